Background: an optimization exercise with open tools, aiming at small area, a short achievable clock period and few clock cycles per item. Do not read the settings as production practice. RTL that was checked went through simulation tests only; none was proved equivalent to the original. The runs stand in the order in which they began. Some may have run side by side, so a run need not build on the results above it, and the first need not be the original design. The series may have gaps, and a smaller design here may also do less where the tests do not look. Only the layout flow was run in runs 4 to 6, 9 to 11, 13, 14, 16, 19 to 22, 30 and 32; the RTL was not checked for function there. Power is estimated from default activity; no workload was simulated.

File: flow/config.mk
export PLATFORM = sky130hd
export DESIGN_NAME = loop_frame
export DESIGN_NICKNAME = loop_frame
export VERILOG_FILES = /design/flow/design.v
export SDC_FILE = /design/flow/constraint.sdc
export NUM_CORES = 8
export LEC_CHECK = 0
export CAP_MARGIN = 20
export CORE_MARGIN = 2
export CORE_UTILIZATION = 40
export SLEW_MARGIN = 20
File: flow/constraint.sdc
create_clock -name core_clock -period 32.0 [get_ports {clk}]
set_input_delay 6.4000 -clock core_clock [delete_from_list [all_inputs] [get_ports {clk}]]
set_output_delay 6.4000 -clock core_clock [all_outputs]
set_load 0.01 [all_outputs]
File: flow/design.v
module loop_frame (
    input  wire        clk,
    input  wire        rst,
    input  wire        cmd_valid,
    output wire        cmd_ready,
    input  wire [1:0]  cmd_op,
    input  wire [5:0]  cmd_addr,
    input  wire [31:0] cmd_data,
    input  wire [31:0] in_y,
    input  wire [31:0] in_r,
    input  wire [31:0] in_x1,
    input  wire [31:0] in_x2,
    input  wire [31:0] in_x3,
    output reg         out_valid,
    output reg  [31:0] out_value,
    output reg  [1:0]  out_lim,
    output reg  [11:0] out_flags
);
    localparam signed [31:0] SMAX = 32'sh7fffffff;
    localparam signed [31:0] SMIN = -32'sh7fffffff - 32'sd1;
    localparam F_SHAPE = 0, F_ERROR = 1, F_PID = 2, F_INTEG = 3, F_BQ0 = 4,
               F_FF = 8, F_CLAMP = 9, F_RATE = 10, F_PSAT = 11;
    reg signed [31:0] p_alpha, p_dr, p_kp, p_ki, p_kd, p_bias;
    reg signed [31:0] p_k1, p_k2, p_k3, p_omin, p_omax, p_du, p_ostart;
    reg               p_rev;
    reg signed [31:0] p_b0 [0:3];
    reg signed [31:0] p_b1 [0:3];
    reg signed [31:0] p_b2 [0:3];
    reg signed [31:0] p_a1 [0:3];
    reg signed [31:0] p_a2 [0:3];
    reg signed [31:0] st_rs, st_eprev, st_i, st_out;
    reg signed [31:0] st_s1 [0:3];
    reg signed [31:0] st_s2 [0:3];
    reg        [1:0]  st_lim;
    reg               st_frozen;     
    reg [1:0]         op_q;
    reg signed [31:0] t_q, y_q, r_q, x1_q, x2_q, x3_q;
    reg signed [31:0] w_dr, w_e, w_p, w_d, w_gi, w_f, w_u, w_b;
    reg signed [71:0] acc;
    reg [11:0]        flags;
    reg [5:0]         step;
    reg [1:0]         bq;
    reg               busy;
    assign cmd_ready = !busy;
    function signed [31:0] sat32;
        input signed [71:0] x;
        begin
            if (x > $signed({{40{1'b0}}, SMAX})) sat32 = SMAX;
            else if (x < $signed({{40{1'b1}}, SMIN})) sat32 = SMIN;
            else sat32 = x[31:0];
        end
    endfunction
    function is_sat;
        input signed [71:0] x;
        begin
            is_sat = (x > $signed({{40{1'b0}}, SMAX})) || (x < $signed({{40{1'b1}}, SMIN}));
        end
    endfunction
    function signed [71:0] rnd24;
        input signed [71:0] x;
        reg   signed [71:0] m;
        begin
            if (x < 0) begin
                m = -x;
                rnd24 = -((m + 72'sd8388608) >>> 24);
            end else begin
                rnd24 = (x + 72'sd8388608) >>> 24;
            end
        end
    endfunction
    function signed [71:0] ext;
        input signed [31:0] v;
        begin
            ext = {{40{v[31]}}, v};
        end
    endfunction
    reg  signed [31:0] m_a, m_b;
    wire signed [63:0] m_p = m_a * m_b;
    wire signed [71:0] prod = {{8{m_p[63]}}, m_p};
    wire signed [71:0] acc_rnd = rnd24(acc);
    wire signed [31:0] acc_nar = sat32(acc_rnd);
    wire               acc_sat = is_sat(acc_rnd);
    localparam [5:0] S_DR = 6'd0,  S_AL = 6'd1,  S_RS = 6'd2,  S_E  = 6'd3,
                     S_P  = 6'd4,  S_D1 = 6'd5,  S_D2 = 6'd6,  S_I1 = 6'd7,
                     S_I2 = 6'd8,  S_F1 = 6'd9,  S_F2 = 6'd10, S_F3 = 6'd11,
                     S_F4 = 6'd12, S_B0 = 6'd13, S_B1 = 6'd14, S_B2 = 6'd15,
                     S_B3 = 6'd16, S_B4 = 6'd17, S_B5 = 6'd18, S_Q0 = 6'd19,
                     S_Q1 = 6'd20, S_Q2 = 6'd21, S_Q3 = 6'd22, S_OUT = 6'd23,
                     S_U  = 6'd24;
    always @(*) begin
        m_a = 32'sd0;
        m_b = 32'sd0;
        case (step)
            S_AL: begin m_a = p_alpha;   m_b = w_dr;    end
            S_P:  begin m_a = p_kp;      m_b = w_e;     end
            S_D1: begin m_a = p_kd;      m_b = w_e;     end
            S_D2: begin m_a = p_kd;      m_b = st_eprev; end
            S_I1: begin m_a = p_ki;      m_b = w_e;     end
            S_F1: begin m_a = p_k1;      m_b = x1_q;    end
            S_F2: begin m_a = p_k2;      m_b = x2_q;    end
            S_F3: begin m_a = p_k3;      m_b = x3_q;    end
            S_B0: begin m_a = p_b0[bq];  m_b = w_u;     end
            S_B1: begin m_a = p_b1[bq];  m_b = w_u;     end
            S_B2: begin m_a = p_a1[bq];  m_b = w_b;     end
            S_B3: begin m_a = p_b2[bq];  m_b = w_u;     end
            S_B4: begin m_a = p_a2[bq];  m_b = w_b;     end
            S_Q0: begin m_a = p_b0[bq];  m_b = w_u;     end
            S_Q1: begin m_a = p_b2[bq];  m_b = w_u;     end
            S_Q2: begin m_a = p_a2[bq];  m_b = w_u;     end
            default: ;
        endcase
    end
    wire signed [71:0] dr_full   = ext(r_q) - ext(st_rs);
    wire signed [71:0] step_lo   = -ext(p_dr);
    wire signed [71:0] step_hi   = ext(p_dr);
    wire signed [71:0] step_m    = (ext(acc_nar) < step_lo) ? step_lo : ext(acc_nar);
    wire signed [71:0] step_c    = (step_m > step_hi) ? step_hi : step_m;
    wire signed [71:0] rs_full   = ext(st_rs) + step_c;
    wire signed [71:0] e_full    = p_rev ? (ext(y_q) - ext(st_rs)) : (ext(st_rs) - ext(y_q));
    wire signed [71:0] i_full    = ext(st_i) + ext(w_gi);
    wire signed [71:0] u_full    = ext(w_p) + ext(st_i) + ext(w_d);
    wire signed [71:0] pu_full   = ext(t_q) - ext(w_f);             
    wire signed [31:0] pu        = sat32(pu_full);
    wire signed [71:0] pi_full   = ext(pu) - ext(w_p) - ext(w_d);   
    wire signed [71:0] v_full    = ext(w_u) + ext(w_f);
    wire signed [31:0] v_sat     = sat32(v_full);
    wire signed [31:0] o_cl      = (v_sat < p_omin) ? p_omin : v_sat;
    wire signed [31:0] o_val     = (o_cl > p_omax) ? p_omax : o_cl;
    wire signed [31:0] prev_out  = (op_q == 2'd1) ? t_q : st_out;
    wire signed [71:0] r_lo      = ext(prev_out) - ext(p_du);
    wire signed [71:0] r_hi      = ext(prev_out) + ext(p_du);
    wire signed [71:0] w_cl      = (ext(o_val) < r_lo) ? r_lo : ext(o_val);
    wire signed [71:0] w_rt      = (w_cl > r_hi) ? r_hi : w_cl;
    wire signed [71:0] w_c1      = (w_rt < ext(p_omin)) ? ext(p_omin) : w_rt;
    wire signed [71:0] w_fin     = (w_c1 > ext(p_omax)) ? ext(p_omax) : w_c1;
    wire        [1:0]  lim_new   = (ext(v_sat) > w_rt) ? 2'b01 :
                                   (ext(v_sat) < w_rt) ? 2'b11 : 2'b00;
    integer j;
    always @(posedge clk) begin
        if (rst) begin
            busy      <= 1'b0;
            step      <= S_DR;
            bq        <= 2'd0;
            out_valid <= 1'b0;
            out_value <= 32'd0;
            out_lim   <= 2'd0;
            out_flags <= 12'd0;
            p_alpha   <= 32'sh01000000;
            p_dr      <= SMAX;
            p_kp      <= 32'sd0;
            p_ki      <= 32'sd0;
            p_kd      <= 32'sd0;
            p_bias    <= 32'sd0;
            p_k1      <= 32'sd0;
            p_k2      <= 32'sd0;
            p_k3      <= 32'sd0;
            p_omin    <= SMIN;
            p_omax    <= SMAX;
            p_du      <= SMAX;
            p_ostart  <= 32'sd0;
            p_rev     <= 1'b0;
            for (j = 0; j < 4; j = j + 1) begin
                p_b0[j]  <= 32'sh01000000;
                p_b1[j]  <= 32'sd0;
                p_b2[j]  <= 32'sd0;
                p_a1[j]  <= 32'sd0;
                p_a2[j]  <= 32'sd0;
                st_s1[j] <= 32'sd0;
                st_s2[j] <= 32'sd0;
            end
            st_rs     <= 32'sd0;
            st_eprev  <= 32'sd0;
            st_i      <= 32'sd0;
            st_out    <= 32'sd0;
            st_lim    <= 2'd0;
            st_frozen <= 1'b0;
        end else begin
            out_valid <= 1'b0;
            if (!busy) begin
                if (cmd_valid) begin
                    if (cmd_op == 2'd3) begin
                        case (cmd_addr)
                            6'd0:  p_alpha  <= cmd_data;
                            6'd1:  p_dr     <= cmd_data;
                            6'd2:  p_kp     <= cmd_data;
                            6'd3:  p_ki     <= cmd_data;
                            6'd4:  p_kd     <= cmd_data;
                            6'd5:  p_bias   <= cmd_data;
                            6'd6:  p_k1     <= cmd_data;
                            6'd7:  p_k2     <= cmd_data;
                            6'd8:  p_k3     <= cmd_data;
                            6'd9:  p_omin   <= cmd_data;
                            6'd10: p_omax   <= cmd_data;
                            6'd11: p_du     <= cmd_data;
                            6'd12: p_ostart <= cmd_data;
                            6'd13: p_rev    <= cmd_data[0];
                            6'd62: begin
                                st_rs    <= cmd_data;
                                st_eprev <= 32'sd0;
                                st_i     <= 32'sd0;
                                st_lim   <= 2'd0;
                                st_out   <= p_ostart;
                                for (j = 0; j < 4; j = j + 1) begin
                                    st_s1[j] <= 32'sd0;
                                    st_s2[j] <= 32'sd0;
                                end
                            end
                            default: begin
                                if (cmd_addr >= 6'd16 && cmd_addr < 6'd36) begin
                                    case ((cmd_addr - 6'd16) % 5)
                                        0: p_b0[(cmd_addr - 6'd16) / 5] <= cmd_data;
                                        1: p_b1[(cmd_addr - 6'd16) / 5] <= cmd_data;
                                        2: p_b2[(cmd_addr - 6'd16) / 5] <= cmd_data;
                                        3: p_a1[(cmd_addr - 6'd16) / 5] <= cmd_data;
                                        default: p_a2[(cmd_addr - 6'd16) / 5] <= cmd_data;
                                    endcase
                                end
                            end
                        endcase
                    end else begin
                        busy  <= 1'b1;
                        step  <= S_DR;
                        op_q  <= cmd_op;
                        t_q   <= cmd_data;
                        y_q   <= in_y;
                        r_q   <= in_r;
                        x1_q  <= in_x1;
                        x2_q  <= in_x2;
                        x3_q  <= in_x3;
                        flags <= 12'd0;
                    end
                end
            end else begin
                case (step)
                    S_DR: begin
                        w_dr <= sat32(dr_full);
                        if (is_sat(dr_full)) flags[F_SHAPE] <= 1'b1;
                        step <= S_AL;
                    end
                    S_AL: begin
                        acc  <= prod;
                        step <= S_RS;
                    end
                    S_RS: begin
                        st_rs <= sat32(rs_full);
                        if (acc_sat || is_sat(rs_full)) flags[F_SHAPE] <= 1'b1;
                        if (op_q == 2'd2) begin
                            st_frozen <= 1'b1;
                            out_valid <= 1'b1;
                            out_value <= st_out;
                            out_lim   <= st_lim;
                            out_flags <= flags | ((acc_sat || is_sat(rs_full)) ? 12'd1 : 12'd0);
                            busy      <= 1'b0;
                        end else begin
                            step <= S_E;
                        end
                    end
                    S_E: begin
                        w_e <= sat32(e_full);
                        if (is_sat(e_full)) flags[F_ERROR] <= 1'b1;
                        step <= S_P;
                    end
                    S_P: begin
                        acc  <= prod;
                        step <= S_D1;
                    end
                    S_D1: begin
                        w_p <= acc_nar;
                        if (acc_sat) flags[F_PID] <= 1'b1;
                        acc  <= prod;
                        step <= S_D2;
                    end
                    S_D2: begin
                        acc  <= acc - prod;
                        step <= S_I1;
                    end
                    S_I1: begin
                        if (st_frozen) begin
                            w_d <= 32'sd0;
                        end else begin
                            w_d <= acc_nar;
                            if (acc_sat) flags[F_PID] <= 1'b1;
                        end
                        acc  <= prod;
                        step <= S_I2;
                    end
                    S_I2: begin
                        w_gi <= acc_nar;
                        if (acc_sat && op_q == 2'd0) flags[F_INTEG] <= 1'b1;
                        step <= S_F1;
                    end
                    S_F1: begin
                        if (op_q == 2'd0) begin
                            if (!((st_lim == 2'b01) && (w_gi > 0)) &&
                                !((st_lim == 2'b11) && (w_gi < 0))) begin
                                st_i <= sat32(i_full);
                                if (is_sat(i_full)) flags[F_INTEG] <= 1'b1;
                            end
                        end
                        acc  <= (ext(p_bias) <<< 24) + prod;
                        step <= S_F2;
                    end
                    S_F2: begin
                        acc  <= acc + prod;
                        step <= S_F3;
                    end
                    S_F3: begin
                        acc  <= acc + prod;
                        step <= S_F4;
                    end
                    S_F4: begin
                        w_f <= acc_nar;
                        if (acc_sat) flags[F_FF] <= 1'b1;
                        st_eprev <= w_e;
                        step <= S_U;
                    end
                    S_U: begin
                        bq <= 2'd0;
                        if (op_q == 2'd1) begin
                            w_u  <= pu;
                            st_i <= sat32(pi_full);
                            if (is_sat(pu_full) || is_sat(pi_full)) flags[F_PSAT] <= 1'b1;
                            step <= S_Q0;
                        end else begin
                            w_u <= sat32(u_full);
                            if (is_sat(u_full)) flags[F_PID] <= 1'b1;
                            step <= S_B0;
                        end
                    end
                    S_B0: begin
                        acc  <= prod + (ext(st_s1[bq]) <<< 24);
                        step <= S_B1;
                    end
                    S_B1: begin
                        w_b <= acc_nar;
                        if (acc_sat) flags[F_BQ0 + bq] <= 1'b1;
                        acc  <= prod + (ext(st_s2[bq]) <<< 24);
                        step <= S_B2;
                    end
                    S_B2: begin
                        acc  <= acc - prod;
                        step <= S_B3;
                    end
                    S_B3: begin
                        st_s1[bq] <= acc_nar;
                        if (acc_sat) flags[F_BQ0 + bq] <= 1'b1;
                        acc  <= prod;
                        step <= S_B4;
                    end
                    S_B4: begin
                        acc  <= acc - prod;
                        step <= S_B5;
                    end
                    S_B5: begin
                        st_s2[bq] <= acc_nar;
                        if (acc_sat) flags[F_BQ0 + bq] <= 1'b1;
                        w_u  <= w_b;
                        bq   <= bq + 2'd1;
                        step <= (bq == 2'd3) ? S_OUT : S_B0;
                    end
                    S_Q0: begin
                        acc  <= (ext(w_u) <<< 24) - prod;
                        step <= S_Q1;
                    end
                    S_Q1: begin
                        st_s1[bq] <= acc_nar;
                        if (acc_sat) flags[F_BQ0 + bq] <= 1'b1;
                        acc  <= prod;
                        step <= S_Q2;
                    end
                    S_Q2: begin
                        acc  <= acc - prod;
                        step <= S_Q3;
                    end
                    S_Q3: begin
                        st_s2[bq] <= acc_nar;
                        if (acc_sat) flags[F_BQ0 + bq] <= 1'b1;
                        bq   <= bq + 2'd1;
                        step <= (bq == 2'd3) ? S_OUT : S_Q0;
                    end
                    S_OUT: begin
                        st_out    <= w_fin[31:0];
                        st_lim    <= lim_new;
                        st_frozen <= 1'b0;
                        out_valid <= 1'b1;
                        out_value <= w_fin[31:0];
                        out_lim   <= lim_new;
                        out_flags <= flags
                                   | (is_sat(v_full) ? (12'd1 << F_FF) : 12'd0)
                                   | (((o_val != v_sat) || (w_fin != w_rt)) ? (12'd1 << F_CLAMP) : 12'd0)
                                   | ((w_rt != ext(o_val)) ? (12'd1 << F_RATE) : 12'd0);
                        busy      <= 1'b0;
                        step      <= S_DR;
                    end
                    default: step <= S_DR;
                endcase
            end
        end
    end
endmodule
File: flow/run.sh
#!/bin/bash
# synth_recipe.tcl (not shown) runs the flow's synth.tcl, then flattens the netlist and writes it again
# the make line also repeats each setting of config.mk as NAME=value (left out here)
make -C /OpenROAD-flow-scripts/flow DESIGN_CONFIG=/design/flow/config.mk WORK_HOME=/design/flow/orfs CLKGATE_MAP_FILE= SYNTH_SCRIPT=/design/flow/synth_recipe.tcl finish
==> reports/qor.yml, run 1 <==
synth_xor_area_frac: 0.0446
die_area_um2: 442000
crit_path_frequent_cell: "a21oi_1"
num_io_pins: 251
cp.required_ps: 32820
yosysWarnings: 1
yosys-mux-area-fraction: 0.0421
finalCritPeriodShare: 0.853
postCtsSetupRepairBufs: 0
routabilityCongestion: 1.06
ctsResizeCount: 0
htree_levels: 4
final_common_cell: "nand2_1"
layout.nets: 21484
grt_usage: 0.339
ys_seq_area_frac: 0.315
die_w_um: 664
crit_slowest_cell: "mux2i_1"
dr_total_vias: 154327
insertion_delay_ps: 1030
synthDominantCellAreaShare: 0.246
cts_tree: "done"
vias_per_cell: 6.20
coreArea_um2: 435000
setup_viol: 0
powerDensity_nw_per_um2: 35.5
drcViolationCount: 0
ir_drop_mv: 0.0585
fin_skew_ps: 123
period_minus_slack_ps: 27300
drv_slew: 0
rows: 242
antenna_left: 0
cts_root_buf: "clkbuf_16"
post_drt_wl_per_cell_um: 30.9
yosysTopAreaCell: "edfxtp_1"
area_growth_syn_to_layout_pct: 10.1
synth_edf_count: 1428
setup.worst_path.class: "reg -> reg"
rrSetupSlack_ps: 4700
synthTopCellsByArea: "edfxtp_1, fa_1, ha_1, dfxtp_1, nand2_1"
async_flop_share: 0
synth_flop_cell: "edfxtp_1"
ctsHoldBuffers: 0
clk_pin_slew_worst_paths_ps: 70
synth_comb_area_leader: "adder cells"
path_delay_family: "compound AO/OA/AOI/OAI gates"
cp-end-kind: "register"
clock-sinks: 2033
max_stage_delay_ps: 710
crit_arrival_ps: 28110
status: "complete, no violations"
synth_compound_gate_area_share: 0.155
grt_pass1_vias: 145196
synth_simple_gate_area_frac: 0.158
wirelength_um: 770000
drt_iter0_drc: 20714
relSlewSlack: 0.188
synth.distinct_cells: 116
synth_nets: 21614
die_height_um: 664
netlist_area_um2: 174000
crit_fanout: 55
grt_max_degree: 155
dpl.hpwl_um: 566000
start_kind: "register"
crit_buf_inv: 11
synthCells: 19051
fin_tns_setup_ps: 0
worst_pin_slew_ps: 1210
synthAdderAreaFrac: 0.220
max-cap-violations: 0
hold_violations: 0
cts_buffers: 229
drt_first_pass_iters: 9
hold_class: "reg -> reg"
p_leak_nw: 79.2
p_total_w: 0.00682
grt_pass1_wl_um: 1080000
clk_path_buf_depth: 4
grt.overflow.total: 0
antenna_found_initial: 73
mostFrequentLayoutCells: "nand2_1, inv_1, nor2_1, edfxtp_1, a21oi_1"
max_freq_mhz: 36.6
drive_gt1_frac: 0.0799
grt_setup_unrepaired: "no"
start_util: 0.402
avgSynthCellArea_um2: 9.16
synth-seq-cells: 2033
port_buffers: 250
-- synth_stat cells, drive strengths merged, types with 98 or more instances --
master / number
fa: 1161
nand2b: 169
xnor2: 642
nand3: 266
o211ai: 171
a211oi: 98
a22oi: 208
nor2: 1675
nand2: 2507
mux4: 224
xor2: 243
mux2i: 117
o21bai: 98
and2: 124
dfxtp: 605
nor3: 526
and3: 106
a21oi: 1388
buf: 113
nand4: 213
mux2: 101
nor2b: 148
edfxtp: 1428
a21o: 389
ha: 1199
o21a: 128
clkbuf: 1001
inv: 1844
o21ai: 715
-- worst register-to-register path, delay by kind of cell (launching register included) --
kind | cells | cell delay, ps
AO/OA/AOI/OAI | 54 | 14150
AND/OR/NAND/NOR | 18 | 4730
buffers and inverters | 11 | 3160
multiplexers | 5 | 2330
adder cells (fa/ha/maj) | 7 | 2280
flip-flops | 1 | 510
-- logic make-up after synthesis --
| logic type | count (synthesis) |
|---|---|
| XOR/XNOR | 885 |
| buffers and inverters | 2986 |
| flip-flops | 2033 |
| AO/OA/AOI/OAI | 4167 |
| AND/OR/NAND/NOR | 6164 |
| multiplexers | 442 |
| adder cells (fa/ha/maj) | 2374 |
-- final cells by class --
class / instances / area [µm²]
sequential: 2033 / 55000
clock buffer: 288 / 6120
antenna: 51 / 128
fill: 41971 / 242000
inverter: 1872 / 7030
multi-input combinational: 14032 / 109000
tap: 5734 / 7170
timing repair buffer: 753 / 6170
clock inverter: 136 / 1410
-- power breakdown --
group	leakage (nW)	internal (W)	switching (W)
clock network	3.63	0.00152	0.00121
registers	19.2	0.00286	0.0000247
logic	56.3	0.000375	0.000831
total	79.2	0.00475	0.00207
-- sequential cells by signal, indices dropped and copies added, names as in the netlist, 72 cells and up, named ones only --
| name | flops |
|---|---|
| p_a1 | 128 |
| p_a2 | 128 |
| p_b0 | 128 |
| p_b1 | 128 |
| p_b2 | 128 |
| st_s1 | 128 |
| st_s2 | 128 |
| acc | 72 |
-- per-layer routing --
metal | up-vias | track usage | share of wire
met5 | - | 0 | 0.00030
met4 | 34 | 0.201 | 0.070
met3 | 1889 | 0.0922 | 0.13
met2 | 9750 | 0.493 | 0.42
met1 | 76422 | 0.449 | 0.39
li1 | 66232 | - | -
-- final timing paths --
path,cells after the start,startpoint,endpoint
max,95,w_u[1]$_DFFE_PP_,out_flags[9]$_SDFFE_PP0P_
min,2,p_alpha[0]$_SDFFE_PP0P_,p_alpha[0]$_SDFFE_PP0P_
max reg2reg,95,w_u[1]$_DFFE_PP_,out_flags[9]$_SDFFE_PP0P_
min reg2reg,2,p_alpha[0]$_SDFFE_PP0P_,p_alpha[0]$_SDFFE_PP0P_
-- through the flow --
| step | utilization | hold slack (ps) | area, µm² | worst slack, ps | cells |
|---|---|---|---|---|---|
| after floorplan | - | 432 | 174000 | 10690 | 19051 |
| after global placement | 0.425 | 440 | 184000 | 5450 | 24423 |
| final | 0.442 | 451 | 192000 | 4700 | 24899 |
| after CTS | 0.442 | 451 | 192000 | 5500 | 24847 |
| after detailed placement | 0.425 | 445 | 184000 | 5590 | 24423 |
| after global routing | 0.442 | 466 | 192000 | 3110 | 24856 |
Testbench counts, summed over its fixed seeds: cycles 64,008, frames 1,600.
==> run 2: too many edits to list; what changed since run 1 <==
flow/design.v: 400 -> 2895 lines; modules unchanged: 0
  loop_frame: edited, 400 -> 465 lines, not shown
  lf_mac32: new, 1201 lines, not shown
  lf_mac33: new, 1229 lines, shown in part
==> module lf_mac33 as of run 2, first 38 of 1229 lines <==
module lf_mac33 (
    input  wire [32:0] x,
    input  wire [31:0] y,
    input  wire        neg,
    input  wire [64:0] row,
    input  wire        st,
    output wire [64:0] z
);
    wire [32:0] yb = {y, 1'b0};
    wire [34:0] xs = {{2{x[32]}}, x};
    wire [34:0] x2 = {x[32], x, 1'b0};
    wire d0_one = yb[0] ^ yb[1];
    wire d0_two = (yb[2] & ~yb[1] & ~yb[0]) | (~yb[2] & yb[1] & yb[0]);
    wire d0_neg = yb[2] ^ neg;
    wire [34:0] d0_p = (({35{d0_one}} & xs) | ({35{d0_two}} & x2)) ^ {35{d0_neg}};
    wire d1_one = yb[2] ^ yb[3];
    wire d1_two = (yb[4] & ~yb[3] & ~yb[2]) | (~yb[4] & yb[3] & yb[2]);
    wire d1_neg = yb[4] ^ neg;
    wire [34:0] d1_p = (({35{d1_one}} & xs) | ({35{d1_two}} & x2)) ^ {35{d1_neg}};
    wire d2_one = yb[4] ^ yb[5];
    wire d2_two = (yb[6] & ~yb[5] & ~yb[4]) | (~yb[6] & yb[5] & yb[4]);
    wire d2_neg = yb[6] ^ neg;
    wire [34:0] d2_p = (({35{d2_one}} & xs) | ({35{d2_two}} & x2)) ^ {35{d2_neg}};
    wire d3_one = yb[6] ^ yb[7];
    wire d3_two = (yb[8] & ~yb[7] & ~yb[6]) | (~yb[8] & yb[7] & yb[6]);
    wire d3_neg = yb[8] ^ neg;
    wire [34:0] d3_p = (({35{d3_one}} & xs) | ({35{d3_two}} & x2)) ^ {35{d3_neg}};
    wire d4_one = yb[8] ^ yb[9];
    wire d4_two = (yb[10] & ~yb[9] & ~yb[8]) | (~yb[10] & yb[9] & yb[8]);
    wire d4_neg = yb[10] ^ neg;
    wire [34:0] d4_p = (({35{d4_one}} & xs) | ({35{d4_two}} & x2)) ^ {35{d4_neg}};
    wire d5_one = yb[10] ^ yb[11];
    wire d5_two = (yb[12] & ~yb[11] & ~yb[10]) | (~yb[12] & yb[11] & yb[10]);
    wire d5_neg = yb[12] ^ neg;
    wire [34:0] d5_p = (({35{d5_one}} & xs) | ({35{d5_two}} & x2)) ^ {35{d5_neg}};
    wire d6_one = yb[12] ^ yb[13];
    wire d6_two = (yb[14] & ~yb[13] & ~yb[12]) | (~yb[14] & yb[13] & yb[12]);
    wire d6_neg = yb[14] ^ neg;
--- a/flow/config.mk
+++ b/flow/config.mk
@@ -7,2 +7,3 @@
 export LEC_CHECK = 0
+export ABC_AREA = 1
 export CAP_MARGIN = 20
==> run 2 against run 1 <==
  * Still clean on timing, DRC and antenna
  * Flip-flop and latch count increased by 615
  * Count of clock-buffer cells in the layout rose by 142
  * Cell count rose by 50%
  * Maximum frequency rose by 120%
  * Non-clock buffer count is 112 higher
  * Register-to-register slack gained 15000 ps
  * Final area up 38%
  * Core utilization grew 0.12 points
==> reports/qor.yml, run 2 <==
status: "complete, no violations"
relSlewSlack: 0.0673  # -0.120
antenna_left: 0  # unchanged
rows: 284  # +17%
area_growth_syn_to_layout_pct: 10.4
drv_slew: 0  # unchanged
synth_edf_count: 1031  # -28%
ctsHoldBuffers: 0  # unchanged
yosysMostFrequentCell: "inv_1"
hold_class: "reg -> reg"
synth_nets: 32856  # +52%
cp-end-kind: "register"
netlist_area_um2: 241000  # +38%
vias_per_cell: 6.00  # -3.2%
period_minus_slack_ps: 12270  # -15030 ps
grt_usage: 0.391  # +0.0525
grt.overflow.total: 0  # unchanged
drcViolationCount: 0  # unchanged
regArea_um2: 63400  # +15%
htree_levels: 5  # +1
yosys-mux-area-fraction: 0.000546  # -0.0416
dpl.hpwl_um: 942000  # +66%
worst_pin_slew_ps: 1380  # +173 ps
whs_ps: 286  # -164 ps
drive_gt1_frac: 0.0658  # -0.0141
synthDominantCellAreaShare: 0.170  # -0.0755
synthTopCellsByArea: "fa_1, dfxtp_1, edfxtp_1, xor2_1, ha_1"
crit_slowest_cell: "nor2_1"
die_area_um2: 608000  # +38%
grt_max_degree: 146  # -5.8%
die_height_um: 779  # +17%
dr_total_vias: 223325  # +45%
ys_seq_area_frac: 0.263  # -0.0518
postCtsSetupRepairBufs: 0  # unchanged
final_common_cell: "inv_1"
yosysTopAreaCell: "fa_1"
clk_pin_slew_worst_paths_ps: 60  # about the same
setup_viol: 0  # unchanged
post_drt_wl_per_cell_um: 32.8  # +6.0%
setup.worst_path.class: "reg -> reg"
avgSynthCellArea_um2: 8.24  # -10%
die_w_um: 779  # +17%
cts_root_buf: "clkbuf_16"
crit_arrival_ps: 13110  # -15000 ps
coreArea_um2: 599000  # +38%
dp_worst_setup_slack_ps: 20190  # +14600 ps
synth.distinct_cells: 95  # -18%
synth-seq-cells: 2648  # +30%
yosysWarnings: 1  # unchanged
cts_tree: "done"
synth_xor_area_frac: 0.107  # +0.0620
wirelength_um: 1220000  # +58%
fin_skew_ps: 129  # +6.32 ps
max_stage_delay_ps: 840  # +130 ps
synthAdderAreaFrac: 0.244  # +0.0239
crit_fanout: 51  # -7.3%
start_util: 0.402  # about the same
synth_flop_cell: "dfxtp_1"
start_kind: "register"
ctsResizeCount: 0  # unchanged
layout_setup_ws_ps: 19730  # +15030 ps
num_io_pins: 251  # unchanged
synth_comb_area_leader: "adder cells"
antenna_found_initial: 179  # +150%
grt_pass1_wl_um: 1680000  # +56%
synthTopCellsByCount: "inv_1, nand2_1, xor2_1, o22ai_1, fa_1"
hold_violations: 0  # unchanged
mostFrequentLayoutCells: "inv_1, nand2_1, xor2_1, o22ai_1, fa_1"
cp.required_ps: 32840  # +20 ps
drt_first_pass_iters: 10  # +1
layout.nets: 32465  # +51%
multi_input_area_um2: 157000  # +43%
async_flop_share: 0  # unchanged
grt_setup_unrepaired: "no"
routabilityCongestion: 1.08  # +1.3%
clk_path_buf_depth: 4  # unchanged
clock-sinks: 2648  # +30%
port_buffers: 250  # unchanged
post-route-util: 0.443  # +0.00120
max-cap-violations: 0  # unchanged
synth_simple_gate_area_frac: 0.131  # -0.0272
nFillCells: 59536  # +42%
synth_compound_gate_area_share: 0.158  # +0.00246
grt_pass1_vias: 212071  # +46%
fin_tns_setup_ps: 0  # unchanged
drt_iter0_drc: 31011  # +50%
finalCritPeriodShare: 0.383  # -0.470
insertion_delay_ps: 1050  # +20 ps
max_freq_mhz: 81.5  # +120%
synthCells: 29205  # +53%
cts_buffers: 311  # +36%
-- run 2: cell types whose count changed after synthesis, moves of 344 or more --
cell	change
inv_1	+2613
xor2_1	+2298
o22ai_1	+2042
nand2_1	+1780
dfxtp_1	+1012
o21ai_0	+951
fa_1	+884
nand3_1	+518
edfxtp_1	-397
xnor2_1	-349
clkbuf_1	+344
-- run 2: final timing paths --
path                                        start  slack [ps]                 end  cells after the start
worst min register to register  ring1[60]$_DFF_P_         290   ring1[28]$_DFF_P_                      0
worst min-delay path            ring1[60]$_DFF_P_         290   ring1[28]$_DFF_P_                      0
worst max-delay path                  x0b$_DFF_P_       19730  b0_q[16]$_DFFE_PP_                     35
worst max register to register        x0b$_DFF_P_       19730  b0_q[16]$_DFFE_PP_                     35
-- run 2: final cells by class --
type / instances / share of cell area
flip-flops and latches: 2648 / 0.239
inverters: 4581 / 0.0649
repair buffers: 865 / 0.0269
diodes: 152 / 0.00143
multi-input cells: 20407 / 0.590
clock buffers: 430 / 0.0342
well taps: 8008 / 0.0377
clock inverters: 149 / 0.00643
-- run 2: cell families after synthesis --
kind of cell               after synthesis
AOI/OAI and AO/OA                     6484
xor gates and xnor gates              2883
adders and majority gates             3464
buffers and inverters                 6150
DFF                                   2648
muxes                                   11
and+or+nand+nor                       7565
-- run 2: through the flow --
step                cell area [µm²]  std cells
floorplan                    241000      29205
global placement             254000      36504
detailed placement           254000      36505
CTS                          265000      37084
global route                 265000      37134
finish                       265000      37240
-- run 2: routing by layer --
| metal | wire, µm | GRT usage |
|---|---|---|
| met1 | 474000 | 0.509 |
| met2 | 496000 | 0.552 |
| met3 | 154000 | 0.132 |
| met4 | 95700 | 0.253 |
| met5 | 543 | 0.00259 |
-- run 2: worst max-delay path: cells and delay by family (launching register included) --
family	cells	cell delay, ps
simple gates	13	3350
fa+ha+maj	7	3400
compound gates	4	1170
buf+inv	10	3070
xor+xnor	1	120
flops	1	770
Testbench counts for the RTL of run 2, summed over its fixed seeds: cycles 11,296, frames 1,600.
Power of run 2 is not shown: default switching activity piles up to over one toggle a cycle in this logic, so the estimate is an artifact.
==> run 3: too many edits to list; what changed since run 2 <==
flow/design.v: 2895 -> 4017 lines; modules unchanged: 0
  loop_frame: edited, 465 -> 459 lines
  lf_mac32: edited, 1201 -> 1765 lines, not shown
  lf_mac33: edited, 1229 -> 1793 lines, shown in part
==> module loop_frame, changes in run 3 <==
@@ -51,14 +51,2 @@
     endfunction
-    function [32:0] nar;    
-        input [64:0] z;
-        reg c, ovp, ovn;
-        reg [31:0] v;
-        begin
-            c   = (&z[23:0]) & ~z[64];
-            ovp = ~z[64] & ((|z[63:55]) | ((&z[54:24]) & c));
-            ovn = z[64] & ~(&z[63:55]);
-            v   = z[55:24] + {31'd0, c};
-            nar = {ovp | ovn, ovp ? SMAX : (ovn ? SMIN : v)};
-        end
-    endfunction
     function [32:0] sx33;
@@ -210,4 +198,3 @@
     reg [31:0] r_q, y_q, x1_q, x2_q, x3_q, t_q;
-    reg [31:0] dr_q, step_q, e_q, p_q, gi_q, d_q, f_q, u_q;
-    reg [32:0] ed_q;
+    reg [31:0] step_q, p_q, gi_q, d_q, f_q, u_q;
     reg [31:0] b0_q, b1_q, b2_q, b3_q;
@@ -218,11 +205,7 @@
     reg        st_fz;
-    reg       x0u, x0b, x0d, x0e, g0, i0, t0, a0s1, a0s2, a0u;
-    reg       x1b0, x1b1, x1e, g1, i1, t1, a1s11, a1s12, a1s2, a1u;
-    reg       x2b1, x2b2, x2e, g2, i2, t2, a2s2, a2s1, a2u;
-    reg       x3b2, x3b3, x3x1, x3x2, x3x3, g3, i3, t3, a3b, a3s2;
+    reg       g0, i0, t0, a0s1, a0s2, a0u;
+    reg       g1, i1, t1, a1s11, a1s12, a1s2, a1u;
+    reg       g2, i2, t2, a2s2, a2s1, a2u;
+    reg       g3, i3, t3, a3b, a3s2;
     always @(posedge clk) begin
-        x0u  <= sl_n[1] | sl_n[2] | sl_n[5];
-        x0b  <= sl_n[0] | sl_n[4];
-        x0d  <= sl_n[3];
-        x0e  <= sl_n[6];
         i0   <= sl_n[0] | sl_n[4];
@@ -233,5 +216,2 @@
         a0s2 <= sl_n[2];
-        x1b0 <= sl_n[0] | sl_n[2] | sl_n[4];
-        x1b1 <= sl_n[1] | sl_n[3] | sl_n[5];
-        x1e  <= sl_n[6];
         i1   <= sl_n[1] | sl_n[5];
@@ -243,5 +223,2 @@
         a1s2 <= sl_n[4];
-        x2b1 <= sl_n[0] | sl_n[3];
-        x2b2 <= sl_n[1] | sl_n[4] | sl_n[5];
-        x2e  <= sl_n[6];
         i2   <= sl_n[1] | sl_n[5];
@@ -252,7 +229,2 @@
         a2u  <= sl_n[4] & pB_n;
-        x3b3 <= sl_n[0] | sl_n[2];
-        x3b2 <= sl_n[1] | sl_n[6];
-        x3x1 <= sl_n[3];
-        x3x2 <= sl_n[4];
-        x3x3 <= sl_n[5];
         i3   <= sl_n[0] | sl_n[2] | sl_n[4] | sl_n[5];
@@ -263,19 +235,15 @@
     end
-    wire [31:0] xu0 = ({32{x0u}} & u_q) | ({32{x0b}} & b0_q) | ({32{x0d}} & dr_q) | ({32{x0e}} & e_q);
     wire [31:0] ad0 = ({32{a0s1}} & s1_0) | ({32{a0s2}} & s2_0) | ({32{a0u}} & u_q);
-    wire [31:0] xu1 = ({32{x1b0}} & b0_q) | ({32{x1b1}} & b1_q) | ({32{x1e}} & e_q);
     wire [31:0] ad1 = ({32{a1s11}} & s1_1) | ({32{a1s12}} & s1_2) | ({32{a1s2}} & s2_1) | ({32{a1u}} & u_q);
-    wire [32:0] xu2 = ({33{x2b1}} & sx33(b1_q)) | ({33{x2b2}} & sx33(b2_q)) | ({33{x2e}} & ed_q);
     wire [31:0] ad2 = ({32{a2s2}} & s2_2) | ({32{a2s1}} & s1_3) | ({32{a2u}} & u_q);
-    wire [31:0] xu3 = ({32{x3b2}} & b2_q) | ({32{x3b3}} & b3_q) | ({32{x3x1}} & x1_q) |
-                      ({32{x3x2}} & x2_q) | ({32{x3x3}} & x3_q);
     wire [31:0] ad3 = ({32{a3b}} & p_bias) | ({32{a3s2}} & s2_3);
+    reg  [31:0] xq0, xq1, xq3;
+    reg  [32:0] xq2;
     wire [64:0] z0, z1, z2, z3;
-    lf_mac32 u0 (.x(xu0), .y(c0), .neg(g0), .row(mrow(i0, acc0, ad0)), .st(t0), .z(z0));
-    lf_mac32 u1 (.x(xu1), .y(c1), .neg(g1), .row(mrow(i1, acc1, ad1)), .st(t1), .z(z1));
-    lf_mac33 u2 (.x(xu2), .y(c2), .neg(g2), .row(mrow(i2, acc2, ad2)), .st(t2), .z(z2));
-    lf_mac32 u3 (.x(xu3), .y(c3), .neg(g3), .row(mrow(i3, acc3, ad3)), .st(t3), .z(z3));
-    wire [32:0] n0 = nar(z0), n1 = nar(z1), n2 = nar(z2), n3 = nar(z3);
-    wire [31:0] r0 = n0[31:0], r1 = n1[31:0], r2 = n2[31:0], r3 = n3[31:0];
-    wire        s0 = n0[32], s1 = n1[32], s2 = n2[32], s3 = n3[32];
+    wire [31:0] r0, r1, r2, r3;
+    wire        s0, s1, s2, s3;
+    lf_mac32 u0 (.x(xq0), .y(c0), .neg(g0), .row(mrow(i0, acc0, ad0)), .st(t0), .z(z0), .r(r0), .s(s0));
+    lf_mac32 u1 (.x(xq1), .y(c1), .neg(g1), .row(mrow(i1, acc1, ad1)), .st(t1), .z(z1), .r(r1), .s(s1));
+    lf_mac33 u2 (.x(xq2), .y(c2), .neg(g2), .row(mrow(i2, acc2, ad2)), .st(t2), .z(z2), .r(r2), .s(s2));
+    lf_mac32 u3 (.x(xq3), .y(c3), .neg(g3), .row(mrow(i3, acc3, ad3)), .st(t3), .z(z3), .r(r3), .s(s3));
     wire [32:0] dr_full  = sx33(r_q) - sx33(st_rs);
@@ -296,2 +264,4 @@
     wire [32:0] ed_new   = ov33(e_full) ? (e_full[32] ? ed_c : ed_b) : ed_a[32:0];
+    wire [31:0] e_new    = sat33(e_full);
+    wire [31:0] dr_new   = sat33(dr_full);
     wire        gi_pos   = ~gi_q[31] & (|gi_q[30:0]);
@@ -304,2 +274,3 @@
     wire [33:0] pi_full  = sx34(pu) - sx34(p_q) - sx34(d_q);
+    wire [31:0] u_new    = pA ? pu : sat34(u_full);
     reg  [32:0] lo_q, hi_q, h1_q, l1_q;
@@ -318,3 +289,3 @@
     end
-    wire [32:0] v_full   = sx33(b3_q) + sx33(f_q);
+    wire [32:0] v_full   = sx33(pB ? u_q : b3_q) + sx33(f_q);
     wire [31:0] v_sat    = sat33(v_full);
@@ -354,23 +325,46 @@
         end
-        if (sl[2]) dr_q <= sat33(dr_full);
-        if (sl[3]) step_q <= r0;
-        if (sl[5]) begin
-            e_q  <= sat33(e_full);
-            ed_q <= ed_new;
-            f_q  <= r3;
-        end
-        if (sl[6]) begin
-            p_q  <= r0;
-            gi_q <= r1;
-            d_q  <= st_fz ? 32'd0 : r2;
-        end
-        if (sl[0]) u_q <= pA ? pu : sat34(u_full);
-        if (sl[1]) b0_q <= pA ? u_q : r0;
-        if (sl[2]) b1_q <= pB ? u_q : r1;
-        if (sl[3]) b2_q <= pB ? u_q : r1;
-        if (sl[4]) b3_q <= pB ? u_q : r2;
+        step_q <= r0;
+        p_q    <= r0;
+        gi_q   <= r1;
+        d_q    <= st_fz ? 32'd0 : r2;
+        if (sl[5]) f_q <= r3;
+        if (sl[0]) u_q <= u_new;
+        if (sl[1]) b0_q <= r0;
+        if (sl[2]) b1_q <= r1;
+        if (sl[3]) b2_q <= r1;
+        if (sl[4]) b3_q <= r2;
+        case (1'b1)
+            sl[6]: begin
+                xq0 <= pB ? u_q : b0_q;  xq1 <= pB ? u_q : b0_q;
+                xq2 <= sx33(pB ? u_q : b1_q); xq3 <= b3_q;
+            end
+            sl[0]: begin
+                xq0 <= u_new;  xq1 <= pB ? u_q : b1_q;
+                xq2 <= sx33(pB ? u_q : b2_q); xq3 <= pB ? u_q : b2_q;
+            end
+            sl[1]: begin
+                xq0 <= u_q;    xq1 <= pA ? u_q : r0;
+                xq2 <= sx33(b2_q); xq3 <= pB ? xq3 : b3_q;
+            end
+            sl[2]: begin
+                xq0 <= dr_new; xq1 <= pB ? u_q : r1;
+                xq2 <= sx33(r1); xq3 <= x1_q;
+            end
+            sl[3]: begin
+                xq0 <= b0_q;   xq1 <= b0_q;
+                xq2 <= sx33(pB ? u_q : r1); xq3 <= x2_q;
+            end
+            sl[4]: begin
+                xq0 <= u_q;    xq1 <= b1_q;
+                xq2 <= sx33(b2_q); xq3 <= x3_q;
+            end
+            default: begin
+                xq0 <= e_new;  xq1 <= e_new;
+                xq2 <= ed_new; xq3 <= b2_q;
+            end
+        endcase
         if (t0) acc0 <= z0;
-        if (t1) acc1 <= z1;
+        acc1 <= z1;
         if (t2) acc2 <= z2;
-        if (t3) acc3 <= z3;
+        acc3 <= z3;
     end
@@ -390,3 +384,3 @@
             if (sl[6] & vA) st_fz <= (opA == 2'd2);
-            if (sl[6] & wA) st_eprev <= e_q;
+            if (sl[6] & wA) st_eprev <= xq0;
             if (sl[0] & nA) st_i <= i_new;
==> module lf_mac33, changes in run 3, first 38 of 574 lines <==
@@ -6,3 +6,5 @@
     input  wire        st,
-    output wire [64:0] z
+    output wire [64:0] z,
+    output wire [31:0] r,
+    output wire        s
 );
@@ -1227,3 +1229,565 @@
     wire [64:0] r1 = {s1149, s1147, s1145, s1143, s1141, s1139, s1137, s1135, s1133, s1131, s1129, s1127, s1125, s1123, s1121, s1119, s1117, s1115, s1113, s1111, s1109, s1107, s1105, s1103, s1101, s1099, s1097, s1095, s1093, s1091, s1089, s1087, s1085, s1083, s1081, s1079, s1077, s1075, s1073, s1071, s1069, s1067, s1065, s1063, s1061, s1059, s1057, s1055, s1053, s1051, s1049, s1047, s1045, s1043, s1041, s1039, s1037, s1035, s1033, s1031, s1029, s1027, s1025, s1023, row[0]};
-    assign z = r0 + r1;
+    wire [64:0] pg = r0 ^ r1;
+    wire [64:0] gg = r0 & r1;
+    wire lg0_1 = gg[1] | (pg[1] & gg[0]);
+    wire lp0_1 = pg[1] & pg[0];
+    wire lg0_2 = gg[2] | (pg[2] & gg[1]);
+    wire lp0_2 = pg[2] & pg[1];
+    wire lg0_3 = gg[3] | (pg[3] & gg[2]);
+    wire lp0_3 = pg[3] & pg[2];
+    wire lg0_4 = gg[4] | (pg[4] & gg[3]);
+    wire lp0_4 = pg[4] & pg[3];
+    wire lg0_5 = gg[5] | (pg[5] & gg[4]);
+    wire lp0_5 = pg[5] & pg[4];
+    wire lg0_6 = gg[6] | (pg[6] & gg[5]);
+    wire lp0_6 = pg[6] & pg[5];
+    wire lg0_7 = gg[7] | (pg[7] & gg[6]);
+    wire lp0_7 = pg[7] & pg[6];
+    wire lg0_8 = gg[8] | (pg[8] & gg[7]);
+    wire lp0_8 = pg[8] & pg[7];
+    wire lg0_9 = gg[9] | (pg[9] & gg[8]);
+    wire lp0_9 = pg[9] & pg[8];
+    wire lg0_10 = gg[10] | (pg[10] & gg[9]);
+    wire lp0_10 = pg[10] & pg[9];
+    wire lg0_11 = gg[11] | (pg[11] & gg[10]);
+    wire lp0_11 = pg[11] & pg[10];
+    wire lg0_12 = gg[12] | (pg[12] & gg[11]);
+    wire lp0_12 = pg[12] & pg[11];
+    wire lg0_13 = gg[13] | (pg[13] & gg[12]);
+    wire lp0_13 = pg[13] & pg[12];
==> run 3 against run 2 <==
  * Cell count increased by 0.59%
  * Setup slack improved by 1000 ps
  * Core utilization decreased by 0.22 points
  * Maximum frequency increased by 9.1%
  * Critical path type unchanged
  * Critical endpoint is now xq2[2]$_DFF_P_
  * Largest cell class unchanged
==> reports/qor.yml, run 3 <==
status: "complete, no violations"
max_stage_delay_ps: 990  # +150 ps
setup_viol: 0  # unchanged
netlist_area_um2: 239000  # -0.63%
ys_seq_area_frac: 0.251  # -0.0124
cp-end-kind: "register"
postCtsSetupRepairBufs: 0  # unchanged
worst_pin_slew_ps: 1410  # +29.8 ps
period_minus_slack_ps: 11250  # -1020 ps
grt_usage: 0.411  # +0.0204
die_area_um2: 604000  # -0.62%
cts_tree: "done"
drt_first_pass_iters: 7  # -3
ctsHoldBuffers: 0  # unchanged
final_common_cell: "nand2_1"
port_buffers: 250  # unchanged
htree_levels: 5  # unchanged
antenna_found_initial: 215  # +20%
dpl.hpwl_um: 981000  # +4.1%
startpoint: "g1$_DFF_P_"
clock-sinks: 2642  # -0.23%
wirelength_um: 1280000  # +5.2%
crit_fanout: 32  # -37%
synth-seq-cells: 2642  # -0.23%
coreArea_um2: 595000  # -0.71%
hold_violations: 0  # unchanged
routabilityCongestion: 1.09  # +0.93%
post_drt_wl_per_cell_um: 34.3  # +4.6%
clk_pin_slew_worst_paths_ps: 60  # about the same
grt_pass1_vias: 214671  # +1.2%
avgSynthCellArea_um2: 8.06  # -2.1%
insertion_delay_ps: 1070  # +20 ps
hp-start: "ring3[36]$_DFF_P_"
finalCritPeriodShare: 0.351  # -0.0319
yosysTopAreaCell: "fa_1"
grt_setup_unrepaired: "no"
cp.required_ps: 32850  # about the same
yosysMostFrequentCell: "nand2_1"
synthCells: 29657  # +1.5%
synth_edf_count: 708  # -31%
die_w_um: 777  # -0.31%
reg2reg_to: "xq2[2]$_DFF_P_"
drv_slew: 0  # unchanged
grt.overflow.total: 0  # unchanged
drt_iter0_drc: 34082  # +9.9%
crit_arrival_ps: 12100  # -1010 ps
grt_max_degree: 131  # -10%
synth_flop_cell: "dfxtp_1"
cts_root_buf: "clkbuf_16"
r2r-start: "g1$_DFF_P_"
dr_total_vias: 228219  # +2.2%
hold_end: "ring3[4]$_DFF_P_"
rrSetupSlack_ps: 20750  # +1020 ps
area_growth_syn_to_layout_pct: 9.75
mostFrequentLayoutCells: "nand2_1, inv_1, xor2_1, o22ai_1, fa_1"
fin_tns_setup_ps: 0  # unchanged
async_flop_share: 0  # unchanged
r2r_cells: 32  # -8.6%
die_height_um: 777  # -0.31%
synth_nets: 33301  # +1.4%
fin_skew_ps: 117  # -11.9 ps
cts_buffers: 320  # +2.9%
max-cap-violations: 0  # unchanged
start_kind: "register"
setup.worst_path.class: "reg -> reg"
synthTopCellsByCount: "nand2_1, inv_1, xor2_1, o22ai_1, fa_1"
layout.nets: 32846  # +1.2%
nFillCells: 59522  # -0.024%
start_util: 0.402  # about the same
ctsResizeCount: 0  # unchanged
synthDominantCellAreaShare: 0.172  # +0.00183
synth.distinct_cells: 95  # unchanged
antenna_left: 0  # unchanged
rows: 283  # -0.35%
grt_pass1_wl_um: 1750000  # +4.2%
hold_depth: 0  # unchanged
clk_path_buf_depth: 4  # unchanged
post-route-util: 0.441  # -0.00216
synthTopCellsByArea: "fa_1, dfxtp_1, xor2_1, edfxtp_1, nand2_1"
drcViolationCount: 0  # unchanged
vias_per_cell: 6.09  # +1.6%
drive_gt1_frac: 0.0603  # -0.00553
max_freq_mhz: 88.9  # +9.1%
hold_class: "reg -> reg"
yosysWarnings: 1  # unchanged
crit_slowest_cell: "clkinv_1"
num_io_pins: 251  # unchanged
relSlewSlack: 0.0572  # -0.0101
==> run 3: changes by cell type after synthesis, sizes merged, moves of 123 or more <==
cell	before	now
dfxtp	1617	1934
nor2	1719	1537
edfxtp	1031	708
clkbuf	1345	1468
nand2	4351	4726
o211ai	179	373
==> run 3: layer usage <==
| metal | global-route usage | vias up | share of wire |
|---|---|---|---|
| li1 | - | 96431 | - |
| met1 | 0.565 | 112427 | 0.40 |
| met2 | 0.563 | 16097 | 0.39 |
| met3 | 0.136 | 3186 | 0.14 |
| met4 | 0.230 | 78 | 0.067 |
| met5 | 0.00395 | - | 0.00049 |
==> run 3: cell type report <==
type	count	area, µm²	share of cell area
clock buffers	436	9090	0.0346
clock inverters	159	1810	0.00689
flip-flops and latches	2642	60000	0.229
diodes	148	370	0.00141
inverters	4534	17100	0.0650
well taps	7837	9810	0.0374
repair buffers	920	7630	0.0291
multi-input cells	20784	157000	0.597
==> run 3: worst max path at each step <==
stage / end / slack (ps)
floorplan: r_q[0]$_DFFE_PP_ / 20830
global placement: xq2[2]$_DFF_P_ / 21140
detailed placement: xq2[2]$_DFF_P_ / 21140
CTS: xq2[2]$_DFF_P_ / 21130
global route: xq2[7]$_DFF_P_ / 20460
finish: xq2[2]$_DFF_P_ / 20750
==> run 3: cells by family after synthesis <==
group | share of synthesized area
AND/OR/NAND/NOR | 0.132
AO/OA/AOI/OAI | 0.163
buffers and inverters | 0.0988
adder cells (fa/ha/maj) | 0.245
XOR/XNOR | 0.110
flip-flops | 0.251
multiplexers | 0.000592
==> run 3: metrics by stage <==
step,std cells,cell area [µm²],setup WS (ps),hold slack (ps)
3_3_place_gp,36710,251000,21140,310
5_1_grt,37354,262000,20460,303
4_1_cts,37308,262000,21130,283
3_5_place_dp,36713,251000,21140,312
2_1_floorplan,29657,239000,20830,310
6_report,37460,262000,20750,296
==> run 3: critical path, delay by kind of cell (launching register included) <==
family	cells	cell delay [ps]
compound gates	3	890
xor+xnor	3	910
fa+ha+maj	7	3360
buf+inv	6	2080
flops	1	900
simple gates	13	2810
Testbench counts for the RTL of run 3, summed over its fixed seeds: cycles 11,296, frames 1,600.
Power of run 3 is left out for the same reason.
==> inputs of run 4 (changes only) <==
--- a/flow/design.v
+++ b/flow/design.v
@@ -75,6 +75,9 @@
     reg        rdy;
+    reg        cv_q, acc_q, rst_q;
+    reg  [1:0] op_q;
+    reg  [5:0] ad_q;
     assign cmd_ready = rdy;
-    wire acc_cmd   = cmd_valid & rdy & ~rst;
-    wire acc_frame = acc_cmd & (cmd_op != 2'd3);
-    wire acc_wr    = acc_cmd & (cmd_op == 2'd3);
+    wire acc_cmd   = rdy & ~rst;
+    wire acc_frame = acc_cmd & (op_q != 2'd3);
+    wire acc_wr    = acc_cmd & (op_q == 2'd3);
     reg       vA, vB, vC;
@@ -87,3 +90,3 @@
     wire vC_n = sl[1] ? vB : (vC & ~sl[2]);
-    wire pA_n = sl[1] ? (acc_frame & (cmd_op == 2'd1)) : pA;
+    wire pA_n = sl[1] ? (acc_frame & (op_q == 2'd1)) : pA;
     wire pB_n = sl[1] ? pA : pB;
@@ -94,3 +97,3 @@
         rg_v = 1'b1; rg_u = 2'd0; rg_s = 7'd0;
-        case (cmd_addr)
+        case (ad_q)
             6'd0:  begin rg_u = 2'd0; rg_s = 7'b0001000; end    
@@ -126,5 +129,5 @@
     end
-    wire wr_plain  = (cmd_addr == 6'd1) | (cmd_addr == 6'd5) | (cmd_addr == 6'd9) |
-                     (cmd_addr == 6'd10) | (cmd_addr == 6'd11) | (cmd_addr == 6'd13);
-    wire wr_lreset = (cmd_addr == 6'd62);
+    wire wr_plain  = (ad_q == 6'd1) | (ad_q == 6'd5) | (ad_q == 6'd9) |
+                     (ad_q == 6'd10) | (ad_q == 6'd11) | (ad_q == 6'd13);
+    wire wr_lreset = (ad_q == 6'd62);
     wire busy_n = vA_n | vB_n | vC_n;
@@ -134,3 +137,3 @@
                   wr_plain ? ~busy_n : 1'b1;
-    wire cmd_ok = (cmd_op != 2'd3) ? sl_n[1] : wr_ok;
+    wire cmd_ok = (op_q != 2'd3) ? sl_n[1] : wr_ok;
     always @(posedge clk) begin
@@ -140,2 +143,5 @@
             rdy  <= 1'b0;
+            cv_q <= 1'b0;
+            acc_q <= 1'b0;
+            rst_q <= 1'b1;
             vA   <= 1'b0;
@@ -149,3 +155,6 @@
             init <= init_n;
-            rdy  <= cmd_valid & ~acc_cmd & ~init_n & cmd_ok;
+            rdy  <= cv_q & ~acc_q & ~rst_q & ~acc_cmd & ~init_n & cmd_ok;
+            cv_q <= cmd_valid;
+            acc_q <= acc_cmd;
+            rst_q <= 1'b0;
             vC   <= vC_n;
@@ -156,3 +165,3 @@
                 vA  <= acc_frame;
-                opA <= cmd_op;
+                opA <= op_q;
             end
@@ -160,2 +169,6 @@
     end
+    always @(posedge clk) begin
+        op_q <= cmd_op;
+        ad_q <= cmd_addr;
+    end
     reg [223:0] ring0, ring1, ring2, ring3;
@@ -186,3 +199,3 @@
         end else if (acc_wr) begin
-            case (cmd_addr)
+            case (ad_q)
                 6'd1:  p_dr   <= cmd_data;
@@ -253,6 +266,4 @@
     wire        sel_nd   = ~p_dr[31] & st_pl[32];
-    wire [32:0] rs_a     = sx33(st_rs) + sx33(step_q);
-    wire [32:0] rs_b     = sx33(st_rs) + sx33(p_dr);
-    wire [32:0] rs_c     = sx33(st_rs) - sx33(p_dr);
-    wire [32:0] rs_full  = sel_dr ? rs_b : (sel_nd ? rs_c : rs_a);
+    wire [31:0] step_c   = sel_dr ? p_dr : (sel_nd ? (32'd0 - p_dr) : step_q);
+    wire [32:0] rs_full  = sx33(st_rs) + sx33(step_c);
     wire [31:0] e_pa     = p_rev ? y_q : st_rs;
@@ -260,7 +271,4 @@
     wire [32:0] e_full   = sx33(e_pa) - sx33(e_pb);
-    wire [33:0] ed_a     = sx34(e_pa) - sx34(e_pb) - sx34(st_eprev);
-    wire [32:0] ed_b     = sx33(SMAX) - sx33(st_eprev);
-    wire [32:0] ed_c     = sx33(SMIN) - sx33(st_eprev);
-    wire [32:0] ed_new   = ov33(e_full) ? (e_full[32] ? ed_c : ed_b) : ed_a[32:0];
     wire [31:0] e_new    = sat33(e_full);
+    wire [32:0] ed_new   = sx33(e_new) - sx33(st_eprev);
     wire [31:0] dr_new   = sat33(dr_full);
@@ -270,15 +278,14 @@
     wire [31:0] i_new    = i_cond ? sat33(i_full) : st_i;
-    wire [33:0] u_full   = sx34(p_q) + sx34(i_new) + sx34(d_q);
+    wire [32:0] pd       = sx33(p_q) + sx33(d_q);
+    wire [33:0] u_full   = {pd[32], pd} + sx34(i_new);
     wire [32:0] pu_full  = sx33(t_q) - sx33(f_q);
     wire [31:0] pu       = sat33(pu_full);
-    wire [33:0] pi_full  = sx34(pu) - sx34(p_q) - sx34(d_q);
+    wire [33:0] pi_full  = sx34(pu) - {pd[32], pd};
     wire [31:0] u_new    = pA ? pu : sat34(u_full);
-    reg  [32:0] lo_q, hi_q, h1_q, l1_q;
-    reg  [31:0] bmin_q;
-    wire [31:0] prev     = pA ? t_q : out_value;
+    reg  [32:0] h1_q, l1_q;
+    reg  [31:0] bmin_q, prev_q;
+    wire [32:0] lo_q     = sx33(prev_q) - sx33(p_du);
+    wire [32:0] hi_q     = sx33(prev_q) + sx33(p_du);
     always @(posedge clk) begin
-        if (sl[1]) begin
-            lo_q <= sx33(prev) - sx33(p_du);
-            hi_q <= sx33(prev) + sx33(p_du);
-        end
+        if (sl[1]) prev_q <= pA ? t_q : out_value;
         bmin_q <= ($signed(p_omin) < $signed(p_omax)) ? p_omin : p_omax;
@@ -317,3 +324,3 @@
     always @(posedge clk) begin
-        if (acc_frame) begin
+        if (sl[1]) begin
             r_q  <= in_r;
==> flow/flow/run.sh (new file) <==
#!/bin/bash
# Layout flow: the standard ORFS flow (standard.sh), with repair_timing aimed
# at a setup slack margin so that the critical paths are sized for a short period.
# The clock period and all constraints stay the design's. Each make/tool output
# goes to its own log in this folder (ORFS also keeps its per-step logs under orfs/logs).
set -euo pipefail
MARGIN=24
bash standard.sh SETUP_SLACK_MARGIN=$MARGIN synth > flow_synth.log 2>&1
bash standard.sh SETUP_SLACK_MARGIN=$MARGIN floorplan > flow_floorplan.log 2>&1
bash standard.sh SETUP_SLACK_MARGIN=$MARGIN place > flow_place.log 2>&1
bash standard.sh SETUP_SLACK_MARGIN=$MARGIN cts > flow_cts.log 2>&1
bash standard.sh SETUP_SLACK_MARGIN=$MARGIN route > flow_route.log 2>&1
bash standard.sh SETUP_SLACK_MARGIN=$MARGIN finish > flow_finish.log 2>&1
==> flow/standard.sh (new file) <==
#!/bin/bash
# synth_recipe.tcl (not shown) runs the flow's synth.tcl, then flattens the netlist and writes it again
# the make line also repeats each setting of config.mk as NAME=value (left out here)
make -C /OpenROAD-flow-scripts/flow DESIGN_CONFIG=/design/flow/config.mk WORK_HOME=/design/flow/orfs CLKGATE_MAP_FILE= SYNTH_SCRIPT=/design/flow/synth_recipe.tcl "${@:-finish}"
--- a/flow/config.mk
+++ b/flow/config.mk
@@ -12 +12,2 @@
 export SLEW_MARGIN = 20
+export TNS_END_PERCENT = 0
removed: flow/run.sh
==> run 4 against run 3 <==
  * Still clean
  * Die area is 0.85% higher
  * Non-clock buffer count is 234 higher
  * Wire length is 3.0% lower
  * Critical path depth is 4 lower
  * Sequential share of layout area is 1.0 points lower
  * Final area is 4.4% higher
  * Setup slack better by 2900 ps
  * Count of clock-buffer cells in the layout is 8 lower
  * Flip-flop and latch count is 12 lower
  * Synthesized cell count is 2.6% higher
  * Clock skew is 26 ps higher
  * Global-route usage is 2.0 points lower
==> reports/qor.yml, run 4 <==
layout.nets: 33805  # +2.9%
crit_fanout: 7  # -78%
num_io_pins: 251  # unchanged
r2r_cells: 28  # -13%
synth_edf_count: 675  # -4.7%
synthTopCellsByArea: "fa_1, dfxtp_1, xor2_1, nand2_1, edfxtp_1"
drive_gt1_frac: 0.0958  # +0.0355
synth_flop_cell: "dfxtp_1"
cp-end-kind: "register"
area_growth_syn_to_layout_pct: 13.6
max-cap-violations: 0  # unchanged
setup_viol: 0  # unchanged
ys_seq_area_frac: 0.246  # -0.00450
routabilityCongestion: 1.08  # -1.1%
coreArea_um2: 601000  # +1.1%
crit_path_frequent_cell: "nand2_1"
grt_usage: 0.391  # -0.0202
antenna_found_initial: 148  # -31%
synth_nets: 34010  # +2.1%
fin_tns_setup_ps: 0  # unchanged
rrSetupSlack_ps: 23680  # +2930 ps
synth.distinct_cells: 84  # -12%
grt.overflow.total: 0  # unchanged
cts_tree: "done"
die_w_um: 780  # +0.42%
yosysWarnings: 1  # unchanged
status: "complete, no violations"
crit_slowest_cell: "edfxtp_1"
avgSynthCellArea_um2: 7.92  # -1.7%
yosysTopAreaCell: "fa_1"
period_minus_slack_ps: 8320  # -2930 ps
final_common_cell: "nand2_1"
die_area_um2: 609000  # +0.85%
dr_total_vias: 231971  # +1.6%
synthTopCellsByCount: "nand2_1, inv_1, xor2_1, o22ai_1, fa_1"
synthDominantCellAreaShare: 0.163  # -0.00918
netlist_area_um2: 241000  # +0.86%
start_kind: "register"
worst_pin_slew_ps: 1340  # -72.1 ps
async_flop_share: 0  # unchanged
hold_violations: 0  # unchanged
clk_pin_slew_worst_paths_ps: 60  # about the same
drv_slew: 0  # unchanged
reg2reg_to: "xq1[22]$_DFF_P_"
finalCritPeriodShare: 0.260  # -0.0916
start_util: 0.401  # -0.00108
dpl.hpwl_um: 921000  # -6.1%
drt_first_pass_iters: 9  # +2
grt_pass1_vias: 219244  # +2.1%
mostFrequentLayoutCells: "nand2_1, inv_1, xor2_1, o22ai_1, fa_1"
port_buffers: 250  # unchanged
cp.required_ps: 32890  # +40 ps
die_height_um: 780  # +0.42%
cts_buffers: 315  # -1.6%
synth-seq-cells: 2630  # -0.45%
setup.worst_path.class: "reg -> reg"
drcViolationCount: 0  # unchanged
htree_levels: 5  # unchanged
max_freq_mhz: 120  # +35%
hold_end: "ring2[25]$_DFF_P_"
crit_arrival_ps: 9200  # -2900 ps
ctsHoldBuffers: 0  # unchanged
clock-sinks: 2630  # -0.45%
crit_buf_inv: 3  # -3
fin_skew_ps: 143  # +26.3 ps
post_drt_wl_per_cell_um: 32.3  # -5.9%
grt_pass1_wl_um: 1710000  # -2.5%
insertion_delay_ps: 1080  # about the same
r2r-start: "u_q[4]$_DFFE_PP_"
grt_setup_unrepaired: "yes"
rows: 285  # +0.71%
antenna_left: 0  # unchanged
drt_iter0_drc: 32311  # -5.2%
hold_depth: 0  # unchanged
hold_class: "reg -> reg"
vias_per_cell: 6.01  # -1.4%
path_delay_family: "adder cells"
grt_max_degree: 128  # -2.3%
yosysMostFrequentCell: "nand2_1"
relSlewSlack: 0.0958  # +0.0386
cts_root_buf: "clkbuf_16"
clk_path_buf_depth: 4  # unchanged
wirelength_um: 1250000  # -3.0%
hp-start: "ring2[57]$_DFF_P_"
max_stage_delay_ps: 870  # -120 ps
synthCells: 30431  # +2.6%
==> run 4: what timing repair did <==
action | in CTS | in global routing
gates resized for setup | 1274 | 606
gates cloned | 25 | 33
pin swaps | 52 | 88
endpoints found under the setup margin | 1117 | 820
setup buffers | 156 | 96
==> run 4: how the worst max path moves through the flow <==
stage / to / startpoint / slack, ps / cells after the start
floorplan: st_rs[22]$_SDFFE_PP0P_ / rst / 23560 / 12
global placement: s1_3[26]$_SDFFE_PP0P_ / ring2[11]$_DFF_P_ / 21600 / 33
detailed placement: s1_3[26]$_SDFFE_PP0P_ / ring2[11]$_DFF_P_ / 21540 / 34
CTS: out_flags[7] / out_flags[7]$_SDFFE_PP0P_ / 23870 / 1
global route: xq1[16]$_DFF_P_ / ring0[14]$_DFF_P_ / 23590 / 36
finish: xq1[22]$_DFF_P_ / u_q[4]$_DFFE_PP_ / 23680 / 28
==> run 4: cell type report <==
type                            instances  area, µm²
Timing Repair Buffer                 1154      12500
Tap cell                             8036      10100
Sequential cell                      2630      59900
Clock inverter                        158       1860
Antenna cell                           90        225
Timing Repair inverter                  3       23.8
Inverter                             4598      17600
Multi-Input combinational cell      21524     162000
Clock buffer                          428       9120
Fill cell                           59910     327000
==> run 4: layer usage <==
layer	wire length (µm)	vias up	part of all wire	GRT usage
met3	157000	4025	0.13	0.126
met5	566	-	0.00045	0
met1	470000	112585	0.38	0.495
met2	508000	16047	0.41	0.566
li1	-	99252	-	-
met4	110000	62	0.088	0.271
==> run 4: kinds of logic (layout without fill, tap and decap cells) <==
| group | count (synthesis) | after routing | synth area share |
|---|---|---|---|
| XOR/XNOR | 2934 | 2934 | 0.107 |
| flip-flops | 2630 | 2630 | 0.246 |
| multiplexers | 23 | 23 | 0.000955 |
| AND/OR/NAND/NOR | 8554 | 8566 | 0.148 |
| buffers and inverters | 6290 | 6341 | 0.0995 |
| other | 0 | 90 | 0 |
| AO/OA/AOI/OAI | 6609 | 6610 | 0.162 |
| adder cells (fa/ha/maj) | 3391 | 3391 | 0.237 |
==> run 4: metrics by stage <==
step	cells	hold slack (ps)	setup WS, ps	area [µm²]	util
finish	38621	261	23680	274000	0.455
CTS	38396	262	23870	270000	0.449
floorplan	30431	310	23560	241000	-
global route	38537	269	23590	274000	0.455
detailed placement	37629	312	21540	253000	0.420
global placement	37625	310	21600	253000	0.420
Power of run 4 is left out for the same reason.
==> inputs of run 5 (changes only) <==
--- a/flow/design.v
+++ b/flow/design.v
@@ -261,3 +261,4 @@
     lf_mac32 u3 (.x(xq3), .y(c3), .neg(g3), .row(mrow(i3, acc3, ad3)), .st(t3), .z(z3), .r(r3), .s(s3));
-    wire [32:0] dr_full  = sx33(r_q) - sx33(st_rs);
+    wire [32:0] dr_full;
+    lf_add33 a_dr (.a(sx33(r_q)), .b(~sx33(st_rs)), .ci(1'b1), .s(dr_full));
     wire [32:0] st_pl    = sx33(step_q) + sx33(p_dr);
@@ -266,9 +267,11 @@
     wire        sel_nd   = ~p_dr[31] & st_pl[32];
-    wire [31:0] step_c   = sel_dr ? p_dr : (sel_nd ? (32'd0 - p_dr) : step_q);
-    wire [32:0] rs_full  = sx33(st_rs) + sx33(step_c);
+    wire [31:0] step_c   = sel_dr ? p_dr : (sel_nd ? ~p_dr : step_q);
+    wire [32:0] rs_full;
+    lf_add33 a_rs (.a(sx33(st_rs)), .b(sx33(step_c)), .ci(sel_nd), .s(rs_full));
     wire [31:0] e_pa     = p_rev ? y_q : st_rs;
     wire [31:0] e_pb     = p_rev ? st_rs : y_q;
-    wire [32:0] e_full   = sx33(e_pa) - sx33(e_pb);
+    wire [32:0] e_full, ed_new;
+    lf_add33 a_e (.a(sx33(e_pa)), .b(~sx33(e_pb)), .ci(1'b1), .s(e_full));
     wire [31:0] e_new    = sat33(e_full);
-    wire [32:0] ed_new   = sx33(e_new) - sx33(st_eprev);
+    lf_add33 a_ed (.a(sx33(e_new)), .b(~sx33(st_eprev)), .ci(1'b1), .s(ed_new));
     wire [31:0] dr_new   = sat33(dr_full);
@@ -276,9 +279,13 @@
     wire        i_cond   = ~((out_lim == 2'b01) & gi_pos) & ~((out_lim == 2'b11) & gi_q[31]);
-    wire [32:0] i_full   = sx33(st_i) + sx33(gi_q);
+    wire [32:0] s1_full, pd;
+    wire [33:0] s2_full;
+    lf_add33 a_s1 (.a(sx33(pA ? t_q : st_i)), .b(sx33(pA ? ~f_q : gi_q)), .ci(pA), .s(s1_full));
+    wire [32:0] i_full   = s1_full;
+    wire [32:0] pu_full  = s1_full;
     wire [31:0] i_new    = i_cond ? sat33(i_full) : st_i;
-    wire [32:0] pd       = sx33(p_q) + sx33(d_q);
-    wire [33:0] u_full   = {pd[32], pd} + sx34(i_new);
-    wire [32:0] pu_full  = sx33(t_q) - sx33(f_q);
     wire [31:0] pu       = sat33(pu_full);
-    wire [33:0] pi_full  = sx34(pu) - {pd[32], pd};
+    lf_add33 a_pd (.a(sx33(p_q)), .b(sx33(d_q)), .ci(1'b0), .s(pd));
+    lf_add34 a_s2 (.a({pd[32], pd}), .b(sx34(pA ? ~pu : i_new)), .ci(1'b0), .s(s2_full));
+    wire [33:0] u_full   = s2_full;
+    wire [33:0] pi_full  = ~s2_full;
     wire [31:0] u_new    = pA ? pu : sat34(u_full);
@@ -286,4 +293,5 @@
     reg  [31:0] bmin_q, prev_q;
-    wire [32:0] lo_q     = sx33(prev_q) - sx33(p_du);
-    wire [32:0] hi_q     = sx33(prev_q) + sx33(p_du);
+    wire [32:0] lo_q, hi_q;
+    lf_add33 a_lo (.a(sx33(prev_q)), .b(~sx33(p_du)), .ci(1'b1), .s(lo_q));
+    lf_add33 a_hi (.a(sx33(prev_q)), .b(sx33(p_du)), .ci(1'b0), .s(hi_q));
     always @(posedge clk) begin
@@ -296,27 +304,26 @@
     end
-    wire [32:0] v_full   = sx33(pB ? u_q : b3_q) + sx33(f_q);
+    wire [32:0] v_full;
+    lf_add33 a_v (.a(sx33(pB ? u_q : b3_q)), .b(sx33(f_q)), .ci(1'b0), .s(v_full));
     wire [31:0] v_sat    = sat33(v_full);
     wire [32:0] hh       = ($signed(h1_q) > $signed(l1_q)) ? h1_q : l1_q;
-    wire [1:0]  lim_new  = ($signed(sx33(v_sat)) > $signed(hh)) ? 2'b01 :
-                           ($signed(sx33(v_sat)) < $signed(l1_q)) ? 2'b11 : 2'b00;
-    reg  [31:0] v_q, o_q;
+    wire        v_gt_hh  = $signed(sx33(v_sat)) > $signed(hh);
+    wire        v_lt_l1  = $signed(sx33(v_sat)) < $signed(l1_q);
+    wire [1:0]  lim_new  = v_gt_hh ? 2'b01 : (v_lt_l1 ? 2'b11 : 2'b00);
+    wire [32:0] w_rt     = v_lt_l1 ? l1_q : (v_gt_hh ? hh : sx33(v_sat));
+    wire        v_gt_mx  = $signed(v_sat) > $signed(p_omax);
+    wire        v_lt_bm  = $signed(v_sat) < $signed(bmin_q);
+    wire [31:0] o_val    = v_gt_mx ? p_omax : (v_lt_bm ? bmin_q : v_sat);
+    reg  [31:0] o_q;
     reg  [32:0] wrt_q;
-    reg         vov_q;
-    wire [31:0] o_cl     = ($signed(v_q) < $signed(p_omin)) ? p_omin : v_q;
-    wire [31:0] o_val    = ($signed(o_cl) > $signed(p_omax)) ? p_omax : o_cl;
-    wire [32:0] w_m      = ($signed(sx33(v_q)) > $signed(h1_q)) ? h1_q : sx33(v_q);
-    wire [32:0] w_rt     = ($signed(w_m) < $signed(l1_q)) ? l1_q : w_m;
+    reg         ovo_q;
     always @(posedge clk) begin
         if (sl[5]) begin
-            v_q   <= v_sat;
-            vov_q <= ov33(v_full);
-        end
-        if (sl[6]) begin
             o_q   <= o_val;
             wrt_q <= w_rt;
+            ovo_q <= v_gt_mx | v_lt_bm;
         end
     end
-    wire [32:0] w_c1     = ($signed(wrt_q) < $signed(sx33(p_omin))) ? sx33(p_omin) : wrt_q;
-    wire [32:0] w_fin    = ($signed(w_c1) > $signed(sx33(p_omax))) ? sx33(p_omax) : w_c1;
-    wire        f_clamp  = (o_q != v_q) | (w_fin != wrt_q);
+    wire [32:0] w_m      = ($signed(wrt_q) > $signed(sx33(p_omax))) ? sx33(p_omax) : wrt_q;
+    wire [32:0] w_fin    = ($signed(w_m) < $signed(sx33(bmin_q))) ? sx33(bmin_q) : w_m;
+    wire        f_clamp  = ovo_q | (w_fin != wrt_q);
     wire        f_rate   = (wrt_q != sx33(o_q));
@@ -407,3 +414,3 @@
             if (sl[5] & wB) out_lim <= lim_new;
-            if (sl[0] & wB) out_value <= w_fin[31:0];
+            if (sl[6] & wB) out_value <= w_fin[31:0];
         end
@@ -450,2 +457,4 @@
                         if (nA & s1) flA[F_INTEG] <= 1'b1;
+                        if (wB & f_clamp) flB[F_CLAMP] <= 1'b1;
+                        if (wB & f_rate) flB[F_RATE] <= 1'b1;
                     end
@@ -457,4 +466,2 @@
                         if (nB & s3) flB[F_BQ3] <= 1'b1;
-                        if (wB & f_clamp) flB[F_CLAMP] <= 1'b1;
-                        if (wB & f_rate) flB[F_RATE] <= 1'b1;
                     end
@@ -4024 +4031,259 @@
 endmodule
+module lf_add33 (
+    input  wire [32:0] a,
+    input  wire [32:0] b,
+    input  wire        ci,
+    output wire [32:0] s
+);
+    wire [32:0] p = a ^ b;
+    wire [32:0] g = a & b;
+    wire g0 = g[0] | (p[0] & ci);
+    wire bg1 = g[1] | (p[1] & g0);
+    wire bp1 = p[1] & p[0];
+    wire bg2 = g[3] | (p[3] & g[2]);
+    wire bp2 = p[3] & p[2];
+    wire bg3 = g[5] | (p[5] & g[4]);
+    wire bp3 = p[5] & p[4];
+    wire bg4 = g[7] | (p[7] & g[6]);
+    wire bp4 = p[7] & p[6];
+    wire bg5 = g[9] | (p[9] & g[8]);
+    wire bp5 = p[9] & p[8];
+    wire bg6 = g[11] | (p[11] & g[10]);
+    wire bp6 = p[11] & p[10];
+    wire bg7 = g[13] | (p[13] & g[12]);
+    wire bp7 = p[13] & p[12];
+    wire bg8 = g[15] | (p[15] & g[14]);
+    wire bp8 = p[15] & p[14];
+    wire bg9 = g[17] | (p[17] & g[16]);
+    wire bp9 = p[17] & p[16];
+    wire bg10 = g[19] | (p[19] & g[18]);
+    wire bp10 = p[19] & p[18];
+    wire bg11 = g[21] | (p[21] & g[20]);
+    wire bp11 = p[21] & p[20];
+    wire bg12 = g[23] | (p[23] & g[22]);
+    wire bp12 = p[23] & p[22];
+    wire bg13 = g[25] | (p[25] & g[24]);
+    wire bp13 = p[25] & p[24];
+    wire bg14 = g[27] | (p[27] & g[26]);
+    wire bp14 = p[27] & p[26];
+    wire bg15 = g[29] | (p[29] & g[28]);
+    wire bp15 = p[29] & p[28];
+    wire bg16 = g[31] | (p[31] & g[30]);
+    wire bp16 = p[31] & p[30];
+    wire bg17 = bg2 | (bp2 & bg1);
+    wire bp17 = bp2 & bp1;
+    wire bg18 = bg4 | (bp4 & bg3);
+    wire bp18 = bp4 & bp3;
+    wire bg19 = bg6 | (bp6 & bg5);
+    wire bp19 = bp6 & bp5;
+    wire bg20 = bg8 | (bp8 & bg7);
+    wire bp20 = bp8 & bp7;
+    wire bg21 = bg10 | (bp10 & bg9);
+    wire bp21 = bp10 & bp9;
+    wire bg22 = bg12 | (bp12 & bg11);
+    wire bp22 = bp12 & bp11;
+    wire bg23 = bg14 | (bp14 & bg13);
+    wire bp23 = bp14 & bp13;
+    wire bg24 = bg16 | (bp16 & bg15);
+    wire bp24 = bp16 & bp15;
+    wire bg25 = bg18 | (bp18 & bg17);
+    wire bp25 = bp18 & bp17;
+    wire bg26 = bg20 | (bp20 & bg19);
+    wire bp26 = bp20 & bp19;
+    wire bg27 = bg22 | (bp22 & bg21);
+    wire bp27 = bp22 & bp21;
+    wire bg28 = bg24 | (bp24 & bg23);
+    wire bp28 = bp24 & bp23;
+    wire bg29 = bg26 | (bp26 & bg25);
+    wire bp29 = bp26 & bp25;
+    wire bg30 = bg28 | (bp28 & bg27);
+    wire bp30 = bp28 & bp27;
+    wire bg31 = bg30 | (bp30 & bg29);
+    wire bp31 = bp30 & bp29;
+    wire bg32 = bg27 | (bp27 & bg29);
+    wire bp32 = bp27 & bp29;
+    wire bg33 = bg19 | (bp19 & bg25);
+    wire bp33 = bp19 & bp25;
+    wire bg34 = bg21 | (bp21 & bg29);
+    wire bp34 = bp21 & bp29;
+    wire bg35 = bg23 | (bp23 & bg32);
+    wire bp35 = bp23 & bp32;
+    wire bg36 = bg3 | (bp3 & bg17);
+    wire bp36 = bp3 & bp17;
+    wire bg37 = bg5 | (bp5 & bg25);
+    wire bp37 = bp5 & bp25;
+    wire bg38 = bg7 | (bp7 & bg33);
+    wire bp38 = bp7 & bp33;
+    wire bg39 = bg9 | (bp9 & bg29);
+    wire bp39 = bp9 & bp29;
+    wire bg40 = bg11 | (bp11 & bg34);
+    wire bp40 = bp11 & bp34;
+    wire bg41 = bg13 | (bp13 & bg32);
+    wire bp41 = bp13 & bp32;
+    wire bg42 = bg15 | (bp15 & bg35);
+    wire bp42 = bp15 & bp35;
+    wire bg43 = g[2] | (p[2] & bg1);
+    wire bp43 = p[2] & bp1;
+    wire bg44 = g[4] | (p[4] & bg17);
+    wire bp44 = p[4] & bp17;
+    wire bg45 = g[6] | (p[6] & bg36);
+    wire bp45 = p[6] & bp36;
+    wire bg46 = g[8] | (p[8] & bg25);
+    wire bp46 = p[8] & bp25;
+    wire bg47 = g[10] | (p[10] & bg37);
+    wire bp47 = p[10] & bp37;
+    wire bg48 = g[12] | (p[12] & bg33);
+    wire bp48 = p[12] & bp33;
+    wire bg49 = g[14] | (p[14] & bg38);
+    wire bp49 = p[14] & bp38;
+    wire bg50 = g[16] | (p[16] & bg29);
+    wire bp50 = p[16] & bp29;
+    wire bg51 = g[18] | (p[18] & bg39);
+    wire bp51 = p[18] & bp39;
+    wire bg52 = g[20] | (p[20] & bg34);
+    wire bp52 = p[20] & bp34;
+    wire bg53 = g[22] | (p[22] & bg40);
+    wire bp53 = p[22] & bp40;
+    wire bg54 = g[24] | (p[24] & bg32);
+    wire bp54 = p[24] & bp32;
+    wire bg55 = g[26] | (p[26] & bg41);
+    wire bp55 = p[26] & bp41;
+    wire bg56 = g[28] | (p[28] & bg35);
+    wire bp56 = p[28] & bp35;
+    wire bg57 = g[30] | (p[30] & bg42);
+    wire bp57 = p[30] & bp42;
+    wire bg58 = g[32] | (p[32] & bg31);
+    wire bp58 = p[32] & bp31;
+    assign s = {p[32] ^ bg31, p[31] ^ bg57, p[30] ^ bg42, p[29] ^ bg56, p[28] ^ bg35, p[27] ^ bg55, p[26] ^ bg41, p[25] ^ bg54, p[24] ^ bg32, p[23] ^ bg53, p[22] ^ bg40, p[21] ^ bg52, p[20] ^ bg34, p[19] ^ bg51, p[18] ^ bg39, p[17] ^ bg50, p[16] ^ bg29, p[15] ^ bg49, p[14] ^ bg38, p[13] ^ bg48, p[12] ^ bg33, p[11] ^ bg47, p[10] ^ bg37, p[9] ^ bg46, p[8] ^ bg25, p[7] ^ bg45, p[6] ^ bg36, p[5] ^ bg44, p[4] ^ bg17, p[3] ^ bg43, p[2] ^ bg1, p[1] ^ g0, p[0] ^ ci};
+endmodule
+module lf_add34 (
+    input  wire [33:0] a,
+    input  wire [33:0] b,
+    input  wire        ci,
+    output wire [33:0] s
+);
+    wire [33:0] p = a ^ b;
+    wire [33:0] g = a & b;
+    wire g0 = g[0] | (p[0] & ci);
+    wire bg1 = g[1] | (p[1] & g0);
+    wire bp1 = p[1] & p[0];
+    wire bg2 = g[3] | (p[3] & g[2]);
+    wire bp2 = p[3] & p[2];
+    wire bg3 = g[5] | (p[5] & g[4]);
+    wire bp3 = p[5] & p[4];
+    wire bg4 = g[7] | (p[7] & g[6]);
+    wire bp4 = p[7] & p[6];
+    wire bg5 = g[9] | (p[9] & g[8]);
+    wire bp5 = p[9] & p[8];
+    wire bg6 = g[11] | (p[11] & g[10]);
+    wire bp6 = p[11] & p[10];
+    wire bg7 = g[13] | (p[13] & g[12]);
+    wire bp7 = p[13] & p[12];
+    wire bg8 = g[15] | (p[15] & g[14]);
+    wire bp8 = p[15] & p[14];
+    wire bg9 = g[17] | (p[17] & g[16]);
+    wire bp9 = p[17] & p[16];
+    wire bg10 = g[19] | (p[19] & g[18]);
+    wire bp10 = p[19] & p[18];
+    wire bg11 = g[21] | (p[21] & g[20]);
+    wire bp11 = p[21] & p[20];
+    wire bg12 = g[23] | (p[23] & g[22]);
+    wire bp12 = p[23] & p[22];
+    wire bg13 = g[25] | (p[25] & g[24]);
+    wire bp13 = p[25] & p[24];
+    wire bg14 = g[27] | (p[27] & g[26]);
+    wire bp14 = p[27] & p[26];
+    wire bg15 = g[29] | (p[29] & g[28]);
+    wire bp15 = p[29] & p[28];
+    wire bg16 = g[31] | (p[31] & g[30]);
+    wire bp16 = p[31] & p[30];
+    wire bg17 = g[33] | (p[33] & g[32]);
+    wire bp17 = p[33] & p[32];
+    wire bg18 = bg2 | (bp2 & bg1);
+    wire bp18 = bp2 & bp1;
+    wire bg19 = bg4 | (bp4 & bg3);
+    wire bp19 = bp4 & bp3;
+    wire bg20 = bg6 | (bp6 & bg5);
+    wire bp20 = bp6 & bp5;
+    wire bg21 = bg8 | (bp8 & bg7);
+    wire bp21 = bp8 & bp7;
+    wire bg22 = bg10 | (bp10 & bg9);
+    wire bp22 = bp10 & bp9;
+    wire bg23 = bg12 | (bp12 & bg11);
+    wire bp23 = bp12 & bp11;
+    wire bg24 = bg14 | (bp14 & bg13);
+    wire bp24 = bp14 & bp13;
+    wire bg25 = bg16 | (bp16 & bg15);
+    wire bp25 = bp16 & bp15;
+    wire bg26 = bg19 | (bp19 & bg18);
+    wire bp26 = bp19 & bp18;
+    wire bg27 = bg21 | (bp21 & bg20);
+    wire bp27 = bp21 & bp20;
+    wire bg28 = bg23 | (bp23 & bg22);
+    wire bp28 = bp23 & bp22;
+    wire bg29 = bg25 | (bp25 & bg24);
+    wire bp29 = bp25 & bp24;
+    wire bg30 = bg27 | (bp27 & bg26);
+    wire bp30 = bp27 & bp26;
+    wire bg31 = bg29 | (bp29 & bg28);
+    wire bp31 = bp29 & bp28;
+    wire bg32 = bg31 | (bp31 & bg30);
+    wire bp32 = bp31 & bp30;
+    wire bg33 = bg28 | (bp28 & bg30);
+    wire bp33 = bp28 & bp30;
+    wire bg34 = bg20 | (bp20 & bg26);
+    wire bp34 = bp20 & bp26;
+    wire bg35 = bg22 | (bp22 & bg30);
+    wire bp35 = bp22 & bp30;
+    wire bg36 = bg24 | (bp24 & bg33);
+    wire bp36 = bp24 & bp33;
+    wire bg37 = bg3 | (bp3 & bg18);
+    wire bp37 = bp3 & bp18;
+    wire bg38 = bg5 | (bp5 & bg26);
+    wire bp38 = bp5 & bp26;
+    wire bg39 = bg7 | (bp7 & bg34);
+    wire bp39 = bp7 & bp34;
+    wire bg40 = bg9 | (bp9 & bg30);
+    wire bp40 = bp9 & bp30;
+    wire bg41 = bg11 | (bp11 & bg35);
+    wire bp41 = bp11 & bp35;
+    wire bg42 = bg13 | (bp13 & bg33);
+    wire bp42 = bp13 & bp33;
+    wire bg43 = bg15 | (bp15 & bg36);
+    wire bp43 = bp15 & bp36;
+    wire bg44 = bg17 | (bp17 & bg32);
+    wire bp44 = bp17 & bp32;
+    wire bg45 = g[2] | (p[2] & bg1);
+    wire bp45 = p[2] & bp1;
+    wire bg46 = g[4] | (p[4] & bg18);
+    wire bp46 = p[4] & bp18;
+    wire bg47 = g[6] | (p[6] & bg37);
+    wire bp47 = p[6] & bp37;
+    wire bg48 = g[8] | (p[8] & bg26);
+    wire bp48 = p[8] & bp26;
+    wire bg49 = g[10] | (p[10] & bg38);
+    wire bp49 = p[10] & bp38;
+    wire bg50 = g[12] | (p[12] & bg34);
+    wire bp50 = p[12] & bp34;
+    wire bg51 = g[14] | (p[14] & bg39);
+    wire bp51 = p[14] & bp39;
+    wire bg52 = g[16] | (p[16] & bg30);
+    wire bp52 = p[16] & bp30;
+    wire bg53 = g[18] | (p[18] & bg40);
+    wire bp53 = p[18] & bp40;
+    wire bg54 = g[20] | (p[20] & bg35);
+    wire bp54 = p[20] & bp35;
+    wire bg55 = g[22] | (p[22] & bg41);
+    wire bp55 = p[22] & bp41;
+    wire bg56 = g[24] | (p[24] & bg33);
+    wire bp56 = p[24] & bp33;
+    wire bg57 = g[26] | (p[26] & bg42);
+    wire bp57 = p[26] & bp42;
+    wire bg58 = g[28] | (p[28] & bg36);
+    wire bp58 = p[28] & bp36;
+    wire bg59 = g[30] | (p[30] & bg43);
+    wire bp59 = p[30] & bp43;
+    wire bg60 = g[32] | (p[32] & bg32);
+    wire bp60 = p[32] & bp32;
+    assign s = {p[33] ^ bg60, p[32] ^ bg32, p[31] ^ bg59, p[30] ^ bg43, p[29] ^ bg58, p[28] ^ bg36, p[27] ^ bg57, p[26] ^ bg42, p[25] ^ bg56, p[24] ^ bg33, p[23] ^ bg55, p[22] ^ bg41, p[21] ^ bg54, p[20] ^ bg35, p[19] ^ bg53, p[18] ^ bg40, p[17] ^ bg52, p[16] ^ bg30, p[15] ^ bg51, p[14] ^ bg39, p[13] ^ bg50, p[12] ^ bg34, p[11] ^ bg49, p[10] ^ bg38, p[9] ^ bg48, p[8] ^ bg26, p[7] ^ bg47, p[6] ^ bg37, p[5] ^ bg46, p[4] ^ bg18, p[3] ^ bg45, p[2] ^ bg1, p[1] ^ g0, p[0] ^ ci};
+endmodule
==> run 5 against run 4 <==
  * Via count is 9.5% lower
  * Register-to-register slack worse by 1300 ps
  * Non-clock buffer count is 178 lower
  * Cell count is 9.6% lower
  * Clock skew is 20 ps lower
  * First-iteration DRC count is 8.4% lower
  * Worst hold slack better by 26 ps
  * Wire length is 13% lower
==> reports/qor.yml, run 5 <==
synthCells: 27492  # -9.7%
wirelength_um: 1090000  # -13%
period_minus_slack_ps: 9590  # +1280 ps
num_io_pins: 251  # unchanged
whs_ps: 287  # +26.1 ps
synth_flop_cell: "dfxtp_1"
setup_viol: 0  # unchanged
clk_pin_slew_worst_paths_ps: 70  # about the same
dpl_cell_area_um2: 238000  # -5.7%
cts_buffers: 304  # -3.5%
hold_depth: 0  # unchanged
crit_slowest_cell: "nor4_1"
start_kind: "register"
dpl.hpwl_um: 796000  # -14%
dp.cells: 34079  # -9.4%
cts_tree: "done"
grt_pass1_vias: 200206  # -8.7%
nFillCells: 55970  # -6.6%
crit_path_frequent_cell: "nand2_1"
port_buffers: 250  # unchanged
grt_pass1_wl_um: 1520000  # -11%
mostFrequentLayoutCells: "nand2_1, inv_1, xor2_1, o22ai_1, fa_1"
setup.worst_path.class: "reg -> reg"
htree_levels: 5  # unchanged
final_common_cell: "nand2_1"
synthDominantCellAreaShare: 0.186  # +0.0232
reg2reg_to: "flB[9]$_SDFFE_PP0P_"
final_area_um2: 252000  # -8.0%
hp-start: "ring1[63]$_DFF_P_"
grt_usage: 0.368  # -0.0236
clk_path_buf_depth: 4  # unchanged
yosysWarnings: 1  # unchanged
fin_skew_ps: 123  # -20.1 ps
start_util: 0.402  # +0.00107
finalCritPeriodShare: 0.300  # +0.0399
crit_fanout: 56  # +49
hold_end: "ring1[31]$_DFF_P_"
cp-end-kind: "register"
die_height_um: 758  # -2.9%
layout.nets: 30635  # -9.4%
fin_tns_setup_ps: 0  # unchanged
crit_arrival_ps: 10510  # +1310 ps
dr_total_vias: 209938  # -9.5%
grt_max_degree: 126  # -1.6%
ys_seq_area_frac: 0.257  # +0.0107
post_drt_wl_per_cell_um: 31.2  # -3.4%
grt.overflow.total: 0  # unchanged
avgSynthCellArea_um2: 8.27  # +4.4%
drv_slew: 0  # unchanged
coreArea_um2: 566000  # -5.9%
yosysMostFrequentCell: "nand2_1"
r2r-start: "p_omax[31]$_SDFFE_PP0P_"
drcViolationCount: 0  # unchanged
drive_gt1_frac: 0.0743  # -0.0215
max-cap-violations: 0  # unchanged
vias_per_cell: 6.01  # +0.13%
die_w_um: 758  # -2.9%
async_flop_share: 0  # unchanged
routabilityCongestion: 1.07  # -0.69%
synth_edf_count: 644  # -4.6%
synth_nets: 31079  # -8.6%
stdcell_count: 34906  # -9.6%
rrSetupSlack_ps: 22410  # -1280 ps
clock-sinks: 2599  # -1.2%
max_stage_delay_ps: 640  # -230 ps
max_freq_mhz: 104  # -13%
antenna_left: 0  # unchanged
grt_setup_unrepaired: "yes"
cp.required_ps: 32920  # +30 ps
drt_iter0_drc: 29591  # -8.4%
netlist_area_um2: 227000  # -5.7%
status: "complete, no violations"
synth-seq-cells: 2599  # -1.2%
relSlewSlack: 0.114  # +0.0178
antenna_found_initial: 157  # +6.1%
cts_root_buf: "clkbuf_16"
yosysTopAreaCell: "fa_1"
synthTopCellsByArea: "fa_1, dfxtp_1, xor2_1, edfxtp_1, ha_1"
synthTopCellsByCount: "nand2_1, inv_1, xor2_1, o22ai_1, fa_1"
r2r_cells: 35  # +25%
hold_class: "reg -> reg"
insertion_delay_ps: 1080  # about the same
worst_pin_slew_ps: 1330  # -12.5 ps
hold_violations: 0  # unchanged
rows: 276  # -3.2%
area_growth_syn_to_layout_pct: 10.8
synth.distinct_cells: 86  # +2.4%
die_area_um2: 575000  # -5.6%
drt_first_pass_iters: 14  # +5
run 5: cell types whose count changed after synthesis, moves of 135 or more:
cell,previous run,this run
nand2_1,5475,4077
nor2_1,1400,1265
inv_1,4479,4015
a21oi_1,1634,1375
fa_1,1961,2113
ha_1,1415,1271
nand3_1,930,713
xor2_1,2585,2450
run 5: cells by family (layout without fill, tap and decap cells):
| group | after synthesis | after routing | synth area share |
|---|---|---|---|
| simple gates | 6615 | 6616 | 0.120 |
| compound gates | 6287 | 6288 | 0.162 |
| buf+inv | 5844 | 5652 | 0.0977 |
| fa+ha+maj | 3400 | 3400 | 0.257 |
| xor+xnor | 2741 | 2741 | 0.106 |
| flops | 2599 | 2599 | 0.257 |
| mux | 6 | 6 | 0.000275 |
| other cells | 0 | 98 | 0 |
run 5: how the worst max path moves through the flow:
stage | start | slack (ps) | to
2_1_floorplan | vA$_SDFF_PP0_ | 23040 | st_i[2]$_SDFFE_PP0P_
3_3_place_gp | opA[0]$_SDFFE_PP0P_ | 18840 | xq0[25]$_DFF_P_
3_5_place_dp | opA[0]$_SDFFE_PP0P_ | 18920 | xq0[25]$_DFF_P_
4_1_cts | opA[0]$_SDFFE_PP0P_ | 22750 | xq0[13]$_DFF_P_
5_1_grt | vA$_SDFF_PP0_ | 22160 | xq0[27]$_DFF_P_
6_report | p_omax[31]$_SDFFE_PP0P_ | 22410 | flB[9]$_SDFFE_PP0P_
run 5: final cells by class:
cell class                      instances  area (µm²)  area share
Inverter                             4114       15700      0.0622
Tap cell                             7506        9390      0.0373
Clock buffer                          428        8810      0.0349
Clock inverter                        132        1550     0.00614
Multi-Input combinational cell      19051      149000       0.592
Timing Repair inverter                  2        17.5   0.0000695
Antenna cell                           98         245    0.000973
Sequential cell                      2599       58600       0.232
Timing Repair Buffer                  976        8630      0.0343
run 5: metal layers:
metal,track usage,vias up,share of wire
met5,0.00526,-,0.00071
met3,0.129,3659,0.13
met2,0.524,14586,0.41
li1,-,89252,-
met1,0.464,102371,0.37
met4,0.256,70,0.085
run 5: repair_timing:
action | CTS | global route
cloned | 10 | 1
pin swaps | 48 | 60
setup buffers | 144 | 12
hold buffers | 0 | 0
resized for setup | 307 | 83
setup endpoints to repair | 1248 | 1220
run 5: per-stage QoR:
stage / setup slack (ps) / util
2_1_floorplan: 23040 / -
6_report: 22410 / 0.446
3_5_place_dp: 18920 / 0.421
5_1_grt: 22160 / 0.445
4_1_cts: 22750 / 0.444
3_3_place_gp: 18840 / 0.421
run 5: worst max-delay path: cells and delay by family, from the launching register on:
kind | cells | cell delay [ps]
adders and majority gates | 2 | 1040
and+or+nand+nor | 24 | 5410
AOI/OAI and AO/OA | 3 | 790
DFF | 1 | 530
buffers and inverters | 6 | 1610
Power of run 5 is left out for the same reason.
==> inputs of run 6 (changes only) <==
--- a/flow/flow/run.sh
+++ b/flow/flow/run.sh
@@ -7,3 +7,3 @@
 MARGIN=24
-bash standard.sh SETUP_SLACK_MARGIN=$MARGIN synth > flow_synth.log 2>&1
+bash standard.sh SYNTH_ARGS=-noabc SETUP_SLACK_MARGIN=$MARGIN synth > flow_synth.log 2>&1
 bash standard.sh SETUP_SLACK_MARGIN=$MARGIN floorplan > flow_floorplan.log 2>&1
==> run 6 against run 5 <==
  * Cell count shrank 1.7%
  * Count of clock-buffer cells in the layout shrank 3
  * Global-route usage grew 1.7 points
  * Critical path type unchanged
  * Critical endpoint is now d_q[14]$_SDFF_PP0_
  * Largest cell class unchanged
==> reports/qor.yml, run 6 <==
synth_flop_cell: "dfxtp_1"
crit_fanout: 32  # -43%
coreArea_um2: 564000  # -0.31%
cts_tree: "done"
layout.nets: 30189  # -1.5%
path_delay_family: "adder cells"
fin_tns_setup_ps: 0  # unchanged
max-cap-violations: 0  # unchanged
r2r-start: "xq2[21]$_DFF_P_"
synth.distinct_cells: 75  # -13%
post-route-util: 0.447  # +0.00159
relSlewSlack: 0.138  # +0.0241
post_drt_wl_per_cell_um: 33.1  # +6.2%
cp.depth: 32  # -8.6%
setup.worst_path.class: "reg -> reg"
wirelength_um: 1140000  # +4.4%
rrSetupSlack_ps: 22840  # +430 ps
synth_xor_area_frac: 0.105  # -0.000905
netlist_area_um2: 226000  # -0.58%
crit_path_frequent_cell: "nand2_1"
vias_per_cell: 6.12  # +1.7%
drcViolationCount: 0  # unchanged
grt_usage: 0.384  # +0.0166
cp-end-kind: "register"
synthCells: 26898  # -2.2%
mostFrequentLayoutCells: "nand2_1, inv_1, xor2_1, fa_1, o22ai_1"
nFillCells: 55821  # -0.27%
start_kind: "register"
crit_buf_inv: 5  # -1
grt_pass1_vias: 200081  # -0.062%
fin_skew_ps: 107  # -15.8 ps
cp.required_ps: 32850  # -70 ps
yosys-mux-area-fraction: 0.000791  # +0.000516
antenna_left: 0  # unchanged
avgSynthCellArea_um2: 8.41  # +1.6%
clk_pin_slew_worst_paths_ps: 70  # about the same
hold_violations: 0  # unchanged
async_flop_share: 0  # unchanged
port_buffers: 250  # unchanged
crit_path_end: "d_q[14]$_SDFF_PP0_"
clock-sinks: 2599  # unchanged
setup_viol: 0  # unchanged
grt_max_degree: 109  # -13%
multi_input_area_um2: 154000  # +3.1%
num_io_pins: 251  # unchanged
final_common_cell: "nand2_1"
synth_simple_gate_area_frac: 0.139  # +0.0188
ctsHoldBuffers: 0  # unchanged
startpoint: "xq2[21]$_DFF_P_"
r2r_cells: 32  # -8.6%
synthAdderAreaFrac: 0.269  # +0.0123
hold_class: "reg -> reg"
synth_edf_count: 644  # unchanged
cts_buffers: 308  # +1.3%
cts_root_buf: "clkbuf_16"
yosysWarnings: 1  # unchanged
dpl.hpwl_um: 843000  # +6.0%
die_area_um2: 571000  # -0.58%
synth_nets: 30654  # -1.4%
dr_total_vias: 209971  # +0.016%
synthTopCellsByCount: "nand2_1, inv_1, xor2_1, fa_1, o22ai_1"
drive_gt1_frac: 0.0816  # +0.00728
drv_slew: 0  # unchanged
grt_setup_unrepaired: "yes"
clk_path_buf_depth: 4  # unchanged
start_util: 0.401  # -0.00111
yosysTopAreaCell: "fa_1"
insertion_delay_ps: 1080  # about the same
synth_comb_area_leader: "adder cells"
die_height_um: 756  # -0.29%
drt_first_pass_iters: 11  # -3
ys_seq_area_frac: 0.259  # +0.00150
synthDominantCellAreaShare: 0.193  # +0.00675
crit_arrival_ps: 10010  # -500 ps
drt_iter0_drc: 28223  # -4.6%
worst_pin_slew_ps: 1290  # -36.2 ps
crit_slowest_cell: "fa_1"
die_w_um: 756  # -0.29%
antenna_found_initial: 145  # -7.6%
grt_pass1_wl_um: 1570000  # +3.2%
routabilityCongestion: 1.06  # -0.36%
htree_levels: 5  # unchanged
finalCritPeriodShare: 0.286  # -0.0136
synthTopCellsByArea: "fa_1, dfxtp_1, xor2_1, nand2_1, edfxtp_1"
status: "complete, no violations"
max_freq_mhz: 109  # +4.7%
period_minus_slack_ps: 9160  # -434 ps
area_growth_syn_to_layout_pct: 11.5
synth-seq-cells: 2599  # unchanged
regArea_um2: 58600  # about the same
max_stage_delay_ps: 650  # about the same
yosysMostFrequentCell: "nand2_1"
synth_compound_gate_area_share: 0.152  # -0.0104
rows: 276  # unchanged
grt.overflow.total: 0  # unchanged
reg2reg_to: "d_q[14]$_SDFF_PP0_"
run 6: layout make-up:
| type | count | area share |
|---|---|---|
| antenna | 123 | 0.00122 |
| clock inverter | 145 | 0.00685 |
| clock buffer | 425 | 0.0348 |
| multi-input combinational | 19805 | 0.610 |
| inverter | 2733 | 0.0411 |
| timing repair inverter | 2 | 0.0000496 |
| sequential | 2599 | 0.232 |
| tap | 7506 | 0.0372 |
| timing repair buffer | 984 | 0.0367 |
run 6: worst min-delay path by stage:
| stage | from | endpoint | slack [ps] | cells past startpoint |
|---|---|---|---|---|
| floorplan | ring0[32]$_DFF_P_ | ring0[0]$_DFF_P_ | 310 | 0 |
| detailed placement | ring0[197]$_DFF_P_ | ring0[165]$_DFF_P_ | 310 | 0 |
| global placement | ring3[79]$_DFF_P_ | ring3[47]$_DFF_P_ | 310 | 0 |
| global route | ring3[140]$_DFF_P_ | ring3[108]$_DFF_P_ | 270 | 0 |
| CTS | ring3[140]$_DFF_P_ | ring3[108]$_DFF_P_ | 260 | 0 |
| finish | ring3[140]$_DFF_P_ | ring3[108]$_DFF_P_ | 270 | 0 |
run 6: kinds of logic (layout without fill, tap and decap cells):
kind of cell,count (synthesis),in the layout
adder cells (fa/ha/maj),3553,3553
multiplexers,16,16
flip-flops,2599,2599
AO/OA/AOI/OAI,5882,5883
buffers and inverters,4501,4289
other,0,123
XOR/XNOR,2706,2706
AND/OR/NAND/NOR,7641,7647
run 6: timing repair:
| action | 4_1_cts | 5_1_grt |
|---|---|---|
| pin swaps | 50 | 39 |
| cloned | 16 | 1 |
| endpoints found under the setup margin | 1227 | 1195 |
| gates resized for setup | 442 | 174 |
| hold endpoints to repair | 0 | 0 |
| setup buffers | 118 | 24 |
run 6: through the flow:
step	instance area [µm²]	setup slack, ps	hold slack [ps]	std cells
floorplan	226000	23400	310	26898
global placement	237000	19470	310	33466
detailed placement	237000	19600	312	33466
CTS	251000	23100	258	34170
global route	252000	22690	270	34229
finish	252000	22840	275	34322
run 6: routing by layer:
metal	track usage	wire length, µm
met1	0.490	433000
met5	0.0000842	293
met2	0.558	474000
met4	0.282	99700
met3	0.104	129000
Power of run 6 is left out for the same reason.
==> inputs of run 7 (changes only) <==
--- a/flow/design.v
+++ b/flow/design.v
@@ -272,6 +272,5 @@
     wire [31:0] e_pb     = p_rev ? st_rs : y_q;
-    wire [32:0] e_full, ed_new;
-    lf_add33 a_e (.a(sx33(e_pa)), .b(~sx33(e_pb)), .ci(1'b1), .s(e_full));
+    wire [32:0] e_full   = sx33(e_pa) - sx33(e_pb);
     wire [31:0] e_new    = sat33(e_full);
-    lf_add33 a_ed (.a(sx33(e_new)), .b(~sx33(st_eprev)), .ci(1'b1), .s(ed_new));
+    wire [32:0] ed_new   = sx33(e_new) - sx33(st_eprev);
     wire [31:0] dr_new   = sat33(dr_full);
@@ -279,13 +278,9 @@
     wire        i_cond   = ~((out_lim == 2'b01) & gi_pos) & ~((out_lim == 2'b11) & gi_q[31]);
-    wire [32:0] s1_full, pd;
-    wire [33:0] s2_full;
-    lf_add33 a_s1 (.a(sx33(pA ? t_q : st_i)), .b(sx33(pA ? ~f_q : gi_q)), .ci(pA), .s(s1_full));
-    wire [32:0] i_full   = s1_full;
-    wire [32:0] pu_full  = s1_full;
+    wire [32:0] i_full   = sx33(st_i) + sx33(gi_q);
     wire [31:0] i_new    = i_cond ? sat33(i_full) : st_i;
+    wire [32:0] pd       = sx33(p_q) + sx33(d_q);
+    wire [33:0] u_full   = {pd[32], pd} + sx34(i_new);
+    wire [32:0] pu_full  = sx33(t_q) - sx33(f_q);
     wire [31:0] pu       = sat33(pu_full);
-    lf_add33 a_pd (.a(sx33(p_q)), .b(sx33(d_q)), .ci(1'b0), .s(pd));
-    lf_add34 a_s2 (.a({pd[32], pd}), .b(sx34(pA ? ~pu : i_new)), .ci(1'b0), .s(s2_full));
-    wire [33:0] u_full   = s2_full;
-    wire [33:0] pi_full  = ~s2_full;
+    wire [33:0] pi_full  = sx34(pu) - {pd[32], pd};
     wire [31:0] u_new    = pA ? pu : sat34(u_full);
@@ -4158,132 +4153 @@
 endmodule
-module lf_add34 (
-    input  wire [33:0] a,
-    input  wire [33:0] b,
-    input  wire        ci,
-    output wire [33:0] s
-);
-    wire [33:0] p = a ^ b;
-    wire [33:0] g = a & b;
-    wire g0 = g[0] | (p[0] & ci);
-    wire bg1 = g[1] | (p[1] & g0);
-    wire bp1 = p[1] & p[0];
-    wire bg2 = g[3] | (p[3] & g[2]);
-    wire bp2 = p[3] & p[2];
-    wire bg3 = g[5] | (p[5] & g[4]);
-    wire bp3 = p[5] & p[4];
-    wire bg4 = g[7] | (p[7] & g[6]);
-    wire bp4 = p[7] & p[6];
-    wire bg5 = g[9] | (p[9] & g[8]);
-    wire bp5 = p[9] & p[8];
-    wire bg6 = g[11] | (p[11] & g[10]);
-    wire bp6 = p[11] & p[10];
-    wire bg7 = g[13] | (p[13] & g[12]);
-    wire bp7 = p[13] & p[12];
-    wire bg8 = g[15] | (p[15] & g[14]);
-    wire bp8 = p[15] & p[14];
-    wire bg9 = g[17] | (p[17] & g[16]);
-    wire bp9 = p[17] & p[16];
-    wire bg10 = g[19] | (p[19] & g[18]);
-    wire bp10 = p[19] & p[18];
-    wire bg11 = g[21] | (p[21] & g[20]);
-    wire bp11 = p[21] & p[20];
-    wire bg12 = g[23] | (p[23] & g[22]);
-    wire bp12 = p[23] & p[22];
-    wire bg13 = g[25] | (p[25] & g[24]);
-    wire bp13 = p[25] & p[24];
-    wire bg14 = g[27] | (p[27] & g[26]);
-    wire bp14 = p[27] & p[26];
-    wire bg15 = g[29] | (p[29] & g[28]);
-    wire bp15 = p[29] & p[28];
-    wire bg16 = g[31] | (p[31] & g[30]);
-    wire bp16 = p[31] & p[30];
-    wire bg17 = g[33] | (p[33] & g[32]);
-    wire bp17 = p[33] & p[32];
-    wire bg18 = bg2 | (bp2 & bg1);
-    wire bp18 = bp2 & bp1;
-    wire bg19 = bg4 | (bp4 & bg3);
-    wire bp19 = bp4 & bp3;
-    wire bg20 = bg6 | (bp6 & bg5);
-    wire bp20 = bp6 & bp5;
-    wire bg21 = bg8 | (bp8 & bg7);
-    wire bp21 = bp8 & bp7;
-    wire bg22 = bg10 | (bp10 & bg9);
-    wire bp22 = bp10 & bp9;
-    wire bg23 = bg12 | (bp12 & bg11);
-    wire bp23 = bp12 & bp11;
-    wire bg24 = bg14 | (bp14 & bg13);
-    wire bp24 = bp14 & bp13;
-    wire bg25 = bg16 | (bp16 & bg15);
-    wire bp25 = bp16 & bp15;
-    wire bg26 = bg19 | (bp19 & bg18);
-    wire bp26 = bp19 & bp18;
-    wire bg27 = bg21 | (bp21 & bg20);
-    wire bp27 = bp21 & bp20;
-    wire bg28 = bg23 | (bp23 & bg22);
-    wire bp28 = bp23 & bp22;
-    wire bg29 = bg25 | (bp25 & bg24);
-    wire bp29 = bp25 & bp24;
-    wire bg30 = bg27 | (bp27 & bg26);
-    wire bp30 = bp27 & bp26;
-    wire bg31 = bg29 | (bp29 & bg28);
-    wire bp31 = bp29 & bp28;
-    wire bg32 = bg31 | (bp31 & bg30);
-    wire bp32 = bp31 & bp30;
-    wire bg33 = bg28 | (bp28 & bg30);
-    wire bp33 = bp28 & bp30;
-    wire bg34 = bg20 | (bp20 & bg26);
-    wire bp34 = bp20 & bp26;
-    wire bg35 = bg22 | (bp22 & bg30);
-    wire bp35 = bp22 & bp30;
-    wire bg36 = bg24 | (bp24 & bg33);
-    wire bp36 = bp24 & bp33;
-    wire bg37 = bg3 | (bp3 & bg18);
-    wire bp37 = bp3 & bp18;
-    wire bg38 = bg5 | (bp5 & bg26);
-    wire bp38 = bp5 & bp26;
-    wire bg39 = bg7 | (bp7 & bg34);
-    wire bp39 = bp7 & bp34;
-    wire bg40 = bg9 | (bp9 & bg30);
-    wire bp40 = bp9 & bp30;
-    wire bg41 = bg11 | (bp11 & bg35);
-    wire bp41 = bp11 & bp35;
-    wire bg42 = bg13 | (bp13 & bg33);
-    wire bp42 = bp13 & bp33;
-    wire bg43 = bg15 | (bp15 & bg36);
-    wire bp43 = bp15 & bp36;
-    wire bg44 = bg17 | (bp17 & bg32);
-    wire bp44 = bp17 & bp32;
-    wire bg45 = g[2] | (p[2] & bg1);
-    wire bp45 = p[2] & bp1;
-    wire bg46 = g[4] | (p[4] & bg18);
-    wire bp46 = p[4] & bp18;
-    wire bg47 = g[6] | (p[6] & bg37);
-    wire bp47 = p[6] & bp37;
-    wire bg48 = g[8] | (p[8] & bg26);
-    wire bp48 = p[8] & bp26;
-    wire bg49 = g[10] | (p[10] & bg38);
-    wire bp49 = p[10] & bp38;
-    wire bg50 = g[12] | (p[12] & bg34);
-    wire bp50 = p[12] & bp34;
-    wire bg51 = g[14] | (p[14] & bg39);
-    wire bp51 = p[14] & bp39;
-    wire bg52 = g[16] | (p[16] & bg30);
-    wire bp52 = p[16] & bp30;
-    wire bg53 = g[18] | (p[18] & bg40);
-    wire bp53 = p[18] & bp40;
-    wire bg54 = g[20] | (p[20] & bg35);
-    wire bp54 = p[20] & bp35;
-    wire bg55 = g[22] | (p[22] & bg41);
-    wire bp55 = p[22] & bp41;
-    wire bg56 = g[24] | (p[24] & bg33);
-    wire bp56 = p[24] & bp33;
-    wire bg57 = g[26] | (p[26] & bg42);
-    wire bp57 = p[26] & bp42;
-    wire bg58 = g[28] | (p[28] & bg36);
-    wire bp58 = p[28] & bp36;
-    wire bg59 = g[30] | (p[30] & bg43);
-    wire bp59 = p[30] & bp43;
-    wire bg60 = g[32] | (p[32] & bg32);
-    wire bp60 = p[32] & bp32;
-    assign s = {p[33] ^ bg60, p[32] ^ bg32, p[31] ^ bg59, p[30] ^ bg43, p[29] ^ bg58, p[28] ^ bg36, p[27] ^ bg57, p[26] ^ bg42, p[25] ^ bg56, p[24] ^ bg33, p[23] ^ bg55, p[22] ^ bg41, p[21] ^ bg54, p[20] ^ bg35, p[19] ^ bg53, p[18] ^ bg40, p[17] ^ bg52, p[16] ^ bg30, p[15] ^ bg51, p[14] ^ bg39, p[13] ^ bg50, p[12] ^ bg34, p[11] ^ bg49, p[10] ^ bg38, p[9] ^ bg48, p[8] ^ bg26, p[7] ^ bg47, p[6] ^ bg37, p[5] ^ bg46, p[4] ^ bg18, p[3] ^ bg45, p[2] ^ bg1, p[1] ^ g0, p[0] ^ ci};
-endmodule
--- a/flow/config.mk
+++ b/flow/config.mk
@@ -12,2 +12,2 @@
 export SLEW_MARGIN = 20
-export TNS_END_PERCENT = 0
+export TNS_END_PERCENT = 10
==> run 7 against run 6 <==
  * Still clean
  * Core utilization grew 2.2 points
  * Synthesized cell count rose by 4.0%
  * Via count grew 4.6%
  * Critical path depth down 1
  * Critical endpoint is now flB[9]$_SDFFE_PP0P_
==> reports/qor.yml, run 7 <==
htree_levels: 5  # unchanged
synth_nets: 31733  # +3.5%
vias_per_cell: 6.13  # +0.12%
yosysTopAreaCell: "fa_1"
fin_tns_setup_ps: 0  # unchanged
cp.required_ps: 32860  # about the same
cts_buffers: 314  # +1.9%
layout.nets: 31679  # +4.9%
yosysMostFrequentCell: "nand2_1"
fin_skew_ps: 102  # -5.20 ps
setup.worst_path.class: "reg -> reg"
ys_seq_area_frac: 0.253  # -0.00518
synth-seq-cells: 2599  # unchanged
port_buffers: 250  # unchanged
dp.cells: 34655  # +3.6%
avgSynthCellArea_um2: 8.25  # -1.9%
synthTopCellsByCount: "nand2_1, inv_1, xor2_1, fa_1, o22ai_1"
clock-sinks: 2599  # unchanged
antenna_found_initial: 122  # -16%
synth_flop_cell: "dfxtp_1"
grt_pass1_vias: 208111  # +4.0%
die_height_um: 763  # +1.0%
final_common_cell: "nand2_1"
antenna_left: 0  # unchanged
period_minus_slack_ps: 8230  # -928 ps
r2r_cells: 31  # -3.1%
drt_first_pass_iters: 10  # -1
mostFrequentLayoutCells: "nand2_1, inv_1, xor2_1, fa_1, o22ai_1"
grt_max_degree: 128  # +17%
crit_path_frequent_cell: "nand2_1"
coreArea_um2: 574000  # +1.8%
netlist_area_um2: 231000  # +2.0%
hold_violations: 0  # unchanged
r2r-start: "p_omax[8]$_SDFFE_PP1P_"
dpl_cell_area_um2: 242000  # +2.1%
crit_buf_inv: 4  # -1
clk_pin_slew_worst_paths_ps: 60  # about the same
die_w_um: 763  # +1.0%
rrSetupSlack_ps: 23770  # +930 ps
synth_edf_count: 644  # unchanged
num_io_pins: 251  # unchanged
async_flop_share: 0  # unchanged
finalCritPeriodShare: 0.257  # -0.0290
synthCells: 27980  # +4.0%
drt_iter0_drc: 29462  # +4.4%
clk_path_buf_depth: 4  # unchanged
setup_viol: 0  # unchanged
start_util: 0.402  # +0.00107
cts_tree: "done"
hold_depth: 0  # unchanged
drcViolationCount: 0  # unchanged
nFillCells: 55655  # -0.30%
hold_end: "ring1[9]$_DFF_P_"
grt_usage: 0.391  # +0.00670
crit_slowest_cell: "nand3_1"
status: "complete, no violations"
hold_class: "reg -> reg"
grt_setup_unrepaired: "yes"
post_drt_wl_per_cell_um: 33.2  # +0.30%
grt_pass1_wl_um: 1630000  # +4.0%
insertion_delay_ps: 1050  # -30 ps
dpl.hpwl_um: 859000  # +1.8%
path_delay_family: "simple AND/OR/NAND/NOR gates"
max_freq_mhz: 122  # +11%
dr_total_vias: 219703  # +4.6%
grt.overflow.total: 0  # unchanged
max-cap-violations: 0  # unchanged
synthTopCellsByArea: "fa_1, dfxtp_1, xor2_1, nand2_1, edfxtp_1"
cts_root_buf: "clkbuf_16"
reg2reg_to: "flB[9]$_SDFFE_PP0P_"
ctsHoldBuffers: 0  # unchanged
synth.distinct_cells: 76  # +1.3%
relSlewSlack: 0.127  # -0.0107
cp-end-kind: "register"
synthDominantCellAreaShare: 0.182  # -0.0104
drive_gt1_frac: 0.123  # +0.0411
worst_pin_slew_ps: 1300  # +7.31 ps
crit_fanout: 54  # +69%
wirelength_um: 1190000  # +4.8%
die_area_um2: 583000  # +2.0%
crit_arrival_ps: 9080  # -930 ps
max_stage_delay_ps: 460  # -190 ps
routabilityCongestion: 1.07  # +0.63%
startpoint: "p_omax[8]$_SDFFE_PP1P_"
dp_worst_setup_slack_ps: 21770  # +2170 ps
stdcell_count: 35869  # +4.5%
hp-start: "ring1[41]$_DFF_P_"
start_kind: "register"
rows: 278  # +0.72%
area_growth_syn_to_layout_pct: 16.6
yosysWarnings: 1  # unchanged
layout_setup_ws_ps: 23770  # +928 ps
drv_slew: 0  # unchanged
final_area_um2: 269000  # +6.7%
-- run 7: final cells by class --
cell class / count / area, µm² / share of cell area
Sequential cell: 2599 / 58900 / 0.219
Timing Repair inverter: 1 / 5.00 / 0.0000186
Tap cell: 7560 / 9460 / 0.0352
Clock inverter: 145 / 1640 / 0.00608
Inverter: 2952 / 11200 / 0.0418
Timing Repair Buffer: 1329 / 14900 / 0.0554
Antenna cell: 115 / 288 / 0.00107
Clock buffer: 439 / 9330 / 0.0347
Multi-Input combinational cell: 20729 / 163000 / 0.607
-- run 7: what timing repair did --
action | in CTS | in global routing
pin swaps | 226 | 302
endpoints found under the setup margin | 989 | 949
resized for setup | 1498 | 780
setup buffers | 243 | 161
cloned | 79 | 29
-- run 7: layer usage --
metal,up-vias,global-route usage,share of wire
li1,92945,-,-
met1,107536,0.495,0.38
met2,15499,0.560,0.41
met3,3681,0.129,0.13
met4,42,0.275,0.089
met5,-,0,0.00028
-- run 7: worst register-to-register path: cells and delay by family, from the launching register on --
kind	cells	cell delay [ps]
simple gates	19	3870
buf+inv	4	1390
fa+ha+maj	2	810
compound gates	5	1190
flops	1	360
xor+xnor	1	450
-- run 7: worst max path at each step --
| stage | end | cells past startpoint |
|---|---|---|
| 2_1_floorplan | s1_2[23]$_SDFFE_PP0P_ | 11 |
| 3_3_place_gp | flA[2]$_SDFFE_PP0P_ | 33 |
| 3_5_place_dp | s2_0[21]$_SDFFE_PP0P_ | 12 |
| 4_1_cts | out_flags[4] | 1 |
| 5_1_grt | xq1[6]$_DFF_P_ | 38 |
| 6_report | flB[9]$_SDFFE_PP0P_ | 31 |
-- run 7: kinds of logic after synthesis --
group	Yosys count	share of synthesized area
AO/OA/AOI/OAI	6393	0.160
flip-flops	2599	0.253
XOR/XNOR	2821	0.107
AND/OR/NAND/NOR	7907	0.140
buffers and inverters	4686	0.0772
multiplexers	24	0.00116
adder cells (fa/ha/maj)	3550	0.261
-- run 7: through the flow --
step / utilization / hold slack, ps
floorplan: - / 310
global route: 0.468 / 241
CTS: 0.459 / 234
detailed placement: 0.422 / 312
finish: 0.469 / 266
global placement: 0.422 / 310
Testbench counts for the RTL of run 7, summed over its fixed seeds: cycles 11,312, frames 1,600.
Power of run 7 is left out for the same reason.
==> inputs of run 8 (changes only) <==
--- a/flow/config.mk
+++ b/flow/config.mk
@@ -12,2 +12,2 @@
 export SLEW_MARGIN = 20
-export TNS_END_PERCENT = 10
+export TNS_END_PERCENT = 0
==> run 8 against run 7 <==
  * Still clean
  * Non-clock buffer count shrank 201
  * Worst hold slack gained 8.1 ps
  * Maximum frequency decreased by 1.9%
  * First-iteration DRC count increased by 4.5%
  * Count of clock-buffer cells in the layout is 14 lower
  * Synthesized cell count is the same
  * Largest cell class unchanged
==> reports/qor.yml, run 8 <==
fin_tns_setup_ps: 0  # unchanged
avgSynthCellArea_um2: 8.25  # unchanged
antenna_found_initial: 129  # +5.7%
drv_slew: 0  # unchanged
drcViolationCount: 0  # unchanged
netlist_area_um2: 231000  # unchanged
insertion_delay_ps: 1100  # +50 ps
hold_class: "reg -> reg"
multi_input_area_um2: 161000  # -1.3%
cts_root_buf: "clkbuf_16"
cp.depth: 30  # -3.2%
clk_path_buf_depth: 4  # unchanged
dpl.hpwl_um: 866000  # +0.89%
cts_tree: "done"
yosysWarnings: 1  # unchanged
relSlewSlack: 0.107  # -0.0199
dr_total_vias: 218576  # -0.51%
final_common_cell: "nand2_1"
synth_edf_count: 644  # unchanged
crit_buf_inv: 4  # unchanged
regArea_um2: 58800  # -0.15%
period_minus_slack_ps: 8380  # +155 ps
grt_pass1_wl_um: 1620000  # -0.48%
grt_pass1_vias: 208031  # -0.038%
die_w_um: 763  # unchanged
synth-seq-cells: 2599  # unchanged
hold_violations: 0  # unchanged
htree_levels: 5  # unchanged
clk_pin_slew_worst_paths_ps: 60  # about the same
port_buffers: 250  # unchanged
yosysTopAreaCell: "fa_1"
start_util: 0.402  # unchanged
cp.required_ps: 32930  # +70 ps
wirelength_um: 1190000  # -0.45%
cp-end-kind: "register"
crit_fanout: 48  # -11%
die_area_um2: 583000  # unchanged
die_height_um: 763  # unchanged
grt_max_degree: 126  # -1.6%
max_freq_mhz: 119  # -1.9%
synthTopCellsByArea: "fa_1, dfxtp_1, xor2_1, nand2_1, edfxtp_1"
num_io_pins: 251  # unchanged
final_area_um2: 264000  # -1.9%
drt_iter0_drc: 30777  # +4.5%
synth_nets: 31733  # unchanged
crit_path_frequent_cell: "nand2_1"
drive_gt1_frac: 0.105  # -0.0182
ys_seq_area_frac: 0.253  # unchanged
yosysMostFrequentCell: "nand2_1"
start_kind: "register"
worst_pin_slew_ps: 1330  # +33.5 ps
grt_usage: 0.389  # -0.00224
coreArea_um2: 574000  # unchanged
synth_flop_cell: "dfxtp_1"
antenna_left: 0  # unchanged
hold_depth: 0  # unchanged
nFillCells: 56479  # +1.5%
crit_arrival_ps: 9310  # +230 ps
post_drt_wl_per_cell_um: 33.2  # +0.12%
synthTopCellsByCount: "nand2_1, inv_1, xor2_1, fa_1, o22ai_1"
grt.overflow.total: 0  # unchanged
grt_setup_unrepaired: "yes"
fin_skew_ps: 101  # -1.49 ps
async_flop_share: 0  # unchanged
synthDominantCellAreaShare: 0.182  # unchanged
layout.nets: 31477  # -0.64%
mostFrequentLayoutCells: "nand2_1, inv_1, xor2_1, fa_1, o22ai_1"
finalCritPeriodShare: 0.262  # +0.00485
synthCells: 27980  # unchanged
crit_slowest_cell: "buf_4"
r2r_cells: 30  # -3.2%
max-cap-violations: 0  # unchanged
area_growth_syn_to_layout_pct: 14.4
cts_buffers: 318  # +1.3%
setup.worst_path.class: "reg -> reg"
ctsHoldBuffers: 0  # unchanged
setup_viol: 0  # unchanged
path_delay_family: "simple AND/OR/NAND/NOR gates"
vias_per_cell: 6.13  # about the same
dpl_cell_area_um2: 242000  # -0.10%
max_stage_delay_ps: 570  # +110 ps
clock-sinks: 2599  # unchanged
stdcell_count: 35667  # -0.56%
rows: 278  # unchanged
drt_first_pass_iters: 12  # +2
routabilityCongestion: 1.06  # -0.66%
status: "complete, no violations"
synth.distinct_cells: 76  # unchanged
dp.cells: 34625  # -0.087%
[run 8: cell counts after synthesis]
Identical to the previous run, type by type.
[run 8: path summary, 6_finish.rpt]
check | endpoint | slack, ps | startpoint
max | flB[9]$_SDFFE_PP0P_ | 23620 | p_omax[29]$_SDFFE_PP1P_
min | ring3[96]$_DFF_P_ | 270 | ring3[128]$_DFF_P_
max reg2reg | flB[9]$_SDFFE_PP0P_ | 23620 | p_omax[29]$_SDFFE_PP1P_
min reg2reg | ring3[96]$_DFF_P_ | 270 | ring3[128]$_DFF_P_
[run 8: area by class of cell]
cell class / count / share of cell area
multi-input combinational: 20724 / 0.611
tap: 7560 / 0.0358
inverter: 2952 / 0.0424
timing repair buffer: 1128 / 0.0458
sequential: 2599 / 0.223
antenna: 116 / 0.00110
clock buffer: 425 / 0.0347
clock inverter: 162 / 0.00687
timing repair inverter: 1 / 0.0000190
[run 8: metrics by stage]
step           setup WS, ps  hold slack [ps]   util
2_1_floorplan         23810              310      -
4_1_cts               23820              266  0.452
3_5_place_dp          21900              312  0.422
3_3_place_gp          21920              310  0.421
6_report              23620              274  0.460
5_1_grt               23550              278  0.460
[run 8: worst register-to-register path, delay by kind of cell, from the launching register on]
| family | cells | cell delay [ps] |
|---|---|---|
| AO/OA/AOI/OAI | 3 | 600 |
| XOR/XNOR | 1 | 170 |
| adder cells (fa/ha/maj) | 2 | 830 |
| buffers and inverters | 4 | 1620 |
| flip-flops | 1 | 510 |
| AND/OR/NAND/NOR | 20 | 4540 |
[run 8: cells by family after synthesis]
logic type | after synthesis | share of synthesized area
AOI/OAI and AO/OA | 6393 | 0.160
muxes | 24 | 0.00116
DFF | 2599 | 0.253
buffers and inverters | 4686 | 0.0772
xor gates and xnor gates | 2821 | 0.107
and+or+nand+nor | 7907 | 0.140
adders and majority gates | 3550 | 0.261
[run 8: metal layers]
layer / vias to the layer above / share of wire / global-route usage
li1: 92554 / - / -
met1: 107040 / 0.38 / 0.495
met2: 15245 / 0.41 / 0.558
met3: 3681 / 0.12 / 0.123
met4: 56 / 0.090 / 0.273
met5: - / 0.00041 / 0
[run 8: what timing repair did]
action | CTS | global route
pin swaps | 92 | 160
gates cloned | 45 | 33
resized for setup | 1104 | 591
setup endpoints to repair | 1043 | 947
setup buffers | 133 | 126
Power of run 8 is left out for the same reason.
==> inputs of run 9 (changes only) <==
--- a/flow/design.v
+++ b/flow/design.v
@@ -71,4 +71,4 @@
     endfunction
-    reg  [6:0] sl;
-    wire [6:0] sl_n = {sl[5:0], sl[6]};
+    reg  [5:0] sl;
+    wire [5:0] sl_n = {sl[4:0], sl[5]};
     reg        init;
@@ -86,42 +86,37 @@
     wire nB = vB & (opB == 2'd0), pB = vB & (opB == 2'd1), wB = nB | pB;
-    wire wC = vC & ((opC == 2'd0) | (opC == 2'd1));
-    wire vA_n = sl[1] ? acc_frame : vA;
-    wire vB_n = sl[1] ? vA : vB;
-    wire vC_n = sl[1] ? vB : (vC & ~sl[2]);
-    wire pA_n = sl[1] ? (acc_frame & (op_q == 2'd1)) : pA;
-    wire pB_n = sl[1] ? pA : pB;
+    wire nC = vC & (opC == 2'd0), pC = vC & (opC == 2'd1), wC = nC | pC;
+    wire vA_n = sl[0] ? acc_frame : vA;
+    wire vB_n = sl[0] ? vA : vB;
+    wire vC_n = sl[0] ? vB : (vC & ~sl[1]);
+    wire pB_n = sl[0] ? pA : pB;
     reg       rg_v;
-    reg [1:0] rg_u;
-    reg [6:0] rg_s;
+    reg [1:0] rg_u;      
+    reg [5:0] rg_s;
     always @(*) begin
-        rg_v = 1'b1; rg_u = 2'd0; rg_s = 7'd0;
+        rg_v = 1'b1; rg_u = 2'd0; rg_s = 6'd0;
         case (ad_q)
-            6'd0:  begin rg_u = 2'd0; rg_s = 7'b0001000; end    
-            6'd2:  begin rg_u = 2'd0; rg_s = 7'b1000000; end    
-            6'd3:  begin rg_u = 2'd1; rg_s = 7'b1000000; end    
-            6'd4:  begin rg_u = 2'd2; rg_s = 7'b1000000; end    
-            6'd6:  begin rg_u = 2'd3; rg_s = 7'b0001000; end    
-            6'd7:  begin rg_u = 2'd3; rg_s = 7'b0010000; end    
-            6'd8:  begin rg_u = 2'd3; rg_s = 7'b0100000; end    
-            6'd12: begin rg_u = 2'd2; rg_s = 7'b0000100; end    
-            6'd16: begin rg_u = 2'd0; rg_s = 7'b0000010; end    
-            6'd17: begin rg_u = 2'd0; rg_s = 7'b0000100; end    
-            6'd18: begin rg_u = 2'd0; rg_s = 7'b0100000; end    
-            6'd19: begin rg_u = 2'd0; rg_s = 7'b0010000; end    
-            6'd20: begin rg_u = 2'd0; rg_s = 7'b0000001; end    
-            6'd21: begin rg_u = 2'd1; rg_s = 7'b0000100; end    
-            6'd22: begin rg_u = 2'd1; rg_s = 7'b0010000; end    
-            6'd23: begin rg_u = 2'd1; rg_s = 7'b0000001; end    
-            6'd24: begin rg_u = 2'd1; rg_s = 7'b0100000; end    
-            6'd25: begin rg_u = 2'd1; rg_s = 7'b0000010; end    
-            6'd26: begin rg_u = 2'd1; rg_s = 7'b0001000; end    
-            6'd27: begin rg_u = 2'd2; rg_s = 7'b0001000; end    
-            6'd28: begin rg_u = 2'd2; rg_s = 7'b0000001; end    
-            6'd29: begin rg_u = 2'd2; rg_s = 7'b0100000; end    
-            6'd30: begin rg_u = 2'd2; rg_s = 7'b0000010; end    
-            6'd31: begin rg_u = 2'd2; rg_s = 7'b0010000; end    
-            6'd32: begin rg_u = 2'd3; rg_s = 7'b1000000; end    
-            6'd33: begin rg_u = 2'd3; rg_s = 7'b0000010; end    
-            6'd34: begin rg_u = 2'd3; rg_s = 7'b0000001; end    
-            6'd35: begin rg_u = 2'd3; rg_s = 7'b0000100; end    
+            6'd0:  begin rg_u = 2'd0; rg_s = 6'b000100; end    
+            6'd2:  begin rg_u = 2'd0; rg_s = 6'b100000; end    
+            6'd3:  begin rg_u = 2'd1; rg_s = 6'b100000; end    
+            6'd4:  begin rg_u = 2'd2; rg_s = 6'b100000; end    
+            6'd16: begin rg_u = 2'd0; rg_s = 6'b000010; end    
+            6'd17: begin rg_u = 2'd1; rg_s = 6'b000010; end    
+            6'd18: begin rg_u = 2'd1; rg_s = 6'b010000; end    
+            6'd19: begin rg_u = 2'd1; rg_s = 6'b001000; end    
+            6'd20: begin rg_u = 2'd1; rg_s = 6'b000001; end    
+            6'd21: begin rg_u = 2'd1; rg_s = 6'b000100; end    
+            6'd22: begin rg_u = 2'd2; rg_s = 6'b000100; end    
+            6'd23: begin rg_u = 2'd3; rg_s = 6'b000100; end    
+            6'd24: begin rg_u = 2'd2; rg_s = 6'b001000; end    
+            6'd25: begin rg_u = 2'd3; rg_s = 6'b001000; end    
+            6'd26: begin rg_u = 2'd0; rg_s = 6'b001000; end    
+            6'd27: begin rg_u = 2'd0; rg_s = 6'b010000; end    
+            6'd28: begin rg_u = 2'd2; rg_s = 6'b000001; end    
+            6'd29: begin rg_u = 2'd0; rg_s = 6'b000001; end    
+            6'd30: begin rg_u = 2'd2; rg_s = 6'b000010; end    
+            6'd31: begin rg_u = 2'd2; rg_s = 6'b010000; end    
+            6'd32: begin rg_u = 2'd3; rg_s = 6'b010000; end    
+            6'd33: begin rg_u = 2'd3; rg_s = 6'b000001; end    
+            6'd34: begin rg_u = 2'd3; rg_s = 6'b100000; end    
+            6'd35: begin rg_u = 2'd3; rg_s = 6'b000010; end    
             default: rg_v = 1'b0;
@@ -129,14 +124,13 @@
     end
-    wire wr_plain  = (ad_q == 6'd1) | (ad_q == 6'd5) | (ad_q == 6'd9) |
-                     (ad_q == 6'd10) | (ad_q == 6'd11) | (ad_q == 6'd13);
-    wire wr_lreset = (ad_q == 6'd62);
+    wire wr_plain  = (ad_q == 6'd1) | (ad_q == 6'd5) | (ad_q == 6'd6) | (ad_q == 6'd7) |
+                     (ad_q == 6'd8) | (ad_q == 6'd9) | (ad_q == 6'd10) | (ad_q == 6'd11) |
+                     (ad_q == 6'd12) | (ad_q == 6'd13) | (ad_q == 6'd62);
     wire busy_n = vA_n | vB_n | vC_n;
-    wire init_n = init & ~sl[6];
+    wire init_n = init & ~sl[5];
     wire wr_ok  = rg_v ? (~busy_n & (|(sl_n & rg_s))) :
-                  wr_lreset ? (~busy_n & sl_n[2]) :
                   wr_plain ? ~busy_n : 1'b1;
-    wire cmd_ok = (op_q != 2'd3) ? sl_n[1] : wr_ok;
+    wire cmd_ok = (op_q != 2'd3) ? sl_n[0] : wr_ok;
     always @(posedge clk) begin
         if (rst) begin
-            sl   <= 7'b0000001;
+            sl   <= 6'b000001;
             init <= 1'b1;
@@ -160,3 +154,3 @@
             vC   <= vC_n;
-            if (sl[1]) begin
+            if (sl[0]) begin
                 vB  <= vA;
@@ -173,4 +167,4 @@
     end
-    reg [223:0] ring0, ring1, ring2, ring3;
-    wire [31:0] c0 = ring0[31:0], c1 = ring1[31:0], c2 = ring2[31:0], c3 = ring3[31:0];
+    reg [191:0] ring0, ring1, ring2, ring4;
+    wire [31:0] c0 = ring0[31:0], c1 = ring1[31:0], c2 = ring2[31:0], c4 = ring4[31:0];
     wire wr_r0 = acc_wr & rg_v & (rg_u == 2'd0);
@@ -178,13 +172,13 @@
     wire wr_r2 = acc_wr & rg_v & (rg_u == 2'd2);
-    wire wr_r3 = acc_wr & rg_v & (rg_u == 2'd3);
-    wire [31:0] def0 = (sl[1] | sl[3]) ? ONE : 32'd0;
-    wire [31:0] def1 = (sl[2] | sl[3]) ? ONE : 32'd0;
+    wire wr_r4 = acc_wr & rg_v & (rg_u == 2'd3);
+    wire [31:0] def0 = (sl[1] | sl[2] | sl[3]) ? ONE : 32'd0;
+    wire [31:0] def1 = sl[2] ? ONE : 32'd0;
     wire [31:0] def2 = sl[4] ? ONE : 32'd0;
     always @(posedge clk) begin
-        ring0 <= {wr_r0 ? cmd_data : (init ? def0 : c0), ring0[223:32]};
-        ring1 <= {wr_r1 ? cmd_data : (init ? def1 : c1), ring1[223:32]};
-        ring2 <= {wr_r2 ? cmd_data : (init ? def2 : c2), ring2[223:32]};
-        ring3 <= {wr_r3 ? cmd_data : (init ? 32'd0 : c3), ring3[223:32]};
+        ring0 <= {wr_r0 ? cmd_data : (init ? def0 : c0), ring0[191:32]};
+        ring1 <= {wr_r1 ? cmd_data : (init ? def1 : c1), ring1[191:32]};
+        ring2 <= {wr_r2 ? cmd_data : (init ? def2 : c2), ring2[191:32]};
+        ring4 <= {wr_r4 ? cmd_data : (init ? 32'd0 : c4), ring4[191:32]};
     end
-    reg [31:0] p_dr, p_bias, p_omin, p_omax, p_du;
+    reg [31:0] p_dr, p_bias, p_k1, p_k2, p_k3, p_omin, p_omax, p_du, p_ostart;
     reg        p_rev;
@@ -192,16 +186,24 @@
         if (rst) begin
-            p_dr   <= SMAX;
-            p_bias <= 32'd0;
-            p_omin <= SMIN;
-            p_omax <= SMAX;
-            p_du   <= SMAX;
-            p_rev  <= 1'b0;
+            p_dr     <= SMAX;
+            p_bias   <= 32'd0;
+            p_k1     <= 32'd0;
+            p_k2     <= 32'd0;
+            p_k3     <= 32'd0;
+            p_omin   <= SMIN;
+            p_omax   <= SMAX;
+            p_du     <= SMAX;
+            p_ostart <= 32'd0;
+            p_rev    <= 1'b0;
         end else if (acc_wr) begin
             case (ad_q)
-                6'd1:  p_dr   <= cmd_data;
-                6'd5:  p_bias <= cmd_data;
-                6'd9:  p_omin <= cmd_data;
-                6'd10: p_omax <= cmd_data;
-                6'd11: p_du   <= cmd_data;
-                6'd13: p_rev  <= cmd_data[0];
+                6'd1:  p_dr     <= cmd_data;
+                6'd5:  p_bias   <= cmd_data;
+                6'd6:  p_k1     <= cmd_data;
+                6'd7:  p_k2     <= cmd_data;
+                6'd8:  p_k3     <= cmd_data;
+                6'd9:  p_omin   <= cmd_data;
+                6'd10: p_omax   <= cmd_data;
+                6'd11: p_du     <= cmd_data;
+                6'd12: p_ostart <= cmd_data;
+                6'd13: p_rev    <= cmd_data[0];
                 default: ;
@@ -211,5 +213,5 @@
     reg [31:0] r_q, y_q, x1_q, x2_q, x3_q, t_q;
-    reg [31:0] step_q, p_q, gi_q, d_q, f_q, u_q;
+    reg [31:0] p_q, gi_q, d_q, f_q, u_q;
     reg [31:0] b0_q, b1_q, b2_q, b3_q;
-    reg [64:0] acc0, acc1, acc2, acc3;
+    reg [64:0] acc0, acc1, acc2, acc3, acc4;
     reg [11:0] flA, flB;
@@ -218,41 +220,51 @@
     reg        st_fz;
-    reg       g0, i0, t0, a0s1, a0s2, a0u;
-    reg       g1, i1, t1, a1s11, a1s12, a1s2, a1u;
-    reg       g2, i2, t2, a2s2, a2s1, a2u;
-    reg       g3, i3, t3, a3b, a3s2;
+    reg       g0, i0, t0, a0s11, a0s12, a0s22, a0u;
+    reg       g1, i1, t1, a1s20, a1s11, a1u;
+    reg       g2, i2, t2, a2s21, a2s13, a2u;
+    reg       i3, t3, a3b, y3k1, y3k2, x3x1, x3x2;
+    reg       g4, i4, t4, a4s23;
     always @(posedge clk) begin
-        i0   <= sl_n[0] | sl_n[4];
-        g0   <= sl_n[0] | sl_n[4] | (sl_n[1] & pA_n);
-        t0   <= sl_n[2] | sl_n[5];
-        a0s1 <= sl_n[1] & ~pA_n;
-        a0u  <= sl_n[1] & pA_n;
-        a0s2 <= sl_n[2];
-        i1   <= sl_n[1] | sl_n[5];
-        g1   <= sl_n[1] | sl_n[5] | ((sl_n[2] | sl_n[3]) & pB_n);
-        t1   <= sl_n[0] | sl_n[4];
+        i0    <= sl_n[0];
+        g0    <= sl_n[0] | ((sl_n[1] | sl_n[3]) & pB_n);
+        t0    <= sl_n[4];
+        a0s11 <= sl_n[1] & ~pB_n;
+        a0s12 <= sl_n[3] & ~pB_n;
+        a0u   <= (sl_n[1] | sl_n[3]) & pB_n;
+        a0s22 <= sl_n[4];
+        i1    <= sl_n[0] | sl_n[3];
+        g1    <= sl_n[0] | sl_n[3] | (sl_n[2] & pB_n);
+        t1    <= sl_n[1] | sl_n[4];
+        a1s20 <= sl_n[1];
         a1s11 <= sl_n[2] & ~pB_n;
-        a1s12 <= sl_n[3] & ~pB_n;
-        a1u  <= (sl_n[2] | sl_n[3]) & pB_n;
-        a1s2 <= sl_n[4];
-        i2   <= sl_n[1] | sl_n[5];
-        g2   <= sl_n[1] | sl_n[5] | (sl_n[4] & pB_n);
-        t2   <= sl_n[0] | sl_n[3];
-        a2s2 <= sl_n[3];
-        a2s1 <= sl_n[4] & ~pB_n;
-        a2u  <= sl_n[4] & pB_n;
-        i3   <= sl_n[0] | sl_n[2] | sl_n[4] | sl_n[5];
-        g3   <= sl_n[0] | sl_n[2];
-        t3   <= sl_n[1] | sl_n[3] | sl_n[4] | sl_n[6];
-        a3b  <= sl_n[3];
-        a3s2 <= sl_n[6];
+        a1u   <= sl_n[2] & pB_n;
+        i2    <= sl_n[1] | sl_n[3];
+        g2    <= sl_n[1] | sl_n[3] | (sl_n[4] & pB_n);
+        t2    <= sl_n[0] | sl_n[2];
+        a2s21 <= sl_n[2];
+        a2s13 <= sl_n[4] & ~pB_n;
+        a2u   <= sl_n[4] & pB_n;
+        i3    <= sl_n[2] | sl_n[5];
+        t3    <= sl_n[1] | sl_n[2];
+        a3b   <= sl_n[1];
+        y3k1  <= sl_n[1];
+        y3k2  <= sl_n[2];
+        x3x1  <= sl_n[1];
+        x3x2  <= sl_n[2];
+        i4    <= sl_n[1] | sl_n[3] | sl_n[5];
+        g4    <= sl_n[1] | sl_n[3] | sl_n[5];
+        t4    <= sl_n[0] | sl_n[2] | sl_n[4];
+        a4s23 <= sl_n[4];
     end
-    wire [31:0] ad0 = ({32{a0s1}} & s1_0) | ({32{a0s2}} & s2_0) | ({32{a0u}} & u_q);
-    wire [31:0] ad1 = ({32{a1s11}} & s1_1) | ({32{a1s12}} & s1_2) | ({32{a1s2}} & s2_1) | ({32{a1u}} & u_q);
-    wire [31:0] ad2 = ({32{a2s2}} & s2_2) | ({32{a2s1}} & s1_3) | ({32{a2u}} & u_q);
-    wire [31:0] ad3 = ({32{a3b}} & p_bias) | ({32{a3s2}} & s2_3);
-    reg  [31:0] xq0, xq1, xq3;
+    reg  [31:0] xq0, xq1, xq4;
     reg  [32:0] xq2;
-    wire [64:0] z0, z1, z2, z3;
-    wire [31:0] r0, r1, r2, r3;
-    wire        s0, s1, s2, s3;
+    wire [31:0] ad0 = ({32{a0s11}} & s1_0) | ({32{a0s12}} & s1_2) | ({32{a0s22}} & s2_2) | ({32{a0u}} & u_q);
+    wire [31:0] ad1 = ({32{a1s20}} & s2_0) | ({32{a1s11}} & s1_1) | ({32{a1u}} & u_q);
+    wire [31:0] ad2 = ({32{a2s21}} & s2_1) | ({32{a2s13}} & s1_3) | ({32{a2u}} & u_q);
+    wire [31:0] ad3 = {32{a3b}} & p_bias;
+    wire [31:0] ad4 = {32{a4s23}} & s2_3;
+    wire [31:0] xu3 = x3x1 ? x1_q : (x3x2 ? x2_q : x3_q);
+    wire [31:0] c3  = y3k1 ? p_k1 : (y3k2 ? p_k2 : p_k3);
+    wire [64:0] z0, z1, z2, z3, z4;
+    wire [31:0] r0, r1, r2, r3, r4;
+    wire        s0, s1, s2, s3, s4;
     lf_mac32 u0 (.x(xq0), .y(c0), .neg(g0), .row(mrow(i0, acc0, ad0)), .st(t0), .z(z0), .r(r0), .s(s0));
@@ -260,5 +272,8 @@
     lf_mac33 u2 (.x(xq2), .y(c2), .neg(g2), .row(mrow(i2, acc2, ad2)), .st(t2), .z(z2), .r(r2), .s(s2));
-    lf_mac32 u3 (.x(xq3), .y(c3), .neg(g3), .row(mrow(i3, acc3, ad3)), .st(t3), .z(z3), .r(r3), .s(s3));
+    lf_mac32 u3 (.x(xu3), .y(c3), .neg(1'b0), .row(mrow(i3, acc3, ad3)), .st(t3), .z(z3), .r(r3), .s(s3));
+    lf_mac32 u4 (.x(xq4), .y(c4), .neg(g4), .row(mrow(i4, acc4, ad4)), .st(t4), .z(z4), .r(r4), .s(s4));
     wire [32:0] dr_full;
     lf_add33 a_dr (.a(sx33(r_q)), .b(~sx33(st_rs)), .ci(1'b1), .s(dr_full));
+    wire [31:0] dr_new   = sat33(dr_full);
+    wire [31:0] step_q   = p_q;
     wire [32:0] st_pl    = sx33(step_q) + sx33(p_dr);
@@ -275,3 +290,2 @@
     wire [32:0] ed_new   = sx33(e_new) - sx33(st_eprev);
-    wire [31:0] dr_new   = sat33(dr_full);
     wire        gi_pos   = ~gi_q[31] & (|gi_q[30:0]);
@@ -292,3 +306,4 @@
     always @(posedge clk) begin
-        if (sl[1]) prev_q <= pA ? t_q : out_value;
+        if (sl[0] & pA) prev_q <= t_q;
+        if (sl[1] & ~pB) prev_q <= out_value;
         bmin_q <= ($signed(p_omin) < $signed(p_omax)) ? p_omin : p_omax;
@@ -324,5 +339,5 @@
     wire        f_rate   = (wrt_q != sx33(o_q));
-    wire lreset = acc_wr & wr_lreset;
+    wire lreset = acc_wr & (ad_q == 6'd62);
     always @(posedge clk) begin
-        if (sl[1]) begin
+        if (sl[0]) begin
             r_q  <= in_r;
@@ -334,3 +349,2 @@
         end
-        step_q <= r0;
         p_q    <= r0;
@@ -342,38 +356,47 @@
         if (sl[2]) b1_q <= r1;
-        if (sl[3]) b2_q <= r1;
+        if (sl[3]) b2_q <= r0;
         if (sl[4]) b3_q <= r2;
+        if (t0) acc0 <= z0;
+        if (t1) acc1 <= z1;
+        acc2 <= z2;
+        if (t3) acc3 <= z3;
+        acc4 <= z4;
         case (1'b1)
-            sl[6]: begin
-                xq0 <= pB ? u_q : b0_q;  xq1 <= pB ? u_q : b0_q;
-                xq2 <= sx33(pB ? u_q : b1_q); xq3 <= b3_q;
-            end
             sl[0]: begin
-                xq0 <= u_new;  xq1 <= pB ? u_q : b1_q;
-                xq2 <= sx33(pB ? u_q : b2_q); xq3 <= pB ? u_q : b2_q;
+                xq0 <= u_new;                    
+                xq1 <= u_new;                    
+                xq2 <= sx33(pB ? xq2[31:0] : b2_q);     
+                xq4 <= pB ? xq4 : b3_q;          
             end
             sl[1]: begin
-                xq0 <= u_q;    xq1 <= pA ? u_q : r0;
-                xq2 <= sx33(b2_q); xq3 <= pB ? xq3 : b3_q;
+                xq0 <= dr_new;                   
+                xq1 <= pB ? u_q : r0;            
+                xq2 <= sx33(r0);                 
+                xq4 <= pB ? u_q : r0;            
             end
             sl[2]: begin
-                xq0 <= dr_new; xq1 <= pB ? u_q : r1;
-                xq2 <= sx33(r1); xq3 <= x1_q;
+                xq0 <= pB ? u_q : r1;            
+                xq1 <= b0_q;                     
+                xq2 <= sx33(r1);                 
+                xq4 <= pB ? u_q : r1;            
             end
             sl[3]: begin
-                xq0 <= b0_q;   xq1 <= b0_q;
-                xq2 <= sx33(pB ? u_q : r1); xq3 <= x2_q;
+                xq0 <= b1_q;                     
+                xq1 <= u_q;                      
+                xq2 <= sx33(pB ? u_q : r0);      
+                xq4 <= r0;                       
             end
             sl[4]: begin
-                xq0 <= u_q;    xq1 <= b1_q;
-                xq2 <= sx33(b2_q); xq3 <= x3_q;
+                xq0 <= e_new;                    
+                xq1 <= e_new;                    
+                xq2 <= ed_new;                   
+                xq4 <= r2;                       
             end
             default: begin
-                xq0 <= e_new;  xq1 <= e_new;
-                xq2 <= ed_new; xq3 <= b2_q;
+                xq0 <= b2_q;                     
+                xq1 <= pB ? u_q : b0_q;          
+                xq2 <= sx33(pB ? u_q : b1_q);    
+                xq4 <= pB ? u_q : b2_q;          
             end
         endcase
-        if (t0) acc0 <= z0;
-        acc1 <= z1;
-        if (t2) acc2 <= z2;
-        acc3 <= z3;
     end
@@ -389,23 +412,23 @@
             s2_0 <= 32'd0; s2_1 <= 32'd0; s2_2 <= 32'd0; s2_3 <= 32'd0;
-            out_value <= c2; out_lim <= 2'd0;
+            out_value <= p_ostart; out_lim <= 2'd0;
         end else begin
-            if (sl[4] & vA) st_rs <= sat33(rs_full);
-            if (sl[6] & vA) st_fz <= (opA == 2'd2);
-            if (sl[6] & wA) st_eprev <= xq0;
+            if (sl[3] & vA) st_rs <= sat33(rs_full);
+            if (sl[5] & vA) st_fz <= (opA == 2'd2);
+            if (sl[5] & wA) st_eprev <= xq0;
             if (sl[0] & nA) st_i <= i_new;
             if (sl[0] & pA) st_i <= sat34(pi_full);
-            if (sl[1] & pA) s1_0 <= r0;
-            if (sl[4] & nB) s1_0 <= r0;
-            if (sl[0] & wB) s2_0 <= r0;
+            if (sl[1] & pB) s1_0 <= r0;
+            if (sl[3] & nB) s1_0 <= r1;
+            if (sl[0] & wB) s2_0 <= r1;
             if (sl[2] & pB) s1_1 <= r1;
-            if (sl[5] & nB) s1_1 <= r1;
-            if (sl[1] & wB) s2_1 <= r1;
-            if (sl[3] & pB) s1_2 <= r1;
-            if (sl[5] & nB) s1_2 <= r2;
-            if (sl[1] & wB) s2_2 <= r2;
+            if (sl[3] & nB) s1_1 <= r2;
+            if (sl[3] & wB) s2_1 <= r4;
+            if (sl[3] & pB) s1_2 <= r0;
+            if (sl[0] & nB) s1_2 <= r0;
+            if (sl[1] & wC) s2_2 <= r2;
             if (sl[4] & pB) s1_3 <= r2;
-            if (sl[0] & nB) s1_3 <= r3;
-            if (sl[2] & wC) s2_3 <= r3;
+            if (sl[5] & nB) s1_3 <= r4;
+            if (sl[1] & wC) s2_3 <= r4;
             if (sl[5] & wB) out_lim <= lim_new;
-            if (sl[6] & wB) out_value <= w_fin[31:0];
+            if (sl[0] & wB) out_value <= w_fin[31:0];
         end
@@ -419,14 +442,24 @@
         end else begin
-            out_valid <= sl[2] & vC;
-            if (sl[1]) begin
+            out_valid <= sl[1] & vC;
+            if (sl[0]) begin
                 out_flags <= flB
-                           | ((wB & s1) ? (12'd1 << F_BQ1) : 12'd0)
-                           | ((wB & s2) ? (12'd1 << F_BQ2) : 12'd0);
-                flB <= flA | ((wA & s0) ? (12'd1 << F_BQ0) : 12'd0);
+                           | ((nB & s0) ? (12'd1 << F_BQ2) : 12'd0)
+                           | ((wB & s1) ? (12'd1 << F_BQ0) : 12'd0)
+                           | ((wB & f_clamp) ? (12'd1 << F_CLAMP) : 12'd0)
+                           | ((wB & f_rate) ? (12'd1 << F_RATE) : 12'd0);
+                flB <= flA
+                     | ((nA & i_cond & ov33(i_full)) ? (12'd1 << F_INTEG) : 12'd0)
+                     | ((nA & ov34(u_full)) ? (12'd1 << F_PID) : 12'd0)
+                     | ((pA & (ov33(pu_full) | ov34(pi_full))) ? (12'd1 << F_PSAT) : 12'd0);
                 flA <= 12'd0;
             end else begin
-                if (sl[2] & wC & s3) out_flags[F_BQ3] <= 1'b1;
                 case (1'b1)
-                    sl[2]: begin
+                    sl[1]: begin
                         if (vA & ov33(dr_full)) flA[F_SHAPE] <= 1'b1;
+                        if (wB & s0) flB[F_BQ0] <= 1'b1;
+                        if (wC & s2) out_flags[F_BQ2] <= 1'b1;
+                        if (wC & s4) out_flags[F_BQ3] <= 1'b1;
+                    end
+                    sl[2]: begin
+                        if (vA & s0) flA[F_SHAPE] <= 1'b1;
                         if (wB & s1) flB[F_BQ1] <= 1'b1;
@@ -434,29 +467,18 @@
                     sl[3]: begin
-                        if (vA & s0) flA[F_SHAPE] <= 1'b1;
-                        if (wB & s1) flB[F_BQ2] <= 1'b1;
+                        if (vA & ov33(rs_full)) flA[F_SHAPE] <= 1'b1;
+                        if (wB & s0) flB[F_BQ2] <= 1'b1;
+                        if (nB & s1) flB[F_BQ0] <= 1'b1;
+                        if (nB & s2) flB[F_BQ1] <= 1'b1;
+                        if (wB & s4) flB[F_BQ1] <= 1'b1;
                     end
                     sl[4]: begin
-                        if (vA & ov33(rs_full)) flA[F_SHAPE] <= 1'b1;
+                        if (wA & ov33(e_full)) flA[F_ERROR] <= 1'b1;
                         if (wB & s2) flB[F_BQ3] <= 1'b1;
-                        if (nB & s0) flB[F_BQ0] <= 1'b1;
                     end
                     sl[5]: begin
-                        if (wA & ov33(e_full)) flA[F_ERROR] <= 1'b1;
-                        if (wA & s3) flA[F_FF] <= 1'b1;
-                        if (nB & s1) flB[F_BQ1] <= 1'b1;
-                        if (nB & s2) flB[F_BQ2] <= 1'b1;
-                        if (wB & ov33(v_full)) flB[F_FF] <= 1'b1;
-                    end
-                    sl[6]: begin
                         if (wA & (s0 | (s2 & ~st_fz))) flA[F_PID] <= 1'b1;
                         if (nA & s1) flA[F_INTEG] <= 1'b1;
-                        if (wB & f_clamp) flB[F_CLAMP] <= 1'b1;
-                        if (wB & f_rate) flB[F_RATE] <= 1'b1;
-                    end
-                    sl[0]: begin
-                        if (nA & i_cond & ov33(i_full)) flA[F_INTEG] <= 1'b1;
-                        if (nA & ov34(u_full)) flA[F_PID] <= 1'b1;
-                        if (pA & (ov33(pu_full) | ov34(pi_full))) flA[F_PSAT] <= 1'b1;
-                        if (wB & s0) flB[F_BQ0] <= 1'b1;
-                        if (nB & s3) flB[F_BQ3] <= 1'b1;
+                        if (wA & s3) flA[F_FF] <= 1'b1;
+                        if (nB & s4) flB[F_BQ3] <= 1'b1;
+                        if (wB & ov33(v_full)) flB[F_FF] <= 1'b1;
                     end
==> run 9 against run 8 <==
  * Cell count rose by 13%
  * Global-route usage shrank 1.9 points
  * Synthesized cell count rose by 13%
  * Sequential share of layout area shrank 1.9 points
  * Worst hold slack better by 20 ps
  * Critical endpoint is now xq4[13]$_DFFE_PP_
==> reports/qor.yml, run 9 <==
area_growth_syn_to_layout_pct: 13.5
synth_flop_cell: "dfxtp_1"
dpl.hpwl_um: 907000  # +4.7%
clk_pin_slew_worst_paths_ps: 70  # about the same
synthCells: 31739  # +13%
drt_first_pass_iters: 13  # +1
port_buffers: 250  # unchanged
antenna_found_initial: 130  # +0.78%
grt_max_degree: 154  # +22%
rows: 297  # +6.8%
dpl_cell_area_um2: 275000  # +13%
clk_path_buf_depth: 4  # unchanged
post_drt_wl_per_cell_um: 31.6  # -4.9%
crit_fanout: 32  # -33%
htree_levels: 5  # unchanged
synthDominantCellAreaShare: 0.199  # +0.0163
start_util: 0.401  # -0.000901
synth_edf_count: 740  # +15%
drive_gt1_frac: 0.0986  # -0.00591
ys_seq_area_frac: 0.231  # -0.0221
cp-end-kind: "register"
async_flop_share: 0  # unchanged
synth-seq-cells: 2660  # +2.3%
num_io_pins: 251  # unchanged
finalCritPeriodShare: 0.276  # +0.0140
start_kind: "register"
hold_depth: 0  # unchanged
ctsHoldBuffers: 0  # unchanged
routabilityCongestion: 1.09  # +2.1%
fin_skew_ps: 201  # +100 ps
grt_pass1_wl_um: 1770000  # +9.3%
regArea_um2: 60800  # +3.4%
max_stage_delay_ps: 640  # +70 ps
crit_path_frequent_cell: "nand2_1"
synth_nets: 36136  # +14%
multi_input_area_um2: 188000  # +16%
cts_root_buf: "clkbuf_16"
yosysMostFrequentCell: "nand2_1"
synthTopCellsByCount: "nand2_1, inv_1, xor2_1, fa_1, o22ai_1"
coreArea_um2: 654000  # +14%
avgSynthCellArea_um2: 8.26  # +0.18%
yosysTopAreaCell: "fa_1"
worst_pin_slew_ps: 1220  # -113 ps
period_minus_slack_ps: 8830  # +447 ps
synth.distinct_cells: 81  # +6.6%
final_area_um2: 298000  # +13%
mostFrequentLayoutCells: "nand2_1, inv_1, xor2_1, fa_1, o22ai_1"
cts_buffers: 321  # +0.94%
drv_slew: 0  # unchanged
hold_violations: 0  # unchanged
crit_arrival_ps: 9440  # +130 ps
vias_per_cell: 6.16  # +0.49%
clock-sinks: 2660  # +2.3%
insertion_delay_ps: 1170  # +70 ps
cts_tree: "done"
crit_slowest_cell: "fa_2"
yosysWarnings: 1  # unchanged
synthTopCellsByArea: "fa_1, dfxtp_1, xor2_1, edfxtp_1, nand2_1"
grt_setup_unrepaired: "yes"
max-cap-violations: 0  # unchanged
setup.worst_path.class: "reg -> reg"
hold_class: "reg -> reg"
whs_ps: 293  # +19.7 ps
die_area_um2: 662000  # +14%
nFillCells: 63576  # +13%
drt_iter0_drc: 33238  # +8.0%
die_w_um: 814  # +6.6%
wirelength_um: 1280000  # +7.7%
dr_total_vias: 248772  # +14%
netlist_area_um2: 262000  # +14%
cp.required_ps: 32610  # -320 ps
grt_pass1_vias: 238399  # +15%
grt.overflow.total: 0  # unchanged
status: "complete, no violations"
max_freq_mhz: 113  # -5.1%
r2r_cells: 30  # unchanged
setup_viol: 0  # unchanged
grt_usage: 0.370  # -0.0191
fin_tns_setup_ps: 0  # unchanged
drcViolationCount: 0  # unchanged
final_common_cell: "nand2_1"
die_height_um: 814  # +6.6%
layout.nets: 35660  # +13%
relSlewSlack: 0.177  # +0.0704
antenna_left: 0  # unchanged
run 9: cell types whose count changed after synthesis, moves of 96 or more:
cell / previous run / this run
edfxtp_1: 644 / 740
inv_1: 2845 / 3261
ha_1: 1448 / 1592
nor2_1: 1109 / 1400
clkbuf_1: 1390 / 1643
or2_2: 141 / 250
o21ai_1: 74 / 181
nand3_1: 781 / 1076
xor2_1: 2575 / 3211
fa_1: 2102 / 2602
o22ai_1: 2082 / 2579
nand2_1: 5326 / 5502
run 9: path summary, 6_finish.rpt:
| kind | startpoint | end | slack (ps) |
|---|---|---|---|
| max | xq2[26]$_DFFE_PP_ | xq4[13]$_DFFE_PP_ | 23170 |
| min | ring2[151]$_DFF_P_ | ring2[119]$_DFF_P_ | 290 |
| max reg2reg | xq2[26]$_DFFE_PP_ | xq4[13]$_DFFE_PP_ | 23170 |
| min reg2reg | ring2[151]$_DFF_P_ | ring2[119]$_DFF_P_ | 290 |
run 9: final cells by class:
cell class,count,share of cell area
repair buffers,1238,0.0462
well taps,8671,0.0364
multi-input cells,23660,0.631
clock inverters,169,0.00712
flip-flops and latches,2660,0.204
clock buffers,425,0.0304
inverters,3378,0.0432
diodes,191,0.00161
repair inverters,4,0.000109
run 9: kinds of logic after synthesis:
group | Yosys count | share of synthesized area
multiplexers | 5 | 0.000191
AO/OA/AOI/OAI | 7139 | 0.159
XOR/XNOR | 3438 | 0.115
flip-flops | 2660 | 0.231
buffers and inverters | 5445 | 0.0791
adder cells (fa/ha/maj) | 4194 | 0.275
AND/OR/NAND/NOR | 8858 | 0.140
run 9: worst max-delay path: cells and delay by family (launching register included):
kind | cells | cell delay [ps]
DFF | 1 | 600
and+or+nand+nor | 14 | 2190
adders and majority gates | 7 | 3500
xor gates and xnor gates | 2 | 410
AOI/OAI and AO/OA | 3 | 580
buffers and inverters | 4 | 890
run 9: routing by layer:
layer / wire length, µm / global-route usage / share of wire
met1: 464000 / 0.447 / 0.36
met2: 531000 / 0.540 / 0.42
met3: 158000 / 0.124 / 0.12
met4: 122000 / 0.288 / 0.096
met5: 1250 / 0.00181 / 0.00098
run 9: stage by stage:
stage / instances / util / setup WS [ps]
floorplan: 31739 / - / 23980
global placement: 39271 / 0.420 / 20320
detailed placement: 39273 / 0.420 / 20230
CTS: 40063 / 0.449 / 23460
global route: 40245 / 0.455 / 23080
finish: 40396 / 0.455 / 23170
run 9: timing repair:
item	CTS	global route
pin swaps	96	113
setup endpoints to repair	1266	1234
setup buffers	128	120
resized for setup	1246	525
gates cloned	68	21
Power of run 9 is left out for the same reason.
==> inputs of run 10 (changes only) <==
--- a/flow/design.v
+++ b/flow/design.v
@@ -79,3 +79,3 @@
     assign cmd_ready = rdy;
-    wire acc_cmd   = rdy & ~rst;
+    wire acc_cmd   = rdy;
     wire acc_frame = acc_cmd & (op_q != 2'd3);
@@ -185,3 +185,3 @@
     always @(posedge clk) begin
-        if (rst) begin
+        if (rst_q) begin
             p_dr     <= SMAX;
@@ -335,5 +335,6 @@
     end
-    wire [32:0] w_m      = ($signed(wrt_q) > $signed(sx33(p_omax))) ? sx33(p_omax) : wrt_q;
-    wire [32:0] w_fin    = ($signed(w_m) < $signed(sx33(bmin_q))) ? sx33(bmin_q) : w_m;
-    wire        f_clamp  = ovo_q | (w_fin != wrt_q);
+    wire        w_gt_mx  = $signed(wrt_q) > $signed(sx33(p_omax));
+    wire        w_lt_bm  = $signed(wrt_q) < $signed(sx33(bmin_q));
+    wire [31:0] w_fin    = w_gt_mx ? p_omax : (w_lt_bm ? bmin_q : wrt_q[31:0]);
+    wire        f_clamp  = ovo_q | w_gt_mx | w_lt_bm;
     wire        f_rate   = (wrt_q != sx33(o_q));
@@ -403,3 +404,3 @@
     always @(posedge clk) begin
-        if (rst) begin
+        if (rst_q) begin
             st_rs <= 32'd0; st_eprev <= 32'd0; st_i <= 32'd0; st_fz <= 1'b0;
@@ -432,3 +433,3 @@
             if (sl[5] & wB) out_lim <= lim_new;
-            if (sl[0] & wB) out_value <= w_fin[31:0];
+            if (sl[0] & wB) out_value <= w_fin;
         end
==> run 10 against run 9 <==
  * Still clean
  * Synthesized area about the same
  * Setup slack worse by 170 ps
  * Wire length rose by 5.1%
  * First-iteration DRC count increased by 3.4%
  * Synthesized cell count grew 0.11%
  * Critical path depth is the same
  * Non-clock buffer count decreased by 26
  * Via count hardly changed
  * Worst hold slack worse by 28 ps
  * Critical endpoint is now xq1[31]$_DFF_P_
==> reports/qor.yml, run 10 <==
yosysTopAreaCell: "fa_1"
dpl.hpwl_um: 978000  # +7.8%
grt_pass1_wl_um: 1850000  # +4.6%
layout.nets: 35673  # +0.036%
netlist_area_um2: 262000  # about the same
period_minus_slack_ps: 9000  # +166 ps
grt.overflow.total: 0  # unchanged
max_stage_delay_ps: 860  # +220 ps
mostFrequentLayoutCells: "nand2_1, inv_1, xor2_1, fa_1, o22ai_1"
synthTopCellsByArea: "fa_1, dfxtp_1, xor2_1, edfxtp_1, nand2_1"
clock-sinks: 2660  # unchanged
port_buffers: 250  # unchanged
crit_slowest_cell: "o21ai_0"
area_growth_syn_to_layout_pct: 13.2
yosysMostFrequentCell: "nand2_1"
synth_flop_cell: "dfxtp_1"
start_kind: "register"
grt_usage: 0.391  # +0.0213
relSlewSlack: 0.0977  # -0.0798
antenna_left: 0  # unchanged
synth_edf_count: 740  # unchanged
synth-seq-cells: 2660  # unchanged
fin_tns_setup_ps: 0  # unchanged
cts_buffers: 328  # +2.2%
cts_tree: "done"
avgSynthCellArea_um2: 8.25  # about the same
max-cap-violations: 0  # unchanged
synthDominantCellAreaShare: 0.199  # about the same
hold_violations: 0  # unchanged
crit_fanout: 18  # -44%
ctsHoldBuffers: 0  # unchanged
vias_per_cell: 6.15  # about the same
die_area_um2: 662000  # about the same
nFillCells: 63914  # +0.53%
wirelength_um: 1340000  # +5.1%
grt_max_degree: 185  # +20%
setup.worst_path.class: "reg -> reg"
post_drt_wl_per_cell_um: 33.2  # +5.0%
antenna_found_initial: 181  # +39%
yosysWarnings: 1  # unchanged
start_util: 0.401  # about the same
path_delay_family: "adder cells"
setup_viol: 0  # unchanged
drt_first_pass_iters: 8  # -5
dr_total_vias: 248835  # +0.025%
worst_pin_slew_ps: 1350  # +133 ps
routabilityCongestion: 1.09  # about the same
drv_slew: 0  # unchanged
fin_skew_ps: 137  # -64.6 ps
synth.distinct_cells: 76  # -6.2%
die_w_um: 814  # about the same
drt_iter0_drc: 34352  # +3.4%
synthCells: 31773  # +0.11%
async_flop_share: 0  # unchanged
clk_pin_slew_worst_paths_ps: 80  # about the same
die_height_um: 814  # about the same
insertion_delay_ps: 1130  # -40 ps
rows: 297  # unchanged
crit_buf_inv: 6  # +2
max_freq_mhz: 111  # -1.8%
cp-end-kind: "register"
htree_levels: 5  # unchanged
num_io_pins: 251  # unchanged
final_common_cell: "nand2_1"
hold_class: "reg -> reg"
grt_pass1_vias: 237659  # -0.31%
synthTopCellsByCount: "nand2_1, inv_1, xor2_1, fa_1, o22ai_1"
synth_nets: 36170  # +0.094%
cp.required_ps: 32610  # about the same
crit_arrival_ps: 9610  # +170 ps
cts_root_buf: "clkbuf_16"
crit_path_frequent_cell: "nand2_1"
ys_seq_area_frac: 0.231  # about the same
clk_path_buf_depth: 4  # unchanged
status: "complete, no violations"
drcViolationCount: 0  # unchanged
finalCritPeriodShare: 0.281  # +0.00517
grt_setup_unrepaired: "yes"
coreArea_um2: 654000  # unchanged
drive_gt1_frac: 0.0989  # +0.000292
run 10: cell count changes after synthesis, moves of 40 or more:
cell,change
nand2_1,+207
o211ai_1,+128
nand3_1,-113
o21ai_0,-76
nand2_2,+57
xor2_1,-41
or2_2,+40
run 10: cells by family after synthesis:
kind of cell    share of synthesized area
flops                               0.231
buf+inv                            0.0790
fa+ha+maj                           0.275
simple gates                        0.143
mux                              0.000348
compound gates                      0.157
xor+xnor                            0.115
run 10: per-stage QoR:
step           instances  worst slack, ps  instance area, µm²   util  hold WS, ps
6_report           40437            23000              297000  0.454          266
5_1_grt            40261            22930              296000  0.453          287
4_1_cts            40175            23390              295000  0.451          286
3_5_place_dp       39349            19970              275000  0.420          312
3_3_place_gp       39347            19760              275000  0.420          310
2_1_floorplan      31773            24130              262000      -          310
run 10: area by class of cell:
class / instances / area [µm²] / area share
diodes: 214 / 536 / 0.00180
clock buffers: 430 / 9250 / 0.0312
clock inverters: 176 / 2130 / 0.00718
inverters: 3370 / 12900 / 0.0434
multi-input cells: 23701 / 187000 / 0.631
flip-flops and latches: 2660 / 60900 / 0.205
well taps: 8671 / 10800 / 0.0366
repair buffers: 1212 / 13100 / 0.0441
repair inverters: 3 / 18.8 / 0.0000633
run 10: timing repair:
action	CTS	global route
gates cloned	59	10
hold endpoints to repair	0	0
pin swaps	127	81
setup buffers	161	34
resized for setup	1315	221
setup endpoints to repair	939	924
run 10: path summary, 6_finish.rpt:
check	from	end	slack, ps	depth (start not counted)
worst max-delay path	a0s11$_DFF_P_	xq1[31]$_DFF_P_	23000	30
worst min-delay path	ring4[35]$_DFF_P_	ring4[3]$_DFF_P_	270	0
worst min register to register	ring4[35]$_DFF_P_	ring4[3]$_DFF_P_	270	0
worst max register to register	a0s11$_DFF_P_	xq1[31]$_DFF_P_	23000	30
run 10: per-layer routing:
layer,GRT usage,part of all wire
met1,0.495,0.38
met2,0.569,0.41
met3,0.117,0.12
met4,0.275,0.087
met5,0.00130,0.00035
Power of run 10 is left out for the same reason.
==> inputs of run 11 (changes only) <==
--- a/flow/flow/run.sh
+++ b/flow/flow/run.sh
@@ -6,3 +6,3 @@
 set -euo pipefail
-MARGIN=24
+MARGIN=25
 bash standard.sh SYNTH_ARGS=-noabc SETUP_SLACK_MARGIN=$MARGIN synth > flow_synth.log 2>&1
==> run 11 against run 10 <==
  * Sequential share of layout area did not move
  * Non-clock buffer count did not move
  * Synthesized area did not move
  * First-iteration DRC count did not move
  * Die area did not move
  * Critical path depth did not move
  * Critical endpoint unchanged
  * Setup slack did not move
  * Maximum frequency did not move
  * Cell count did not move
  * Count of clock-buffer cells in the layout did not move
  * Global-route usage did not move
==> reports/qor.yml, run 11 <==
fin_skew_ps: 137  # unchanged
dpl.hpwl_um: 978000  # unchanged
synth_flop_cell: "dfxtp_1"
clk_pin_slew_worst_paths_ps: 80  # about the same
crit_slowest_cell: "o21ai_0"
crit_path_frequent_cell: "nand2_1"
clock-sinks: 2660  # unchanged
synth.distinct_cells: 76  # unchanged
finalCritPeriodShare: 0.281  # unchanged
drv_slew: 0  # unchanged
stdcell_count: 40437  # unchanged
yosysWarnings: 1  # unchanged
post_drt_wl_per_cell_um: 33.2  # unchanged
clk_path_buf_depth: 4  # unchanged
drt_iter0_drc: 34352  # unchanged
rows: 297  # unchanged
synth_nets: 36170  # unchanged
antenna_found_initial: 181  # unchanged
dp.cells: 39349  # unchanged
grt_setup_unrepaired: "yes"
regArea_um2: 60900  # unchanged
cp.required_ps: 32610  # about the same
vias_per_cell: 6.15  # unchanged
layout_setup_ws_ps: 23000  # unchanged
die_height_um: 814  # unchanged
synthTopCellsByArea: "fa_1, dfxtp_1, xor2_1, edfxtp_1, nand2_1"
fin_tns_setup_ps: 0  # unchanged
layout.nets: 35673  # unchanged
nFillCells: 63914  # unchanged
hold_class: "reg -> reg"
avgSynthCellArea_um2: 8.25  # unchanged
final_common_cell: "nand2_1"
setup.worst_path.class: "reg -> reg"
cts_tree: "done"
netlist_area_um2: 262000  # unchanged
dpl_cell_area_um2: 275000  # unchanged
period_minus_slack_ps: 9000  # unchanged
setup_viol: 0  # unchanged
grt.overflow.total: 0  # unchanged
grt_pass1_vias: 237659  # unchanged
yosysMostFrequentCell: "nand2_1"
dp_worst_setup_slack_ps: 19970  # unchanged
max-cap-violations: 0  # unchanged
cts_root_buf: "clkbuf_16"
multi_input_area_um2: 187000  # unchanged
ys_seq_area_frac: 0.231  # unchanged
async_flop_share: 0  # unchanged
crit_fanout: 18  # unchanged
final_area_um2: 297000  # unchanged
antenna_left: 0  # unchanged
drt_first_pass_iters: 8  # unchanged
die_w_um: 814  # unchanged
hold_violations: 0  # unchanged
drcViolationCount: 0  # unchanged
cp-end-kind: "register"
start_kind: "register"
drive_gt1_frac: 0.0989  # unchanged
grt_usage: 0.391  # unchanged
max_freq_mhz: 111  # unchanged
yosysTopAreaCell: "fa_1"
status: "complete, no violations"
routabilityCongestion: 1.09  # unchanged
wirelength_um: 1340000  # unchanged
max_stage_delay_ps: 860  # about the same
grt_pass1_wl_um: 1850000  # unchanged
worst_pin_slew_ps: 1350  # unchanged
crit_arrival_ps: 9610  # about the same
synth-seq-cells: 2660  # unchanged
port_buffers: 250  # unchanged
num_io_pins: 251  # unchanged
area_growth_syn_to_layout_pct: 13.2  # unchanged
coreArea_um2: 654000  # unchanged
cts_buffers: 328  # unchanged
synth_edf_count: 740  # unchanged
start_util: 0.401  # unchanged
die_area_um2: 662000  # unchanged
grt_max_degree: 185  # unchanged
relSlewSlack: 0.0977  # unchanged
synthDominantCellAreaShare: 0.199  # unchanged
insertion_delay_ps: 1130  # about the same
htree_levels: 5  # unchanged
synthCells: 31773  # unchanged
dr_total_vias: 248835  # unchanged
mostFrequentLayoutCells: "nand2_1, inv_1, xor2_1, fa_1, o22ai_1"
synthTopCellsByCount: "nand2_1, inv_1, xor2_1, fa_1, o22ai_1"
## run 11: area by class of cell
class                           count  share of cell area
Tap cell                         8671              0.0366
Multi-Input combinational cell  23701               0.631
Clock buffer                      430              0.0312
Clock inverter                    176             0.00718
Timing Repair inverter              3           0.0000633
Timing Repair Buffer             1212              0.0441
Antenna cell                      214             0.00180
Sequential cell                  2660               0.205
Inverter                         3370              0.0434
## run 11: timing repair
item / CTS / global route
endpoints found under the hold margin: 0 / 0
setup buffers: 161 / 34
setup endpoints to repair: 1347 / 1377
hold buffers: 0 / 0
pin swaps: 127 / 81
gates resized for setup: 1315 / 221
cloned: 59 / 10
## run 11: critical path: cells and delay by family (launching register included)
family	cells	cell delay, ps
DFF	1	320
and+or+nand+nor	14	2370
AOI/OAI and AO/OA	5	1910
buffers and inverters	6	1310
adders and majority gates	5	2460
## run 11: through the flow
stage          hold WS, ps  utilization
6_report               266        0.454
5_1_grt                287        0.453
4_1_cts                286        0.451
3_5_place_dp           312        0.420
3_3_place_gp           310        0.420
2_1_floorplan          310            -
## run 11: kinds of logic (layout without fill, tap and decap cells)
family,after synthesis,in the layout,synth area share
AOI/OAI and AO/OA,7044,7048,0.157
other,0,214,0
DFF,2660,2660,0.231
xor gates and xnor gates,3429,3429,0.115
and+or+nand+nor,9011,9021,0.143
adders and majority gates,4194,4194,0.275
muxes,9,9,0.000348
buffers and inverters,5426,5191,0.0790
## run 11: routing by layer
metal / up-vias / part of all wire / wire (µm) / track usage
li1: 104783 / - / - / -
met1: 122305 / 0.38 / 511000 / 0.495
met2: 17399 / 0.41 / 555000 / 0.569
met3: 4274 / 0.12 / 158000 / 0.117
met4: 74 / 0.087 / 117000 / 0.275
met5: - / 0.00035 / 473 / 0.00130
## run 11: final timing paths
path | startpoint | endpoint | slack [ps] | depth (start not counted)
worst max register to register | a0s11$_DFF_P_ | xq1[31]$_DFF_P_ | 23000 | 30
worst min register to register | ring4[35]$_DFF_P_ | ring4[3]$_DFF_P_ | 270 | 0
worst max-delay path | a0s11$_DFF_P_ | xq1[31]$_DFF_P_ | 23000 | 30
worst min-delay path | ring4[35]$_DFF_P_ | ring4[3]$_DFF_P_ | 270 | 0
Power of run 11 is left out for the same reason.
==> inputs of run 12 (changes only) <==
--- a/flow/design.v
+++ b/flow/design.v
@@ -368,4 +368,4 @@
                 xq1 <= u_new;                    
-                xq2 <= sx33(pB ? xq2[31:0] : b2_q);     
-                xq4 <= pB ? xq4 : b3_q;          
+                xq2 <= sx33(pB ? u_q : b2_q);    
+                xq4 <= pB ? u_q : b3_q;          
             end
==> flow/flow/run.sh (replaced) <==
#!/bin/bash
# Layout flow: the standard ORFS flow (standard.sh), with repair_timing aimed
# at a setup slack margin so that the critical paths are sized for a short period.
# The clock period and all constraints stay the design's. Each make/tool output
# goes to its own log in this folder (ORFS also keeps its per-step logs under orfs/logs).
set -euo pipefail
MARGIN=24
bash standard.sh SYNTH_ARGS=-noabc SETUP_SLACK_MARGIN=$MARGIN MATCH_CELL_FOOTPRINT=0 synth > flow_synth.log 2>&1
bash standard.sh SETUP_SLACK_MARGIN=$MARGIN MATCH_CELL_FOOTPRINT=0 floorplan > flow_floorplan.log 2>&1
bash standard.sh SETUP_SLACK_MARGIN=$MARGIN MATCH_CELL_FOOTPRINT=0 place > flow_place.log 2>&1
bash standard.sh SETUP_SLACK_MARGIN=$MARGIN MATCH_CELL_FOOTPRINT=0 cts > flow_cts.log 2>&1
bash standard.sh SETUP_SLACK_MARGIN=$MARGIN MATCH_CELL_FOOTPRINT=0 route > flow_route.log 2>&1
bash standard.sh SETUP_SLACK_MARGIN=$MARGIN MATCH_CELL_FOOTPRINT=0 finish > flow_finish.log 2>&1
==> run 12 against run 11 <==
  * Still clean
  * Clock skew fell by 27 ps
  * Final area increased by 0.34%
  * First-iteration DRC count fell by 4.8%
  * Setup slack improved by 280 ps
  * Sequential share of layout area is 0.26 points lower
  * Critical path depth unchanged
  * Die area fell by 0.64%
  * Synthesized cell count shrank 0.88%
  * Count of clock-buffer cells in the layout shrank 3
  * Via count decreased by 1.2%
  * Non-clock buffer count up 132
  * Global-route usage is 0.41 points lower
  * Critical path type unchanged
  * Critical endpoint is now xq1[14]$_DFF_P_
==> reports/qor.yml, run 12 <==
status: "complete, no violations"
antenna_left: 0  # unchanged
layout.nets: 35516  # -0.44%
r2r-start: "t0$_DFF_P_"
avgSynthCellArea_um2: 8.27  # +0.25%
hp-start: "ring0[170]$_DFF_P_"
clock-sinks: 2660  # unchanged
hold_end: "ring0[138]$_DFF_P_"
finalCritPeriodShare: 0.272  # -0.00881
synthTopCellsByArea: "fa_1, dfxtp_1, xor2_1, nand2_1, edfxtp_1"
grt.overflow.total: 0  # unchanged
ys_seq_area_frac: 0.230  # -0.000927
vias_per_cell: 6.12  # -0.52%
antenna_found_initial: 151  # -17%
crit_arrival_ps: 9450  # -160 ps
start_util: 0.401  # about the same
final_common_cell: "nand2_1"
synth_flop_cell: "dfxtp_1"
whs_ps: 281  # +15.4 ps
drv_slew: 0  # unchanged
synth_nets: 35887  # -0.78%
crit_path_frequent_cell: "nand2_1"
wl_met2_um: 553000  # -0.30%
coreArea_um2: 649000  # -0.68%
setup_viol: 0  # unchanged
clk_path_buf_depth: 4  # unchanged
insertion_delay_ps: 1110  # -20 ps
relSlewSlack: 0.174  # +0.0761
yosysWarnings: 1  # unchanged
synth.distinct_cells: 77  # +1.3%
clk_pin_slew_worst_paths_ps: 60  # -20 ps
fin_skew_ps: 109  # -27.3 ps
start_kind: "register"
synthTopCellsByCount: "nand2_1, inv_1, xor2_1, fa_1, o22ai_1"
die_area_um2: 658000  # -0.64%
dr_total_vias: 245894  # -1.2%
max_freq_mhz: 115  # +3.2%
fin_tns_setup_ps: 0  # unchanged
die_height_um: 811  # -0.32%
mostFrequentLayoutCells: "nand2_1, inv_1, xor2_1, fa_1, o22ai_1"
drt_iter0_drc: 32689  # -4.8%
hold_violations: 0  # unchanged
max_stage_delay_ps: 790  # -70 ps
synth_edf_count: 677  # -8.5%
post_drt_wl_per_cell_um: 32.9  # -0.81%
cts_buffers: 324  # -1.2%
grt_pass1_vias: 236278  # -0.58%
cts_root_buf: "clkbuf_16"
cp.required_ps: 32730  # +120 ps
drive_gt1_frac: 0.109  # +0.00991
dpl.hpwl_um: 950000  # -2.9%
crit_slowest_cell: "o21ai_0"
synthDominantCellAreaShare: 0.200  # +0.00128
rrSetupSlack_ps: 23290  # +280 ps
num_io_pins: 251  # unchanged
yosysTopAreaCell: "fa_1"
rows: 296  # -0.34%
ctsHoldBuffers: 0  # unchanged
port_buffers: 250  # unchanged
hold_depth: 0  # unchanged
routabilityCongestion: 1.04  # -4.5%
wirelength_um: 1320000  # -1.5%
area_growth_syn_to_layout_pct: 14.3
drt_first_pass_iters: 10  # +2
netlist_area_um2: 261000  # -0.64%
nFillCells: 63281  # -0.99%
dr_wl_met3_um: 152000  # -3.6%
dpl_cell_area_um2: 273000  # -0.71%
die_w_um: 811  # -0.32%
reg2reg_to: "xq1[14]$_DFF_P_"
grt_setup_unrepaired: "yes"
synth-seq-cells: 2660  # unchanged
period_minus_slack_ps: 8710  # -282 ps
final_area_um2: 298000  # +0.34%
crit_fanout: 54  # +36
grt_max_degree: 141  # -24%
async_flop_share: 0  # unchanged
worst_pin_slew_ps: 1230  # -120 ps
highest_layer: "met5"
hold_class: "reg -> reg"
cp-end-kind: "register"
drcViolationCount: 0  # unchanged
yosysMostFrequentCell: "nand2_1"
r2r_cells: 30  # unchanged
grt_pass1_wl_um: 1830000  # -1.2%
setup.worst_path.class: "reg -> reg"
htree_levels: 5  # unchanged
synthCells: 31492  # -0.88%
m1WireLength_um: 509000  # -0.26%
grt_usage: 0.387  # -0.00409
max-cap-violations: 0  # unchanged
cts_tree: "done"
-- run 12: cell count changes after synthesis, moves of 63 or more --
cell,delta
inv_1,-105
edfxtp_1,-63
nand2_1,-279
dfxtp_1,+63
a21oi_1,+132
nand3_1,-84
o21ai_0,+101
-- run 12: kinds of logic after synthesis --
logic type,count (synthesis),share of synthesized area
AO/OA/AOI/OAI,7286,0.163
AND/OR/NAND/NOR,8556,0.136
flip-flops,2660,0.230
buffers and inverters,5357,0.0782
XOR/XNOR,3419,0.115
multiplexers,22,0.000951
adder cells (fa/ha/maj),4192,0.276
-- run 12: what timing repair did --
item,CTS,global route
gates cloned,87,12
setup buffers,261,63
gates resized for setup,1931,314
endpoints found under the setup margin,1042,935
pin swaps,266,138
-- run 12: layout make-up --
class | instances | area, µm² | share of cell area
repair buffers | 1344 | 14900 | 0.0499
clock buffers | 427 | 9140 | 0.0307
inverters | 3294 | 12800 | 0.0429
diodes | 128 | 320 | 0.00108
repair inverters | 5 | 37.5 | 0.000126
clock inverters | 176 | 1950 | 0.00654
flip-flops and latches | 2660 | 60300 | 0.202
multi-input cells | 23492 | 188000 | 0.630
well taps | 8642 | 10800 | 0.0363
-- run 12: metal layers --
| layer | global-route usage | up-vias |
|---|---|---|
| li1 | - | 104200 |
| met1 | 0.499 | 121347 |
| met2 | 0.566 | 16487 |
| met3 | 0.109 | 3766 |
| met4 | 0.255 | 94 |
| met5 | 0 | - |
-- run 12: per-stage QoR --
step                      worst slack, ps   util  std cells
after detailed placement            19840  0.420      39010
final                               23290  0.459      40168
after floorplan                     24210      -      31492
after global routing                23190  0.458      40073
after global placement              19620  0.420      39008
after CTS                           23620  0.455      39961
-- run 12: worst max path at each step --
stage | slack [ps] | start | cells after the start | to
finish | 23290 | t0$_DFF_P_ | 30 | xq1[14]$_DFF_P_
global route | 23190 | a2s21$_DFF_P_ | 38 | f_q[18]$_DFFE_PP_
detailed placement | 19840 | a1s20$_DFF_P_ | 35 | f_q[10]$_DFFE_PP_
CTS | 23620 | a2s21$_DFF_P_ | 39 | f_q[5]$_DFFE_PP_
floorplan | 24210 | a1s20$_DFF_P_ | 38 | f_q[0]$_DFFE_PP_
global placement | 19620 | a1s20$_DFF_P_ | 34 | f_q[7]$_DFFE_PP_
-- run 12: worst max-delay path: cells and delay by family (launching register included) --
family | cells | cell delay (ps)
buf+inv | 4 | 920
simple gates | 16 | 2530
flops | 1 | 670
compound gates | 4 | 1360
fa+ha+maj | 6 | 2760
Testbench counts for the RTL of run 12, summed over its fixed seeds: cycles 9,704, frames 1,600.
Power of run 12 is left out for the same reason.
==> inputs of run 13 (changes only) <==
--- a/flow/design.v
+++ b/flow/design.v
@@ -212,3 +212,3 @@
     end
-    reg [31:0] r_q, y_q, x1_q, x2_q, x3_q, t_q;
+    reg [31:0] r_q, y_q, x2_q, x3_q, t_q;
     reg [31:0] p_q, gi_q, d_q, f_q, u_q;
@@ -219,2 +219,6 @@
     reg [31:0] s1_0, s1_1, s1_2, s1_3, s2_0, s2_1, s2_2, s2_3;
+    reg [7:0]  zf;
+    wire [7:0] zw;       
+    wire       zclr;
+    wire [7:0] zf_n = zclr ? 8'hff : (zf & ~zw);
     reg        st_fz;
@@ -223,3 +227,3 @@
     reg       g2, i2, t2, a2s21, a2s13, a2u;
-    reg       i3, t3, a3b, y3k1, y3k2, x3x1, x3x2;
+    reg       i3, t3, a3b, y3k1, y3k2;
     reg       g4, i4, t4, a4s23;
@@ -229,6 +233,6 @@
         t0    <= sl_n[4];
-        a0s11 <= sl_n[1] & ~pB_n;
-        a0s12 <= sl_n[3] & ~pB_n;
+        a0s11 <= sl_n[1] & ~pB_n & ~zf_n[0];
+        a0s12 <= sl_n[3] & ~pB_n & ~zf_n[2];
         a0u   <= (sl_n[1] | sl_n[3]) & pB_n;
-        a0s22 <= sl_n[4];
+        a0s22 <= sl_n[4] & ~zf_n[6];
         i1    <= sl_n[0] | sl_n[3];
@@ -236,4 +240,4 @@
         t1    <= sl_n[1] | sl_n[4];
-        a1s20 <= sl_n[1];
-        a1s11 <= sl_n[2] & ~pB_n;
+        a1s20 <= sl_n[1] & ~zf_n[4];
+        a1s11 <= sl_n[2] & ~pB_n & ~zf_n[1];
         a1u   <= sl_n[2] & pB_n;
@@ -242,4 +246,4 @@
         t2    <= sl_n[0] | sl_n[2];
-        a2s21 <= sl_n[2];
-        a2s13 <= sl_n[4] & ~pB_n;
+        a2s21 <= sl_n[2] & ~zf_n[5];
+        a2s13 <= sl_n[4] & ~pB_n & ~zf_n[3];
         a2u   <= sl_n[4] & pB_n;
@@ -250,4 +254,2 @@
         y3k2  <= sl_n[2];
-        x3x1  <= sl_n[1];
-        x3x2  <= sl_n[2];
         i4    <= sl_n[1] | sl_n[3] | sl_n[5];
@@ -255,3 +257,3 @@
         t4    <= sl_n[0] | sl_n[2] | sl_n[4];
-        a4s23 <= sl_n[4];
+        a4s23 <= sl_n[4] & ~zf_n[7];
     end
@@ -264,3 +266,3 @@
     wire [31:0] ad4 = {32{a4s23}} & s2_3;
-    wire [31:0] xu3 = x3x1 ? x1_q : (x3x2 ? x2_q : x3_q);
+    reg  [31:0] xq3;     
     wire [31:0] c3  = y3k1 ? p_k1 : (y3k2 ? p_k2 : p_k3);
@@ -272,3 +274,3 @@
     lf_mac33 u2 (.x(xq2), .y(c2), .neg(g2), .row(mrow(i2, acc2, ad2)), .st(t2), .z(z2), .r(r2), .s(s2));
-    lf_mac32 u3 (.x(xu3), .y(c3), .neg(1'b0), .row(mrow(i3, acc3, ad3)), .st(t3), .z(z3), .r(r3), .s(s3));
+    lf_mac32 u3 (.x(xq3), .y(c3), .neg(1'b0), .row(mrow(i3, acc3, ad3)), .st(t3), .z(z3), .r(r3), .s(s3));
     lf_mac32 u4 (.x(xq4), .y(c4), .neg(g4), .row(mrow(i4, acc4, ad4)), .st(t4), .z(z4), .r(r4), .s(s4));
@@ -314,4 +316,3 @@
     end
-    wire [32:0] v_full;
-    lf_add33 a_v (.a(sx33(pB ? u_q : b3_q)), .b(sx33(f_q)), .ci(1'b0), .s(v_full));
+    wire [32:0] v_full   = sx33(pB ? u_q : b3_q) + sx33(f_q);
     wire [31:0] v_sat    = sat33(v_full);
@@ -345,3 +346,2 @@
             y_q  <= in_y;
-            x1_q <= in_x1;
             x2_q <= in_x2;
@@ -350,2 +350,5 @@
         end
+        if (sl[0]) xq3 <= in_x1;
+        if (sl[1]) xq3 <= x2_q;
+        if (sl[4]) xq3 <= x3_q;
         p_q    <= r0;
@@ -406,4 +409,2 @@
             st_rs <= 32'd0; st_eprev <= 32'd0; st_i <= 32'd0; st_fz <= 1'b0;
-            s1_0 <= 32'd0; s1_1 <= 32'd0; s1_2 <= 32'd0; s1_3 <= 32'd0;
-            s2_0 <= 32'd0; s2_1 <= 32'd0; s2_2 <= 32'd0; s2_3 <= 32'd0;
             out_value <= 32'd0; out_lim <= 2'd0;
@@ -411,4 +412,2 @@
             st_rs <= cmd_data; st_eprev <= 32'd0; st_i <= 32'd0;
-            s1_0 <= 32'd0; s1_1 <= 32'd0; s1_2 <= 32'd0; s1_3 <= 32'd0;
-            s2_0 <= 32'd0; s2_1 <= 32'd0; s2_2 <= 32'd0; s2_3 <= 32'd0;
             out_value <= p_ostart; out_lim <= 2'd0;
@@ -420,14 +419,2 @@
             if (sl[0] & pA) st_i <= sat34(pi_full);
-            if (sl[1] & pB) s1_0 <= r0;
-            if (sl[3] & nB) s1_0 <= r1;
-            if (sl[0] & wB) s2_0 <= r1;
-            if (sl[2] & pB) s1_1 <= r1;
-            if (sl[3] & nB) s1_1 <= r2;
-            if (sl[3] & wB) s2_1 <= r4;
-            if (sl[3] & pB) s1_2 <= r0;
-            if (sl[0] & nB) s1_2 <= r0;
-            if (sl[1] & wC) s2_2 <= r2;
-            if (sl[4] & pB) s1_3 <= r2;
-            if (sl[5] & nB) s1_3 <= r4;
-            if (sl[1] & wC) s2_3 <= r4;
             if (sl[5] & wB) out_lim <= lim_new;
@@ -436,2 +423,26 @@
     end
+    assign zw[0] = (sl[1] & pB) | (sl[3] & nB);
+    assign zw[1] = (sl[2] & pB) | (sl[3] & nB);
+    assign zw[2] = (sl[3] & pB) | (sl[0] & nB);
+    assign zw[3] = (sl[4] & pB) | (sl[5] & nB);
+    assign zw[4] = sl[0] & wB;
+    assign zw[5] = sl[3] & wB;
+    assign zw[6] = sl[1] & wC;
+    assign zw[7] = sl[1] & wC;
+    assign zclr  = rst_q | lreset;
+    always @(posedge clk) begin
+        zf <= zf_n;
+        if (sl[1] & pB) s1_0 <= r0;
+        if (sl[3] & nB) s1_0 <= r1;
+        if (zw[4]) s2_0 <= r1;
+        if (sl[2] & pB) s1_1 <= r1;
+        if (sl[3] & nB) s1_1 <= r2;
+        if (zw[5]) s2_1 <= r4;
+        if (sl[3] & pB) s1_2 <= r0;
+        if (sl[0] & nB) s1_2 <= r0;
+        if (zw[6]) s2_2 <= r2;
+        if (sl[4] & pB) s1_3 <= r2;
+        if (sl[5] & nB) s1_3 <= r4;
+        if (zw[7]) s2_3 <= r4;
+    end
     always @(posedge clk) begin
==> run 13 against run 12 <==
  * Critical endpoint is now xq1[24]$_DFF_P_
  * Sequential share of layout area grew 0.80 points
  * Register-to-register slack gained 50 ps
  * Non-clock buffer count grew 135
  * Still clean on timing, DRC and antenna
==> reports/qor.yml, run 13 <==
setup_viol: 0  # unchanged
synth_nets: 34918  # -2.7%
multi_input_area_um2: 186000  # -0.57%
clock-sinks: 2672  # +0.45%
r2r-start: "a0s22$_DFF_P_"
layout.nets: 34728  # -2.2%
cts_buffers: 320  # -1.2%
area_growth_syn_to_layout_pct: 15.7
r2r_cells: 32  # +6.7%
crit_path_frequent_cell: "nand2_1"
synth_flop_cell: "dfxtp_1"
dr_total_vias: 248072  # +0.89%
synth_edf_count: 933  # +38%
hp-start: "ring0[35]$_DFF_P_"
coreArea_um2: 645000  # -0.62%
cp.required_ps: 32620  # -110 ps
hold_depth: 0  # unchanged
yosysMostFrequentCell: "nand2_1"
die_w_um: 809  # -0.28%
htree_levels: 5  # unchanged
rrSetupSlack_ps: 23330  # +50 ps
nFillCells: 62396  # -1.4%
routabilityCongestion: 1.10  # +5.6%
start_util: 0.402  # about the same
die_area_um2: 654000  # -0.56%
die_height_um: 809  # -0.28%
clk_pin_slew_worst_paths_ps: 70  # about the same
insertion_delay_ps: 1090  # -20 ps
ctsHoldBuffers: 0  # unchanged
mostFrequentLayoutCells: "nand2_1, xor2_1, inv_1, fa_1, o22ai_1"
fin_skew_ps: 104  # -5.43 ps
use_met1: 0.495  # -0.00387
clk_path_buf_depth: 4  # unchanged
drt_iter0_drc: 37585  # +15%
dp_worst_setup_slack_ps: 20780  # +944 ps
met3_usage: 0.158  # +0.0499
grt_pass1_vias: 234248  # -0.86%
port_buffers: 250  # unchanged
synthCells: 30552  # -3.0%
async_flop_share: 0  # unchanged
vias_per_cell: 6.29  # +2.7%
grt.overflow.total: 0  # unchanged
setup.worst_path.class: "reg -> reg"
status: "complete, no violations"
met2_usage: 0.537  # -0.0287
busiest_layer: "met2"
cts_root_buf: "clkbuf_16"
yosysTopAreaCell: "fa_1"
drt_first_pass_iters: 13  # +3
crit_slowest_cell: "dfxtp_1"
dp.cells: 38072  # -2.4%
grt_setup_unrepaired: "yes"
max_stage_delay_ps: 820  # +30 ps
grt_pass1_wl_um: 1820000  # -0.64%
regArea_um2: 63100  # +4.7%
cts_tree: "done"
num_io_pins: 251  # unchanged
layout_setup_ws_ps: 23330  # +45.9 ps
grt_max_degree: 136  # -3.5%
period_minus_slack_ps: 8670  # -45.9 ps
final_common_cell: "nand2_1"
synthTopCellsByArea: "fa_1, dfxtp_1, edfxtp_1, xor2_1, nand2_1"
hold_violations: 0  # unchanged
synth.distinct_cells: 80  # +3.9%
crit_fanout: 23  # -57%
avgSynthCellArea_um2: 8.48  # +2.5%
drive_gt1_frac: 0.123  # +0.0144
ys_seq_area_frac: 0.243  # +0.0121
finalCritPeriodShare: 0.271  # -0.00143
antenna_left: 0  # unchanged
cp-end-kind: "register"
drv_slew: 0  # unchanged
netlist_area_um2: 259000  # -0.56%
hold_class: "reg -> reg"
drcViolationCount: 0  # unchanged
reg2reg_to: "xq1[24]$_DFF_P_"
stdcell_count: 39446  # -1.8%
post_drt_wl_per_cell_um: 33.6  # +2.3%
max_freq_mhz: 115  # +0.53%
dpl.hpwl_um: 953000  # +0.37%
relSlewSlack: 0.0907  # -0.0831
max-cap-violations: 0  # unchanged
hold_end: "ring0[3]$_DFF_P_"
antenna_found_initial: 197  # +30%
fin_tns_setup_ps: 0  # unchanged
synthDominantCellAreaShare: 0.200  # about the same
start_kind: "register"
worst_pin_slew_ps: 1360  # +125 ps
crit_arrival_ps: 9290  # -160 ps
yosysWarnings: 1  # unchanged
synth-seq-cells: 2672  # +0.45%
rows: 295  # -0.34%
wirelength_um: 1330000  # +0.43%
grt_usage: 0.387  # +0.000466
synthTopCellsByCount: "nand2_1, xor2_1, inv_1, fa_1, o22ai_1"
[run 13: cell count changes after synthesis, moves of 58 or more]
cell      change
a211oi_1     -77
a22oi_1      +62
dfxtp_1     -244
edfxtp_1    +256
inv_1       -185
inv_2        -58
nand2_1     -103
nand2_2      -58
nor2_1      -218
o211ai_1     -99
o21ai_0     -144
o21ai_1      -88
[run 13: worst max-delay path: cells and delay by family, from the launching register on]
family,cells,cell delay [ps]
adders and majority gates,6,2620
DFF,1,820
and+or+nand+nor,18,2670
AOI/OAI and AO/OA,3,940
buffers and inverters,5,1120
[run 13: cells by family after synthesis]
family | Yosys count | share of synthesized area
buffers and inverters | 5066 | 0.0745
AOI/OAI and AO/OA | 6986 | 0.158
muxes | 31 | 0.00134
adders and majority gates | 4163 | 0.276
DFF | 2672 | 0.243
and+or+nand+nor | 8199 | 0.131
xor gates and xnor gates | 3435 | 0.116
[run 13: metal layers]
metal / vias to the layer above / share of wire
met1: 121863 / 0.38
met2: 19546 / 0.40
li1: 102105 / -
met4: 122 / 0.080
met5: - / 0.0014
met3: 4436 / 0.15
[run 13: worst max-delay path by stage]
stage	from	endpoint	cells after the start
6_report	a0s22$_DFF_P_	xq1[24]$_DFF_P_	32
5_1_grt	ring1[17]$_DFF_P_	xq0[20]$_DFF_P_	34
4_1_cts	y3k2$_DFF_P_	f_q[7]$_DFFE_PP_	39
3_5_place_dp	a3b$_DFF_P_	f_q[2]$_DFFE_PP_	36
3_3_place_gp	a3b$_DFF_P_	f_q[2]$_DFFE_PP_	39
2_1_floorplan	a3b$_DFF_P_	f_q[11]$_DFFE_PP_	36
[run 13: stage by stage]
stage / hold WS (ps) / utilization / instance area (µm²)
2_1_floorplan: 310 / - / 259000
3_3_place_gp: 310 / 0.421 / 272000
3_5_place_dp: 312 / 0.421 / 272000
4_1_cts: 302 / 0.457 / 295000
5_1_grt: 299 / 0.464 / 299000
6_report: 306 / 0.465 / 300000
[run 13: cell type report]
type	count	area share
clock inverters	156	0.00595
repair inverters	1	0.0000250
clock buffers	430	0.0304
flip-flops and latches	2672	0.211
inverters	3045	0.0390
diodes	207	0.00173
well taps	8613	0.0359
multi-input cells	22843	0.622
repair buffers	1479	0.0546
[run 13: what timing repair did]
action,in CTS,in global routing
pin swaps,286,336
gates resized for setup,1831,636
endpoints found under the setup margin,963,892
setup buffers,317,133
cloned,98,31
Power of run 13 is left out for the same reason.
==> inputs of run 14 (changes only) <==
--- a/flow/design.v
+++ b/flow/design.v
@@ -63,2 +63,16 @@
     endfunction
+    function [47:0] benc;
+        input [31:0] y;
+        input        ng;
+        reg   [32:0] yb;
+        integer k;
+        begin
+            yb = {y, 1'b0};
+            for (k = 0; k < 16; k = k + 1) begin
+                benc[k]      = yb[2*k] ^ yb[2*k+1];
+                benc[16 + k] = (yb[2*k+2] & ~yb[2*k+1] & ~yb[2*k]) | (~yb[2*k+2] & yb[2*k+1] & yb[2*k]);
+                benc[32 + k] = yb[2*k+2] ^ ng;
+            end
+        end
+    endfunction
     function [64:0] mrow;
@@ -224,10 +238,22 @@
     reg        st_fz;
-    reg       g0, i0, t0, a0s11, a0s12, a0s22, a0u;
-    reg       g1, i1, t1, a1s20, a1s11, a1u;
-    reg       g2, i2, t2, a2s21, a2s13, a2u;
-    reg       i3, t3, a3b, y3k1, y3k2;
-    reg       g4, i4, t4, a4s23;
+    reg       i0, t0, a0s11, a0s12, a0s22, a0u;
+    reg       i1, t1, a1s20, a1s11, a1u;
+    reg       i2, t2, a2s21, a2s13, a2u;
+    reg       i3, t3, a3b;
+    reg       i4, t4, a4s23;
+    wire      g0n = sl_n[0] | ((sl_n[1] | sl_n[3]) & pB_n);
+    wire      g1n = sl_n[0] | sl_n[3] | (sl_n[2] & pB_n);
+    wire      g2n = sl_n[1] | sl_n[3] | (sl_n[4] & pB_n);
+    wire      g4n = sl_n[1] | sl_n[3] | sl_n[5];
+    wire [31:0] c3n = sl_n[1] ? p_k1 : (sl_n[2] ? p_k2 : p_k3);
+    reg  [47:0] bq0, bq1, bq2, bq3, bq4;
+    always @(posedge clk) begin
+        bq0 <= benc(ring0[63:32], g0n);
+        bq1 <= benc(ring1[63:32], g1n);
+        bq2 <= benc(ring2[63:32], g2n);
+        bq3 <= benc(c3n, 1'b0);
+        bq4 <= benc(ring4[63:32], g4n);
+    end
     always @(posedge clk) begin
         i0    <= sl_n[0];
-        g0    <= sl_n[0] | ((sl_n[1] | sl_n[3]) & pB_n);
         t0    <= sl_n[4];
@@ -238,3 +264,2 @@
         i1    <= sl_n[0] | sl_n[3];
-        g1    <= sl_n[0] | sl_n[3] | (sl_n[2] & pB_n);
         t1    <= sl_n[1] | sl_n[4];
@@ -244,3 +269,2 @@
         i2    <= sl_n[1] | sl_n[3];
-        g2    <= sl_n[1] | sl_n[3] | (sl_n[4] & pB_n);
         t2    <= sl_n[0] | sl_n[2];
@@ -252,6 +276,3 @@
         a3b   <= sl_n[1];
-        y3k1  <= sl_n[1];
-        y3k2  <= sl_n[2];
         i4    <= sl_n[1] | sl_n[3] | sl_n[5];
-        g4    <= sl_n[1] | sl_n[3] | sl_n[5];
         t4    <= sl_n[0] | sl_n[2] | sl_n[4];
@@ -267,3 +288,2 @@
     reg  [31:0] xq3;     
-    wire [31:0] c3  = y3k1 ? p_k1 : (y3k2 ? p_k2 : p_k3);
     wire [64:0] z0, z1, z2, z3, z4;
@@ -271,7 +291,7 @@
     wire        s0, s1, s2, s3, s4;
-    lf_mac32 u0 (.x(xq0), .y(c0), .neg(g0), .row(mrow(i0, acc0, ad0)), .st(t0), .z(z0), .r(r0), .s(s0));
-    lf_mac32 u1 (.x(xq1), .y(c1), .neg(g1), .row(mrow(i1, acc1, ad1)), .st(t1), .z(z1), .r(r1), .s(s1));
-    lf_mac33 u2 (.x(xq2), .y(c2), .neg(g2), .row(mrow(i2, acc2, ad2)), .st(t2), .z(z2), .r(r2), .s(s2));
-    lf_mac32 u3 (.x(xq3), .y(c3), .neg(1'b0), .row(mrow(i3, acc3, ad3)), .st(t3), .z(z3), .r(r3), .s(s3));
-    lf_mac32 u4 (.x(xq4), .y(c4), .neg(g4), .row(mrow(i4, acc4, ad4)), .st(t4), .z(z4), .r(r4), .s(s4));
+    lf_mac32 u0 (.x(xq0), .bo(bq0[15:0]), .bt(bq0[31:16]), .bn(bq0[47:32]), .row(mrow(i0, acc0, ad0)), .st(t0), .z(z0), .r(r0), .s(s0));
+    lf_mac32 u1 (.x(xq1), .bo(bq1[15:0]), .bt(bq1[31:16]), .bn(bq1[47:32]), .row(mrow(i1, acc1, ad1)), .st(t1), .z(z1), .r(r1), .s(s1));
+    lf_mac33 u2 (.x(xq2), .bo(bq2[15:0]), .bt(bq2[31:16]), .bn(bq2[47:32]), .row(mrow(i2, acc2, ad2)), .st(t2), .z(z2), .r(r2), .s(s2));
+    lf_mac32 u3 (.x(xq3), .bo(bq3[15:0]), .bt(bq3[31:16]), .bn(bq3[47:32]), .row(mrow(i3, acc3, ad3)), .st(t3), .z(z3), .r(r3), .s(s3));
+    lf_mac32 u4 (.x(xq4), .bo(bq4[15:0]), .bt(bq4[31:16]), .bn(bq4[47:32]), .row(mrow(i4, acc4, ad4)), .st(t4), .z(z4), .r(r4), .s(s4));
     wire [32:0] dr_full;
@@ -504,4 +524,5 @@
     input  wire [31:0] x,
-    input  wire [31:0] y,
-    input  wire        neg,
+    input  wire [15:0] bo,
+    input  wire [15:0] bt,
+    input  wire [15:0] bn,
     input  wire [64:0] row,
@@ -512,68 +533,67 @@
 );
-    wire [32:0] yb = {y, 1'b0};
     wire [33:0] xs = {{2{x[31]}}, x};
     wire [33:0] x2 = {x[31], x, 1'b0};
-    wire d0_one = yb[0] ^ yb[1];
-    wire d0_two = (yb[2] & ~yb[1] & ~yb[0]) | (~yb[2] & yb[1] & yb[0]);
-    wire d0_neg = yb[2] ^ neg;
+    wire d0_one = bo[0];
+    wire d0_two = bt[0];
+    wire d0_neg = bn[0];
     wire [33:0] d0_p = (({34{d0_one}} & xs) | ({34{d0_two}} & x2)) ^ {34{d0_neg}};
-    wire d1_one = yb[2] ^ yb[3];
-    wire d1_two = (yb[4] & ~yb[3] & ~yb[2]) | (~yb[4] & yb[3] & yb[2]);
-    wire d1_neg = yb[4] ^ neg;
+    wire d1_one = bo[1];
+    wire d1_two = bt[1];
+    wire d1_neg = bn[1];
     wire [33:0] d1_p = (({34{d1_one}} & xs) | ({34{d1_two}} & x2)) ^ {34{d1_neg}};
-    wire d2_one = yb[4] ^ yb[5];
-    wire d2_two = (yb[6] & ~yb[5] & ~yb[4]) | (~yb[6] & yb[5] & yb[4]);
-    wire d2_neg = yb[6] ^ neg;
+    wire d2_one = bo[2];
+    wire d2_two = bt[2];
+    wire d2_neg = bn[2];
     wire [33:0] d2_p = (({34{d2_one}} & xs) | ({34{d2_two}} & x2)) ^ {34{d2_neg}};
-    wire d3_one = yb[6] ^ yb[7];
-    wire d3_two = (yb[8] & ~yb[7] & ~yb[6]) | (~yb[8] & yb[7] & yb[6]);
-    wire d3_neg = yb[8] ^ neg;
+    wire d3_one = bo[3];
+    wire d3_two = bt[3];
+    wire d3_neg = bn[3];
     wire [33:0] d3_p = (({34{d3_one}} & xs) | ({34{d3_two}} & x2)) ^ {34{d3_neg}};
-    wire d4_one = yb[8] ^ yb[9];
-    wire d4_two = (yb[10] & ~yb[9] & ~yb[8]) | (~yb[10] & yb[9] & yb[8]);
-    wire d4_neg = yb[10] ^ neg;
+    wire d4_one = bo[4];
+    wire d4_two = bt[4];
+    wire d4_neg = bn[4];
     wire [33:0] d4_p = (({34{d4_one}} & xs) | ({34{d4_two}} & x2)) ^ {34{d4_neg}};
-    wire d5_one = yb[10] ^ yb[11];
-    wire d5_two = (yb[12] & ~yb[11] & ~yb[10]) | (~yb[12] & yb[11] & yb[10]);
-    wire d5_neg = yb[12] ^ neg;
+    wire d5_one = bo[5];
+    wire d5_two = bt[5];
+    wire d5_neg = bn[5];
     wire [33:0] d5_p = (({34{d5_one}} & xs) | ({34{d5_two}} & x2)) ^ {34{d5_neg}};
-    wire d6_one = yb[12] ^ yb[13];
-    wire d6_two = (yb[14] & ~yb[13] & ~yb[12]) | (~yb[14] & yb[13] & yb[12]);
-    wire d6_neg = yb[14] ^ neg;
+    wire d6_one = bo[6];
+    wire d6_two = bt[6];
+    wire d6_neg = bn[6];
     wire [33:0] d6_p = (({34{d6_one}} & xs) | ({34{d6_two}} & x2)) ^ {34{d6_neg}};
-    wire d7_one = yb[14] ^ yb[15];
-    wire d7_two = (yb[16] & ~yb[15] & ~yb[14]) | (~yb[16] & yb[15] & yb[14]);
-    wire d7_neg = yb[16] ^ neg;
+    wire d7_one = bo[7];
+    wire d7_two = bt[7];
+    wire d7_neg = bn[7];
     wire [33:0] d7_p = (({34{d7_one}} & xs) | ({34{d7_two}} & x2)) ^ {34{d7_neg}};
-    wire d8_one = yb[16] ^ yb[17];
-    wire d8_two = (yb[18] & ~yb[17] & ~yb[16]) | (~yb[18] & yb[17] & yb[16]);
-    wire d8_neg = yb[18] ^ neg;
+    wire d8_one = bo[8];
+    wire d8_two = bt[8];
+    wire d8_neg = bn[8];
     wire [33:0] d8_p = (({34{d8_one}} & xs) | ({34{d8_two}} & x2)) ^ {34{d8_neg}};
-    wire d9_one = yb[18] ^ yb[19];
-    wire d9_two = (yb[20] & ~yb[19] & ~yb[18]) | (~yb[20] & yb[19] & yb[18]);
-    wire d9_neg = yb[20] ^ neg;
+    wire d9_one = bo[9];
+    wire d9_two = bt[9];
+    wire d9_neg = bn[9];
     wire [33:0] d9_p = (({34{d9_one}} & xs) | ({34{d9_two}} & x2)) ^ {34{d9_neg}};
-    wire d10_one = yb[20] ^ yb[21];
-    wire d10_two = (yb[22] & ~yb[21] & ~yb[20]) | (~yb[22] & yb[21] & yb[20]);
-    wire d10_neg = yb[22] ^ neg;
+    wire d10_one = bo[10];
+    wire d10_two = bt[10];
+    wire d10_neg = bn[10];
     wire [33:0] d10_p = (({34{d10_one}} & xs) | ({34{d10_two}} & x2)) ^ {34{d10_neg}};
-    wire d11_one = yb[22] ^ yb[23];
-    wire d11_two = (yb[24] & ~yb[23] & ~yb[22]) | (~yb[24] & yb[23] & yb[22]);
-    wire d11_neg = yb[24] ^ neg;
+    wire d11_one = bo[11];
+    wire d11_two = bt[11];
+    wire d11_neg = bn[11];
     wire [33:0] d11_p = (({34{d11_one}} & xs) | ({34{d11_two}} & x2)) ^ {34{d11_neg}};
-    wire d12_one = yb[24] ^ yb[25];
-    wire d12_two = (yb[26] & ~yb[25] & ~yb[24]) | (~yb[26] & yb[25] & yb[24]);
-    wire d12_neg = yb[26] ^ neg;
+    wire d12_one = bo[12];
+    wire d12_two = bt[12];
+    wire d12_neg = bn[12];
     wire [33:0] d12_p = (({34{d12_one}} & xs) | ({34{d12_two}} & x2)) ^ {34{d12_neg}};
-    wire d13_one = yb[26] ^ yb[27];
-    wire d13_two = (yb[28] & ~yb[27] & ~yb[26]) | (~yb[28] & yb[27] & yb[26]);
-    wire d13_neg = yb[28] ^ neg;
+    wire d13_one = bo[13];
+    wire d13_two = bt[13];
+    wire d13_neg = bn[13];
     wire [33:0] d13_p = (({34{d13_one}} & xs) | ({34{d13_two}} & x2)) ^ {34{d13_neg}};
-    wire d14_one = yb[28] ^ yb[29];
-    wire d14_two = (yb[30] & ~yb[29] & ~yb[28]) | (~yb[30] & yb[29] & yb[28]);
-    wire d14_neg = yb[30] ^ neg;
+    wire d14_one = bo[14];
+    wire d14_two = bt[14];
+    wire d14_neg = bn[14];
     wire [33:0] d14_p = (({34{d14_one}} & xs) | ({34{d14_two}} & x2)) ^ {34{d14_neg}};
-    wire d15_one = yb[30] ^ yb[31];
-    wire d15_two = (yb[32] & ~yb[31] & ~yb[30]) | (~yb[32] & yb[31] & yb[30]);
-    wire d15_neg = yb[32] ^ neg;
+    wire d15_one = bo[15];
+    wire d15_two = bt[15];
+    wire d15_neg = bn[15];
     wire [33:0] d15_p = (({34{d15_one}} & xs) | ({34{d15_two}} & x2)) ^ {34{d15_neg}};
@@ -2269,4 +2289,5 @@
     input  wire [32:0] x,
-    input  wire [31:0] y,
-    input  wire        neg,
+    input  wire [15:0] bo,
+    input  wire [15:0] bt,
+    input  wire [15:0] bn,
     input  wire [64:0] row,
@@ -2277,68 +2298,67 @@
 );
-    wire [32:0] yb = {y, 1'b0};
     wire [34:0] xs = {{2{x[32]}}, x};
     wire [34:0] x2 = {x[32], x, 1'b0};
-    wire d0_one = yb[0] ^ yb[1];
-    wire d0_two = (yb[2] & ~yb[1] & ~yb[0]) | (~yb[2] & yb[1] & yb[0]);
-    wire d0_neg = yb[2] ^ neg;
+    wire d0_one = bo[0];
+    wire d0_two = bt[0];
+    wire d0_neg = bn[0];
     wire [34:0] d0_p = (({35{d0_one}} & xs) | ({35{d0_two}} & x2)) ^ {35{d0_neg}};
-    wire d1_one = yb[2] ^ yb[3];
-    wire d1_two = (yb[4] & ~yb[3] & ~yb[2]) | (~yb[4] & yb[3] & yb[2]);
-    wire d1_neg = yb[4] ^ neg;
+    wire d1_one = bo[1];
+    wire d1_two = bt[1];
+    wire d1_neg = bn[1];
     wire [34:0] d1_p = (({35{d1_one}} & xs) | ({35{d1_two}} & x2)) ^ {35{d1_neg}};
-    wire d2_one = yb[4] ^ yb[5];
-    wire d2_two = (yb[6] & ~yb[5] & ~yb[4]) | (~yb[6] & yb[5] & yb[4]);
-    wire d2_neg = yb[6] ^ neg;
+    wire d2_one = bo[2];
+    wire d2_two = bt[2];
+    wire d2_neg = bn[2];
     wire [34:0] d2_p = (({35{d2_one}} & xs) | ({35{d2_two}} & x2)) ^ {35{d2_neg}};
-    wire d3_one = yb[6] ^ yb[7];
-    wire d3_two = (yb[8] & ~yb[7] & ~yb[6]) | (~yb[8] & yb[7] & yb[6]);
-    wire d3_neg = yb[8] ^ neg;
+    wire d3_one = bo[3];
+    wire d3_two = bt[3];
+    wire d3_neg = bn[3];
     wire [34:0] d3_p = (({35{d3_one}} & xs) | ({35{d3_two}} & x2)) ^ {35{d3_neg}};
-    wire d4_one = yb[8] ^ yb[9];
-    wire d4_two = (yb[10] & ~yb[9] & ~yb[8]) | (~yb[10] & yb[9] & yb[8]);
-    wire d4_neg = yb[10] ^ neg;
+    wire d4_one = bo[4];
+    wire d4_two = bt[4];
+    wire d4_neg = bn[4];
     wire [34:0] d4_p = (({35{d4_one}} & xs) | ({35{d4_two}} & x2)) ^ {35{d4_neg}};
-    wire d5_one = yb[10] ^ yb[11];
-    wire d5_two = (yb[12] & ~yb[11] & ~yb[10]) | (~yb[12] & yb[11] & yb[10]);
-    wire d5_neg = yb[12] ^ neg;
+    wire d5_one = bo[5];
+    wire d5_two = bt[5];
+    wire d5_neg = bn[5];
     wire [34:0] d5_p = (({35{d5_one}} & xs) | ({35{d5_two}} & x2)) ^ {35{d5_neg}};
-    wire d6_one = yb[12] ^ yb[13];
-    wire d6_two = (yb[14] & ~yb[13] & ~yb[12]) | (~yb[14] & yb[13] & yb[12]);
-    wire d6_neg = yb[14] ^ neg;
+    wire d6_one = bo[6];
+    wire d6_two = bt[6];
+    wire d6_neg = bn[6];
     wire [34:0] d6_p = (({35{d6_one}} & xs) | ({35{d6_two}} & x2)) ^ {35{d6_neg}};
-    wire d7_one = yb[14] ^ yb[15];
-    wire d7_two = (yb[16] & ~yb[15] & ~yb[14]) | (~yb[16] & yb[15] & yb[14]);
-    wire d7_neg = yb[16] ^ neg;
+    wire d7_one = bo[7];
+    wire d7_two = bt[7];
+    wire d7_neg = bn[7];
     wire [34:0] d7_p = (({35{d7_one}} & xs) | ({35{d7_two}} & x2)) ^ {35{d7_neg}};
-    wire d8_one = yb[16] ^ yb[17];
-    wire d8_two = (yb[18] & ~yb[17] & ~yb[16]) | (~yb[18] & yb[17] & yb[16]);
-    wire d8_neg = yb[18] ^ neg;
+    wire d8_one = bo[8];
+    wire d8_two = bt[8];
+    wire d8_neg = bn[8];
     wire [34:0] d8_p = (({35{d8_one}} & xs) | ({35{d8_two}} & x2)) ^ {35{d8_neg}};
-    wire d9_one = yb[18] ^ yb[19];
-    wire d9_two = (yb[20] & ~yb[19] & ~yb[18]) | (~yb[20] & yb[19] & yb[18]);
-    wire d9_neg = yb[20] ^ neg;
+    wire d9_one = bo[9];
+    wire d9_two = bt[9];
+    wire d9_neg = bn[9];
     wire [34:0] d9_p = (({35{d9_one}} & xs) | ({35{d9_two}} & x2)) ^ {35{d9_neg}};
-    wire d10_one = yb[20] ^ yb[21];
-    wire d10_two = (yb[22] & ~yb[21] & ~yb[20]) | (~yb[22] & yb[21] & yb[20]);
-    wire d10_neg = yb[22] ^ neg;
+    wire d10_one = bo[10];
+    wire d10_two = bt[10];
+    wire d10_neg = bn[10];
     wire [34:0] d10_p = (({35{d10_one}} & xs) | ({35{d10_two}} & x2)) ^ {35{d10_neg}};
-    wire d11_one = yb[22] ^ yb[23];
-    wire d11_two = (yb[24] & ~yb[23] & ~yb[22]) | (~yb[24] & yb[23] & yb[22]);
-    wire d11_neg = yb[24] ^ neg;
+    wire d11_one = bo[11];
+    wire d11_two = bt[11];
+    wire d11_neg = bn[11];
     wire [34:0] d11_p = (({35{d11_one}} & xs) | ({35{d11_two}} & x2)) ^ {35{d11_neg}};
-    wire d12_one = yb[24] ^ yb[25];
-    wire d12_two = (yb[26] & ~yb[25] & ~yb[24]) | (~yb[26] & yb[25] & yb[24]);
-    wire d12_neg = yb[26] ^ neg;
+    wire d12_one = bo[12];
+    wire d12_two = bt[12];
+    wire d12_neg = bn[12];
     wire [34:0] d12_p = (({35{d12_one}} & xs) | ({35{d12_two}} & x2)) ^ {35{d12_neg}};
-    wire d13_one = yb[26] ^ yb[27];
-    wire d13_two = (yb[28] & ~yb[27] & ~yb[26]) | (~yb[28] & yb[27] & yb[26]);
-    wire d13_neg = yb[28] ^ neg;
+    wire d13_one = bo[13];
+    wire d13_two = bt[13];
+    wire d13_neg = bn[13];
     wire [34:0] d13_p = (({35{d13_one}} & xs) | ({35{d13_two}} & x2)) ^ {35{d13_neg}};
-    wire d14_one = yb[28] ^ yb[29];
-    wire d14_two = (yb[30] & ~yb[29] & ~yb[28]) | (~yb[30] & yb[29] & yb[28]);
-    wire d14_neg = yb[30] ^ neg;
+    wire d14_one = bo[14];
+    wire d14_two = bt[14];
+    wire d14_neg = bn[14];
     wire [34:0] d14_p = (({35{d14_one}} & xs) | ({35{d14_two}} & x2)) ^ {35{d14_neg}};
-    wire d15_one = yb[30] ^ yb[31];
-    wire d15_two = (yb[32] & ~yb[31] & ~yb[30]) | (~yb[32] & yb[31] & yb[30]);
-    wire d15_neg = yb[32] ^ neg;
+    wire d15_one = bo[15];
+    wire d15_two = bt[15];
+    wire d15_neg = bn[15];
     wire [34:0] d15_p = (({35{d15_one}} & xs) | ({35{d15_two}} & x2)) ^ {35{d15_neg}};
--- a/flow/config.mk
+++ b/flow/config.mk
@@ -11,2 +11,3 @@
 export CORE_UTILIZATION = 40
+export PLACE_DENSITY = 0.7
 export SLEW_MARGIN = 20
==> run 14 against run 13 <==
  * The layout now fails its checks (antenna violations)
  * Global-route usage up 0.57 points
  * Non-clock buffer count fell by 232
  * Clock skew increased by 0.60 ps
  * Flip-flop and latch count rose by 232
  * Wire length increased by 3.6%
  * Register-to-register slack gained 230 ps
  * Sequential share of layout area grew 1.6 points
  * Final area down 0.21%
  * Critical path depth decreased by 28
  * Largest cell class unchanged
==> reports/qor.yml, run 14 <==
multi_input_area_um2: 183000  # -2.0%
ctsHoldBuffers: 0  # unchanged
async_flop_share: 0  # unchanged
grt.overflow.total: 0  # unchanged
hold_depth: 0  # unchanged
num_io_pins: 251  # unchanged
vias_per_cell: 6.21  # -1.2%
setup.worst_path.class: "in -> reg"
final_area_um2: 299000  # -0.21%
fin_tns_setup_ps: 0  # unchanged
crit_slowest_cell: "inv_1"
path_delay_family: "buffers and inverters"
reg2reg_to: "b1_q[2]$_DFFE_PP_"
dpl.hpwl_um: 1010000  # +6.2%
m1WireLength_um: 509000  # +1.9%
avgSynthCellArea_um2: 8.51  # +0.32%
start_util: 0.401  # -0.000782
wirelength_um: 1370000  # +3.6%
synth_nets: 35530  # +1.8%
r2r-start: "xq1[25]$_DFF_P_"
rrSetupSlack_ps: 23560  # +230 ps
synthTopCellsByArea: "fa_1, dfxtp_1, edfxtp_1, xor2_1, nand2_1"
antenna_left: 1  # +1
crit_fanout: 9  # -61%
fin_skew_ps: 104  # +0.598 ps
die_height_um: 818  # +1.1%
drcViolationCount: 0  # unchanged
post_drt_wl_per_cell_um: 34.4  # +2.2%
mostFrequentLayoutCells: "nand2_1, inv_1, xor2_1, fa_1, o22ai_1"
grt_pass1_wl_um: 1870000  # +3.2%
coreArea_um2: 661000  # +2.5%
max_stage_delay_ps: 1090  # +270 ps
hold_class: "reg -> reg"
yosysMostFrequentCell: "nand2_1"
yosysWarnings: 1  # unchanged
setup_viol: 0  # unchanged
nFillCells: 64286  # +3.0%
grt_pass1_vias: 237615  # +1.4%
relSlewSlack: 0.0940  # +0.00329
dpl_cell_area_um2: 277000  # +1.9%
synthCells: 31160  # +2.0%
drv_slew: 0  # unchanged
highest_layer: "met5"
clk_pin_slew_worst_paths_ps: 70  # about the same
final_common_cell: "nand2_1"
max_freq_mhz: 117  # +1.4%
wl_met2_um: 567000  # +8.0%
cts_tree: "done"
layout.nets: 35112  # +1.1%
insertion_delay_ps: 1120  # +30 ps
dr_total_vias: 248257  # +0.075%
cts_root_buf: "clkbuf_16"
clock-sinks: 2904  # +8.7%
dr_wl_met3_um: 178000  # -8.6%
grt_max_degree: 106  # -22%
yosysTopAreaCell: "fa_1"
post-route-util: 0.452  # -0.0124
port_buffers: 250  # unchanged
drt_iter0_drc: 35429  # -5.7%
area_growth_syn_to_layout_pct: 12.9
violatedChecks: "antenna violations"
hp-start: "ring2[119]$_DFF_P_"
cp-end-kind: "register"
path_cells: "clkdlybuf4s50_1 > inv_1 > buf_4 > o21ai_0"
synth.distinct_cells: 76  # -5.0%
r2r_cells: 28  # -13%
max-cap-violations: 0  # unchanged
grt_usage: 0.393  # +0.00566
rows: 299  # +1.4%
worst_pin_slew_ps: 1360  # +0.0869 ps
synthTopCellsByCount: "nand2_1, inv_1, xor2_1, o22ai_1, fa_1"
routabilityCongestion: 1.07  # -2.5%
synthDominantCellAreaShare: 0.195  # -0.00453
ys_seq_area_frac: 0.255  # +0.0120
drive_gt1_frac: 0.105  # -0.0184
die_w_um: 818  # +1.1%
hold_end: "ring2[87]$_DFF_P_"
status: "failed layout checks"
crit_arrival_ps: 9420  # +130 ps
drt_first_pass_iters: 10  # -3
synth-seq-cells: 2904  # +8.7%
clk_path_buf_depth: 4  # unchanged
finalCritPeriodShare: 0.267  # -0.00385
grt_setup_unrepaired: "yes"
crit_buf_inv: 3  # -2
antenna_found_initial: 197  # unchanged
htree_levels: 5  # unchanged
cts_buffers: 344  # +7.5%
hold_violations: 0  # unchanged
regArea_um2: 67900  # +7.5%
die_area_um2: 669000  # +2.3%
cp.required_ps: 32870  # +250 ps
period_minus_slack_ps: 8540  # -123 ps
synth_flop_cell: "dfxtp_1"
start_kind: "primary input"
synth_edf_count: 933  # unchanged
netlist_area_um2: 265000  # +2.3%
[run 14: cell types whose count changed in the layout (fill, tap and decap cells not counted), moves of 146 or more]
cell,previous run,this run
nor2_1,1023,1332
nand2_1,4989,5229
o21ai_0,1545,1321
inv_1,2865,3075
dfxtp_1,1614,1765
buf_4,831,685
[run 14: worst max-delay path by stage]
stage,to,slack [ps],depth (start not counted),from
finish,ring1[168]$_DFF_P_,23460,4,cmd_data[8]
global route,xq2[15]$_DFF_P_,23590,35,bq0[23]$_DFF_P_
CTS,xq2[15]$_DFF_P_,23610,33,bq0[11]$_DFF_P_
detailed placement,wrt_q[31]$_DFFE_PP_,21820,40,opB[1]$_SDFFE_PP0P_
global placement,xq2[29]$_DFF_P_,21110,32,xq1[31]$_DFF_P_
floorplan,out_value[19]$_SDFFE_PP0P_,24440,7,sl[0]$_SDFF_PP1_
[run 14: metrics by stage]
step           worst slack [ps]  hold slack [ps]  instances
6_report                  23460              286      39975
5_1_grt                   23590              297      39824
4_1_cts                   23610              288      39600
3_5_place_dp              21820              312      38858
3_3_place_gp              21110              310      38847
2_1_floorplan             24440              310      31160
[run 14: repair_timing]
item | in CTS | in global routing
pin swaps | 25 | 155
setup endpoints to repair | 901 | 901
setup buffers | 97 | 138
cloned | 7 | 22
endpoints found under the hold margin | 0 | 0
resized for setup | 817 | 1064
[run 14: cells by family after synthesis]
kind of cell / synth area share
buffers and inverters: 0.0763
muxes: 0.00382
adders and majority gates: 0.270
and+or+nand+nor: 0.133
DFF: 0.255
xor gates and xnor gates: 0.112
AOI/OAI and AO/OA: 0.150
[run 14: worst register-to-register path: cells and delay by family, from the launching register on]
family / cells / cell delay, ps
compound gates: 2 / 1030
xor+xnor: 1 / 220
fa+ha+maj: 7 / 3410
buf+inv: 3 / 870
flops: 1 / 430
simple gates: 15 / 2100
[run 14: routing by layer]
metal  up-vias  GRT usage
met1    121745      0.490
met4       116      0.265
met3      4729      0.136
met2     18592      0.573
li1     103075          -
met5         -   0.000712
[run 14: area by class of cell]
type / count / area share
multi-input cells: 22941 / 0.610
flip-flops and latches: 2904 / 0.227
inverters: 3301 / 0.0426
repair buffers: 1247 / 0.0413
well taps: 8729 / 0.0365
clock buffers: 450 / 0.0327
clock inverters: 188 / 0.00778
diodes: 212 / 0.00177
repair inverters: 3 / 0.0000711
Power of run 14 is left out for the same reason.
==> inputs of run 15 (changes only) <==
==> flow/design.v: back to that of run 12 <==
==> run 15 against run 14 <==
  * Now clean on timing, DRC and antenna
  * Wire length down 11%
  * Cell count up 0.23%
  * Flip-flop and latch count down 244
  * Clock skew up 32 ps
  * Synthesized cell count up 1.1%
==> reports/qor.yml, run 15 <==
clk_path_buf_depth: 4  # unchanged
cts_buffers: 309  # -10%
cp.required_ps: 32770  # -100 ps
num_io_pins: 251  # unchanged
final_common_cell: "nand2_1"
grt.overflow.total: 0  # unchanged
start_kind: "register"
crit_fanout: 19  # +10
finalCritPeriodShare: 0.269  # +0.00193
cp-end-kind: "register"
layout.nets: 35373  # +0.74%
post_drt_wl_per_cell_um: 30.4  # -12%
die_area_um2: 658000  # -1.7%
grt_pass1_wl_um: 1690000  # -9.7%
period_minus_slack_ps: 8610  # +61.8 ps
grt_max_degree: 112  # +5.7%
ctsHoldBuffers: 0  # unchanged
r2r_cells: 29  # +3.6%
vias_per_cell: 6.26  # +0.82%
max-cap-violations: 0  # unchanged
synthTopCellsByArea: "fa_1, dfxtp_1, xor2_1, nand2_1, edfxtp_1"
drt_first_pass_iters: 12  # +2
grt_setup_unrepaired: "yes"
clock-sinks: 2660  # -8.4%
cts_tree: "done"
port_buffers: 250  # unchanged
setup_viol: 0  # unchanged
rrSetupSlack_ps: 23390  # -170 ps
wirelength_um: 1220000  # -11%
drive_gt1_frac: 0.0993  # -0.00546
synth-seq-cells: 2660  # -8.4%
synth_flop_cell: "dfxtp_1"
grt_pass1_vias: 240478  # +1.2%
insertion_delay_ps: 1090  # -30 ps
hold_depth: 0  # unchanged
fin_tns_setup_ps: 0  # unchanged
dpl.hpwl_um: 866000  # -14%
worst_pin_slew_ps: 1300  # -58.0 ps
antenna_found_initial: 161  # -18%
start_util: 0.401  # +0.000522
crit_arrival_ps: 9380  # -40 ps
coreArea_um2: 649000  # -1.8%
status: "complete, no violations"
synth_edf_count: 677  # -27%
die_w_um: 811  # -0.86%
avgSynthCellArea_um2: 8.27  # -2.8%
htree_levels: 5  # unchanged
synthDominantCellAreaShare: 0.200  # +0.00456
die_height_um: 811  # -0.86%
synth.distinct_cells: 77  # +1.3%
hold_end: "ring0[158]$_DFF_P_"
hp-start: "ring0[190]$_DFF_P_"
synth_nets: 35887  # +1.0%
relSlewSlack: 0.133  # +0.0387
yosysTopAreaCell: "fa_1"
hold_class: "reg -> reg"
max_freq_mhz: 116  # -0.72%
area_growth_syn_to_layout_pct: 13.2
rows: 296  # -1.0%
drcViolationCount: 0  # unchanged
clk_pin_slew_worst_paths_ps: 70  # about the same
synthCells: 31492  # +1.1%
r2r-start: "xq0[31]$_DFF_P_"
routabilityCongestion: 1.09  # +1.7%
yosysMostFrequentCell: "nand2_1"
async_flop_share: 0  # unchanged
antenna_left: 0  # -1
crit_slowest_cell: "fa_1"
max_stage_delay_ps: 520  # -570 ps
cts_root_buf: "clkbuf_16"
yosysWarnings: 1  # unchanged
drt_iter0_drc: 37610  # +6.2%
setup.worst_path.class: "reg -> reg"
netlist_area_um2: 261000  # -1.7%
synthTopCellsByCount: "nand2_1, inv_1, xor2_1, fa_1, o22ai_1"
mostFrequentLayoutCells: "nand2_1, inv_1, xor2_1, fa_1, o22ai_1"
reg2reg_to: "xq1[2]$_DFF_P_"
hold_violations: 0  # unchanged
fin_skew_ps: 137  # +32.4 ps
crit_path_frequent_cell: "fa_1"
ys_seq_area_frac: 0.230  # -0.0241
grt_usage: 0.350  # -0.0434
dr_total_vias: 250865  # +1.1%
drv_slew: 0  # unchanged
-- run 15: cell types whose count changed in the layout (fill, tap and decap cells not counted), moves of 88 or more --
cell / change
o21ai_0: +377
edfxtp_1: -256
o211ai_1: +156
a21oi_1: +142
dfxtp_1: +129
buf_6: -88
-- run 15: metal layers --
metal / share of wire / track usage / up-vias
met2: 0.41 / 0.501 / 20559
met5: 0.00085 / 0.000950 / -
met3: 0.14 / 0.143 / 6066
met4: 0.10 / 0.287 / 93
met1: 0.34 / 0.409 / 120264
li1: - / - / 103883
-- run 15: worst max-delay path by stage --
stage,from,to,slack (ps),depth (start not counted)
after CTS,ring4[1]$_DFF_P_,s1_3[0]$_SDFFE_PP0P_,23570,32
after global placement,a1s20$_DFF_P_,f_q[8]$_DFFE_PP_,20570,35
after floorplan,a1s20$_DFF_P_,f_q[0]$_DFFE_PP_,24210,38
final,xq0[31]$_DFF_P_,xq1[2]$_DFF_P_,23390,29
after detailed placement,a1s20$_DFF_P_,f_q[21]$_DFFE_PP_,20660,35
after global routing,opB[1]$_SDFFE_PP0P_,wrt_q[24]$_DFFE_PP_,23300,44
-- run 15: layout make-up --
cell class / count / area [µm²]
tap: 8642 / 10800
clock inverter: 159 / 2020
timing repair buffer: 1218 / 13000
multi-input combinational: 23488 / 187000
sequential: 2660 / 60200
inverter: 3294 / 12600
fill: 62374 / 354000
antenna: 186 / 465
timing repair inverter: 7 / 65.1
clock buffer: 414 / 8790
-- run 15: critical path: cells and delay by family (launching register included) --
kind	cells	cell delay, ps
xor+xnor	1	130
buf+inv	7	1680
fa+ha+maj	6	2950
compound gates	7	1720
flops	1	310
simple gates	8	1400
-- run 15: cell families (layout without fill, tap and decap cells) --
logic type | after synthesis | count (layout) | synth area share
fa+ha+maj | 4192 | 4192 | 0.276
other cells | 0 | 186 | 0
compound gates | 7286 | 7290 | 0.163
buf+inv | 5357 | 5092 | 0.0782
flops | 2660 | 2660 | 0.230
xor+xnor | 3419 | 3419 | 0.115
simple gates | 8556 | 8565 | 0.136
mux | 22 | 22 | 0.000951
-- run 15: stage by stage --
stage               hold slack, ps  instance area [µm²]  cells  utilization  setup slack (ps)
floorplan                      310               261000  31492            -             24210
detailed placement             312               273000  38964        0.420             20660
CTS                            290               289000  39678        0.445             23570
global placement               310               273000  38963        0.420             20570
global route                   299               295000  39960        0.454             23300
finish                         292               295000  40068        0.454             23390
-- run 15: timing repair --
| item | 4_1_cts | 5_1_grt |
|---|---|---|
| pin swaps | 70 | 190 |
| gates resized for setup | 1083 | 769 |
| endpoints found under the setup margin | 985 | 908 |
| gates cloned | 32 | 41 |
| setup buffers | 109 | 162 |
| endpoints found under the hold margin | 0 | 0 |
Testbench counts for the RTL of run 15, summed over its fixed seeds: cycles 9,704, frames 1,600.
Power of run 15 is left out for the same reason.
==> inputs of run 16 (changes only) <==
==> flow/design.v: back to that of run 14 <==
--- a/flow/flow/run.sh
+++ b/flow/flow/run.sh
@@ -11,3 +11,3 @@
 bash standard.sh SETUP_SLACK_MARGIN=$MARGIN MATCH_CELL_FOOTPRINT=0 cts > flow_cts.log 2>&1
-bash standard.sh SETUP_SLACK_MARGIN=$MARGIN MATCH_CELL_FOOTPRINT=0 route > flow_route.log 2>&1
+bash standard.sh SETUP_SLACK_MARGIN=$MARGIN MATCH_CELL_FOOTPRINT=0 MAX_REPAIR_ANTENNAS_ITER_DRT=10 route > flow_route.log 2>&1
 bash standard.sh SETUP_SLACK_MARGIN=$MARGIN MATCH_CELL_FOOTPRINT=0 finish > flow_finish.log 2>&1
--- a/flow/config.mk
+++ b/flow/config.mk
@@ -12,3 +12,3 @@
 export PLACE_DENSITY = 0.7
-export SLEW_MARGIN = 20
+export SLEW_MARGIN = 30
 export TNS_END_PERCENT = 0
==> run 16 against run 15 <==
  * Largest cell class unchanged
  * Critical path depth rose by 3
  * Sequential share of layout area rose by 2.1 points
  * Global-route usage rose by 4.4 points
  * First-iteration DRC count fell by 3.9%
  * Critical endpoint is now xq2[15]$_DFF_P_
  * Highest routed layer unchanged
  * Non-clock buffer count rose by 83
  * Setup slack improved by 85 ps
==> reports/qor.yml, run 16 <==
start_kind: "register"
rrSetupSlack_ps: 23480  # +80 ps
dr_total_vias: 249117  # -0.70%
synthDominantCellAreaShare: 0.195  # -0.00456
area_growth_syn_to_layout_pct: 13.6
synth.distinct_cells: 76  # -1.3%
routabilityCongestion: 1.07  # -1.7%
setup.worst_path.class: "reg -> reg"
antenna_left: 0  # unchanged
drive_gt1_frac: 0.111  # +0.0121
drv_slew: 0  # unchanged
post-route-util: 0.455  # +0.000858
htree_levels: 5  # unchanged
crit_arrival_ps: 9180  # -200 ps
reg2reg_to: "xq2[15]$_DFF_P_"
drt_first_pass_iters: 12  # unchanged
synthTopCellsByArea: "fa_1, dfxtp_1, edfxtp_1, xor2_1, nand2_1"
grt.overflow.total: 0  # unchanged
hold_end: "ring1[63]$_DFF_P_"
dpl.hpwl_um: 1010000  # +17%
setup_viol: 0  # unchanged
rows: 299  # +1.0%
grt_pass1_wl_um: 1870000  # +11%
synth-seq-cells: 2904  # +9.2%
grt_max_degree: 106  # -5.4%
avgSynthCellArea_um2: 8.51  # +2.8%
ys_seq_area_frac: 0.255  # +0.0241
synthCells: 31160  # -1.1%
grt_setup_unrepaired: "yes"
finalCritPeriodShare: 0.266  # -0.00265
crit_fanout: 22  # +3
r2r-start: "a0s11$_DFF_P_"
vias_per_cell: 6.22  # -0.60%
cts_root_buf: "clkbuf_16"
port_buffers: 250  # unchanged
synthTopCellsByCount: "nand2_1, inv_1, xor2_1, o22ai_1, fa_1"
coreArea_um2: 661000  # +1.9%
max-cap-violations: 0  # unchanged
die_height_um: 818  # +0.86%
die_w_um: 818  # +0.86%
cts_tree: "done"
synth_edf_count: 933  # +38%
grt_usage: 0.393  # +0.0435
hold_depth: 0  # unchanged
ctsHoldBuffers: 0  # unchanged
regArea_um2: 67900  # +13%
drt_iter0_drc: 36141  # -3.9%
hold_class: "reg -> reg"
fin_skew_ps: 84.4  # -52.3 ps
antenna_found_initial: 202  # +25%
multi_input_area_um2: 184000  # -1.8%
post_drt_wl_per_cell_um: 34.5  # +14%
cp.required_ps: 32660  # -110 ps
relSlewSlack: 0.172  # +0.0391
hp-start: "ring1[95]$_DFF_P_"
yosysWarnings: 1  # unchanged
clk_path_buf_depth: 4  # unchanged
nFillCells: 64210  # +2.9%
wirelength_um: 1380000  # +13%
period_minus_slack_ps: 8520  # -84.7 ps
mostFrequentLayoutCells: "nand2_1, inv_1, xor2_1, fa_1, o22ai_1"
clock-sinks: 2904  # +9.2%
netlist_area_um2: 265000  # +1.7%
yosysMostFrequentCell: "nand2_1"
final_common_cell: "nand2_1"
insertion_delay_ps: 1090  # about the same
start_util: 0.401  # -0.000522
r2r_cells: 32  # +10%
yosysTopAreaCell: "fa_1"
synth_flop_cell: "dfxtp_1"
async_flop_share: 0  # unchanged
max_freq_mhz: 117  # +0.99%
clk_pin_slew_worst_paths_ps: 70  # about the same
crit_slowest_cell: "a221oi_1"
worst_pin_slew_ps: 1240  # -58.7 ps
cts_buffers: 344  # +11%
layout.nets: 35165  # -0.59%
synth_nets: 35530  # -0.99%
cp-end-kind: "register"
drcViolationCount: 0  # unchanged
num_io_pins: 251  # unchanged
status: "complete, no violations"
die_area_um2: 669000  # +1.7%
hold_violations: 0  # unchanged
crit_path_frequent_cell: "nand2_1"
max_stage_delay_ps: 960  # +440 ps
grt_pass1_vias: 236978  # -1.5%
fin_tns_setup_ps: 0  # unchanged
[run 16: worst max-delay path: cells and delay by family (launching register included)]
kind                     cells  cell delay, ps
adder cells (fa/ha/maj)      5            2410
flip-flops                   1             300
buffers and inverters        4            1380
AND/OR/NAND/NOR             19            2050
AO/OA/AOI/OAI                4            1850
[run 16: layer usage]
metal,up-vias,part of all wire,global-route usage
li1,103171,-,-
met1,121791,0.37,0.492
met2,19154,0.41,0.572
met3,4871,0.13,0.133
met4,130,0.087,0.267
met5,-,0.00068,0.00142
[run 16: per-stage QoR]
step	instance area [µm²]	worst slack, ps	hold WS, ps	std cells
final	301000	23480	290	40030
after global placement	277000	21110	310	38847
after floorplan	265000	24440	310	31160
after global routing	301000	23770	296	39862
after CTS	293000	23630	277	39580
after detailed placement	277000	22030	312	38862
[run 16: cell type report]
class	count	share of cell area
Clock inverter	194	0.00776
Timing Repair Buffer	1301	0.0444
Tap cell	8729	0.0363
Clock buffer	442	0.0320
Sequential cell	2904	0.226
Antenna cell	216	0.00180
Multi-Input combinational cell	22938	0.610
Timing Repair inverter	5	0.000104
Inverter	3301	0.0424
[run 16: worst max-delay path by stage]
stage	endpoint	cells after the start	slack [ps]	startpoint
final	xq2[15]$_DFF_P_	32	23480	a0s11$_DFF_P_
after global routing	xq2[15]$_DFF_P_	36	23770	xq0[12]$_DFF_P_
after CTS	xq2[15]$_DFF_P_	33	23630	xq0[9]$_DFF_P_
after detailed placement	wrt_q[32]$_DFFE_PP_	40	22030	opB[1]$_SDFFE_PP0P_
after global placement	xq2[29]$_DFF_P_	32	21110	xq1[31]$_DFF_P_
after floorplan	out_value[19]$_SDFFE_PP0P_	7	24440	sl[0]$_SDFF_PP1_
[run 16: kinds of logic after synthesis]
family,count (synthesis),synth area share
simple gates,8580,0.133
compound gates,6692,0.150
fa+ha+maj,4167,0.270
xor+xnor,3401,0.112
flops,2904,0.255
buf+inv,5326,0.0763
mux,90,0.00382
[run 16: timing repair]
action	CTS	global route
setup buffers	77	199
setup endpoints to repair	923	884
cloned	5	34
resized for setup	800	1365
pin swaps	24	256
Power of run 16 is left out for the same reason.
==> inputs of run 17 (changes only) <==
--- a/flow/design.v
+++ b/flow/design.v
@@ -85,4 +85,4 @@
     endfunction
-    reg  [5:0] sl;
-    wire [5:0] sl_n = {sl[4:0], sl[5]};
+    reg  [6:0] sl;
+    wire [6:0] sl_n = {sl[5:0], sl[6]};
     reg        init;
@@ -100,37 +100,42 @@
     wire nB = vB & (opB == 2'd0), pB = vB & (opB == 2'd1), wB = nB | pB;
-    wire nC = vC & (opC == 2'd0), pC = vC & (opC == 2'd1), wC = nC | pC;
-    wire vA_n = sl[0] ? acc_frame : vA;
-    wire vB_n = sl[0] ? vA : vB;
-    wire vC_n = sl[0] ? vB : (vC & ~sl[1]);
-    wire pB_n = sl[0] ? pA : pB;
+    wire wC = vC & ((opC == 2'd0) | (opC == 2'd1));
+    wire vA_n = sl[1] ? acc_frame : vA;
+    wire vB_n = sl[1] ? vA : vB;
+    wire vC_n = sl[1] ? vB : (vC & ~sl[2]);
+    wire pA_n = sl[1] ? (acc_frame & (op_q == 2'd1)) : pA;
+    wire pB_n = sl[1] ? pA : pB;
     reg       rg_v;
-    reg [1:0] rg_u;      
-    reg [5:0] rg_s;
+    reg [1:0] rg_u;
+    reg [6:0] rg_s;
     always @(*) begin
-        rg_v = 1'b1; rg_u = 2'd0; rg_s = 6'd0;
+        rg_v = 1'b1; rg_u = 2'd0; rg_s = 7'd0;
         case (ad_q)
-            6'd0:  begin rg_u = 2'd0; rg_s = 6'b000100; end    
-            6'd2:  begin rg_u = 2'd0; rg_s = 6'b100000; end    
-            6'd3:  begin rg_u = 2'd1; rg_s = 6'b100000; end    
-            6'd4:  begin rg_u = 2'd2; rg_s = 6'b100000; end    
-            6'd16: begin rg_u = 2'd0; rg_s = 6'b000010; end    
-            6'd17: begin rg_u = 2'd1; rg_s = 6'b000010; end    
-            6'd18: begin rg_u = 2'd1; rg_s = 6'b010000; end    
-            6'd19: begin rg_u = 2'd1; rg_s = 6'b001000; end    
-            6'd20: begin rg_u = 2'd1; rg_s = 6'b000001; end    
-            6'd21: begin rg_u = 2'd1; rg_s = 6'b000100; end    
-            6'd22: begin rg_u = 2'd2; rg_s = 6'b000100; end    
-            6'd23: begin rg_u = 2'd3; rg_s = 6'b000100; end    
-            6'd24: begin rg_u = 2'd2; rg_s = 6'b001000; end    
-            6'd25: begin rg_u = 2'd3; rg_s = 6'b001000; end    
-            6'd26: begin rg_u = 2'd0; rg_s = 6'b001000; end    
-            6'd27: begin rg_u = 2'd0; rg_s = 6'b010000; end    
-            6'd28: begin rg_u = 2'd2; rg_s = 6'b000001; end    
-            6'd29: begin rg_u = 2'd0; rg_s = 6'b000001; end    
-            6'd30: begin rg_u = 2'd2; rg_s = 6'b000010; end    
-            6'd31: begin rg_u = 2'd2; rg_s = 6'b010000; end    
-            6'd32: begin rg_u = 2'd3; rg_s = 6'b010000; end    
-            6'd33: begin rg_u = 2'd3; rg_s = 6'b000001; end    
-            6'd34: begin rg_u = 2'd3; rg_s = 6'b100000; end    
-            6'd35: begin rg_u = 2'd3; rg_s = 6'b000010; end    
+            6'd0:  begin rg_u = 2'd0; rg_s = 7'b0001000; end    
+            6'd2:  begin rg_u = 2'd0; rg_s = 7'b1000000; end    
+            6'd3:  begin rg_u = 2'd1; rg_s = 7'b1000000; end    
+            6'd4:  begin rg_u = 2'd2; rg_s = 7'b1000000; end    
+            6'd6:  begin rg_u = 2'd3; rg_s = 7'b0001000; end    
+            6'd7:  begin rg_u = 2'd3; rg_s = 7'b0010000; end    
+            6'd8:  begin rg_u = 2'd3; rg_s = 7'b0100000; end    
+            6'd12: begin rg_u = 2'd2; rg_s = 7'b0000100; end    
+            6'd16: begin rg_u = 2'd0; rg_s = 7'b0000010; end    
+            6'd17: begin rg_u = 2'd0; rg_s = 7'b0000100; end    
+            6'd18: begin rg_u = 2'd0; rg_s = 7'b0100000; end    
+            6'd19: begin rg_u = 2'd0; rg_s = 7'b0010000; end    
+            6'd20: begin rg_u = 2'd0; rg_s = 7'b0000001; end    
+            6'd21: begin rg_u = 2'd1; rg_s = 7'b0000100; end    
+            6'd22: begin rg_u = 2'd1; rg_s = 7'b0010000; end    
+            6'd23: begin rg_u = 2'd1; rg_s = 7'b0000001; end    
+            6'd24: begin rg_u = 2'd1; rg_s = 7'b0100000; end    
+            6'd25: begin rg_u = 2'd1; rg_s = 7'b0000010; end    
+            6'd26: begin rg_u = 2'd1; rg_s = 7'b0001000; end    
+            6'd27: begin rg_u = 2'd2; rg_s = 7'b0001000; end    
+            6'd28: begin rg_u = 2'd2; rg_s = 7'b0000001; end    
+            6'd29: begin rg_u = 2'd2; rg_s = 7'b0100000; end    
+            6'd30: begin rg_u = 2'd2; rg_s = 7'b0000010; end    
+            6'd31: begin rg_u = 2'd2; rg_s = 7'b0010000; end    
+            6'd32: begin rg_u = 2'd3; rg_s = 7'b1000000; end    
+            6'd33: begin rg_u = 2'd3; rg_s = 7'b0000010; end    
+            6'd34: begin rg_u = 2'd3; rg_s = 7'b0000001; end    
+            6'd35: begin rg_u = 2'd3; rg_s = 7'b0000100; end    
             default: rg_v = 1'b0;
@@ -138,13 +143,15 @@
     end
-    wire wr_plain  = (ad_q == 6'd1) | (ad_q == 6'd5) | (ad_q == 6'd6) | (ad_q == 6'd7) |
-                     (ad_q == 6'd8) | (ad_q == 6'd9) | (ad_q == 6'd10) | (ad_q == 6'd11) |
-                     (ad_q == 6'd12) | (ad_q == 6'd13) | (ad_q == 6'd62);
+    wire wr_plain  = (ad_q == 6'd1) | (ad_q == 6'd5) | (ad_q == 6'd9) |
+                     (ad_q == 6'd10) | (ad_q == 6'd11) | (ad_q == 6'd13);
+    wire wr_lreset = (ad_q == 6'd62);
+    wire lreset = acc_wr & wr_lreset;
     wire busy_n = vA_n | vB_n | vC_n;
-    wire init_n = init & ~sl[5];
+    wire init_n = init & ~sl[6];
     wire wr_ok  = rg_v ? (~busy_n & (|(sl_n & rg_s))) :
+                  wr_lreset ? (~busy_n & sl_n[2]) :
                   wr_plain ? ~busy_n : 1'b1;
-    wire cmd_ok = (op_q != 2'd3) ? sl_n[0] : wr_ok;
+    wire cmd_ok = (op_q != 2'd3) ? sl_n[1] : wr_ok;
     always @(posedge clk) begin
         if (rst) begin
-            sl   <= 6'b000001;
+            sl   <= 7'b0000001;
             init <= 1'b1;
@@ -168,3 +175,3 @@
             vC   <= vC_n;
-            if (sl[0]) begin
+            if (sl[1]) begin
                 vB  <= vA;
@@ -181,4 +188,4 @@
     end
-    reg [191:0] ring0, ring1, ring2, ring4;
-    wire [31:0] c0 = ring0[31:0], c1 = ring1[31:0], c2 = ring2[31:0], c4 = ring4[31:0];
+    reg [223:0] ring0, ring1, ring2, ring3;
+    wire [31:0] c0 = ring0[31:0], c1 = ring1[31:0], c2 = ring2[31:0], c3 = ring3[31:0];
     wire wr_r0 = acc_wr & rg_v & (rg_u == 2'd0);
@@ -186,13 +193,13 @@
     wire wr_r2 = acc_wr & rg_v & (rg_u == 2'd2);
-    wire wr_r4 = acc_wr & rg_v & (rg_u == 2'd3);
-    wire [31:0] def0 = (sl[1] | sl[2] | sl[3]) ? ONE : 32'd0;
-    wire [31:0] def1 = sl[2] ? ONE : 32'd0;
+    wire wr_r3 = acc_wr & rg_v & (rg_u == 2'd3);
+    wire [31:0] def0 = (sl[1] | sl[3]) ? ONE : 32'd0;
+    wire [31:0] def1 = (sl[2] | sl[3]) ? ONE : 32'd0;
     wire [31:0] def2 = sl[4] ? ONE : 32'd0;
     always @(posedge clk) begin
-        ring0 <= {wr_r0 ? cmd_data : (init ? def0 : c0), ring0[191:32]};
-        ring1 <= {wr_r1 ? cmd_data : (init ? def1 : c1), ring1[191:32]};
-        ring2 <= {wr_r2 ? cmd_data : (init ? def2 : c2), ring2[191:32]};
-        ring4 <= {wr_r4 ? cmd_data : (init ? 32'd0 : c4), ring4[191:32]};
+        ring0 <= {wr_r0 ? cmd_data : (init ? def0 : c0), ring0[223:32]};
+        ring1 <= {wr_r1 ? cmd_data : (init ? def1 : c1), ring1[223:32]};
+        ring2 <= {wr_r2 ? cmd_data : (init ? def2 : c2), ring2[223:32]};
+        ring3 <= {wr_r3 ? cmd_data : (init ? 32'd0 : c3), ring3[223:32]};
     end
-    reg [31:0] p_dr, p_bias, p_k1, p_k2, p_k3, p_omin, p_omax, p_du, p_ostart;
+    reg [31:0] p_dr, p_bias, p_omin, p_omax, p_du;
     reg        p_rev;
@@ -200,24 +207,16 @@
         if (rst_q) begin
-            p_dr     <= SMAX;
-            p_bias   <= 32'd0;
-            p_k1     <= 32'd0;
-            p_k2     <= 32'd0;
-            p_k3     <= 32'd0;
-            p_omin   <= SMIN;
-            p_omax   <= SMAX;
-            p_du     <= SMAX;
-            p_ostart <= 32'd0;
-            p_rev    <= 1'b0;
+            p_dr   <= SMAX;
+            p_bias <= 32'd0;
+            p_omin <= SMIN;
+            p_omax <= SMAX;
+            p_du   <= SMAX;
+            p_rev  <= 1'b0;
         end else if (acc_wr) begin
             case (ad_q)
-                6'd1:  p_dr     <= cmd_data;
-                6'd5:  p_bias   <= cmd_data;
-                6'd6:  p_k1     <= cmd_data;
-                6'd7:  p_k2     <= cmd_data;
-                6'd8:  p_k3     <= cmd_data;
-                6'd9:  p_omin   <= cmd_data;
-                6'd10: p_omax   <= cmd_data;
-                6'd11: p_du     <= cmd_data;
-                6'd12: p_ostart <= cmd_data;
-                6'd13: p_rev    <= cmd_data[0];
+                6'd1:  p_dr   <= cmd_data;
+                6'd5:  p_bias <= cmd_data;
+                6'd9:  p_omin <= cmd_data;
+                6'd10: p_omax <= cmd_data;
+                6'd11: p_du   <= cmd_data;
+                6'd13: p_rev  <= cmd_data[0];
                 default: ;
@@ -226,6 +225,6 @@
     end
-    reg [31:0] r_q, y_q, x2_q, x3_q, t_q;
-    reg [31:0] p_q, gi_q, d_q, f_q, u_q;
+    reg [31:0] r_q, y_q, x1_q, x2_q, x3_q, t_q;
+    reg [31:0] step_q, p_q, gi_q, d_q, f_q, u_q;
     reg [31:0] b0_q, b1_q, b2_q, b3_q;
-    reg [64:0] acc0, acc1, acc2, acc3, acc4;
+    reg [64:0] acc0, acc1, acc2, acc3;
     reg [11:0] flA, flB;
@@ -238,13 +237,33 @@
     reg        st_fz;
-    reg       i0, t0, a0s11, a0s12, a0s22, a0u;
-    reg       i1, t1, a1s20, a1s11, a1u;
-    reg       i2, t2, a2s21, a2s13, a2u;
-    reg       i3, t3, a3b;
-    reg       i4, t4, a4s23;
-    wire      g0n = sl_n[0] | ((sl_n[1] | sl_n[3]) & pB_n);
-    wire      g1n = sl_n[0] | sl_n[3] | (sl_n[2] & pB_n);
-    wire      g2n = sl_n[1] | sl_n[3] | (sl_n[4] & pB_n);
-    wire      g4n = sl_n[1] | sl_n[3] | sl_n[5];
-    wire [31:0] c3n = sl_n[1] ? p_k1 : (sl_n[2] ? p_k2 : p_k3);
-    reg  [47:0] bq0, bq1, bq2, bq3, bq4;
+    reg       i0, t0, a0s1, a0s2, a0u;
+    reg       i1, t1, a1s11, a1s12, a1s2, a1u;
+    reg       i2, t2, a2s2, a2s1, a2u;
+    reg       i3, t3, a3b, a3s2;
+    always @(posedge clk) begin
+        i0   <= sl_n[0] | sl_n[4];
+        t0   <= sl_n[2] | sl_n[5];
+        a0s1 <= sl_n[1] & ~pA_n & ~zf_n[0];
+        a0u  <= sl_n[1] & pA_n;
+        a0s2 <= sl_n[2] & ~zf_n[4];
+        i1   <= sl_n[1] | sl_n[5];
+        t1   <= sl_n[0] | sl_n[4];
+        a1s11 <= sl_n[2] & ~pB_n & ~zf_n[1];
+        a1s12 <= sl_n[3] & ~pB_n & ~zf_n[2];
+        a1u  <= (sl_n[2] | sl_n[3]) & pB_n;
+        a1s2 <= sl_n[4] & ~zf_n[5];
+        i2   <= sl_n[1] | sl_n[5];
+        t2   <= sl_n[0] | sl_n[3];
+        a2s2 <= sl_n[3] & ~zf_n[6];
+        a2s1 <= sl_n[4] & ~pB_n & ~zf_n[3];
+        a2u  <= sl_n[4] & pB_n;
+        i3   <= sl_n[0] | sl_n[2] | sl_n[4] | sl_n[5];
+        t3   <= sl_n[1] | sl_n[3] | sl_n[4] | sl_n[6];
+        a3b  <= sl_n[3];
+        a3s2 <= sl_n[6] & ~zf_n[7];
+    end
+    wire      g0n = sl_n[0] | sl_n[4] | (sl_n[1] & pA_n);
+    wire      g1n = sl_n[1] | sl_n[5] | ((sl_n[2] | sl_n[3]) & pB_n);
+    wire      g2n = sl_n[1] | sl_n[5] | (sl_n[4] & pB_n);
+    wire      g3n = sl_n[0] | sl_n[2];
+    reg  [47:0] bq0, bq1, bq2, bq3;
     always @(posedge clk) begin
@@ -253,40 +272,13 @@
         bq2 <= benc(ring2[63:32], g2n);
-        bq3 <= benc(c3n, 1'b0);
-        bq4 <= benc(ring4[63:32], g4n);
-    end
-    always @(posedge clk) begin
-        i0    <= sl_n[0];
-        t0    <= sl_n[4];
-        a0s11 <= sl_n[1] & ~pB_n & ~zf_n[0];
-        a0s12 <= sl_n[3] & ~pB_n & ~zf_n[2];
-        a0u   <= (sl_n[1] | sl_n[3]) & pB_n;
-        a0s22 <= sl_n[4] & ~zf_n[6];
-        i1    <= sl_n[0] | sl_n[3];
-        t1    <= sl_n[1] | sl_n[4];
-        a1s20 <= sl_n[1] & ~zf_n[4];
-        a1s11 <= sl_n[2] & ~pB_n & ~zf_n[1];
-        a1u   <= sl_n[2] & pB_n;
-        i2    <= sl_n[1] | sl_n[3];
-        t2    <= sl_n[0] | sl_n[2];
-        a2s21 <= sl_n[2] & ~zf_n[5];
-        a2s13 <= sl_n[4] & ~pB_n & ~zf_n[3];
-        a2u   <= sl_n[4] & pB_n;
-        i3    <= sl_n[2] | sl_n[5];
-        t3    <= sl_n[1] | sl_n[2];
-        a3b   <= sl_n[1];
-        i4    <= sl_n[1] | sl_n[3] | sl_n[5];
-        t4    <= sl_n[0] | sl_n[2] | sl_n[4];
-        a4s23 <= sl_n[4] & ~zf_n[7];
+        bq3 <= benc(ring3[63:32], g3n);
     end
-    reg  [31:0] xq0, xq1, xq4;
+    wire [31:0] ad0 = ({32{a0s1}} & s1_0) | ({32{a0s2}} & s2_0) | ({32{a0u}} & u_q);
+    wire [31:0] ad1 = ({32{a1s11}} & s1_1) | ({32{a1s12}} & s1_2) | ({32{a1s2}} & s2_1) | ({32{a1u}} & u_q);
+    wire [31:0] ad2 = ({32{a2s2}} & s2_2) | ({32{a2s1}} & s1_3) | ({32{a2u}} & u_q);
+    wire [31:0] ad3 = ({32{a3b}} & p_bias) | ({32{a3s2}} & s2_3);
+    reg  [31:0] xq0, xq1, xq3;
     reg  [32:0] xq2;
-    wire [31:0] ad0 = ({32{a0s11}} & s1_0) | ({32{a0s12}} & s1_2) | ({32{a0s22}} & s2_2) | ({32{a0u}} & u_q);
-    wire [31:0] ad1 = ({32{a1s20}} & s2_0) | ({32{a1s11}} & s1_1) | ({32{a1u}} & u_q);
-    wire [31:0] ad2 = ({32{a2s21}} & s2_1) | ({32{a2s13}} & s1_3) | ({32{a2u}} & u_q);
-    wire [31:0] ad3 = {32{a3b}} & p_bias;
-    wire [31:0] ad4 = {32{a4s23}} & s2_3;
-    reg  [31:0] xq3;     
-    wire [64:0] z0, z1, z2, z3, z4;
-    wire [31:0] r0, r1, r2, r3, r4;
-    wire        s0, s1, s2, s3, s4;
+    wire [64:0] z0, z1, z2, z3;
+    wire [31:0] r0, r1, r2, r3;
+    wire        s0, s1, s2, s3;
     lf_mac32 u0 (.x(xq0), .bo(bq0[15:0]), .bt(bq0[31:16]), .bn(bq0[47:32]), .row(mrow(i0, acc0, ad0)), .st(t0), .z(z0), .r(r0), .s(s0));
@@ -295,7 +287,4 @@
     lf_mac32 u3 (.x(xq3), .bo(bq3[15:0]), .bt(bq3[31:16]), .bn(bq3[47:32]), .row(mrow(i3, acc3, ad3)), .st(t3), .z(z3), .r(r3), .s(s3));
-    lf_mac32 u4 (.x(xq4), .bo(bq4[15:0]), .bt(bq4[31:16]), .bn(bq4[47:32]), .row(mrow(i4, acc4, ad4)), .st(t4), .z(z4), .r(r4), .s(s4));
     wire [32:0] dr_full;
     lf_add33 a_dr (.a(sx33(r_q)), .b(~sx33(st_rs)), .ci(1'b1), .s(dr_full));
-    wire [31:0] dr_new   = sat33(dr_full);
-    wire [31:0] step_q   = p_q;
     wire [32:0] st_pl    = sx33(step_q) + sx33(p_dr);
@@ -312,2 +301,3 @@
     wire [32:0] ed_new   = sx33(e_new) - sx33(st_eprev);
+    wire [31:0] dr_new   = sat33(dr_full);
     wire        gi_pos   = ~gi_q[31] & (|gi_q[30:0]);
@@ -328,4 +318,3 @@
     always @(posedge clk) begin
-        if (sl[0] & pA) prev_q <= t_q;
-        if (sl[1] & ~pB) prev_q <= out_value;
+        if (sl[1]) prev_q <= pA ? t_q : out_value;
         bmin_q <= ($signed(p_omin) < $signed(p_omax)) ? p_omin : p_omax;
@@ -361,7 +350,7 @@
     wire        f_rate   = (wrt_q != sx33(o_q));
-    wire lreset = acc_wr & (ad_q == 6'd62);
     always @(posedge clk) begin
-        if (sl[0]) begin
+        if (sl[1]) begin
             r_q  <= in_r;
             y_q  <= in_y;
+            x1_q <= in_x1;
             x2_q <= in_x2;
@@ -370,5 +359,3 @@
         end
-        if (sl[0]) xq3 <= in_x1;
-        if (sl[1]) xq3 <= x2_q;
-        if (sl[4]) xq3 <= x3_q;
+        step_q <= r0;
         p_q    <= r0;
@@ -380,47 +367,38 @@
         if (sl[2]) b1_q <= r1;
-        if (sl[3]) b2_q <= r0;
+        if (sl[3]) b2_q <= r1;
         if (sl[4]) b3_q <= r2;
-        if (t0) acc0 <= z0;
-        if (t1) acc1 <= z1;
-        acc2 <= z2;
-        if (t3) acc3 <= z3;
-        acc4 <= z4;
         case (1'b1)
+            sl[6]: begin
+                xq0 <= pB ? u_q : b0_q;  xq1 <= pB ? u_q : b0_q;
+                xq2 <= sx33(pB ? u_q : b1_q); xq3 <= b3_q;
+            end
             sl[0]: begin
-                xq0 <= u_new;                    
-                xq1 <= u_new;                    
-                xq2 <= sx33(pB ? u_q : b2_q);    
-                xq4 <= pB ? u_q : b3_q;          
+                xq0 <= u_new;  xq1 <= pB ? u_q : b1_q;
+                xq2 <= sx33(pB ? u_q : b2_q); xq3 <= pB ? u_q : b2_q;
             end
             sl[1]: begin
-                xq0 <= dr_new;                   
-                xq1 <= pB ? u_q : r0;            
-                xq2 <= sx33(r0);                 
-                xq4 <= pB ? u_q : r0;            
+                xq0 <= u_q;    xq1 <= pA ? u_q : r0;
+                xq2 <= sx33(b2_q); xq3 <= pB ? xq3 : b3_q;
             end
             sl[2]: begin
-                xq0 <= pB ? u_q : r1;            
-                xq1 <= b0_q;                     
-                xq2 <= sx33(r1);                 
-                xq4 <= pB ? u_q : r1;            
+                xq0 <= dr_new; xq1 <= pB ? u_q : r1;
+                xq2 <= sx33(r1); xq3 <= x1_q;
             end
             sl[3]: begin
-                xq0 <= b1_q;                     
-                xq1 <= u_q;                      
-                xq2 <= sx33(pB ? u_q : r0);      
-                xq4 <= r0;                       
+                xq0 <= b0_q;   xq1 <= b0_q;
+                xq2 <= sx33(pB ? u_q : r1); xq3 <= x2_q;
             end
             sl[4]: begin
-                xq0 <= e_new;                    
-                xq1 <= e_new;                    
-                xq2 <= ed_new;                   
-                xq4 <= r2;                       
+                xq0 <= u_q;    xq1 <= b1_q;
+                xq2 <= sx33(b2_q); xq3 <= x3_q;
             end
             default: begin
-                xq0 <= b2_q;                     
-                xq1 <= pB ? u_q : b0_q;          
-                xq2 <= sx33(pB ? u_q : b1_q);    
-                xq4 <= pB ? u_q : b2_q;          
+                xq0 <= e_new;  xq1 <= e_new;
+                xq2 <= ed_new; xq3 <= b2_q;
             end
         endcase
+        if (t0) acc0 <= z0;
+        acc1 <= z1;
+        if (t2) acc2 <= z2;
+        acc3 <= z3;
     end
@@ -432,7 +410,7 @@
             st_rs <= cmd_data; st_eprev <= 32'd0; st_i <= 32'd0;
-            out_value <= p_ostart; out_lim <= 2'd0;
+            out_value <= c2; out_lim <= 2'd0;
         end else begin
-            if (sl[3] & vA) st_rs <= sat33(rs_full);
-            if (sl[5] & vA) st_fz <= (opA == 2'd2);
-            if (sl[5] & wA) st_eprev <= xq0;
+            if (sl[4] & vA) st_rs <= sat33(rs_full);
+            if (sl[6] & vA) st_fz <= (opA == 2'd2);
+            if (sl[6] & wA) st_eprev <= xq0;
             if (sl[0] & nA) st_i <= i_new;
@@ -440,13 +418,13 @@
             if (sl[5] & wB) out_lim <= lim_new;
-            if (sl[0] & wB) out_value <= w_fin;
+            if (sl[6] & wB) out_value <= w_fin;
         end
     end
-    assign zw[0] = (sl[1] & pB) | (sl[3] & nB);
-    assign zw[1] = (sl[2] & pB) | (sl[3] & nB);
-    assign zw[2] = (sl[3] & pB) | (sl[0] & nB);
-    assign zw[3] = (sl[4] & pB) | (sl[5] & nB);
+    assign zw[0] = (sl[1] & pA) | (sl[4] & nB);
+    assign zw[1] = (sl[2] & pB) | (sl[5] & nB);
+    assign zw[2] = (sl[3] & pB) | (sl[5] & nB);
+    assign zw[3] = (sl[4] & pB) | (sl[0] & nB);
     assign zw[4] = sl[0] & wB;
-    assign zw[5] = sl[3] & wB;
-    assign zw[6] = sl[1] & wC;
-    assign zw[7] = sl[1] & wC;
+    assign zw[5] = sl[1] & wB;
+    assign zw[6] = sl[1] & wB;
+    assign zw[7] = sl[2] & wC;
     assign zclr  = rst_q | lreset;
@@ -454,14 +432,14 @@
         zf <= zf_n;
-        if (sl[1] & pB) s1_0 <= r0;
-        if (sl[3] & nB) s1_0 <= r1;
-        if (zw[4]) s2_0 <= r1;
+        if (sl[1] & pA) s1_0 <= r0;
+        if (sl[4] & nB) s1_0 <= r0;
+        if (zw[4]) s2_0 <= r0;
         if (sl[2] & pB) s1_1 <= r1;
-        if (sl[3] & nB) s1_1 <= r2;
-        if (zw[5]) s2_1 <= r4;
-        if (sl[3] & pB) s1_2 <= r0;
-        if (sl[0] & nB) s1_2 <= r0;
+        if (sl[5] & nB) s1_1 <= r1;
+        if (zw[5]) s2_1 <= r1;
+        if (sl[3] & pB) s1_2 <= r1;
+        if (sl[5] & nB) s1_2 <= r2;
         if (zw[6]) s2_2 <= r2;
         if (sl[4] & pB) s1_3 <= r2;
-        if (sl[5] & nB) s1_3 <= r4;
-        if (zw[7]) s2_3 <= r4;
+        if (sl[0] & nB) s1_3 <= r3;
+        if (zw[7]) s2_3 <= r3;
     end
@@ -474,24 +452,14 @@
         end else begin
-            out_valid <= sl[1] & vC;
-            if (sl[0]) begin
+            out_valid <= sl[2] & vC;
+            if (sl[1]) begin
                 out_flags <= flB
-                           | ((nB & s0) ? (12'd1 << F_BQ2) : 12'd0)
-                           | ((wB & s1) ? (12'd1 << F_BQ0) : 12'd0)
-                           | ((wB & f_clamp) ? (12'd1 << F_CLAMP) : 12'd0)
-                           | ((wB & f_rate) ? (12'd1 << F_RATE) : 12'd0);
-                flB <= flA
-                     | ((nA & i_cond & ov33(i_full)) ? (12'd1 << F_INTEG) : 12'd0)
-                     | ((nA & ov34(u_full)) ? (12'd1 << F_PID) : 12'd0)
-                     | ((pA & (ov33(pu_full) | ov34(pi_full))) ? (12'd1 << F_PSAT) : 12'd0);
+                           | ((wB & s1) ? (12'd1 << F_BQ1) : 12'd0)
+                           | ((wB & s2) ? (12'd1 << F_BQ2) : 12'd0);
+                flB <= flA | ((wA & s0) ? (12'd1 << F_BQ0) : 12'd0);
                 flA <= 12'd0;
             end else begin
+                if (sl[2] & wC & s3) out_flags[F_BQ3] <= 1'b1;
                 case (1'b1)
-                    sl[1]: begin
-                        if (vA & ov33(dr_full)) flA[F_SHAPE] <= 1'b1;
-                        if (wB & s0) flB[F_BQ0] <= 1'b1;
-                        if (wC & s2) out_flags[F_BQ2] <= 1'b1;
-                        if (wC & s4) out_flags[F_BQ3] <= 1'b1;
-                    end
                     sl[2]: begin
-                        if (vA & s0) flA[F_SHAPE] <= 1'b1;
+                        if (vA & ov33(dr_full)) flA[F_SHAPE] <= 1'b1;
                         if (wB & s1) flB[F_BQ1] <= 1'b1;
@@ -499,19 +467,30 @@
                     sl[3]: begin
-                        if (vA & ov33(rs_full)) flA[F_SHAPE] <= 1'b1;
-                        if (wB & s0) flB[F_BQ2] <= 1'b1;
-                        if (nB & s1) flB[F_BQ0] <= 1'b1;
-                        if (nB & s2) flB[F_BQ1] <= 1'b1;
-                        if (wB & s4) flB[F_BQ1] <= 1'b1;
+                        if (vA & s0) flA[F_SHAPE] <= 1'b1;
+                        if (wB & s1) flB[F_BQ2] <= 1'b1;
                     end
                     sl[4]: begin
-                        if (wA & ov33(e_full)) flA[F_ERROR] <= 1'b1;
+                        if (vA & ov33(rs_full)) flA[F_SHAPE] <= 1'b1;
                         if (wB & s2) flB[F_BQ3] <= 1'b1;
+                        if (nB & s0) flB[F_BQ0] <= 1'b1;
                     end
                     sl[5]: begin
-                        if (wA & (s0 | (s2 & ~st_fz))) flA[F_PID] <= 1'b1;
-                        if (nA & s1) flA[F_INTEG] <= 1'b1;
+                        if (wA & ov33(e_full)) flA[F_ERROR] <= 1'b1;
                         if (wA & s3) flA[F_FF] <= 1'b1;
-                        if (nB & s4) flB[F_BQ3] <= 1'b1;
+                        if (nB & s1) flB[F_BQ1] <= 1'b1;
+                        if (nB & s2) flB[F_BQ2] <= 1'b1;
                         if (wB & ov33(v_full)) flB[F_FF] <= 1'b1;
                     end
+                    sl[6]: begin
+                        if (wA & (s0 | (s2 & ~st_fz))) flA[F_PID] <= 1'b1;
+                        if (nA & s1) flA[F_INTEG] <= 1'b1;
+                        if (wB & f_clamp) flB[F_CLAMP] <= 1'b1;
+                        if (wB & f_rate) flB[F_RATE] <= 1'b1;
+                    end
+                    sl[0]: begin
+                        if (nA & i_cond & ov33(i_full)) flA[F_INTEG] <= 1'b1;
+                        if (nA & ov34(u_full)) flA[F_PID] <= 1'b1;
+                        if (pA & (ov33(pu_full) | ov34(pi_full))) flA[F_PSAT] <= 1'b1;
+                        if (wB & s0) flB[F_BQ0] <= 1'b1;
+                        if (nB & s3) flB[F_BQ3] <= 1'b1;
+                    end
                     default: ;
==> run 17 against run 16 <==
  * Still clean
  * Flip-flop and latch count down 112
  * Wire length down 20%
  * Synthesized area down 12%
  * Cell count down 13%
  * Die area shrank 12%
  * Count of clock-buffer cells in the layout is 33 lower
  * Setup slack better by 320 ps
  * Global-route usage decreased by 3.6 points
  * Final area fell by 14%
  * Maximum frequency grew 3.9%
  * Critical path type unchanged
==> reports/qor.yml, run 17 <==
status: "complete, no violations"
crit_path_frequent_cell: "nand2_1"
wirelength_um: 1100000  # -20%
setup.worst_path.class: "reg -> reg"
relSlewSlack: 0.180  # +0.00816
drcViolationCount: 0  # unchanged
port_buffers: 250  # unchanged
routabilityCongestion: 1.10  # +2.6%
avgSynthCellArea_um2: 8.55  # +0.47%
period_minus_slack_ps: 8200  # -322 ps
num_io_pins: 251  # unchanged
clk_path_buf_depth: 4  # unchanged
worst_pin_slew_ps: 1230  # -12.2 ps
htree_levels: 5  # unchanged
grt_pass1_wl_um: 1520000  # -19%
max_freq_mhz: 122  # +3.9%
grt_usage: 0.357  # -0.0360
hold_violations: 0  # unchanged
drt_first_pass_iters: 12  # unchanged
post-route-util: 0.446  # -0.00870
fin_skew_ps: 138  # +53.7 ps
grt_setup_unrepaired: "yes"
clock-sinks: 2792  # -3.9%
coreArea_um2: 582000  # -12%
yosysWarnings: 1  # unchanged
r2r_cells: 33  # +3.1%
synthCells: 27344  # -12%
crit_arrival_ps: 9110  # -70 ps
die_w_um: 768  # -6.1%
max_stage_delay_ps: 870  # -90 ps
antenna_left: 0  # unchanged
cts_buffers: 318  # -7.6%
drt_iter0_drc: 32207  # -11%
synth-seq-cells: 2792  # -3.9%
async_flop_share: 0  # unchanged
mostFrequentLayoutCells: "nand2_1, inv_1, xor2_1, fa_1, o22ai_1"
yosysTopAreaCell: "fa_1"
start_kind: "register"
synth_nets: 31083  # -13%
hold_depth: 0  # unchanged
cts_root_buf: "clkbuf_16"
drive_gt1_frac: 0.0800  # -0.0315
post_drt_wl_per_cell_um: 31.4  # -8.9%
max-cap-violations: 0  # unchanged
yosysMostFrequentCell: "nand2_1"
synthTopCellsByArea: "fa_1, dfxtp_1, edfxtp_1, xor2_1, nand2_1"
rows: 280  # -6.4%
cp-end-kind: "register"
netlist_area_um2: 234000  # -12%
insertion_delay_ps: 1070  # -20 ps
area_growth_syn_to_layout_pct: 11.1
ys_seq_area_frac: 0.278  # +0.0232
die_area_um2: 590000  # -12%
layout.nets: 30645  # -13%
start_util: 0.402  # +0.00110
cp.required_ps: 32910  # +250 ps
clk_pin_slew_worst_paths_ps: 60  # about the same
fin_tns_setup_ps: 0  # unchanged
whs_ps: 215  # -74.6 ps
synth_edf_count: 900  # -3.5%
antenna_found_initial: 142  # -30%
drv_slew: 0  # unchanged
synthDominantCellAreaShare: 0.179  # -0.0166
crit_slowest_cell: "dfxtp_2"
synth_flop_cell: "dfxtp_1"
crit_fanout: 32  # +45%
final_common_cell: "nand2_1"
cts_tree: "done"
dpl.hpwl_um: 829000  # -18%
dr_total_vias: 214063  # -14%
synth.distinct_cells: 79  # +3.9%
die_height_um: 768  # -6.1%
hold_class: "reg -> reg"
grt_pass1_vias: 203182  # -14%
setup_viol: 0  # unchanged
grt.overflow.total: 0  # unchanged
grt_max_degree: 106  # unchanged
vias_per_cell: 6.11  # -1.7%
finalCritPeriodShare: 0.256  # -0.0101
synthTopCellsByCount: "nand2_1, inv_1, xor2_1, fa_1, o22ai_1"
==> run 17: cell types whose count changed in the layout (fill, tap and decap cells not counted), sizes merged, moves of 140 or more <==
cell,change
buf,-371
diode,-140
fa,-500
inv,-353
nand2,-373
nand3,-254
nor2,-383
o22ai,-561
xor2,-547
==> run 17: repair_timing <==
| item | CTS | global route |
|---|---|---|
| gates resized for setup | 300 | 555 |
| hold buffers | 0 | 0 |
| setup endpoints to repair | 706 | 767 |
| pin swaps | 6 | 36 |
| setup buffers | 26 | 43 |
| gates cloned | 4 | 12 |
==> run 17: path summary, 6_finish.rpt <==
check,startpoint,end,slack (ps)
worst max register to register,a1s11$_DFF_P_,xq1[19]$_DFF_P_,23800
worst max-delay path,a1s11$_DFF_P_,xq1[19]$_DFF_P_,23800
worst min-delay path,ring0[146]$_DFF_P_,ring0[114]$_DFF_P_,220
worst min register to register,ring0[146]$_DFF_P_,ring0[114]$_DFF_P_,220
==> run 17: layout make-up <==
cell class | count | area, µm²
inverters | 2894 | 11000
multi-input cells | 19983 | 154000
repair inverters | 3 | 16.3
fillers | 56657 | 322000
repair buffers | 914 | 8790
well taps | 7755 | 9700
clock buffers | 409 | 8940
clock inverters | 182 | 2260
diodes | 76 | 190
flip-flops and latches | 2792 | 65200
==> run 17: cell families (layout without fill, tap and decap cells) <==
logic type	count (synthesis)	in the layout	synth area share
buf+inv	4575	4402	0.0745
mux	45	45	0.00217
compound gates	6007	6010	0.150
other cells	0	76	0
xor+xnor	2791	2791	0.105
simple gates	7598	7601	0.134
fa+ha+maj	3536	3536	0.256
flops	2792	2792	0.278
==> run 17: routing by layer <==
layer	vias to the layer above	wire length, µm	track usage
met5	-	523	0
met4	72	102000	0.260
met2	16145	450000	0.516
li1	90235	-	-
met1	103788	400000	0.448
met3	3823	147000	0.114
==> run 17: stage by stage <==
stage          instance area, µm²  setup WS [ps]  cells
6_report                   260000          23800  35008
5_1_grt                    259000          23780  34952
4_1_cts                    257000          23790  34877
3_5_place_dp               244000          22890  34256
3_3_place_gp               244000          22930  34252
2_1_floorplan              234000          24930  27344
==> run 17: critical path, delay by kind of cell, from the launching register on <==
family,cells,cell delay (ps)
AOI/OAI and AO/OA,4,1320
adders and majority gates,6,2640
buffers and inverters,4,370
DFF,1,870
and+or+nand+nor,19,2800
Testbench counts for the RTL of run 17, summed over its fixed seeds: cycles 11,312, frames 1,600.
Power of run 17 is left out for the same reason.
==> inputs of run 18 (changes only) <==
--- a/flow/config.mk
+++ b/flow/config.mk
@@ -11,3 +11,3 @@
 export CORE_UTILIZATION = 40
-export PLACE_DENSITY = 0.7
+export PLACE_DENSITY = 0.8
 export SLEW_MARGIN = 30
==> run 18 against run 17 <==
  * Flip-flop and latch count did not move
  * Clock skew decreased by 23 ps
  * Cell count up 0.23%
  * Global-route usage rose by 2.4 points
  * Final area is essentially flat
  * Non-clock buffer count grew 47
  * First-iteration DRC count increased by 2.9%
  * Still clean on timing, DRC and antenna
  * Sequential share of layout area about the same
  * Critical path depth is 5 lower
  * Wire length increased by 6.8%
  * Core utilization is essentially flat
  * Critical endpoint unchanged
  * Synthesized cell count is the same
==> reports/qor.yml, run 18 <==
max_stage_delay_ps: 850  # -20 ps
ys_seq_area_frac: 0.278  # unchanged
stdcell_count: 35090  # +0.23%
synth_nets: 31083  # unchanged
grt_usage: 0.381  # +0.0242
insertion_delay_ps: 1090  # +20 ps
cts_buffers: 321  # +0.94%
dpl.hpwl_um: 883000  # +6.5%
final_common_cell: "nand2_1"
synth-seq-cells: 2792  # unchanged
crit_fanout: 31  # -3.1%
crit_path_frequent_cell: "nand2_1"
async_flop_share: 0  # unchanged
hp-start: "ring1[159]$_DFF_P_"
crit_arrival_ps: 9210  # +100 ps
drt_first_pass_iters: 15  # +3
finalCritPeriodShare: 0.261  # +0.00472
synthCells: 27344  # unchanged
ctsHoldBuffers: 0  # unchanged
coreArea_um2: 582000  # unchanged
layout.nets: 30692  # +0.15%
synth_flop_cell: "dfxtp_1"
crit_buf_inv: 1  # -3
routabilityCongestion: 1.07  # -2.8%
wirelength_um: 1180000  # +6.8%
vias_per_cell: 6.21  # +1.5%
yosysMostFrequentCell: "nand2_1"
drv_slew: 0  # unchanged
max-cap-violations: 0  # unchanged
period_minus_slack_ps: 8350  # +151 ps
status: "complete, no violations"
clock-sinks: 2792  # unchanged
clk_path_buf_depth: 4  # unchanged
die_w_um: 768  # unchanged
antenna_left: 0  # unchanged
antenna_found_initial: 155  # +9.2%
path_delay_family: "adder cells"
nFillCells: 56577  # -0.14%
avgSynthCellArea_um2: 8.55  # unchanged
dp.cells: 34262  # +0.018%
start_util: 0.402  # unchanged
netlist_area_um2: 234000  # unchanged
synthTopCellsByCount: "nand2_1, inv_1, xor2_1, fa_1, o22ai_1"
grt_pass1_vias: 208624  # +2.7%
grt_max_degree: 125  # +18%
synth.distinct_cells: 79  # unchanged
max_freq_mhz: 120  # -1.8%
yosysTopAreaCell: "fa_1"
drcViolationCount: 0  # unchanged
htree_levels: 5  # unchanged
crit_slowest_cell: "edfxtp_1"
clk_pin_slew_worst_paths_ps: 70  # about the same
r2r-start: "u_q[10]$_DFFE_PP_"
hold_violations: 0  # unchanged
cts_root_buf: "clkbuf_16"
grt_pass1_wl_um: 1610000  # +5.7%
drive_gt1_frac: 0.0769  # -0.00304
cp.required_ps: 32860  # -50 ps
drt_iter0_drc: 33132  # +2.9%
cp-end-kind: "register"
worst_pin_slew_ps: 1200  # -28.5 ps
num_io_pins: 251  # unchanged
grt.overflow.total: 0  # unchanged
rows: 280  # unchanged
hold_class: "reg -> reg"
fin_skew_ps: 115  # -23.3 ps
synth_edf_count: 900  # unchanged
grt_setup_unrepaired: "yes"
setup.worst_path.class: "reg -> reg"
start_kind: "register"
post_drt_wl_per_cell_um: 33.5  # +6.6%
die_height_um: 768  # unchanged
port_buffers: 250  # unchanged
setup_viol: 0  # unchanged
area_growth_syn_to_layout_pct: 11.0  # about the same
dr_total_vias: 217734  # +1.7%
synthDominantCellAreaShare: 0.179  # unchanged
cts_tree: "done"
relSlewSlack: 0.190  # +0.0106
synthTopCellsByArea: "fa_1, dfxtp_1, edfxtp_1, xor2_1, nand2_1"
yosysWarnings: 1  # unchanged
mostFrequentLayoutCells: "nand2_1, inv_1, xor2_1, fa_1, o22ai_1"
fin_tns_setup_ps: 0  # unchanged
die_area_um2: 590000  # unchanged
startpoint: "u_q[10]$_DFFE_PP_"
-- run 18: cell count changes in the layout (fill, tap and decap cells not counted), sizes merged, moves of 2 or more --
cell / delta
diode: +35
clkinv: -11
clkinvlp: +6
clkdlybuf4s50: +5
bufinv: +6
inv: -25
a21oi: -2
clkbuf: +20
buf: +48
dlymetal6s2s: +2
-- run 18: cells by family (layout without fill, tap and decap cells) --
family,count (synthesis),in the layout,synth area share
other,0,111,0
buffers and inverters,4575,4453,0.0745
AO/OA/AOI/OAI,6007,6008,0.150
XOR/XNOR,2791,2791,0.105
flip-flops,2792,2792,0.278
adder cells (fa/ha/maj),3536,3536,0.256
multiplexers,45,45,0.00217
AND/OR/NAND/NOR,7598,7599,0.134
-- run 18: path summary, 6_finish.rpt --
path	endpoint	slack, ps	cells past startpoint
setup reg to reg	xq1[19]$_DFF_P_	23650	28
hold reg to reg	ring1[127]$_DFF_P_	280	0
hold / removal	ring1[127]$_DFF_P_	280	0
setup / recovery	xq1[19]$_DFF_P_	23650	28
-- run 18: area by class of cell --
cell class                      instances  area, µm²  share of cell area
Multi-Input combinational cell      19979     153000               0.590
Sequential cell                      2792      65100               0.251
Inverter                             2894      11000              0.0424
Tap cell                             7755       9700              0.0374
Clock buffer                          437       9200              0.0355
Timing Repair Buffer                  961       9000              0.0347
Clock inverter                        157       2170             0.00836
Antenna cell                          111        278             0.00107
Timing Repair inverter                  4       20.0           0.0000772
-- run 18: worst register-to-register path: cells and delay by family (launching register included) --
kind / cells / cell delay, ps
and+or+nand+nor: 18 / 2760
adders and majority gates: 6 / 2950
DFF: 1 / 850
buffers and inverters: 1 / 230
AOI/OAI and AO/OA: 3 / 1400
-- run 18: metal layers --
layer	part of all wire	track usage	routed length, µm
met2	0.42	0.564	488000
met5	0.0017	0.00901	2000
met1	0.37	0.471	430000
met4	0.082	0.237	96900
met3	0.14	0.140	159000
-- run 18: stage by stage --
stage | hold slack (ps) | setup WS [ps] | area (µm²) | util
6_report | 278 | 23650 | 259000 | 0.446
5_1_grt | 289 | 23560 | 259000 | 0.446
4_1_cts | 278 | 23620 | 257000 | 0.442
3_5_place_dp | 312 | 22120 | 245000 | 0.421
3_3_place_gp | 310 | 21720 | 244000 | 0.420
2_1_floorplan | 310 | 24930 | 234000 | -
-- run 18: what timing repair did --
item,4_1_cts,5_1_grt
pin swaps,17,25
gates cloned,1,8
setup buffers,62,49
setup endpoints to repair,725,852
gates resized for setup,247,376
Power of run 18 is left out for the same reason.
==> inputs of run 19 (changes only) <==
--- a/flow/design.v
+++ b/flow/design.v
@@ -77,8 +77,6 @@
     endfunction
-    function [64:0] mrow;
-        input        ai;
-        input [64:0] acc;
+    function [64:0] arow;
         input [31:0] add;
         begin
-            mrow = ai ? acc : {9'd0, ~add[31], add[30:0], 1'b0, 23'h7fffff};
+            arow = {9'd0, ~add[31], add[30:0], 1'b0, 23'h7fffff};
         end
@@ -228,3 +226,4 @@
     reg [31:0] b0_q, b1_q, b2_q, b3_q;
-    reg [64:0] acc0, acc1, acc2, acc3;
+    reg [64:0] acc0, acc2;
+    reg [64:0] row0, row1, row2, row3;
     reg [11:0] flA, flB;
@@ -237,28 +236,13 @@
     reg        st_fz;
-    reg       i0, t0, a0s1, a0s2, a0u;
-    reg       i1, t1, a1s11, a1s12, a1s2, a1u;
-    reg       i2, t2, a2s2, a2s1, a2u;
-    reg       i3, t3, a3b, a3s2;
+    reg       t0, t1, t2, t3;
     always @(posedge clk) begin
-        i0   <= sl_n[0] | sl_n[4];
         t0   <= sl_n[2] | sl_n[5];
-        a0s1 <= sl_n[1] & ~pA_n & ~zf_n[0];
-        a0u  <= sl_n[1] & pA_n;
-        a0s2 <= sl_n[2] & ~zf_n[4];
-        i1   <= sl_n[1] | sl_n[5];
         t1   <= sl_n[0] | sl_n[4];
-        a1s11 <= sl_n[2] & ~pB_n & ~zf_n[1];
-        a1s12 <= sl_n[3] & ~pB_n & ~zf_n[2];
-        a1u  <= (sl_n[2] | sl_n[3]) & pB_n;
-        a1s2 <= sl_n[4] & ~zf_n[5];
-        i2   <= sl_n[1] | sl_n[5];
         t2   <= sl_n[0] | sl_n[3];
-        a2s2 <= sl_n[3] & ~zf_n[6];
-        a2s1 <= sl_n[4] & ~pB_n & ~zf_n[3];
-        a2u  <= sl_n[4] & pB_n;
-        i3   <= sl_n[0] | sl_n[2] | sl_n[4] | sl_n[5];
         t3   <= sl_n[1] | sl_n[3] | sl_n[4] | sl_n[6];
-        a3b  <= sl_n[3];
-        a3s2 <= sl_n[6] & ~zf_n[7];
     end
+    wire [31:0] zs1_0 = zf_n[0] ? 32'd0 : s1_0, zs1_1 = zf_n[1] ? 32'd0 : s1_1,
+                zs1_2 = zf_n[2] ? 32'd0 : s1_2, zs1_3 = zf_n[3] ? 32'd0 : s1_3,
+                zs2_0 = zf_n[4] ? 32'd0 : s2_0, zs2_1 = zf_n[5] ? 32'd0 : s2_1,
+                zs2_2 = zf_n[6] ? 32'd0 : s2_2, zs2_3 = zf_n[7] ? 32'd0 : s2_3;
     wire      g0n = sl_n[0] | sl_n[4] | (sl_n[1] & pA_n);
@@ -274,6 +258,2 @@
     end
-    wire [31:0] ad0 = ({32{a0s1}} & s1_0) | ({32{a0s2}} & s2_0) | ({32{a0u}} & u_q);
-    wire [31:0] ad1 = ({32{a1s11}} & s1_1) | ({32{a1s12}} & s1_2) | ({32{a1s2}} & s2_1) | ({32{a1u}} & u_q);
-    wire [31:0] ad2 = ({32{a2s2}} & s2_2) | ({32{a2s1}} & s1_3) | ({32{a2u}} & u_q);
-    wire [31:0] ad3 = ({32{a3b}} & p_bias) | ({32{a3s2}} & s2_3);
     reg  [31:0] xq0, xq1, xq3;
@@ -283,6 +263,6 @@
     wire        s0, s1, s2, s3;
-    lf_mac32 u0 (.x(xq0), .bo(bq0[15:0]), .bt(bq0[31:16]), .bn(bq0[47:32]), .row(mrow(i0, acc0, ad0)), .st(t0), .z(z0), .r(r0), .s(s0));
-    lf_mac32 u1 (.x(xq1), .bo(bq1[15:0]), .bt(bq1[31:16]), .bn(bq1[47:32]), .row(mrow(i1, acc1, ad1)), .st(t1), .z(z1), .r(r1), .s(s1));
-    lf_mac33 u2 (.x(xq2), .bo(bq2[15:0]), .bt(bq2[31:16]), .bn(bq2[47:32]), .row(mrow(i2, acc2, ad2)), .st(t2), .z(z2), .r(r2), .s(s2));
-    lf_mac32 u3 (.x(xq3), .bo(bq3[15:0]), .bt(bq3[31:16]), .bn(bq3[47:32]), .row(mrow(i3, acc3, ad3)), .st(t3), .z(z3), .r(r3), .s(s3));
+    lf_mac32 u0 (.x(xq0), .bo(bq0[15:0]), .bt(bq0[31:16]), .bn(bq0[47:32]), .row(row0), .st(t0), .z(z0), .r(r0), .s(s0));
+    lf_mac32 u1 (.x(xq1), .bo(bq1[15:0]), .bt(bq1[31:16]), .bn(bq1[47:32]), .row(row1), .st(t1), .z(z1), .r(r1), .s(s1));
+    lf_mac33 u2 (.x(xq2), .bo(bq2[15:0]), .bt(bq2[31:16]), .bn(bq2[47:32]), .row(row2), .st(t2), .z(z2), .r(r2), .s(s2));
+    lf_mac32 u3 (.x(xq3), .bo(bq3[15:0]), .bt(bq3[31:16]), .bn(bq3[47:32]), .row(row3), .st(t3), .z(z3), .r(r3), .s(s3));
     wire [32:0] dr_full;
@@ -400,5 +380,19 @@
         if (t0) acc0 <= z0;
-        acc1 <= z1;
         if (t2) acc2 <= z2;
-        acc3 <= z3;
+        case (1'b1)    
+            sl[6]: begin row0 <= acc0;                      row1 <= arow(32'd0);
+                         row2 <= arow(32'd0);               row3 <= z3; end
+            sl[0]: begin row0 <= arow(pA ? u_new : zs1_0);  row1 <= z1;
+                         row2 <= z2;                        row3 <= arow(32'd0); end
+            sl[1]: begin row0 <= arow(zs2_0);               row1 <= arow(pA ? u_q : zs1_1);
+                         row2 <= arow(32'd0);               row3 <= z3; end
+            sl[2]: begin row0 <= arow(32'd0);               row1 <= arow(pB ? u_q : zs1_2);
+                         row2 <= arow(zs2_2);               row3 <= arow(p_bias); end
+            sl[3]: begin row0 <= acc0;                      row1 <= arow(zs2_1);
+                         row2 <= arow(pB ? u_q : zs1_3);    row3 <= z3; end
+            sl[4]: begin row0 <= arow(32'd0);               row1 <= z1;
+                         row2 <= acc2;                      row3 <= z3; end
+            default: begin row0 <= arow(32'd0);             row1 <= arow(32'd0);
+                         row2 <= arow(32'd0);               row3 <= arow(zs2_3); end
+        endcase
     end
--- a/flow/config.mk
+++ b/flow/config.mk
@@ -11,3 +11,3 @@
 export CORE_UTILIZATION = 40
-export PLACE_DENSITY = 0.8
+export PLACE_DENSITY = 0.7
 export SLEW_MARGIN = 30
==> run 19 against run 18 <==
  * Still clean on timing, DRC and antenna
  * Sequential share of layout area rose by 0.17 points
  * Setup slack worse by 120 ps
  * Worst hold slack improved by 12 ps
  * Critical endpoint is now ring1[215]$_DFF_P_
==> reports/qor.yml, run 19 <==
synth_flop_cell: "dfxtp_1"
hold_depth: 0  # unchanged
htree_levels: 5  # unchanged
hold_end: "ring1[104]$_DFF_P_"
die_height_um: 777  # +1.1%
drt_first_pass_iters: 9  # -6
fin_skew_ps: 140  # +25.2 ps
cts_root_buf: "clkbuf_16"
yosys-mux-area-fraction: 0.00233  # +0.000164
start_kind: "primary input"
netlist_area_um2: 239000  # +2.2%
crit_fanout: 5  # -84%
crit_arrival_ps: 9320  # +110 ps
avgSynthCellArea_um2: 8.52  # -0.33%
yosysMostFrequentCell: "nand2_1"
synth_compound_gate_area_share: 0.154  # +0.00315
antenna_left: 0  # unchanged
hold_class: "reg -> reg"
synth_simple_gate_area_frac: 0.133  # -0.000702
grt_pass1_wl_um: 1600000  # -0.67%
synthTopCellsByArea: "fa_1, dfxtp_1, edfxtp_1, xor2_1, nand2_1"
dpl.hpwl_um: 857000  # -3.0%
drive_gt1_frac: 0.0820  # +0.00512
grt_usage: 0.369  # -0.0119
synth_comb_area_leader: "adder cells"
ys_seq_area_frac: 0.282  # +0.00387
clock-sinks: 2908  # +4.2%
clk_pin_slew_worst_paths_ps: 60  # about the same
nFillCells: 57646  # +1.9%
cts_tree: "done"
finalCritPeriodShare: 0.265  # +0.00369
synthAdderAreaFrac: 0.251  # -0.00541
synthCells: 28027  # +2.5%
async_flop_share: 0  # unchanged
grt_max_degree: 117  # -6.4%
wirelength_um: 1160000  # -0.95%
reg2reg_to: "b0_q[1]$_DFFE_PP_"
routabilityCongestion: 1.08  # +1.4%
synth_edf_count: 900  # unchanged
regArea_um2: 67500  # +3.7%
worst_pin_slew_ps: 1180  # -18.1 ps
max-cap-violations: 0  # unchanged
synth_xor_area_frac: 0.102  # -0.00314
period_minus_slack_ps: 8470  # +118 ps
synthTopCellsByCount: "nand2_1, inv_1, xor2_1, o22ai_1, fa_1"
insertion_delay_ps: 1070  # -20 ps
layout.nets: 31330  # +2.1%
rows: 283  # +1.1%
ctsHoldBuffers: 0  # unchanged
multi_input_area_um2: 157000  # +2.3%
mostFrequentLayoutCells: "nand2_1, inv_1, xor2_1, o22ai_1, fa_1"
grt_setup_unrepaired: "yes"
yosysTopAreaCell: "fa_1"
cts_buffers: 336  # +4.7%
die_area_um2: 603000  # +2.1%
vias_per_cell: 6.18  # -0.35%
num_io_pins: 251  # unchanged
drt_iter0_drc: 32359  # -2.3%
setup.worst_path.class: "in -> reg"
post_drt_wl_per_cell_um: 32.4  # -3.2%
synthDominantCellAreaShare: 0.175  # -0.00377
antenna_found_initial: 168  # +8.4%
drcViolationCount: 0  # unchanged
status: "complete, no violations"
area_growth_syn_to_layout_pct: 11.9
synth_nets: 31766  # +2.2%
final_common_cell: "nand2_1"
clk_path_buf_depth: 4  # unchanged
cp.required_ps: 32850  # about the same
start_util: 0.402  # about the same
setup_viol: 0  # unchanged
yosysWarnings: 1  # unchanged
grt_pass1_vias: 209541  # +0.44%
max_stage_delay_ps: 1070  # +220 ps
relSlewSlack: 0.203  # +0.0122
cp-end-kind: "register"
synth-seq-cells: 2908  # +4.2%
rrSetupSlack_ps: 23800  # +150 ps
max_freq_mhz: 118  # -1.4%
hold_violations: 0  # unchanged
r2r-start: "xq0[24]$_DFF_P_"
port_buffers: 250  # unchanged
synth.distinct_cells: 82  # +3.8%
path_cells: "clkdlybuf4s50_1 > clkinv_1 > buf_4 > o21ai_0"
drv_slew: 0  # unchanged
fin_tns_setup_ps: 0  # unchanged
dr_total_vias: 222081  # +2.0%
die_w_um: 777  # +1.1%
hp-start: "ring1[136]$_DFF_P_"
crit_slowest_cell: "clkdlybuf4s50_1"
coreArea_um2: 594000  # +2.2%
grt.overflow.total: 0  # unchanged
r2r_cells: 31  # +11%
==> run 19: per-stage QoR <==
stage | setup slack (ps) | std cells | cell area [µm²] | util | hold WS, ps
2_1_floorplan | 24230 | 28027 | 239000 | - | 310
3_3_place_gp | 21310 | 34950 | 249000 | 0.419 | 310
3_5_place_dp | 21480 | 34954 | 249000 | 0.420 | 312
4_1_cts | 23770 | 35624 | 263000 | 0.443 | 287
5_1_grt | 23740 | 35768 | 267000 | 0.449 | 304
6_report | 23530 | 35915 | 267000 | 0.450 | 291
==> run 19: routing by layer <==
metal	vias to the layer above	wire length, µm	global-route usage
li1	92759	-	-
met4	94	96900	0.241
met2	17116	474000	0.530
met5	-	964	0
met3	4330	156000	0.129
met1	107782	437000	0.470
==> run 19: timing repair <==
item	CTS	global route
pin swaps	11	60
resized for setup	453	635
cloned	6	16
endpoints found under the setup margin	800	857
setup buffers	41	72
==> run 19: kinds of logic after synthesis <==
family	Yosys count
adder cells (fa/ha/maj)	3536
XOR/XNOR	2766
AND/OR/NAND/NOR	7736
AO/OA/AOI/OAI	6231
flip-flops	2908
multiplexers	50
buffers and inverters	4800
==> run 19: area by class of cell <==
| cell class | count | area share |
|---|---|---|
| Clock inverter | 173 | 0.00831 |
| Clock buffer | 450 | 0.0356 |
| Sequential cell | 2908 | 0.253 |
| Tap cell | 7837 | 0.0367 |
| Timing Repair inverter | 2 | 0.0000562 |
| Timing Repair Buffer | 956 | 0.0351 |
| Inverter | 3056 | 0.0436 |
| Multi-Input combinational cell | 20331 | 0.586 |
| Antenna cell | 202 | 0.00189 |
==> run 19: worst max-delay path by stage <==
stage / start / endpoint / slack (ps) / cells after the start
after global routing: xq3[31]$_DFFE_PP_ / s1_3[2]$_DFFE_PP_ / 23740 / 33
after floorplan: sl[1]$_SDFF_PP0_ / xq3[0]$_DFFE_PP_ / 24230 / 4
after CTS: out_value[4]$_SDFFE_PP0P_ / out_value[4] / 23770 / 1
final: cmd_data[23] / ring1[215]$_DFF_P_ / 23530 / 4
after global placement: opB[0]$_SDFFE_PP0P_ / wrt_q[0]$_DFFE_PP_ / 21310 / 37
after detailed placement: opB[0]$_SDFFE_PP0P_ / wrt_q[0]$_DFFE_PP_ / 21480 / 37
==> run 19: worst max-delay path, delay by kind of cell <==
family | cells | cell delay [ps]
buf+inv | 3 | 2670
compound gates | 1 | 210
Power of run 19 is left out for the same reason.
==> inputs of run 20 (changes only) <==
--- a/flow/design.v
+++ b/flow/design.v
@@ -182,2 +182,3 @@
     end
+    reg  [31:0] dt_q;
     always @(posedge clk) begin
@@ -185,2 +186,3 @@
         ad_q <= cmd_addr;
+        dt_q <= cmd_data;
     end
@@ -196,6 +198,6 @@
     always @(posedge clk) begin
-        ring0 <= {wr_r0 ? cmd_data : (init ? def0 : c0), ring0[223:32]};
-        ring1 <= {wr_r1 ? cmd_data : (init ? def1 : c1), ring1[223:32]};
-        ring2 <= {wr_r2 ? cmd_data : (init ? def2 : c2), ring2[223:32]};
-        ring3 <= {wr_r3 ? cmd_data : (init ? 32'd0 : c3), ring3[223:32]};
+        ring0 <= {wr_r0 ? dt_q : (init ? def0 : c0), ring0[223:32]};
+        ring1 <= {wr_r1 ? dt_q : (init ? def1 : c1), ring1[223:32]};
+        ring2 <= {wr_r2 ? dt_q : (init ? def2 : c2), ring2[223:32]};
+        ring3 <= {wr_r3 ? dt_q : (init ? 32'd0 : c3), ring3[223:32]};
     end
@@ -213,8 +215,8 @@
             case (ad_q)
-                6'd1:  p_dr   <= cmd_data;
-                6'd5:  p_bias <= cmd_data;
-                6'd9:  p_omin <= cmd_data;
-                6'd10: p_omax <= cmd_data;
-                6'd11: p_du   <= cmd_data;
-                6'd13: p_rev  <= cmd_data[0];
+                6'd1:  p_dr   <= dt_q;
+                6'd5:  p_bias <= dt_q;
+                6'd9:  p_omin <= dt_q;
+                6'd10: p_omax <= dt_q;
+                6'd11: p_du   <= dt_q;
+                6'd13: p_rev  <= dt_q[0];
                 default: ;
@@ -337,3 +339,3 @@
             x3_q <= in_x3;
-            t_q  <= cmd_data;
+            t_q  <= dt_q;
         end
@@ -403,3 +405,3 @@
         end else if (lreset) begin
-            st_rs <= cmd_data; st_eprev <= 32'd0; st_i <= 32'd0;
+            st_rs <= dt_q; st_eprev <= 32'd0; st_i <= 32'd0;
             out_value <= c2; out_lim <= 2'd0;
==> run 20 against run 19 <==
  * Wire length grew 9.3%
  * Synthesized area is 0.66% higher
  * Cell count up 1.2%
  * Synthesized cell count rose by 1.2%
  * Count of clock-buffer cells in the layout is 6 higher
  * Sequential share of layout area increased by 0.26 points
  * Die area grew 0.66%
  * Critical endpoint is now out_value[14]
==> reports/qor.yml, run 20 <==
start_kind: "register"
synthCells: 28369  # +1.2%
cp.required_ps: 25600  # -7250 ps
fin_tns_setup_ps: 0  # unchanged
post_drt_wl_per_cell_um: 35.0  # +8.0%
finalCritPeriodShare: 0.260  # -0.00508
crit_arrival_ps: 1910  # -7410 ps
r2r_cells: 28  # -9.7%
final_common_cell: "nand2_1"
synth_nets: 32108  # +1.1%
port_buffers: 250  # unchanged
antenna_found_initial: 198  # +18%
setup_viol: 0  # unchanged
antenna_left: 0  # unchanged
ys_seq_area_frac: 0.282  # +0.000810
cp.depth: 1  # -3
status: "complete, no violations"
dr_total_vias: 224858  # +1.3%
drcViolationCount: 0  # unchanged
avgSynthCellArea_um2: 8.47  # -0.55%
crit_buf_inv: 1  # -2
post-route-util: 0.446  # -0.00392
yosysWarnings: 1  # unchanged
insertion_delay_ps: 1060  # about the same
layout_setup_ws_ps: 23690  # +162 ps
hold_class: "reg -> reg"
yosysTopAreaCell: "fa_1"
synth_flop_cell: "dfxtp_1"
synth_edf_count: 900  # unchanged
dpl.hpwl_um: 950000  # +11%
drt_first_pass_iters: 9  # unchanged
relSlewSlack: 0.195  # -0.00777
max_stage_delay_ps: 540  # -530 ps
synthTopCellsByArea: "fa_1, dfxtp_1, edfxtp_1, xor2_1, nand2_1"
die_area_um2: 607000  # +0.66%
max_freq_mhz: 120  # +2.0%
htree_levels: 5  # unchanged
layout.nets: 31621  # +0.93%
clk_pin_slew_worst_paths_ps: 60  # about the same
grt_pass1_vias: 211519  # +0.94%
async_flop_share: 0  # unchanged
hold_violations: 0  # unchanged
mostFrequentLayoutCells: "nand2_1, inv_1, xor2_1, o22ai_1, fa_1"
rows: 284  # +0.35%
path_delay_family: "buffers and inverters"
crit_fanout: 2  # -3
coreArea_um2: 598000  # +0.71%
grt_usage: 0.403  # +0.0335
hold_depth: 0  # unchanged
routabilityCongestion: 1.04  # -3.4%
die_w_um: 779  # +0.33%
synthDominantCellAreaShare: 0.174  # -0.00115
die_height_um: 779  # +0.33%
cts_buffers: 341  # +1.5%
vias_per_cell: 6.19  # about the same
fin_skew_ps: 82.2  # -57.9 ps
area_growth_syn_to_layout_pct: 11.0
clk_path_buf_depth: 4  # unchanged
wirelength_um: 1270000  # +9.3%
ctsHoldBuffers: 0  # unchanged
netlist_area_um2: 240000  # +0.66%
clock-sinks: 2940  # +1.1%
dp_worst_setup_slack_ps: 22500  # +1030 ps
period_minus_slack_ps: 8310  # -162 ps
worst_pin_slew_ps: 1190  # +11.5 ps
grt.overflow.total: 0  # unchanged
start_util: 0.402  # about the same
synth-seq-cells: 2940  # +1.1%
crit_slowest_cell: "clkdlybuf4s50_1"
drive_gt1_frac: 0.0755  # -0.00655
cp-end-kind: "output port"
cts_tree: "done"
cts_root_buf: "clkbuf_16"
path_cells: "clkdlybuf4s50_1"
drv_slew: 0  # unchanged
grt_pass1_wl_um: 1720000  # +7.6%
synth.distinct_cells: 82  # unchanged
grt_max_degree: 129  # +10%
setup.worst_path.class: "reg -> out"
grt_setup_unrepaired: "yes"
drt_iter0_drc: 33154  # +2.5%
num_io_pins: 251  # unchanged
synthTopCellsByCount: "nand2_1, inv_1, xor2_1, o22ai_1, fa_1"
yosysMostFrequentCell: "nand2_1"
max-cap-violations: 0  # unchanged
-- run 20: cell count changes after synthesis, sizes merged, moves of 25 or more --
cell,change
nor2,+140
nand2,+135
nand3,+125
a21oi,-122
inv,+81
o21ai,-64
o211ai,-54
a31oi,+46
o21a,+42
o21bai,-33
dfxtp,+32
a211oi,+31
a22oi,-30
nand4,+25
-- run 20: stage by stage --
stage	instance area [µm²]	instances	hold WS (ps)
6_report	267000	36338	298
5_1_grt	266000	36215	310
3_5_place_dp	251000	35465	312
3_3_place_gp	251000	35461	310
2_1_floorplan	240000	28369	310
4_1_cts	264000	36128	298
-- run 20: final timing paths --
path | startpoint | to | slack (ps)
max | out_value[14]$_SDFFE_PP0P_ | out_value[14] | 23690
min | ring2[187]$_DFF_P_ | ring2[155]$_DFF_P_ | 300
max reg2reg | xq0[23]$_DFF_P_ | s1_0[21]$_DFFE_PP_ | 23700
min reg2reg | ring2[187]$_DFF_P_ | ring2[155]$_DFF_P_ | 300
-- run 20: repair_timing --
item	4_1_cts	5_1_grt
endpoints found under the hold margin	0	0
setup endpoints to repair	832	856
setup buffers	25	41
gates cloned	2	9
resized for setup	299	547
pin swaps	2	17
-- run 20: kinds of logic after synthesis --
group | share of synthesized area
multiplexers | 0.00236
buffers and inverters | 0.0773
flip-flops | 0.282
adder cells (fa/ha/maj) | 0.249
AO/OA/AOI/OAI | 0.148
XOR/XNOR | 0.100
AND/OR/NAND/NOR | 0.140
-- run 20: cell type report --
type | count | area (µm²)
diodes | 155 | 388
clock buffers | 456 | 9540
clock inverters | 180 | 1920
fillers | 59027 | 332000
inverters | 3142 | 12000
multi-input cells | 20551 | 156000
flip-flops and latches | 2940 | 68100
well taps | 8008 | 10000
repair buffers | 902 | 8700
repair inverters | 4 | 26.3
-- run 20: layer usage --
metal / part of all wire / wire length [µm] / global-route usage
met1: 0.39 / 491000 / 0.526
met3: 0.14 / 175000 / 0.150
met4: 0.075 / 95200 / 0.241
met2: 0.40 / 510000 / 0.567
met5: 0.00071 / 908 / 0.00165
Power of run 20 is left out for the same reason.
==> inputs of run 21 (changes only) <==
--- a/flow/design.v
+++ b/flow/design.v
@@ -77,6 +77,8 @@
     endfunction
-    function [64:0] arow;
+    function [64:0] mrow;
+        input        ai;
+        input [64:0] acc;
         input [31:0] add;
         begin
-            arow = {9'd0, ~add[31], add[30:0], 1'b0, 23'h7fffff};
+            mrow = ai ? acc : {9'd0, ~add[31], add[30:0], 1'b0, 23'h7fffff};
         end
@@ -228,4 +230,3 @@
     reg [31:0] b0_q, b1_q, b2_q, b3_q;
-    reg [64:0] acc0, acc2;
-    reg [64:0] row0, row1, row2, row3;
+    reg [64:0] acc0, acc1, acc2, acc3;
     reg [11:0] flA, flB;
@@ -238,13 +239,28 @@
     reg        st_fz;
-    reg       t0, t1, t2, t3;
+    reg       i0, t0, a0s1, a0s2, a0u;
+    reg       i1, t1, a1s11, a1s12, a1s2, a1u;
+    reg       i2, t2, a2s2, a2s1, a2u;
+    reg       i3, t3, a3b, a3s2;
     always @(posedge clk) begin
+        i0   <= sl_n[0] | sl_n[4];
         t0   <= sl_n[2] | sl_n[5];
+        a0s1 <= sl_n[1] & ~pA_n & ~zf_n[0];
+        a0u  <= sl_n[1] & pA_n;
+        a0s2 <= sl_n[2] & ~zf_n[4];
+        i1   <= sl_n[1] | sl_n[5];
         t1   <= sl_n[0] | sl_n[4];
+        a1s11 <= sl_n[2] & ~pB_n & ~zf_n[1];
+        a1s12 <= sl_n[3] & ~pB_n & ~zf_n[2];
+        a1u  <= (sl_n[2] | sl_n[3]) & pB_n;
+        a1s2 <= sl_n[4] & ~zf_n[5];
+        i2   <= sl_n[1] | sl_n[5];
         t2   <= sl_n[0] | sl_n[3];
+        a2s2 <= sl_n[3] & ~zf_n[6];
+        a2s1 <= sl_n[4] & ~pB_n & ~zf_n[3];
+        a2u  <= sl_n[4] & pB_n;
+        i3   <= sl_n[0] | sl_n[2] | sl_n[4] | sl_n[5];
         t3   <= sl_n[1] | sl_n[3] | sl_n[4] | sl_n[6];
+        a3b  <= sl_n[3];
+        a3s2 <= sl_n[6] & ~zf_n[7];
     end
-    wire [31:0] zs1_0 = zf_n[0] ? 32'd0 : s1_0, zs1_1 = zf_n[1] ? 32'd0 : s1_1,
-                zs1_2 = zf_n[2] ? 32'd0 : s1_2, zs1_3 = zf_n[3] ? 32'd0 : s1_3,
-                zs2_0 = zf_n[4] ? 32'd0 : s2_0, zs2_1 = zf_n[5] ? 32'd0 : s2_1,
-                zs2_2 = zf_n[6] ? 32'd0 : s2_2, zs2_3 = zf_n[7] ? 32'd0 : s2_3;
     wire      g0n = sl_n[0] | sl_n[4] | (sl_n[1] & pA_n);
@@ -260,2 +276,6 @@
     end
+    wire [31:0] ad0 = ({32{a0s1}} & s1_0) | ({32{a0s2}} & s2_0) | ({32{a0u}} & u_q);
+    wire [31:0] ad1 = ({32{a1s11}} & s1_1) | ({32{a1s12}} & s1_2) | ({32{a1s2}} & s2_1) | ({32{a1u}} & u_q);
+    wire [31:0] ad2 = ({32{a2s2}} & s2_2) | ({32{a2s1}} & s1_3) | ({32{a2u}} & u_q);
+    wire [31:0] ad3 = ({32{a3b}} & p_bias) | ({32{a3s2}} & s2_3);
     reg  [31:0] xq0, xq1, xq3;
@@ -265,6 +285,6 @@
     wire        s0, s1, s2, s3;
-    lf_mac32 u0 (.x(xq0), .bo(bq0[15:0]), .bt(bq0[31:16]), .bn(bq0[47:32]), .row(row0), .st(t0), .z(z0), .r(r0), .s(s0));
-    lf_mac32 u1 (.x(xq1), .bo(bq1[15:0]), .bt(bq1[31:16]), .bn(bq1[47:32]), .row(row1), .st(t1), .z(z1), .r(r1), .s(s1));
-    lf_mac33 u2 (.x(xq2), .bo(bq2[15:0]), .bt(bq2[31:16]), .bn(bq2[47:32]), .row(row2), .st(t2), .z(z2), .r(r2), .s(s2));
-    lf_mac32 u3 (.x(xq3), .bo(bq3[15:0]), .bt(bq3[31:16]), .bn(bq3[47:32]), .row(row3), .st(t3), .z(z3), .r(r3), .s(s3));
+    lf_mac32 u0 (.x(xq0), .bo(bq0[15:0]), .bt(bq0[31:16]), .bn(bq0[47:32]), .row(mrow(i0, acc0, ad0)), .st(t0), .z(z0), .r(r0), .s(s0));
+    lf_mac32 u1 (.x(xq1), .bo(bq1[15:0]), .bt(bq1[31:16]), .bn(bq1[47:32]), .row(mrow(i1, acc1, ad1)), .st(t1), .z(z1), .r(r1), .s(s1));
+    lf_mac33 u2 (.x(xq2), .bo(bq2[15:0]), .bt(bq2[31:16]), .bn(bq2[47:32]), .row(mrow(i2, acc2, ad2)), .st(t2), .z(z2), .r(r2), .s(s2));
+    lf_mac32 u3 (.x(xq3), .bo(bq3[15:0]), .bt(bq3[31:16]), .bn(bq3[47:32]), .row(mrow(i3, acc3, ad3)), .st(t3), .z(z3), .r(r3), .s(s3));
     wire [32:0] dr_full;
@@ -382,19 +402,5 @@
         if (t0) acc0 <= z0;
+        acc1 <= z1;
         if (t2) acc2 <= z2;
-        case (1'b1)    
-            sl[6]: begin row0 <= acc0;                      row1 <= arow(32'd0);
-                         row2 <= arow(32'd0);               row3 <= z3; end
-            sl[0]: begin row0 <= arow(pA ? u_new : zs1_0);  row1 <= z1;
-                         row2 <= z2;                        row3 <= arow(32'd0); end
-            sl[1]: begin row0 <= arow(zs2_0);               row1 <= arow(pA ? u_q : zs1_1);
-                         row2 <= arow(32'd0);               row3 <= z3; end
-            sl[2]: begin row0 <= arow(32'd0);               row1 <= arow(pB ? u_q : zs1_2);
-                         row2 <= arow(zs2_2);               row3 <= arow(p_bias); end
-            sl[3]: begin row0 <= acc0;                      row1 <= arow(zs2_1);
-                         row2 <= arow(pB ? u_q : zs1_3);    row3 <= z3; end
-            sl[4]: begin row0 <= arow(32'd0);               row1 <= z1;
-                         row2 <= acc2;                      row3 <= z3; end
-            default: begin row0 <= arow(32'd0);             row1 <= arow(32'd0);
-                         row2 <= arow(32'd0);               row3 <= arow(zs2_3); end
-        endcase
+        acc3 <= z3;
     end
==> run 21 against run 20 <==
  * Still clean on timing, DRC and antenna
  * Flip-flop and latch count is 116 lower
  * Via count fell by 4.7%
  * Register-to-register slack lost 100 ps
==> reports/qor.yml, run 21 <==
netlist_area_um2: 234000  # -2.6%
die_height_um: 769  # -1.3%
synthTopCellsByCount: "nand2_1, inv_1, xor2_1, fa_1, o22ai_1"
layout.nets: 30453  # -3.7%
die_area_um2: 591000  # -2.6%
port_buffers: 250  # unchanged
cts_root_buf: "clkbuf_16"
vias_per_cell: 6.14  # -0.71%
drt_iter0_drc: 29749  # -10%
crit_arrival_ps: 9240  # +7330 ps
clk_pin_slew_worst_paths_ps: 80  # +20 ps
status: "complete, no violations"
start_util: 0.402  # about the same
avgSynthCellArea_um2: 8.62  # +1.8%
final_common_cell: "nand2_1"
max-cap-violations: 0  # unchanged
drive_gt1_frac: 0.0820  # +0.00647
synth_comb_area_leader: "adder cells"
grt_pass1_wl_um: 1590000  # -7.8%
synth_flop_cell: "dfxtp_1"
max_freq_mhz: 119  # -1.1%
drt_first_pass_iters: 9  # unchanged
drv_slew: 0  # unchanged
grt_setup_unrepaired: "yes"
hold_violations: 0  # unchanged
crit_path_frequent_cell: "nand2_1"
synthTopCellsByArea: "fa_1, dfxtp_1, edfxtp_1, xor2_1, ha_1"
synth.distinct_cells: 86  # +4.9%
clock-sinks: 2824  # -3.9%
num_io_pins: 251  # unchanged
insertion_delay_ps: 1060  # about the same
period_minus_slack_ps: 8400  # +93.8 ps
worst_pin_slew_ps: 1220  # +25.5 ps
hold_class: "reg -> reg"
setup.worst_path.class: "reg -> reg"
nFillCells: 56546  # -4.2%
relSlewSlack: 0.186  # -0.00856
yosysMostFrequentCell: "nand2_1"
wirelength_um: 1150000  # -9.3%
synth_compound_gate_area_share: 0.152  # +0.00353
async_flop_share: 0  # unchanged
start_kind: "register"
cp-end-kind: "register"
antenna_found_initial: 160  # -19%
post_drt_wl_per_cell_um: 33.1  # -5.6%
mostFrequentLayoutCells: "nand2_1, inv_1, xor2_1, fa_1, o22ai_1"
grt_usage: 0.376  # -0.0273
synth_nets: 30875  # -3.8%
drcViolationCount: 0  # unchanged
cp.required_ps: 32840  # +7240 ps
setup_viol: 0  # unchanged
routabilityCongestion: 1.08  # +3.4%
yosys-mux-area-fraction: 0.00221  # -0.000150
coreArea_um2: 582000  # -2.7%
synth_xor_area_frac: 0.105  # +0.00510
synthAdderAreaFrac: 0.256  # +0.00673
max_stage_delay_ps: 590  # +50 ps
area_growth_syn_to_layout_pct: 11.1  # about the same
cts_tree: "done"
fin_tns_setup_ps: 0  # unchanged
antenna_left: 0  # unchanged
grt.overflow.total: 0  # unchanged
fin_skew_ps: 105  # +22.8 ps
rows: 280  # -1.4%
ys_seq_area_frac: 0.280  # -0.00230
synthDominantCellAreaShare: 0.179  # +0.00470
synthCells: 27136  # -4.3%
grt_pass1_vias: 205560  # -2.8%
synth_simple_gate_area_frac: 0.131  # -0.00897
grt_max_degree: 90  # -30%
crit_slowest_cell: "fa_1"
finalCritPeriodShare: 0.263  # +0.00293
die_w_um: 769  # -1.3%
synth_edf_count: 900  # unchanged
yosysWarnings: 1  # unchanged
crit_fanout: 32  # +30
dr_total_vias: 214364  # -4.7%
clk_path_buf_depth: 4  # unchanged
dpl.hpwl_um: 861000  # -9.4%
yosysTopAreaCell: "fa_1"
htree_levels: 5  # unchanged
cts_buffers: 324  # -5.0%
synth-seq-cells: 2824  # -3.9%
run 21: changes by cell type after synthesis, sizes merged, moves of 32 or more:
cell	delta
a31oi	+34
inv	-340
o21a	-43
nand3	-329
xor2	+32
o211ai	+34
clkbuf	-50
a21oi	+110
o21ai	-123
nor2	-111
a22oi	+38
dfxtp	-116
or2	+76
nand2	-366
run 21: worst max-delay path: cells and delay by family (launching register included):
| family | cells | cell delay [ps] |
|---|---|---|
| adder cells (fa/ha/maj) | 7 | 3600 |
| AND/OR/NAND/NOR | 18 | 2330 |
| buffers and inverters | 4 | 930 |
| AO/OA/AOI/OAI | 3 | 670 |
| flip-flops | 1 | 380 |
| XOR/XNOR | 1 | 190 |
run 21: what timing repair did:
item | in CTS | in global routing
gates cloned | 8 | 6
setup buffers | 40 | 42
setup endpoints to repair | 759 | 795
pin swaps | 8 | 27
resized for setup | 294 | 396
hold buffers | 0 | 0
run 21: per-stage QoR:
| step | hold WS (ps) | instance area, µm² | util | instances | worst slack [ps] |
|---|---|---|---|---|---|
| 3_3_place_gp | 310 | 244000 | 0.420 | 34036 | 22120 |
| 3_5_place_dp | 312 | 245000 | 0.420 | 34040 | 22080 |
| 6_report | 291 | 260000 | 0.446 | 34891 | 23600 |
| 4_1_cts | 279 | 257000 | 0.442 | 34687 | 23620 |
| 5_1_grt | 296 | 260000 | 0.446 | 34767 | 23530 |
| 2_1_floorplan | 310 | 234000 | - | 27136 | 24130 |
run 21: final timing paths:
check	startpoint	endpoint	slack, ps	cells past startpoint
setup / recovery	xq0[7]$_DFF_P_	xq1[21]$_DFF_P_	23600	33
hold reg to reg	ring3[75]$_DFF_P_	ring3[43]$_DFF_P_	290	0
setup reg to reg	xq0[7]$_DFF_P_	xq1[21]$_DFF_P_	23600	33
hold / removal	ring3[75]$_DFF_P_	ring3[43]$_DFF_P_	290	0
run 21: cell type report:
| type | instances | area (µm²) | area share |
|---|---|---|---|
| Tap cell | 7755 | 9700 | 0.0373 |
| Clock buffer | 415 | 9060 | 0.0348 |
| Antenna cell | 149 | 373 | 0.00143 |
| Sequential cell | 2824 | 65800 | 0.253 |
| Clock inverter | 184 | 2280 | 0.00878 |
| Inverter | 2797 | 10700 | 0.0410 |
| Timing Repair Buffer | 934 | 8710 | 0.0335 |
| Timing Repair inverter | 3 | 17.5 | 0.0000674 |
| Multi-Input combinational cell | 19830 | 153000 | 0.590 |
run 21: cell families (layout without fill, tap and decap cells):
kind of cell / after synthesis / after routing
buffers and inverters: 4488 / 4333
flip-flops: 2824 / 2824
AO/OA/AOI/OAI: 6018 / 6019
XOR/XNOR: 2815 / 2815
multiplexers: 46 / 46
other: 0 / 149
AND/OR/NAND/NOR: 7409 / 7414
adder cells (fa/ha/maj): 3536 / 3536
run 21: layer usage:
layer  GRT usage  routed length, µm  vias up
met5    0.000162                533        -
met4       0.276             106000       82
met3       0.113             138000     4067
met2       0.556             485000    15907
met1       0.464             424000   104398
li1            -                  -    89910
Power of run 21 is left out for the same reason.
==> inputs of run 22 (changes only) <==
==> flow/design.v: back to that of run 20 <==
--- a/flow/config.mk
+++ b/flow/config.mk
@@ -13,2 +13,2 @@
 export SLEW_MARGIN = 30
-export TNS_END_PERCENT = 0
+export TNS_END_PERCENT = 5
==> run 22 against run 21 <==
  * Still clean
  * Sequential share of layout area is essentially flat
  * Synthesized cell count rose by 4.5%
  * Critical path depth shrank 32
  * Highest routed layer unchanged
==> reports/qor.yml, run 22 <==
status: "complete, no violations"
start_util: 0.402  # about the same
die_area_um2: 607000  # +2.7%
antenna_found_initial: 197  # +23%
synth_compound_gate_area_share: 0.148  # -0.00353
final_area_um2: 269000  # +3.4%
crit_slowest_cell: "dfxtp_1"
relSlewSlack: 0.209  # +0.0225
setup.worst_path.class: "reg -> out"
ctsHoldBuffers: 0  # unchanged
async_flop_share: 0  # unchanged
synthDominantCellAreaShare: 0.174  # -0.00470
grt_max_degree: 129  # +43%
wirelength_um: 1280000  # +11%
cts_root_buf: "clkbuf_16"
grt_setup_unrepaired: "yes"
synth-seq-cells: 2940  # +4.1%
hold_class: "reg -> reg"
post_drt_wl_per_cell_um: 35.1  # +6.2%
insertion_delay_ps: 1070  # about the same
drive_gt1_frac: 0.0845  # +0.00256
start_kind: "register"
dpl_cell_area_um2: 251000  # +2.6%
worst_pin_slew_ps: 1190  # -33.7 ps
multi_input_area_um2: 157000  # +2.5%
htree_levels: 5  # unchanged
dpl.hpwl_um: 950000  # +10%
regArea_um2: 68100  # +3.6%
setup_viol: 0  # unchanged
cp.required_ps: 25600  # -7240 ps
whs_ps: 296  # +4.63 ps
coreArea_um2: 598000  # +2.8%
drv_slew: 0  # unchanged
rows: 284  # +1.4%
synth_xor_area_frac: 0.100  # -0.00510
netlist_area_um2: 240000  # +2.7%
ys_seq_area_frac: 0.282  # +0.00230
crit_arrival_ps: 1940  # -7300 ps
synthCells: 28369  # +4.5%
synth_edf_count: 900  # unchanged
die_w_um: 779  # +1.3%
synth_simple_gate_area_frac: 0.140  # +0.00897
grt_pass1_vias: 212175  # +3.2%
die_height_um: 779  # +1.3%
drcViolationCount: 0  # unchanged
synth_flop_cell: "dfxtp_1"
max_stage_delay_ps: 530  # -60 ps
dp_worst_setup_slack_ps: 22500  # +419 ps
synthTopCellsByCount: "nand2_1, inv_1, xor2_1, o22ai_1, fa_1"
yosysMostFrequentCell: "nand2_1"
grt.overflow.total: 0  # unchanged
synthTopCellsByArea: "fa_1, dfxtp_1, edfxtp_1, xor2_1, nand2_1"
mostFrequentLayoutCells: "nand2_1, inv_1, xor2_1, o22ai_1, fa_1"
cts_tree: "done"
period_minus_slack_ps: 8340  # -57.1 ps
layout.nets: 31687  # +4.1%
max_freq_mhz: 120  # +0.68%
antenna_left: 0  # unchanged
yosys-mux-area-fraction: 0.00236  # +0.000150
clock-sinks: 2940  # +4.1%
path_delay_family: "flip-flops"
synth.distinct_cells: 82  # -4.7%
path_cells: "dlymetal6s2s_1"
crit_buf_inv: 1  # -3
area_growth_syn_to_layout_pct: 11.9
cts_buffers: 341  # +5.2%
finalCritPeriodShare: 0.261  # -0.00178
port_buffers: 250  # unchanged
fin_skew_ps: 89.8  # -15.2 ps
synth_nets: 32108  # +4.0%
clk_path_buf_depth: 4  # unchanged
dr_total_vias: 225176  # +5.0%
max-cap-violations: 0  # unchanged
hold_violations: 0  # unchanged
grt_usage: 0.404  # +0.0281
final_common_cell: "nand2_1"
yosysWarnings: 1  # unchanged
fin_tns_setup_ps: 0  # unchanged
grt_pass1_wl_um: 1730000  # +8.7%
synth_comb_area_leader: "adder cells"
clk_pin_slew_worst_paths_ps: 60  # -20 ps
yosysTopAreaCell: "fa_1"
num_io_pins: 251  # unchanged
drt_first_pass_iters: 12  # +3
drt_iter0_drc: 31955  # +7.4%
nFillCells: 58819  # +4.0%
crit_fanout: 3  # -91%
synthAdderAreaFrac: 0.249  # -0.00673
cp-end-kind: "output port"
layout_setup_ws_ps: 23660  # +57.1 ps
vias_per_cell: 6.19  # +0.77%
routabilityCongestion: 1.04  # -3.3%
avgSynthCellArea_um2: 8.47  # -1.8%
## run 22: changes by cell type after synthesis, sizes merged, moves of 43 or more
cell | previous run | this run
a21oi | 1449 | 1339
clkbuf | 1448 | 1498
dfxtp | 1924 | 2040
inv | 2785 | 3125
nand2 | 4828 | 5194
nand3 | 821 | 1150
nor2 | 1143 | 1254
o21a | 36 | 79
o21ai | 1549 | 1672
or2 | 149 | 73
## run 22: final timing paths
check,cells after the start,start,slack (ps),to
max,1,out_value[31]$_SDFFE_PP0P_,23660,out_value[31]
min,0,ring2[133]$_DFF_P_,300,ring2[101]$_DFF_P_
max reg2reg,34,prev_q[0]$_DFFE_PP_,23700,l1_q[31]$_DFF_P_
min reg2reg,0,ring2[133]$_DFF_P_,300,ring2[101]$_DFF_P_
## run 22: cells by family (layout without fill, tap and decap cells)
| kind of cell | count (synthesis) | after routing |
|---|---|---|
| AND/OR/NAND/NOR | 8167 | 8168 |
| AO/OA/AOI/OAI | 6041 | 6042 |
| buffers and inverters | 4881 | 4751 |
| adder cells (fa/ha/maj) | 3536 | 3536 |
| flip-flops | 2940 | 2940 |
| XOR/XNOR | 2753 | 2753 |
| multiplexers | 51 | 51 |
| other | 0 | 123 |
## run 22: final cells by class
| class | instances | area share |
|---|---|---|
| Clock buffer | 456 | 0.0355 |
| Clock inverter | 180 | 0.00715 |
| Antenna cell | 123 | 0.00114 |
| Inverter | 3142 | 0.0447 |
| Multi-Input combinational cell | 20550 | 0.584 |
| Timing Repair inverter | 3 | 0.0000884 |
| Tap cell | 8008 | 0.0373 |
| Sequential cell | 2940 | 0.253 |
| Timing Repair Buffer | 970 | 0.0365 |
## run 22: metal layers
metal / up-vias / global-route usage / wire (µm)
li1: 93604 / - / -
met1: 110495 / 0.525 / 491000
met2: 17245 / 0.567 / 511000
met3: 3729 / 0.152 / 177000
met4: 103 / 0.244 / 96700
met5: - / 0.00165 / 791
## run 22: metrics by stage
step | instances | utilization
after global placement | 35461 | 0.419
after CTS | 36150 | 0.442
after detailed placement | 35465 | 0.420
after global routing | 36289 | 0.449
final | 36372 | 0.449
after floorplan | 28369 | -
## run 22: timing repair
action / in CTS / in global routing
cloned: 5 / 7
pin swaps: 8 / 69
setup endpoints to repair: 832 / 804
setup buffers: 44 / 90
gates resized for setup: 521 / 741
Power of run 22 is left out for the same reason.
==> inputs of run 23 (changes only) <==
==> flow/design.v: back to that of run 17 <==
--- a/flow/config.mk
+++ b/flow/config.mk
@@ -11,4 +11,4 @@
 export CORE_UTILIZATION = 40
-export PLACE_DENSITY = 0.7
+export PLACE_DENSITY = 0.65
 export SLEW_MARGIN = 30
-export TNS_END_PERCENT = 5
+export TNS_END_PERCENT = 0
==> run 23 against run 22 <==
  * Still clean on timing, DRC and antenna
  * Cell count decreased by 3.7%
  * Critical endpoint is now xq1[24]$_DFF_P_
  * Synthesized area decreased by 2.8%
  * Flip-flop and latch count decreased by 148
  * Via count decreased by 5.4%
  * Highest routed layer unchanged
  * Final area decreased by 3.7%
  * First-iteration DRC count decreased by 7.2%
  * Global-route usage decreased by 2.0 points
  * Non-clock buffer count decreased by 60
  * Core utilization decreased by 0.42 points
==> reports/qor.yml, run 23 <==
dp.cells: 34231  # -3.5%
max_stage_delay_ps: 690  # +160 ps
startpoint: "a1s12$_DFF_P_"
netlist_area_um2: 234000  # -2.8%
drt_first_pass_iters: 9  # -3
yosysMostFrequentCell: "nand2_1"
grt_pass1_wl_um: 1610000  # -6.6%
synthTopCellsByCount: "nand2_1, inv_1, xor2_1, fa_1, o22ai_1"
synthTopCellsByArea: "fa_1, dfxtp_1, edfxtp_1, xor2_1, nand2_1"
grt.overflow.total: 0  # unchanged
clk_pin_slew_worst_paths_ps: 60  # about the same
die_area_um2: 590000  # -2.7%
antenna_found_initial: 137  # -30%
crit_slowest_cell: "a221oi_1"
die_height_um: 768  # -1.4%
finalCritPeriodShare: 0.263  # +0.00270
async_flop_share: 0  # unchanged
grt_pass1_vias: 204361  # -3.7%
antenna_left: 0  # unchanged
rows: 280  # -1.4%
synth_edf_count: 900  # unchanged
max_freq_mhz: 119  # -1.0%
drive_gt1_frac: 0.0773  # -0.00720
synth.distinct_cells: 79  # -3.7%
stdcell_count: 35032  # -3.7%
grt_usage: 0.384  # -0.0200
relSlewSlack: 0.189  # -0.0201
htree_levels: 5  # unchanged
synth_flop_cell: "dfxtp_1"
mostFrequentLayoutCells: "nand2_1, inv_1, xor2_1, fa_1, o22ai_1"
cts_tree: "done"
multi_input_area_um2: 153000  # -2.7%
max-cap-violations: 0  # unchanged
synthDominantCellAreaShare: 0.179  # +0.00493
layout.nets: 30649  # -3.3%
fin_tns_setup_ps: 0  # unchanged
status: "complete, no violations"
cts_root_buf: "clkbuf_16"
ys_seq_area_frac: 0.278  # -0.00468
vias_per_cell: 6.08  # -1.8%
final_common_cell: "nand2_1"
nFillCells: 57222  # -2.7%
start_util: 0.402  # about the same
crit_arrival_ps: 9320  # +7380 ps
synth_nets: 31083  # -3.2%
reg2reg_to: "xq1[24]$_DFF_P_"
num_io_pins: 251  # unchanged
dpl.hpwl_um: 887000  # -6.7%
busiest_layer: "met2"
start_kind: "register"
area_growth_syn_to_layout_pct: 10.8
port_buffers: 250  # unchanged
worst_pin_slew_ps: 1220  # +30.2 ps
cp-end-kind: "register"
synthCells: 27344  # -3.6%
drv_slew: 0  # unchanged
regArea_um2: 65200  # -4.3%
fin_skew_ps: 111  # +20.9 ps
setup_viol: 0  # unchanged
avgSynthCellArea_um2: 8.55  # +0.89%
die_w_um: 768  # -1.4%
r2r-start: "a1s12$_DFF_P_"
drcViolationCount: 0  # unchanged
yosysWarnings: 1  # unchanged
met2_usage: 0.564  # -0.00229
r2r_cells: 31  # -8.8%
dr_total_vias: 212947  # -5.4%
synth-seq-cells: 2792  # -5.0%
use_met1: 0.493  # -0.0315
cts_buffers: 324  # -5.0%
hold_class: "reg -> reg"
grt_max_degree: 117  # -9.3%
coreArea_um2: 582000  # -2.8%
routabilityCongestion: 1.05  # +0.22%
crit_path_frequent_cell: "nand2_1"
clock-sinks: 2792  # -5.0%
hold_violations: 0  # unchanged
wirelength_um: 1180000  # -8.0%
insertion_delay_ps: 1070  # about the same
drt_iter0_drc: 29645  # -7.2%
crit_fanout: 32  # +29
grt_setup_unrepaired: "yes"
cp.required_ps: 32890  # +7290 ps
crit_path_end: "xq1[24]$_DFF_P_"
post_drt_wl_per_cell_um: 33.5  # -4.4%
rrSetupSlack_ps: 23570  # -130 ps
clk_path_buf_depth: 4  # unchanged
yosysTopAreaCell: "fa_1"
met3_usage: 0.110  # -0.0421
setup.worst_path.class: "reg -> reg"
period_minus_slack_ps: 8430  # +86.3 ps
## run 23: cell types whose count changed in the layout (fill, tap and decap cells not counted), moves of 66 or more
| cell | delta |
|---|---|
| nor2_1 | -70 |
| or2_2 | +66 |
| a21oi_1 | +200 |
| dfxtp_1 | -156 |
| nand2_2 | -87 |
| inv_1 | -250 |
| nand3_1 | -422 |
## run 23: final cells by class
type	instances	area share
clock inverters	176	0.00813
clock buffers	425	0.0356
well taps	7755	0.0375
repair inverters	7	0.000164
flip-flops and latches	2792	0.252
repair buffers	910	0.0329
diodes	92	0.000889
inverters	2894	0.0429
multi-input cells	19981	0.590
## run 23: per-layer routing
metal | part of all wire | wire length (µm)
met5 | 0.00030 | 347
met4 | 0.083 | 97300
met3 | 0.12 | 136000
met2 | 0.42 | 488000
met1 | 0.39 | 454000
## run 23: repair_timing
item                                    CTS  global route
hold buffers                              0             0
cloned                                    9             4
pin swaps                                 6            10
setup buffers                            45            48
endpoints found under the setup margin  780           853
resized for setup                       291           378
## run 23: cells by family (layout without fill, tap and decap cells)
| group | Yosys count | after routing | share of synthesized area |
|---|---|---|---|
| compound gates | 6007 | 6009 | 0.150 |
| xor+xnor | 2791 | 2791 | 0.105 |
| fa+ha+maj | 3536 | 3536 | 0.256 |
| buf+inv | 4575 | 4412 | 0.0745 |
| flops | 2792 | 2792 | 0.278 |
| mux | 45 | 45 | 0.00217 |
| other cells | 0 | 92 | 0 |
| simple gates | 7598 | 7600 | 0.134 |
## run 23: worst min path at each step
stage	endpoint	slack, ps	cells past startpoint	start
detailed placement	ring0[101]$_DFF_P_	310	0	ring0[133]$_DFF_P_
global placement	ring3[58]$_DFF_P_	310	0	ring3[90]$_DFF_P_
finish	ring3[122]$_DFF_P_	290	0	ring3[154]$_DFF_P_
global route	ring3[122]$_DFF_P_	280	0	ring3[154]$_DFF_P_
floorplan	ring0[100]$_DFF_P_	310	0	ring0[132]$_DFF_P_
CTS	ring3[122]$_DFF_P_	280	0	ring3[154]$_DFF_P_
## run 23: worst max-delay path: cells and delay by family, from the launching register on
family / cells / cell delay, ps
xor gates and xnor gates: 1 / 240
DFF: 1 / 310
adders and majority gates: 6 / 2860
AOI/OAI and AO/OA: 3 / 1420
buffers and inverters: 2 / 510
and+or+nand+nor: 19 / 2810
## run 23: through the flow
step           hold WS [ps]  setup WS (ps)  cell area [µm²]  utilization
4_1_cts                 283          23630           257000        0.442
6_report                285          23570           259000        0.445
3_5_place_dp            312          22200           244000        0.420
2_1_floorplan           310          24930           234000            -
3_3_place_gp            310          22250           244000        0.420
5_1_grt                 280          23600           259000        0.445
Testbench counts for the RTL of run 23, summed over its fixed seeds: cycles 11,312, frames 1,600.
Power of run 23 is left out for the same reason.
==> inputs of run 24 (changes only) <==
--- a/flow/config.mk
+++ b/flow/config.mk
@@ -11,4 +11,4 @@
 export CORE_UTILIZATION = 40
-export PLACE_DENSITY = 0.65
+export PLACE_DENSITY = 0.7
 export SLEW_MARGIN = 30
-export TNS_END_PERCENT = 0
+export TNS_END_PERCENT = 5
==> run 24 against run 23 <==
  * Flip-flop and latch count stayed put
  * Via count is 1.0% higher
  * First-iteration DRC count grew 8.9%
  * Non-clock buffer count rose by 27
  * Final area rose by 0.64%
  * Die area stayed put
  * Synthesized area stayed put
  * Sequential share of layout area down 0.16 points
==> reports/qor.yml, run 24 <==
antenna_found_initial: 141  # +2.9%
status: "complete, no violations"
grt_usage: 0.357  # -0.0265
port_buffers: 250  # unchanged
hp-start: "ring0[146]$_DFF_P_"
synthDominantCellAreaShare: 0.179  # unchanged
wirelength_um: 1100000  # -6.2%
ys_seq_area_frac: 0.278  # unchanged
grt_pass1_vias: 203178  # -0.58%
path_delay_family: "flip-flops"
reg2reg_to: "xq1[19]$_DFF_P_"
routabilityCongestion: 1.10  # +4.8%
insertion_delay_ps: 1070  # about the same
clk_pin_slew_worst_paths_ps: 60  # about the same
worst_pin_slew_ps: 1270  # +56.9 ps
dr_total_vias: 215134  # +1.0%
dpl.hpwl_um: 829000  # -6.5%
setup.worst_path.class: "reg -> out"
drt_iter0_drc: 32287  # +8.9%
vias_per_cell: 6.14  # +0.96%
async_flop_share: 0  # unchanged
layout.nets: 30668  # +0.062%
drive_gt1_frac: 0.0836  # +0.00628
max_stage_delay_ps: 470  # -220 ps
clock-sinks: 2792  # unchanged
grt_pass1_wl_um: 1520000  # -5.4%
synth-seq-cells: 2792  # unchanged
setup_viol: 0  # unchanged
crit_arrival_ps: 1800  # -7520 ps
mostFrequentLayoutCells: "nand2_1, inv_1, xor2_1, fa_1, o22ai_1"
grt_max_degree: 106  # -9.4%
htree_levels: 5  # unchanged
fin_tns_setup_ps: 0  # unchanged
start_util: 0.402  # unchanged
path_cells: "dlymetal6s2s_1"
r2r-start: "u_q[31]$_DFFE_PP_"
rrSetupSlack_ps: 23910  # +340 ps
die_height_um: 768  # unchanged
yosysTopAreaCell: "fa_1"
cts_tree: "done"
cts_root_buf: "clkbuf_16"
cp-end-kind: "output port"
grt.overflow.total: 0  # unchanged
finalCritPeriodShare: 0.256  # -0.00730
avgSynthCellArea_um2: 8.55  # unchanged
grt_setup_unrepaired: "yes"
synthAdderAreaFrac: 0.256  # unchanged
synth_xor_area_frac: 0.105  # unchanged
synth.distinct_cells: 79  # unchanged
final_common_cell: "nand2_1"
relSlewSlack: 0.148  # -0.0412
hold_class: "reg -> reg"
start_kind: "register"
synth_simple_gate_area_frac: 0.134  # unchanged
crit_buf_inv: 1  # -1
synthTopCellsByArea: "fa_1, dfxtp_1, edfxtp_1, xor2_1, nand2_1"
synth_flop_cell: "dfxtp_1"
crit_slowest_cell: "dfxtp_4"
post_drt_wl_per_cell_um: 31.5  # -6.2%
die_area_um2: 590000  # unchanged
antenna_left: 0  # unchanged
rows: 280  # unchanged
yosys-mux-area-fraction: 0.00217  # unchanged
coreArea_um2: 582000  # unchanged
netlist_area_um2: 234000  # unchanged
synth_nets: 31083  # unchanged
synth_compound_gate_area_share: 0.150  # unchanged
max_freq_mhz: 122  # +2.8%
max-cap-violations: 0  # unchanged
drt_first_pass_iters: 10  # +1
hold_violations: 0  # unchanged
period_minus_slack_ps: 8200  # -234 ps
yosysWarnings: 1  # unchanged
clk_path_buf_depth: 4  # unchanged
synthTopCellsByCount: "nand2_1, inv_1, xor2_1, fa_1, o22ai_1"
crit_fanout: 2  # -94%
cp.required_ps: 25600  # -7290 ps
hold_end: "ring0[114]$_DFF_P_"
drcViolationCount: 0  # unchanged
num_io_pins: 251  # unchanged
drv_slew: 0  # unchanged
fin_skew_ps: 135  # +24.3 ps
r2r_cells: 26  # -16%
synth_edf_count: 900  # unchanged
synthCells: 27344  # unchanged
die_w_um: 768  # unchanged
synth_comb_area_leader: "adder cells"
yosysMostFrequentCell: "nand2_1"
cts_buffers: 318  # -1.9%
hold_depth: 0  # unchanged
area_growth_syn_to_layout_pct: 11.5
-- run 24: repair_timing --
item	in CTS	in global routing
endpoints found under the setup margin	706	769
hold buffers	0	0
setup buffers	30	56
pin swaps	8	66
endpoints found under the hold margin	0	0
gates resized for setup	337	651
gates cloned	4	18
-- run 24: worst max path at each step --
| stage | startpoint | end | cells past startpoint |
|---|---|---|---|
| after floorplan | rst | flB[0]$_SDFFE_PP0P_ | 4 |
| after global placement | i3$_DFF_P_ | s1_3[3]$_DFFE_PP_ | 31 |
| after global routing | out_flags[4]$_SDFFE_PP0P_ | out_flags[4] | 1 |
| after detailed placement | bq3[1]$_DFF_P_ | s1_3[21]$_DFFE_PP_ | 29 |
| after CTS | out_flags[11]$_SDFFE_PP0P_ | out_flags[11] | 1 |
| final | out_flags[0]$_SDFFE_PP0P_ | out_flags[0] | 1 |
-- run 24: layout make-up --
cell class | count | area [µm²]
Antenna cell | 99 | 248
Tap cell | 7755 | 9700
Timing Repair Buffer | 937 | 9190
Clock inverter | 182 | 2260
Sequential cell | 2792 | 65200
Clock buffer | 409 | 8940
Timing Repair inverter | 3 | 16.3
Inverter | 2894 | 11000
Fill cell | 56554 | 321000
Multi-Input combinational cell | 19983 | 154000
-- run 24: worst register-to-register path, cell delays in order (launching register included) --
cell	delay [ps]
edfxtp_1	1030
a21oi_1	560
a22o_1	430
fa_1	440
fa_1	510
fa_1	530
fa_1	500
ha_1	460
nand2_1	140
nor2_1	180
inv_1	100
nor3_1	470
nand4_1	370
nand4_1	170
nand2_1	100
nor2_1	140
nand4_1	260
nand2_2	300
buf_12	200
nand2_1	80
nand2_1	240
nand3_1	170
nand2_1	140
nand2_1	210
nand4_1	190
nand2_1	60
nand2_1	50
-- run 24: stage by stage --
stage / hold WS (ps) / area, µm² / instances / utilization / worst slack [ps]
global placement: 310 / 244000 / 34252 / 0.420 / 22930
floorplan: 310 / 234000 / 27344 / - / 24930
CTS: 211 / 257000 / 34881 / 0.442 / 23790
global route: 229 / 260000 / 34968 / 0.448 / 23830
detailed placement: 312 / 244000 / 34256 / 0.420 / 22890
finish: 221 / 261000 / 35054 / 0.448 / 23800
-- run 24: metal layers --
metal,part of all wire,vias up,track usage
met1,0.36,104189,0.447
met3,0.13,3943,0.116
met4,0.093,70,0.260
li1,-,90317,-
met5,0.00056,-,0
met2,0.41,16615,0.517
-- run 24: cell families after synthesis --
family	Yosys count
adders and majority gates	3536
DFF	2792
muxes	45
xor gates and xnor gates	2791
buffers and inverters	4575
and+or+nand+nor	7598
AOI/OAI and AO/OA	6007
Power of run 24 is left out for the same reason.
==> inputs of run 25 (changes only) <==
--- a/flow/config.mk
+++ b/flow/config.mk
@@ -11,3 +11,3 @@
 export CORE_UTILIZATION = 40
-export PLACE_DENSITY = 0.7
+export PLACE_DENSITY = 0.75
 export SLEW_MARGIN = 30
==> run 25 against run 24 <==
  * Still clean
  * Global-route usage is 0.62 points higher
  * Non-clock buffer count is 13 higher
  * Die area stayed put
  * Setup slack worse by 140 ps
  * Final area is 0.41% lower
  * Cell count hardly changed
  * Clock skew is 28 ps lower
  * First-iteration DRC count is 1.5% higher
  * Count of clock-buffer cells in the layout is 10 higher
  * Wire length is 1.7% higher
==> reports/qor.yml, run 25 <==
rrSetupSlack_ps: 23670  # -240 ps
synthCells: 27344  # unchanged
ctsHoldBuffers: 0  # unchanged
port_buffers: 250  # unchanged
ys_seq_area_frac: 0.278  # unchanged
hold_class: "reg -> reg"
cts_root_buf: "clkbuf_16"
max_stage_delay_ps: 880  # +410 ps
insertion_delay_ps: 1090  # +20 ps
post_drt_wl_per_cell_um: 32.0  # +1.7%
drt_first_pass_iters: 17  # +7
dpl_cell_area_um2: 244000  # about the same
synth_comb_area_leader: "adder cells"
r2r-start: "a1s12$_DFF_P_"
avgSynthCellArea_um2: 8.55  # unchanged
routabilityCongestion: 1.11  # +0.83%
worst_pin_slew_ps: 1350  # +78.6 ps
synth_simple_gate_area_frac: 0.134  # unchanged
crit_path_end: "xq2[14]$_DFF_P_"
grt_pass1_vias: 207405  # +2.1%
relSlewSlack: 0.0889  # -0.0586
status: "complete, no violations"
final_common_cell: "nand2_1"
die_height_um: 768  # unchanged
grt.overflow.total: 0  # unchanged
setup.worst_path.class: "reg -> reg"
drcViolationCount: 0  # unchanged
finalCritPeriodShare: 0.260  # +0.00424
fin_skew_ps: 107  # -28.0 ps
coreArea_um2: 582000  # unchanged
cp-end-kind: "register"
dpl.hpwl_um: 842000  # +1.6%
synthAdderAreaFrac: 0.256  # unchanged
final_area_um2: 260000  # -0.41%
synth_nets: 31083  # unchanged
vias_per_cell: 6.18  # +0.76%
die_w_um: 768  # unchanged
wirelength_um: 1120000  # +1.7%
area_growth_syn_to_layout_pct: 11.0
period_minus_slack_ps: 8330  # +136 ps
yosys-mux-area-fraction: 0.00217  # unchanged
crit_fanout: 32  # +30
synth_flop_cell: "dfxtp_1"
dr_total_vias: 216716  # +0.74%
grt_usage: 0.364  # +0.00623
post-route-util: 0.446  # -0.00182
htree_levels: 5  # unchanged
drv_slew: 0  # unchanged
crit_slowest_cell: "a221oi_1"
cts_buffers: 314  # -1.3%
clk_path_buf_depth: 4  # unchanged
num_io_pins: 251  # unchanged
r2r_cells: 30  # +15%
synth_xor_area_frac: 0.105  # unchanged
yosysTopAreaCell: "fa_1"
cp.required_ps: 32890  # +7290 ps
fin_tns_setup_ps: 0  # unchanged
clock-sinks: 2792  # unchanged
yosysWarnings: 1  # unchanged
whs_ps: 286  # +64.9 ps
crit_path_frequent_cell: "nand2_1"
start_util: 0.402  # unchanged
yosysMostFrequentCell: "nand2_1"
startpoint: "a1s12$_DFF_P_"
start_kind: "register"
die_area_um2: 590000  # unchanged
antenna_left: 0  # unchanged
grt_pass1_wl_um: 1550000  # +1.7%
synth-seq-cells: 2792  # unchanged
hold_violations: 0  # unchanged
clk_pin_slew_worst_paths_ps: 80  # +20 ps
synth_edf_count: 900  # unchanged
synthDominantCellAreaShare: 0.179  # unchanged
synthTopCellsByArea: "fa_1, dfxtp_1, edfxtp_1, xor2_1, nand2_1"
synth.distinct_cells: 79  # unchanged
max-cap-violations: 0  # unchanged
antenna_found_initial: 109  # -23%
setup_viol: 0  # unchanged
synthTopCellsByCount: "nand2_1, inv_1, xor2_1, fa_1, o22ai_1"
max_freq_mhz: 120  # -1.6%
reg2reg_to: "xq2[14]$_DFF_P_"
cts_tree: "done"
crit_arrival_ps: 9220  # +7420 ps
netlist_area_um2: 234000  # unchanged
drive_gt1_frac: 0.0807  # -0.00286
async_flop_share: 0  # unchanged
layout.nets: 30678  # +0.033%
rows: 280  # unchanged
drt_iter0_drc: 32786  # +1.5%
mostFrequentLayoutCells: "nand2_1, inv_1, xor2_1, fa_1, o22ai_1"
synth_compound_gate_area_share: 0.150  # unchanged
grt_max_degree: 125  # +18%
grt_setup_unrepaired: "yes"
-- run 25: changes by cell type in the layout (fill, tap and decap cells not counted), moves of 14 or more --
| cell | delta |
|---|---|
| nand2_2 | -26 |
| nor2_1 | +16 |
| clkbuf_16 | -14 |
| nand2_1 | +26 |
| nor2_4 | -15 |
| o22ai_2 | -17 |
| o22ai_1 | +17 |
| inv_6 | +15 |
| clkbuf_8 | +15 |
| dfxtp_2 | +14 |
| buf_4 | +19 |
| ha_4 | -18 |
-- run 25: critical path: cells and delay by family, from the launching register on --
kind | cells | cell delay [ps]
flip-flops | 1 | 310
AND/OR/NAND/NOR | 18 | 2540
adder cells (fa/ha/maj) | 5 | 2510
AO/OA/AOI/OAI | 4 | 2130
buffers and inverters | 3 | 590
-- run 25: cell type report --
type	count	area [µm²]
diodes	96	240
fillers	56454	322000
flip-flops and latches	2792	65200
inverters	2894	11100
repair buffers	950	9110
clock inverters	154	1770
well taps	7755	9700
multi-input cells	19983	154000
clock buffers	419	8940
repair inverters	4	20.0
-- run 25: metal layers --
layer / wire length, µm / part of all wire / track usage
met1: 406000 / 0.36 / 0.449
met4: 108000 / 0.096 / 0.273
met5: 863 / 0.00077 / 0.00966
met3: 152000 / 0.14 / 0.127
met2: 454000 / 0.41 / 0.520
-- run 25: cell families after synthesis --
| group | count (synthesis) |
|---|---|
| xor gates and xnor gates | 2791 |
| and+or+nand+nor | 7598 |
| DFF | 2792 |
| muxes | 45 |
| adders and majority gates | 3536 |
| buffers and inverters | 4575 |
| AOI/OAI and AO/OA | 6007 |
-- run 25: worst min-delay path by stage --
stage                                     to                from  slack (ps)  cells after the start
after global placement    ring2[171]$_DFF_P_  ring2[203]$_DFF_P_         310                      0
after CTS                 ring0[163]$_DFF_P_  ring0[195]$_DFF_P_         270                      0
after floorplan           ring0[100]$_DFF_P_  ring0[132]$_DFF_P_         310                      0
after detailed placement  ring0[181]$_DFF_P_  ring0[213]$_DFF_P_         310                      0
final                     ring3[107]$_DFF_P_  ring3[139]$_DFF_P_         290                      0
after global routing      ring0[127]$_DFF_P_  ring0[159]$_DFF_P_         290                      0
-- run 25: stage by stage --
step	setup WS, ps	cells
6_report	23670	35047
5_1_grt	23620	34974
4_1_cts	23620	34890
3_5_place_dp	22090	34242
3_3_place_gp	21980	34231
2_1_floorplan	24930	27344
-- run 25: repair_timing --
action | in CTS | in global routing
setup buffers | 69 | 49
cloned | 6 | 9
setup endpoints to repair | 767 | 846
gates resized for setup | 272 | 569
pin swaps | 21 | 23
Power of run 25 is left out for the same reason.
==> inputs of run 26 (changes only) <==
--- a/flow/config.mk
+++ b/flow/config.mk
@@ -11,3 +11,4 @@
 export CORE_UTILIZATION = 40
-export PLACE_DENSITY = 0.75
+export CTS_BUF_LIST = sky130_fd_sc_hd__clkbuf_8
+export PLACE_DENSITY = 0.7
 export SLEW_MARGIN = 30
==> run 26 against run 25 <==
  * First-iteration DRC count decreased by 1.2%
  * Cell count increased by 0.82%
  * Critical path depth decreased by 4
  * Wire length decreased by 1.8%
  * Via count fell by 0.36%
  * Core utilization increased by 0.055 points
  * Flip-flop and latch count unchanged
  * Critical path type unchanged
==> reports/qor.yml, run 26 <==
rrSetupSlack_ps: 23650  # -20 ps
regArea_um2: 65200  # about the same
synth_comb_area_leader: "adder cells"
synth_simple_gate_area_frac: 0.134  # unchanged
worst_pin_slew_ps: 1320  # -31.1 ps
yosysTopAreaCell: "fa_1"
dpl_cell_area_um2: 244000  # about the same
nFillCells: 56795  # +0.60%
hold_class: "reg -> reg"
synth.distinct_cells: 79  # unchanged
ctsHoldBuffers: 0  # unchanged
synthTopCellsByArea: "fa_1, dfxtp_1, edfxtp_1, xor2_1, nand2_1"
status: "complete, no violations"
mostFrequentLayoutCells: "nand2_1, inv_1, xor2_1, fa_1, o22ai_1"
cts_buffers: 474  # +51%
ys_seq_area_frac: 0.278  # unchanged
cp.required_ps: 33170  # +280 ps
port_buffers: 250  # unchanged
cp-end-kind: "register"
yosysMostFrequentCell: "nand2_1"
grt_usage: 0.357  # -0.00622
clk_pin_slew_worst_paths_ps: 70  # about the same
cts_tree: "done"
start_kind: "register"
drt_first_pass_iters: 9  # -8
multi_input_area_um2: 154000  # +0.28%
antenna_found_initial: 133  # +22%
setup_viol: 0  # unchanged
grt_pass1_vias: 204408  # -1.4%
yosys-mux-area-fraction: 0.00217  # unchanged
crit_fanout: 16  # -50%
finalCritPeriodShare: 0.261  # +0.000653
routabilityCongestion: 1.10  # -0.82%
synthTopCellsByCount: "nand2_1, inv_1, xor2_1, fa_1, o22ai_1"
drive_gt1_frac: 0.0891  # +0.00835
setup.worst_path.class: "reg -> reg"
grt_pass1_wl_um: 1530000  # -1.6%
cts_root_buf: "clkbuf_8"
fin_tns_setup_ps: 0  # unchanged
fin_skew_ps: 189  # +81.6 ps
netlist_area_um2: 234000  # unchanged
die_w_um: 768  # unchanged
die_area_um2: 590000  # unchanged
dpl.hpwl_um: 829000  # -1.6%
relSlewSlack: 0.119  # +0.0303
clk_path_buf_depth: 4  # unchanged
layout.nets: 30806  # +0.42%
synth-seq-cells: 2792  # unchanged
wirelength_um: 1100000  # -1.8%
avgSynthCellArea_um2: 8.55  # unchanged
hold_violations: 0  # unchanged
grt.overflow.total: 0  # unchanged
drv_slew: 0  # unchanged
htree_levels: 5  # unchanged
area_growth_syn_to_layout_pct: 11.2
synth_flop_cell: "dfxtp_1"
start_util: 0.402  # unchanged
num_io_pins: 251  # unchanged
synthAdderAreaFrac: 0.256  # unchanged
post_drt_wl_per_cell_um: 31.2  # -2.6%
max-cap-violations: 0  # unchanged
r2r-start: "u_q[6]$_DFFE_PP_"
startpoint: "u_q[6]$_DFFE_PP_"
drt_iter0_drc: 32388  # -1.2%
final_common_cell: "nand2_1"
rows: 280  # unchanged
synthCells: 27344  # unchanged
synth_compound_gate_area_share: 0.150  # unchanged
r2r_cells: 26  # -13%
reg2reg_to: "xq1[22]$_DFF_P_"
synthDominantCellAreaShare: 0.179  # unchanged
die_height_um: 768  # unchanged
synth_edf_count: 900  # unchanged
period_minus_slack_ps: 8350  # +20.9 ps
vias_per_cell: 6.11  # -1.2%
crit_path_end: "xq1[22]$_DFF_P_"
synth_xor_area_frac: 0.105  # unchanged
final_area_um2: 260000  # +0.12%
grt_max_degree: 106  # -15%
grt_setup_unrepaired: "yes"
synth_nets: 31083  # unchanged
async_flop_share: 0  # unchanged
coreArea_um2: 582000  # unchanged
crit_arrival_ps: 9520  # +300 ps
max_freq_mhz: 120  # -0.25%
antenna_left: 0  # unchanged
clock-sinks: 2792  # unchanged
insertion_delay_ps: 1340  # +250 ps
drcViolationCount: 0  # unchanged
dr_total_vias: 215944  # -0.36%
yosysWarnings: 1  # unchanged
[run 26: cell counts after synthesis]
No cell type changed its count.
[run 26: metal layers]
metal | track usage | up-vias | wire length (µm)
met5 | 0.00219 | - | 416
met4 | 0.264 | 52 | 103000
met3 | 0.116 | 3879 | 147000
met2 | 0.515 | 16674 | 449000
met1 | 0.446 | 104674 | 402000
li1 | - | 90665 | -
[run 26: critical path, stage by stage (launching register included)]
cell and delay, ps:
edfxtp_1 1070, a221oi_1 360, o21ai_0 1010, fa_1 600
fa_1 460, fa_1 490, fa_1 490, ha_2 400
nand2_2 130, nor2_4 210, nand2_1 150, nor2_2 200
nand4_1 260, nand4_1 190, nand2_1 100, nor2_1 140
nand4_1 280, nand2_2 220, buf_12 180, nand2_1 80
nand2_1 120, nand3_2 160, nand2_2 180, nand2_2 130
nand4_1 320, nand2_1 100, nand2_1 180
[run 26: final cells by class]
| cell class | count | share of cell area |
|---|---|---|
| diodes | 92 | 0.000886 |
| clock buffers | 572 | 0.0303 |
| clock inverters | 323 | 0.0115 |
| inverters | 2894 | 0.0422 |
| multi-input cells | 19981 | 0.592 |
| flip-flops and latches | 2792 | 0.251 |
| well taps | 7755 | 0.0373 |
| repair buffers | 922 | 0.0344 |
| repair inverters | 2 | 0.0000385 |
[run 26: timing repair]
action | CTS | global route
setup endpoints to repair | 714 | 814
cloned | 3 | 10
setup buffers | 33 | 43
resized for setup | 339 | 677
pin swaps | 7 | 60
[run 26: worst min-delay path by stage]
stage	slack, ps	depth (start not counted)	endpoint	start
after floorplan	310	0	ring0[100]$_DFF_P_	ring0[132]$_DFF_P_
after global placement	310	0	ring2[162]$_DFF_P_	ring2[194]$_DFF_P_
after detailed placement	310	0	ring0[110]$_DFF_P_	ring0[142]$_DFF_P_
after CTS	260	0	ring1[161]$_DFF_P_	ring1[193]$_DFF_P_
after global routing	260	0	ring1[161]$_DFF_P_	ring1[193]$_DFF_P_
final	270	0	ring0[186]$_DFF_P_	ring0[218]$_DFF_P_
[run 26: per-stage QoR]
step	hold slack, ps	std cells	utilization	setup slack [ps]
2_1_floorplan	310	27344	-	24930
3_3_place_gp	310	34252	0.420	22930
3_5_place_dp	312	34256	0.420	22890
4_1_cts	265	35187	0.441	23620
5_1_grt	263	35262	0.446	23670
6_report	273	35333	0.447	23650
[run 26: logic make-up after synthesis]
logic type	Yosys count
buffers and inverters	4575
adder cells (fa/ha/maj)	3536
multiplexers	45
flip-flops	2792
XOR/XNOR	2791
AND/OR/NAND/NOR	7598
AO/OA/AOI/OAI	6007
Power of run 26 is left out for the same reason.
==> inputs of run 27 (changes only) <==
--- a/flow/config.mk
+++ b/flow/config.mk
@@ -11,5 +11,4 @@
 export CORE_UTILIZATION = 40
-export CTS_BUF_LIST = sky130_fd_sc_hd__clkbuf_8
 export PLACE_DENSITY = 0.7
 export SLEW_MARGIN = 30
-export TNS_END_PERCENT = 5
+export TNS_END_PERCENT = 10
==> run 27 against run 26 <==
  * Sequential share of layout area decreased by 0.10 points
  * Flip-flop and latch count unchanged
  * Die area is the same
  * Core utilization up 0.17 points
  * Global-route usage hardly changed
  * Synthesized area did not move
  * Critical path type is now reg -> out
==> reports/qor.yml, run 27 <==
drt_first_pass_iters: 7  # -2
cts_buffers: 318  # -33%
max_stage_delay_ps: 500  # -570 ps
clock-sinks: 2792  # unchanged
dpl.hpwl_um: 829000  # unchanged
final_area_um2: 261000  # +0.38%
vias_per_cell: 6.13  # +0.33%
synth_edf_count: 900  # unchanged
wl_met2_um: 450000  # +0.34%
drv_slew: 0  # unchanged
synthCells: 27344  # unchanged
status: "complete, no violations"
grt_usage: 0.357  # about the same
fin_skew_ps: 132  # -56.4 ps
ctsHoldBuffers: 0  # unchanged
wirelength_um: 1100000  # +0.13%
grt_max_degree: 106  # unchanged
grt_pass1_vias: 203178  # -0.60%
grt.overflow.total: 0  # unchanged
drt_iter0_drc: 31908  # -1.5%
nFillCells: 56517  # -0.49%
hold_class: "reg -> reg"
m1WireLength_um: 400000  # -0.58%
area_growth_syn_to_layout_pct: 11.6
port_buffers: 250  # unchanged
clk_pin_slew_worst_paths_ps: 60  # about the same
start_util: 0.402  # unchanged
synth.distinct_cells: 79  # unchanged
antenna_found_initial: 137  # +3.0%
hold_violations: 0  # unchanged
grt_pass1_wl_um: 1520000  # about the same
dpl_cell_area_um2: 244000  # unchanged
synthDominantCellAreaShare: 0.179  # unchanged
crit_buf_inv: 1  # unchanged
post_drt_wl_per_cell_um: 31.5  # +0.94%
crit_fanout: 2  # -14
rrSetupSlack_ps: 23930  # +280 ps
drcViolationCount: 0  # unchanged
layout.nets: 30671  # -0.44%
cp-end-kind: "output port"
cts_tree: "done"
clk_path_buf_depth: 4  # unchanged
die_w_um: 768  # unchanged
crit_arrival_ps: 1790  # -7730 ps
start_kind: "register"
die_area_um2: 590000  # unchanged
highest_layer: "met5"
num_io_pins: 251  # unchanged
crit_slowest_cell: "dfxtp_2"
synth-seq-cells: 2792  # unchanged
dr_total_vias: 214932  # -0.47%
cp.required_ps: 25600  # -7570 ps
antenna_left: 0  # unchanged
synth_nets: 31083  # unchanged
worst_pin_slew_ps: 1240  # -86.0 ps
ys_seq_area_frac: 0.278  # unchanged
setup.worst_path.class: "reg -> out"
rows: 280  # unchanged
die_height_um: 768  # unchanged
insertion_delay_ps: 1060  # -280 ps
path_cells: "clkbuf_2"
finalCritPeriodShare: 0.256  # -0.00512
path_delay_family: "flip-flops"
max_freq_mhz: 122  # +2.0%
routabilityCongestion: 1.10  # unchanged
synthTopCellsByArea: "fa_1, dfxtp_1, edfxtp_1, xor2_1, nand2_1"
async_flop_share: 0  # unchanged
synthTopCellsByCount: "nand2_1, inv_1, xor2_1, fa_1, o22ai_1"
final_common_cell: "nand2_1"
coreArea_um2: 582000  # unchanged
yosysWarnings: 1  # unchanged
htree_levels: 5  # unchanged
period_minus_slack_ps: 8190  # -164 ps
yosysTopAreaCell: "fa_1"
synth_flop_cell: "dfxtp_1"
relSlewSlack: 0.173  # +0.0541
mostFrequentLayoutCells: "nand2_1, inv_1, xor2_1, fa_1, o22ai_1"
setup_viol: 0  # unchanged
netlist_area_um2: 234000  # unchanged
avgSynthCellArea_um2: 8.55  # unchanged
drive_gt1_frac: 0.0849  # -0.00418
cts_root_buf: "clkbuf_16"
dr_wl_met3_um: 149000  # +1.6%
fin_tns_setup_ps: 0  # unchanged
yosysMostFrequentCell: "nand2_1"
max-cap-violations: 0  # unchanged
grt_setup_unrepaired: "yes"
[run 27: cell counts after synthesis]
Identical to the previous run, type by type.
[run 27: cell families (layout without fill, tap and decap cells)]
kind of cell / count (synthesis) / count (layout) / synth area share
fa+ha+maj: 3536 / 3536 / 0.256
flops: 2792 / 2792 / 0.278
compound gates: 6007 / 6010 / 0.150
xor+xnor: 2791 / 2791 / 0.105
mux: 45 / 45 / 0.00217
simple gates: 7598 / 7601 / 0.134
other cells: 0 / 92 / 0
buf+inv: 4575 / 4428 / 0.0745
[run 27: final cells by class]
| cell class | count | area [µm²] | share of cell area |
|---|---|---|---|
| Tap cell | 7755 | 9700 | 0.0372 |
| Clock inverter | 182 | 2260 | 0.00868 |
| Inverter | 2894 | 11000 | 0.0421 |
| Antenna cell | 92 | 230 | 0.000883 |
| Timing Repair inverter | 3 | 16.3 | 0.0000624 |
| Timing Repair Buffer | 940 | 9310 | 0.0357 |
| Sequential cell | 2792 | 65200 | 0.250 |
| Multi-Input combinational cell | 19983 | 154000 | 0.591 |
| Clock buffer | 409 | 8940 | 0.0343 |
[run 27: metal layers]
layer / track usage / vias to the layer above
li1: - / 90307
met1: 0.447 / 104127
met2: 0.517 / 16490
met3: 0.116 / 3938
met4: 0.260 / 70
met5: 0 / -
[run 27: stage by stage]
stage | hold WS [ps] | utilization | cells | setup WS [ps]
finish | 226 | 0.448 | 35050 | 23810
global route | 229 | 0.448 | 34971 | 23830
CTS | 211 | 0.442 | 34881 | 23790
detailed placement | 312 | 0.420 | 34256 | 22890
global placement | 310 | 0.420 | 34252 | 22930
floorplan | 310 | - | 27344 | 24930
[run 27: path summary, 6_finish.rpt]
path	startpoint	endpoint	cells after the start
worst max register to register	u_q[31]$_DFFE_PP_	xq1[14]$_DFF_P_	26
worst max-delay path	out_flags[8]$_SDFFE_PP0P_	out_flags[8]	1
worst min-delay path	ring0[146]$_DFF_P_	ring0[114]$_DFF_P_	0
worst min register to register	ring0[146]$_DFF_P_	ring0[114]$_DFF_P_	0
[run 27: repair_timing]
item / 4_1_cts / 5_1_grt
setup buffers: 30 / 59
cloned: 4 / 18
setup endpoints to repair: 706 / 768
pin swaps: 8 / 69
gates resized for setup: 346 / 721
Power of run 27 is left out for the same reason.
==> inputs of run 28 (changes only) <==
--- a/flow/config.mk
+++ b/flow/config.mk
@@ -11,4 +11,6 @@
 export CORE_UTILIZATION = 40
+export CTS_CLUSTER_DIAMETER = 120
+export CTS_CLUSTER_SIZE = 24
 export PLACE_DENSITY = 0.7
 export SLEW_MARGIN = 30
-export TNS_END_PERCENT = 10
+export TNS_END_PERCENT = 5
==> run 28 against run 27 <==
  * Still clean
  * Worst hold slack improved by 63 ps
  * Die area did not move
  * Maximum frequency fell by 2.1%
  * Via count fell by 0.88%
  * Non-clock buffer count fell by 28
  * Setup slack got worse by 180 ps
  * Global-route usage fell by 0.22 points
  * Register-to-register slack got worse by 280 ps
==> reports/qor.yml, run 28 <==
die_height_um: 768  # unchanged
rows: 280  # unchanged
clk_pin_slew_worst_paths_ps: 90  # +30 ps
status: "complete, no violations"
num_io_pins: 251  # unchanged
clock-sinks: 2792  # unchanged
period_minus_slack_ps: 8360  # +176 ps
vias_per_cell: 6.14  # +0.17%
fin_skew_ps: 99.3  # -33.0 ps
clk_path_buf_depth: 4  # unchanged
grt_setup_unrepaired: "yes"
hold_end: "ring0[61]$_DFF_P_"
hold_class: "reg -> reg"
synth_flop_cell: "dfxtp_1"
final_common_cell: "nand2_1"
yosysMostFrequentCell: "nand2_1"
netlist_area_um2: 234000  # unchanged
crit_slowest_cell: "clkdlybuf4s50_1"
r2r_cells: 26  # unchanged
synthCells: 27344  # unchanged
dpl.hpwl_um: 829000  # unchanged
start_kind: "register"
setup_viol: 0  # unchanged
cts_root_buf: "clkbuf_16"
insertion_delay_ps: 1010  # -50 ps
synth-seq-cells: 2792  # unchanged
crit_buf_inv: 1  # unchanged
ys_seq_area_frac: 0.278  # unchanged
grt_pass1_wl_um: 1510000  # -0.69%
coreArea_um2: 582000  # unchanged
antenna_found_initial: 142  # +3.6%
yosysWarnings: 1  # unchanged
fin_tns_setup_ps: 0  # unchanged
async_flop_share: 0  # unchanged
synth_edf_count: 900  # unchanged
path_cells: "clkdlybuf4s50_1"
ctsHoldBuffers: 0  # unchanged
dp.cells: 34256  # unchanged
dr_total_vias: 213044  # -0.88%
cts_buffers: 159  # -50%
yosysTopAreaCell: "fa_1"
synth_nets: 31083  # unchanged
die_w_um: 768  # unchanged
layout.nets: 30482  # -0.62%
synth.distinct_cells: 79  # unchanged
start_util: 0.402  # unchanged
routabilityCongestion: 1.10  # unchanged
grt.overflow.total: 0  # unchanged
path_delay_family: "buffers and inverters"
hp-start: "ring0[93]$_DFF_P_"
cp-end-kind: "output port"
grt_pass1_vias: 201231  # -0.96%
crit_fanout: 3  # +1
mostFrequentLayoutCells: "nand2_1, inv_1, xor2_1, fa_1, o22ai_1"
drt_first_pass_iters: 9  # +2
area_growth_syn_to_layout_pct: 8.64
grt_usage: 0.355  # -0.00222
synthDominantCellAreaShare: 0.179  # unchanged
drcViolationCount: 0  # unchanged
port_buffers: 250  # unchanged
drive_gt1_frac: 0.0700  # -0.0149
max_freq_mhz: 120  # -2.1%
stdcell_count: 34683  # -1.0%
rrSetupSlack_ps: 23650  # -280 ps
finalCritPeriodShare: 0.261  # +0.00551
drv_slew: 0  # unchanged
crit_arrival_ps: 1970  # +180 ps
grt_max_degree: 106  # unchanged
setup.worst_path.class: "reg -> out"
r2r-start: "u_q[6]$_DFFE_PP_"
reg2reg_to: "xq1[14]$_DFF_P_"
worst_pin_slew_ps: 1290  # +58.4 ps
cp.required_ps: 25600  # about the same
hold_violations: 0  # unchanged
relSlewSlack: 0.128  # -0.0449
cts_tree: "done"
htree_levels: 4  # -1
max-cap-violations: 0  # unchanged
antenna_left: 0  # unchanged
drt_iter0_drc: 32530  # +1.9%
nFillCells: 57184  # +1.2%
synthTopCellsByArea: "fa_1, dfxtp_1, edfxtp_1, xor2_1, nand2_1"
wirelength_um: 1090000  # -0.75%
max_stage_delay_ps: 580  # +80 ps
post_drt_wl_per_cell_um: 31.6  # +0.30%
hold_depth: 0  # unchanged
die_area_um2: 590000  # unchanged
avgSynthCellArea_um2: 8.55  # unchanged
synthTopCellsByCount: "nand2_1, inv_1, xor2_1, fa_1, o22ai_1"
==> run 28: kinds of logic (layout without fill, tap and decap cells) <==
group | Yosys count | after routing | synth area share
compound gates | 6007 | 6010 | 0.150
xor+xnor | 2791 | 2791 | 0.105
fa+ha+maj | 3536 | 3536 | 0.256
buf+inv | 4575 | 4081 | 0.0745
flops | 2792 | 2792 | 0.278
mux | 45 | 45 | 0.00217
other cells | 0 | 74 | 0
simple gates | 7598 | 7599 | 0.134
==> run 28: area by class of cell <==
| type | instances | area, µm² | area share |
|---|---|---|---|
| antenna | 74 | 185 | 0.000729 |
| inverter | 2894 | 11000 | 0.0433 |
| timing repair buffer | 912 | 8940 | 0.0352 |
| timing repair inverter | 3 | 15.0 | 0.0000591 |
| sequential | 2792 | 65200 | 0.257 |
| clock inverter | 53 | 827 | 0.00326 |
| clock buffer | 219 | 4270 | 0.0168 |
| tap | 7755 | 9700 | 0.0382 |
| multi-input combinational | 19981 | 154000 | 0.606 |
==> run 28: repair_timing <==
item / CTS / global route
gates cloned: 3 / 12
setup endpoints to repair: 702 / 808
setup buffers: 22 / 41
gates resized for setup: 262 / 638
pin swaps: 4 / 42
==> run 28: per-stage QoR <==
step	hold WS (ps)	utilization	cell area, µm²	worst slack [ps]
finish	289	0.437	254000	23640
global route	304	0.436	254000	23630
CTS	302	0.431	251000	23620
detailed placement	312	0.420	244000	22890
global placement	310	0.420	244000	22930
floorplan	310	-	234000	24930
==> run 28: routing by layer <==
layer  vias up  routed length, µm  track usage
met5         -                629            0
met4        78              98300        0.254
met3      3650             144000        0.109
met2     15943             450000        0.515
met1    103600             401000        0.448
li1      89773                  -            -
==> run 28: how the worst max path moves through the flow <==
stage / depth (start not counted) / endpoint / slack (ps) / start
2_1_floorplan: 4 / flB[0]$_SDFFE_PP0P_ / 24930 / rst
3_3_place_gp: 31 / s1_3[3]$_DFFE_PP_ / 22930 / i3$_DFF_P_
3_5_place_dp: 29 / s1_3[21]$_DFFE_PP_ / 22890 / bq3[1]$_DFF_P_
4_1_cts: 1 / out_flags[9] / 23620 / out_flags[9]$_SDFFE_PP0P_
5_1_grt: 1 / out_flags[5] / 23630 / out_flags[5]$_SDFFE_PP0P_
6_report: 1 / out_value[31] / 23640 / out_value[31]$_SDFFE_PP0P_
Power of run 28 is left out for the same reason.
==> inputs of run 29 (changes only) <==
--- a/flow/config.mk
+++ b/flow/config.mk
@@ -11,4 +11,4 @@
 export CORE_UTILIZATION = 40
-export CTS_CLUSTER_DIAMETER = 120
-export CTS_CLUSTER_SIZE = 24
+export CTS_CLUSTER_DIAMETER = 100
+export CTS_CLUSTER_SIZE = 20
 export PLACE_DENSITY = 0.7
==> run 29 against run 28 <==
  * Final area up 0.28%
  * Via count about the same
  * Synthesized area unchanged
  * Global-route usage about the same
  * Count of clock-buffer cells in the layout up 32
  * Register-to-register slack better by 20 ps
  * First-iteration DRC count down 1.8%
  * Worst hold slack about the same
  * Maximum frequency about the same
  * Critical path type unchanged
  * Critical endpoint is now out_value[7]
  * Highest routed layer unchanged
==> reports/qor.yml, run 29 <==
max-cap-violations: 0  # unchanged
antenna_found_initial: 138  # -2.8%
area_growth_syn_to_layout_pct: 8.94
grt_usage: 0.355  # about the same
num_io_pins: 251  # unchanged
start_kind: "register"
cts_buffers: 187  # +18%
avgSynthCellArea_um2: 8.55  # unchanged
grt_pass1_wl_um: 1510000  # about the same
drive_gt1_frac: 0.0713  # +0.00131
clk_path_buf_depth: 4  # unchanged
hold_violations: 0  # unchanged
grt.overflow.total: 0  # unchanged
ys_seq_area_frac: 0.278  # unchanged
cp-end-kind: "output port"
period_minus_slack_ps: 8370  # +7.80 ps
hold_class: "reg -> reg"
crit_slowest_cell: "dfxtp_1"
post_drt_wl_per_cell_um: 31.5  # -0.23%
die_height_um: 768  # unchanged
synth_nets: 31083  # unchanged
drcViolationCount: 0  # unchanged
yosysTopAreaCell: "fa_1"
layout.nets: 30506  # +0.079%
routabilityCongestion: 1.10  # unchanged
setup.worst_path.class: "reg -> out"
insertion_delay_ps: 1030  # +20 ps
final_common_cell: "nand2_1"
yosysMostFrequentCell: "nand2_1"
status: "complete, no violations"
fin_tns_setup_ps: 0  # unchanged
worst_pin_slew_ps: 1320  # +25.7 ps
drv_slew: 0  # unchanged
cp.required_ps: 25600  # about the same
grt_max_degree: 106  # unchanged
drt_first_pass_iters: 11  # +2
relSlewSlack: 0.111  # -0.0173
finalCritPeriodShare: 0.262  # about the same
synthCells: 27344  # unchanged
cts_tree: "done"
path_delay_family: "flip-flops"
synth-seq-cells: 2792  # unchanged
path_cells: "dlymetal6s2s_1"
grt_setup_unrepaired: "yes"
htree_levels: 4  # unchanged
die_area_um2: 590000  # unchanged
coreArea_um2: 582000  # unchanged
synthTopCellsByArea: "fa_1, dfxtp_1, edfxtp_1, xor2_1, nand2_1"
setup_viol: 0  # unchanged
synth_flop_cell: "dfxtp_1"
vias_per_cell: 6.14  # about the same
wirelength_um: 1090000  # -0.10%
clk_pin_slew_worst_paths_ps: 90  # about the same
netlist_area_um2: 234000  # unchanged
fin_skew_ps: 103  # +3.30 ps
dr_total_vias: 213186  # +0.067%
die_w_um: 768  # unchanged
port_buffers: 250  # unchanged
synth_edf_count: 900  # unchanged
crit_arrival_ps: 1970  # about the same
mostFrequentLayoutCells: "nand2_1, inv_1, xor2_1, fa_1, o22ai_1"
rows: 280  # unchanged
synthDominantCellAreaShare: 0.179  # unchanged
async_flop_share: 0  # unchanged
crit_buf_inv: 1  # unchanged
ctsHoldBuffers: 0  # unchanged
start_util: 0.402  # unchanged
clock-sinks: 2792  # unchanged
dpl.hpwl_um: 829000  # unchanged
synth.distinct_cells: 79  # unchanged
yosysWarnings: 1  # unchanged
synthTopCellsByCount: "nand2_1, inv_1, xor2_1, fa_1, o22ai_1"
drt_iter0_drc: 31936  # -1.8%
max_freq_mhz: 119  # about the same
antenna_left: 0  # unchanged
crit_fanout: 3  # unchanged
max_stage_delay_ps: 540  # -40 ps
cts_root_buf: "clkbuf_16"
grt_pass1_vias: 201507  # +0.14%
[run 29: through the flow]
step	setup WS [ps]	std cells	hold WS, ps	util	area, µm²
after floorplan	24930	27344	310	-	234000
after global placement	22930	34252	310	0.420	244000
after detailed placement	22890	34256	312	0.420	244000
after CTS	23620	34600	287	0.432	251000
after global routing	23610	34666	303	0.438	254000
final	23630	34727	289	0.438	255000
[run 29: final timing paths]
kind | cells past startpoint | startpoint | end | slack [ps]
min | 0 | ring2[80]$_DFF_P_ | ring2[48]$_DFF_P_ | 290
max reg2reg | 30 | u_q[8]$_DFFE_PP_ | xq2[16]$_DFF_P_ | 23670
min reg2reg | 0 | ring2[80]$_DFF_P_ | ring2[48]$_DFF_P_ | 290
max | 1 | out_value[7]$_SDFFE_PP0P_ | out_value[7] | 23630
[run 29: logic make-up (layout without fill, tap and decap cells)]
kind of cell | after synthesis | count (layout) | synth area share
DFF | 2792 | 2792 | 0.278
other | 0 | 79 | 0
buffers and inverters | 4575 | 4121 | 0.0745
adders and majority gates | 3536 | 3536 | 0.256
AOI/OAI and AO/OA | 6007 | 6009 | 0.150
and+or+nand+nor | 7598 | 7599 | 0.134
muxes | 45 | 45 | 0.00217
xor gates and xnor gates | 2791 | 2791 | 0.105
[run 29: layout make-up]
type                            count  area [µm²]
Fill cell                       57141      327000
Multi-Input combinational cell  19980      154000
Sequential cell                  2792       65200
Inverter                         2894       11000
Tap cell                         7755        9700
Timing Repair Buffer              910        8720
Clock buffer                      251        4940
Clock inverter                     64        1010
Antenna cell                       79         198
Timing Repair inverter              2        10.0
[run 29: layer usage]
metal,vias to the layer above,global-route usage,wire [µm]
li1,89819,-,-
met5,-,0,921
met1,103718,0.448,402000
met3,3678,0.110,142000
met2,15879,0.514,448000
met4,92,0.257,100000
[run 29: timing repair]
| item | 4_1_cts | 5_1_grt |
|---|---|---|
| gates cloned | 3 | 7 |
| hold endpoints to repair | 0 | 0 |
| endpoints found under the setup margin | 713 | 805 |
| resized for setup | 283 | 596 |
| setup buffers | 26 | 41 |
| pin swaps | 5 | 37 |
[run 29: worst reg2reg max path: cells and delay by family (launching register included)]
| family | cells | cell delay (ps) |
|---|---|---|
| flip-flops | 1 | 1050 |
| AO/OA/AOI/OAI | 3 | 1760 |
| buffers and inverters | 2 | 280 |
| AND/OR/NAND/NOR | 20 | 2660 |
| adder cells (fa/ha/maj) | 5 | 2450 |
Power of run 29 is left out for the same reason.
==> inputs of run 30 (changes only) <==
==> flow/design.v: back to that of run 14 <==
--- a/flow/config.mk
+++ b/flow/config.mk
@@ -11,4 +11,2 @@
 export CORE_UTILIZATION = 40
-export CTS_CLUSTER_DIAMETER = 100
-export CTS_CLUSTER_SIZE = 20
 export PLACE_DENSITY = 0.7
==> run 30 against run 29 <==
  * Via count is 17% higher
  * Worst hold slack better by 15 ps
  * Still clean on timing, DRC and antenna
  * Critical endpoint is now xq2[15]$_DFF_P_
  * Non-clock buffer count up 437
  * Wire length rose by 27%
  * Core utilization grew 1.9 points
  * Sequential share of layout area shrank 3.1 points
  * Maximum frequency fell by 0.46%
  * Flip-flop and latch count increased by 112
  * First-iteration DRC count up 14%
  * Critical path depth rose by 33
==> reports/qor.yml, run 30 <==
grt_pass1_wl_um: 1880000  # +24%
crit_slowest_cell: "clkinvlp_4"
routabilityCongestion: 1.07  # -2.6%
max_stage_delay_ps: 620  # +80 ps
crit_fanout: 10  # +7
mostFrequentLayoutCells: "nand2_1, inv_1, xor2_1, fa_1, o22ai_1"
cp-end-kind: "register"
setup.worst_path.class: "reg -> reg"
use_met1: 0.494  # +0.0458
start_kind: "register"
worst_pin_slew_ps: 1210  # -111 ps
async_flop_share: 0  # unchanged
ys_seq_area_frac: 0.255  # -0.0232
yosysWarnings: 1  # unchanged
dr_total_vias: 249532  # +17%
cts_root_buf: "clkbuf_16"
multi_input_area_um2: 184000  # +20%
start_util: 0.401  # -0.00110
ctsHoldBuffers: 0  # unchanged
regArea_um2: 67900  # +4.2%
synth_flop_cell: "dfxtp_1"
drt_first_pass_iters: 17  # +6
die_area_um2: 669000  # +13%
nFillCells: 64105  # +12%
wirelength_um: 1390000  # +27%
drive_gt1_frac: 0.115  # +0.0439
period_minus_slack_ps: 8410  # +38.8 ps
stdcell_count: 40061  # +15%
hold_class: "reg -> reg"
synthDominantCellAreaShare: 0.195  # +0.0166
setup_viol: 0  # unchanged
synth-seq-cells: 2904  # +4.0%
synth.distinct_cells: 76  # -3.8%
clock-sinks: 2904  # +4.0%
synth_edf_count: 933  # +3.7%
r2r_cells: 34  # +13%
met3_usage: 0.132  # +0.0219
grt.overflow.total: 0  # unchanged
htree_levels: 5  # +1
finalCritPeriodShare: 0.263  # +0.00121
synthTopCellsByCount: "nand2_1, inv_1, xor2_1, o22ai_1, fa_1"
cts_tree: "done"
grt_setup_unrepaired: "yes"
final_common_cell: "nand2_1"
area_growth_syn_to_layout_pct: 14.0
reg2reg_to: "xq2[15]$_DFF_P_"
synth_nets: 35530  # +14%
layout.nets: 35212  # +15%
avgSynthCellArea_um2: 8.51  # -0.47%
fin_tns_setup_ps: 0  # unchanged
antenna_found_initial: 209  # +51%
dp.cells: 38862  # +13%
rows: 299  # +6.8%
port_buffers: 250  # unchanged
die_height_um: 818  # +6.5%
met2_usage: 0.574  # +0.0600
antenna_left: 0  # unchanged
yosysTopAreaCell: "fa_1"
coreArea_um2: 661000  # +14%
r2r-start: "xq0[31]$_DFF_P_"
dpl.hpwl_um: 1010000  # +22%
synthCells: 31160  # +14%
status: "complete, no violations"
clk_pin_slew_worst_paths_ps: 60  # -30 ps
cp.required_ps: 32650  # +7050 ps
yosysMostFrequentCell: "nand2_1"
drcViolationCount: 0  # unchanged
busiest_layer: "met2"
cts_buffers: 344  # +84%
relSlewSlack: 0.192  # +0.0806
grt_usage: 0.394  # +0.0383
crit_path_end: "xq2[15]$_DFF_P_"
crit_arrival_ps: 9060  # +7090 ps
drv_slew: 0  # unchanged
grt_pass1_vias: 237213  # +18%
insertion_delay_ps: 1090  # +60 ps
fin_skew_ps: 82.1  # -20.4 ps
die_w_um: 818  # +6.5%
post_drt_wl_per_cell_um: 34.6  # +9.9%
netlist_area_um2: 265000  # +13%
vias_per_cell: 6.23  # +1.5%
max-cap-violations: 0  # unchanged
synthTopCellsByArea: "fa_1, dfxtp_1, edfxtp_1, xor2_1, nand2_1"
grt_max_degree: 106  # unchanged
hold_violations: 0  # unchanged
clk_path_buf_depth: 4  # unchanged
max_freq_mhz: 119  # -0.46%
rrSetupSlack_ps: 23590  # -80 ps
num_io_pins: 251  # unchanged
crit_path_frequent_cell: "nand2_1"
startpoint: "xq0[31]$_DFF_P_"
drt_iter0_drc: 36273  # +14%
[run 30: changes by cell type in the layout (fill, tap and decap cells not counted), moves of 204 or more]
| cell | change |
|---|---|
| xor2_1 | +505 |
| o22ai_1 | +474 |
| fa_1 | +452 |
| nor2_1 | +297 |
| inv_1 | +281 |
| buf_4 | +233 |
| nand3_1 | +217 |
| clkbuf_16 | +204 |
[run 30: how the worst min path moves through the flow]
stage                              end  depth (start not counted)  slack, ps          startpoint
floorplan           ring0[100]$_DFF_P_                          0        310  ring0[132]$_DFF_P_
global placement    ring1[145]$_DFF_P_                          0        310  ring1[177]$_DFF_P_
CTS                  ring1[63]$_DFF_P_                          0        280   ring1[95]$_DFF_P_
global route         ring1[63]$_DFF_P_                          0        300   ring1[95]$_DFF_P_
detailed placement   ring1[55]$_DFF_P_                          0        310   ring1[87]$_DFF_P_
finish               ring1[63]$_DFF_P_                          0        300   ring1[95]$_DFF_P_
[run 30: final cells by class]
cell class	count	area share
clock buffers	442	0.0319
multi-input cells	22939	0.608
well taps	8729	0.0361
diodes	200	0.00166
repair buffers	1347	0.0472
clock inverters	194	0.00772
inverters	3301	0.0423
repair inverters	5	0.000103
flip-flops and latches	2904	0.225
[run 30: cells by family (layout without fill, tap and decap cells)]
kind of cell,count (synthesis),in the layout,share of synthesized area
XOR/XNOR,3401,3401,0.112
multiplexers,90,90,0.00382
adder cells (fa/ha/maj),4167,4167,0.270
flip-flops,2904,2904,0.255
AND/OR/NAND/NOR,8580,8587,0.133
other,0,200,0
AO/OA/AOI/OAI,6692,6694,0.150
buffers and inverters,5326,5289,0.0763
[run 30: critical path, delay by kind of cell (launching register included)]
| kind | cells | cell delay [ps] |
|---|---|---|
| xor gates and xnor gates | 1 | 430 |
| buffers and inverters | 6 | 1230 |
| AOI/OAI and AO/OA | 2 | 750 |
| DFF | 1 | 360 |
| adders and majority gates | 6 | 2870 |
| and+or+nand+nor | 19 | 2260 |
[run 30: routing by layer]
| metal | vias to the layer above | wire length [µm] |
|---|---|---|
| met2 | 19171 | 571000 |
| met5 | - | 938 |
| met4 | 124 | 121000 |
| met3 | 4797 | 178000 |
| li1 | 103327 | - |
| met1 | 122113 | 514000 |
[run 30: through the flow]
step                 util  cell area, µm²  setup slack, ps  hold WS (ps)
finish              0.457          302000            23590           303
detailed placement  0.419          277000            22030           312
global route        0.456          302000            23770           297
floorplan               -          265000            24440           310
global placement    0.419          277000            21110           310
CTS                 0.443          293000            23630           277
[run 30: what timing repair did]
action / in CTS / in global routing
endpoints found under the hold margin: 0 / 0
setup endpoints to repair: 923 / 872
gates resized for setup: 882 / 1440
gates cloned: 6 / 49
pin swaps: 28 / 272
setup buffers: 84 / 223
Power of run 30 is left out for the same reason.
==> inputs of run 31 (changes only) <==
==> flow/design.v: back to that of run 12 <==
==> run 31 against run 30 <==
  * Via count rose by 2.3%
  * Critical path type is now reg -> out
  * Critical path depth down 33
  * Still clean on timing, DRC and antenna
  * Flip-flop and latch count is 244 lower
==> reports/qor.yml, run 31 <==
cp.required_ps: 25600  # -7050 ps
cts_tree: "done"
nFillCells: 60921  # -5.0%
synthCells: 31492  # +1.1%
yosysTopAreaCell: "fa_1"
grt_setup_unrepaired: "yes"
fin_tns_setup_ps: 0  # unchanged
drt_iter0_drc: 39081  # +7.7%
antenna_found_initial: 142  # -32%
cp-end-kind: "output port"
crit_fanout: 2  # -8
num_io_pins: 251  # unchanged
crit_arrival_ps: 2080  # -6980 ps
dpl_cell_area_um2: 273000  # -1.7%
hold_violations: 0  # unchanged
layout_setup_ws_ps: 23520  # -72.7 ps
period_minus_slack_ps: 8480  # +72.7 ps
yosysMostFrequentCell: "nand2_1"
final_common_cell: "nand2_1"
rows: 296  # -1.0%
async_flop_share: 0  # unchanged
die_w_um: 811  # -0.86%
drt_first_pass_iters: 13  # -4
fin_skew_ps: 151  # +68.6 ps
dp_worst_setup_slack_ps: 20660  # -1370 ps
path_cells: "clkdlybuf4s50_1"
max_freq_mhz: 118  # -0.86%
worst_pin_slew_ps: 1310  # +100 ps
cts_buffers: 311  # -9.6%
dpl.hpwl_um: 866000  # -14%
yosysWarnings: 1  # unchanged
post_drt_wl_per_cell_um: 30.9  # -11%
hold_class: "reg -> reg"
setup.worst_path.class: "reg -> out"
grt_max_degree: 112  # +5.7%
whs_ps: 257  # -46.6 ps
synth-seq-cells: 2660  # -8.4%
cts_root_buf: "clkbuf_16"
netlist_area_um2: 261000  # -1.7%
clk_pin_slew_worst_paths_ps: 70  # about the same
rrSetupSlack_ps: 23520  # -70 ps
clk_path_buf_depth: 4  # unchanged
drcViolationCount: 0  # unchanged
die_area_um2: 658000  # -1.7%
drv_slew: 0  # unchanged
synth_nets: 35887  # +1.0%
crit_buf_inv: 1  # -5
synthTopCellsByArea: "fa_1, dfxtp_1, xor2_1, nand2_1, edfxtp_1"
path_delay_family: "buffers and inverters"
coreArea_um2: 649000  # -1.8%
ctsHoldBuffers: 0  # unchanged
htree_levels: 5  # unchanged
vias_per_cell: 6.31  # +1.3%
relSlewSlack: 0.124  # -0.0679
setup_viol: 0  # unchanged
synth_flop_cell: "dfxtp_1"
mostFrequentLayoutCells: "nand2_1, inv_1, xor2_1, fa_1, o22ai_1"
max-cap-violations: 0  # unchanged
max_stage_delay_ps: 580  # -40 ps
start_kind: "register"
area_growth_syn_to_layout_pct: 16.9
finalCritPeriodShare: 0.265  # +0.00227
synthDominantCellAreaShare: 0.200  # +0.00456
synth_edf_count: 677  # -27%
avgSynthCellArea_um2: 8.27  # -2.8%
synth.distinct_cells: 77  # +1.3%
die_height_um: 811  # -0.86%
layout.nets: 35798  # +1.7%
grt.overflow.total: 0  # unchanged
dr_total_vias: 255336  # +2.3%
clock-sinks: 2660  # -8.4%
crit_slowest_cell: "clkdlybuf4s50_1"
wirelength_um: 1250000  # -9.7%
start_util: 0.401  # +0.000522
grt_pass1_wl_um: 1720000  # -8.1%
port_buffers: 250  # unchanged
drive_gt1_frac: 0.133  # +0.0177
grt_usage: 0.357  # -0.0369
status: "complete, no violations"
antenna_left: 0  # unchanged
final_area_um2: 305000  # +0.78%
grt_pass1_vias: 243898  # +2.8%
ys_seq_area_frac: 0.230  # -0.0241
insertion_delay_ps: 1080  # about the same
routabilityCongestion: 1.09  # +1.7%
synthTopCellsByCount: "nand2_1, inv_1, xor2_1, fa_1, o22ai_1"
-- run 31: layout make-up --
class | instances | area (µm²) | share of cell area
timing repair buffer | 1639 | 18800 | 0.0616
clock inverter | 158 | 1720 | 0.00564
multi-input combinational | 23491 | 191000 | 0.627
antenna | 160 | 400 | 0.00131
timing repair inverter | 6 | 63.8 | 0.000209
sequential | 2660 | 60300 | 0.198
inverter | 3294 | 12700 | 0.0416
tap | 8642 | 10800 | 0.0355
clock buffer | 412 | 8830 | 0.0290
-- run 31: metal layers --
| metal | global-route usage | vias to the layer above | routed length [µm] | part of all wire |
|---|---|---|---|---|
| met3 | 0.150 | 6541 | 186000 | 0.15 |
| li1 | - | 104670 | - | - |
| met1 | 0.410 | 122473 | 423000 | 0.34 |
| met2 | 0.509 | 21584 | 506000 | 0.40 |
| met4 | 0.305 | 68 | 135000 | 0.11 |
| met5 | 0.00913 | - | 887 | 0.00071 |
-- run 31: timing repair --
item / CTS / global route
pin swaps: 325 / 546
setup buffers: 309 / 304
setup endpoints to repair: 995 / 905
gates resized for setup: 1796 / 1280
gates cloned: 94 / 55
-- run 31: kinds of logic after synthesis --
kind of cell,synth area share
AO/OA/AOI/OAI,0.163
XOR/XNOR,0.115
flip-flops,0.230
AND/OR/NAND/NOR,0.136
multiplexers,0.000951
adder cells (fa/ha/maj),0.276
buffers and inverters,0.0782
-- run 31: path summary, 6_finish.rpt --
kind,depth (start not counted),from,endpoint
setup / recovery,1,out_value[9]$_SDFFE_PP0P_,out_value[9]
hold / removal,0,ring1[44]$_DFF_P_,ring1[12]$_DFF_P_
setup reg to reg,35,ring0[25]$_DFF_P_,xq1[14]$_DFF_P_
hold reg to reg,0,ring1[44]$_DFF_P_,ring1[12]$_DFF_P_
-- run 31: per-stage QoR --
step,cells,utilization
final,40462,0.469
after global routing,40355,0.469
after global placement,38963,0.420
after floorplan,31492,-
after CTS,39940,0.454
after detailed placement,38967,0.420
Testbench counts for the RTL of run 31, summed over its fixed seeds: cycles 9,704, frames 1,600.
Power of run 31 is left out for the same reason.
==> inputs of run 32 (changes only) <==
--- a/flow/design.v
+++ b/flow/design.v
@@ -71,4 +71,4 @@
     endfunction
-    reg  [5:0] sl;
-    wire [5:0] sl_n = {sl[4:0], sl[5]};
+    reg  [6:0] sl;
+    wire [6:0] sl_n = {sl[5:0], sl[6]};
     reg        init;
@@ -86,37 +86,42 @@
     wire nB = vB & (opB == 2'd0), pB = vB & (opB == 2'd1), wB = nB | pB;
-    wire nC = vC & (opC == 2'd0), pC = vC & (opC == 2'd1), wC = nC | pC;
-    wire vA_n = sl[0] ? acc_frame : vA;
-    wire vB_n = sl[0] ? vA : vB;
-    wire vC_n = sl[0] ? vB : (vC & ~sl[1]);
-    wire pB_n = sl[0] ? pA : pB;
+    wire wC = vC & ((opC == 2'd0) | (opC == 2'd1));
+    wire vA_n = sl[1] ? acc_frame : vA;
+    wire vB_n = sl[1] ? vA : vB;
+    wire vC_n = sl[1] ? vB : (vC & ~sl[2]);
+    wire pA_n = sl[1] ? (acc_frame & (op_q == 2'd1)) : pA;
+    wire pB_n = sl[1] ? pA : pB;
     reg       rg_v;
-    reg [1:0] rg_u;      
-    reg [5:0] rg_s;
+    reg [1:0] rg_u;
+    reg [6:0] rg_s;
     always @(*) begin
-        rg_v = 1'b1; rg_u = 2'd0; rg_s = 6'd0;
+        rg_v = 1'b1; rg_u = 2'd0; rg_s = 7'd0;
         case (ad_q)
-            6'd0:  begin rg_u = 2'd0; rg_s = 6'b000100; end    
-            6'd2:  begin rg_u = 2'd0; rg_s = 6'b100000; end    
-            6'd3:  begin rg_u = 2'd1; rg_s = 6'b100000; end    
-            6'd4:  begin rg_u = 2'd2; rg_s = 6'b100000; end    
-            6'd16: begin rg_u = 2'd0; rg_s = 6'b000010; end    
-            6'd17: begin rg_u = 2'd1; rg_s = 6'b000010; end    
-            6'd18: begin rg_u = 2'd1; rg_s = 6'b010000; end    
-            6'd19: begin rg_u = 2'd1; rg_s = 6'b001000; end    
-            6'd20: begin rg_u = 2'd1; rg_s = 6'b000001; end    
-            6'd21: begin rg_u = 2'd1; rg_s = 6'b000100; end    
-            6'd22: begin rg_u = 2'd2; rg_s = 6'b000100; end    
-            6'd23: begin rg_u = 2'd3; rg_s = 6'b000100; end    
-            6'd24: begin rg_u = 2'd2; rg_s = 6'b001000; end    
-            6'd25: begin rg_u = 2'd3; rg_s = 6'b001000; end    
-            6'd26: begin rg_u = 2'd0; rg_s = 6'b001000; end    
-            6'd27: begin rg_u = 2'd0; rg_s = 6'b010000; end    
-            6'd28: begin rg_u = 2'd2; rg_s = 6'b000001; end    
-            6'd29: begin rg_u = 2'd0; rg_s = 6'b000001; end    
-            6'd30: begin rg_u = 2'd2; rg_s = 6'b000010; end    
-            6'd31: begin rg_u = 2'd2; rg_s = 6'b010000; end    
-            6'd32: begin rg_u = 2'd3; rg_s = 6'b010000; end    
-            6'd33: begin rg_u = 2'd3; rg_s = 6'b000001; end    
-            6'd34: begin rg_u = 2'd3; rg_s = 6'b100000; end    
-            6'd35: begin rg_u = 2'd3; rg_s = 6'b000010; end    
+            6'd0:  begin rg_u = 2'd0; rg_s = 7'b0001000; end    
+            6'd2:  begin rg_u = 2'd0; rg_s = 7'b1000000; end    
+            6'd3:  begin rg_u = 2'd1; rg_s = 7'b1000000; end    
+            6'd4:  begin rg_u = 2'd2; rg_s = 7'b1000000; end    
+            6'd6:  begin rg_u = 2'd3; rg_s = 7'b0001000; end    
+            6'd7:  begin rg_u = 2'd3; rg_s = 7'b0010000; end    
+            6'd8:  begin rg_u = 2'd3; rg_s = 7'b0100000; end    
+            6'd12: begin rg_u = 2'd2; rg_s = 7'b0000100; end    
+            6'd16: begin rg_u = 2'd0; rg_s = 7'b0000010; end    
+            6'd17: begin rg_u = 2'd0; rg_s = 7'b0000100; end    
+            6'd18: begin rg_u = 2'd0; rg_s = 7'b0100000; end    
+            6'd19: begin rg_u = 2'd0; rg_s = 7'b0010000; end    
+            6'd20: begin rg_u = 2'd0; rg_s = 7'b0000001; end    
+            6'd21: begin rg_u = 2'd1; rg_s = 7'b0000100; end    
+            6'd22: begin rg_u = 2'd1; rg_s = 7'b0010000; end    
+            6'd23: begin rg_u = 2'd1; rg_s = 7'b0000001; end    
+            6'd24: begin rg_u = 2'd1; rg_s = 7'b0100000; end    
+            6'd25: begin rg_u = 2'd1; rg_s = 7'b0000010; end    
+            6'd26: begin rg_u = 2'd1; rg_s = 7'b0001000; end    
+            6'd27: begin rg_u = 2'd2; rg_s = 7'b0001000; end    
+            6'd28: begin rg_u = 2'd2; rg_s = 7'b0000001; end    
+            6'd29: begin rg_u = 2'd2; rg_s = 7'b0100000; end    
+            6'd30: begin rg_u = 2'd2; rg_s = 7'b0000010; end    
+            6'd31: begin rg_u = 2'd2; rg_s = 7'b0010000; end    
+            6'd32: begin rg_u = 2'd3; rg_s = 7'b1000000; end    
+            6'd33: begin rg_u = 2'd3; rg_s = 7'b0000010; end    
+            6'd34: begin rg_u = 2'd3; rg_s = 7'b0000001; end    
+            6'd35: begin rg_u = 2'd3; rg_s = 7'b0000100; end    
             default: rg_v = 1'b0;
@@ -124,13 +129,15 @@
     end
-    wire wr_plain  = (ad_q == 6'd1) | (ad_q == 6'd5) | (ad_q == 6'd6) | (ad_q == 6'd7) |
-                     (ad_q == 6'd8) | (ad_q == 6'd9) | (ad_q == 6'd10) | (ad_q == 6'd11) |
-                     (ad_q == 6'd12) | (ad_q == 6'd13) | (ad_q == 6'd62);
+    wire wr_plain  = (ad_q == 6'd1) | (ad_q == 6'd5) | (ad_q == 6'd9) |
+                     (ad_q == 6'd10) | (ad_q == 6'd11) | (ad_q == 6'd13);
+    wire wr_lreset = (ad_q == 6'd62);
+    wire lreset = acc_wr & wr_lreset;
     wire busy_n = vA_n | vB_n | vC_n;
-    wire init_n = init & ~sl[5];
+    wire init_n = init & ~sl[6];
     wire wr_ok  = rg_v ? (~busy_n & (|(sl_n & rg_s))) :
+                  wr_lreset ? (~busy_n & sl_n[2]) :
                   wr_plain ? ~busy_n : 1'b1;
-    wire cmd_ok = (op_q != 2'd3) ? sl_n[0] : wr_ok;
+    wire cmd_ok = (op_q != 2'd3) ? sl_n[1] : wr_ok;
     always @(posedge clk) begin
         if (rst) begin
-            sl   <= 6'b000001;
+            sl   <= 7'b0000001;
             init <= 1'b1;
@@ -154,3 +161,3 @@
             vC   <= vC_n;
-            if (sl[0]) begin
+            if (sl[1]) begin
                 vB  <= vA;
@@ -167,4 +174,4 @@
     end
-    reg [191:0] ring0, ring1, ring2, ring4;
-    wire [31:0] c0 = ring0[31:0], c1 = ring1[31:0], c2 = ring2[31:0], c4 = ring4[31:0];
+    reg [223:0] ring0, ring1, ring2, ring3;
+    wire [31:0] c0 = ring0[31:0], c1 = ring1[31:0], c2 = ring2[31:0], c3 = ring3[31:0];
     wire wr_r0 = acc_wr & rg_v & (rg_u == 2'd0);
@@ -172,13 +179,13 @@
     wire wr_r2 = acc_wr & rg_v & (rg_u == 2'd2);
-    wire wr_r4 = acc_wr & rg_v & (rg_u == 2'd3);
-    wire [31:0] def0 = (sl[1] | sl[2] | sl[3]) ? ONE : 32'd0;
-    wire [31:0] def1 = sl[2] ? ONE : 32'd0;
+    wire wr_r3 = acc_wr & rg_v & (rg_u == 2'd3);
+    wire [31:0] def0 = (sl[1] | sl[3]) ? ONE : 32'd0;
+    wire [31:0] def1 = (sl[2] | sl[3]) ? ONE : 32'd0;
     wire [31:0] def2 = sl[4] ? ONE : 32'd0;
     always @(posedge clk) begin
-        ring0 <= {wr_r0 ? cmd_data : (init ? def0 : c0), ring0[191:32]};
-        ring1 <= {wr_r1 ? cmd_data : (init ? def1 : c1), ring1[191:32]};
-        ring2 <= {wr_r2 ? cmd_data : (init ? def2 : c2), ring2[191:32]};
-        ring4 <= {wr_r4 ? cmd_data : (init ? 32'd0 : c4), ring4[191:32]};
+        ring0 <= {wr_r0 ? cmd_data : (init ? def0 : c0), ring0[223:32]};
+        ring1 <= {wr_r1 ? cmd_data : (init ? def1 : c1), ring1[223:32]};
+        ring2 <= {wr_r2 ? cmd_data : (init ? def2 : c2), ring2[223:32]};
+        ring3 <= {wr_r3 ? cmd_data : (init ? 32'd0 : c3), ring3[223:32]};
     end
-    reg [31:0] p_dr, p_bias, p_k1, p_k2, p_k3, p_omin, p_omax, p_du, p_ostart;
+    reg [31:0] p_dr, p_bias, p_omin, p_omax, p_du;
     reg        p_rev;
@@ -186,24 +193,16 @@
         if (rst_q) begin
-            p_dr     <= SMAX;
-            p_bias   <= 32'd0;
-            p_k1     <= 32'd0;
-            p_k2     <= 32'd0;
-            p_k3     <= 32'd0;
-            p_omin   <= SMIN;
-            p_omax   <= SMAX;
-            p_du     <= SMAX;
-            p_ostart <= 32'd0;
-            p_rev    <= 1'b0;
+            p_dr   <= SMAX;
+            p_bias <= 32'd0;
+            p_omin <= SMIN;
+            p_omax <= SMAX;
+            p_du   <= SMAX;
+            p_rev  <= 1'b0;
         end else if (acc_wr) begin
             case (ad_q)
-                6'd1:  p_dr     <= cmd_data;
-                6'd5:  p_bias   <= cmd_data;
-                6'd6:  p_k1     <= cmd_data;
-                6'd7:  p_k2     <= cmd_data;
-                6'd8:  p_k3     <= cmd_data;
-                6'd9:  p_omin   <= cmd_data;
-                6'd10: p_omax   <= cmd_data;
-                6'd11: p_du     <= cmd_data;
-                6'd12: p_ostart <= cmd_data;
-                6'd13: p_rev    <= cmd_data[0];
+                6'd1:  p_dr   <= cmd_data;
+                6'd5:  p_bias <= cmd_data;
+                6'd9:  p_omin <= cmd_data;
+                6'd10: p_omax <= cmd_data;
+                6'd11: p_du   <= cmd_data;
+                6'd13: p_rev  <= cmd_data[0];
                 default: ;
@@ -213,5 +212,5 @@
     reg [31:0] r_q, y_q, x1_q, x2_q, x3_q, t_q;
-    reg [31:0] p_q, gi_q, d_q, f_q, u_q;
+    reg [31:0] step_q, p_q, gi_q, d_q, f_q, u_q;
     reg [31:0] b0_q, b1_q, b2_q, b3_q;
-    reg [64:0] acc0, acc1, acc2, acc3, acc4;
+    reg [64:0] acc0, acc1, acc2, acc3;
     reg [11:0] flA, flB;
@@ -219,52 +218,53 @@
     reg [31:0] s1_0, s1_1, s1_2, s1_3, s2_0, s2_1, s2_2, s2_3;
+    reg [7:0]  zf;
+    wire [7:0] zw;       
+    wire       zclr;
+    wire [7:0] zf_n = zclr ? 8'hff : (zf & ~zw);
     reg        st_fz;
-    reg       g0, i0, t0, a0s11, a0s12, a0s22, a0u;
-    reg       g1, i1, t1, a1s20, a1s11, a1u;
-    reg       g2, i2, t2, a2s21, a2s13, a2u;
-    reg       i3, t3, a3b, y3k1, y3k2, x3x1, x3x2;
-    reg       g4, i4, t4, a4s23;
-    always @(posedge clk) begin
-        i0    <= sl_n[0];
-        g0    <= sl_n[0] | ((sl_n[1] | sl_n[3]) & pB_n);
-        t0    <= sl_n[4];
-        a0s11 <= sl_n[1] & ~pB_n;
-        a0s12 <= sl_n[3] & ~pB_n;
-        a0u   <= (sl_n[1] | sl_n[3]) & pB_n;
-        a0s22 <= sl_n[4];
-        i1    <= sl_n[0] | sl_n[3];
-        g1    <= sl_n[0] | sl_n[3] | (sl_n[2] & pB_n);
-        t1    <= sl_n[1] | sl_n[4];
-        a1s20 <= sl_n[1];
-        a1s11 <= sl_n[2] & ~pB_n;
-        a1u   <= sl_n[2] & pB_n;
-        i2    <= sl_n[1] | sl_n[3];
-        g2    <= sl_n[1] | sl_n[3] | (sl_n[4] & pB_n);
-        t2    <= sl_n[0] | sl_n[2];
-        a2s21 <= sl_n[2];
-        a2s13 <= sl_n[4] & ~pB_n;
-        a2u   <= sl_n[4] & pB_n;
-        i3    <= sl_n[2] | sl_n[5];
-        t3    <= sl_n[1] | sl_n[2];
-        a3b   <= sl_n[1];
-        y3k1  <= sl_n[1];
-        y3k2  <= sl_n[2];
-        x3x1  <= sl_n[1];
-        x3x2  <= sl_n[2];
-        i4    <= sl_n[1] | sl_n[3] | sl_n[5];
-        g4    <= sl_n[1] | sl_n[3] | sl_n[5];
-        t4    <= sl_n[0] | sl_n[2] | sl_n[4];
-        a4s23 <= sl_n[4];
+    reg       i0, t0, a0s1, a0s2, a0u;
+    reg       i1, t1, a1s11, a1s12, a1s2, a1u;
+    reg       i2, t2, a2s2, a2s1, a2u;
+    reg       i3, t3, a3b, a3s2;
+    always @(posedge clk) begin
+        i0   <= sl_n[0] | sl_n[4];
+        t0   <= sl_n[2] | sl_n[5];
+        a0s1 <= sl_n[1] & ~pA_n & ~zf_n[0];
+        a0u  <= sl_n[1] & pA_n;
+        a0s2 <= sl_n[2] & ~zf_n[4];
+        i1   <= sl_n[1] | sl_n[5];
+        t1   <= sl_n[0] | sl_n[4];
+        a1s11 <= sl_n[2] & ~pB_n & ~zf_n[1];
+        a1s12 <= sl_n[3] & ~pB_n & ~zf_n[2];
+        a1u  <= (sl_n[2] | sl_n[3]) & pB_n;
+        a1s2 <= sl_n[4] & ~zf_n[5];
+        i2   <= sl_n[1] | sl_n[5];
+        t2   <= sl_n[0] | sl_n[3];
+        a2s2 <= sl_n[3] & ~zf_n[6];
+        a2s1 <= sl_n[4] & ~pB_n & ~zf_n[3];
+        a2u  <= sl_n[4] & pB_n;
+        i3   <= sl_n[0] | sl_n[2] | sl_n[4] | sl_n[5];
+        t3   <= sl_n[1] | sl_n[3] | sl_n[4] | sl_n[6];
+        a3b  <= sl_n[3];
+        a3s2 <= sl_n[6] & ~zf_n[7];
+    end
+    wire      g0n = sl_n[0] | sl_n[4] | (sl_n[1] & pA_n);
+    wire      g1n = sl_n[1] | sl_n[5] | ((sl_n[2] | sl_n[3]) & pB_n);
+    wire      g2n = sl_n[1] | sl_n[5] | (sl_n[4] & pB_n);
+    wire      g3n = sl_n[0] | sl_n[2];
+    reg         g0, g1, g2, g3;
+    always @(posedge clk) begin
+        g0 <= g0n;
+        g1 <= g1n;
+        g2 <= g2n;
+        g3 <= g3n;
     end
-    reg  [31:0] xq0, xq1, xq4;
+    wire [31:0] ad0 = ({32{a0s1}} & s1_0) | ({32{a0s2}} & s2_0) | ({32{a0u}} & u_q);
+    wire [31:0] ad1 = ({32{a1s11}} & s1_1) | ({32{a1s12}} & s1_2) | ({32{a1s2}} & s2_1) | ({32{a1u}} & u_q);
+    wire [31:0] ad2 = ({32{a2s2}} & s2_2) | ({32{a2s1}} & s1_3) | ({32{a2u}} & u_q);
+    wire [31:0] ad3 = ({32{a3b}} & p_bias) | ({32{a3s2}} & s2_3);
+    reg  [31:0] xq0, xq1, xq3;
     reg  [32:0] xq2;
-    wire [31:0] ad0 = ({32{a0s11}} & s1_0) | ({32{a0s12}} & s1_2) | ({32{a0s22}} & s2_2) | ({32{a0u}} & u_q);
-    wire [31:0] ad1 = ({32{a1s20}} & s2_0) | ({32{a1s11}} & s1_1) | ({32{a1u}} & u_q);
-    wire [31:0] ad2 = ({32{a2s21}} & s2_1) | ({32{a2s13}} & s1_3) | ({32{a2u}} & u_q);
-    wire [31:0] ad3 = {32{a3b}} & p_bias;
-    wire [31:0] ad4 = {32{a4s23}} & s2_3;
-    wire [31:0] xu3 = x3x1 ? x1_q : (x3x2 ? x2_q : x3_q);
-    wire [31:0] c3  = y3k1 ? p_k1 : (y3k2 ? p_k2 : p_k3);
-    wire [64:0] z0, z1, z2, z3, z4;
-    wire [31:0] r0, r1, r2, r3, r4;
-    wire        s0, s1, s2, s3, s4;
+    wire [64:0] z0, z1, z2, z3;
+    wire [31:0] r0, r1, r2, r3;
+    wire        s0, s1, s2, s3;
     lf_mac32 u0 (.x(xq0), .y(c0), .neg(g0), .row(mrow(i0, acc0, ad0)), .st(t0), .z(z0), .r(r0), .s(s0));
@@ -272,8 +272,5 @@
     lf_mac33 u2 (.x(xq2), .y(c2), .neg(g2), .row(mrow(i2, acc2, ad2)), .st(t2), .z(z2), .r(r2), .s(s2));
-    lf_mac32 u3 (.x(xu3), .y(c3), .neg(1'b0), .row(mrow(i3, acc3, ad3)), .st(t3), .z(z3), .r(r3), .s(s3));
-    lf_mac32 u4 (.x(xq4), .y(c4), .neg(g4), .row(mrow(i4, acc4, ad4)), .st(t4), .z(z4), .r(r4), .s(s4));
+    lf_mac32 u3 (.x(xq3), .y(c3), .neg(g3), .row(mrow(i3, acc3, ad3)), .st(t3), .z(z3), .r(r3), .s(s3));
     wire [32:0] dr_full;
     lf_add33 a_dr (.a(sx33(r_q)), .b(~sx33(st_rs)), .ci(1'b1), .s(dr_full));
-    wire [31:0] dr_new   = sat33(dr_full);
-    wire [31:0] step_q   = p_q;
     wire [32:0] st_pl    = sx33(step_q) + sx33(p_dr);
@@ -290,2 +287,3 @@
     wire [32:0] ed_new   = sx33(e_new) - sx33(st_eprev);
+    wire [31:0] dr_new   = sat33(dr_full);
     wire        gi_pos   = ~gi_q[31] & (|gi_q[30:0]);
@@ -306,4 +304,3 @@
     always @(posedge clk) begin
-        if (sl[0] & pA) prev_q <= t_q;
-        if (sl[1] & ~pB) prev_q <= out_value;
+        if (sl[1]) prev_q <= pA ? t_q : out_value;
         bmin_q <= ($signed(p_omin) < $signed(p_omax)) ? p_omin : p_omax;
@@ -314,4 +311,3 @@
     end
-    wire [32:0] v_full;
-    lf_add33 a_v (.a(sx33(pB ? u_q : b3_q)), .b(sx33(f_q)), .ci(1'b0), .s(v_full));
+    wire [32:0] v_full   = sx33(pB ? u_q : b3_q) + sx33(f_q);
     wire [31:0] v_sat    = sat33(v_full);
@@ -340,5 +336,4 @@
     wire        f_rate   = (wrt_q != sx33(o_q));
-    wire lreset = acc_wr & (ad_q == 6'd62);
     always @(posedge clk) begin
-        if (sl[0]) begin
+        if (sl[1]) begin
             r_q  <= in_r;
@@ -350,2 +345,3 @@
         end
+        step_q <= r0;
         p_q    <= r0;
@@ -357,47 +353,38 @@
         if (sl[2]) b1_q <= r1;
-        if (sl[3]) b2_q <= r0;
+        if (sl[3]) b2_q <= r1;
         if (sl[4]) b3_q <= r2;
-        if (t0) acc0 <= z0;
-        if (t1) acc1 <= z1;
-        acc2 <= z2;
-        if (t3) acc3 <= z3;
-        acc4 <= z4;
         case (1'b1)
+            sl[6]: begin
+                xq0 <= pB ? u_q : b0_q;  xq1 <= pB ? u_q : b0_q;
+                xq2 <= sx33(pB ? u_q : b1_q); xq3 <= b3_q;
+            end
             sl[0]: begin
-                xq0 <= u_new;                    
-                xq1 <= u_new;                    
-                xq2 <= sx33(pB ? u_q : b2_q);    
-                xq4 <= pB ? u_q : b3_q;          
+                xq0 <= u_new;  xq1 <= pB ? u_q : b1_q;
+                xq2 <= sx33(pB ? u_q : b2_q); xq3 <= pB ? u_q : b2_q;
             end
             sl[1]: begin
-                xq0 <= dr_new;                   
-                xq1 <= pB ? u_q : r0;            
-                xq2 <= sx33(r0);                 
-                xq4 <= pB ? u_q : r0;            
+                xq0 <= u_q;    xq1 <= pA ? u_q : r0;
+                xq2 <= sx33(b2_q); xq3 <= pB ? xq3 : b3_q;
             end
             sl[2]: begin
-                xq0 <= pB ? u_q : r1;            
-                xq1 <= b0_q;                     
-                xq2 <= sx33(r1);                 
-                xq4 <= pB ? u_q : r1;            
+                xq0 <= dr_new; xq1 <= pB ? u_q : r1;
+                xq2 <= sx33(r1); xq3 <= x1_q;
             end
             sl[3]: begin
-                xq0 <= b1_q;                     
-                xq1 <= u_q;                      
-                xq2 <= sx33(pB ? u_q : r0);      
-                xq4 <= r0;                       
+                xq0 <= b0_q;   xq1 <= b0_q;
+                xq2 <= sx33(pB ? u_q : r1); xq3 <= x2_q;
             end
             sl[4]: begin
-                xq0 <= e_new;                    
-                xq1 <= e_new;                    
-                xq2 <= ed_new;                   
-                xq4 <= r2;                       
+                xq0 <= u_q;    xq1 <= b1_q;
+                xq2 <= sx33(b2_q); xq3 <= x3_q;
             end
             default: begin
-                xq0 <= b2_q;                     
-                xq1 <= pB ? u_q : b0_q;          
-                xq2 <= sx33(pB ? u_q : b1_q);    
-                xq4 <= pB ? u_q : b2_q;          
+                xq0 <= e_new;  xq1 <= e_new;
+                xq2 <= ed_new; xq3 <= b2_q;
             end
         endcase
+        if (t0) acc0 <= z0;
+        acc1 <= z1;
+        if (t2) acc2 <= z2;
+        acc3 <= z3;
     end
@@ -406,4 +393,2 @@
             st_rs <= 32'd0; st_eprev <= 32'd0; st_i <= 32'd0; st_fz <= 1'b0;
-            s1_0 <= 32'd0; s1_1 <= 32'd0; s1_2 <= 32'd0; s1_3 <= 32'd0;
-            s2_0 <= 32'd0; s2_1 <= 32'd0; s2_2 <= 32'd0; s2_3 <= 32'd0;
             out_value <= 32'd0; out_lim <= 2'd0;
@@ -411,27 +396,37 @@
             st_rs <= cmd_data; st_eprev <= 32'd0; st_i <= 32'd0;
-            s1_0 <= 32'd0; s1_1 <= 32'd0; s1_2 <= 32'd0; s1_3 <= 32'd0;
-            s2_0 <= 32'd0; s2_1 <= 32'd0; s2_2 <= 32'd0; s2_3 <= 32'd0;
-            out_value <= p_ostart; out_lim <= 2'd0;
+            out_value <= c2; out_lim <= 2'd0;
         end else begin
-            if (sl[3] & vA) st_rs <= sat33(rs_full);
-            if (sl[5] & vA) st_fz <= (opA == 2'd2);
-            if (sl[5] & wA) st_eprev <= xq0;
+            if (sl[4] & vA) st_rs <= sat33(rs_full);
+            if (sl[6] & vA) st_fz <= (opA == 2'd2);
+            if (sl[6] & wA) st_eprev <= xq0;
             if (sl[0] & nA) st_i <= i_new;
             if (sl[0] & pA) st_i <= sat34(pi_full);
-            if (sl[1] & pB) s1_0 <= r0;
-            if (sl[3] & nB) s1_0 <= r1;
-            if (sl[0] & wB) s2_0 <= r1;
-            if (sl[2] & pB) s1_1 <= r1;
-            if (sl[3] & nB) s1_1 <= r2;
-            if (sl[3] & wB) s2_1 <= r4;
-            if (sl[3] & pB) s1_2 <= r0;
-            if (sl[0] & nB) s1_2 <= r0;
-            if (sl[1] & wC) s2_2 <= r2;
-            if (sl[4] & pB) s1_3 <= r2;
-            if (sl[5] & nB) s1_3 <= r4;
-            if (sl[1] & wC) s2_3 <= r4;
             if (sl[5] & wB) out_lim <= lim_new;
-            if (sl[0] & wB) out_value <= w_fin;
+            if (sl[6] & wB) out_value <= w_fin;
         end
     end
+    assign zw[0] = (sl[1] & pA) | (sl[4] & nB);
+    assign zw[1] = (sl[2] & pB) | (sl[5] & nB);
+    assign zw[2] = (sl[3] & pB) | (sl[5] & nB);
+    assign zw[3] = (sl[4] & pB) | (sl[0] & nB);
+    assign zw[4] = sl[0] & wB;
+    assign zw[5] = sl[1] & wB;
+    assign zw[6] = sl[1] & wB;
+    assign zw[7] = sl[2] & wC;
+    assign zclr  = rst_q | lreset;
+    always @(posedge clk) begin
+        zf <= zf_n;
+        if (sl[1] & pA) s1_0 <= r0;
+        if (sl[4] & nB) s1_0 <= r0;
+        if (zw[4]) s2_0 <= r0;
+        if (sl[2] & pB) s1_1 <= r1;
+        if (sl[5] & nB) s1_1 <= r1;
+        if (zw[5]) s2_1 <= r1;
+        if (sl[3] & pB) s1_2 <= r1;
+        if (sl[5] & nB) s1_2 <= r2;
+        if (zw[6]) s2_2 <= r2;
+        if (sl[4] & pB) s1_3 <= r2;
+        if (sl[0] & nB) s1_3 <= r3;
+        if (zw[7]) s2_3 <= r3;
+    end
     always @(posedge clk) begin
@@ -443,24 +438,14 @@
         end else begin
-            out_valid <= sl[1] & vC;
-            if (sl[0]) begin
+            out_valid <= sl[2] & vC;
+            if (sl[1]) begin
                 out_flags <= flB
-                           | ((nB & s0) ? (12'd1 << F_BQ2) : 12'd0)
-                           | ((wB & s1) ? (12'd1 << F_BQ0) : 12'd0)
-                           | ((wB & f_clamp) ? (12'd1 << F_CLAMP) : 12'd0)
-                           | ((wB & f_rate) ? (12'd1 << F_RATE) : 12'd0);
-                flB <= flA
-                     | ((nA & i_cond & ov33(i_full)) ? (12'd1 << F_INTEG) : 12'd0)
-                     | ((nA & ov34(u_full)) ? (12'd1 << F_PID) : 12'd0)
-                     | ((pA & (ov33(pu_full) | ov34(pi_full))) ? (12'd1 << F_PSAT) : 12'd0);
+                           | ((wB & s1) ? (12'd1 << F_BQ1) : 12'd0)
+                           | ((wB & s2) ? (12'd1 << F_BQ2) : 12'd0);
+                flB <= flA | ((wA & s0) ? (12'd1 << F_BQ0) : 12'd0);
                 flA <= 12'd0;
             end else begin
+                if (sl[2] & wC & s3) out_flags[F_BQ3] <= 1'b1;
                 case (1'b1)
-                    sl[1]: begin
-                        if (vA & ov33(dr_full)) flA[F_SHAPE] <= 1'b1;
-                        if (wB & s0) flB[F_BQ0] <= 1'b1;
-                        if (wC & s2) out_flags[F_BQ2] <= 1'b1;
-                        if (wC & s4) out_flags[F_BQ3] <= 1'b1;
-                    end
                     sl[2]: begin
-                        if (vA & s0) flA[F_SHAPE] <= 1'b1;
+                        if (vA & ov33(dr_full)) flA[F_SHAPE] <= 1'b1;
                         if (wB & s1) flB[F_BQ1] <= 1'b1;
@@ -468,19 +453,30 @@
                     sl[3]: begin
-                        if (vA & ov33(rs_full)) flA[F_SHAPE] <= 1'b1;
-                        if (wB & s0) flB[F_BQ2] <= 1'b1;
-                        if (nB & s1) flB[F_BQ0] <= 1'b1;
-                        if (nB & s2) flB[F_BQ1] <= 1'b1;
-                        if (wB & s4) flB[F_BQ1] <= 1'b1;
+                        if (vA & s0) flA[F_SHAPE] <= 1'b1;
+                        if (wB & s1) flB[F_BQ2] <= 1'b1;
                     end
                     sl[4]: begin
-                        if (wA & ov33(e_full)) flA[F_ERROR] <= 1'b1;
+                        if (vA & ov33(rs_full)) flA[F_SHAPE] <= 1'b1;
                         if (wB & s2) flB[F_BQ3] <= 1'b1;
+                        if (nB & s0) flB[F_BQ0] <= 1'b1;
                     end
                     sl[5]: begin
-                        if (wA & (s0 | (s2 & ~st_fz))) flA[F_PID] <= 1'b1;
-                        if (nA & s1) flA[F_INTEG] <= 1'b1;
+                        if (wA & ov33(e_full)) flA[F_ERROR] <= 1'b1;
                         if (wA & s3) flA[F_FF] <= 1'b1;
-                        if (nB & s4) flB[F_BQ3] <= 1'b1;
+                        if (nB & s1) flB[F_BQ1] <= 1'b1;
+                        if (nB & s2) flB[F_BQ2] <= 1'b1;
                         if (wB & ov33(v_full)) flB[F_FF] <= 1'b1;
                     end
+                    sl[6]: begin
+                        if (wA & (s0 | (s2 & ~st_fz))) flA[F_PID] <= 1'b1;
+                        if (nA & s1) flA[F_INTEG] <= 1'b1;
+                        if (wB & f_clamp) flB[F_CLAMP] <= 1'b1;
+                        if (wB & f_rate) flB[F_RATE] <= 1'b1;
+                    end
+                    sl[0]: begin
+                        if (nA & i_cond & ov33(i_full)) flA[F_INTEG] <= 1'b1;
+                        if (nA & ov34(u_full)) flA[F_PID] <= 1'b1;
+                        if (pA & (ov33(pu_full) | ov34(pi_full))) flA[F_PSAT] <= 1'b1;
+                        if (wB & s0) flB[F_BQ0] <= 1'b1;
+                        if (nB & s3) flB[F_BQ3] <= 1'b1;
+                    end
                     default: ;
==> run 32 against run 31 <==
  * Setup slack improved by 150 ps
  * Flip-flop and latch count fell by 52
  * Critical path depth did not move
  * Global-route usage rose by 0.088 points
  * Final area fell by 14%
  * Core utilization fell by 1.1 points
  * Synthesized area fell by 11%
  * First-iteration DRC count fell by 11%
==> reports/qor.yml, run 32 <==
finalCritPeriodShare: 0.261  # -0.00460
crit_slowest_cell: "clkdlybuf4s50_1"
fin_tns_setup_ps: 0  # unchanged
yosysMostFrequentCell: "nand2_1"
synthTopCellsByArea: "fa_1, dfxtp_1, edfxtp_1, xor2_1, nand2_1"
clock-sinks: 2608  # -2.0%
hold_class: "reg -> reg"
setup_viol: 0  # unchanged
post-route-util: 0.458  # -0.0112
avgSynthCellArea_um2: 8.41  # +1.6%
synth_edf_count: 900  # +33%
antenna_found_initial: 137  # -3.5%
yosysTopAreaCell: "fa_1"
async_flop_share: 0  # unchanged
whs_ps: 238  # -19.1 ps
rrSetupSlack_ps: 23710  # +190 ps
cp.required_ps: 25600  # about the same
r2r_cells: 25  # -29%
cts_buffers: 298  # -4.2%
die_w_um: 763  # -5.9%
drcViolationCount: 0  # unchanged
htree_levels: 5  # unchanged
clk_pin_slew_worst_paths_ps: 60  # about the same
reg2reg_to: "s1_3[21]$_DFFE_PP_"
grt_pass1_wl_um: 1520000  # -12%
rows: 278  # -6.1%
synthDominantCellAreaShare: 0.181  # -0.0188
area_growth_syn_to_layout_pct: 14.0
coreArea_um2: 574000  # -12%
max-cap-violations: 0  # unchanged
hold_violations: 0  # unchanged
synth-seq-cells: 2608  # -2.0%
dpl.hpwl_um: 785000  # -9.4%
nFillCells: 54467  # -11%
grt_setup_unrepaired: "yes"
port_buffers: 250  # unchanged
grt_pass1_vias: 208038  # -15%
relSlewSlack: 0.176  # +0.0526
layout.nets: 31004  # -13%
synthCells: 27434  # -13%
synth_flop_cell: "dfxtp_1"
die_area_um2: 583000  # -11%
routabilityCongestion: 1.10  # +1.5%
status: "complete, no violations"
die_height_um: 763  # -5.9%
synthTopCellsByCount: "nand2_1, inv_1, xor2_1, fa_1, o22ai_1"
wirelength_um: 1110000  # -11%
worst_pin_slew_ps: 1240  # -72.8 ps
synth_nets: 31173  # -13%
mostFrequentLayoutCells: "nand2_1, inv_1, xor2_1, fa_1, o22ai_1"
path_cells: "clkdlybuf4s50_1"
hold_end: "ring2[137]$_DFF_P_"
yosysWarnings: 1  # unchanged
grt_max_degree: 130  # +16%
grt.overflow.total: 0  # unchanged
netlist_area_um2: 231000  # -11%
insertion_delay_ps: 1070  # about the same
start_util: 0.402  # +0.000586
crit_fanout: 2  # unchanged
antenna_left: 0  # unchanged
ctsHoldBuffers: 0  # unchanged
crit_buf_inv: 1  # unchanged
hp-start: "ring2[169]$_DFF_P_"
max_freq_mhz: 120  # +1.8%
setup.worst_path.class: "reg -> out"
ys_seq_area_frac: 0.265  # +0.0350
drive_gt1_frac: 0.0999  # -0.0330
drv_slew: 0  # unchanged
num_io_pins: 251  # unchanged
grt_usage: 0.357  # +0.000877
period_minus_slack_ps: 8340  # -147 ps
cts_root_buf: "clkbuf_16"
max_stage_delay_ps: 570  # about the same
fin_skew_ps: 149  # -1.43 ps
crit_arrival_ps: 1940  # -140 ps
path_delay_family: "buffers and inverters"
cp-end-kind: "output port"
synth.distinct_cells: 82  # +6.5%
start_kind: "register"
vias_per_cell: 6.27  # -0.60%
drt_iter0_drc: 34772  # -11%
final_common_cell: "nand2_1"
clk_path_buf_depth: 4  # unchanged
post_drt_wl_per_cell_um: 31.6  # +2.1%
dr_total_vias: 220821  # -14%
r2r-start: "ring3[5]$_DFF_P_"
drt_first_pass_iters: 30  # +17
cts_tree: "done"
hold_depth: 0  # unchanged
-- run 32: final cells by class --
class	instances	area, µm²	share of cell area
clock buffers	406	8620	0.0328
multi-input cells	20322	158000	0.603
repair buffers	1115	11500	0.0439
clock inverters	145	1710	0.00649
well taps	7560	9460	0.0360
flip-flops and latches	2608	61600	0.234
diodes	127	318	0.00121
repair inverters	4	25.0	0.0000952
inverters	2916	11100	0.0424
-- run 32: per-stage QoR --
step                cell area, µm²  worst slack, ps  instances
floorplan                   231000            24310      27434
global placement            242000            22410      34097
detailed placement          242000            22430      34098
CTS                         256000            23630      34788
global route                263000            23600      35124
finish                      263000            23660      35203
-- run 32: worst reg2reg max path, stage by stage, from the launching register on --
cell and delay (ps):
dfxtp_4 440, nand2_1 200, mux2_2 510, o22ai_1 270
xor2_1 250, fa_1 490, fa_1 430, fa_1 500
fa_1 560, fa_1 520, ha_1 390, a21oi_1 200
o21ai_0 130, a221oi_1 550, nand3_1 150, buf_4 300
clkinv_1 220, buf_6 340, nand2_1 240, inv_1 230
a21oi_4 80, buf_12 140, clkbuf_16 190, a22oi_2 440
nand2_1 180, o21ai_0 110
-- run 32: per-layer routing --
metal | vias to the layer above | routed length (µm) | GRT usage
li1 | 91152 | - | -
met1 | 106087 | 384000 | 0.430
met2 | 18105 | 454000 | 0.521
met3 | 5384 | 154000 | 0.122
met4 | 93 | 118000 | 0.282
met5 | - | 1430 | 0.00729
-- run 32: worst max-delay path by stage --
stage / cells past startpoint / startpoint / to
detailed placement: 28 / g3$_DFF_P_ / flA[8]$_SDFFE_PP0P_
finish: 1 / out_flags[1]$_SDFFE_PP0P_ / out_flags[1]
floorplan: 3 / sl[1]$_SDFF_PP0_ / xq3[0]$_DFFE_PP_
global route: 32 / ring2[20]$_DFF_P_ / s1_3[6]$_DFFE_PP_
global placement: 31 / opB[0]$_SDFFE_PP0P_ / wrt_q[0]$_DFFE_PP_
CTS: 1 / out_flags[0]$_SDFFE_PP0P_ / out_flags[0]
-- run 32: repair_timing --
item | in CTS | in global routing
setup buffers | 109 | 223
gates resized for setup | 758 | 837
cloned | 30 | 61
endpoints found under the hold margin | 0 | 0
pin swaps | 30 | 213
setup endpoints to repair | 734 | 812
-- run 32: logic make-up (layout without fill, tap and decap cells) --
logic type               count (synthesis)  in the layout  share of synthesized area
AND/OR/NAND/NOR                       7974           7984                      0.141
AO/OA/AOI/OAI                         5909           5911                      0.149
buffers and inverters                 4561           4586                     0.0752
adder cells (fa/ha/maj)               3536           3536                      0.260
XOR/XNOR                              2786           2787                      0.106
flip-flops                            2608           2608                      0.265
multiplexers                            60            104                    0.00284
other                                    0            127                          0
Power of run 32 is left out for the same reason.
==> inputs of run 33 (changes only) <==
==> flow/design.v: back to that of run 17 <==
--- a/flow/config.mk
+++ b/flow/config.mk
@@ -13,2 +13,2 @@
 export SLEW_MARGIN = 30
-export TNS_END_PERCENT = 5
+export TNS_END_PERCENT = 20
==> run 33 against run 32 <==
  * Register-to-register slack improved by 160 ps
  * Die area increased by 1.3%
  * Still clean
  * Clock skew is 10 ps lower
  * Highest routed layer unchanged
  * Critical endpoint is now out_value[6]
  * Non-clock buffer count shrank 164
  * Flip-flop and latch count grew 184
  * Via count is 2.5% lower
==> reports/qor.yml, run 33 <==
cts_root_buf: "clkbuf_16"
drv_slew: 0  # unchanged
htree_levels: 5  # unchanged
crit_fanout: 3  # +1
async_flop_share: 0  # unchanged
fin_skew_ps: 139  # -10.4 ps
synthDominantCellAreaShare: 0.179  # -0.00237
start_util: 0.402  # about the same
die_area_um2: 590000  # +1.3%
vias_per_cell: 6.14  # -2.2%
clk_path_buf_depth: 4  # unchanged
crit_arrival_ps: 1740  # -200 ps
synth_nets: 31083  # -0.29%
mostFrequentLayoutCells: "nand2_1, inv_1, xor2_1, fa_1, o22ai_1"
path_cells: "dlymetal6s2s_1"
grt_pass1_wl_um: 1520000  # +0.47%
max_stage_delay_ps: 460  # -110 ps
synth.distinct_cells: 79  # -3.7%
synth-seq-cells: 2792  # +7.1%
relSlewSlack: 0.113  # -0.0632
drt_first_pass_iters: 14  # -53%
cts_buffers: 318  # +6.7%
crit_buf_inv: 1  # unchanged
synth_edf_count: 900  # unchanged
coreArea_um2: 582000  # +1.3%
fin_tns_setup_ps: 0  # unchanged
drt_iter0_drc: 32757  # -5.8%
cp-end-kind: "output port"
grt_pass1_vias: 203199  # -2.3%
synthTopCellsByCount: "nand2_1, inv_1, xor2_1, fa_1, o22ai_1"
drcViolationCount: 0  # unchanged
dpl.hpwl_um: 829000  # +5.6%
rrSetupSlack_ps: 23870  # +160 ps
synthCells: 27344  # -0.33%
grt.overflow.total: 0  # unchanged
layout.nets: 30685  # -1.0%
grt_usage: 0.357  # about the same
finalCritPeriodShare: 0.254  # -0.00632
ctsHoldBuffers: 0  # unchanged
period_minus_slack_ps: 8140  # -202 ps
path_delay_family: "flip-flops"
start_kind: "register"
synth_flop_cell: "dfxtp_1"
max_freq_mhz: 123  # +2.5%
post_drt_wl_per_cell_um: 31.4  # -0.39%
worst_pin_slew_ps: 1320  # +80.9 ps
port_buffers: 250  # unchanged
setup_viol: 0  # unchanged
routabilityCongestion: 1.10  # -0.63%
final_common_cell: "nand2_1"
post-route-util: 0.449  # -0.00882
avgSynthCellArea_um2: 8.55  # +1.7%
max-cap-violations: 0  # unchanged
antenna_left: 0  # unchanged
status: "complete, no violations"
regArea_um2: 65200  # +5.8%
clk_pin_slew_worst_paths_ps: 70  # about the same
ys_seq_area_frac: 0.278  # +0.0123
dr_total_vias: 215274  # -2.5%
crit_slowest_cell: "dfxtp_2"
hold_class: "reg -> reg"
synthTopCellsByArea: "fa_1, dfxtp_1, edfxtp_1, xor2_1, nand2_1"
wirelength_um: 1100000  # -0.75%
die_w_um: 768  # +0.66%
clock-sinks: 2792  # +7.1%
grt_max_degree: 106  # -18%
cp.required_ps: 25600  # about the same
rows: 280  # +0.72%
die_height_um: 768  # +0.66%
hold_violations: 0  # unchanged
num_io_pins: 251  # unchanged
setup.worst_path.class: "reg -> out"
yosysWarnings: 1  # unchanged
yosysMostFrequentCell: "nand2_1"
netlist_area_um2: 234000  # +1.3%
insertion_delay_ps: 1070  # about the same
yosysTopAreaCell: "fa_1"
drive_gt1_frac: 0.0862  # -0.0137
antenna_found_initial: 132  # -3.6%
area_growth_syn_to_layout_pct: 11.8
whs_ps: 216  # -21.3 ps
multi_input_area_um2: 154000  # -2.6%
grt_setup_unrepaired: "yes"
nFillCells: 56458  # +3.7%
cts_tree: "done"
## run 33: area by class of cell
| type | count | area share |
|---|---|---|
| tap | 7755 | 0.0371 |
| sequential | 2792 | 0.249 |
| antenna | 104 | 0.000996 |
| timing repair inverter | 3 | 0.0000623 |
| clock buffer | 409 | 0.0342 |
| multi-input combinational | 19986 | 0.591 |
| clock inverter | 182 | 0.00866 |
| timing repair buffer | 951 | 0.0364 |
| inverter | 2894 | 0.0421 |
## run 33: path summary, 6_finish.rpt
check / end / start / depth (start not counted)
max: out_value[6] / out_value[6]$_SDFFE_PP0P_ / 1
min: ring0[114]$_DFF_P_ / ring0[146]$_DFF_P_ / 0
max reg2reg: xq1[28]$_DFF_P_ / u_q[8]$_DFFE_PP_ / 30
min reg2reg: ring0[114]$_DFF_P_ / ring0[146]$_DFF_P_ / 0
## run 33: routing by layer
metal	share of wire	vias to the layer above	global-route usage
li1	-	90360	-
met1	0.36	104582	0.447
met2	0.41	16382	0.517
met3	0.13	3882	0.115
met4	0.091	68	0.258
met5	0.00043	-	0
## run 33: cells by family (layout without fill, tap and decap cells)
logic type / after synthesis / after routing / share of synthesized area
and+or+nand+nor: 7598 / 7604 / 0.134
AOI/OAI and AO/OA: 6007 / 6010 / 0.150
buffers and inverters: 4575 / 4439 / 0.0745
adders and majority gates: 3536 / 3536 / 0.256
DFF: 2792 / 2792 / 0.278
xor gates and xnor gates: 2791 / 2791 / 0.105
muxes: 45 / 45 / 0.00217
other: 0 / 104 / 0
## run 33: through the flow
| stage | worst slack [ps] | std cells | cell area (µm²) |
|---|---|---|---|
| floorplan | 24930 | 27344 | 234000 |
| global placement | 22930 | 34252 | 244000 |
| detailed placement | 22890 | 34256 | 244000 |
| CTS | 23820 | 34883 | 257000 |
| global route | 23820 | 34989 | 261000 |
| finish | 23860 | 35076 | 261000 |
## run 33: what timing repair did
item / 4_1_cts / 5_1_grt
setup buffers: 32 / 69
cloned: 4 / 20
endpoints found under the hold margin: 0 / 0
gates resized for setup: 422 / 729
setup endpoints to repair: 706 / 664
pin swaps: 11 / 72
Testbench counts for the RTL of run 33, summed over its fixed seeds: cycles 11,312, frames 1,600.
Power of run 33 is left out for the same reason.

==> static timing again, ports no longer ideal <==
In the flow no input, the clock included, has a driving cell. The finished layouts below were timed again as built, in two steps.
Step 1: set_driving_cell puts a clkbuf_16 on clk and a buf_2 on each other input, an assumption about the parent block.
Step 2 also shifts input and output timing later by t, the mid clock arrival at the registers, as if the neighbouring blocks saw the same clock.
Three values: no drivers, after step 1, after step 2; two values: the first two.
run	shift t [ns]	setup slack, ns	worst hold slack (ns)	clock arrival spread, ns
run 1	1.094	4.705 / 4.705 / 4.705	0.451 / 0.451 / 0.451	0.126 / 0.127
run 2	1.157	19.730 / 19.730 / 19.730	0.286 / 0.286 / 0.286	0.138 / 0.137
run 3	1.153	20.752 / 20.752 / 20.752	0.296 / 0.296 / 0.296	0.121 / 0.121
run 4	1.143	23.684 / 23.684 / 22.685	0.261 / 0.261 / 0.261	0.146 / 0.145
run 5	1.147	22.409 / 22.409 / 21.503	0.287 / 0.287 / 0.287	0.143 / 0.143
run 6	1.167	22.843 / 22.843 / 21.722	0.275 / 0.275 / 0.275	0.108 / 0.108
run 7	1.137	23.772 / 23.694 / 22.788	0.266 / 0.266 / 0.266	0.106 / 0.105
run 8	1.163	23.616 / 23.616 / 22.606	0.274 / 0.274 / 0.274	0.101 / 0.101
run 9	1.207	23.170 / 23.170 / 22.189	0.293 / 0.293 / 0.293	0.202 / 0.201
run 10	1.219	23.004 / 23.004 / 22.682	0.266 / 0.266 / 0.266	0.138 / 0.138
run 11	1.219	23.004 / 23.004 / 22.682	0.266 / 0.266 / 0.266	0.138 / 0.138
run 12	1.196	23.286 / 23.286 / 22.625	0.281 / 0.281 / 0.281	0.122 / 0.122
run 13	1.179	23.332 / 23.332 / 22.819	0.306 / 0.306 / 0.306	0.107 / 0.106
run 14	1.200	23.455 / 23.489 / 22.289	0.286 / 0.286 / 0.286	0.109 / 0.109
run 15	1.156	23.393 / 23.393 / 22.640	0.292 / 0.292 / 0.292	0.141 / 0.140
run 16	1.188	23.478 / 23.478 / 22.639	0.290 / 0.290 / 0.290	0.085 / 0.085
run 17	1.130	23.800 / 23.741 / 22.810	0.215 / 0.215 / 0.215	0.139 / 0.139
run 18	1.186	23.649 / 23.497 / 23.117	0.278 / 0.278 / 0.278	0.123 / 0.122
run 19	1.146	23.531 / 23.641 / 22.495	0.291 / 0.291 / 0.291	0.144 / 0.144
run 20	1.151	23.693 / 23.560 / 23.053	0.298 / 0.298 / 0.298	0.083 / 0.083
run 21	1.143	23.600 / 23.537 / 22.907	0.291 / 0.291 / 0.291	0.109 / 0.109
run 22	1.159	23.657 / 23.518 / 23.093	0.296 / 0.296 / 0.296	0.091 / 0.091
run 23	1.142	23.570 / 23.529 / 22.930	0.285 / 0.285 / 0.285	0.113 / 0.114
run 24	1.131	23.804 / 23.674 / 22.808	0.221 / 0.221 / 0.221	0.137 / 0.136
run 25	1.171	23.668 / 23.539 / 22.981	0.286 / 0.286 / 0.286	0.125 / 0.124
run 26	1.385	23.647 / 23.583 / 22.798	0.273 / 0.273 / 0.273	0.201 / 0.201
run 27	1.131	23.811 / 23.679 / 22.797	0.226 / 0.226 / 0.226	0.134 / 0.134
run 28	1.102	23.635 / 23.496 / 22.903	0.289 / 0.289 / 0.289	0.099 / 0.099
run 29	1.116	23.627 / 23.485 / 22.692	0.289 / 0.289 / 0.289	0.110 / 0.111
run 30	1.187	23.588 / 23.588 / 22.568	0.303 / 0.303 / 0.303	0.082 / 0.083
run 31	1.153	23.516 / 23.375 / 22.649	0.257 / 0.257 / 0.257	0.161 / 0.162
run 32	1.123	23.663 / 23.534 / 22.924	0.238 / 0.238 / 0.238	0.149 / 0.149
run 33	1.135	23.865 / 23.732 / 22.838	0.216 / 0.216 / 0.216	0.140 / 0.140
The setup slack of run 14, which loses most, moves by +0.034 ns with the drivers and by -1.166 ns with both steps.
